Background: an optimization exercise with open tools, aiming at small area, a short achievable clock period and few clock cycles. Do not read the settings as production practice. Function was checked by simulation only, so behaviour that the tests miss may differ from the original. Runs are listed by start time; runs that overlapped did not see each other's results, and the first one shown may already differ from the original design. The series may have gaps, and a smaller design here may also do less where the tests do not look. Power and IR drop assume default switching activity.

$ cat design/flow/run.sh
#!/bin/bash
# synth_recipe.tcl (not shown) runs the flow's synth.tcl, then flattens the netlist and writes it again
# the make line also repeats each setting of config.mk as NAME=value (left out here)
make -C /OpenROAD-flow-scripts/flow DESIGN_CONFIG=/design/flow/config.mk WORK_HOME=/design/flow/orfs CLKGATE_MAP_FILE= SYNTH_SCRIPT=/design/flow/synth_recipe.tcl finish
$ cat design/flow/design.v
module cvu_core (
    input  wire         clk,
    input  wire         rst,
    input  wire         go,
    input  wire [1:0]   go_alg,
    input  wire         go_init,
    input  wire         go_final,
    input  wire [30:0]  go_len,
    input  wire         ctx_we,
    input  wire [3:0]   ctx_sel,
    input  wire [31:0]  ctx_wdata,
    input  wire         done_clr,
    input  wire         in_valid,
    output wire         in_ready,
    input  wire [31:0]  in_data,
    output wire         busy,
    output reg          done,
    output reg          finalised,
    output reg  [3:0]   cfg_err,
    output wire [255:0] state,
    output wire [63:0]  count
);
    localparam ALG_CRC32C = 2'd0;
    localparam ALG_CRC32  = 2'd1;
    localparam ALG_CRC16  = 2'd2;
    localparam ALG_SHA256 = 2'd3;
    localparam S_IDLE  = 3'd0;
    localparam S_CRC   = 3'd1;   
    localparam S_LOAD  = 3'd2;   
    localparam S_PAD   = 3'd3;   
    localparam S_PAD2  = 3'd4;   
    localparam S_ROUND = 3'd5;   
    localparam S_ADD   = 3'd6;   
    reg  [2:0]  fsm;
    reg  [1:0]  alg;
    reg         fin;         
    reg  [30:0] rem;         
    reg  [5:0]  bpos;        
    reg         last_blk;    
    reg         len_blk;     
    reg  [5:0]  rnd;
    reg  [31:0] st [0:7];    
    reg  [63:0] cnt;         
    reg  [31:0] w  [0:15];   
    reg  [31:0] va, vb, vc, vd, ve, vf, vg, vh;
    integer i;
    function [31:0] rotr(input [31:0] x, input integer n);
        rotr = (x >> n) | (x << (32 - n));
    endfunction
    function [31:0] sha_iv(input [2:0] idx);
        case (idx)
            3'd0: sha_iv = 32'h6a09e667; 3'd1: sha_iv = 32'hbb67ae85;
            3'd2: sha_iv = 32'h3c6ef372; 3'd3: sha_iv = 32'ha54ff53a;
            3'd4: sha_iv = 32'h510e527f; 3'd5: sha_iv = 32'h9b05688c;
            3'd6: sha_iv = 32'h1f83d9ab; default: sha_iv = 32'h5be0cd19;
        endcase
    endfunction
    function [31:0] crc_refl_byte(input [31:0] c, input [7:0] b, input [31:0] poly_rev);
        integer k;
        reg [31:0] x;
        begin
            x = c ^ {24'd0, b};
            for (k = 0; k < 8; k = k + 1)
                x = x[0] ? ((x >> 1) ^ poly_rev) : (x >> 1);
            crc_refl_byte = x;
        end
    endfunction
    function [15:0] crc16_byte(input [15:0] c, input [7:0] b);
        integer k;
        reg [15:0] x;
        begin
            x = c ^ {b, 8'd0};
            for (k = 0; k < 8; k = k + 1)
                x = x[15] ? ((x << 1) ^ 16'h1021) : (x << 1);
            crc16_byte = x;
        end
    endfunction
    wire [2:0] nbytes = (rem >= 31'd4) ? 3'd4 : rem[2:0];    
    wire       take   = in_valid && in_ready;
    assign in_ready = ((fsm == S_CRC) || (fsm == S_LOAD)) && (rem != 31'd0);
    assign busy     = (fsm != S_IDLE);
    reg [31:0] crc_next;
    always @(*) begin
        crc_next = st[0];
        for (i = 0; i < 4; i = i + 1) begin
            if (i < nbytes) begin
                case (alg)
                    ALG_CRC32C: crc_next = crc_refl_byte(crc_next, in_data[8*i +: 8], 32'h82F63B78);
                    ALG_CRC32:  crc_next = crc_refl_byte(crc_next, in_data[8*i +: 8], 32'hEDB88320);
                    default:    crc_next = {16'd0, crc16_byte(crc_next[15:0], in_data[8*i +: 8])};
                endcase
            end
        end
    end
    reg [31:0] sha_word;
    always @(*) begin
        sha_word = 32'd0;
        for (i = 0; i < 4; i = i + 1)
            if (i < nbytes)
                sha_word[31 - 8*i -: 8] = in_data[8*i +: 8];
    end
    wire [63:0] bit_len = {cnt[60:0], 3'b000};
    reg  [511:0] blk_cur;
    reg  [511:0] blk_pad;
    always @(*) begin
        for (i = 0; i < 16; i = i + 1)
            blk_cur[511 - 32*i -: 32] = w[i];
        for (i = 0; i < 64; i = i + 1) begin
            if (i < bpos)       blk_pad[511 - 8*i -: 8] = blk_cur[511 - 8*i -: 8];
            else if (i == bpos) blk_pad[511 - 8*i -: 8] = 8'h80;
            else                blk_pad[511 - 8*i -: 8] = 8'h00;
        end
        if (bpos < 6'd56)
            blk_pad[63:0] = bit_len;
    end
    reg [31:0] k_t;
    always @(*) begin
        case (rnd)
            6'd0:  k_t = 32'h428a2f98; 6'd1:  k_t = 32'h71374491;
            6'd2:  k_t = 32'hb5c0fbcf; 6'd3:  k_t = 32'he9b5dba5;
            6'd4:  k_t = 32'h3956c25b; 6'd5:  k_t = 32'h59f111f1;
            6'd6:  k_t = 32'h923f82a4; 6'd7:  k_t = 32'hab1c5ed5;
            6'd8:  k_t = 32'hd807aa98; 6'd9:  k_t = 32'h12835b01;
            6'd10: k_t = 32'h243185be; 6'd11: k_t = 32'h550c7dc3;
            6'd12: k_t = 32'h72be5d74; 6'd13: k_t = 32'h80deb1fe;
            6'd14: k_t = 32'h9bdc06a7; 6'd15: k_t = 32'hc19bf174;
            6'd16: k_t = 32'he49b69c1; 6'd17: k_t = 32'hefbe4786;
            6'd18: k_t = 32'h0fc19dc6; 6'd19: k_t = 32'h240ca1cc;
            6'd20: k_t = 32'h2de92c6f; 6'd21: k_t = 32'h4a7484aa;
            6'd22: k_t = 32'h5cb0a9dc; 6'd23: k_t = 32'h76f988da;
            6'd24: k_t = 32'h983e5152; 6'd25: k_t = 32'ha831c66d;
            6'd26: k_t = 32'hb00327c8; 6'd27: k_t = 32'hbf597fc7;
            6'd28: k_t = 32'hc6e00bf3; 6'd29: k_t = 32'hd5a79147;
            6'd30: k_t = 32'h06ca6351; 6'd31: k_t = 32'h14292967;
            6'd32: k_t = 32'h27b70a85; 6'd33: k_t = 32'h2e1b2138;
            6'd34: k_t = 32'h4d2c6dfc; 6'd35: k_t = 32'h53380d13;
            6'd36: k_t = 32'h650a7354; 6'd37: k_t = 32'h766a0abb;
            6'd38: k_t = 32'h81c2c92e; 6'd39: k_t = 32'h92722c85;
            6'd40: k_t = 32'ha2bfe8a1; 6'd41: k_t = 32'ha81a664b;
            6'd42: k_t = 32'hc24b8b70; 6'd43: k_t = 32'hc76c51a3;
            6'd44: k_t = 32'hd192e819; 6'd45: k_t = 32'hd6990624;
            6'd46: k_t = 32'hf40e3585; 6'd47: k_t = 32'h106aa070;
            6'd48: k_t = 32'h19a4c116; 6'd49: k_t = 32'h1e376c08;
            6'd50: k_t = 32'h2748774c; 6'd51: k_t = 32'h34b0bcb5;
            6'd52: k_t = 32'h391c0cb3; 6'd53: k_t = 32'h4ed8aa4a;
            6'd54: k_t = 32'h5b9cca4f; 6'd55: k_t = 32'h682e6ff3;
            6'd56: k_t = 32'h748f82ee; 6'd57: k_t = 32'h78a5636f;
            6'd58: k_t = 32'h84c87814; 6'd59: k_t = 32'h8cc70208;
            6'd60: k_t = 32'h90befffa; 6'd61: k_t = 32'ha4506ceb;
            6'd62: k_t = 32'hbef9a3f7; default: k_t = 32'hc67178f2;
        endcase
    end
    wire [31:0] s1   = rotr(ve, 6) ^ rotr(ve, 11) ^ rotr(ve, 25);
    wire [31:0] ch   = (ve & vf) ^ (~ve & vg);
    wire [31:0] t1   = vh + s1 + ch + k_t + w[0];
    wire [31:0] s0   = rotr(va, 2) ^ rotr(va, 13) ^ rotr(va, 22);
    wire [31:0] maj  = (va & vb) ^ (va & vc) ^ (vb & vc);
    wire [31:0] t2   = s0 + maj;
    wire [31:0] ms0  = rotr(w[1], 7) ^ rotr(w[1], 18) ^ (w[1] >> 3);
    wire [31:0] ms1  = rotr(w[14], 17) ^ rotr(w[14], 19) ^ (w[14] >> 10);
    wire [31:0] wnew = ms1 + w[9] + ms0 + w[0];
    wire [63:0] cnt_eff = go_init ? 64'd0 : cnt;
    reg  [3:0]  go_err;
    always @(*) begin
        if ((go_len > 31'h4000_0000) || (go_len == 31'd0 && !go_final))
            go_err = 4'd2;
        else if (go_alg == ALG_SHA256 && !go_final &&
                 (go_len[5:0] != 6'd0 || cnt_eff[5:0] != 6'd0))
            go_err = 4'd3;
        else if (!go_init && finalised)
            go_err = 4'd4;
        else if (busy)
            go_err = 4'd5;
        else
            go_err = 4'd0;
    end
    always @(posedge clk) begin
        if (rst) begin
            fsm       <= S_IDLE;
            alg       <= 2'd0;
            fin       <= 1'b0;
            rem       <= 31'd0;
            bpos      <= 6'd0;
            last_blk  <= 1'b0;
            len_blk   <= 1'b0;
            rnd       <= 6'd0;
            cnt       <= 64'd0;
            done      <= 1'b0;
            finalised <= 1'b0;
            cfg_err   <= 4'd0;
            for (i = 0; i < 8; i = i + 1)
                st[i] <= 32'd0;
        end else begin
            if (done_clr)
                done <= 1'b0;
            if (go && busy)
                cfg_err <= go_err;
            case (fsm)
            S_IDLE: begin
                if (go) begin
                    cfg_err <= go_err;
                    if (go_err == 4'd0) begin
                        alg  <= go_alg;
                        fin  <= go_final;
                        rem  <= go_len;
                        bpos <= 6'd0;
                        if (go_init) begin
                            cnt       <= 64'd0;
                            finalised <= 1'b0;
                            for (i = 0; i < 8; i = i + 1)
                                st[i] <= (go_alg == ALG_SHA256) ? sha_iv(i[2:0]) : 32'd0;
                            if (go_alg == ALG_CRC16)
                                st[0] <= 32'h0000_FFFF;
                            else if (go_alg != ALG_SHA256)
                                st[0] <= 32'hFFFF_FFFF;
                        end
                        fsm <= (go_alg == ALG_SHA256) ? S_LOAD : S_CRC;
                    end
                end else if (ctx_we && ctx_sel <= 4'd9) begin
                    finalised <= 1'b0;
                    case (ctx_sel)
                        4'd8:    cnt[31:0]  <= ctx_wdata;
                        4'd9:    cnt[63:32] <= ctx_wdata;
                        default: st[ctx_sel[2:0]] <= ctx_wdata;
                    endcase
                end
            end
            S_CRC: begin
                if (rem == 31'd0) begin
                    fsm       <= S_IDLE;
                    done      <= 1'b1;
                    finalised <= fin;
                end else if (take) begin
                    st[0] <= crc_next;
                    rem   <= rem - {28'd0, nbytes};
                    cnt   <= cnt + {61'd0, nbytes};
                end
            end
            S_LOAD: begin
                if (rem == 31'd0) begin
                    if (fin) begin
                        fsm <= S_PAD;
                    end else begin
                        fsm  <= S_IDLE;
                        done <= 1'b1;
                    end
                end else if (take) begin
                    w[bpos[5:2]] <= sha_word;
                    rem  <= rem - {28'd0, nbytes};
                    cnt  <= cnt + {61'd0, nbytes};
                    bpos <= bpos + {3'd0, nbytes};
                    if (bpos + {3'd0, nbytes} == 6'd0) begin   
                        fsm      <= S_ROUND;
                        rnd      <= 6'd0;
                        last_blk <= 1'b0;
                        len_blk  <= 1'b0;
                        va <= st[0]; vb <= st[1]; vc <= st[2]; vd <= st[3];
                        ve <= st[4]; vf <= st[5]; vg <= st[6]; vh <= st[7];
                    end
                end
            end
            S_PAD: begin
                for (i = 0; i < 16; i = i + 1)
                    w[i] <= blk_pad[511 - 32*i -: 32];
                fsm      <= S_ROUND;
                rnd      <= 6'd0;
                last_blk <= (bpos < 6'd56);
                len_blk  <= (bpos >= 6'd56);
                va <= st[0]; vb <= st[1]; vc <= st[2]; vd <= st[3];
                ve <= st[4]; vf <= st[5]; vg <= st[6]; vh <= st[7];
            end
            S_PAD2: begin
                for (i = 0; i < 14; i = i + 1)
                    w[i] <= 32'd0;
                w[14]    <= bit_len[63:32];
                w[15]    <= bit_len[31:0];
                fsm      <= S_ROUND;
                rnd      <= 6'd0;
                last_blk <= 1'b1;
                len_blk  <= 1'b0;
                va <= st[0]; vb <= st[1]; vc <= st[2]; vd <= st[3];
                ve <= st[4]; vf <= st[5]; vg <= st[6]; vh <= st[7];
            end
            S_ROUND: begin
                vh <= vg;
                vg <= vf;
                vf <= ve;
                ve <= vd + t1;
                vd <= vc;
                vc <= vb;
                vb <= va;
                va <= t1 + t2;
                for (i = 0; i < 15; i = i + 1)
                    w[i] <= w[i + 1];
                w[15] <= wnew;
                rnd <= rnd + 6'd1;
                if (rnd == 6'd63)
                    fsm <= S_ADD;
            end
            S_ADD: begin
                st[0] <= st[0] + va; st[1] <= st[1] + vb;
                st[2] <= st[2] + vc; st[3] <= st[3] + vd;
                st[4] <= st[4] + ve; st[5] <= st[5] + vf;
                st[6] <= st[6] + vg; st[7] <= st[7] + vh;
                bpos <= 6'd0;
                if (len_blk) begin
                    fsm <= S_PAD2;
                end else if (last_blk) begin
                    fsm       <= S_IDLE;
                    done      <= 1'b1;
                    finalised <= 1'b1;
                end else begin
                    fsm <= S_LOAD;
                end
            end
            default: fsm <= S_IDLE;
            endcase
        end
    end
    assign state = {st[7], st[6], st[5], st[4], st[3], st[2], st[1], st[0]};
    assign count = cnt;
endmodule
$ cat design/flow/config.mk
export PLATFORM = sky130hd
export DESIGN_NAME = cvu_core
export DESIGN_NICKNAME = cvu_core
export VERILOG_FILES = /design/flow/design.v
export SDC_FILE = /design/flow/constraint.sdc
export NUM_CORES = 4
export LEC_CHECK = 0
export CAP_MARGIN = 20
export CORE_MARGIN = 2
export CORE_UTILIZATION = 35
export PLACE_DENSITY = 0.55
export SLEW_MARGIN = 20
$ cat design/flow/constraint.sdc
create_clock -name core_clock -period 11.0 [get_ports {clk}]
set_input_delay 2.2000 -clock core_clock [delete_from_list [all_inputs] [get_ports {clk}]]
set_output_delay 2.2000 -clock core_clock [all_outputs]
set_load 0.01 [all_outputs]
==> summary.txt, run 1 <==
----------------------------------------------------
[Worst setup path]
  Startpoint Class ... input port
  CP Launch Point ... in_data[7]
  Crit Reg-Reg Endpoint ... va[31]
  End point of the critical path ... st[0][12]
  Class of the most critical setup path ... input port to flip-flop
  Required time of the worst setup path ... 11.55 ns
  Maximum fanout along the worst path ... 9
  Setup slack, reg-to-reg ... 1.23 ns
  Worst Path Arrival ... 10.42 ns
  Start of the worst register-to-register path ... ve[27]
  Sort of element at the end of the critical path ... flip-flop
  Worst Reg-to-Reg Cells ... 41

[Global route]
  Maximum number of pins on one net before global-route repair ... 187
  Via count of the first global-routing pass ... 76447
  Global router's overall resource usage ... 32.41%
  Number of antenna violations at the first check in global routing ... 39
  Total overflow reported by the global router ... 0
  First-pass GRT wire length ... 595800 um

[Detailed routing]
  Remaining routing DRC violations ... 0
  Average wire per cell in the routed design ... 31.14 um
  Via count ... 81544
  Initial drt markers ... 11072
  Initial DRT Pass Iterations ... 6
  Routed Antenna Nets ... 0
  Number of vias per cell after detailed routing ... 5.904
  Wirelength, routed ... 430100 um

[Clock network]
  Clock tree buffer depth ... 3
  PostCTS Resize Cnt ... 0
  CTS HTree Levels ... 4
  Clock root buffer ... sky130_fd_sc_hd__clkbuf_16
  Clock tree from TritonCTS ... done
  Clock slew seen by the registers of the worst setup and hold paths ... 0.06 ns
  Number of clock sinks ... 1177
  Total CTS buffers ... 147
  Insertion delay to the later sink of the worst-skew pair ... 0.87 ns
  Cts-stage hold buffer count ... 0
  Setup repair bufs after CTS ... 0

[Synthesis]
  Avg Cell Area, Syn ... 8.869 um2
  Share of the synthesized area in the top cell type ... 33.57%
  Cell type contributing the most total cell area after synthesis ... sky130_fd_sc_hd__edfxtp_1
  Number of synthesized flops with an enable pin ... 992
  Yosys synthesis warning count ... 1
  FF+latch count, synth ... 1177
  Top_reg_cell synth ... sky130_fd_sc_hd__edfxtp_1
  Cell count after synthesis ... 10004
  Sequential-to-total area share from yosys stat ... 37.75%
  Share of synthesized flip-flops with an asynchronous set or reset ... 0%
  Synth Cell Area ... 88730 um2
  Count of distinct cell types in the synthesized netlist ... 108
  Top area cells in the synthesized netlist ... sky130_fd_sc_hd__edfxtp_1 34%, sky130_fd_sc_hd__nand2_1 9.2%, sky130_fd_sc_hd__xnor2_1 7.2%

[Floorplan]
  Die ar. ... 257600 um2
  Starting density of the core ... 35.26%
  I/O pins ... 437
  Std-Cell Rows ... 184
  Core area ... 251600 um2
  Width of the die ... 507.5 um
  Die span in y ... 507.5 um

[Timing]
  Final worst path period share ... 89.80%
  Final max-slew violation count ... 0
  Least-Margin Pin Slew ... 1.249 ns
  RSZ-0062 raised after global routing ... no
  Achievable clock frequency ... 101.2 MHz
  Final critical-path required period ... 9.878 ns
  Clock skew ... 0.09265 ns
  Hold Violations, Final ... 0
  Final setup TNS ... 0 ns
  Count of final setup violators ... 0
  Slew Limit Headroom ... 15.83%

[Hold path]
  Hold/Removal Path Class ... flip-flop to flip-flop

[Cells and area]
  Area occupied by registers ... 33500 um2
  Filler cells ... 24964
  Synthesis-to-finish area growth ... 15.85%
  Net total in the final layout ... 11016
  Area of combinational cells with multiple inputs ... 51510 um2
  Fraction of layout instances using a drive strength above 1 ... 7.378%

[Status]
  Result of the run ... no timing/DRC/antenna violations

[Run]
  Max capacitance violation total ... 0

[Place]
  Sum of net half-perimeters after detailed placement ... 326500 um
  Number of buffer cells added on primary ports ... 436
  Weighted congestion reported at the end of routability-driven placement ... 0.9763

----------------------------------------------------
==> logic make-up after synthesis <==
logic type / Yosys count / synth area share (%)
multiplexers: 79 / 0.9448
buffers and inverters: 1068 / 4.584
flip-flops: 1177 / 37.75
AO/OA/AOI/OAI: 2418 / 17.22
AND/OR/NAND/NOR: 3558 / 16.72
other: 1 / 0.004226
adder cells (fa/ha/maj): 595 / 10.05
XOR/XNOR: 1108 / 12.73
==> per-layer routing <==
layer  share of wire [%]  track usage [%]  wire length, um
met1                  41            43.74           176700
met2                  43            48.78           186400
met3                 9.4            6.371            40600
met4                 6.1            17.50            26220
met5               0.028                0              121
==> metrics by stage <==
stage | utilization, % | worst slack [ns] | hold WS, ns | instance area (um2) | std cells
2_1_floorplan | - | 0.1250 | 0.4610 | 88730 | 10004
3_3_place_gp | 38.87 | 0.4713 | 0.4527 | 97800 | 13510
3_5_place_dp | 38.88 | 0.3888 | 0.4516 | 97830 | 13511
4_1_cts | 40.81 | 1.216 | 0.4683 | 102700 | 13783
5_1_grt | 40.83 | 0.5160 | 0.4980 | 102700 | 13791
6_report | 40.85 | 1.122 | 0.4790 | 102800 | 13812
==> Yosys cell counts (all sizes together) (45+ instances only) <==
cell,count
a31oi,82
clkbuf,547
inv,442
nand2,2176
edfxtp,992
a221oi,67
dfxtp,185
nor3,194
nor2,663
xnor3,63
o21ai,681
o31ai,50
xor2,266
nand2b,54
a211oi,101
ha,396
and3,63
xnor2,770
nand3,153
a21oi,688
o21bai,97
o211ai,58
or3,45
a22oi,64
fa,197
a21o,106
o22ai,47
buf,72
==> layout make-up <==
type,instances,share of cell area [%]
diodes,27,0.06573
clock buffers,189,3.839
clock inverters,83,0.8861
inverters,449,1.640
multi-input cells,7759,50.11
flip-flops and latches,1177,32.59
well taps,3348,4.075
repair buffers,780,6.798
==> flip-flops by register name, summed over array words and instances (netlist names), 31 cells and up <==
| name | cells |
|---|---|
| w | 512 |
| st | 256 |
| cnt | 64 |
| k_t | 32 |
| va | 32 |
| vb | 32 |
| vc | 32 |
| vd | 32 |
| ve | 32 |
| vf | 32 |
| vg | 32 |
| vh | 32 |
| rem | 31 |
==> how the worst min path moves through the flow <==
stage | from | to | cells after the start
5_1_grt | cfg_err[3] | cfg_err[3] | 1
3_3_place_gp | cfg_err[3] | cfg_err[3] | 1
2_1_floorplan | rem[29] | rem[29] | 2
4_1_cts | cfg_err[3] | cfg_err[3] | 1
6_report | cfg_err[3] | cfg_err[3] | 1
3_5_place_dp | cfg_err[3] | cfg_err[3] | 1
==> critical path: stages <==
cell                              delay, ns
sky130_fd_sc_hd__clkdlybuf4s50_1       0.80
sky130_fd_sc_hd__xnor2_2               0.34
sky130_fd_sc_hd__buf_4                 0.22
sky130_fd_sc_hd__xnor3_2               0.47
sky130_fd_sc_hd__o32ai_1               0.48
sky130_fd_sc_hd__or4_1                 0.23
sky130_fd_sc_hd__and3_1                0.68
sky130_fd_sc_hd__xnor3_1               0.32
sky130_fd_sc_hd__xnor3_1               0.34
sky130_fd_sc_hd__mux2i_1               0.32
sky130_fd_sc_hd__o211a_1               0.43
sky130_fd_sc_hd__xnor3_1               0.53
sky130_fd_sc_hd__xnor2_1               0.24
sky130_fd_sc_hd__xnor2_1               0.72
sky130_fd_sc_hd__xnor2_1               0.20
sky130_fd_sc_hd__o21ai_1               0.07
sky130_fd_sc_hd__o21ai_1               0.18
sky130_fd_sc_hd__xnor3_1               0.44
sky130_fd_sc_hd__xor2_1                0.18
sky130_fd_sc_hd__xnor2_1               0.14
sky130_fd_sc_hd__a221oi_1              0.47
sky130_fd_sc_hd__o21ai_0               0.19
sky130_fd_sc_hd__a21o_1                0.20
==> placed cells by master (no fill, tap or decap), types with 40 or more instances in the layout <==
cell type,synthesis,routed
sky130_fd_sc_hd__nand2_1,2176,2172
sky130_fd_sc_hd__edfxtp_1,992,992
sky130_fd_sc_hd__xnor2_1,734,733
sky130_fd_sc_hd__a21oi_1,686,679
sky130_fd_sc_hd__o21ai_0,667,657
sky130_fd_sc_hd__nor2_1,661,646
sky130_fd_sc_hd__inv_1,440,439
sky130_fd_sc_hd__clkdlybuf4s50_1,0,434
sky130_fd_sc_hd__ha_1,396,396
sky130_fd_sc_hd__buf_4,3,341
sky130_fd_sc_hd__xor2_1,257,257
sky130_fd_sc_hd__fa_1,197,197
sky130_fd_sc_hd__nor3_1,193,187
sky130_fd_sc_hd__dfxtp_1,185,183
sky130_fd_sc_hd__nand3_1,151,150
sky130_fd_sc_hd__clkbuf_16,0,147
sky130_fd_sc_hd__a21o_1,106,105
sky130_fd_sc_hd__a211oi_1,101,100
sky130_fd_sc_hd__o21bai_1,97,97
sky130_fd_sc_hd__a31oi_1,81,79
sky130_fd_sc_hd__a221oi_1,66,66
sky130_fd_sc_hd__a22oi_1,64,64
sky130_fd_sc_hd__and3_1,63,63
sky130_fd_sc_hd__xnor3_1,60,60
sky130_fd_sc_hd__o211ai_1,56,56
sky130_fd_sc_hd__nand2b_1,54,50
sky130_fd_sc_hd__o31ai_1,50,50
sky130_fd_sc_hd__o22ai_1,47,47
sky130_fd_sc_hd__or3_1,45,44
sky130_fd_sc_hd__a221o_1,42,42
sky130_fd_sc_hd__and2_1,43,41
sky130_fd_sc_hd__mux2i_1,41,41
sky130_fd_sc_hd__nor2b_1,42,40
Testbench counts, summed over its fixed seeds: cycles 41,803.
Power of run 1 is not shown: default switching activity piles up to over one toggle a cycle in this logic, so the estimate is an artifact.
==> inputs of run 2 (changes only) <==
==> design/flow/design.v (replaced) <==
module cvu_core (
    input  wire         clk,
    input  wire         rst,
    input  wire         go,
    input  wire [1:0]   go_alg,
    input  wire         go_init,
    input  wire         go_final,
    input  wire [30:0]  go_len,
    input  wire         ctx_we,
    input  wire [3:0]   ctx_sel,
    input  wire [31:0]  ctx_wdata,
    input  wire         done_clr,
    input  wire         in_valid,
    output wire         in_ready,
    input  wire [31:0]  in_data,
    output wire         busy,
    output reg          done,
    output reg          finalised,
    output reg  [3:0]   cfg_err,
    output wire [255:0] state,
    output wire [63:0]  count
);
    localparam ALG_SHA256 = 2'd3;
    reg         busy_r;
    reg         start;       
    reg  [1:0]  alg;
    reg         ini;
    reg         fin;
    reg  [28:0] wrem;        
    reg  [1:0]  tailb;       
    reg         rdy;         
    reg  [31:0] ib;          
    reg  [1:0]  ibnb;        
    reg         ibv;
    reg  [6:0]  c;           
    reg         tailm;       
    reg         zrot;        
    reg         p80;         
    reg         lenin;       
    reg  [31:0] st0, st1, st2, st3, st4, st5, st6, st7;
    reg  [63:0] cnt;
    reg  [31:0] va, vb, vc, vd, ve, vf, vg, vh;
    reg  [31:0] w0, w1, w2, w3, w4, w5, w6, w7;
    reg  [31:0] w8, w9, w10, w11, w12, w13, w14, w15;
    reg  [31:0] kw;          
    assign busy     = busy_r;
    assign in_ready = rdy;
    assign state    = {st7, st6, st5, st4, st3, st2, st1, st0};
    assign count    = cnt;
    wire is_sha   = (alg == ALG_SHA256);
    wire sha_busy = busy_r & is_sha;
    wire crc_busy = busy_r & ~is_sha;
    wire err2 = (go_len[30] & (|go_len[29:0])) | ((go_len == 31'd0) & ~go_final);
    wire err3 = (go_alg == ALG_SHA256) & ~go_final &
                ((|go_len[5:0]) | (~go_init & (|cnt[5:0])));
    wire err4 = ~go_init & finalised;
    wire [3:0] go_err = err2 ? 4'd2 : err3 ? 4'd3 : err4 ? 4'd4 : 4'd0;
    wire go_idle = go & ~busy_r;
    wire go_ok   = go_idle & ~err2 & ~err3 & ~err4;
    wire ctx_wr  = ctx_we & ~busy_r & ~go & (ctx_sel <= 4'd9);
    wire wrem_nz = |wrem;
    wire dleft   = wrem_nz | (|tailb);           
    wire take    = in_valid & rdy;
    wire [1:0] tnb = wrem_nz ? 2'd0 : tailb;     
    reg [31:0] fmt;
    always @(*) begin
        fmt = {in_data[7:0], in_data[15:8], in_data[23:16], in_data[31:24]};
        case (tnb)
            2'd1: fmt = {fmt[31:24], 24'h800000};
            2'd2: fmt = {fmt[31:16], 16'h8000};
            2'd3: fmt = {fmt[31:8], 8'h80};
            default: ;
        endcase
    end
    wire c_lt16  = (c < 7'd16);
    wire cleft   = dleft | ibv;                   
    wire need    = sha_busy & ~tailm & c_lt16 & cleft;
    wire adv     = ~need | ibv;                   
    wire ins     = sha_busy & ~tailm & (c < 7'd64) & adv;    
    wire rnd     = sha_busy & adv & (c >= 7'd2) & (c <= 7'd65);
    wire upd     = sha_busy & adv & ((c >= 7'd66) | (c <= 7'd1));
    wire c_wrap  = (c == 7'd67);
    wire more    = fin ? ~lenin : cleft;          
    wire sha_end = sha_busy & adv & tailm & (c == 7'd1);
    wire [6:0] c_nx = c_wrap ? 7'd0 : c + 7'd1;
    wire [63:0] bitlen = {cnt[60:0], 3'b000};
    reg  [31:0] padw;
    always @(*) begin
        if (!p80)
            padw = 32'h8000_0000;
        else if (c[3:0] == 4'd14)
            padw = bitlen[63:32];
        else if (c[3:0] == 4'd15 && lenin)
            padw = bitlen[31:0];
        else
            padw = 32'd0;
    end
    wire [31:0] ss0 = {w1[6:0], w1[31:7]} ^ {w1[17:0], w1[31:18]} ^ {3'd0, w1[31:3]};
    wire [31:0] ss1 = {w14[16:0], w14[31:17]} ^ {w14[18:0], w14[31:19]} ^ {10'd0, w14[31:10]};
    wire [31:0] sc1s = w0 ^ w9 ^ ss0;
    wire [31:0] sc1c = ((w0 & w9) | (w0 & ss0) | (w9 & ss0)) << 1;
    wire [31:0] sc2s = sc1s ^ sc1c ^ ss1;
    wire [31:0] sc2c = ((sc1s & sc1c) | (sc1s & ss1) | (sc1c & ss1)) << 1;
    wire [31:0] wsch = sc2s + sc2c;
    wire [31:0] wnew = ~c_lt16 ? wsch : (cleft ? ib : padw);
    reg [31:0] kc;
    always @(*) begin
        case (c[5:0])
            6'd1:  kc = 32'h428a2f98; 6'd2:  kc = 32'h71374491;
            6'd3:  kc = 32'hb5c0fbcf; 6'd4:  kc = 32'he9b5dba5;
            6'd5:  kc = 32'h3956c25b; 6'd6:  kc = 32'h59f111f1;
            6'd7:  kc = 32'h923f82a4; 6'd8:  kc = 32'hab1c5ed5;
            6'd9:  kc = 32'hd807aa98; 6'd10: kc = 32'h12835b01;
            6'd11: kc = 32'h243185be; 6'd12: kc = 32'h550c7dc3;
            6'd13: kc = 32'h72be5d74; 6'd14: kc = 32'h80deb1fe;
            6'd15: kc = 32'h9bdc06a7; 6'd16: kc = 32'hc19bf174;
            6'd17: kc = 32'he49b69c1; 6'd18: kc = 32'hefbe4786;
            6'd19: kc = 32'h0fc19dc6; 6'd20: kc = 32'h240ca1cc;
            6'd21: kc = 32'h2de92c6f; 6'd22: kc = 32'h4a7484aa;
            6'd23: kc = 32'h5cb0a9dc; 6'd24: kc = 32'h76f988da;
            6'd25: kc = 32'h983e5152; 6'd26: kc = 32'ha831c66d;
            6'd27: kc = 32'hb00327c8; 6'd28: kc = 32'hbf597fc7;
            6'd29: kc = 32'hc6e00bf3; 6'd30: kc = 32'hd5a79147;
            6'd31: kc = 32'h06ca6351; 6'd32: kc = 32'h14292967;
            6'd33: kc = 32'h27b70a85; 6'd34: kc = 32'h2e1b2138;
            6'd35: kc = 32'h4d2c6dfc; 6'd36: kc = 32'h53380d13;
            6'd37: kc = 32'h650a7354; 6'd38: kc = 32'h766a0abb;
            6'd39: kc = 32'h81c2c92e; 6'd40: kc = 32'h92722c85;
            6'd41: kc = 32'ha2bfe8a1; 6'd42: kc = 32'ha81a664b;
            6'd43: kc = 32'hc24b8b70; 6'd44: kc = 32'hc76c51a3;
            6'd45: kc = 32'hd192e819; 6'd46: kc = 32'hd6990624;
            6'd47: kc = 32'hf40e3585; 6'd48: kc = 32'h106aa070;
            6'd49: kc = 32'h19a4c116; 6'd50: kc = 32'h1e376c08;
            6'd51: kc = 32'h2748774c; 6'd52: kc = 32'h34b0bcb5;
            6'd53: kc = 32'h391c0cb3; 6'd54: kc = 32'h4ed8aa4a;
            6'd55: kc = 32'h5b9cca4f; 6'd56: kc = 32'h682e6ff3;
            6'd57: kc = 32'h748f82ee; 6'd58: kc = 32'h78a5636f;
            6'd59: kc = 32'h84c87814; 6'd60: kc = 32'h8cc70208;
            6'd61: kc = 32'h90befffa; 6'd62: kc = 32'ha4506ceb;
            6'd63: kc = 32'hbef9a3f7; default: kc = 32'hc67178f2;   
        endcase
    end
    wire [31:0] bs0 = {va[1:0], va[31:2]} ^ {va[12:0], va[31:13]} ^ {va[21:0], va[31:22]};
    wire [31:0] bs1 = {ve[5:0], ve[31:6]} ^ {ve[10:0], ve[31:11]} ^ {ve[24:0], ve[31:25]};
    wire [31:0] ch  = (ve & vf) | (~ve & vg);
    wire [31:0] mj  = (va & vb) | (va & vc) | (vb & vc);
    wire [31:0] x1s = vh ^ kw ^ ch;
    wire [31:0] x1c = ((vh & kw) | (vh & ch) | (kw & ch)) << 1;
    wire [31:0] y1s = bs0 ^ bs1 ^ mj;
    wire [31:0] y1c = ((bs0 & bs1) | (bs0 & mj) | (bs1 & mj)) << 1;
    wire [31:0] x2s = x1s ^ x1c ^ y1s;
    wire [31:0] x2c = ((x1s & x1c) | (x1s & y1s) | (x1c & y1s)) << 1;
    wire [31:0] x3s = x2s ^ x2c ^ y1c;
    wire [31:0] x3c = ((x2s & x2c) | (x2s & y1c) | (x2c & y1c)) << 1;
    wire [31:0] a_nx = x3s + x3c;
    wire [31:0] e2s = x1s ^ x1c ^ vd;
    wire [31:0] e2c = ((x1s & x1c) | (x1s & vd) | (x1c & vd)) << 1;
    wire [31:0] e3s = e2s ^ e2c ^ bs1;
    wire [31:0] e3c = ((e2s & e2c) | (e2s & bs1) | (e2c & bs1)) << 1;
    wire [31:0] e_nx = e3s + e3c;
    reg [31:0] iva, ive;
    always @(*) begin
        case (c[1:0])
            2'd2:    begin iva = 32'ha54ff53a; ive = 32'h5be0cd19; end
            2'd3:    begin iva = 32'h3c6ef372; ive = 32'h1f83d9ab; end
            2'd0:    begin iva = 32'hbb67ae85; ive = 32'h9b05688c; end
            default: begin iva = 32'h6a09e667; ive = 32'h510e527f; end
        endcase
    end
    wire        ivsel = zrot & ini;
    wire [31:0] hsa = (ivsel ? iva : st3) + (zrot ? 32'd0 : vd);
    wire [31:0] hse = (ivsel ? ive : st7) + (zrot ? 32'd0 : vh);
    wire [1:0]  csh = 2'd0 - ibnb;                
    wire [31:0] ible = {ib[7:0], ib[15:8], ib[23:16], ib[31:24]};
    wire [31:0] ru   = st0 ^ ible;
    reg  [31:0] rz, rs, qz;
    always @(*) begin
        case (csh)
            2'd0: begin rz = ru;                 rs = 32'd0;                 end
            2'd1: begin rz = {ru[23:0], 8'd0};   rs = {24'd0, st0[31:24]};   end
            2'd2: begin rz = {ru[15:0], 16'd0};  rs = {16'd0, st0[31:16]};   end
            default: begin rz = {ru[7:0], 24'd0}; rs = {8'd0, st0[31:8]};    end
        endcase
        case (csh)
            2'd0: qz = {st0[15:0], 16'd0} ^ ib;
            2'd1: qz = ({st0[15:0], 16'd0} ^ ib) >> 8;
            2'd2: qz = ({st0[15:0], 16'd0} ^ ib) >> 16;
            default: qz = ({st0[15:0], 16'd0} ^ ib) >> 24;
        endcase
    end
    wire [31:0] z_g32c = rz;
    wire [31:0] z_g32  = rz;
    wire [31:0] z_m16  = qz;
    wire [31:0] g32c, g32;
    wire [15:0] m16;
    assign g32c[0] = ^(z_g32c & 32'h1f91caf6);
    assign g32c[1] = ^(z_g32c & 32'h3f2395ec);
    assign g32c[2] = ^(z_g32c & 32'h7e472bd8);
    assign g32c[3] = ^(z_g32c & 32'hfc8e57b1);
    assign g32c[4] = ^(z_g32c & 32'he68d6595);
    assign g32c[5] = ^(z_g32c & 32'hd28b01dd);
    assign g32c[6] = ^(z_g32c & 32'hba87c94c);
    assign g32c[7] = ^(z_g32c & 32'h6a9e586f);
    assign g32c[8] = ^(z_g32c & 32'hd53cb0de);
    assign g32c[9] = ^(z_g32c & 32'hb5e8ab4b);
    assign g32c[10] = ^(z_g32c & 32'h74409c60);
    assign g32c[11] = ^(z_g32c & 32'he88138c1);
    assign g32c[12] = ^(z_g32c & 32'hce93bb74);
    assign g32c[13] = ^(z_g32c & 32'h82b6bc1f);
    assign g32c[14] = ^(z_g32c & 32'h1afcb2c8);
    assign g32c[15] = ^(z_g32c & 32'h35f96591);
    assign g32c[16] = ^(z_g32c & 32'h6bf2cb23);
    assign g32c[17] = ^(z_g32c & 32'hd7e59646);
    assign g32c[18] = ^(z_g32c & 32'hb05ae67b);
    assign g32c[19] = ^(z_g32c & 32'h7f240600);
    assign g32c[20] = ^(z_g32c & 32'hfe480c00);
    assign g32c[21] = ^(z_g32c & 32'he301d2f6);
    assign g32c[22] = ^(z_g32c & 32'hd9926f1b);
    assign g32c[23] = ^(z_g32c & 32'hacb514c0);
    assign g32c[24] = ^(z_g32c & 32'h46fbe377);
    assign g32c[25] = ^(z_g32c & 32'h8df7c6ee);
    assign g32c[26] = ^(z_g32c & 32'h047e472b);
    assign g32c[27] = ^(z_g32c & 32'h08fc8e57);
    assign g32c[28] = ^(z_g32c & 32'h11f91caf);
    assign g32c[29] = ^(z_g32c & 32'h23f2395e);
    assign g32c[30] = ^(z_g32c & 32'h47e472bd);
    assign g32c[31] = ^(z_g32c & 32'h8fc8e57b);
    assign g32[0] = ^(z_g32 & 32'h04d101df);
    assign g32[1] = ^(z_g32 & 32'h09a203be);
    assign g32[2] = ^(z_g32 & 32'h1344077d);
    assign g32[3] = ^(z_g32 & 32'h26880efa);
    assign g32[4] = ^(z_g32 & 32'h4d101df4);
    assign g32[5] = ^(z_g32 & 32'h9a203be9);
    assign g32[6] = ^(z_g32 & 32'h3091760d);
    assign g32[7] = ^(z_g32 & 32'h6122ec1a);
    assign g32[8] = ^(z_g32 & 32'hc245d835);
    assign g32[9] = ^(z_g32 & 32'h805ab1b5);
    assign g32[10] = ^(z_g32 & 32'h046462b5);
    assign g32[11] = ^(z_g32 & 32'h08c8c56a);
    assign g32[12] = ^(z_g32 & 32'h11918ad4);
    assign g32[13] = ^(z_g32 & 32'h232315a9);
    assign g32[14] = ^(z_g32 & 32'h46462b53);
    assign g32[15] = ^(z_g32 & 32'h8c8c56a6);
    assign g32[16] = ^(z_g32 & 32'h1dc9ac92);
    assign g32[17] = ^(z_g32 & 32'h3b935924);
    assign g32[18] = ^(z_g32 & 32'h7726b249);
    assign g32[19] = ^(z_g32 & 32'hee4d6493);
    assign g32[20] = ^(z_g32 & 32'hd84bc8f9);
    assign g32[21] = ^(z_g32 & 32'hb446902d);
    assign g32[22] = ^(z_g32 & 32'h6c5c2184);
    assign g32[23] = ^(z_g32 & 32'hd8b84309);
    assign g32[24] = ^(z_g32 & 32'hb5a187cc);
    assign g32[25] = ^(z_g32 & 32'h6f920e46);
    assign g32[26] = ^(z_g32 & 32'hdf241c8c);
    assign g32[27] = ^(z_g32 & 32'hba9938c7);
    assign g32[28] = ^(z_g32 & 32'h71e37051);
    assign g32[29] = ^(z_g32 & 32'he3c6e0a3);
    assign g32[30] = ^(z_g32 & 32'hc35cc098);
    assign g32[31] = ^(z_g32 & 32'h826880ef);
    assign m16[0] = ^(z_m16 & 32'h1c581911);
    assign m16[1] = ^(z_m16 & 32'h38b03222);
    assign m16[2] = ^(z_m16 & 32'h71606444);
    assign m16[3] = ^(z_m16 & 32'he2c0c888);
    assign m16[4] = ^(z_m16 & 32'hc5819110);
    assign m16[5] = ^(z_m16 & 32'h975b3b31);
    assign m16[6] = ^(z_m16 & 32'h2eb67662);
    assign m16[7] = ^(z_m16 & 32'h5d6cecc4);
    assign m16[8] = ^(z_m16 & 32'hbad9d988);
    assign m16[9] = ^(z_m16 & 32'h75b3b310);
    assign m16[10] = ^(z_m16 & 32'heb676620);
    assign m16[11] = ^(z_m16 & 32'hd6cecc40);
    assign m16[12] = ^(z_m16 & 32'hb1c58191);
    assign m16[13] = ^(z_m16 & 32'h638b0322);
    assign m16[14] = ^(z_m16 & 32'hc7160644);
    assign m16[15] = ^(z_m16 & 32'h8e2c0c88);
    wire [15:0] q16 = m16 ^ ((csh == 2'd3) ? {st0[7:0], 8'd0} : 16'd0);
    wire [31:0] crc_nx = (alg == 2'd0) ? (g32c ^ rs) :
                         (alg == 2'd1) ? (g32 ^ rs) : {16'd0, q16};
    wire crc_end = crc_busy & ~dleft;
    wire crc_ini = crc_busy & start & ini;
    wire job_end = sha_end | crc_end;
    wire        dleft_nx = take ? ((|wrem[28:1]) | (wrem[0] & (|tailb))) : dleft;
    wire        ibv_nx   = take | (ibv & ~(crc_busy | (ins & c_lt16)));
    wire        c_nx_lt16 = adv ? (c_wrap | (c < 7'd15)) : c_lt16;
    wire        rdy_nx   = ~job_end & dleft_nx &
                           (~is_sha | ~ibv_nx | (c_nx_lt16 & ~(tailm | (c_wrap & ~more))));
    always @(posedge clk) begin
        if (rst) begin
            busy_r    <= 1'b0;
            start     <= 1'b0;
            rdy       <= 1'b0;
            ibv       <= 1'b0;
            done      <= 1'b0;
            finalised <= 1'b0;
            cfg_err   <= 4'd0;
        end else begin
            if (done_clr)
                done <= 1'b0;
            start <= 1'b0;
            if (go_idle) begin
                cfg_err <= go_err;
                busy_r  <= go_ok;
                start   <= go_ok;
                rdy     <= go_ok & (go_len != 31'd0);
                ibv     <= 1'b0;
            end else if (busy_r) begin
                rdy <= rdy_nx;
                ibv <= ibv_nx;
                if (job_end) begin
                    busy_r    <= 1'b0;
                    done      <= 1'b1;
                    finalised <= fin;
                end
            end
            if (ctx_wr)
                finalised <= 1'b0;
        end
    end
    always @(posedge clk) begin
        if (go_idle) begin
            alg   <= go_alg;
            ini   <= go_init;
            fin   <= go_final;
            wrem  <= go_len[30:2];
            tailb <= go_len[1:0];
            c     <= 7'd66;
            tailm <= 1'b0;
            zrot  <= 1'b1;
            p80   <= 1'b0;
            lenin <= 1'b0;
        end else begin
            if (take) begin
                ib   <= fmt;
                ibnb <= tnb;
                if (wrem_nz) wrem  <= wrem - 29'd1;
                else         tailb <= 2'd0;
            end
            if (sha_busy && adv) begin
                c <= c_nx;
                if (c_wrap)
                    tailm <= ~more;
                if (c == 7'd1)
                    zrot <= 1'b0;
                if (ins && c_lt16) begin
                    if (cleft) begin
                        if (ibnb != 2'd0) p80 <= 1'b1;
                    end else if (!p80) begin
                        p80 <= 1'b1;
                    end else if (c[3:0] == 4'd14) begin
                        lenin <= 1'b1;
                    end
                end
            end
        end
    end
    always @(posedge clk) begin
        if (ins) begin
            w0 <= w1;   w1 <= w2;   w2 <= w3;   w3 <= w4;
            w4 <= w5;   w5 <= w6;   w6 <= w7;   w7 <= w8;
            w8 <= w9;   w9 <= w10;  w10 <= w11; w11 <= w12;
            w12 <= w13; w13 <= w14; w14 <= w15; w15 <= wnew;
        end
        if (sha_busy && adv)
            kw <= kc + w15;
    end
    always @(posedge clk) begin
        if (rnd) begin
            va <= a_nx; vb <= va; vc <= vb; vd <= vc;
            ve <= e_nx; vf <= ve; vg <= vf; vh <= vg;
        end else if (upd) begin
            va <= hsa;  vb <= va; vc <= vb; vd <= vc;
            ve <= hse;  vf <= ve; vg <= vf; vh <= vg;
        end
    end
    always @(posedge clk) begin
        if (rst) begin
            st0 <= 32'd0; st1 <= 32'd0; st2 <= 32'd0; st3 <= 32'd0;
            st4 <= 32'd0; st5 <= 32'd0; st6 <= 32'd0; st7 <= 32'd0;
            cnt <= 64'd0;
        end else begin
            if (ctx_wr) begin
                case (ctx_sel)
                    4'd0: st0 <= ctx_wdata;
                    4'd1: st1 <= ctx_wdata;
                    4'd2: st2 <= ctx_wdata;
                    4'd3: st3 <= ctx_wdata;
                    4'd4: st4 <= ctx_wdata;
                    4'd5: st5 <= ctx_wdata;
                    4'd6: st6 <= ctx_wdata;
                    4'd7: st7 <= ctx_wdata;
                    4'd8: cnt[31:0]  <= ctx_wdata;
                    default: cnt[63:32] <= ctx_wdata;
                endcase
            end
            if (start)
                cnt <= (ini ? 64'd0 : cnt) + {33'd0, wrem, tailb};
            if (upd) begin
                st0 <= hsa; st1 <= st0; st2 <= st1; st3 <= st2;
                st4 <= hse; st5 <= st4; st6 <= st5; st7 <= st6;
            end
            if (crc_ini) begin
                st0 <= (alg == 2'd2) ? 32'h0000_FFFF : 32'hFFFF_FFFF;
                st1 <= 32'd0; st2 <= 32'd0; st3 <= 32'd0;
                st4 <= 32'd0; st5 <= 32'd0; st6 <= 32'd0; st7 <= 32'd0;
            end
            if (crc_busy && ibv)
                st0 <= crc_nx;
        end
    end
endmodule
==> summary.txt, run 2 <==
----------------------------------------------------
[Cells and area]
  Finished Core Util ... 41.13%
  Filler cells ... 21055
  Most common library cell in the layout ignoring fill and taps ... sky130_fd_sc_hd__edfxtp_1
  Area of combinational cells with multiple inputs ... 40540 um2
  Area occupied by registers ... 33540 um2
  Most frequent cells in the layout ... 869 x sky130_fd_sc_hd__edfxtp_1, 758 x sky130_fd_sc_hd__xnor2_1, 555 x sky130_fd_sc_hd__nor2_1
  Final instance area ... 89410 um2
  Fraction of layout instances using a drive strength above 1 ... 7.327%
  Register with the most flip-flops ... cnt
  Synthesis-to-finish area growth ... 16.74%
  Net total in the final layout ... 8148
  Largest register FFs ... 64

[Synthesis]
  Most instantiated library cell after synthesis ... sky130_fd_sc_hd__edfxtp_1
  Synth Cell Area ... 76590 um2
  FF+latch count, synth ... 1241
  Yosys synthesis warning count ... 1
  Share of synthesized flip-flops with an asynchronous set or reset ... 0%
  Top_reg_cell synth ... sky130_fd_sc_hd__edfxtp_1
  Cell type contributing the most total cell area after synthesis ... sky130_fd_sc_hd__edfxtp_1
  Number of synthesized flops with an enable pin ... 869
  Top area cells in the synthesized netlist ... sky130_fd_sc_hd__edfxtp_1 34%, sky130_fd_sc_hd__dfxtp_1 9.7%, sky130_fd_sc_hd__xnor2_1 8.7%
  Count of distinct cell types in the synthesized netlist ... 110
  Avg Cell Area, Syn ... 10.64 um2
  Sequential-to-total area share from yosys stat ... 43.80%
  Top post-synthesis cells by count ... 869 x sky130_fd_sc_hd__edfxtp_1, 759 x sky130_fd_sc_hd__xnor2_1, 558 x sky130_fd_sc_hd__nor2_1, 515 x sky130_fd_sc_hd__nand2_1, 378 x sky130_fd_sc_hd__a21oi_1
  Share of the synthesized area in the top cell type ... 34.07%
  Cell count after synthesis ... 7198

[Timing]
  Slew Limit Headroom ... 18.30%
  Final critical-path required period ... 6.879 ns
  RSZ-0062 raised after global routing ... no
  Final max-slew violation count ... 0
  Final worst path period share ... 62.54%
  Count of final setup violators ... 0
  Hold Violations, Final ... 0
  Achievable clock frequency ... 145.4 MHz
  Least-Margin Pin Slew ... 1.222 ns
  Clock skew ... 0.05749 ns

[Clock network]
  CTS HTree Levels ... 4
  Clock tree buffer depth ... 3
  Insertion delay to the later sink of the worst-skew pair ... 0.84 ns
  Clock tree from TritonCTS ... done
  Clock slew seen by the registers of the worst setup and hold paths ... 0.06 ns
  Total CTS buffers ... 148
  PostCTS Resize Cnt ... 0
  Cts-stage hold buffer count ... 0
  Setup repair bufs after CTS ... 0
  Number of clock sinks ... 1241
  Clock root buffer ... sky130_fd_sc_hd__clkbuf_16

[Worst setup path]
  Family with the most delay on the worst path ... compound AO/OA/AOI/OAI gates
  Sort of element at the end of the critical path ... flip-flop
  Required time of the worst setup path ... 11.57 ns
  Delay of the slowest critical-path stage ... 0.99 ns
  Worst path bufs/invs ... 1
  Worst Path Arrival ... 7.45 ns
  Worst path cell trace ... buf_4, and2_2, nand2_1, o21a_1, ha_1, a21o_1, a2111oi_0, nor2b_1, o31a_1, o311ai_0, a31oi_1, o21ai_0, nor3b_1, o21ai_0, o31a_1
  Slowest cell on the critical path ... sky130_fd_sc_hd__and2_2
  Maximum fanout along the worst path ... 67
  Startpoint Class ... flip-flop
  Class of the most critical setup path ... flip-flop to flip-flop

[Floorplan]
  Die ar. ... 222600 um2
  Std-Cell Rows ... 171
  Die span in y ... 471.8 um
  I/O pins ... 437
  Starting density of the core ... 35.23%
  Width of the die ... 471.8 um
  Core area ... 217400 um2

[Detailed routing]
  Met2 WL post-DR ... 143900 um
  Highest metal layer with signal wires ... met5
  Remaining routing DRC violations ... 0
  Average wire per cell in the routed design ... 31.92 um
  Routed Antenna Nets ... 0
  Via count ... 60095
  Wirelength, routed ... 336200 um
  Initial drt markers ... 6960
  Number of vias per cell after detailed routing ... 5.705
  Routed length on met1 ... 141000 um
  Initial DRT Pass Iterations ... 8
  Detailed-routed wire length on met3 ... 27460 um

[Place]
  DP Area ... 84250 um2
  Number of buffer cells added on primary ports ... 435
  Weighted congestion reported at the end of routability-driven placement ... 1.010
  Sum of net half-perimeters after detailed placement ... 256400 um

[Global route]
  Via count of the first global-routing pass ... 58192
  First-pass GRT wire length ... 462200 um
  Total overflow reported by the global router ... 0
  Maximum number of pins on one net before global-route repair ... 208
  Number of antenna violations at the first check in global routing ... 36
  Global router's overall resource usage ... 29.40%

[Run]
  Max capacitance violation total ... 0

[Pwr]
  Power density over cell area ... 188.5 nW/um2
  Leakage power of the design ... 33.34 nW
  Maximum vdd drop ... 0.1672 mV
  Final Total Pwr ... 16.85 mW

[Status]
  Result of the run ... no timing/DRC/antenna violations

[Hold path]
  Hold/Removal Path Class ... flip-flop to flip-flop

----------------------------------------------------
## run 2: changes by cell type after synthesis, moves of 187 or more
cell and change:
sky130_fd_sc_hd__mux2i_1 +253, sky130_fd_sc_hd__dfxtp_1 +187, sky130_fd_sc_hd__nand2_1 -1661, sky130_fd_sc_hd__a21oi_1 -308, sky130_fd_sc_hd__o21ai_0 -324, sky130_fd_sc_hd__clkbuf_1 -254
## run 2: layout make-up
cell class,count,area share (%)
antenna,9,0.02519
sequential,1241,37.52
timing repair buffer,584,6.166
clock inverter,96,1.404
multi-input combinational,5280,45.34
clock buffer,177,4.331
inverter,292,1.226
tap,2854,3.994
## run 2: cells by family after synthesis
group           synth area share [%]
simple gates                   10.10
other cells                 0.004896
xor+xnor                       12.95
buf+inv                        3.462
mux                            4.831
flops                          43.80
fa+ha+maj                      10.51
compound gates                 14.33
## run 2: worst reg2reg max path, delay by kind of cell (launching register included)
kind                     cells  cell delay (ns)
AO/OA/AOI/OAI                9             3.10
adder cells (fa/ha/maj)      1             0.36
buffers and inverters        1             0.64
flip-flops                   1             0.32
AND/OR/NAND/NOR              4             2.20
## run 2: final timing paths
path | start | slack [ns] | to | cells past startpoint
worst min register to register | w3[2] | 0.39 | w2[2] | 0
worst min-delay path | w3[2] | 0.39 | w2[2] | 0
worst max register to register | zrot | 4.12 | ve[31] | 15
worst max-delay path | zrot | 4.12 | ve[31] | 15
## run 2: routing by layer
metal	vias to the layer above	global-route usage (%)
li1	26456	-
met1	29939	39.46
met2	2966	43.82
met3	718	5.792
met4	16	17.68
met5	-	0
## run 2: power by group
part           switching, mW  total (mW)  internal (mW)
clock                   2.20        5.17           2.97
combinational           3.77        6.15           2.39
sequential             0.310        5.53           5.22
total                   6.28        16.9           10.6
## run 2: stage by stage
step           cells  TNS [ns]  worst slack, ns  hold WS, ns
2_1_floorplan   7198  -1728.65           -3.376       0.4003
3_3_place_gp   10251         0            4.391       0.4004
3_5_place_dp   10251         0            4.332       0.4045
4_1_cts        10524         0            4.286       0.4008
5_1_grt        10526         0            3.918       0.3969
6_report       10533         0            4.121       0.3944
Testbench counts for the RTL of run 2, summed over its fixed seeds: cycles 37,797.
==> inputs of run 3 (changes only) <==
==> design/flow/design.v (replaced) <==
module cvu_core (
    input  wire         clk,
    input  wire         rst,
    input  wire         go,
    input  wire [1:0]   go_alg,
    input  wire         go_init,
    input  wire         go_final,
    input  wire [30:0]  go_len,
    input  wire         ctx_we,
    input  wire [3:0]   ctx_sel,
    input  wire [31:0]  ctx_wdata,
    input  wire         done_clr,
    input  wire         in_valid,
    output wire         in_ready,
    input  wire [31:0]  in_data,
    output wire         busy,
    output reg          done,
    output reg          finalised,
    output reg  [3:0]   cfg_err,
    output wire [255:0] state,
    output wire [63:0]  count
);
    localparam ALG_SHA256 = 2'd3;
    reg         busy_r;
    reg         start;       
    reg  [1:0]  alg;
    reg         ini;
    reg         fin;
    reg  [28:0] wrem;        
    reg  [1:0]  tailb;       
    reg         dl;          
    reg         rdy;         
    reg  [31:0] ib;          
    reg  [1:0]  ibnb;        
    reg         ibv;
    reg  [6:0]  c;           
    reg         tailm;       
    reg         zrot;        
    reg         p80;         
    reg         lenin;       
    reg         ph_need;     
    reg         ph_ins;      
    reg         ph_rnd;      
    reg         ph_upd;      
    reg  [31:0] st0, st1, st2, st3, st4, st5, st6, st7;
    reg  [63:0] cnt;
    reg  [31:0] va, vb, vc, vd, ve, vf, vg, vh;
    reg  [31:0] w0, w1, w2, w3, w4, w5, w6, w7;
    reg  [31:0] w8, w9, w10, w11, w12, w13, w14, w15;
    reg  [31:0] kwh;         
    reg  [31:0] kr;          
    assign busy     = busy_r;
    assign in_ready = rdy;
    assign state    = {st7, st6, st5, st4, st3, st2, st1, st0};
    assign count    = cnt;
    wire is_sha   = (alg == ALG_SHA256);
    wire sha_busy = busy_r & is_sha;
    wire crc_busy = busy_r & ~is_sha;
    wire len_z = (go_len == 31'd0);
    wire err2 = (go_len[30] & (|go_len[29:0])) | (len_z & ~go_final);
    wire err3 = (go_alg == ALG_SHA256) & ~go_final &
                ((|go_len[5:0]) | (~go_init & (|cnt[5:0])));
    wire err4 = ~go_init & finalised;
    wire [3:0] go_err = err2 ? 4'd2 : err3 ? 4'd3 : err4 ? 4'd4 : 4'd0;
    wire go_idle = go & ~busy_r;
    wire go_ok   = go_idle & ~err2 & ~err3 & ~err4;
    wire go_sha  = (go_alg == ALG_SHA256);
    wire ctx_wr  = ctx_we & ~busy_r & ~go & (ctx_sel <= 4'd9);
    wire wrem_nz = |wrem;
    wire take    = in_valid & rdy;
    wire [1:0] tnb = wrem_nz ? 2'd0 : tailb;     
    wire lastw   = ~wrem_nz | ((wrem == 29'd1) & (tailb == 2'd0));
    reg [31:0] fmt;
    always @(*) begin
        fmt = {in_data[7:0], in_data[15:8], in_data[23:16], in_data[31:24]};
        case (tnb)
            2'd1: fmt = {fmt[31:24], 24'h800000};
            2'd2: fmt = {fmt[31:16], 16'h8000};
            2'd3: fmt = {fmt[31:8], 8'h80};
            default: ;
        endcase
    end
    wire [2:0] ibn = {ibnb == 2'd0, ibnb};
    wire adv     = ~ph_need | ibv | ~dl;          
    wire ins     = ph_ins & adv;                  
    wire rnd     = ph_rnd & adv;
    wire upd     = ph_upd & adv;
    wire sha_cons = ph_need & ibv;                
    wire c_wrap  = (c == 7'd67);
    wire more    = fin ? ~lenin : (dl | ibv);     
    wire sha_end = ph_upd & tailm & (c == 7'd1);  
    wire [6:0] c_nx   = c_wrap ? 7'd0 : c + 7'd1;
    wire       tailm_nx = c_wrap ? ~more : tailm;
    wire [63:0] bitlen = {cnt[60:0], 3'b000};
    reg  [31:0] padw;
    always @(*) begin
        if (!p80)
            padw = 32'h8000_0000;
        else if (c[3:0] == 4'd14)
            padw = bitlen[63:32];
        else if (c[3:0] == 4'd15 && lenin)
            padw = bitlen[31:0];
        else
            padw = 32'd0;
    end
    wire [31:0] ss0 = {w1[6:0], w1[31:7]} ^ {w1[17:0], w1[31:18]} ^ {3'd0, w1[31:3]};
    wire [31:0] ss1 = {w14[16:0], w14[31:17]} ^ {w14[18:0], w14[31:19]} ^ {10'd0, w14[31:10]};
    wire [31:0] sc1s = w0 ^ w9 ^ ss0;
    wire [31:0] sc1c = ((w0 & w9) | (w0 & ss0) | (w9 & ss0)) << 1;
    wire [31:0] sc2s = sc1s ^ sc1c ^ ss1;
    wire [31:0] sc2c = ((sc1s & sc1c) | (sc1s & ss1) | (sc1c & ss1)) << 1;
    wire [31:0] wsch = sc2s + sc2c;
    wire [31:0] wnew = ~ph_need ? wsch : (ibv ? ib : padw);
    reg [31:0] kc;
    always @(*) begin
        case (c[5:0])
            6'd0:  kc = 32'h428a2f98; 6'd1:   kc = 32'h71374491;
            6'd2:  kc = 32'hb5c0fbcf; 6'd3:   kc = 32'he9b5dba5;
            6'd4:  kc = 32'h3956c25b; 6'd5:   kc = 32'h59f111f1;
            6'd6:  kc = 32'h923f82a4; 6'd7:   kc = 32'hab1c5ed5;
            6'd8:  kc = 32'hd807aa98; 6'd9:   kc = 32'h12835b01;
            6'd10: kc = 32'h243185be; 6'd11:  kc = 32'h550c7dc3;
            6'd12: kc = 32'h72be5d74; 6'd13:  kc = 32'h80deb1fe;
            6'd14: kc = 32'h9bdc06a7; 6'd15:  kc = 32'hc19bf174;
            6'd16: kc = 32'he49b69c1; 6'd17:  kc = 32'hefbe4786;
            6'd18: kc = 32'h0fc19dc6; 6'd19:  kc = 32'h240ca1cc;
            6'd20: kc = 32'h2de92c6f; 6'd21:  kc = 32'h4a7484aa;
            6'd22: kc = 32'h5cb0a9dc; 6'd23:  kc = 32'h76f988da;
            6'd24: kc = 32'h983e5152; 6'd25:  kc = 32'ha831c66d;
            6'd26: kc = 32'hb00327c8; 6'd27:  kc = 32'hbf597fc7;
            6'd28: kc = 32'hc6e00bf3; 6'd29:  kc = 32'hd5a79147;
            6'd30: kc = 32'h06ca6351; 6'd31:  kc = 32'h14292967;
            6'd32: kc = 32'h27b70a85; 6'd33:  kc = 32'h2e1b2138;
            6'd34: kc = 32'h4d2c6dfc; 6'd35:  kc = 32'h53380d13;
            6'd36: kc = 32'h650a7354; 6'd37:  kc = 32'h766a0abb;
            6'd38: kc = 32'h81c2c92e; 6'd39:  kc = 32'h92722c85;
            6'd40: kc = 32'ha2bfe8a1; 6'd41:  kc = 32'ha81a664b;
            6'd42: kc = 32'hc24b8b70; 6'd43:  kc = 32'hc76c51a3;
            6'd44: kc = 32'hd192e819; 6'd45:  kc = 32'hd6990624;
            6'd46: kc = 32'hf40e3585; 6'd47:  kc = 32'h106aa070;
            6'd48: kc = 32'h19a4c116; 6'd49:  kc = 32'h1e376c08;
            6'd50: kc = 32'h2748774c; 6'd51:  kc = 32'h34b0bcb5;
            6'd52: kc = 32'h391c0cb3; 6'd53:  kc = 32'h4ed8aa4a;
            6'd54: kc = 32'h5b9cca4f; 6'd55:  kc = 32'h682e6ff3;
            6'd56: kc = 32'h748f82ee; 6'd57:  kc = 32'h78a5636f;
            6'd58: kc = 32'h84c87814; 6'd59:  kc = 32'h8cc70208;
            6'd60: kc = 32'h90befffa; 6'd61:  kc = 32'ha4506ceb;
            6'd62: kc = 32'hbef9a3f7; default: kc = 32'hc67178f2;
        endcase
    end
    wire [31:0] k1s = kr ^ w15 ^ vg;
    wire [31:0] k1c = ((kr & w15) | (kr & vg) | (w15 & vg)) << 1;
    wire [31:0] kwh_nx = k1s + k1c;
    wire [31:0] bs0 = {va[1:0], va[31:2]} ^ {va[12:0], va[31:13]} ^ {va[21:0], va[31:22]};
    wire [31:0] bs1 = {ve[5:0], ve[31:6]} ^ {ve[10:0], ve[31:11]} ^ {ve[24:0], ve[31:25]};
    wire [31:0] ch  = (ve & vf) | (~ve & vg);
    wire [31:0] mj  = (va & vb) | (va & vc) | (vb & vc);
    wire [31:0] x1s = kwh ^ ch ^ mj;
    wire [31:0] x1c = ((kwh & ch) | (kwh & mj) | (ch & mj)) << 1;
    wire [31:0] x2s = x1s ^ x1c ^ bs1;
    wire [31:0] x2c = ((x1s & x1c) | (x1s & bs1) | (x1c & bs1)) << 1;
    wire [31:0] x3s = x2s ^ x2c ^ bs0;
    wire [31:0] x3c = ((x2s & x2c) | (x2s & bs0) | (x2c & bs0)) << 1;
    wire [31:0] y1s = kwh ^ ch ^ vd;
    wire [31:0] y1c = ((kwh & ch) | (kwh & vd) | (ch & vd)) << 1;
    wire [31:0] y2s = y1s ^ y1c ^ bs1;
    wire [31:0] y2c = ((y1s & y1c) | (y1s & bs1) | (y1c & bs1)) << 1;
    reg [31:0] iva, ive;
    always @(*) begin
        case (c[1:0])
            2'd2:    begin iva = 32'ha54ff53a; ive = 32'h5be0cd19; end
            2'd3:    begin iva = 32'h3c6ef372; ive = 32'h1f83d9ab; end
            2'd0:    begin iva = 32'hbb67ae85; ive = 32'h9b05688c; end
            default: begin iva = 32'h6a09e667; ive = 32'h510e527f; end
        endcase
    end
    wire        ivsel = zrot & ini;
    wire [31:0] hua = ivsel ? iva : st3;
    wire [31:0] hue = ivsel ? ive : st7;
    wire [31:0] hva = zrot ? 32'd0 : vd;
    wire [31:0] hve = zrot ? 32'd0 : vh;
    wire [31:0] sum_a = (ph_rnd ? x3s : hua) + (ph_rnd ? x3c : hva);
    wire [31:0] sum_e = (ph_rnd ? y2s : hue) + (ph_rnd ? y2c : hve);
    wire [1:0]  csh = 2'd0 - ibnb;                
    wire [31:0] ible = {ib[7:0], ib[15:8], ib[23:16], ib[31:24]};
    wire [31:0] ru   = st0 ^ ible;
    wire [31:0] qu   = {st0[15:0], 16'd0} ^ ib;
    reg  [31:0] rz, rs, qz;
    always @(*) begin
        case (csh)
            2'd0: begin rz = ru;                  rs = 32'd0;               qz = qu;                 end
            2'd1: begin rz = {ru[23:0], 8'd0};    rs = {24'd0, st0[31:24]}; qz = {8'd0, qu[31:8]};   end
            2'd2: begin rz = {ru[15:0], 16'd0};   rs = {16'd0, st0[31:16]}; qz = {16'd0, qu[31:16]}; end
            default: begin rz = {ru[7:0], 24'd0}; rs = {8'd0, st0[31:8]};   qz = {24'd0, qu[31:24]}; end
        endcase
    end
    wire [31:0] g32c, g32;
    wire [15:0] m16;
    wire [149:0] t_r;
    assign t_r[31:0] = rz;
    assign t_r[32] = t_r[2] ^ t_r[23];
    assign t_r[33] = t_r[0] ^ t_r[22];
    assign t_r[34] = t_r[6] ^ t_r[15];
    assign t_r[35] = t_r[4] ^ t_r[7];
    assign t_r[36] = t_r[10] ^ t_r[26];
    assign t_r[37] = t_r[25] ^ t_r[30];
    assign t_r[38] = t_r[3] ^ t_r[21];
    assign t_r[39] = t_r[5] ^ t_r[14];
    assign t_r[40] = t_r[11] ^ t_r[27];
    assign t_r[41] = t_r[24] ^ t_r[28];
    assign t_r[42] = t_r[1] ^ t_r[9];
    assign t_r[43] = t_r[8] ^ t_r[17];
    assign t_r[44] = t_r[19] ^ t_r[31];
    assign t_r[45] = t_r[16] ^ t_r[32];
    assign t_r[46] = t_r[12] ^ t_r[29];
    assign t_r[47] = t_r[18] ^ t_r[37];
    assign t_r[48] = t_r[13] ^ t_r[20];
    assign t_r[49] = t_r[33] ^ t_r[39];
    assign t_r[50] = t_r[7] ^ t_r[38];
    assign t_r[51] = t_r[34] ^ t_r[41];
    assign t_r[52] = t_r[27] ^ t_r[36];
    assign t_r[53] = t_r[35] ^ t_r[44];
    assign t_r[54] = t_r[20] ^ t_r[40];
    assign t_r[55] = t_r[3] ^ t_r[28];
    assign t_r[56] = t_r[13] ^ t_r[47];
    assign t_r[57] = t_r[0] ^ t_r[46];
    assign t_r[58] = t_r[2] ^ t_r[5];
    assign t_r[59] = t_r[29] ^ t_r[36];
    assign t_r[60] = t_r[31] ^ t_r[40];
    assign t_r[61] = t_r[4] ^ t_r[48];
    assign t_r[62] = t_r[42] ^ t_r[43];
    assign t_r[63] = t_r[26] ^ t_r[35];
    assign t_r[64] = t_r[25] ^ t_r[43];
    assign t_r[65] = t_r[23] ^ t_r[30];
    assign t_r[66] = t_r[19] ^ t_r[23];
    assign t_r[67] = t_r[39] ^ t_r[42];
    assign t_r[68] = t_r[45] ^ t_r[51];
    assign t_r[69] = t_r[16] ^ t_r[46];
    assign t_r[70] = t_r[9] ^ t_r[18];
    assign t_r[71] = t_r[34] ^ t_r[45];
    assign t_r[72] = t_r[1] ^ t_r[3];
    assign t_r[73] = t_r[1] ^ t_r[38];
    assign t_r[74] = t_r[8] ^ t_r[33];
    assign t_r[75] = t_r[15] ^ t_r[17];
    assign t_r[76] = t_r[18] ^ t_r[31];
    assign t_r[77] = t_r[12] ^ t_r[50];
    assign t_r[78] = t_r[24] ^ t_r[49];
    assign t_r[79] = t_r[6] ^ t_r[25];
    assign t_r[80] = t_r[9] ^ t_r[56];
    assign t_r[81] = t_r[16] ^ t_r[40];
    assign t_r[82] = t_r[29] ^ t_r[55];
    assign t_r[83] = t_r[43] ^ t_r[53];
    assign t_r[84] = t_r[0] ^ t_r[8];
    assign t_r[85] = t_r[14] ^ t_r[53];
    assign t_r[86] = t_r[6] ^ t_r[17];
    assign t_r[87] = t_r[32] ^ t_r[54];
    assign t_r[88] = t_r[26] ^ t_r[51];
    assign t_r[89] = t_r[23] ^ t_r[29];
    assign t_r[90] = t_r[5] ^ t_r[11];
    assign t_r[91] = t_r[22] ^ t_r[28];
    assign t_r[92] = t_r[10] ^ t_r[61];
    assign t_r[93] = t_r[11] ^ t_r[73];
    assign t_r[94] = t_r[12] ^ t_r[32];
    assign t_r[95] = t_r[25] ^ t_r[34];
    assign t_r[96] = t_r[14] ^ t_r[41];
    assign t_r[97] = t_r[35] ^ t_r[66];
    assign t_r[98] = t_r[24] ^ t_r[35];
    assign t_r[99] = t_r[22] ^ t_r[24];
    assign t_r[100] = t_r[18] ^ t_r[19];
    assign t_r[101] = t_r[4] ^ t_r[10];
    assign t_r[102] = t_r[1] ^ t_r[33];
    assign t_r[103] = t_r[50] ^ t_r[52];
    assign t_r[104] = t_r[6] ^ t_r[63];
    assign t_r[105] = t_r[22] ^ t_r[81];
    assign t_r[106] = t_r[28] ^ t_r[57];
    assign t_r[107] = t_r[56] ^ t_r[85];
    assign t_r[108] = t_r[45] ^ t_r[55];
    assign t_r[109] = t_r[60] ^ t_r[71];
    assign t_r[110] = t_r[39] ^ t_r[72];
    assign t_r[111] = t_r[86] ^ t_r[87];
    assign t_r[112] = t_r[2] ^ t_r[12];
    assign t_r[113] = t_r[30] ^ t_r[48];
    assign t_r[114] = t_r[13] ^ t_r[44];
    assign t_r[115] = t_r[38] ^ t_r[88];
    assign t_r[116] = t_r[30] ^ t_r[34];
    assign t_r[117] = t_r[6] ^ t_r[7];
    assign t_r[118] = t_r[13] ^ t_r[60];
    assign t_r[119] = t_r[16] ^ t_r[57];
    assign t_r[120] = t_r[5] ^ t_r[9];
    assign t_r[121] = t_r[26] ^ t_r[37];
    assign t_r[122] = t_r[61] ^ t_r[121];
    assign t_r[123] = t_r[0] ^ t_r[92];
    assign t_r[124] = t_r[75] ^ t_r[76];
    assign t_r[125] = t_r[27] ^ t_r[66];
    assign t_r[126] = t_r[21] ^ t_r[96];
    assign t_r[127] = t_r[59] ^ t_r[97];
    assign t_r[128] = t_r[21] ^ t_r[62];
    assign t_r[129] = t_r[78] ^ t_r[89];
    assign t_r[130] = t_r[12] ^ t_r[36];
    assign t_r[131] = t_r[21] ^ t_r[42];
    assign t_r[132] = t_r[31] ^ t_r[47];
    assign t_r[133] = t_r[17] ^ t_r[49];
    assign t_r[134] = t_r[21] ^ t_r[52];
    assign t_r[135] = t_r[41] ^ t_r[47];
    assign t_r[136] = t_r[37] ^ t_r[59];
    assign t_r[137] = t_r[40] ^ t_r[44];
    assign t_r[138] = t_r[20] ^ t_r[76];
    assign t_r[139] = t_r[20] ^ t_r[38];
    assign t_r[140] = t_r[20] ^ t_r[45];
    assign t_r[141] = t_r[46] ^ t_r[64];
    assign t_r[142] = t_r[3] ^ t_r[79];
    assign t_r[143] = t_r[28] ^ t_r[84];
    assign t_r[144] = t_r[9] ^ t_r[14];
    assign t_r[145] = t_r[4] ^ t_r[11];
    assign t_r[146] = t_r[33] ^ t_r[58];
    assign t_r[147] = t_r[8] ^ t_r[22];
    assign t_r[148] = t_r[9] ^ t_r[68];
    assign t_r[149] = t_r[1] ^ t_r[7];
    assign g32c[0] = t_r[25] ^ t_r[54] ^ t_r[63] ^ t_r[67] ^ t_r[68];
    assign g32c[1] = t_r[51] ^ t_r[58] ^ t_r[64] ^ t_r[69] ^ t_r[103];
    assign g32c[2] = t_r[43] ^ t_r[80] ^ t_r[82] ^ t_r[104] ^ t_r[105];
    assign g32c[3] = t_r[39] ^ t_r[52] ^ t_r[65] ^ t_r[70] ^ t_r[83] ^ t_r[106];
    assign g32c[4] = t_r[45] ^ t_r[59] ^ t_r[84] ^ t_r[107];
    assign g32c[5] = t_r[0] ^ t_r[6] ^ t_r[37] ^ t_r[83] ^ t_r[108];
    assign g32c[6] = t_r[14] ^ t_r[18] ^ t_r[64] ^ t_r[82] ^ t_r[109];
    assign g32c[7] = t_r[19] ^ t_r[47] ^ t_r[57] ^ t_r[110] ^ t_r[111];
    assign g32c[8] = t_r[18] ^ t_r[53] ^ t_r[73] ^ t_r[88] ^ t_r[112] ^ t_r[113];
    assign g32c[9] = t_r[11] ^ t_r[42] ^ t_r[74] ^ t_r[89] ^ t_r[114] ^ t_r[115];
    assign g32c[10] = t_r[36] ^ t_r[46] ^ t_r[90] ^ t_r[91] ^ t_r[116];
    assign g32c[11] = t_r[65] ^ t_r[117] ^ t_r[118] ^ t_r[119];
    assign g32c[12] = t_r[12] ^ t_r[43] ^ t_r[109] ^ t_r[120] ^ t_r[122];
    assign g32c[13] = t_r[25] ^ t_r[93] ^ t_r[94] ^ t_r[123] ^ t_r[124];
    assign g32c[14] = t_r[48] ^ t_r[70] ^ t_r[77] ^ t_r[91] ^ t_r[95] ^ t_r[125];
    assign g32c[15] = t_r[16] ^ t_r[48] ^ t_r[74] ^ t_r[126] ^ t_r[127];
    assign g32c[16] = t_r[15] ^ t_r[37] ^ t_r[54] ^ t_r[128] ^ t_r[129];
    assign g32c[17] = t_r[22] ^ t_r[68] ^ t_r[130] ^ t_r[131] ^ t_r[132];
    assign g32c[18] = t_r[34] ^ t_r[42] ^ t_r[44] ^ t_r[82] ^ t_r[92] ^ t_r[133];
    assign g32c[19] = t_r[9] ^ t_r[29] ^ t_r[134] ^ t_r[135];
    assign g32c[20] = t_r[91] ^ t_r[136] ^ t_r[137];
    assign g32c[21] = t_r[2] ^ t_r[31] ^ t_r[34] ^ t_r[37] ^ t_r[67] ^ t_r[69] ^ t_r[98];
    assign g32c[22] = t_r[3] ^ t_r[60] ^ t_r[62] ^ t_r[65] ^ t_r[96] ^ t_r[123];
    assign g32c[23] = t_r[23] ^ t_r[69] ^ t_r[117] ^ t_r[134] ^ t_r[138];
    assign g32c[24] = t_r[19] ^ t_r[49] ^ t_r[71] ^ t_r[122] ^ t_r[128];
    assign g32c[25] = t_r[17] ^ t_r[67] ^ t_r[71] ^ t_r[99] ^ t_r[103] ^ t_r[138];
    assign g32c[26] = t_r[36] ^ t_r[49] ^ t_r[62] ^ t_r[100] ^ t_r[139];
    assign g32c[27] = t_r[33] ^ t_r[34] ^ t_r[87] ^ t_r[100] ^ t_r[101] ^ t_r[131];
    assign g32c[28] = t_r[10] ^ t_r[19] ^ t_r[41] ^ t_r[77] ^ t_r[90] ^ t_r[102] ^ t_r[140];
    assign g32c[29] = t_r[6] ^ t_r[32] ^ t_r[61] ^ t_r[93] ^ t_r[99] ^ t_r[141];
    assign g32c[30] = t_r[38] ^ t_r[63] ^ t_r[78] ^ t_r[80] ^ t_r[94];
    assign g32c[31] = t_r[4] ^ t_r[8] ^ t_r[23] ^ t_r[52] ^ t_r[72] ^ t_r[78] ^ t_r[95] ^ t_r[114];
    assign g32[0] = t_r[72] ^ t_r[74] ^ t_r[104] ^ t_r[140];
    assign g32[1] = t_r[5] ^ t_r[27] ^ t_r[32] ^ t_r[38] ^ t_r[62] ^ t_r[98];
    assign g32[2] = t_r[41] ^ t_r[58] ^ t_r[70] ^ t_r[74] ^ t_r[101] ^ t_r[142];
    assign g32[3] = t_r[42] ^ t_r[90] ^ t_r[127] ^ t_r[142];
    assign g32[4] = t_r[6] ^ t_r[8] ^ t_r[30] ^ t_r[54] ^ t_r[58] ^ t_r[98] ^ t_r[130];
    assign g32[5] = t_r[77] ^ t_r[79] ^ t_r[118] ^ t_r[120] ^ t_r[143];
    assign g32[6] = t_r[10] ^ t_r[48] ^ t_r[57] ^ t_r[108] ^ t_r[144];
    assign g32[7] = t_r[13] ^ t_r[14] ^ t_r[24] ^ t_r[29] ^ t_r[30] ^ t_r[75] ^ t_r[93] ^ t_r[101];
    assign g32[8] = t_r[15] ^ t_r[16] ^ t_r[49] ^ t_r[112] ^ t_r[132] ^ t_r[145];
    assign g32[9] = t_r[12] ^ t_r[15] ^ t_r[48] ^ t_r[83] ^ t_r[146];
    assign g32[10] = t_r[2] ^ t_r[13] ^ t_r[21] ^ t_r[49] ^ t_r[63] ^ t_r[70];
    assign g32[11] = t_r[10] ^ t_r[34] ^ t_r[110] ^ t_r[125] ^ t_r[147];
    assign g32[12] = t_r[11] ^ t_r[20] ^ t_r[35] ^ t_r[148];
    assign g32[13] = t_r[5] ^ t_r[10] ^ t_r[24] ^ t_r[50] ^ t_r[64] ^ t_r[119];
    assign g32[14] = t_r[6] ^ t_r[26] ^ t_r[33] ^ t_r[56] ^ t_r[62] ^ t_r[145];
    assign g32[15] = t_r[7] ^ t_r[18] ^ t_r[44] ^ t_r[52] ^ t_r[67] ^ t_r[94];
    assign g32[16] = t_r[1] ^ t_r[13] ^ t_r[15] ^ t_r[36] ^ t_r[41] ^ t_r[97] ^ t_r[105];
    assign g32[17] = t_r[39] ^ t_r[41] ^ t_r[45] ^ t_r[54] ^ t_r[141];
    assign g32[18] = t_r[17] ^ t_r[57] ^ t_r[80] ^ t_r[115];
    assign g32[19] = t_r[16] ^ t_r[29] ^ t_r[52] ^ t_r[102] ^ t_r[107];
    assign g32[20] = t_r[53] ^ t_r[55] ^ t_r[81] ^ t_r[116] ^ t_r[133];
    assign g32[21] = t_r[26] ^ t_r[46] ^ t_r[55] ^ t_r[124] ^ t_r[146];
    assign g32[22] = t_r[2] ^ t_r[7] ^ t_r[26] ^ t_r[27] ^ t_r[29] ^ t_r[100] ^ t_r[113] ^ t_r[147];
    assign g32[23] = t_r[27] ^ t_r[44] ^ t_r[65] ^ t_r[139] ^ t_r[143] ^ t_r[144];
    assign g32[24] = t_r[8] ^ t_r[31] ^ t_r[50] ^ t_r[59] ^ t_r[148];
    assign g32[25] = t_r[24] ^ t_r[42] ^ t_r[111] ^ t_r[136];
    assign g32[26] = t_r[2] ^ t_r[36] ^ t_r[60] ^ t_r[77] ^ t_r[135];
    assign g32[27] = t_r[45] ^ t_r[48] ^ t_r[79] ^ t_r[106] ^ t_r[137] ^ t_r[149];
    assign g32[28] = t_r[4] ^ t_r[13] ^ t_r[33] ^ t_r[65] ^ t_r[69] ^ t_r[86] ^ t_r[126];
    assign g32[29] = t_r[31] ^ t_r[56] ^ t_r[75] ^ t_r[129] ^ t_r[149];
    assign g32[30] = t_r[3] ^ t_r[15] ^ t_r[20] ^ t_r[47] ^ t_r[85] ^ t_r[99];
    assign g32[31] = t_r[44] ^ t_r[50] ^ t_r[58] ^ t_r[95] ^ t_r[102];
    wire [66:0] t_q;
    assign t_q[31:0] = qz;
    assign t_q[32] = t_q[22] ^ t_q[28];
    assign t_q[33] = t_q[23] ^ t_q[29];
    assign t_q[34] = t_q[24] ^ t_q[30];
    assign t_q[35] = t_q[25] ^ t_q[31];
    assign t_q[36] = t_q[11] ^ t_q[19];
    assign t_q[37] = t_q[12] ^ t_q[20];
    assign t_q[38] = t_q[13] ^ t_q[21];
    assign t_q[39] = t_q[8] ^ t_q[16];
    assign t_q[40] = t_q[9] ^ t_q[17];
    assign t_q[41] = t_q[10] ^ t_q[18];
    assign t_q[42] = t_q[26] ^ t_q[36];
    assign t_q[43] = t_q[27] ^ t_q[37];
    assign t_q[44] = t_q[32] ^ t_q[42];
    assign t_q[45] = t_q[6] ^ t_q[14];
    assign t_q[46] = t_q[34] ^ t_q[38];
    assign t_q[47] = t_q[7] ^ t_q[15];
    assign t_q[48] = t_q[4] ^ t_q[39];
    assign t_q[49] = t_q[5] ^ t_q[40];
    assign t_q[50] = t_q[35] ^ t_q[41];
    assign t_q[51] = t_q[1] ^ t_q[33];
    assign t_q[52] = t_q[33] ^ t_q[47];
    assign t_q[53] = t_q[0] ^ t_q[44];
    assign t_q[54] = t_q[38] ^ t_q[43];
    assign t_q[55] = t_q[51] ^ t_q[54];
    assign t_q[56] = t_q[2] ^ t_q[45];
    assign t_q[57] = t_q[29] ^ t_q[46];
    assign t_q[58] = t_q[3] ^ t_q[14];
    assign t_q[59] = t_q[35] ^ t_q[52];
    assign t_q[60] = t_q[58] ^ t_q[59];
    assign t_q[61] = t_q[15] ^ t_q[23];
    assign t_q[62] = t_q[26] ^ t_q[34];
    assign t_q[63] = t_q[31] ^ t_q[48];
    assign t_q[64] = t_q[37] ^ t_q[48];
    assign t_q[65] = t_q[25] ^ t_q[49];
    assign t_q[66] = t_q[27] ^ t_q[50];
    assign m16[0] = t_q[4] ^ t_q[8] ^ t_q[43] ^ t_q[53];
    assign m16[1] = t_q[5] ^ t_q[9] ^ t_q[28] ^ t_q[55];
    assign m16[2] = t_q[10] ^ t_q[32] ^ t_q[56] ^ t_q[57];
    assign m16[3] = t_q[11] ^ t_q[22] ^ t_q[30] ^ t_q[60];
    assign m16[4] = t_q[12] ^ t_q[61] ^ t_q[62] ^ t_q[63];
    assign m16[5] = t_q[13] ^ t_q[24] ^ t_q[35] ^ t_q[49] ^ t_q[53] ^ t_q[64];
    assign m16[6] = t_q[26] ^ t_q[41] ^ t_q[45] ^ t_q[55] ^ t_q[65];
    assign m16[7] = t_q[27] ^ t_q[41] ^ t_q[44] ^ t_q[46] ^ t_q[47] ^ t_q[56];
    assign m16[8] = t_q[32] ^ t_q[36] ^ t_q[39] ^ t_q[43] ^ t_q[60];
    assign m16[9] = t_q[15] ^ t_q[26] ^ t_q[28] ^ t_q[33] ^ t_q[40] ^ t_q[46] ^ t_q[64];
    assign m16[10] = t_q[14] ^ t_q[16] ^ t_q[22] ^ t_q[49] ^ t_q[57] ^ t_q[66];
    assign m16[11] = t_q[17] ^ t_q[30] ^ t_q[44] ^ t_q[45] ^ t_q[50] ^ t_q[61];
    assign m16[12] = t_q[0] ^ t_q[18] ^ t_q[24] ^ t_q[32] ^ t_q[52] ^ t_q[63];
    assign m16[13] = t_q[19] ^ t_q[34] ^ t_q[39] ^ t_q[51] ^ t_q[65];
    assign m16[14] = t_q[2] ^ t_q[6] ^ t_q[20] ^ t_q[40] ^ t_q[50] ^ t_q[62];
    assign m16[15] = t_q[3] ^ t_q[7] ^ t_q[21] ^ t_q[42] ^ t_q[66];
    wire [15:0] q16 = m16 ^ ((csh == 2'd3) ? {st0[7:0], 8'd0} : 16'd0);
    wire [31:0] crc_nx = (alg == 2'd0) ? (g32c ^ rs) :
                         (alg == 2'd1) ? (g32 ^ rs) : {16'd0, q16};
    wire crc_end = crc_busy & ~dl;
    wire crc_ini = crc_busy & start & ini;
    wire job_end = sha_end | crc_end;
    wire dl_nx    = dl & ~(take & lastw);
    wire ibv_nx   = take | (ibv & ~crc_busy & ~ph_need);
    wire need_nx  = adv ? (~tailm_nx & ((c_nx < 7'd16))) : ph_need;
    wire rdy_nx   = ~job_end & dl_nx & (~is_sha | ~ibv_nx | need_nx);
    always @(posedge clk) begin
        if (rst) begin
            busy_r    <= 1'b0;
            start     <= 1'b0;
            rdy       <= 1'b0;
            ibv       <= 1'b0;
            ph_need   <= 1'b0;
            ph_ins    <= 1'b0;
            ph_rnd    <= 1'b0;
            ph_upd    <= 1'b0;
            done      <= 1'b0;
            finalised <= 1'b0;
            cfg_err   <= 4'd0;
        end else begin
            if (done_clr)
                done <= 1'b0;
            start <= 1'b0;
            if (go_idle) begin
                cfg_err <= go_err;
                busy_r  <= go_ok;
                start   <= go_ok;
                rdy     <= go_ok & ~len_z;
                ibv     <= 1'b0;
                ph_need <= 1'b0;
                ph_ins  <= 1'b0;
                ph_rnd  <= 1'b0;
                ph_upd  <= go_ok & go_sha;
            end else if (busy_r) begin
                rdy <= rdy_nx;
                ibv <= ibv_nx;
                if (sha_busy && adv) begin
                    ph_need <= ~tailm_nx & (c_nx < 7'd16);
                    ph_ins  <= ~tailm_nx & (c_nx < 7'd64);
                    ph_rnd  <= (c_nx >= 7'd2) & (c_nx <= 7'd65);
                    ph_upd  <= (c_nx >= 7'd66) | (c_nx <= 7'd1);
                end
                if (job_end) begin
                    busy_r    <= 1'b0;
                    done      <= 1'b1;
                    finalised <= fin;
                    ph_need   <= 1'b0;
                    ph_ins    <= 1'b0;
                    ph_rnd    <= 1'b0;
                    ph_upd    <= 1'b0;
                end
            end
            if (ctx_wr)
                finalised <= 1'b0;
        end
    end
    always @(posedge clk) begin
        if (go_idle) begin
            alg   <= go_alg;
            ini   <= go_init;
            fin   <= go_final;
            wrem  <= go_len[30:2];
            tailb <= go_len[1:0];
            dl    <= ~len_z;
            c     <= 7'd66;
            tailm <= 1'b0;
            zrot  <= 1'b1;
            p80   <= 1'b0;
            lenin <= 1'b0;
        end else begin
            if (take) begin
                ib   <= fmt;
                ibnb <= tnb;
                dl   <= ~lastw;
                if (wrem_nz) wrem  <= wrem - 29'd1;
                else         tailb <= 2'd0;
            end
            if (sha_busy && adv) begin
                c     <= c_nx;
                tailm <= tailm_nx;
                if (c == 7'd1)
                    zrot <= 1'b0;
                if (ph_need) begin
                    if (ibv) begin
                        if (ibnb != 2'd0) p80 <= 1'b1;
                    end else if (!p80) begin
                        p80 <= 1'b1;
                    end else if (c[3:0] == 4'd14) begin
                        lenin <= 1'b1;
                    end
                end
            end
        end
    end
    always @(posedge clk) begin
        if (ins) begin
            w0 <= w1;   w1 <= w2;   w2 <= w3;   w3 <= w4;
            w4 <= w5;   w5 <= w6;   w6 <= w7;   w7 <= w8;
            w8 <= w9;   w9 <= w10;  w10 <= w11; w11 <= w12;
            w12 <= w13; w13 <= w14; w14 <= w15; w15 <= wnew;
        end
        if (sha_busy && adv) begin
            kwh <= kwh_nx;
            kr  <= kc;
        end
    end
    always @(posedge clk) begin
        if (rnd | upd) begin
            va <= sum_a; vb <= va; vc <= vb; vd <= vc;
            ve <= sum_e; vf <= ve; vg <= vf; vh <= vg;
        end
    end
    always @(posedge clk) begin
        if (rst) begin
            st0 <= 32'd0; st1 <= 32'd0; st2 <= 32'd0; st3 <= 32'd0;
            st4 <= 32'd0; st5 <= 32'd0; st6 <= 32'd0; st7 <= 32'd0;
            cnt <= 64'd0;
        end else begin
            if (ctx_wr) begin
                case (ctx_sel)
                    4'd0: st0 <= ctx_wdata;
                    4'd1: st1 <= ctx_wdata;
                    4'd2: st2 <= ctx_wdata;
                    4'd3: st3 <= ctx_wdata;
                    4'd4: st4 <= ctx_wdata;
                    4'd5: st5 <= ctx_wdata;
                    4'd6: st6 <= ctx_wdata;
                    4'd7: st7 <= ctx_wdata;
                    4'd8: cnt[31:0]  <= ctx_wdata;
                    default: cnt[63:32] <= ctx_wdata;
                endcase
            end
            if (start && ini)
                cnt <= 64'd0;
            if ((crc_busy && ibv) || sha_cons)
                cnt <= cnt + {61'd0, ibn};
            if (upd) begin
                st0 <= sum_a; st1 <= st0; st2 <= st1; st3 <= st2;
                st4 <= sum_e; st5 <= st4; st6 <= st5; st7 <= st6;
            end
            if (crc_ini) begin
                st0 <= (alg == 2'd2) ? 32'h0000_FFFF : 32'hFFFF_FFFF;
                st1 <= 32'd0; st2 <= 32'd0; st3 <= 32'd0;
                st4 <= 32'd0; st5 <= 32'd0; st6 <= 32'd0; st7 <= 32'd0;
            end
            if (crc_busy && ibv)
                st0 <= crc_nx;
        end
    end
endmodule
--- a/design/flow/config.mk
+++ b/design/flow/config.mk
@@ -10,3 +10,4 @@
 export CORE_UTILIZATION = 35
 export PLACE_DENSITY = 0.55
+export SETUP_SLACK_MARGIN = 5
 export SLEW_MARGIN = 20
==> summary.txt, run 3 <==
----------------------------------------------------
[Timing]
  Final setup TNS ... 0 ns
  RSZ-0062 raised after global routing ... yes
  Hold Violations, Final ... 0
  Count of final setup violators ... 0
  Final worst path period share ... 53.17%
  Achievable clock frequency ... 171.0 MHz
  Final max-slew violation count ... 0
  Clock skew ... 0.06050 ns
  Least-Margin Pin Slew ... 1.246 ns
  Slew Limit Headroom ... 16.67%
  Final critical-path required period ... 5.849 ns

[Synthesis]
  Share of synthesized flip-flops with an asynchronous set or reset ... 0%
  Count of distinct cell types in the synthesized netlist ... 103
  Yosys synthesis warning count ... 1
  Top area cells in the synthesized netlist ... sky130_fd_sc_hd__edfxtp_1 37%, sky130_fd_sc_hd__dfxtp_1 9.5%, sky130_fd_sc_hd__xnor2_1 8.3%
  Avg Cell Area, Syn ... 10.73 um2
  Number of synthesized flops with an enable pin ... 902
  Synth Cell Area ... 72480 um2
  Cell type contributing the most total cell area after synthesis ... sky130_fd_sc_hd__edfxtp_1
  Most instantiated library cell after synthesis ... sky130_fd_sc_hd__edfxtp_1
  Share of the synthesized area in the top cell type ... 37.37%
  Cell count after synthesis ... 6752
  Top post-synthesis cells by count ... 902 x sky130_fd_sc_hd__edfxtp_1, 685 x sky130_fd_sc_hd__xnor2_1, 678 x sky130_fd_sc_hd__nand2_1, 526 x sky130_fd_sc_hd__a21oi_1, 384 x sky130_fd_sc_hd__nor2_1
  Top_reg_cell synth ... sky130_fd_sc_hd__edfxtp_1
  FF+latch count, synth ... 1246
  Sequential-to-total area share from yosys stat ... 46.87%

[Clock network]
  Clock tree from TritonCTS ... done
  Clock root buffer ... sky130_fd_sc_hd__clkbuf_16
  Setup repair bufs after CTS ... 0
  CTS HTree Levels ... 4
  Total CTS buffers ... 149
  Clock tree buffer depth ... 3
  Clock slew seen by the registers of the worst setup and hold paths ... 0.06 ns
  Number of clock sinks ... 1246
  Cts-stage hold buffer count ... 0
  PostCTS Resize Cnt ... 0
  Insertion delay to the later sink of the worst-skew pair ... 0.85 ns

[Global route]
  Total overflow reported by the global router ... 0
  First-pass GRT wire length ... 448100 um
  Maximum number of pins on one net before global-route repair ... 198
  Number of antenna violations at the first check in global routing ... 21
  Global router's overall resource usage ... 30.17%
  Via count of the first global-routing pass ... 55089

[Floorplan]
  Die ar. ... 210700 um2
  Starting density of the core ... 35.11%
  Die span in y ... 459.1 um
  Core area ... 206400 um2
  Std-Cell Rows ... 167
  I/O pins ... 437
  Width of the die ... 459.1 um

[Cells and area]
  Filler cells ... 19869
  Net total in the final layout ... 7577
  Register with the most flip-flops ... cnt
  Largest register FFs ... 64
  Fraction of layout instances using a drive strength above 1 ... 8.116%
  Synthesis-to-finish area growth ... 17.35%
  Most common library cell in the layout ignoring fill and taps ... sky130_fd_sc_hd__edfxtp_1
  Final instance area ... 85060 um2
  Most frequent cells in the layout ... 902 x sky130_fd_sc_hd__edfxtp_1, 684 x sky130_fd_sc_hd__xnor2_1, 676 x sky130_fd_sc_hd__nand2_1

[Worst setup path]
  Worst Path Arrival ... 6.59 ns
  Required time of the worst setup path ... 11.74 ns
  CP Launch Point ... c[1]
  Setup slack, reg-to-reg ... 5.15 ns
  Class of the most critical setup path ... flip-flop to flip-flop
  Crit Reg-Reg Endpoint ... st4[31]
  Sort of element at the end of the critical path ... flip-flop
  Startpoint Class ... flip-flop
  Maximum fanout along the worst path ... 25
  Start of the worst register-to-register path ... c[1]
  Worst Reg-to-Reg Cells ... 18

[Pwr]
  Leakage power of the design ... 29.80 nW
  Power density over cell area ... 183.7 nW/um2
  Final Total Pwr ... 15.63 mW
  Maximum vdd drop ... 0.1732 mV

[Place]
  Number of buffer cells added on primary ports ... 435
  Sum of net half-perimeters after detailed placement ... 246800 um
  Weighted congestion reported at the end of routability-driven placement ... 1.027
  DP Area ... 79910 um2

[Run]
  Max capacitance violation total ... 0

[Detailed routing]
  Remaining routing DRC violations ... 0
  Average wire per cell in the routed design ... 32.98 um
  Wirelength, routed ... 327000 um
  Initial DRT Pass Iterations ... 6
  Via count ... 58316
  Initial drt markers ... 7395
  Number of vias per cell after detailed routing ... 5.883
  Routed Antenna Nets ... 0

[Status]
  Result of the run ... no timing/DRC/antenna violations

[Hold path]
  Min-Delay Endpoint ... w12[11]
  Hold-critical path depth ... 0
  Min-Delay Startpoint ... w13[11]
  Hold/Removal Path Class ... flip-flop to flip-flop

----------------------------------------------------
-- run 3: worst max-delay path by stage --
stage	to	slack, ns	cells after the start
after CTS	st4[31]	5.01	18
after detailed placement	st4[31]	5.04	18
final	st4[31]	5.15	18
after global placement	st4[31]	5.06	18
after global routing	st0[20]	4.99	17
after floorplan	st0[20]	5.97	17
-- run 3: final cells by class --
class,instances,area (um2),share of cell area [%]
Clock inverter,92,1046,1.230
Sequential cell,1246,33990,39.96
Inverter,233,877.1,1.031
Multi-Input combinational cell,4843,36160,42.51
Tap cell,2704,3383,3.978
Timing Repair Buffer,598,5543,6.517
Antenna cell,13,32.53,0.03825
Clock buffer,184,4026,4.734
-- run 3: power by group --
part	total [mW]	switching, mW	internal (mW)
registers	5.67	0.367	5.30
clock network	5.13	2.20	2.93
logic	4.82	2.96	1.87
total	15.6	5.52	10.1
-- run 3: kinds of logic after synthesis --
logic type | count (synthesis) | synth area share, %
compound gates | 1756 | 15.53
buf+inv | 663 | 3.551
fa+ha+maj | 427 | 9.847
xor+xnor | 931 | 11.88
other cells | 1 | 0.005174
simple gates | 1544 | 9.484
flops | 1246 | 46.87
mux | 184 | 2.828
-- run 3: routing by layer --
metal	global-route usage, %	part of all wire, %	up-vias
li1	-	-	24964
met1	39.48	40	29415
met2	45.43	44	3195
met3	6.579	8.5	736
met4	18.71	7.1	6
met5	0	0.011	-
-- run 3: critical path, cell delays in order, from the launching register on --
cell	delay (ns)
sky130_fd_sc_hd__dfxtp_1	0.31
sky130_fd_sc_hd__buf_4	0.33
sky130_fd_sc_hd__clkinv_1	0.44
sky130_fd_sc_hd__ha_1	0.37
sky130_fd_sc_hd__buf_4	0.24
sky130_fd_sc_hd__or3_1	0.62
sky130_fd_sc_hd__o21ai_0	0.16
sky130_fd_sc_hd__mux2i_1	0.13
sky130_fd_sc_hd__ha_1	0.32
sky130_fd_sc_hd__a21o_1	0.16
sky130_fd_sc_hd__a21oi_1	0.29
sky130_fd_sc_hd__o21ai_0	0.32
sky130_fd_sc_hd__and4_1	0.30
sky130_fd_sc_hd__a211o_1	0.37
sky130_fd_sc_hd__a221oi_2	0.58
sky130_fd_sc_hd__o31a_1	0.29
sky130_fd_sc_hd__mux2i_1	0.21
sky130_fd_sc_hd__nand4_1	0.11
sky130_fd_sc_hd__o21a_1	0.19
-- run 3: through the flow --
step | cells | setup WS, ns | hold slack, ns | utilization (%)
global placement | 9621 | 5.058 | 0.4002 | 38.69
finish | 9913 | 5.151 | 0.3807 | 41.20
detailed placement | 9622 | 5.038 | 0.4045 | 38.71
global route | 9905 | 4.989 | 0.3969 | 41.19
floorplan | 6752 | 5.975 | 0.4003 | -
CTS | 9898 | 5.012 | 0.3768 | 41.17
Testbench counts for the RTL of run 3, summed over its fixed seeds: cycles 37,797.
==> inputs of run 4 (changes only) <==
==> design/flow/flow/run.sh (new file) <==
#!/bin/bash
# The standard layout (standard.sh), with a tighter target for ORFS's
# timing repair: repair_timing aims for 8 ns of setup slack on the design's
# clock (its -setup_margin) and works on the worst 5% of endpoints.
set -euo pipefail
bash standard.sh SETUP_SLACK_MARGIN=8 TNS_END_PERCENT=5 finish > standard_flow.log 2>&1
==> design/flow/standard.sh (new file) <==
#!/bin/bash
# synth_recipe.tcl (not shown) runs the flow's synth.tcl, then flattens the netlist and writes it again
# the make line also repeats each setting of config.mk as NAME=value (left out here)
make -C /OpenROAD-flow-scripts/flow DESIGN_CONFIG=/design/flow/config.mk WORK_HOME=/design/flow/orfs CLKGATE_MAP_FILE= SYNTH_SCRIPT=/design/flow/synth_recipe.tcl "${@:-finish}"
--- a/design/flow/config.mk
+++ b/design/flow/config.mk
@@ -8,6 +8,5 @@
 export CAP_MARGIN = 20
 export CORE_MARGIN = 2
-export CORE_UTILIZATION = 35
-export PLACE_DENSITY = 0.55
-export SETUP_SLACK_MARGIN = 5
+export CORE_UTILIZATION = 55
+export PLACE_DENSITY = 0.7
 export SLEW_MARGIN = 20
removed: design/flow/run.sh
==> summary.txt, run 4 <==
----------------------------------------------------
[Cells and area]
  Synthesis-to-finish area growth ... 21.41%
  Register with the most flip-flops ... cnt
  Finished Core Util ... 67.11%
  Filler cells ... 9927
  Largest register FFs ... 64
  Most common library cell in the layout ignoring fill and taps ... sky130_fd_sc_hd__edfxtp_1
  Net total in the final layout ... 7812
  Most frequent cells in the layout ... 902 x sky130_fd_sc_hd__edfxtp_1, 661 x sky130_fd_sc_hd__nand2_1, 647 x sky130_fd_sc_hd__xnor2_1
  Fraction of layout instances using a drive strength above 1 ... 14.64%
  Number of non-filler instances in the completed layout ... 9198

[Global route]
  Maximum number of pins on one net before global-route repair ... 98
  Number of antenna violations at the first check in global routing ... 30
  Global router's overall resource usage ... 45.62%
  First-pass GRT wire length ... 434900 um
  Via count of the first global-routing pass ... 56855
  Total overflow reported by the global router ... 0

[Clock network]
  Clock root buffer ... sky130_fd_sc_hd__clkbuf_16
  Total CTS buffers ... 136
  Number of clock sinks ... 1246
  Clock tree buffer depth ... 3
  CTS HTree Levels ... 4
  Clock slew seen by the registers of the worst setup and hold paths ... 0.07 ns
  Insertion delay to the later sink of the worst-skew pair ... 0.82 ns
  Clock tree from TritonCTS ... done
  Cts-stage hold buffer count ... 0

[Synthesis]
  Synth Cell Area ... 72480 um2
  Most instantiated library cell after synthesis ... sky130_fd_sc_hd__edfxtp_1
  Avg Cell Area, Syn ... 10.73 um2
  Share of synthesized flip-flops with an asynchronous set or reset ... 0%
  Cell count after synthesis ... 6752
  Top post-synthesis cells by count ... 902 x sky130_fd_sc_hd__edfxtp_1, 685 x sky130_fd_sc_hd__xnor2_1, 678 x sky130_fd_sc_hd__nand2_1, 526 x sky130_fd_sc_hd__a21oi_1, 384 x sky130_fd_sc_hd__nor2_1
  Number of synthesized flops with an enable pin ... 902
  Top_reg_cell synth ... sky130_fd_sc_hd__edfxtp_1
  Top area cells in the synthesized netlist ... sky130_fd_sc_hd__edfxtp_1 37%, sky130_fd_sc_hd__dfxtp_1 9.5%, sky130_fd_sc_hd__xnor2_1 8.3%
  FF+latch count, synth ... 1246
  Count of distinct cell types in the synthesized netlist ... 103
  Share of the synthesized area in the top cell type ... 37.37%
  Yosys synthesis warning count ... 1
  Sequential-to-total area share from yosys stat ... 46.87%
  Cell type contributing the most total cell area after synthesis ... sky130_fd_sc_hd__edfxtp_1

[Detailed routing]
  Via count ... 62068
  Routed Antenna Nets ... 0
  Number of vias per cell after detailed routing ... 6.748
  Initial DRT Pass Iterations ... 8
  Initial drt markers ... 11263
  Remaining routing DRC violations ... 0
  Wirelength, routed ... 319600 um
  Average wire per cell in the routed design ... 34.75 um

[Worst setup path]
  Sort of element at the end of the critical path ... flip-flop
  Maximum fanout along the worst path ... 2
  Startpoint Class ... flip-flop
  Delay of the slowest critical-path stage ... 0.55 ns
  Slowest cell on the critical path ... sky130_fd_sc_hd__fa_1
  Most common cell type on the critical path ... sky130_fd_sc_hd__fa_1
  Required time of the worst setup path ... 11.64 ns
  Worst path cell trace ... mux2_4, fa_1, fa_1, inv_2, fa_1, mux2i_1, ha_1, nor2b_4, o31a_1, o41ai_4, o211ai_1, buf_4, and4_4, a21o_1, a221oi_2, xnor2_1, a221oi_2, o21ai_1
  Family with the most delay on the worst path ... adder cells
  Class of the most critical setup path ... flip-flop to flip-flop
  Worst Path Arrival ... 6.03 ns
  Worst path bufs/invs ... 2

[Pwr]
  Switching power of the nets ... 5.661 mW
  Maximum vdd drop ... 0.1534 mV
  Cell-internal power ... 9.977 mW
  Power density over cell area ... 177.7 nW/um2
  Final Total Pwr ... 15.64 mW
  Switching share of total power ... 36.20%
  Proportion of power drawn by combinational gates ... 33.9%
  Leakage power of the design ... 31.44 nW
  Clock network fraction of total power ... 30.0%
  Sequential group share of total power ... 36.1%

[Floorplan]
  Width of the die ... 367.0 um
  Core area ... 131100 um2
  Std-Cell Rows ... 133
  Starting density of the core ... 55.27%
  Die ar. ... 134700 um2
  I/O pins ... 437
  Die span in y ... 367.0 um

[Place]
  Number of buffer cells added on primary ports ... 435
  Number of cells in the design after placement ... 8658
  Weighted congestion reported at the end of routability-driven placement ... 1.088
  Sum of net half-perimeters after detailed placement ... 228100 um

[Timing]
  Final worst path period share ... 48.92%
  Clock skew ... 0.08500 ns
  Final setup TNS ... 0 ns
  Hold Violations, Final ... 0
  Count of final setup violators ... 0
  Final worst hold slack ... 0.3643 ns
  Least-Margin Pin Slew ... 1.334 ns
  RSZ-0062 raised after global routing ... yes
  Final max-slew violation count ... 0
  Final critical-path required period ... 5.381 ns
  Slew Limit Headroom ... 10.13%
  Achievable clock frequency ... 185.8 MHz

[Run]
  Max capacitance violation total ... 0

[Status]
  Result of the run ... no timing/DRC/antenna violations

[Hold path]
  Hold/Removal Path Class ... flip-flop to flip-flop

----------------------------------------------------
-- run 4: per-layer routing --
metal	vias to the layer above	GRT usage, %	wire, um
li1	25421	-	-
met1	30163	61.19	116700
met2	5230	62.95	129700
met3	1232	16.68	47760
met4	22	27.41	25300
met5	-	0	191
-- run 4: power groups by stage --
stage	Sequential [mW]	Combinational, mW	Clock, mW
after floorplan	5.62	2.89	0
after global placement	5.74	4.72	0
after detailed placement	5.75	4.72	0
after CTS	5.62	4.94	4.71
after global routing	5.64	5.44	4.89
final	5.65	5.30	4.70
-- run 4: worst register-to-register path: stages (launching register included) --
cell	delay (ns)
sky130_fd_sc_hd__edfxtp_1	0.47
sky130_fd_sc_hd__mux2_4	0.36
sky130_fd_sc_hd__fa_1	0.50
sky130_fd_sc_hd__fa_1	0.56
sky130_fd_sc_hd__inv_2	0.07
sky130_fd_sc_hd__fa_1	0.49
sky130_fd_sc_hd__mux2i_1	0.08
sky130_fd_sc_hd__ha_1	0.38
sky130_fd_sc_hd__nor2b_4	0.14
sky130_fd_sc_hd__o31a_1	0.34
sky130_fd_sc_hd__o41ai_4	0.27
sky130_fd_sc_hd__o211ai_1	0.12
sky130_fd_sc_hd__buf_4	0.16
sky130_fd_sc_hd__and4_4	0.17
sky130_fd_sc_hd__a21o_1	0.22
sky130_fd_sc_hd__a221oi_2	0.32
sky130_fd_sc_hd__xnor2_1	0.17
sky130_fd_sc_hd__a221oi_2	0.26
sky130_fd_sc_hd__o21ai_1	0.12
-- run 4: worst paths after layout --
| check | slack, ns | endpoint | startpoint | cells past startpoint |
|---|---|---|---|---|
| min | 0.36 | w7[28] | w8[28] | 0 |
| max reg2reg | 5.62 | st0[30] | ve[2] | 18 |
| min reg2reg | 0.36 | w7[28] | w8[28] | 0 |
| max | 5.62 | st0[30] | ve[2] | 18 |
-- run 4: cell type report --
cell class              count  area [um2]  area share [%]
clock buffers             174        3606           4.098
well taps                1755        2196           2.495
multi-input cells        4844       38360           43.60
clock inverters            76       955.9           1.086
diodes                     25       62.56         0.07109
repair buffers            845        7934           9.016
flip-flops and latches   1246       33990           38.62
inverters                 233       893.4           1.015
-- run 4: per-stage QoR --
| step | area [um2] | worst slack, ns |
|---|---|---|
| 2_1_floorplan | 72520 | 6.212 |
| 3_3_place_gp | 78590 | 5.196 |
| 3_5_place_dp | 78590 | 5.089 |
| 4_1_cts | 85580 | 5.753 |
| 5_1_grt | 87940 | 5.603 |
| 6_report | 88000 | 5.619 |
-- run 4: kinds of logic (layout without fill, tap and decap cells) --
family | count (synthesis) | after routing | share of synthesized area (%)
simple gates | 1544 | 1545 | 9.484
flops | 1246 | 1246 | 46.87
compound gates | 1756 | 1756 | 15.53
buf+inv | 663 | 1328 | 3.551
mux | 184 | 184 | 2.828
fa+ha+maj | 427 | 427 | 9.847
xor+xnor | 931 | 931 | 11.88
other cells | 1 | 26 | 0.005174
-- run 4: timing repair --
action,in CTS,in global routing
pin swaps,147,166
resized for setup,297,273
cloned,0,9
setup endpoints to repair,1227,1493
setup buffers,147,104
==> inputs of run 5 (changes only) <==
==> design/flow/design.v (replaced) <==
module cvu_core (
    input  wire         clk,
    input  wire         rst,
    input  wire         go,
    input  wire [1:0]   go_alg,
    input  wire         go_init,
    input  wire         go_final,
    input  wire [30:0]  go_len,
    input  wire         ctx_we,
    input  wire [3:0]   ctx_sel,
    input  wire [31:0]  ctx_wdata,
    input  wire         done_clr,
    input  wire         in_valid,
    output wire         in_ready,
    input  wire [31:0]  in_data,
    output wire         busy,
    output reg          done,
    output reg          finalised,
    output reg  [3:0]   cfg_err,
    output wire [255:0] state,
    output wire [63:0]  count
);
    localparam ALG_SHA256 = 2'd3;
    reg         busy_r;
    reg         start;       
    reg  [1:0]  alg;
    reg         ini;
    reg         fin;
    reg  [28:0] wrem;        
    reg  [1:0]  tailb;       
    reg         dl;          
    reg         rdy;         
    reg  [31:0] ib;          
    reg  [1:0]  ibnb;        
    reg         ibv;
    reg  [6:0]  c;           
    reg         tailm;       
    reg         zrot;        
    reg         p80;         
    reg         lenin;       
    reg         ph_need;     
    reg         ph_ins;      
    reg         ph_rnd;      
    reg         ph_upd;      
    reg         ph_sts;      
    reg  [31:0] st0, st1, st2, st3, st4, st5, st6, st7;
    reg  [63:0] cnt;
    reg  [31:0] va, vb, vc, vd, ve, vf, vg, vh;
    reg  [31:0] w0, w1, w2, w3, w4, w5, w6, w7;
    reg  [31:0] w8, w9, w10, w11, w12, w13, w14, w15;
    reg  [31:0] kwh;         
    reg  [31:0] kr;          
    assign busy     = busy_r;
    assign in_ready = rdy;
    assign state    = {st7, st6, st5, st4, st3, st2, st1, st0};
    assign count    = cnt;
    wire is_sha   = (alg == ALG_SHA256);
    wire sha_busy = busy_r & is_sha;
    wire crc_busy = busy_r & ~is_sha;
    wire len_z = (go_len == 31'd0);
    wire err2 = (go_len[30] & (|go_len[29:0])) | (len_z & ~go_final);
    wire err3 = (go_alg == ALG_SHA256) & ~go_final &
                ((|go_len[5:0]) | (~go_init & (|cnt[5:0])));
    wire err4 = ~go_init & finalised;
    wire [3:0] go_err = err2 ? 4'd2 : err3 ? 4'd3 : err4 ? 4'd4 : 4'd0;
    wire go_idle = go & ~busy_r;
    wire go_ok   = go_idle & ~err2 & ~err3 & ~err4;
    wire go_sha  = (go_alg == ALG_SHA256);
    wire ctx_wr  = ctx_we & ~busy_r & ~go & (ctx_sel <= 4'd9);
    wire wrem_nz = |wrem;
    wire take    = in_valid & rdy;
    wire [1:0] tnb = wrem_nz ? 2'd0 : tailb;     
    wire lastw   = ~wrem_nz | ((wrem == 29'd1) & (tailb == 2'd0));
    reg [31:0] fmt;
    always @(*) begin
        fmt = {in_data[7:0], in_data[15:8], in_data[23:16], in_data[31:24]};
        case (tnb)
            2'd1: fmt = {fmt[31:24], 24'h800000};
            2'd2: fmt = {fmt[31:16], 16'h8000};
            2'd3: fmt = {fmt[31:8], 8'h80};
            default: ;
        endcase
    end
    wire [2:0] ibn = {ibnb == 2'd0, ibnb};
    wire adv     = ~ph_need | ibv | ~dl;          
    wire ins     = ph_ins & adv;                  
    wire rnd     = ph_rnd & adv;
    wire upd     = ph_upd & adv;
    wire sha_cons = ph_need & ibv;                
    wire c_wrap  = (c == 7'd67);
    wire more    = fin ? ~lenin : (dl | ibv);     
    wire sts     = ph_sts & adv;
    wire sha_end = ph_sts & tailm & (c == 7'd2);  
    wire [6:0] c_nx   = c_wrap ? 7'd0 : c + 7'd1;
    wire       tailm_nx = c_wrap ? ~more : tailm;
    wire [63:0] bitlen = {cnt[60:0], 3'b000};
    reg  [31:0] padw;
    always @(*) begin
        if (!p80)
            padw = 32'h8000_0000;
        else if (c[3:0] == 4'd14)
            padw = bitlen[63:32];
        else if (c[3:0] == 4'd15 && lenin)
            padw = bitlen[31:0];
        else
            padw = 32'd0;
    end
    wire [31:0] ss0 = {w1[6:0], w1[31:7]} ^ {w1[17:0], w1[31:18]} ^ {3'd0, w1[31:3]};
    wire [31:0] ss1 = {w14[16:0], w14[31:17]} ^ {w14[18:0], w14[31:19]} ^ {10'd0, w14[31:10]};
    wire [31:0] sc1s = w0 ^ w9 ^ ss0;
    wire [31:0] sc1c = ((w0 & w9) | (w0 & ss0) | (w9 & ss0)) << 1;
    wire [31:0] sc2s = sc1s ^ sc1c ^ ss1;
    wire [31:0] sc2c = ((sc1s & sc1c) | (sc1s & ss1) | (sc1c & ss1)) << 1;
    wire [31:0] wsch = sc2s + sc2c;
    wire [31:0] wnew = ~ph_need ? wsch : (ibv ? ib : padw);
    reg [31:0] kc;
    always @(*) begin
        case (c[5:0])
            6'd0:  kc = 32'h428a2f98; 6'd1:   kc = 32'h71374491;
            6'd2:  kc = 32'hb5c0fbcf; 6'd3:   kc = 32'he9b5dba5;
            6'd4:  kc = 32'h3956c25b; 6'd5:   kc = 32'h59f111f1;
            6'd6:  kc = 32'h923f82a4; 6'd7:   kc = 32'hab1c5ed5;
            6'd8:  kc = 32'hd807aa98; 6'd9:   kc = 32'h12835b01;
            6'd10: kc = 32'h243185be; 6'd11:  kc = 32'h550c7dc3;
            6'd12: kc = 32'h72be5d74; 6'd13:  kc = 32'h80deb1fe;
            6'd14: kc = 32'h9bdc06a7; 6'd15:  kc = 32'hc19bf174;
            6'd16: kc = 32'he49b69c1; 6'd17:  kc = 32'hefbe4786;
            6'd18: kc = 32'h0fc19dc6; 6'd19:  kc = 32'h240ca1cc;
            6'd20: kc = 32'h2de92c6f; 6'd21:  kc = 32'h4a7484aa;
            6'd22: kc = 32'h5cb0a9dc; 6'd23:  kc = 32'h76f988da;
            6'd24: kc = 32'h983e5152; 6'd25:  kc = 32'ha831c66d;
            6'd26: kc = 32'hb00327c8; 6'd27:  kc = 32'hbf597fc7;
            6'd28: kc = 32'hc6e00bf3; 6'd29:  kc = 32'hd5a79147;
            6'd30: kc = 32'h06ca6351; 6'd31:  kc = 32'h14292967;
            6'd32: kc = 32'h27b70a85; 6'd33:  kc = 32'h2e1b2138;
            6'd34: kc = 32'h4d2c6dfc; 6'd35:  kc = 32'h53380d13;
            6'd36: kc = 32'h650a7354; 6'd37:  kc = 32'h766a0abb;
            6'd38: kc = 32'h81c2c92e; 6'd39:  kc = 32'h92722c85;
            6'd40: kc = 32'ha2bfe8a1; 6'd41:  kc = 32'ha81a664b;
            6'd42: kc = 32'hc24b8b70; 6'd43:  kc = 32'hc76c51a3;
            6'd44: kc = 32'hd192e819; 6'd45:  kc = 32'hd6990624;
            6'd46: kc = 32'hf40e3585; 6'd47:  kc = 32'h106aa070;
            6'd48: kc = 32'h19a4c116; 6'd49:  kc = 32'h1e376c08;
            6'd50: kc = 32'h2748774c; 6'd51:  kc = 32'h34b0bcb5;
            6'd52: kc = 32'h391c0cb3; 6'd53:  kc = 32'h4ed8aa4a;
            6'd54: kc = 32'h5b9cca4f; 6'd55:  kc = 32'h682e6ff3;
            6'd56: kc = 32'h748f82ee; 6'd57:  kc = 32'h78a5636f;
            6'd58: kc = 32'h84c87814; 6'd59:  kc = 32'h8cc70208;
            6'd60: kc = 32'h90befffa; 6'd61:  kc = 32'ha4506ceb;
            6'd62: kc = 32'hbef9a3f7; default: kc = 32'hc67178f2;
        endcase
    end
    wire [31:0] k1s = kr ^ w15 ^ vg;
    wire [31:0] k1c = ((kr & w15) | (kr & vg) | (w15 & vg)) << 1;
    wire [31:0] kwh_nx = k1s + k1c;
    wire [31:0] bs0 = {va[1:0], va[31:2]} ^ {va[12:0], va[31:13]} ^ {va[21:0], va[31:22]};
    wire [31:0] bs1 = {ve[5:0], ve[31:6]} ^ {ve[10:0], ve[31:11]} ^ {ve[24:0], ve[31:25]};
    wire [31:0] ch  = (ve & vf) | (~ve & vg);
    wire [31:0] mj  = (va & vb) | (va & vc) | (vb & vc);
    wire [31:0] x1s = kwh ^ ch ^ mj;
    wire [31:0] x1c = ((kwh & ch) | (kwh & mj) | (ch & mj)) << 1;
    wire [31:0] x2s = x1s ^ x1c ^ bs1;
    wire [31:0] x2c = ((x1s & x1c) | (x1s & bs1) | (x1c & bs1)) << 1;
    wire [31:0] x3s = x2s ^ x2c ^ bs0;
    wire [31:0] x3c = ((x2s & x2c) | (x2s & bs0) | (x2c & bs0)) << 1;
    wire [31:0] y1s = kwh ^ ch ^ vd;
    wire [31:0] y1c = ((kwh & ch) | (kwh & vd) | (ch & vd)) << 1;
    wire [31:0] y2s = y1s ^ y1c ^ bs1;
    wire [31:0] y2c = ((y1s & y1c) | (y1s & bs1) | (y1c & bs1)) << 1;
    reg [31:0] iva, ive;
    always @(*) begin
        case (c[1:0])
            2'd2:    begin iva = 32'ha54ff53a; ive = 32'h5be0cd19; end
            2'd3:    begin iva = 32'h3c6ef372; ive = 32'h1f83d9ab; end
            2'd0:    begin iva = 32'hbb67ae85; ive = 32'h9b05688c; end
            default: begin iva = 32'h6a09e667; ive = 32'h510e527f; end
        endcase
    end
    wire        ivsel = zrot & ini;
    wire [31:0] hua = ivsel ? iva : st3;
    wire [31:0] hue = ivsel ? ive : st7;
    wire [31:0] hva = zrot ? 32'd0 : vd;
    wire [31:0] hve = zrot ? 32'd0 : vh;
    wire [31:0] sum_a = (ph_rnd ? x3s : hua) + (ph_rnd ? x3c : hva);
    wire [31:0] sum_e = (ph_rnd ? y2s : hue) + (ph_rnd ? y2c : hve);
    wire [1:0]  csh = 2'd0 - ibnb;                
    wire [31:0] yc = (alg == 2'd2) ? {st0[15:0], 16'd0}
                                   : {st0[7:0], st0[15:8], st0[23:16], st0[31:24]};
    wire [31:0] xc = yc ^ ib;
    reg  [31:0] zc, rs;
    always @(*) begin
        case (csh)
            2'd0:    begin zc = xc;                rs = 32'd0;               end
            2'd1:    begin zc = {8'd0, xc[31:8]};  rs = {24'd0, st0[31:24]}; end
            2'd2:    begin zc = {16'd0, xc[31:16]}; rs = {16'd0, st0[31:16]}; end
            default: begin zc = {24'd0, xc[31:24]}; rs = {8'd0, st0[31:8]};   end
        endcase
    end
    wire [31:0] g32c, g32;
    wire [15:0] m16;
    wire [175:0] t_z;
    assign t_z[31:0] = zc;
    assign t_z[32] = t_z[15] ^ t_z[30];
    assign t_z[33] = t_z[26] ^ t_z[31];
    assign t_z[34] = t_z[24] ^ t_z[28];
    assign t_z[35] = t_z[23] ^ t_z[29];
    assign t_z[36] = t_z[13] ^ t_z[27];
    assign t_z[37] = t_z[14] ^ t_z[25];
    assign t_z[38] = t_z[2] ^ t_z[18];
    assign t_z[39] = t_z[4] ^ t_z[8];
    assign t_z[40] = t_z[1] ^ t_z[5];
    assign t_z[41] = t_z[6] ^ t_z[10];
    assign t_z[42] = t_z[3] ^ t_z[19];
    assign t_z[43] = t_z[9] ^ t_z[16];
    assign t_z[44] = t_z[7] ^ t_z[11];
    assign t_z[45] = t_z[12] ^ t_z[20];
    assign t_z[46] = t_z[17] ^ t_z[22];
    assign t_z[47] = t_z[21] ^ t_z[34];
    assign t_z[48] = t_z[0] ^ t_z[33];
    assign t_z[49] = t_z[32] ^ t_z[37];
    assign t_z[50] = t_z[21] ^ t_z[36];
    assign t_z[51] = t_z[32] ^ t_z[39];
    assign t_z[52] = t_z[26] ^ t_z[45];
    assign t_z[53] = t_z[0] ^ t_z[22];
    assign t_z[54] = t_z[12] ^ t_z[46];
    assign t_z[55] = t_z[3] ^ t_z[38];
    assign t_z[56] = t_z[40] ^ t_z[43];
    assign t_z[57] = t_z[6] ^ t_z[42];
    assign t_z[58] = t_z[30] ^ t_z[35];
    assign t_z[59] = t_z[36] ^ t_z[48];
    assign t_z[60] = t_z[2] ^ t_z[41];
    assign t_z[61] = t_z[33] ^ t_z[44];
    assign t_z[62] = t_z[17] ^ t_z[23];
    assign t_z[63] = t_z[7] ^ t_z[20];
    assign t_z[64] = t_z[14] ^ t_z[47];
    assign t_z[65] = t_z[25] ^ t_z[28];
    assign t_z[66] = t_z[4] ^ t_z[44];
    assign t_z[67] = t_z[15] ^ t_z[29];
    assign t_z[68] = t_z[40] ^ t_z[41];
    assign t_z[69] = t_z[24] ^ t_z[37];
    assign t_z[70] = t_z[18] ^ t_z[27];
    assign t_z[71] = t_z[1] ^ t_z[35];
    assign t_z[72] = t_z[17] ^ t_z[30];
    assign t_z[73] = t_z[27] ^ t_z[31];
    assign t_z[74] = t_z[5] ^ t_z[31];
    assign t_z[75] = t_z[15] ^ t_z[16];
    assign t_z[76] = t_z[11] ^ t_z[39];
    assign t_z[77] = t_z[9] ^ t_z[35];
    assign t_z[78] = t_z[22] ^ t_z[44];
    assign t_z[79] = t_z[21] ^ t_z[42];
    assign t_z[80] = t_z[7] ^ t_z[10];
    assign t_z[81] = t_z[9] ^ t_z[25];
    assign t_z[82] = t_z[5] ^ t_z[19];
    assign t_z[83] = t_z[16] ^ t_z[49];
    assign t_z[84] = t_z[4] ^ t_z[14];
    assign t_z[85] = t_z[13] ^ t_z[64];
    assign t_z[86] = t_z[38] ^ t_z[41];
    assign t_z[87] = t_z[43] ^ t_z[47];
    assign t_z[88] = t_z[10] ^ t_z[29];
    assign t_z[89] = t_z[19] ^ t_z[28];
    assign t_z[90] = t_z[2] ^ t_z[71];
    assign t_z[91] = t_z[48] ^ t_z[65];
    assign t_z[92] = t_z[20] ^ t_z[55];
    assign t_z[93] = t_z[39] ^ t_z[56];
    assign t_z[94] = t_z[14] ^ t_z[73];
    assign t_z[95] = t_z[34] ^ t_z[43];
    assign t_z[96] = t_z[46] ^ t_z[67];
    assign t_z[97] = t_z[11] ^ t_z[32];
    assign t_z[98] = t_z[24] ^ t_z[29];
    assign t_z[99] = t_z[30] ^ t_z[50];
    assign t_z[100] = t_z[0] ^ t_z[62];
    assign t_z[101] = t_z[8] ^ t_z[32];
    assign t_z[102] = t_z[17] ^ t_z[52];
    assign t_z[103] = t_z[18] ^ t_z[23];
    assign t_z[104] = t_z[0] ^ t_z[15];
    assign t_z[105] = t_z[1] ^ t_z[63];
    assign t_z[106] = t_z[13] ^ t_z[26];
    assign t_z[107] = t_z[49] ^ t_z[106];
    assign t_z[108] = t_z[38] ^ t_z[40];
    assign t_z[109] = t_z[12] ^ t_z[33];
    assign t_z[110] = t_z[28] ^ t_z[45];
    assign t_z[111] = t_z[25] ^ t_z[61];
    assign t_z[112] = t_z[42] ^ t_z[51];
    assign t_z[113] = t_z[54] ^ t_z[90];
    assign t_z[114] = t_z[28] ^ t_z[79];
    assign t_z[115] = t_z[60] ^ t_z[72];
    assign t_z[116] = t_z[92] ^ t_z[96];
    assign t_z[117] = t_z[8] ^ t_z[22];
    assign t_z[118] = t_z[38] ^ t_z[75];
    assign t_z[119] = t_z[47] ^ t_z[68];
    assign t_z[120] = t_z[1] ^ t_z[61];
    assign t_z[121] = t_z[6] ^ t_z[51];
    assign t_z[122] = t_z[22] ^ t_z[27];
    assign t_z[123] = t_z[42] ^ t_z[52];
    assign t_z[124] = t_z[60] ^ t_z[99];
    assign t_z[125] = t_z[2] ^ t_z[24];
    assign t_z[126] = t_z[50] ^ t_z[82];
    assign t_z[127] = t_z[6] ^ t_z[58];
    assign t_z[128] = t_z[21] ^ t_z[24];
    assign t_z[129] = t_z[57] ^ t_z[101];
    assign t_z[130] = t_z[7] ^ t_z[21];
    assign t_z[131] = t_z[1] ^ t_z[19];
    assign t_z[132] = t_z[15] ^ t_z[52];
    assign t_z[133] = t_z[1] ^ t_z[84];
    assign t_z[134] = t_z[3] ^ t_z[31];
    assign t_z[135] = t_z[10] ^ t_z[62];
    assign t_z[136] = t_z[12] ^ t_z[53];
    assign t_z[137] = t_z[13] ^ t_z[35];
    assign t_z[138] = t_z[54] ^ t_z[57];
    assign t_z[139] = t_z[104] ^ t_z[138];
    assign t_z[140] = t_z[86] ^ t_z[105];
    assign t_z[141] = t_z[5] ^ t_z[9];
    assign t_z[142] = t_z[54] ^ t_z[66];
    assign t_z[143] = t_z[0] ^ t_z[17];
    assign t_z[144] = t_z[13] ^ t_z[55];
    assign t_z[145] = t_z[57] ^ t_z[108];
    assign t_z[146] = t_z[11] ^ t_z[107];
    assign t_z[147] = t_z[8] ^ t_z[55];
    assign t_z[148] = t_z[36] ^ t_z[69];
    assign t_z[149] = t_z[43] ^ t_z[88];
    assign t_z[150] = t_z[18] ^ t_z[34];
    assign t_z[151] = t_z[18] ^ t_z[69];
    assign t_z[152] = t_z[45] ^ t_z[76];
    assign t_z[153] = t_z[59] ^ t_z[67];
    assign t_z[154] = t_z[0] ^ t_z[56];
    assign t_z[155] = t_z[49] ^ t_z[89];
    assign t_z[156] = t_z[27] ^ t_z[53];
    assign t_z[157] = t_z[17] ^ t_z[65];
    assign t_z[158] = t_z[16] ^ t_z[72];
    assign t_z[159] = t_z[26] ^ t_z[34];
    assign t_z[160] = t_z[16] ^ t_z[38];
    assign t_z[161] = t_z[29] ^ t_z[30];
    assign t_z[162] = t_z[4] ^ t_z[42];
    assign t_z[163] = t_z[31] ^ t_z[98];
    assign t_z[164] = t_z[33] ^ t_z[46];
    assign t_z[165] = t_z[3] ^ t_z[11];
    assign t_z[166] = t_z[51] ^ t_z[62];
    assign t_z[167] = t_z[10] ^ t_z[111];
    assign t_z[168] = t_z[31] ^ t_z[37];
    assign t_z[169] = t_z[20] ^ t_z[24];
    assign t_z[170] = t_z[16] ^ t_z[109];
    assign t_z[171] = t_z[26] ^ t_z[32];
    assign t_z[172] = t_z[24] ^ t_z[51];
    assign t_z[173] = t_z[31] ^ t_z[53];
    assign t_z[174] = t_z[68] ^ t_z[77];
    assign t_z[175] = t_z[35] ^ t_z[78];
    assign g32c[0] = t_z[91] ^ t_z[112] ^ t_z[113];
    assign g32c[1] = t_z[58] ^ t_z[59] ^ t_z[92] ^ t_z[93];
    assign g32c[2] = t_z[93] ^ t_z[94] ^ t_z[114] ^ t_z[115];
    assign g32c[3] = t_z[41] ^ t_z[66] ^ t_z[74] ^ t_z[95] ^ t_z[116];
    assign g32c[4] = t_z[61] ^ t_z[117] ^ t_z[118] ^ t_z[119];
    assign g32c[5] = t_z[27] ^ t_z[95] ^ t_z[120] ^ t_z[121];
    assign g32c[6] = t_z[23] ^ t_z[26] ^ t_z[56] ^ t_z[80] ^ t_z[112] ^ t_z[122];
    assign g32c[7] = t_z[68] ^ t_z[81] ^ t_z[97] ^ t_z[98] ^ t_z[122] ^ t_z[123];
    assign g32c[8] = t_z[23] ^ t_z[45] ^ t_z[66] ^ t_z[91] ^ t_z[124];
    assign g32c[9] = t_z[66] ^ t_z[83] ^ t_z[100] ^ t_z[125] ^ t_z[126];
    assign g32c[10] = t_z[20] ^ t_z[38] ^ t_z[82] ^ t_z[84] ^ t_z[127];
    assign g32c[11] = t_z[63] ^ t_z[74] ^ t_z[128] ^ t_z[129];
    assign g32c[12] = t_z[28] ^ t_z[43] ^ t_z[90] ^ t_z[102] ^ t_z[129] ^ t_z[130];
    assign g32c[13] = t_z[36] ^ t_z[47] ^ t_z[80] ^ t_z[81] ^ t_z[103] ^ t_z[131] ^ t_z[132];
    assign g32c[14] = t_z[45] ^ t_z[50] ^ t_z[97] ^ t_z[133] ^ t_z[134] ^ t_z[135];
    assign g32c[15] = t_z[74] ^ t_z[76] ^ t_z[85] ^ t_z[118] ^ t_z[136];
    assign g32c[16] = t_z[56] ^ t_z[69] ^ t_z[137] ^ t_z[139];
    assign g32c[17] = t_z[39] ^ t_z[100] ^ t_z[107] ^ t_z[140];
    assign g32c[18] = t_z[37] ^ t_z[47] ^ t_z[58] ^ t_z[70] ^ t_z[141] ^ t_z[142];
    assign g32c[19] = t_z[4] ^ t_z[68] ^ t_z[143] ^ t_z[144];
    assign g32c[20] = t_z[14] ^ t_z[66] ^ t_z[145];
    assign g32c[21] = t_z[8] ^ t_z[40] ^ t_z[46] ^ t_z[63] ^ t_z[91] ^ t_z[127];
    assign g32c[22] = t_z[4] ^ t_z[7] ^ t_z[25] ^ t_z[70] ^ t_z[87] ^ t_z[139];
    assign g32c[23] = t_z[45] ^ t_z[74] ^ t_z[80] ^ t_z[101] ^ t_z[144];
    assign g32c[24] = t_z[6] ^ t_z[8] ^ t_z[87] ^ t_z[113] ^ t_z[146];
    assign g32c[25] = t_z[49] ^ t_z[54] ^ t_z[59] ^ t_z[77] ^ t_z[80] ^ t_z[147];
    assign g32c[26] = t_z[11] ^ t_z[38] ^ t_z[54] ^ t_z[148] ^ t_z[149];
    assign g32c[27] = t_z[12] ^ t_z[42] ^ t_z[135] ^ t_z[146] ^ t_z[150];
    assign g32c[28] = t_z[19] ^ t_z[151] ^ t_z[152] ^ t_z[153];
    assign g32c[29] = t_z[50] ^ t_z[52] ^ t_z[154] ^ t_z[155];
    assign g32c[30] = t_z[1] ^ t_z[20] ^ t_z[59] ^ t_z[60] ^ t_z[64] ^ t_z[96];
    assign g32c[31] = t_z[44] ^ t_z[47] ^ t_z[55] ^ t_z[71] ^ t_z[83] ^ t_z[156];
    assign g32[0] = t_z[2] ^ t_z[8] ^ t_z[27] ^ t_z[34] ^ t_z[83] ^ t_z[109];
    assign g32[1] = t_z[3] ^ t_z[43] ^ t_z[153] ^ t_z[157];
    assign g32[2] = t_z[0] ^ t_z[70] ^ t_z[88] ^ t_z[133] ^ t_z[158] ^ t_z[159];
    assign g32[3] = t_z[19] ^ t_z[29] ^ t_z[73] ^ t_z[97] ^ t_z[108] ^ t_z[157];
    assign g32[4] = t_z[48] ^ t_z[57] ^ t_z[110] ^ t_z[160] ^ t_z[161];
    assign g32[5] = t_z[50] ^ t_z[105] ^ t_z[158] ^ t_z[162] ^ t_z[163];
    assign g32[6] = t_z[5] ^ t_z[39] ^ t_z[46] ^ t_z[70] ^ t_z[128] ^ t_z[132];
    assign g32[7] = t_z[6] ^ t_z[9] ^ t_z[53] ^ t_z[65] ^ t_z[103] ^ t_z[126];
    assign g32[8] = t_z[14] ^ t_z[19] ^ t_z[41] ^ t_z[63] ^ t_z[71] ^ t_z[117] ^ t_z[159];
    assign g32[9] = t_z[35] ^ t_z[43] ^ t_z[45] ^ t_z[61] ^ t_z[64];
    assign g32[10] = t_z[2] ^ t_z[85] ^ t_z[88] ^ t_z[164];
    assign g32[11] = t_z[22] ^ t_z[35] ^ t_z[70] ^ t_z[83] ^ t_z[165];
    assign g32[12] = t_z[12] ^ t_z[48] ^ t_z[89] ^ t_z[166];
    assign g32[13] = t_z[8] ^ t_z[18] ^ t_z[20] ^ t_z[36] ^ t_z[154] ^ t_z[163];
    assign g32[14] = t_z[37] ^ t_z[87] ^ t_z[115] ^ t_z[131];
    assign g32[15] = t_z[116] ^ t_z[167];
    assign g32[16] = t_z[23] ^ t_z[38] ^ t_z[76] ^ t_z[104] ^ t_z[114] ^ t_z[168];
    assign g32[17] = t_z[53] ^ t_z[67] ^ t_z[93] ^ t_z[123];
    assign g32[18] = t_z[4] ^ t_z[9] ^ t_z[40] ^ t_z[100] ^ t_z[124] ^ t_z[169];
    assign g32[19] = t_z[78] ^ t_z[119] ^ t_z[147] ^ t_z[168];
    assign g32[20] = t_z[9] ^ t_z[34] ^ t_z[39] ^ t_z[57] ^ t_z[58] ^ t_z[78] ^ t_z[94];
    assign g32[21] = t_z[5] ^ t_z[10] ^ t_z[26] ^ t_z[27] ^ t_z[63] ^ t_z[77] ^ t_z[84] ^ t_z[125];
    assign g32[22] = t_z[5] ^ t_z[14] ^ t_z[21] ^ t_z[60] ^ t_z[165] ^ t_z[170];
    assign g32[23] = t_z[3] ^ t_z[6] ^ t_z[24] ^ t_z[36] ^ t_z[75] ^ t_z[142];
    assign g32[24] = t_z[5] ^ t_z[7] ^ t_z[59] ^ t_z[160] ^ t_z[166];
    assign g32[25] = t_z[12] ^ t_z[81] ^ t_z[143] ^ t_z[145] ^ t_z[171];
    assign g32[26] = t_z[59] ^ t_z[140] ^ t_z[162];
    assign g32[27] = t_z[40] ^ t_z[45] ^ t_z[79] ^ t_z[111] ^ t_z[172];
    assign g32[28] = t_z[20] ^ t_z[53] ^ t_z[85] ^ t_z[121] ^ t_z[141];
    assign g32[29] = t_z[15] ^ t_z[69] ^ t_z[130] ^ t_z[173] ^ t_z[174];
    assign g32[30] = t_z[1] ^ t_z[23] ^ t_z[28] ^ t_z[41] ^ t_z[44] ^ t_z[94] ^ t_z[136];
    assign g32[31] = t_z[58] ^ t_z[120] ^ t_z[148];
    assign m16[0] = t_z[52] ^ t_z[76] ^ t_z[89] ^ t_z[156];
    assign m16[1] = t_z[40] ^ t_z[50] ^ t_z[77] ^ t_z[110];
    assign m16[2] = t_z[22] ^ t_z[60] ^ t_z[85] ^ t_z[161];
    assign m16[3] = t_z[49] ^ t_z[134] ^ t_z[175];
    assign m16[4] = t_z[23] ^ t_z[170] ^ t_z[172];
    assign m16[5] = t_z[13] ^ t_z[25] ^ t_z[46] ^ t_z[48] ^ t_z[82] ^ t_z[95] ^ t_z[152];
    assign m16[6] = t_z[18] ^ t_z[37] ^ t_z[50] ^ t_z[102] ^ t_z[174];
    assign m16[7] = t_z[19] ^ t_z[36] ^ t_z[64] ^ t_z[78] ^ t_z[86] ^ t_z[171];
    assign m16[8] = t_z[8] ^ t_z[37] ^ t_z[42] ^ t_z[73] ^ t_z[75] ^ t_z[110] ^ t_z[175];
    assign m16[9] = t_z[51] ^ t_z[87] ^ t_z[102] ^ t_z[137];
    assign m16[10] = t_z[46] ^ t_z[74] ^ t_z[99] ^ t_z[149] ^ t_z[151];
    assign m16[11] = t_z[11] ^ t_z[41] ^ t_z[103] ^ t_z[155] ^ t_z[164];
    assign m16[12] = t_z[7] ^ t_z[35] ^ t_z[39] ^ t_z[75] ^ t_z[150] ^ t_z[173];
    assign m16[13] = t_z[8] ^ t_z[17] ^ t_z[19] ^ t_z[24] ^ t_z[25] ^ t_z[56] ^ t_z[58];
    assign m16[14] = t_z[33] ^ t_z[72] ^ t_z[81] ^ t_z[86] ^ t_z[169];
    assign m16[15] = t_z[70] ^ t_z[79] ^ t_z[167];
    wire [15:0] q16 = m16 ^ ((csh == 2'd3) ? {st0[7:0], 8'd0} : 16'd0);
    wire [31:0] crc_nx = (alg == 2'd0) ? (g32c ^ rs) :
                         (alg == 2'd1) ? (g32 ^ rs) : {16'd0, q16};
    wire crc_end = crc_busy & ~dl;
    wire crc_ini = crc_busy & start & ini;
    wire job_end = sha_end | crc_end;
    wire dl_nx    = dl & ~(take & lastw);
    wire ibv_nx   = take | (ibv & ~crc_busy & ~ph_need);
    wire need_nx  = adv ? (~tailm_nx & ((c_nx < 7'd16))) : ph_need;
    wire rdy_nx   = ~job_end & dl_nx & (~is_sha | ~ibv_nx | need_nx);
    always @(posedge clk) begin
        if (rst) begin
            busy_r    <= 1'b0;
            start     <= 1'b0;
            rdy       <= 1'b0;
            ibv       <= 1'b0;
            ph_need   <= 1'b0;
            ph_ins    <= 1'b0;
            ph_rnd    <= 1'b0;
            ph_upd    <= 1'b0;
            ph_sts    <= 1'b0;
            done      <= 1'b0;
            finalised <= 1'b0;
            cfg_err   <= 4'd0;
        end else begin
            if (done_clr)
                done <= 1'b0;
            start <= 1'b0;
            if (go_idle) begin
                cfg_err <= go_err;
                busy_r  <= go_ok;
                start   <= go_ok;
                rdy     <= go_ok & ~len_z;
                ibv     <= 1'b0;
                ph_need <= 1'b0;
                ph_ins  <= 1'b0;
                ph_rnd  <= 1'b0;
                ph_upd  <= go_ok & go_sha;
                ph_sts  <= go_ok & go_sha;
            end else if (busy_r) begin
                rdy <= rdy_nx;
                ibv <= ibv_nx;
                if (sha_busy && adv) begin
                    ph_need <= ~tailm_nx & (c_nx < 7'd16);
                    ph_ins  <= ~tailm_nx & (c_nx < 7'd64);
                    ph_rnd  <= (c_nx >= 7'd2) & (c_nx <= 7'd65);
                    ph_upd  <= (c_nx >= 7'd66) | (c_nx <= 7'd1);
                    ph_sts  <= (c_nx >= 7'd66) | (c_nx <= 7'd2);
                end
                if (job_end) begin
                    busy_r    <= 1'b0;
                    done      <= 1'b1;
                    finalised <= fin;
                    ph_need   <= 1'b0;
                    ph_ins    <= 1'b0;
                    ph_rnd    <= 1'b0;
                    ph_upd    <= 1'b0;
                    ph_sts    <= 1'b0;
                end
            end
            if (ctx_wr)
                finalised <= 1'b0;
        end
    end
    always @(posedge clk) begin
        if (go_idle) begin
            alg   <= go_alg;
            ini   <= go_init;
            fin   <= go_final;
            wrem  <= go_len[30:2];
            tailb <= go_len[1:0];
            dl    <= ~len_z;
            c     <= 7'd66;
            tailm <= 1'b0;
            zrot  <= 1'b1;
            p80   <= 1'b0;
            lenin <= 1'b0;
        end else begin
            if (take) begin
                ib   <= fmt;
                ibnb <= tnb;
                dl   <= ~lastw;
                if (wrem_nz) wrem  <= wrem - 29'd1;
                else         tailb <= 2'd0;
            end
            if (sha_busy && adv) begin
                c     <= c_nx;
                tailm <= tailm_nx;
                if (c == 7'd1)
                    zrot <= 1'b0;
                if (ph_need) begin
                    if (ibv) begin
                        if (ibnb != 2'd0) p80 <= 1'b1;
                    end else if (!p80) begin
                        p80 <= 1'b1;
                    end else if (c[3:0] == 4'd14) begin
                        lenin <= 1'b1;
                    end
                end
            end
        end
    end
    always @(posedge clk) begin
        if (ins) begin
            w0 <= w1;   w1 <= w2;   w2 <= w3;   w3 <= w4;
            w4 <= w5;   w5 <= w6;   w6 <= w7;   w7 <= w8;
            w8 <= w9;   w9 <= w10;  w10 <= w11; w11 <= w12;
            w12 <= w13; w13 <= w14; w14 <= w15; w15 <= wnew;
        end
        if (sha_busy && adv) begin
            kwh <= kwh_nx;
            kr  <= kc;
        end
    end
    always @(posedge clk) begin
        if (rnd | upd) begin
            va <= sum_a; vb <= va; vc <= vb; vd <= vc;
            ve <= sum_e; vf <= ve; vg <= vf; vh <= vg;
        end
    end
    always @(posedge clk) begin
        if (rst) begin
            st0 <= 32'd0; st1 <= 32'd0; st2 <= 32'd0; st3 <= 32'd0;
            st4 <= 32'd0; st5 <= 32'd0; st6 <= 32'd0; st7 <= 32'd0;
            cnt <= 64'd0;
        end else begin
            if (ctx_wr) begin
                case (ctx_sel)
                    4'd0: st0 <= ctx_wdata;
                    4'd1: st1 <= ctx_wdata;
                    4'd2: st2 <= ctx_wdata;
                    4'd3: st3 <= ctx_wdata;
                    4'd4: st4 <= ctx_wdata;
                    4'd5: st5 <= ctx_wdata;
                    4'd6: st6 <= ctx_wdata;
                    4'd7: st7 <= ctx_wdata;
                    4'd8: cnt[31:0]  <= ctx_wdata;
                    default: cnt[63:32] <= ctx_wdata;
                endcase
            end
            if (start && ini)
                cnt <= 64'd0;
            if ((crc_busy && ibv) || sha_cons)
                cnt <= cnt + {61'd0, ibn};
            if (sts) begin
                st0 <= va; st1 <= st0; st2 <= st1; st3 <= st2;
                st4 <= ve; st5 <= st4; st6 <= st5; st7 <= st6;
            end
            if (crc_ini) begin
                st0 <= (alg == 2'd2) ? 32'h0000_FFFF : 32'hFFFF_FFFF;
                st1 <= 32'd0; st2 <= 32'd0; st3 <= 32'd0;
                st4 <= 32'd0; st5 <= 32'd0; st6 <= 32'd0; st7 <= 32'd0;
            end
            if (crc_busy && ibv)
                st0 <= crc_nx;
        end
    end
endmodule
==> design/flow/run.sh (new file) <==
#!/bin/bash
# synth_recipe.tcl (not shown) runs the flow's synth.tcl, then flattens the netlist and writes it again
# the make line also repeats each setting of config.mk as NAME=value (left out here)
make -C /OpenROAD-flow-scripts/flow DESIGN_CONFIG=/design/flow/config.mk WORK_HOME=/design/flow/orfs CLKGATE_MAP_FILE= SYNTH_SCRIPT=/design/flow/synth_recipe.tcl finish
--- a/design/flow/config.mk
+++ b/design/flow/config.mk
@@ -9,4 +9,7 @@
 export CORE_MARGIN = 2
 export CORE_UTILIZATION = 55
+export CTS_CLUSTER_DIAMETER = 60
+export CTS_CLUSTER_SIZE = 20
 export PLACE_DENSITY = 0.7
+export SETUP_SLACK_MARGIN = 5
 export SLEW_MARGIN = 20
removed: design/flow/flow/run.sh
removed: design/flow/standard.sh
==> summary.txt, run 5 <==
----------------------------------------------------
[Timing]
  Final critical-path required period ... 5.947 ns
  Slew Limit Headroom ... 10.56%
  Least-Margin Pin Slew ... 1.328 ns
  Achievable clock frequency ... 168.1 MHz
  Hold Violations, Final ... 0
  RSZ-0062 raised after global routing ... yes
  Clock skew ... 0.08656 ns
  Final max-slew violation count ... 0
  Final worst path period share ... 54.07%
  Final setup TNS ... 0 ns
  Count of final setup violators ... 0
  Final critical-path setup slack ... 5.053 ns

[Cells and area]
  Final instance area ... 81440 um2
  Most frequent cells in the layout ... 902 x sky130_fd_sc_hd__edfxtp_1, 677 x sky130_fd_sc_hd__nand2_1, 616 x sky130_fd_sc_hd__xnor2_1
  Area occupied by registers ... 34000 um2
  Filler cells ... 9895
  Most common library cell in the layout ignoring fill and taps ... sky130_fd_sc_hd__edfxtp_1
  Number of non-filler instances in the completed layout ... 8698
  Largest register FFs ... 64
  Register with the most flip-flops ... cnt
  Net total in the final layout ... 7341
  Fraction of layout instances using a drive strength above 1 ... 7.213%
  Synthesis-to-finish area growth ... 13.85%
  Area of combinational cells with multiple inputs ... 35230 um2

[Synthesis]
  Cell count after synthesis ... 6583
  Top_reg_cell synth ... sky130_fd_sc_hd__edfxtp_1
  FF+latch count, synth ... 1247
  Top area cells in the synthesized netlist ... sky130_fd_sc_hd__edfxtp_1 38%, sky130_fd_sc_hd__dfxtp_1 9.7%, sky130_fd_sc_hd__xnor2_1 7.6%
  Yosys synthesis warning count ... 1
  Count of distinct cell types in the synthesized netlist ... 100
  Cell type contributing the most total cell area after synthesis ... sky130_fd_sc_hd__edfxtp_1
  Share of the synthesized area in the top cell type ... 37.86%
  Avg Cell Area, Syn ... 10.87 um2
  Top post-synthesis cells by count ... 902 x sky130_fd_sc_hd__edfxtp_1, 679 x sky130_fd_sc_hd__nand2_1, 617 x sky130_fd_sc_hd__xnor2_1, 464 x sky130_fd_sc_hd__a21oi_1, 420 x sky130_fd_sc_hd__o21ai_0
  Sequential-to-total area share from yosys stat ... 47.52%
  Share of synthesized flip-flops with an asynchronous set or reset ... 0%
  Most instantiated library cell after synthesis ... sky130_fd_sc_hd__edfxtp_1
  Synth Cell Area ... 71530 um2
  Number of synthesized flops with an enable pin ... 902

[Floorplan]
  Die ar. ... 133000 um2
  Width of the die ... 364.6 um
  Std-Cell Rows ... 132
  Starting density of the core ... 55.32%
  Die span in y ... 364.6 um
  I/O pins ... 437
  Core area ... 129300 um2

[Worst setup path]
  Setup slack, reg-to-reg ... 5.05 ns
  Sort of element at the end of the critical path ... flip-flop
  Required time of the worst setup path ... 11.49 ns
  Class of the most critical setup path ... flip-flop to flip-flop
  Startpoint Class ... flip-flop
  Worst Path Arrival ... 6.44 ns
  Maximum fanout along the worst path ... 11

[Detailed routing]
  Wirelength, routed ... 321000 um
  Number of vias per cell after detailed routing ... 6.879
  Via count ... 59830
  Remaining routing DRC violations ... 0
  Initial drt markers ... 10154
  Initial DRT Pass Iterations ... 10
  Average wire per cell in the routed design ... 36.91 um
  Routed Antenna Nets ... 0

[Place]
  Number of buffer cells added on primary ports ... 435
  Number of cells in the design after placement ... 8465
  Pre-CTS setup slack ... 4.935 ns
  Sum of net half-perimeters after detailed placement ... 238000 um
  Weighted congestion reported at the end of routability-driven placement ... 1.079
  DP Area ... 77700 um2

[Clock network]
  Clock slew seen by the registers of the worst setup and hold paths ... 0.09 ns
  Clock tree buffer depth ... 3
  Clock root buffer ... sky130_fd_sc_hd__clkbuf_16
  Total CTS buffers ... 104
  CTS HTree Levels ... 3
  Clock tree from TritonCTS ... done
  Insertion delay to the later sink of the worst-skew pair ... 0.79 ns
  Number of clock sinks ... 1247

[Run]
  Max capacitance violation total ... 0

[Global route]
  Via count of the first global-routing pass ... 55949
  Maximum number of pins on one net before global-route repair ... 196
  Number of antenna violations at the first check in global routing ... 37
  Global router's overall resource usage ... 47.37%
  First-pass GRT wire length ... 436800 um
  Total overflow reported by the global router ... 0

[Hold path]
  Hold/Removal Path Class ... flip-flop to flip-flop

[Pwr]
  Maximum vdd drop ... 0.1594 mV
  Power density over cell area ... 174.8 nW/um2
  Leakage power of the design ... 28.85 nW

[Status]
  Result of the run ... no timing/DRC/antenna violations

----------------------------------------------------
==> run 5: cells by family after synthesis <==
group                    count (synthesis)  share of synthesized area [%]
XOR/XNOR                               853                          11.32
AO/OA/AOI/OAI                         1681                          14.99
other                                    1                       0.005242
multiplexers                           201                          3.203
buffers and inverters                  670                          3.633
AND/OR/NAND/NOR                       1503                          9.351
flip-flops                            1247                          47.52
adder cells (fa/ha/maj)                427                          9.977
==> run 5: routing by layer <==
| metal | routed length, um | up-vias | global-route usage (%) |
|---|---|---|---|
| li1 | - | 24156 | - |
| met1 | 109700 | 29083 | 57.44 |
| met2 | 134900 | 5261 | 68.28 |
| met3 | 46010 | 1304 | 18.19 |
| met4 | 29950 | 26 | 35.46 |
| met5 | 427 | - | 1.307 |
==> run 5: repair_timing <==
item                       4_1_cts  5_1_grt
hold buffers                     0        0
resized for setup                3       10
setup endpoints to repair        3       10
setup buffers                    0        5
==> run 5: path summary, 6_finish.rpt <==
check,from,to,cells after the start
worst max-delay path,c[1],ve[31],19
worst min-delay path,w13[2],w12[2],0
worst max register to register,c[1],ve[31],19
worst min register to register,w13[2],w12[2],0
==> run 5: final cells by class <==
type	count	area share, %
flip-flops and latches	1247	41.75
well taps	1742	2.676
clock buffers	116	3.315
repair buffers	589	6.818
inverters	227	1.049
multi-input cells	4666	43.25
clock inverters	73	1.020
diodes	38	0.1168
==> run 5: critical path: stages, from the launching register on <==
cell and delay [ns]:
sky130_fd_sc_hd__dfxtp_1 0.31, sky130_fd_sc_hd__inv_1 0.43, sky130_fd_sc_hd__ha_1 0.25, sky130_fd_sc_hd__buf_4 0.29, sky130_fd_sc_hd__inv_1 0.30, sky130_fd_sc_hd__nor2_1 0.99
sky130_fd_sc_hd__a21oi_1 0.13, sky130_fd_sc_hd__o21ai_0 0.29, sky130_fd_sc_hd__ha_1 0.39, sky130_fd_sc_hd__o21a_1 0.23, sky130_fd_sc_hd__o21a_1 0.17, sky130_fd_sc_hd__o32a_1 0.23
sky130_fd_sc_hd__a41oi_1 0.43, sky130_fd_sc_hd__o211ai_1 0.16, sky130_fd_sc_hd__nand4_1 0.12, sky130_fd_sc_hd__nand2_1 0.10, sky130_fd_sc_hd__nor3_1 0.27, sky130_fd_sc_hd__o41a_1 0.28
sky130_fd_sc_hd__o21ai_0 0.13, sky130_fd_sc_hd__xor2_1 0.15
==> run 5: stage by stage <==
step           hold WS (ns)  utilization [%]  total power, mW
2_1_floorplan        0.4003                -            8.271
3_3_place_gp         0.4003            60.08            10.15
3_5_place_dp         0.4045            60.09            10.17
4_1_cts              0.4171            62.82            14.04
5_1_grt              0.4250            62.93            14.52
6_report             0.4193            62.98            14.24
==> run 5: power breakdown <==
| part | internal (mW) | switching [mW] | total, mW |
|---|---|---|---|
| Clock | 1.92 | 2.03 | 3.94 |
| Combinational | 1.74 | 2.85 | 4.59 |
| Sequential | 5.30 | 0.405 | 5.71 |
| Total | 8.95 | 5.28 | 14.2 |
Testbench counts for the RTL of run 5, summed over its fixed seeds: cycles 37,894.
==> inputs of run 6 (changes only) <==
==> design/flow/flow/run.sh (new file) <==
#!/bin/bash
# The standard layout (standard.sh) with two changes to how it is made:
# ORFS's timing repair aims for 8 ns of setup slack on the design's clock
# (repair_timing -setup_margin 8) and works on the worst 5% of endpoints, and
# the port buffers are buf_2 cells. ORFS writes each step's log under
# orfs/logs; make's own output goes to standard_flow.log.
set -euo pipefail
bash standard.sh SETUP_SLACK_MARGIN=8 TNS_END_PERCENT=5 \
    "BUFFER_PORTS_ARGS=-buffer_cell sky130_fd_sc_hd__buf_2" finish > standard_flow.log 2>&1
==> design/flow/standard.sh (new file) <==
#!/bin/bash
# synth_recipe.tcl (not shown) runs the flow's synth.tcl, then flattens the netlist and writes it again
# the make line also repeats each setting of config.mk as NAME=value (left out here)
make -C /OpenROAD-flow-scripts/flow DESIGN_CONFIG=/design/flow/config.mk WORK_HOME=/design/flow/orfs CLKGATE_MAP_FILE= SYNTH_SCRIPT=/design/flow/synth_recipe.tcl "${@:-finish}"
--- a/design/flow/config.mk
+++ b/design/flow/config.mk
@@ -12,4 +12,3 @@
 export CTS_CLUSTER_SIZE = 20
 export PLACE_DENSITY = 0.7
-export SETUP_SLACK_MARGIN = 5
 export SLEW_MARGIN = 20
removed: design/flow/run.sh
==> summary.txt, run 6 <==
----------------------------------------------------
[Clock network]
  CTS HTree Levels ... 3
  Total CTS buffers ... 106
  Clock slew seen by the registers of the worst setup and hold paths ... 0.10 ns
  Clock root buffer ... sky130_fd_sc_hd__clkbuf_16
  Number of clock sinks ... 1247
  Insertion delay to the later sink of the worst-skew pair ... 0.77 ns
  Clock tree buffer depth ... 3
  Clock tree from TritonCTS ... done

[Detailed routing]
  Routed Antenna Nets ... 0
  Via count ... 61730
  Number of vias per cell after detailed routing ... 6.770
  Initial drt markers ... 10162
  Wirelength, routed ... 329800 um
  Average wire per cell in the routed design ... 36.17 um
  Initial DRT Pass Iterations ... 10
  Remaining routing DRC violations ... 0

[Synthesis]
  Synth Cell Area ... 71530 um2
  Yosys synthesis warning count ... 1
  FF+latch count, synth ... 1247
  Cell type contributing the most total cell area after synthesis ... sky130_fd_sc_hd__edfxtp_1
  Most instantiated library cell after synthesis ... sky130_fd_sc_hd__edfxtp_1
  Top area cells in the synthesized netlist ... sky130_fd_sc_hd__edfxtp_1 38%, sky130_fd_sc_hd__dfxtp_1 9.7%, sky130_fd_sc_hd__xnor2_1 7.6%
  Number of synthesized flops with an enable pin ... 902
  Cell count after synthesis ... 6583
  Count of distinct cell types in the synthesized netlist ... 100
  Sequential-to-total area share from yosys stat ... 47.52%
  Avg Cell Area, Syn ... 10.87 um2
  Share of the synthesized area in the top cell type ... 37.86%
  Top post-synthesis cells by count ... 902 x sky130_fd_sc_hd__edfxtp_1, 679 x sky130_fd_sc_hd__nand2_1, 617 x sky130_fd_sc_hd__xnor2_1, 464 x sky130_fd_sc_hd__a21oi_1, 420 x sky130_fd_sc_hd__o21ai_0
  Share of synthesized flip-flops with an asynchronous set or reset ... 0%
  Top_reg_cell synth ... sky130_fd_sc_hd__edfxtp_1

[Cells and area]
  Most common library cell in the layout ignoring fill and taps ... sky130_fd_sc_hd__edfxtp_1
  Largest register FFs ... 64
  Register with the most flip-flops ... cnt
  Synthesis-to-finish area growth ... 22.23%
  Net total in the final layout ... 7766
  Fraction of layout instances using a drive strength above 1 ... 25.03%
  Most frequent cells in the layout ... 902 x sky130_fd_sc_hd__edfxtp_1, 656 x sky130_fd_sc_hd__nand2_1, 501 x sky130_fd_sc_hd__xnor2_1

[Status]
  Result of the run ... no timing/DRC/antenna violations

[Worst setup path]
  Maximum fanout along the worst path ... 5
  Worst Path Arrival ... 5.80 ns
  Sort of element at the end of the critical path ... flip-flop
  Startpoint Class ... flip-flop
  Class of the most critical setup path ... flip-flop to flip-flop
  Required time of the worst setup path ... 11.53 ns

[Place]
  Weighted congestion reported at the end of routability-driven placement ... 1.129
  Number of buffer cells added on primary ports ... 435
  Sum of net half-perimeters after detailed placement ... 230500 um

[Global route]
  Number of antenna violations at the first check in global routing ... 51
  First-pass GRT wire length ... 439800 um
  Total overflow reported by the global router ... 0
  Maximum number of pins on one net before global-route repair ... 174
  Via count of the first global-routing pass ... 57275
  Global router's overall resource usage ... 47.68%

[Timing]
  RSZ-0062 raised after global routing ... yes
  Least-Margin Pin Slew ... 1.261 ns
  Final worst path period share ... 47.97%
  Count of final setup violators ... 0
  Clock skew ... 0.05400 ns
  Hold Violations, Final ... 0
  Final max-slew violation count ... 0
  Final setup TNS ... 0 ns
  Achievable clock frequency ... 189.5 MHz
  Slew Limit Headroom ... 15.93%
  Final worst hold slack ... 0.4127 ns
  Final critical-path required period ... 5.276 ns

[Pwr]
  Leakage power of the design ... 33.03 nW
  Maximum vdd drop ... 0.1402 mV
  Power density over cell area ... 172.0 nW/um2

[Floorplan]
  Die span in y ... 364.6 um
  Core area ... 129300 um2
  Width of the die ... 364.6 um
  Die ar. ... 133000 um2
  Starting density of the core ... 55.32%
  Std-Cell Rows ... 132
  I/O pins ... 437

[Run]
  Max capacitance violation total ... 0

[Hold path]
  Hold/Removal Path Class ... flip-flop to flip-flop

----------------------------------------------------
==> run 6: cell counts after synthesis <==
Identical to the previous run, type by type.
==> run 6: where the power goes <==
group          internal (mW)  switching, mW
clock                   2.09           2.04
sequential              5.30          0.358
combinational           2.14           3.11
total                   9.53           5.51
==> run 6: worst max-delay path, cell delays in order (launching register included) <==
cell and delay [ns]:
sky130_fd_sc_hd__edfxtp_1 0.48, sky130_fd_sc_hd__buf_4 0.18, sky130_fd_sc_hd__buf_4 0.17, sky130_fd_sc_hd__xnor2_1 0.36, sky130_fd_sc_hd__xnor2_2 0.21, sky130_fd_sc_hd__fa_1 0.57
sky130_fd_sc_hd__inv_1 0.05, sky130_fd_sc_hd__fa_1 0.48, sky130_fd_sc_hd__mux2i_1 0.07, sky130_fd_sc_hd__ha_1 0.41, sky130_fd_sc_hd__and4_1 0.23, sky130_fd_sc_hd__a221oi_2 0.30
sky130_fd_sc_hd__a21o_1 0.30, sky130_fd_sc_hd__nand3_4 0.17, sky130_fd_sc_hd__a41o_4 0.28, sky130_fd_sc_hd__o41ai_4 0.39, sky130_fd_sc_hd__o21bai_1 0.12, sky130_fd_sc_hd__a21oi_1 0.19
sky130_fd_sc_hd__xnor2_1 0.08
==> run 6: cell families after synthesis <==
kind of cell | after synthesis | share of synthesized area (%)
buffers and inverters | 670 | 3.633
other | 1 | 0.005242
DFF | 1247 | 47.52
and+or+nand+nor | 1503 | 9.351
AOI/OAI and AO/OA | 1681 | 14.99
adders and majority gates | 427 | 9.977
muxes | 201 | 3.203
xor gates and xnor gates | 853 | 11.32
==> run 6: stage by stage <==
stage	utilization (%)	power, mW	instances	setup slack [ns]	cell area (um2)
after floorplan	-	8.276	6583	6.173	71640
after global placement	58.29	9.902	8438	4.988	75370
after detailed placement	58.29	9.914	8438	4.785	75370
after CTS	65.83	14.63	8985	5.909	85130
after global routing	67.57	15.36	9098	5.586	87390
final	67.61	15.04	9118	5.724	87440
==> run 6: routing by layer <==
metal,track usage [%],wire (um),vias to the layer above,part of all wire (%)
li1,-,-,25031,-
met1,59.19,113000,30066,34
met2,66.57,136000,5212,41
met3,20.28,50120,1383,15
met4,33.96,30380,38,9.2
met5,0.4720,314,-,0.095
==> run 6: worst paths after layout <==
kind / start / to / slack [ns] / depth (start not counted)
max: ve[2] / va[28] / 5.72 / 18
min: w6[29] / w5[29] / 0.41 / 0
max reg2reg: ve[2] / va[28] / 5.72 / 18
min reg2reg: w6[29] / w5[29] / 0.41 / 0
==> run 6: layout make-up <==
| type | count | area (um2) |
|---|---|---|
| fill | 9462 | 41880 |
| tap | 1742 | 2180 |
| inverter | 227 | 874.6 |
| sequential | 1247 | 34020 |
| clock inverter | 71 | 893.4 |
| timing repair buffer | 1006 | 7458 |
| timing repair inverter | 1 | 5.005 |
| multi-input combinational | 4671 | 39080 |
| antenna | 32 | 80.08 |
| clock buffer | 121 | 2845 |
==> run 6: what timing repair did <==
item | CTS | global route
hold buffers | 0 | 0
gates resized for setup | 547 | 297
endpoints found under the setup margin | 1346 | 1459
cloned | 14 | 0
pin swaps | 201 | 165
setup buffers | 341 | 99
==> inputs of run 7 (changes only) <==
==> design/flow/flow/run.sh (replaced) <==
#!/bin/bash
# The standard layout (standard.sh) with two changes to how it is made:
# ORFS's timing repair aims for 8 ns of setup slack on the design's clock
# (repair_timing -setup_margin 8) and works on the worst 10% of endpoints, and
# the port buffers are buf_2 cells. ORFS writes each step's log under
# orfs/logs; make's own output goes to standard_flow.log.
set -euo pipefail
bash standard.sh SETUP_SLACK_MARGIN=8 TNS_END_PERCENT=10 \
    "BUFFER_PORTS_ARGS=-buffer_cell sky130_fd_sc_hd__buf_2" finish > standard_flow.log 2>&1
--- a/design/flow/config.mk
+++ b/design/flow/config.mk
@@ -8,7 +8,7 @@
 export CAP_MARGIN = 20
 export CORE_MARGIN = 2
-export CORE_UTILIZATION = 55
+export CORE_UTILIZATION = 62
 export CTS_CLUSTER_DIAMETER = 60
 export CTS_CLUSTER_SIZE = 20
-export PLACE_DENSITY = 0.7
+export PLACE_DENSITY = 0.75
 export SLEW_MARGIN = 20
==> summary.txt, run 7 <==
----------------------------------------------------
[Status]
  Result of the run ... did not finish
  Stage where the flow stopped ... global routing (5_1_grt)
  First error line in the log ... [ERROR GRT-0232] Routing congestion too high. Check the congestion heatmap in the GUI.

[Floorplan]
  Std-Cell Rows ... 124
  Starting density of the core ... 62.56%
  Width of the die ... 343.7 um
  I/O pins ... 437
  Die span in y ... 343.7 um

[Clock network]
  Clock root buffer ... sky130_fd_sc_hd__clkbuf_16
  CTS HTree Levels ... 3
  Clock tree buffer depth ... 3
  Total CTS buffers ... 100
  Cts-stage hold buffer count ... 0
  Number of clock sinks ... 1247

[Synthesis]
  Synth Cell Area ... 71530 um2
  Count of distinct cell types in the synthesized netlist ... 100
  Top_reg_cell synth ... sky130_fd_sc_hd__edfxtp_1
  Share of synthesized flip-flops with an asynchronous set or reset ... 0%
  Cell count after synthesis ... 6583
  Most instantiated library cell after synthesis ... sky130_fd_sc_hd__edfxtp_1
  Top post-synthesis cells by count ... 902 x sky130_fd_sc_hd__edfxtp_1, 679 x sky130_fd_sc_hd__nand2_1, 617 x sky130_fd_sc_hd__xnor2_1, 464 x sky130_fd_sc_hd__a21oi_1, 420 x sky130_fd_sc_hd__o21ai_0
  Cell type contributing the most total cell area after synthesis ... sky130_fd_sc_hd__edfxtp_1
  Sequential-to-total area share from yosys stat ... 47.52%
  Share of the synthesized area in the top cell type ... 37.86%
  Number of synthesized flops with an enable pin ... 902
  FF+latch count, synth ... 1247
  Avg Cell Area, Syn ... 10.87 um2
  Yosys synthesis warning count ... 1
  Top area cells in the synthesized netlist ... sky130_fd_sc_hd__edfxtp_1 38%, sky130_fd_sc_hd__dfxtp_1 9.7%, sky130_fd_sc_hd__xnor2_1 7.6%

[Global route]
  Total overflow reported by the global router ... 121
  Global router's overall resource usage ... 73.70%
  Maximum number of pins on one net before global-route repair ... 93

[Timing]
  Type of pin the worst path ends at ... register input
  Endpoint pin with the least setup slack after global-route repair ... va[29]$_DFFE_PP_/D

[Place]
  Sum of net half-perimeters after detailed placement ... 230300 um
  Number of buffer cells added on primary ports ... 435
  DP Area ... 75010 um2
  Weighted congestion reported at the end of routability-driven placement ... 1.137

----------------------------------------------------
-- run 7: kinds of logic after synthesis --
logic type,count (synthesis),synth area share [%]
other,1,0.005242
buffers and inverters,670,3.633
flip-flops,1247,47.52
XOR/XNOR,853,11.32
AO/OA/AOI/OAI,1681,14.99
adder cells (fa/ha/maj),427,9.977
AND/OR/NAND/NOR,1503,9.351
multiplexers,201,3.203
-- run 7: repair_timing --
| action | in CTS |
|---|---|
| endpoints found under the setup margin | 1410 |
| pin swaps | 371 |
| setup buffers | 425 |
| endpoints found under the hold margin | 0 |
| gates resized for setup | 882 |
| gates cloned | 22 |
-- run 7: how the worst max path moves through the flow --
stage	startpoint	endpoint	slack [ns]	cells after the start
floorplan	ve[15]	va[30]	6.17	20
global placement	ve[19]	va[29]	5.26	17
detailed placement	c[0]	ve[28]	4.98	20
CTS	vc[11]	va[31]	6.01	17
-- run 7: routing by layer --
| metal | global-route usage, % | GRT overflow |
|---|---|---|
| met3 | 60.57 | 5 |
| met5 | 38.18 | 0 |
| met2 | 88.59 | 54 |
| met1 | 74.59 | 12 |
| met4 | 68.91 | 50 |
-- run 7: through the flow --
step / setup WS (ns) / std cells / hold WS, ns
after floorplan: 6.173 / 6583 / 0.4003
after global placement: 5.263 / 8202 / 0.4003
after detailed placement: 4.976 / 8203 / 0.4045
after CTS: 6.011 / 8832 / 0.4038
==> inputs of run 8 (changes only) <==
--- a/design/flow/design.v
+++ b/design/flow/design.v
@@ -30,8 +30,6 @@
     reg  [1:0]  tailb;       
     reg         dl;          
-    reg         rdy;         
-    reg  [31:0] ib;          
-    reg  [1:0]  ibnb;        
-    reg         ibv;
+    reg         cv;          
+    reg  [1:0]  cnb;         
     reg  [6:0]  c;           
     reg         tailm;       
@@ -50,7 +48,5 @@
     reg  [31:0] w8, w9, w10, w11, w12, w13, w14, w15;
     reg  [31:0] kwh;         
-    reg  [31:0] kr;          
     assign busy     = busy_r;
-    assign in_ready = rdy;
     assign state    = {st7, st6, st5, st4, st3, st2, st1, st0};
     assign count    = cnt;
@@ -69,6 +65,8 @@
     wire ctx_wr  = ctx_we & ~busy_r & ~go & (ctx_sel <= 4'd9);
     wire wrem_nz = |wrem;
-    wire take    = in_valid & rdy;
+    assign in_ready = dl & (crc_busy | ph_need);
+    wire take    = in_valid & in_ready;
     wire [1:0] tnb = wrem_nz ? 2'd0 : tailb;     
+    wire [2:0] tnn = {tnb == 2'd0, tnb};
     wire lastw   = ~wrem_nz | ((wrem == 29'd1) & (tailb == 2'd0));
     reg [31:0] fmt;
@@ -82,12 +80,10 @@
         endcase
     end
-    wire [2:0] ibn = {ibnb == 2'd0, ibnb};
-    wire adv     = ~ph_need | ibv | ~dl;          
+    wire adv     = ~ph_need | ~dl | in_valid;     
     wire ins     = ph_ins & adv;                  
     wire rnd     = ph_rnd & adv;
     wire upd     = ph_upd & adv;
-    wire sha_cons = ph_need & ibv;                
     wire c_wrap  = (c == 7'd67);
-    wire more    = fin ? ~lenin : (dl | ibv);     
+    wire more    = fin ? ~lenin : dl;             
     wire sts     = ph_sts & adv;
     wire sha_end = ph_sts & tailm & (c == 7'd2);  
@@ -113,8 +109,9 @@
     wire [31:0] sc2c = ((sc1s & sc1c) | (sc1s & ss1) | (sc1c & ss1)) << 1;
     wire [31:0] wsch = sc2s + sc2c;
-    wire [31:0] wnew = ~ph_need ? wsch : (ibv ? ib : padw);
+    wire [31:0] wnew = (ph_need | crc_busy) ? (dl ? fmt : padw) : wsch;
+    wire [5:0] kidx = c[5:0] - 6'd1;
     reg [31:0] kc;
     always @(*) begin
-        case (c[5:0])
+        case (kidx)
             6'd0:  kc = 32'h428a2f98; 6'd1:   kc = 32'h71374491;
             6'd2:  kc = 32'hb5c0fbcf; 6'd3:   kc = 32'he9b5dba5;
@@ -151,6 +148,6 @@
         endcase
     end
-    wire [31:0] k1s = kr ^ w15 ^ vg;
-    wire [31:0] k1c = ((kr & w15) | (kr & vg) | (w15 & vg)) << 1;
+    wire [31:0] k1s = kc ^ w15 ^ vg;
+    wire [31:0] k1c = ((kc & w15) | (kc & vg) | (w15 & vg)) << 1;
     wire [31:0] kwh_nx = k1s + k1c;
     wire [31:0] bs0 = {va[1:0], va[31:2]} ^ {va[12:0], va[31:13]} ^ {va[21:0], va[31:22]};
@@ -184,8 +181,8 @@
     wire [31:0] sum_a = (ph_rnd ? x3s : hua) + (ph_rnd ? x3c : hva);
     wire [31:0] sum_e = (ph_rnd ? y2s : hue) + (ph_rnd ? y2c : hve);
-    wire [1:0]  csh = 2'd0 - ibnb;                
+    wire [1:0]  csh = 2'd0 - cnb;                 
     wire [31:0] yc = (alg == 2'd2) ? {st0[15:0], 16'd0}
                                    : {st0[7:0], st0[15:8], st0[23:16], st0[31:24]};
-    wire [31:0] xc = yc ^ ib;
+    wire [31:0] xc = yc ^ w15;
     reg  [31:0] zc, rs;
     always @(*) begin
@@ -431,14 +428,9 @@
     wire crc_ini = crc_busy & start & ini;
     wire job_end = sha_end | crc_end;
-    wire dl_nx    = dl & ~(take & lastw);
-    wire ibv_nx   = take | (ibv & ~crc_busy & ~ph_need);
-    wire need_nx  = adv ? (~tailm_nx & ((c_nx < 7'd16))) : ph_need;
-    wire rdy_nx   = ~job_end & dl_nx & (~is_sha | ~ibv_nx | need_nx);
     always @(posedge clk) begin
         if (rst) begin
             busy_r    <= 1'b0;
             start     <= 1'b0;
-            rdy       <= 1'b0;
-            ibv       <= 1'b0;
+            cv        <= 1'b0;
             ph_need   <= 1'b0;
             ph_ins    <= 1'b0;
@@ -457,6 +449,5 @@
                 busy_r  <= go_ok;
                 start   <= go_ok;
-                rdy     <= go_ok & ~len_z;
-                ibv     <= 1'b0;
+                cv      <= 1'b0;
                 ph_need <= 1'b0;
                 ph_ins  <= 1'b0;
@@ -465,6 +456,5 @@
                 ph_sts  <= go_ok & go_sha;
             end else if (busy_r) begin
-                rdy <= rdy_nx;
-                ibv <= ibv_nx;
+                cv  <= crc_busy & take;
                 if (sha_busy && adv) begin
                     ph_need <= ~tailm_nx & (c_nx < 7'd16);
@@ -504,6 +494,5 @@
         end else begin
             if (take) begin
-                ib   <= fmt;
-                ibnb <= tnb;
+                cnb  <= tnb;
                 dl   <= ~lastw;
                 if (wrem_nz) wrem  <= wrem - 29'd1;
@@ -516,6 +505,6 @@
                     zrot <= 1'b0;
                 if (ph_need) begin
-                    if (ibv) begin
-                        if (ibnb != 2'd0) p80 <= 1'b1;
+                    if (dl) begin
+                        if (tnb != 2'd0) p80 <= 1'b1;
                     end else if (!p80) begin
                         p80 <= 1'b1;
@@ -528,5 +517,5 @@
     end
     always @(posedge clk) begin
-        if (ins) begin
+        if (ins | crc_busy) begin
             w0 <= w1;   w1 <= w2;   w2 <= w3;   w3 <= w4;
             w4 <= w5;   w5 <= w6;   w6 <= w7;   w7 <= w8;
@@ -534,8 +523,6 @@
             w12 <= w13; w13 <= w14; w14 <= w15; w15 <= wnew;
         end
-        if (sha_busy && adv) begin
+        if (sha_busy && adv)
             kwh <= kwh_nx;
-            kr  <= kc;
-        end
     end
     always @(posedge clk) begin
@@ -567,6 +554,6 @@
             if (start && ini)
                 cnt <= 64'd0;
-            if ((crc_busy && ibv) || sha_cons)
-                cnt <= cnt + {61'd0, ibn};
+            if (take)    
+                cnt <= ((start && ini) ? 64'd0 : cnt) + {61'd0, tnn};
             if (sts) begin
                 st0 <= va; st1 <= st0; st2 <= st1; st3 <= st2;
@@ -578,5 +565,5 @@
                 st4 <= 32'd0; st5 <= 32'd0; st6 <= 32'd0; st7 <= 32'd0;
             end
-            if (crc_busy && ibv)
+            if (crc_busy && cv)
                 st0 <= crc_nx;
         end
==> design/flow/flow/run.sh (replaced) <==
#!/bin/bash
# The standard layout (standard.sh) with two changes to how it is made:
# ORFS's timing repair aims for 8 ns of setup slack on the design's clock
# (repair_timing -setup_margin 8) and works on the worst 5% of endpoints, and
# the port buffers are buf_2 cells. ORFS writes each step's log under
# orfs/logs; make's own output goes to standard_flow.log.
set -euo pipefail
bash standard.sh SETUP_SLACK_MARGIN=8 TNS_END_PERCENT=5 \
    "BUFFER_PORTS_ARGS=-buffer_cell sky130_fd_sc_hd__buf_2" finish > standard_flow.log 2>&1
--- a/design/flow/config.mk
+++ b/design/flow/config.mk
@@ -8,7 +8,7 @@
 export CAP_MARGIN = 20
 export CORE_MARGIN = 2
-export CORE_UTILIZATION = 62
+export CORE_UTILIZATION = 55
 export CTS_CLUSTER_DIAMETER = 60
 export CTS_CLUSTER_SIZE = 20
-export PLACE_DENSITY = 0.75
+export PLACE_DENSITY = 0.7
 export SLEW_MARGIN = 20
==> summary.txt, run 8 <==
----------------------------------------------------
[Synthesis]
  Sequential-to-total area share from yosys stat ... 45.39%
  Top post-synthesis cells by count ... 838 x sky130_fd_sc_hd__edfxtp_1, 698 x sky130_fd_sc_hd__nand2_1, 599 x sky130_fd_sc_hd__xnor2_1, 549 x sky130_fd_sc_hd__a21oi_1, 421 x sky130_fd_sc_hd__o21ai_0
  Top_reg_cell synth ... sky130_fd_sc_hd__edfxtp_1
  Cell type contributing the most total cell area after synthesis ... sky130_fd_sc_hd__edfxtp_1
  Avg Cell Area, Syn ... 10.42 um2
  Synth Cell Area ... 70610 um2
  Share of the synthesized area in the top cell type ... 35.64%
  Number of synthesized flops with an enable pin ... 838
  Cell count after synthesis ... 6775
  Share of synthesized flip-flops with an asynchronous set or reset ... 0%
  Count of distinct cell types in the synthesized netlist ... 103
  Yosys synthesis warning count ... 1
  FF+latch count, synth ... 1182
  Most instantiated library cell after synthesis ... sky130_fd_sc_hd__edfxtp_1
  Top area cells in the synthesized netlist ... sky130_fd_sc_hd__edfxtp_1 36%, sky130_fd_sc_hd__dfxtp_1 9.8%, sky130_fd_sc_hd__xnor2_1 7.4%

[Detailed routing]
  Initial DRT Pass Iterations ... 10
  Average wire per cell in the routed design ... 36.30 um
  Via count ... 63916
  Wirelength, routed ... 337700 um
  Number of vias per cell after detailed routing ... 6.871
  Initial drt markers ... 11516
  Remaining routing DRC violations ... 0
  Routed Antenna Nets ... 0

[Clock network]
  Total CTS buffers ... 102
  Clock tree from TritonCTS ... done
  Clock slew seen by the registers of the worst setup and hold paths ... 0.09 ns
  Clock tree buffer depth ... 3
  Insertion delay to the later sink of the worst-skew pair ... 0.79 ns
  Clock root buffer ... sky130_fd_sc_hd__clkbuf_16
  Number of clock sinks ... 1182
  CTS HTree Levels ... 3

[Pwr]
  Maximum vdd drop ... 0.1683 mV
  Cell-internal power ... 11.46 mW
  Power density over cell area ... 226.3 nW/um2
  Clock network fraction of total power ... 20.2%
  Sequential group share of total power ... 28.8%
  Switching share of total power ... 41.92%
  Proportion of power drawn by combinational gates ... 51.0%
  Switching power of the nets ... 8.269 mW
  Leakage power of the design ... 34.48 nW
  Final Total Pwr ... 19.73 mW

[Worst setup path]
  Startpoint Class ... flip-flop
  Slowest cell on the critical path ... sky130_fd_sc_hd__o41ai_1
  Worst Path Arrival ... 5.87 ns
  Delay of the slowest critical-path stage ... 0.89 ns
  Class of the most critical setup path ... flip-flop to flip-flop
  Required time of the worst setup path ... 11.53 ns
  Worst path cell trace ... buf_12, clkinv_16, ha_4, ha_4, buf_6, bufbuf_16, nand2_1, o21ai_0, o41ai_1, o21ai_0, fa_1, inv_1, ha_1, nand2_1, a211o_1, a31oi_2, o21a_1, nor2_2, xnor2_1
  Maximum fanout along the worst path ... 15
  Sort of element at the end of the critical path ... flip-flop
  Setup slack, reg-to-reg ... 5.66 ns

[Global route]
  First-pass GRT wire length ... 445900 um
  Global router's overall resource usage ... 48.44%
  Maximum number of pins on one net before global-route repair ... 91
  Via count of the first global-routing pass ... 57936
  Number of antenna violations at the first check in global routing ... 42
  Total overflow reported by the global router ... 0

[Status]
  Result of the run ... no timing/DRC/antenna violations

[Timing]
  Final worst hold slack ... 0.4168 ns
  Clock skew ... 0.05958 ns
  Achievable clock frequency ... 187.3 MHz
  RSZ-0062 raised after global routing ... yes
  Final worst path period share ... 48.55%
  Final setup TNS ... 0 ns
  Hold Violations, Final ... 0
  Least-Margin Pin Slew ... 1.270 ns
  Final max-slew violation count ... 0
  Count of final setup violators ... 0
  Final critical-path required period ... 5.340 ns
  Slew Limit Headroom ... 15.04%

[Cells and area]
  Synthesis-to-finish area growth ... 23.44%
  Number of non-filler instances in the completed layout ... 9302
  Fraction of layout instances using a drive strength above 1 ... 24.56%
  Most frequent cells in the layout ... 838 x sky130_fd_sc_hd__edfxtp_1, 667 x sky130_fd_sc_hd__nand2_1, 535 x sky130_fd_sc_hd__xnor2_1
  Largest register FFs ... 64
  Most common library cell in the layout ignoring fill and taps ... sky130_fd_sc_hd__edfxtp_1
  Area of combinational cells with multiple inputs ... 38940 um2
  Register with the most flip-flops ... cnt
  Final instance area ... 87170 um2
  Net total in the final layout ... 8056
  Filler cells ... 9318
  Area occupied by registers ... 32070 um2

[Floorplan]
  Core area ... 127500 um2
  Width of the die ... 362.3 um
  Die span in y ... 362.3 um
  Die ar. ... 131300 um2
  I/O pins ... 437
  Std-Cell Rows ... 131
  Starting density of the core ... 55.37%

[Place]
  Sum of net half-perimeters after detailed placement ... 232200 um
  Number of cells in the design after placement ... 8576
  Number of buffer cells added on primary ports ... 435
  Weighted congestion reported at the end of routability-driven placement ... 1.083
  DP Area ... 74560 um2

[Hold path]
  Hold/Removal Path Class ... flip-flop to flip-flop

[Run]
  Max capacitance violation total ... 0

----------------------------------------------------
## run 8: cell count changes after synthesis, moves of 23 or more
| cell | previous run | this run |
|---|---|---|
| sky130_fd_sc_hd__a211oi_1 | 113 | 78 |
| sky130_fd_sc_hd__a21o_1 | 56 | 90 |
| sky130_fd_sc_hd__a21oi_1 | 464 | 549 |
| sky130_fd_sc_hd__a221o_1 | 6 | 31 |
| sky130_fd_sc_hd__a22oi_1 | 195 | 235 |
| sky130_fd_sc_hd__and2_1 | 50 | 25 |
| sky130_fd_sc_hd__edfxtp_1 | 902 | 838 |
| sky130_fd_sc_hd__inv_1 | 223 | 358 |
| sky130_fd_sc_hd__maj3_1 | 30 | 1 |
| sky130_fd_sc_hd__mux2_2 | 33 | 3 |
| sky130_fd_sc_hd__mux2i_1 | 149 | 109 |
| sky130_fd_sc_hd__o31ai_1 | 46 | 23 |
| sky130_fd_sc_hd__xor2_1 | 185 | 212 |
## run 8: final cells by class
type,instances,area share [%]
Inverter,364,1.639
Timing Repair Buffer,1114,10.38
Sequential cell,1182,36.79
Clock buffer,114,3.065
Tap cell,1662,2.386
Multi-Input combinational cell,4782,44.68
Antenna cell,17,0.04880
Clock inverter,67,1.009
## run 8: worst max-delay path: cells and delay by family (launching register included)
kind                     cells  cell delay (ns)
AO/OA/AOI/OAI                6             2.14
adder cells (fa/ha/maj)      4             1.47
buffers and inverters        5             0.70
flip-flops                   1             0.36
AND/OR/NAND/NOR              3             0.27
XOR/XNOR                     1             0.11
## run 8: worst paths after layout
check          from       to  cells after the start
max reg2reg    c[0]  kwh[31]                     19
min          w7[20]   w6[20]                      0
max            c[0]  kwh[31]                     19
min reg2reg  w7[20]   w6[20]                      0
## run 8: cell families after synthesis
family          share of synthesized area [%]
buf+inv                                 4.448
simple gates                            9.581
mux                                     2.015
compound gates                          16.53
xor+xnor                                12.27
fa+ha+maj                               9.767
flops                                   45.39
other cells                          0.005311
## run 8: power by group through the flow
stage          clock [mW]  combinational [mW]  sequential (mW)
2_1_floorplan           0                5.58             5.57
3_3_place_gp            0                8.18             5.75
3_5_place_dp            0                8.16             5.76
4_1_cts              3.94                8.82             5.64
5_1_grt              4.10                10.4             5.68
6_report             3.98                10.1             5.69
## run 8: stage by stage
step / setup slack [ns] / util, %
after floorplan: 4.809 / -
after global placement: 3.577 / 58.47
after detailed placement: 3.480 / 58.47
after CTS: 5.809 / 65.10
after global routing: 5.542 / 68.33
final: 5.660 / 68.36
## run 8: repair_timing
item,in CTS,in global routing
endpoints found under the setup margin,1649,1648
pin swaps,150,146
setup buffers,279,200
hold buffers,0,0
gates cloned,19,29
gates resized for setup,508,368
## run 8: per-layer routing
layer  track usage (%)  up-vias  part of all wire [%]
met2             67.11     5830                    40
li1                  -    25655                     -
met1             60.94    30800                    34
met3             20.61     1593                    16
met4             33.52       38                   9.5
met5            0.9249        -                  0.19
Testbench counts for the RTL of run 8, summed over its fixed seeds: cycles 37,894.
==> inputs of run 9 (changes only) <==
==> design/flow/design.v: back to that of run 5 <==
--- a/design/flow/config.mk
+++ b/design/flow/config.mk
@@ -11,4 +11,5 @@
 export CTS_CLUSTER_DIAMETER = 60
 export CTS_CLUSTER_SIZE = 20
+export GPL_TIMING_DRIVEN = 1
 export PLACE_DENSITY = 0.7
 export SLEW_MARGIN = 20
==> summary.txt, run 9 <==
----------------------------------------------------
[Pwr]
  Leakage power of the design ... 33.03 nW
  Power density over cell area ... 172.0 nW/um2
  Maximum vdd drop ... 0.1402 mV
  Final Total Pwr ... 15.04 mW

[Synthesis]
  Top post-synthesis cells by count ... 902 x sky130_fd_sc_hd__edfxtp_1, 679 x sky130_fd_sc_hd__nand2_1, 617 x sky130_fd_sc_hd__xnor2_1, 464 x sky130_fd_sc_hd__a21oi_1, 420 x sky130_fd_sc_hd__o21ai_0
  FF+latch count, synth ... 1247
  Share of the synthesized area in the top cell type ... 37.86%
  Cell count after synthesis ... 6583
  Top area cells in the synthesized netlist ... sky130_fd_sc_hd__edfxtp_1 38%, sky130_fd_sc_hd__dfxtp_1 9.7%, sky130_fd_sc_hd__xnor2_1 7.6%
  Cell type contributing the most total cell area after synthesis ... sky130_fd_sc_hd__edfxtp_1
  Yosys synthesis warning count ... 1
  Top_reg_cell synth ... sky130_fd_sc_hd__edfxtp_1
  Number of synthesized flops with an enable pin ... 902
  Synth Cell Area ... 71530 um2
  Count of distinct cell types in the synthesized netlist ... 100
  Most instantiated library cell after synthesis ... sky130_fd_sc_hd__edfxtp_1
  Share of synthesized flip-flops with an asynchronous set or reset ... 0%
  Avg Cell Area, Syn ... 10.87 um2
  Sequential-to-total area share from yosys stat ... 47.52%

[Cells and area]
  Most frequent cells in the layout ... 902 x sky130_fd_sc_hd__edfxtp_1, 656 x sky130_fd_sc_hd__nand2_1, 501 x sky130_fd_sc_hd__xnor2_1
  Filler cells ... 9462
  Synthesis-to-finish area growth ... 22.23%
  Area occupied by registers ... 34020 um2
  Area of combinational cells with multiple inputs ... 39080 um2
  Largest register FFs ... 64
  Register with the most flip-flops ... cnt
  Most common library cell in the layout ignoring fill and taps ... sky130_fd_sc_hd__edfxtp_1
  Net total in the final layout ... 7766
  Fraction of layout instances using a drive strength above 1 ... 25.03%

[Global route]
  Via count of the first global-routing pass ... 57275
  Global router's overall resource usage ... 47.68%
  First-pass GRT wire length ... 439800 um
  Maximum number of pins on one net before global-route repair ... 174
  Total overflow reported by the global router ... 0
  Number of antenna violations at the first check in global routing ... 51

[Floorplan]
  Width of the die ... 364.6 um
  Std-Cell Rows ... 132
  Starting density of the core ... 55.32%
  I/O pins ... 437
  Core area ... 129300 um2
  Die ar. ... 133000 um2
  Die span in y ... 364.6 um

[Clock network]
  Number of clock sinks ... 1247
  Total CTS buffers ... 106
  Clock tree buffer depth ... 3
  Clock slew seen by the registers of the worst setup and hold paths ... 0.10 ns
  Insertion delay to the later sink of the worst-skew pair ... 0.77 ns
  Clock tree from TritonCTS ... done
  CTS HTree Levels ... 3
  Clock root buffer ... sky130_fd_sc_hd__clkbuf_16

[Timing]
  Final critical-path required period ... 5.276 ns
  Final worst path period share ... 47.97%
  Count of final setup violators ... 0
  RSZ-0062 raised after global routing ... yes
  Clock skew ... 0.05400 ns
  Final setup TNS ... 0 ns
  Final max-slew violation count ... 0
  Achievable clock frequency ... 189.5 MHz
  Hold Violations, Final ... 0
  Least-Margin Pin Slew ... 1.261 ns
  Slew Limit Headroom ... 15.93%

[Worst setup path]
  Sort of element at the end of the critical path ... flip-flop
  Worst Reg-to-Reg Cells ... 18
  Class of the most critical setup path ... flip-flop to flip-flop
  Startpoint Class ... flip-flop
  Worst path cell trace ... buf_4, buf_4, xnor2_1, xnor2_2, fa_1, inv_1, fa_1, mux2i_1, ha_1, and4_1, a221oi_2, a21o_1, nand3_4, a41o_4, o41ai_4, o21bai_1, a21oi_1, xnor2_1
  Worst Path Arrival ... 5.80 ns
  Delay of the slowest critical-path stage ... 0.57 ns
  Required time of the worst setup path ... 11.53 ns
  Slowest cell on the critical path ... sky130_fd_sc_hd__fa_1
  Maximum fanout along the worst path ... 5

[Hold path]
  Hold/Removal Path Class ... flip-flop to flip-flop
  Hold-critical path depth ... 0

[Detailed routing]
  Remaining routing DRC violations ... 0
  Routed Antenna Nets ... 0
  Average wire per cell in the routed design ... 36.17 um
  Wirelength, routed ... 329800 um
  Via count ... 61730
  Initial drt markers ... 10162
  Initial DRT Pass Iterations ... 10
  Number of vias per cell after detailed routing ... 6.770

[Place]
  Number of buffer cells added on primary ports ... 435
  Sum of net half-perimeters after detailed placement ... 230500 um
  Weighted congestion reported at the end of routability-driven placement ... 1.129

[Run]
  Max capacitance violation total ... 0

[Status]
  Result of the run ... no timing/DRC/antenna violations

----------------------------------------------------
## run 9: changes by cell type in the layout (fill, tap and decap cells not counted), moves of 29 or more
cell | before | now
sky130_fd_sc_hd__a22oi_1 | 234 | 195
sky130_fd_sc_hd__a21oi_1 | 484 | 414
sky130_fd_sc_hd__mux2i_1 | 102 | 137
sky130_fd_sc_hd__inv_1 | 335 | 210
sky130_fd_sc_hd__xnor2_1 | 535 | 501
sky130_fd_sc_hd__edfxtp_1 | 838 | 902
sky130_fd_sc_hd__a21o_1 | 87 | 56
sky130_fd_sc_hd__xor2_1 | 194 | 154
sky130_fd_sc_hd__buf_4 | 505 | 444
sky130_fd_sc_hd__xnor2_2 | 53 | 90
sky130_fd_sc_hd__a211oi_1 | 70 | 99
## run 9: worst paths after layout
check | slack, ns | from | endpoint
setup / recovery | 5.72 | ve[2] | va[28]
hold / removal | 0.41 | w6[29] | w5[29]
hold reg to reg | 0.41 | w6[29] | w5[29]
setup reg to reg | 5.72 | ve[2] | va[28]
## run 9: cell families after synthesis
family	Yosys count	synth area share, %
AOI/OAI and AO/OA	1681	14.99
adders and majority gates	427	9.977
other	1	0.005242
DFF	1247	47.52
muxes	201	3.203
buffers and inverters	670	3.633
and+or+nand+nor	1503	9.351
xor gates and xnor gates	853	11.32
## run 9: cell type report
| type | count | area share [%] |
|---|---|---|
| Timing Repair Buffer | 1006 | 8.530 |
| Antenna cell | 32 | 0.09158 |
| Tap cell | 1742 | 2.493 |
| Clock buffer | 121 | 3.254 |
| Sequential cell | 1247 | 38.90 |
| Timing Repair inverter | 1 | 0.005724 |
| Clock inverter | 71 | 1.022 |
| Inverter | 227 | 1.000 |
| Multi-Input combinational cell | 4671 | 44.70 |
## run 9: per-stage QoR
stage / std cells / worst slack (ns) / instance area [um2] / util [%] / hold WS (ns)
2_1_floorplan: 6583 / 6.173 / 71640 / - / 0.4003
3_3_place_gp: 8438 / 4.988 / 75370 / 58.29 / 0.4002
3_5_place_dp: 8438 / 4.785 / 75370 / 58.29 / 0.4045
4_1_cts: 8985 / 5.909 / 85130 / 65.83 / 0.4154
5_1_grt: 9098 / 5.586 / 87390 / 67.57 / 0.4149
6_report: 9118 / 5.724 / 87440 / 67.61 / 0.4127
## run 9: critical path: cells and delay by family, from the launching register on
kind                       cells  cell delay, ns
AOI/OAI and AO/OA              6            1.58
DFF                            1            0.48
muxes                          1            0.07
buffers and inverters          3            0.40
xor gates and xnor gates       3            0.65
and+or+nand+nor                2            0.40
adders and majority gates      3            1.46
## run 9: per-layer routing
metal | track usage [%] | routed length, um | part of all wire, % | up-vias
li1 | - | - | - | 25031
met1 | 59.19 | 113000 | 34 | 30066
met2 | 66.57 | 136000 | 41 | 5212
met3 | 20.28 | 50120 | 15 | 1383
met4 | 33.96 | 30380 | 9.2 | 38
met5 | 0.4720 | 314 | 0.095 | -
## run 9: power by group
group          internal [mW]  switching [mW]  total [mW]  leakage, nW
Combinational           2.14            3.11        5.25         20.2
Sequential              5.30           0.358        5.66         11.0
Clock                   2.09            2.04        4.14         1.82
Total                   9.53            5.51        15.0         33.0
## run 9: timing repair
item                                     CTS  global route
endpoints found under the setup margin  1346          1459
gates resized for setup                  547           297
endpoints found under the hold margin      0             0
cloned                                    14             0
pin swaps                                201           165
hold buffers                               0             0
setup buffers                            341            99
Testbench counts for the RTL of run 9, summed over its fixed seeds: cycles 37,894.
==> inputs of run 10 (changes only) <==
==> design/flow/flow/run.sh (replaced) <==
#!/bin/bash
# The standard layout (standard.sh) with two changes to how it is made:
# ORFS's timing repair aims for 8 ns of setup slack on the design's clock
# (repair_timing -setup_margin 8) and works on the worst 2% of endpoints, and
# the port buffers are buf_2 cells. ORFS writes each step's log under
# orfs/logs; make's own output goes to standard_flow.log.
set -euo pipefail
bash standard.sh SETUP_SLACK_MARGIN=8 TNS_END_PERCENT=2 \
    "BUFFER_PORTS_ARGS=-buffer_cell sky130_fd_sc_hd__buf_2" finish > standard_flow.log 2>&1
--- a/design/flow/config.mk
+++ b/design/flow/config.mk
@@ -11,5 +11,4 @@
 export CTS_CLUSTER_DIAMETER = 60
 export CTS_CLUSTER_SIZE = 20
-export GPL_TIMING_DRIVEN = 1
 export PLACE_DENSITY = 0.7
 export SLEW_MARGIN = 20
==> summary.txt, run 10 <==
----------------------------------------------------
[Status]
  Result of the run ... no timing/DRC/antenna violations

[Hold path]
  Hold-critical path depth ... 0
  Min-Delay Startpoint ... w13[9]
  Min-Delay Endpoint ... w12[9]
  Hold/Removal Path Class ... flip-flop to flip-flop

[Timing]
  Least-Margin Pin Slew ... 1.207 ns
  Final critical-path setup slack ... 5.751 ns
  Count of final setup violators ... 0
  Final max-slew violation count ... 0
  Final critical-path required period ... 5.249 ns
  Hold Violations, Final ... 0
  Final setup TNS ... 0 ns
  Clock skew ... 0.05728 ns
  Final worst path period share ... 47.72%
  Slew Limit Headroom ... 19.55%
  Achievable clock frequency ... 190.5 MHz
  RSZ-0062 raised after global routing ... yes

[Synthesis]
  Top area cells in the synthesized netlist ... sky130_fd_sc_hd__edfxtp_1 38%, sky130_fd_sc_hd__dfxtp_1 9.7%, sky130_fd_sc_hd__xnor2_1 7.6%
  Top_reg_cell synth ... sky130_fd_sc_hd__edfxtp_1
  Sequential-to-total area share from yosys stat ... 47.52%
  Yosys synthesis warning count ... 1
  Cell count after synthesis ... 6583
  Number of synthesized flops with an enable pin ... 902
  Most instantiated library cell after synthesis ... sky130_fd_sc_hd__edfxtp_1
  Cell type contributing the most total cell area after synthesis ... sky130_fd_sc_hd__edfxtp_1
  Synth Cell Area ... 71530 um2
  Avg Cell Area, Syn ... 10.87 um2
  FF+latch count, synth ... 1247
  Top post-synthesis cells by count ... 902 x sky130_fd_sc_hd__edfxtp_1, 679 x sky130_fd_sc_hd__nand2_1, 617 x sky130_fd_sc_hd__xnor2_1, 464 x sky130_fd_sc_hd__a21oi_1, 420 x sky130_fd_sc_hd__o21ai_0
  Share of synthesized flip-flops with an asynchronous set or reset ... 0%
  Count of distinct cell types in the synthesized netlist ... 100
  Share of the synthesized area in the top cell type ... 37.86%

[Pwr]
  Power density over cell area ... 173.6 nW/um2
  Maximum vdd drop ... 0.1394 mV
  Leakage power of the design ... 31.40 nW

[Worst setup path]
  Family with the most delay on the worst path ... adder cells
  Start of the worst register-to-register path ... ve[2]
  Worst path bufs/invs ... 1
  Slowest cell on the critical path ... sky130_fd_sc_hd__fa_1
  Class of the most critical setup path ... flip-flop to flip-flop
  Most common cell type on the critical path ... sky130_fd_sc_hd__fa_1
  CP Launch Point ... ve[2]
  Crit Reg-Reg Endpoint ... va[30]
  Delay of the slowest critical-path stage ... 0.51 ns
  Maximum fanout along the worst path ... 3
  Setup slack, reg-to-reg ... 5.75 ns
  Startpoint Class ... flip-flop
  Worst Path Arrival ... 5.79 ns
  Required time of the worst setup path ... 11.54 ns
  Worst path cell trace ... mux2_4, fa_1, fa_1, inv_1, fa_1, mux2i_1, ha_1, nor2b_2, o21ai_2, a21boi_2, o211ai_1, a21o_1, nand3_4, a41o_4, o41ai_4, o2111ai_2, a21oi_2, xnor2_1
  Worst Reg-to-Reg Cells ... 18
  Sort of element at the end of the critical path ... flip-flop

[Cells and area]
  Most common library cell in the layout ignoring fill and taps ... sky130_fd_sc_hd__edfxtp_1
  Filler cells ... 9953
  Largest register FFs ... 64
  Register with the most flip-flops ... cnt
  Synthesis-to-finish area growth ... 17.09%
  Most frequent cells in the layout ... 902 x sky130_fd_sc_hd__edfxtp_1, 668 x sky130_fd_sc_hd__nand2_1, 547 x sky130_fd_sc_hd__xnor2_1
  Finished Core Util ... 64.77%
  Fraction of layout instances using a drive strength above 1 ... 20.50%
  Number of non-filler instances in the completed layout ... 8917
  Net total in the final layout ... 7579

[Floorplan]
  Std-Cell Rows ... 132
  Die span in y ... 364.6 um
  Width of the die ... 364.6 um
  Die ar. ... 133000 um2
  Starting density of the core ... 55.32%
  Core area ... 129300 um2
  I/O pins ... 437

[Clock network]
  Number of clock sinks ... 1247
  Clock tree buffer depth ... 3
  Clock root buffer ... sky130_fd_sc_hd__clkbuf_16
  Clock slew seen by the registers of the worst setup and hold paths ... 0.08 ns
  Clock tree from TritonCTS ... done
  Insertion delay to the later sink of the worst-skew pair ... 0.78 ns
  CTS HTree Levels ... 3
  Total CTS buffers ... 106

[Global route]
  Global router's overall resource usage ... 46.27%
  Via count of the first global-routing pass ... 55440
  First-pass GRT wire length ... 426900 um
  Total overflow reported by the global router ... 0
  Maximum number of pins on one net before global-route repair ... 174
  Number of antenna violations at the first check in global routing ... 44

[Place]
  Sum of net half-perimeters after detailed placement ... 230500 um
  Number of cells in the design after placement ... 8438
  Weighted congestion reported at the end of routability-driven placement ... 1.129
  Pre-CTS setup slack ... 4.785 ns
  Number of buffer cells added on primary ports ... 435

[Detailed routing]
  Number of vias per cell after detailed routing ... 6.723
  Routed Antenna Nets ... 0
  Initial drt markers ... 9797
  Initial DRT Pass Iterations ... 9
  Wirelength, routed ... 318800 um
  Via count ... 59948
  Remaining routing DRC violations ... 0
  Average wire per cell in the routed design ... 35.75 um

[Run]
  Max capacitance violation total ... 0

----------------------------------------------------
## run 10: cell counts after synthesis
No cell type changed its count.
## run 10: per-layer routing
layer / vias up / track usage (%) / routed length (um)
li1: 24606 / - / -
met1: 29355 / 59.07 / 112000
met2: 4818 / 65.38 / 132400
met3: 1139 / 17.82 / 47840
met4: 30 / 30.33 / 26400
met5: - / 0 / 180
## run 10: what timing repair did
item,CTS,global route
setup endpoints to repair,1346,1457
hold buffers,0,0
pin swaps,74,113
gates resized for setup,272,209
setup buffers,178,84
cloned,7,0
## run 10: through the flow
| stage | power (mW) | area, um2 | hold slack, ns |
|---|---|---|---|
| after floorplan | 8.276 | 71640 | 0.4003 |
| after global placement | 9.902 | 75370 | 0.4002 |
| after detailed placement | 9.914 | 75370 | 0.4045 |
| after CTS | 14.25 | 82050 | 0.4154 |
| after global routing | 14.88 | 83740 | 0.4270 |
| final | 14.54 | 83760 | 0.4165 |
## run 10: cell families after synthesis
logic type | share of synthesized area [%]
flops | 47.52
mux | 3.203
compound gates | 14.99
simple gates | 9.351
fa+ha+maj | 9.977
other cells | 0.005242
buf+inv | 3.633
xor+xnor | 11.32
## run 10: worst reg2reg max path, stage by stage (launching register included)
cell,delay (ns)
sky130_fd_sc_hd__edfxtp_1,0.48
sky130_fd_sc_hd__mux2_4,0.35
sky130_fd_sc_hd__fa_1,0.50
sky130_fd_sc_hd__fa_1,0.51
sky130_fd_sc_hd__inv_1,0.05
sky130_fd_sc_hd__fa_1,0.48
sky130_fd_sc_hd__mux2i_1,0.08
sky130_fd_sc_hd__ha_1,0.35
sky130_fd_sc_hd__nor2b_2,0.17
sky130_fd_sc_hd__o21ai_2,0.16
sky130_fd_sc_hd__a21boi_2,0.09
sky130_fd_sc_hd__o211ai_1,0.27
sky130_fd_sc_hd__a21o_1,0.31
sky130_fd_sc_hd__nand3_4,0.17
sky130_fd_sc_hd__a41o_4,0.28
sky130_fd_sc_hd__o41ai_4,0.39
sky130_fd_sc_hd__o2111ai_2,0.15
sky130_fd_sc_hd__a21oi_2,0.16
sky130_fd_sc_hd__xnor2_1,0.08
## run 10: final cells by class
class / count / area, um2 / share of cell area, %
sequential: 1247 / 34020 / 40.61
tap: 1742 / 2180 / 2.602
multi-input combinational: 4669 / 37400 / 44.66
clock buffer: 121 / 2845 / 3.397
inverter: 227 / 879.6 / 1.050
timing repair inverter: 1 / 5.005 / 0.005976
antenna: 18 / 45.04 / 0.05378
clock inverter: 71 / 893.4 / 1.067
timing repair buffer: 821 / 5488 / 6.552
## run 10: how the worst max path moves through the flow
stage,endpoint,cells past startpoint
after floorplan,va[30],20
after CTS,va[30],18
final,va[30],18
after global routing,va[28],18
after global placement,ve[28],20
after detailed placement,ve[28],20
## run 10: report_power, final
group | internal (mW) | switching [mW]
sequential | 5.30 | 0.352
clock | 2.09 | 2.02
combinational | 1.86 | 2.92
==> inputs of run 11 (changes only) <==
--- a/design/flow/design.v
+++ b/design/flow/design.v
@@ -37,4 +37,6 @@
     reg         tailm;       
     reg         zrot;        
+    reg         ivs;         
+    reg  [1:0]  rk;          
     reg         p80;         
     reg         lenin;       
@@ -83,4 +85,7 @@
     end
     wire [2:0] ibn = {ibnb == 2'd0, ibnb};
+    wire [3:0]  cnt_lo = {1'b0, cnt[2:0]} + {1'b0, ibn};
+    wire [60:0] cnt_hi;
+    cvu_inc61 u_inc (.a(cnt[63:3]), .ci(cnt_lo[3]), .s(cnt_hi));
     wire adv     = ~ph_need | ibv | ~dl;          
     wire ins     = ph_ins & adv;                  
@@ -108,9 +113,13 @@
     wire [31:0] ss0 = {w1[6:0], w1[31:7]} ^ {w1[17:0], w1[31:18]} ^ {3'd0, w1[31:3]};
     wire [31:0] ss1 = {w14[16:0], w14[31:17]} ^ {w14[18:0], w14[31:19]} ^ {10'd0, w14[31:10]};
-    wire [31:0] sc1s = w0 ^ w9 ^ ss0;
-    wire [31:0] sc1c = ((w0 & w9) | (w0 & ss0) | (w9 & ss0)) << 1;
-    wire [31:0] sc2s = sc1s ^ sc1c ^ ss1;
-    wire [31:0] sc2c = ((sc1s & sc1c) | (sc1s & ss1) | (sc1c & ss1)) << 1;
-    wire [31:0] wsch = sc2s + sc2c;
+    wire [31:0] sp  = w0 ^ w9;
+    wire [31:0] sq  = ss0 ^ ss1;
+    wire [31:0] sr  = sp ^ sq;
+    wire [31:0] st_ = (sp & ss0) | (~sp & w0);                   
+    wire [31:0] sti = {st_[30:0], 1'b0};
+    wire [31:0] sc2s = sr ^ sti;
+    wire [31:0] sc2c = ((sr & sti) | (~sr & ss1)) << 1;
+    wire [31:0] wsch;
+    cvu_add32 u_add_w (.a(sc2s), .b(sc2c), .s(wsch));
     wire [31:0] wnew = ~ph_need ? wsch : (ibv ? ib : padw);
     reg [31:0] kc;
@@ -153,5 +162,6 @@
     wire [31:0] k1s = kr ^ w15 ^ vg;
     wire [31:0] k1c = ((kr & w15) | (kr & vg) | (w15 & vg)) << 1;
-    wire [31:0] kwh_nx = k1s + k1c;
+    wire [31:0] kwh_nx;
+    cvu_add32 u_add_k (.a(k1s), .b(k1c), .s(kwh_nx));
     wire [31:0] bs0 = {va[1:0], va[31:2]} ^ {va[12:0], va[31:13]} ^ {va[21:0], va[31:22]};
     wire [31:0] bs1 = {ve[5:0], ve[31:6]} ^ {ve[10:0], ve[31:11]} ^ {ve[24:0], ve[31:25]};
@@ -160,15 +170,21 @@
     wire [31:0] x1s = kwh ^ ch ^ mj;
     wire [31:0] x1c = ((kwh & ch) | (kwh & mj) | (ch & mj)) << 1;
-    wire [31:0] x2s = x1s ^ x1c ^ bs1;
-    wire [31:0] x2c = ((x1s & x1c) | (x1s & bs1) | (x1c & bs1)) << 1;
-    wire [31:0] x3s = x2s ^ x2c ^ bs0;
-    wire [31:0] x3c = ((x2s & x2c) | (x2s & bs0) | (x2c & bs0)) << 1;
-    wire [31:0] y1s = kwh ^ ch ^ vd;
-    wire [31:0] y1c = ((kwh & ch) | (kwh & vd) | (ch & vd)) << 1;
-    wire [31:0] y2s = y1s ^ y1c ^ bs1;
-    wire [31:0] y2c = ((y1s & y1c) | (y1s & bs1) | (y1c & bs1)) << 1;
+    wire [31:0] xp  = x1s ^ x1c;
+    wire [31:0] xq  = bs1 ^ bs0;
+    wire [31:0] xr  = xp ^ xq;
+    wire [31:0] xt  = (xp & bs1) | (~xp & x1s);                  
+    wire [31:0] xti = {xt[30:0], 1'b0};
+    wire [31:0] x3s = xr ^ xti;
+    wire [31:0] x3c = ((xr & xti) | (~xr & bs0)) << 1;
+    wire [31:0] yp  = kwh ^ vd;
+    wire [31:0] yq  = ch ^ bs1;
+    wire [31:0] yr  = yp ^ yq;
+    wire [31:0] yt  = (yp & ch) | (~yp & kwh);                   
+    wire [31:0] yti = {yt[30:0], 1'b0};
+    wire [31:0] y2s = yr ^ yti;
+    wire [31:0] y2c = ((yr & yti) | (~yr & bs1)) << 1;
     reg [31:0] iva, ive;
     always @(*) begin
-        case (c[1:0])
+        case (rk)
             2'd2:    begin iva = 32'ha54ff53a; ive = 32'h5be0cd19; end
             2'd3:    begin iva = 32'h3c6ef372; ive = 32'h1f83d9ab; end
@@ -177,11 +193,11 @@
         endcase
     end
-    wire        ivsel = zrot & ini;
-    wire [31:0] hua = ivsel ? iva : st3;
-    wire [31:0] hue = ivsel ? ive : st7;
+    wire [31:0] hua = ivs ? iva : st3;
+    wire [31:0] hue = ivs ? ive : st7;
     wire [31:0] hva = zrot ? 32'd0 : vd;
     wire [31:0] hve = zrot ? 32'd0 : vh;
-    wire [31:0] sum_a = (ph_rnd ? x3s : hua) + (ph_rnd ? x3c : hva);
-    wire [31:0] sum_e = (ph_rnd ? y2s : hue) + (ph_rnd ? y2c : hve);
+    wire [31:0] sum_a, sum_e;
+    cvu_add32 u_add_a (.a(ph_rnd ? x3s : hua), .b(ph_rnd ? x3c : hva), .s(sum_a));
+    cvu_add32 u_add_e (.a(ph_rnd ? y2s : hue), .b(ph_rnd ? y2c : hve), .s(sum_e));
     wire [1:0]  csh = 2'd0 - ibnb;                
     wire [31:0] yc = (alg == 2'd2) ? {st0[15:0], 16'd0}
@@ -500,4 +516,6 @@
             tailm <= 1'b0;
             zrot  <= 1'b1;
+            ivs   <= go_init;
+            rk    <= 2'd2;
             p80   <= 1'b0;
             lenin <= 1'b0;
@@ -512,7 +530,10 @@
             if (sha_busy && adv) begin
                 c     <= c_nx;
+                rk    <= c_nx[1:0];
                 tailm <= tailm_nx;
-                if (c == 7'd1)
+                if (c == 7'd1) begin
                     zrot <= 1'b0;
+                    ivs  <= 1'b0;
+                end
                 if (ph_need) begin
                     if (ibv) begin
@@ -568,5 +589,5 @@
                 cnt <= 64'd0;
             if ((crc_busy && ibv) || sha_cons)
-                cnt <= cnt + {61'd0, ibn};
+                cnt <= {cnt_hi, cnt_lo[2:0]};
             if (sts) begin
                 st0 <= va; st1 <= st0; st2 <= st1; st3 <= st2;
@@ -583,2 +604,16 @@
     end
 endmodule
+module cvu_add32 (
+    input  wire [31:0] a,
+    input  wire [31:0] b,
+    output wire [31:0] s
+);
+    assign s = a + b;
+endmodule
+module cvu_inc61 (
+    input  wire [60:0] a,
+    input  wire        ci,
+    output wire [60:0] s
+);
+    assign s = a + {60'd0, ci};
+endmodule
==> design/flow/flow/run.sh (replaced) <==
#!/bin/bash
# The standard layout (standard.sh) with two changes to how it is made:
# ORFS's timing repair aims for 8 ns of setup slack on the design's clock
# (repair_timing -setup_margin 8) and works on the worst 5% of endpoints, and
# the port buffers are buf_2 cells. ORFS writes each step's log under
# orfs/logs; make's own output goes to standard_flow.log.
set -euo pipefail
bash standard.sh SETUP_SLACK_MARGIN=8 TNS_END_PERCENT=5 \
    "BUFFER_PORTS_ARGS=-buffer_cell sky130_fd_sc_hd__buf_2" finish > standard_flow.log 2>&1
--- a/design/flow/config.mk
+++ b/design/flow/config.mk
@@ -13,2 +13,3 @@
 export PLACE_DENSITY = 0.7
 export SLEW_MARGIN = 20
+export SYNTH_HIERARCHICAL = 1
==> summary.txt, run 11 <==
----------------------------------------------------
[Status]
  Result of the run ... no timing/DRC/antenna violations

[Floorplan]
  Core area ... 135100 um2
  Starting density of the core ... 55.29%
  Std-Cell Rows ... 135
  I/O pins ... 437
  Die ar. ... 138800 um2
  Die span in y ... 372.6 um
  Width of the die ... 372.6 um

[Cells and area]
  Register with the most flip-flops ... cnt
  Finished Core Util ... 69.26%
  Largest register FFs ... 64
  Net total in the final layout ... 8382
  Most frequent cells in the layout ... 903 x sky130_fd_sc_hd__edfxtp_1, 749 x sky130_fd_sc_hd__nand2_1, 675 x sky130_fd_sc_hd__xnor2_1
  Synthesis-to-finish area growth ... 25.27%
  Most common library cell in the layout ignoring fill and taps ... sky130_fd_sc_hd__edfxtp_1
  Fraction of layout instances using a drive strength above 1 ... 26.11%

[Clock network]
  Clock tree from TritonCTS ... done
  Number of clock sinks ... 1248
  Total CTS buffers ... 110
  Clock root buffer ... sky130_fd_sc_hd__clkbuf_16
  CTS HTree Levels ... 3
  Clock tree buffer depth ... 3
  Clock slew seen by the registers of the worst setup and hold paths ... 0.08 ns
  Cts-stage hold buffer count ... 0
  Insertion delay to the later sink of the worst-skew pair ... 0.79 ns

[Timing]
  Clock skew ... 0.05817 ns
  Least-Margin Pin Slew ... 1.231 ns
  Final setup TNS ... 0 ns
  Slew Limit Headroom ... 17.61%
  Final worst path period share ... 42.70%
  Achievable clock frequency ... 212.9 MHz
  Count of final setup violators ... 0
  Final max-slew violation count ... 0
  RSZ-0062 raised after global routing ... yes
  Hold Violations, Final ... 0
  Final critical-path required period ... 4.697 ns

[Detailed routing]
  Via count ... 67903
  Routed Antenna Nets ... 0
  Average wire per cell in the routed design ... 34.17 um
  Wirelength, routed ... 340400 um
  Number of vias per cell after detailed routing ... 6.818
  Remaining routing DRC violations ... 0
  Initial DRT Pass Iterations ... 13
  Initial drt markers ... 11520

[Worst setup path]
  Slowest cell on the critical path ... sky130_fd_sc_hd__a222oi_1
  Worst path cell trace ... buf_6, xor2_2, xnor2_2, o21ai_0, xnor2_2, ha_1, nand2_1, o32ai_2, a21oi_2, a21oi_2, nand3_2, a311oi_2, xor2_1, a222oi_1, nand2_1
  Start of the worst register-to-register path ... w1[11]
  Sort of element at the end of the critical path ... flip-flop
  CP Launch Point ... w1[11]
  Worst Path Arrival ... 5.14 ns
  Worst path bufs/invs ... 1
  Class of the most critical setup path ... flip-flop to flip-flop
  Delay of the slowest critical-path stage ... 0.90 ns
  Family with the most delay on the worst path ... compound AO/OA/AOI/OAI gates
  Maximum fanout along the worst path ... 5
  Required time of the worst setup path ... 11.45 ns
  Startpoint Class ... flip-flop

[Synthesis]
  Yosys synthesis warning count ... 7
  Share of synthesized flip-flops with an asynchronous set or reset ... 0%
  Sequential-to-total area share from yosys stat ... 45.54%
  Synth Cell Area ... 74710 um2
  FF+latch count, synth ... 1248
  Top area cells in the synthesized netlist ... sky130_fd_sc_hd__edfxtp_1 36%, sky130_fd_sc_hd__xnor2_1 10%, sky130_fd_sc_hd__dfxtp_1 9.2%
  Share of the synthesized area in the top cell type ... 36.30%
  Number of synthesized flops with an enable pin ... 903
  Cell count after synthesis ... 7285
  Avg Cell Area, Syn ... 10.26 um2
  Top post-synthesis cells by count ... 903 x sky130_fd_sc_hd__edfxtp_1, 859 x sky130_fd_sc_hd__xnor2_1, 791 x sky130_fd_sc_hd__nand2_1, 492 x sky130_fd_sc_hd__a21oi_1, 437 x sky130_fd_sc_hd__nor2_1
  Cell type contributing the most total cell area after synthesis ... sky130_fd_sc_hd__edfxtp_1
  Top_reg_cell synth ... sky130_fd_sc_hd__edfxtp_1
  Count of distinct cell types in the synthesized netlist ... 112
  Most instantiated library cell after synthesis ... sky130_fd_sc_hd__edfxtp_1

[Pwr]
  Power density over cell area ... 175.2 nW/um2
  Maximum vdd drop ... 0.1384 mV
  Leakage power of the design ... 35.65 nW

[Hold path]
  Hold/Removal Path Class ... flip-flop to flip-flop
  Min-Delay Startpoint ... w7[31]

[Global route]
  Number of antenna violations at the first check in global routing ... 28
  Total overflow reported by the global router ... 0
  First-pass GRT wire length ... 460000 um
  Via count of the first global-routing pass ... 61464
  Global router's overall resource usage ... 46.97%
  Maximum number of pins on one net before global-route repair ... 199

[Run]
  Max capacitance violation total ... 0

[Place]
  Weighted congestion reported at the end of routability-driven placement ... 1.109
  Sum of net half-perimeters after detailed placement ... 234700 um
  Number of buffer cells added on primary ports ... 435

----------------------------------------------------
==> run 11: cell types whose count changed in the layout (fill, tap and decap cells not counted), sizes merged, moves of 31 or more <==
cell / delta
a211oi: -32
a21o: +85
a22o: +43
buf: +294
fa: -182
inv: -83
maj3: +76
nand2: +115
nand3: +77
nand4: +53
nor2: +77
o31ai: -31
xnor2: +240
xor2: +171
==> run 11: Yosys stat by module, one instance, submodules excluded <==
module	area, um2	copies in the design	flops+latches	cells
cvu_add32	1744	4	0	241
cvu_core	66460	1	1248	6134
cvu_inc61	1276	1	0	187
==> run 11: layout make-up <==
| class | count | area (um2) |
|---|---|---|
| Timing Repair Buffer | 1126 | 9032 |
| Timing Repair inverter | 1 | 7.507 |
| Inverter | 142 | 573.1 |
| Clock buffer | 133 | 2902 |
| Sequential cell | 1248 | 34050 |
| Clock inverter | 68 | 958.4 |
| Multi-Input combinational cell | 5429 | 43760 |
| Fill cell | 9866 | 41540 |
| Tap cell | 1781 | 2228 |
| Antenna cell | 32 | 80.08 |
==> run 11: cell families (layout without fill, tap and decap cells) <==
| group | Yosys count | after routing | synth area share, % |
|---|---|---|---|
| buffers and inverters | 622 | 1470 | 3.267 |
| other | 1 | 35 | 0.005019 |
| adders and majority gates | 321 | 321 | 5.694 |
| and+or+nand+nor | 1833 | 1844 | 10.96 |
| muxes | 165 | 166 | 2.428 |
| xor gates and xnor gates | 1280 | 1280 | 16.12 |
| AOI/OAI and AO/OA | 1815 | 1815 | 15.98 |
| DFF | 1248 | 1248 | 45.54 |
==> run 11: what timing repair did <==
item                        CTS  global route
cloned                       20             8
pin swaps                   291           151
setup buffers               471            77
resized for setup           856           261
setup endpoints to repair  1620          1666
==> run 11: worst paths after layout <==
| check | end | slack (ns) | depth (start not counted) |
|---|---|---|---|
| setup reg to reg | w15[18] | 6.30 | 15 |
| hold / removal | w6[31] | 0.39 | 0 |
| setup / recovery | w15[18] | 6.30 | 15 |
| hold reg to reg | w6[31] | 0.39 | 0 |
==> run 11: per-layer routing <==
layer	GRT usage (%)	wire length (um)	vias up
met5	0.4545	121	-
met2	65.42	136700	5841
li1	-	-	27814
met1	60.36	120800	32670
met4	33.97	31380	20
met3	16.50	51380	1558
==> run 11: report_power, final <==
group,internal (mW),switching (mW)
Sequential,5.31,0.386
Clock,2.17,2.05
Combinational,2.89,3.59
==> run 11: through the flow <==
step	setup WS, ns	std cells	cell area [um2]	hold WS, ns	power [mW]
final	6.303	9960	93580	0.3900	16.40
after detailed placement	5.422	9149	78430	0.4045	10.70
after CTS	6.588	9841	91420	0.3946	16.00
after floorplan	6.396	7287	74750	0.4003	9.071
after global routing	6.298	9932	93510	0.4052	16.76
after global placement	4.525	9148	78380	0.4004	10.70
Testbench counts for the RTL of run 11, summed over its fixed seeds: cycles 37,894.
==> inputs of run 12 (changes only) <==
==> design/flow/run.sh (new file) <==
#!/bin/bash
# synth_recipe.tcl (not shown) runs the flow's synth.tcl, then flattens the netlist and writes it again
# the make line also repeats each setting of config.mk as NAME=value (left out here)
make -C /OpenROAD-flow-scripts/flow DESIGN_CONFIG=/design/flow/config.mk WORK_HOME=/design/flow/orfs CLKGATE_MAP_FILE= SYNTH_SCRIPT=/design/flow/synth_recipe.tcl finish
--- a/design/flow/config.mk
+++ b/design/flow/config.mk
@@ -12,4 +12,5 @@
 export CTS_CLUSTER_SIZE = 20
 export PLACE_DENSITY = 0.7
+export SETUP_SLACK_MARGIN = 5
 export SLEW_MARGIN = 20
 export SYNTH_HIERARCHICAL = 1
removed: design/flow/flow/run.sh
removed: design/flow/standard.sh
==> summary.txt, run 12 <==
----------------------------------------------------
[Floorplan]
  Width of the die ... 372.6 um
  Starting density of the core ... 55.29%
  Std-Cell Rows ... 135
  Die span in y ... 372.6 um
  Die ar. ... 138800 um2
  Core area ... 135100 um2
  I/O pins ... 437

[Detailed routing]
  Routed Antenna Nets ... 0
  Average wire per cell in the routed design ... 33.05 um
  Via count ... 62750
  Remaining routing DRC violations ... 0
  Number of vias per cell after detailed routing ... 6.688
  Initial drt markers ... 10424
  Wirelength, routed ... 310100 um
  Initial DRT Pass Iterations ... 16

[Cells and area]
  Fraction of layout instances using a drive strength above 1 ... 6.626%
  Area of combinational cells with multiple inputs ... 38420 um2
  Most frequent cells in the layout ... 903 x sky130_fd_sc_hd__edfxtp_1, 859 x sky130_fd_sc_hd__xnor2_1, 787 x sky130_fd_sc_hd__nand2_1
  Most common library cell in the layout ignoring fill and taps ... sky130_fd_sc_hd__edfxtp_1
  Largest register FFs ... 64
  Finished Core Util ... 62.63%
  Register with the most flip-flops ... cnt
  Final instance area ... 84630 um2
  Filler cells ... 11040
  Area occupied by registers ... 34040 um2
  Net total in the final layout ... 7825
  Synthesis-to-finish area growth ... 13.27%

[Worst setup path]
  Delay of the slowest critical-path stage ... 0.73 ns
  Sort of element at the end of the critical path ... flip-flop
  Most common cell type on the critical path ... sky130_fd_sc_hd__xnor2_1
  CP Launch Point ... ibnb[0]
  Required time of the worst setup path ... 11.61 ns
  Worst Reg-to-Reg Cells ... 13
  Class of the most critical setup path ... flip-flop to flip-flop
  Slowest cell on the critical path ... sky130_fd_sc_hd__mux2i_4
  Worst Path Arrival ... 6.29 ns
  Crit Reg-Reg Endpoint ... st0[12]
  Maximum fanout along the worst path ... 52
  Worst path cell trace ... buf_4, inv_2, nand2_2, buf_4, inv_1, a211o_1, mux2i_4, xor2_4, xnor2_1, xnor2_1, xnor2_1, a221oi_1, a21oi_1
  Setup slack, reg-to-reg ... 5.32 ns
  End point of the critical path ... st0[12]
  Startpoint Class ... flip-flop
  Start of the worst register-to-register path ... ibnb[0]

[Global route]
  Number of antenna violations at the first check in global routing ... 18
  Maximum number of pins on one net before global-route repair ... 194
  First-pass GRT wire length ... 429400 um
  Via count of the first global-routing pass ... 57677
  Total overflow reported by the global router ... 0
  Global router's overall resource usage ... 43.58%

[Clock network]
  Clock root buffer ... sky130_fd_sc_hd__clkbuf_16
  Setup repair bufs after CTS ... 0
  Clock tree from TritonCTS ... done
  Number of clock sinks ... 1248
  CTS HTree Levels ... 3
  Clock tree buffer depth ... 3
  PostCTS Resize Cnt ... 0
  Clock slew seen by the registers of the worst setup and hold paths ... 0.08 ns
  Insertion delay to the later sink of the worst-skew pair ... 0.78 ns
  Cts-stage hold buffer count ... 0
  Total CTS buffers ... 108

[Pwr]
  Leakage power of the design ... 30.12 nW
  Maximum vdd drop ... 0.1566 mV
  Power density over cell area ... 180.0 nW/um2

[Synthesis]
  Cell count after synthesis ... 7285
  Cell type contributing the most total cell area after synthesis ... sky130_fd_sc_hd__edfxtp_1
  Top_reg_cell synth ... sky130_fd_sc_hd__edfxtp_1
  Most instantiated library cell after synthesis ... sky130_fd_sc_hd__edfxtp_1
  Number of synthesized flops with an enable pin ... 903
  Count of distinct cell types in the synthesized netlist ... 112
  Yosys synthesis warning count ... 7
  Top post-synthesis cells by count ... 903 x sky130_fd_sc_hd__edfxtp_1, 859 x sky130_fd_sc_hd__xnor2_1, 791 x sky130_fd_sc_hd__nand2_1, 492 x sky130_fd_sc_hd__a21oi_1, 437 x sky130_fd_sc_hd__nor2_1
  Synth Cell Area ... 74710 um2
  FF+latch count, synth ... 1248
  Avg Cell Area, Syn ... 10.26 um2
  Sequential-to-total area share from yosys stat ... 45.54%
  Top area cells in the synthesized netlist ... sky130_fd_sc_hd__edfxtp_1 36%, sky130_fd_sc_hd__xnor2_1 10%, sky130_fd_sc_hd__dfxtp_1 9.2%
  Share of the synthesized area in the top cell type ... 36.30%
  Share of synthesized flip-flops with an asynchronous set or reset ... 0%

[Timing]
  Clock skew ... 0.06404 ns
  Final max-slew violation count ... 0
  Final critical-path setup slack ... 5.317 ns
  Achievable clock frequency ... 176.0 MHz
  Least-Margin Pin Slew ... 1.266 ns
  Final critical-path required period ... 5.683 ns
  Slew Limit Headroom ... 15.31%
  Hold Violations, Final ... 0
  Final setup TNS ... 0 ns
  Count of final setup violators ... 0
  Final worst path period share ... 51.66%
  RSZ-0062 raised after global routing ... no

[Status]
  Result of the run ... no timing/DRC/antenna violations

[Place]
  Pre-CTS setup slack ... 5.181 ns
  Number of buffer cells added on primary ports ... 435
  DP Area ... 80730 um2
  Weighted congestion reported at the end of routability-driven placement ... 1.066
  Sum of net half-perimeters after detailed placement ... 231600 um

[Hold path]
  Hold-critical path depth ... 0
  Hold/Removal Path Class ... flip-flop to flip-flop

[Run]
  Max capacitance violation total ... 0

----------------------------------------------------
-- run 12: cell counts after synthesis --
Identical to the previous run, type by type.
-- run 12: how the worst min path moves through the flow --
| stage | start | to | slack [ns] |
|---|---|---|---|
| 2_1_floorplan | w11[0] | w10[0] | 0.40 |
| 3_3_place_gp | w5[25] | w4[25] | 0.40 |
| 3_5_place_dp | w11[14] | w10[14] | 0.40 |
| 4_1_cts | w2[28] | w1[28] | 0.39 |
| 5_1_grt | w2[28] | w1[28] | 0.40 |
| 6_report | w2[28] | w1[28] | 0.40 |
-- run 12: cell families (layout without fill, tap and decap cells) --
kind of cell | Yosys count | in the layout | share of synthesized area [%]
flops | 1248 | 1248 | 45.54
other cells | 1 | 13 | 0.005019
simple gates | 1833 | 1833 | 10.96
xor+xnor | 1280 | 1280 | 16.12
compound gates | 1815 | 1815 | 15.98
buf+inv | 622 | 926 | 3.267
mux | 165 | 165 | 2.428
fa+ha+maj | 321 | 321 | 5.694
-- run 12: through the flow --
| stage | hold WS (ns) | instances | power, mW |
|---|---|---|---|
| floorplan | 0.4003 | 7287 | 9.077 |
| global placement | 0.4001 | 9172 | 10.94 |
| detailed placement | 0.4045 | 9172 | 10.93 |
| CTS | 0.3923 | 9372 | 15.03 |
| global route | 0.3963 | 9376 | 15.59 |
| finish | 0.4042 | 9382 | 15.23 |
-- run 12: worst max-delay path, delay by kind of cell (launching register included) --
kind                      cells  cell delay, ns
buffers and inverters         4            1.73
xor gates and xnor gates      4            1.30
AOI/OAI and AO/OA             3            1.23
muxes                         1            0.73
DFF                           1            0.34
and+or+nand+nor               1            0.15
-- run 12: where the power goes --
group          internal, mW  total [mW]  switching, mW
clock                  2.02        4.14           2.11
sequential             5.31        5.72          0.408
combinational          2.19        5.38           3.18
total                  9.52        15.2           5.70
-- run 12: metal layers --
layer / track usage [%] / vias up / routed length, um
met3: 11.73 / 946 / 41120
met4: 28.53 / 12 / 25250
met1: 58.98 / 30591 / 117100
met5: 0.8392 / - / 207
li1: - / 26653 / -
met2: 61.26 / 4548 / 126400
-- run 12: final cells by class --
cell class,instances,area share [%]
clock buffer,124,3.301
timing repair buffer,584,6.523
antenna,10,0.02957
sequential,1248,40.22
tap,1781,2.633
multi-input combinational,5417,45.40
inverter,142,0.6298
clock inverter,76,1.267
-- run 12: per-module statistics from Yosys, one instance, submodules excluded --
module     cells inside  flip-flops and latches  times used  cell area [um2]
cvu_core           6134                    1248           1            66460
cvu_inc61           187                       0           1             1276
cvu_add32           241                       0           4             1744
==> inputs of run 13 (changes only) <==
==> design/flow/flow/run.sh (new file) <==
#!/bin/bash
# The standard layout (standard.sh) with two changes to how it is made:
# ORFS's timing repair aims for 8 ns of setup slack on the design's clock
# (repair_timing -setup_margin 8) and works on the worst 2% of endpoints, and
# the port buffers are buf_2 cells. ORFS writes each step's log under
# orfs/logs; make's own output goes to standard_flow.log.
set -euo pipefail
bash standard.sh SETUP_SLACK_MARGIN=8 TNS_END_PERCENT=2 \
    "BUFFER_PORTS_ARGS=-buffer_cell sky130_fd_sc_hd__buf_2" finish > standard_flow.log 2>&1
==> design/flow/standard.sh (new file) <==
#!/bin/bash
# synth_recipe.tcl (not shown) runs the flow's synth.tcl, then flattens the netlist and writes it again
# the make line also repeats each setting of config.mk as NAME=value (left out here)
make -C /OpenROAD-flow-scripts/flow DESIGN_CONFIG=/design/flow/config.mk WORK_HOME=/design/flow/orfs CLKGATE_MAP_FILE= SYNTH_SCRIPT=/design/flow/synth_recipe.tcl "${@:-finish}"
--- a/design/flow/config.mk
+++ b/design/flow/config.mk
@@ -12,5 +12,4 @@
 export CTS_CLUSTER_SIZE = 20
 export PLACE_DENSITY = 0.7
-export SETUP_SLACK_MARGIN = 5
 export SLEW_MARGIN = 20
 export SYNTH_HIERARCHICAL = 1
removed: design/flow/run.sh
==> summary.txt, run 13 <==
----------------------------------------------------
[Status]
  Result of the run ... no timing/DRC/antenna violations

[Synthesis]
  Count of distinct cell types in the synthesized netlist ... 112
  Sequential-to-total area share from yosys stat ... 45.54%
  Share of synthesized flip-flops with an asynchronous set or reset ... 0%
  Synth Cell Area ... 74710 um2
  Number of synthesized flops with an enable pin ... 903
  Yosys synthesis warning count ... 7
  Cell count after synthesis ... 7285
  Avg Cell Area, Syn ... 10.26 um2
  Cell type contributing the most total cell area after synthesis ... sky130_fd_sc_hd__edfxtp_1
  FF+latch count, synth ... 1248
  Share of the synthesized area in the top cell type ... 36.30%
  Top area cells in the synthesized netlist ... sky130_fd_sc_hd__edfxtp_1 36%, sky130_fd_sc_hd__xnor2_1 10%, sky130_fd_sc_hd__dfxtp_1 9.2%
  Top_reg_cell synth ... sky130_fd_sc_hd__edfxtp_1
  Most instantiated library cell after synthesis ... sky130_fd_sc_hd__edfxtp_1
  Top post-synthesis cells by count ... 903 x sky130_fd_sc_hd__edfxtp_1, 859 x sky130_fd_sc_hd__xnor2_1, 791 x sky130_fd_sc_hd__nand2_1, 492 x sky130_fd_sc_hd__a21oi_1, 437 x sky130_fd_sc_hd__nor2_1

[Detailed routing]
  Initial DRT Pass Iterations ... 10
  Wirelength, routed ... 333800 um
  Initial drt markers ... 11621
  Average wire per cell in the routed design ... 33.83 um
  Via count ... 67106
  Remaining routing DRC violations ... 0
  Number of vias per cell after detailed routing ... 6.802
  Routed Antenna Nets ... 0

[Place]
  Pre-CTS setup slack ... 5.422 ns
  Sum of net half-perimeters after detailed placement ... 234700 um
  Number of buffer cells added on primary ports ... 435
  Weighted congestion reported at the end of routability-driven placement ... 1.109
  DP Area ... 78430 um2

[Floorplan]
  I/O pins ... 437
  Std-Cell Rows ... 135
  Die ar. ... 138800 um2
  Starting density of the core ... 55.29%
  Width of the die ... 372.6 um
  Core area ... 135100 um2
  Die span in y ... 372.6 um

[Worst setup path]
  Class of the most critical setup path ... flip-flop to flip-flop
  Maximum fanout along the worst path ... 5
  Sort of element at the end of the critical path ... flip-flop
  Required time of the worst setup path ... 11.44 ns
  Crit Reg-Reg Endpoint ... w15[18]
  Setup slack, reg-to-reg ... 6.38 ns
  Worst Reg-to-Reg Cells ... 15
  Startpoint Class ... flip-flop
  Start of the worst register-to-register path ... w1[17]
  Worst Path Arrival ... 5.06 ns

[Global route]
  Via count of the first global-routing pass ... 60212
  Number of antenna violations at the first check in global routing ... 25
  First-pass GRT wire length ... 451900 um
  Maximum number of pins on one net before global-route repair ... 199
  Total overflow reported by the global router ... 0
  Global router's overall resource usage ... 46.15%

[Timing]
  Count of final setup violators ... 0
  Achievable clock frequency ... 216.3 MHz
  RSZ-0062 raised after global routing ... yes
  Hold Violations, Final ... 0
  Least-Margin Pin Slew ... 1.238 ns
  Final critical-path setup slack ... 6.376 ns
  Clock skew ... 0.05379 ns
  Final setup TNS ... 0 ns
  Final worst path period share ... 42.03%
  Final max-slew violation count ... 0
  Final critical-path required period ... 4.624 ns
  Slew Limit Headroom ... 17.16%

[Cells and area]
  Net total in the final layout ... 8298
  Most common library cell in the layout ignoring fill and taps ... sky130_fd_sc_hd__edfxtp_1
  Fraction of layout instances using a drive strength above 1 ... 24.26%
  Largest register FFs ... 64
  Most frequent cells in the layout ... 903 x sky130_fd_sc_hd__edfxtp_1, 766 x sky130_fd_sc_hd__nand2_1, 693 x sky130_fd_sc_hd__xnor2_1
  Area occupied by registers ... 34050 um2
  Area of combinational cells with multiple inputs ... 42980 um2
  Register with the most flip-flops ... cnt
  Filler cells ... 10127
  Final instance area ... 91640 um2
  Synthesis-to-finish area growth ... 22.67%

[Hold path]
  Hold/Removal Path Class ... flip-flop to flip-flop
  Min-Delay Endpoint ... w6[31]
  Hold-critical path depth ... 0
  Min-Delay Startpoint ... w7[31]

[Clock network]
  Clock tree from TritonCTS ... done
  Insertion delay to the later sink of the worst-skew pair ... 0.78 ns
  Clock tree buffer depth ... 3
  Clock slew seen by the registers of the worst setup and hold paths ... 0.08 ns
  Number of clock sinks ... 1248
  CTS HTree Levels ... 3
  Clock root buffer ... sky130_fd_sc_hd__clkbuf_16
  Cts-stage hold buffer count ... 0
  Total CTS buffers ... 110

[Run]
  Max capacitance violation total ... 0

[Pwr]
  Leakage power of the design ... 34.71 nW
  Maximum vdd drop ... 0.1307 mV
  Power density over cell area ... 176.2 nW/um2

----------------------------------------------------
run 13: kinds of logic after synthesis:
logic type | Yosys count | synth area share, %
flip-flops | 1248 | 45.54
AO/OA/AOI/OAI | 1815 | 15.98
other | 1 | 0.005019
AND/OR/NAND/NOR | 1833 | 10.96
buffers and inverters | 622 | 3.267
XOR/XNOR | 1280 | 16.12
multiplexers | 165 | 2.428
adder cells (fa/ha/maj) | 321 | 5.694
run 13: stage by stage:
stage	util [%]	hold WS (ns)	power, mW	std cells
final	67.82	0.3935	16.14	9866
after global routing	67.78	0.4052	16.50	9845
after CTS	65.62	0.3946	15.68	9705
after detailed placement	58.04	0.4045	10.70	9149
after global placement	58.00	0.4004	10.70	9148
after floorplan	-	0.4003	9.071	7287
run 13: repair_timing:
item | in CTS | in global routing
hold endpoints to repair | 0 | 0
pin swaps | 175 | 165
gates resized for setup | 562 | 356
gates cloned | 17 | 1
endpoints found under the setup margin | 1620 | 1679
setup buffers | 338 | 137
run 13: worst max path at each step:
| stage | start | to |
|---|---|---|
| CTS | ve[9] | va[31] |
| finish | w1[17] | w15[18] |
| floorplan | ibv | w0[0] |
| global placement | go | st0[13] |
| global route | w1[23] | w15[27] |
| detailed placement | ibnb[0] | cnt[57] |
run 13: per-module statistics from Yosys, one instance, submodules excluded:
module     flops+latches  area, um2  cells inside  copies in the design
cvu_add32              0       1744           241                     4
cvu_core            1248      66460          6134                     1
cvu_inc61              0       1276           187                     1
run 13: worst max-delay path, stage by stage, from the launching register on:
cell and delay [ns]:
sky130_fd_sc_hd__edfxtp_1 0.55, sky130_fd_sc_hd__xor2_2 0.36, sky130_fd_sc_hd__xnor2_2 0.14, sky130_fd_sc_hd__xnor2_2 0.23, sky130_fd_sc_hd__xnor2_1 0.17, sky130_fd_sc_hd__xnor2_1 0.11
sky130_fd_sc_hd__ha_1 0.39, sky130_fd_sc_hd__and3_4 0.22, sky130_fd_sc_hd__and2_4 0.14, sky130_fd_sc_hd__nand4_1 0.14, sky130_fd_sc_hd__a21oi_2 0.24, sky130_fd_sc_hd__nand3_2 0.12
sky130_fd_sc_hd__a311oi_2 0.23, sky130_fd_sc_hd__xor2_1 0.12, sky130_fd_sc_hd__a222oi_1 0.82, sky130_fd_sc_hd__nand2_1 0.29
run 13: final cells by class:
| type | count | area share, % |
|---|---|---|
| Sequential cell | 1248 | 37.15 |
| Antenna cell | 22 | 0.06007 |
| Timing Repair Buffer | 1046 | 8.624 |
| Timing Repair inverter | 1 | 0.008192 |
| Multi-Input combinational cell | 5425 | 46.90 |
| Clock inverter | 68 | 1.046 |
| Inverter | 142 | 0.6171 |
| Tap cell | 1781 | 2.432 |
| Clock buffer | 133 | 3.166 |
run 13: layer usage:
metal | track usage, % | wire, um
met1 | 59.99 | 119700
met2 | 64.31 | 135500
met3 | 15.49 | 48420
met4 | 32.82 | 30010
met5 | 0.1049 | 265
run 13: where the power goes:
part | switching [mW] | internal [mW] | total [mW] | leakage, nW
Sequential | 0.390 | 5.31 | 5.70 | 11.1
Combinational | 3.49 | 2.74 | 6.23 | 21.8
Clock | 2.04 | 2.17 | 4.21 | 1.85
==> inputs of run 14 (changes only) <==
==> design/flow/flow/run.sh (replaced) <==
#!/bin/bash
# The standard layout (standard.sh) with two changes to how it is made:
# ORFS's timing repair aims for 8 ns of setup slack on the design's clock
# (repair_timing -setup_margin 8) and works on the worst 1% of endpoints, and
# the port buffers are buf_2 cells. ORFS writes each step's log under
# orfs/logs; make's own output goes to standard_flow.log.
set -euo pipefail
bash standard.sh SETUP_SLACK_MARGIN=8 TNS_END_PERCENT=1 \
    "BUFFER_PORTS_ARGS=-buffer_cell sky130_fd_sc_hd__buf_2" finish > standard_flow.log 2>&1
==> summary.txt, run 14 <==
----------------------------------------------------
[Pwr]
  Power density over cell area ... 176.9 nW/um2
  Maximum vdd drop ... 0.1333 mV
  Final Total Pwr ... 15.80 mW
  Leakage power of the design ... 33.68 nW

[Synthesis]
  Number of synthesized flops with an enable pin ... 903
  FF+latch count, synth ... 1248
  Cell type contributing the most total cell area after synthesis ... sky130_fd_sc_hd__edfxtp_1
  Top_reg_cell synth ... sky130_fd_sc_hd__edfxtp_1
  Top post-synthesis cells by count ... 903 x sky130_fd_sc_hd__edfxtp_1, 859 x sky130_fd_sc_hd__xnor2_1, 791 x sky130_fd_sc_hd__nand2_1, 492 x sky130_fd_sc_hd__a21oi_1, 437 x sky130_fd_sc_hd__nor2_1
  Share of synthesized flip-flops with an asynchronous set or reset ... 0%
  Top area cells in the synthesized netlist ... sky130_fd_sc_hd__edfxtp_1 36%, sky130_fd_sc_hd__xnor2_1 10%, sky130_fd_sc_hd__dfxtp_1 9.2%
  Sequential-to-total area share from yosys stat ... 45.54%
  Count of distinct cell types in the synthesized netlist ... 112
  Synth Cell Area ... 74710 um2
  Yosys synthesis warning count ... 7
  Avg Cell Area, Syn ... 10.26 um2
  Share of the synthesized area in the top cell type ... 36.30%
  Most instantiated library cell after synthesis ... sky130_fd_sc_hd__edfxtp_1
  Cell count after synthesis ... 7285

[Worst setup path]
  Worst Reg-to-Reg Cells ... 14
  Worst path bufs/invs ... 0
  Class of the most critical setup path ... flip-flop to flip-flop
  Worst Path Arrival ... 5.07 ns
  Startpoint Class ... flip-flop
  Worst path cell trace ... xor2_1, xnor2_2, xnor2_1, xnor2_1, ha_1, nand2_1, o32ai_2, a21oi_2, a21oi_2, nand3_2, a311oi_2, xor2_1, a222oi_1, nand2_1
  Start of the worst register-to-register path ... w14[28]
  Slowest cell on the critical path ... sky130_fd_sc_hd__a222oi_1
  Sort of element at the end of the critical path ... flip-flop
  Setup slack, reg-to-reg ... 6.37 ns
  Family with the most delay on the worst path ... compound AO/OA/AOI/OAI gates
  Delay of the slowest critical-path stage ... 0.87 ns
  Crit Reg-Reg Endpoint ... w15[18]
  Maximum fanout along the worst path ... 5
  Required time of the worst setup path ... 11.45 ns

[Detailed routing]
  Highest metal layer with signal wires ... met5
  Average wire per cell in the routed design ... 33.87 um
  Via count ... 65888
  Initial DRT Pass Iterations ... 10
  Initial drt markers ... 11193
  Remaining routing DRC violations ... 0
  Detailed-routed wire length on met3 ... 48000 um
  Met2 WL post-DR ... 133800 um
  Routed Antenna Nets ... 0
  Routed length on met1 ... 119200 um
  Number of vias per cell after detailed routing ... 6.755
  Wirelength, routed ... 330400 um

[Hold path]
  Hold-critical path depth ... 0
  Min-Delay Endpoint ... w6[4]
  Min-Delay Startpoint ... w7[4]
  Hold/Removal Path Class ... flip-flop to flip-flop

[Cells and area]
  Most frequent cells in the layout ... 903 x sky130_fd_sc_hd__edfxtp_1, 773 x sky130_fd_sc_hd__nand2_1, 744 x sky130_fd_sc_hd__xnor2_1
  Synthesis-to-finish area growth ... 19.57%
  Filler cells ... 10452
  Net total in the final layout ... 8195
  Fraction of layout instances using a drive strength above 1 ... 21.55%
  Register with the most flip-flops ... cnt
  Most common library cell in the layout ignoring fill and taps ... sky130_fd_sc_hd__edfxtp_1
  Largest register FFs ... 64

[Timing]
  Hold Violations, Final ... 0
  Final max-slew violation count ... 0
  Final setup TNS ... 0 ns
  Final critical-path required period ... 4.627 ns
  Final worst path period share ... 42.07%
  Least-Margin Pin Slew ... 1.285 ns
  RSZ-0062 raised after global routing ... yes
  Achievable clock frequency ... 216.1 MHz
  Slew Limit Headroom ... 13.99%
  Count of final setup violators ... 0
  Clock skew ... 0.05804 ns

[Global route]
  Total overflow reported by the global router ... 0
  First-pass GRT wire length ... 447900 um
  Via count of the first global-routing pass ... 59596
  Global router's overall resource usage ... 45.79%
  Number of antenna violations at the first check in global routing ... 26
  Maximum number of pins on one net before global-route repair ... 199

[Floorplan]
  Die ar. ... 138800 um2
  Starting density of the core ... 55.29%
  Width of the die ... 372.6 um
  Die span in y ... 372.6 um
  I/O pins ... 437
  Core area ... 135100 um2
  Std-Cell Rows ... 135

[Clock network]
  Insertion delay to the later sink of the worst-skew pair ... 0.79 ns
  Number of clock sinks ... 1248
  Clock tree buffer depth ... 3
  Clock tree from TritonCTS ... done
  Total CTS buffers ... 110
  Clock slew seen by the registers of the worst setup and hold paths ... 0.08 ns
  Clock root buffer ... sky130_fd_sc_hd__clkbuf_16
  CTS HTree Levels ... 3
  Cts-stage hold buffer count ... 0

[Place]
  Sum of net half-perimeters after detailed placement ... 234700 um
  Weighted congestion reported at the end of routability-driven placement ... 1.109
  Number of buffer cells added on primary ports ... 435

[Status]
  Result of the run ... no timing/DRC/antenna violations

[Run]
  Max capacitance violation total ... 0

----------------------------------------------------
==> run 14: cell count changes in the layout (fill, tap and decap cells not counted), sizes merged <==
cell | before | now
buf | 1038 | 935
diode | 22 | 13
==> run 14: cells by family (layout without fill, tap and decap cells) <==
kind of cell	Yosys count	after routing	synth area share, %
AND/OR/NAND/NOR	1833	1840	10.96
AO/OA/AOI/OAI	1815	1815	15.98
XOR/XNOR	1280	1280	16.12
flip-flops	1248	1248	45.54
buffers and inverters	622	1287	3.267
adder cells (fa/ha/maj)	321	321	5.694
multiplexers	165	166	2.428
other	1	16	0.005019
==> run 14: power by group <==
part           total (mW)  leakage (nW)  switching, mW  internal [mW]
Sequential           5.69          11.1          0.386           5.31
Combinational        5.89          20.8           3.37           2.53
Clock                4.21          1.85           2.04           2.17
Total                15.8          33.7           5.80           10.0
==> run 14: worst max-delay path by stage <==
| stage | from | to | slack, ns | depth (start not counted) |
|---|---|---|---|---|
| 2_1_floorplan | ibv | w0[0] | 6.40 | 4 |
| 3_3_place_gp | go | st0[13] | 4.53 | 10 |
| 3_5_place_dp | ibnb[0] | cnt[57] | 5.42 | 17 |
| 4_1_cts | ve[9] | va[31] | 6.59 | 15 |
| 5_1_grt | w1[11] | w15[18] | 6.36 | 16 |
| 6_report | w14[28] | w15[18] | 6.37 | 14 |
==> run 14: cell type report <==
type / count / area, um2 / area share [%]
Multi-Input combinational cell: 5425 / 41760 / 46.75
Sequential cell: 1248 / 34050 / 38.11
Timing Repair Buffer: 943 / 6833 / 7.649
Clock buffer: 133 / 2902 / 3.248
Tap cell: 1781 / 2228 / 2.495
Clock inverter: 68 / 958.4 / 1.073
Inverter: 142 / 565.5 / 0.6331
Antenna cell: 13 / 32.53 / 0.03642
Timing Repair inverter: 1 / 5.005 / 0.005603
==> run 14: per-module statistics from Yosys, one instance, submodules excluded <==
| module | times used | cells inside | cell area, um2 |
|---|---|---|---|
| cvu_add32 | 4 | 241 | 1744 |
| cvu_core | 1 | 6134 | 66460 |
| cvu_inc61 | 1 | 187 | 1276 |
==> run 14: what timing repair did <==
| action | 4_1_cts | 5_1_grt |
|---|---|---|
| setup endpoints to repair | 1620 | 1679 |
| setup buffers | 260 | 113 |
| pin swaps | 111 | 113 |
| resized for setup | 428 | 251 |
| gates cloned | 16 | 1 |
==> run 14: routing by layer <==
metal  vias up  global-route usage, %
li1      27414                      -
met1     31893                  59.57
met2      5285                  63.77
met3      1264                  15.27
met4        32                  32.58
met5         -                 0.4545
==> run 14: stage by stage <==
| step | util [%] | setup WS [ns] | hold slack (ns) | cells | area (um2) |
|---|---|---|---|---|---|
| floorplan | - | 6.396 | 0.4003 | 7287 | 74750 |
| global placement | 58.00 | 4.525 | 0.4004 | 9148 | 78380 |
| detailed placement | 58.04 | 5.422 | 0.4045 | 9149 | 78430 |
| CTS | 64.45 | 6.586 | 0.3946 | 9626 | 87090 |
| global route | 66.09 | 6.358 | 0.4052 | 9745 | 89310 |
| finish | 66.11 | 6.373 | 0.3888 | 9754 | 89330 |
==> inputs of run 15 (changes only) <==
==> design/flow/flow/run.sh (replaced) <==
#!/bin/bash
# The standard layout (standard.sh) with two changes to how it is made:
# ORFS's timing repair aims for 8 ns of setup slack on the design's clock
# (repair_timing -setup_margin 8) and works on the worst endpoint at a time, and
# the port buffers are buf_2 cells. ORFS writes each step's log under
# orfs/logs; make's own output goes to standard_flow.log.
set -euo pipefail
bash standard.sh SETUP_SLACK_MARGIN=8 TNS_END_PERCENT=0 \
    "BUFFER_PORTS_ARGS=-buffer_cell sky130_fd_sc_hd__buf_2" finish > standard_flow.log 2>&1
==> summary.txt, run 15 <==
----------------------------------------------------
[Worst setup path]
  End point of the critical path ... w15[18]
  Maximum fanout along the worst path ... 5
  Worst Path Arrival ... 5.05 ns
  Class of the most critical setup path ... flip-flop to flip-flop
  Crit Reg-Reg Endpoint ... w15[18]
  Setup slack, reg-to-reg ... 6.40 ns
  CP Launch Point ... w14[28]
  Required time of the worst setup path ... 11.45 ns
  Startpoint Class ... flip-flop
  Start of the worst register-to-register path ... w14[28]
  Sort of element at the end of the critical path ... flip-flop
  Worst Reg-to-Reg Cells ... 14

[Timing]
  Final critical-path required period ... 4.605 ns
  RSZ-0062 raised after global routing ... yes
  Least-Margin Pin Slew ... 1.178 ns
  Slew Limit Headroom ... 21.15%
  Final max-slew violation count ... 0
  Count of final setup violators ... 0
  Clock skew ... 0.05841 ns
  Final setup TNS ... 0 ns
  Final worst path period share ... 41.86%
  Hold Violations, Final ... 0
  Achievable clock frequency ... 217.2 MHz
  Final critical-path setup slack ... 6.395 ns

[Cells and area]
  Synthesis-to-finish area growth ... 13.72%
  Register with the most flip-flops ... cnt
  Net total in the final layout ... 7961
  Number of non-filler instances in the completed layout ... 9514
  Most common library cell in the layout ignoring fill and taps ... sky130_fd_sc_hd__edfxtp_1
  Fraction of layout instances using a drive strength above 1 ... 16.14%
  Most frequent cells in the layout ... 903 x sky130_fd_sc_hd__edfxtp_1, 797 x sky130_fd_sc_hd__xnor2_1, 781 x sky130_fd_sc_hd__nand2_1
  Largest register FFs ... 64

[Clock network]
  Clock slew seen by the registers of the worst setup and hold paths ... 0.08 ns
  Clock tree from TritonCTS ... done
  Clock tree buffer depth ... 3
  CTS HTree Levels ... 3
  Clock root buffer ... sky130_fd_sc_hd__clkbuf_16
  Insertion delay to the later sink of the worst-skew pair ... 0.78 ns
  Cts-stage hold buffer count ... 0
  Total CTS buffers ... 110
  Number of clock sinks ... 1248

[Synthesis]
  Synth Cell Area ... 74710 um2
  Yosys synthesis warning count ... 7
  FF+latch count, synth ... 1248
  Cell count after synthesis ... 7285
  Share of the synthesized area in the top cell type ... 36.30%
  Top area cells in the synthesized netlist ... sky130_fd_sc_hd__edfxtp_1 36%, sky130_fd_sc_hd__xnor2_1 10%, sky130_fd_sc_hd__dfxtp_1 9.2%
  Top_reg_cell synth ... sky130_fd_sc_hd__edfxtp_1
  Cell type contributing the most total cell area after synthesis ... sky130_fd_sc_hd__edfxtp_1
  Top post-synthesis cells by count ... 903 x sky130_fd_sc_hd__edfxtp_1, 859 x sky130_fd_sc_hd__xnor2_1, 791 x sky130_fd_sc_hd__nand2_1, 492 x sky130_fd_sc_hd__a21oi_1, 437 x sky130_fd_sc_hd__nor2_1
  Count of distinct cell types in the synthesized netlist ... 112
  Share of synthesized flip-flops with an asynchronous set or reset ... 0%
  Avg Cell Area, Syn ... 10.26 um2
  Number of synthesized flops with an enable pin ... 903
  Most instantiated library cell after synthesis ... sky130_fd_sc_hd__edfxtp_1
  Sequential-to-total area share from yosys stat ... 45.54%

[Pwr]
  Power density over cell area ... 179.6 nW/um2
  Clock network fraction of total power ... 27.6%
  Final Total Pwr ... 15.26 mW
  Cell-internal power ... 9.688 mW
  Sequential group share of total power ... 37.3%
  Switching power of the nets ... 5.573 mW
  Maximum vdd drop ... 0.1321 mV
  Proportion of power drawn by combinational gates ... 35.1%
  Leakage power of the design ... 31.84 nW
  Switching share of total power ... 36.52%

[Floorplan]
  I/O pins ... 437
  Width of the die ... 372.6 um
  Core area ... 135100 um2
  Starting density of the core ... 55.29%
  Die ar. ... 138800 um2
  Std-Cell Rows ... 135
  Die span in y ... 372.6 um

[Detailed routing]
  Wirelength, routed ... 319500 um
  Initial drt markers ... 10990
  Via count ... 64006
  Initial DRT Pass Iterations ... 12
  Remaining routing DRC violations ... 0
  Average wire per cell in the routed design ... 33.58 um
  Routed Antenna Nets ... 0
  Number of vias per cell after detailed routing ... 6.728

[Place]
  Number of buffer cells added on primary ports ... 435
  Sum of net half-perimeters after detailed placement ... 234700 um
  Pre-CTS setup slack ... 5.422 ns
  Weighted congestion reported at the end of routability-driven placement ... 1.109
  Number of cells in the design after placement ... 9149

[Global route]
  First-pass GRT wire length ... 438200 um
  Total overflow reported by the global router ... 0
  Maximum number of pins on one net before global-route repair ... 199
  Global router's overall resource usage ... 44.72%
  Via count of the first global-routing pass ... 58341
  Number of antenna violations at the first check in global routing ... 24

[Hold path]
  Hold/Removal Path Class ... flip-flop to flip-flop

[Status]
  Result of the run ... no timing/DRC/antenna violations

[Run]
  Max capacitance violation total ... 0

----------------------------------------------------
-- run 15: per-module statistics from Yosys, one instance, submodules excluded --
module | area (um2) | flops+latches | times used
cvu_core | 66460 | 1248 | 1
cvu_inc61 | 1276 | 0 | 1
cvu_add32 | 1744 | 0 | 4
-- run 15: per-layer routing --
layer / global-route usage [%] / part of all wire (%) / vias up
met4: 29.95 / 8.3 / 30
met5: 0 / 0.078 / -
met2: 63.27 / 41 / 4884
li1: - / - / 26914
met3: 13.38 / 14 / 1125
met1: 59.11 / 37 / 31053
-- run 15: layout make-up --
class,instances,area [um2]
antenna,7,17.52
clock buffer,133,2902
clock inverter,68,958.4
fill,10916,50170
inverter,142,548.0
multi-input combinational,5418,39780
sequential,1248,34040
tap,1781,2228
timing repair buffer,716,4487
timing repair inverter,1,5.005
-- run 15: worst min path at each step --
stage,slack (ns),depth (start not counted),endpoint,from
after detailed placement,0.40,0,w10[10],w11[10]
final,0.39,0,w6[31],w7[31]
after global routing,0.41,0,w4[31],w5[31]
after CTS,0.39,0,w6[31],w7[31]
after floorplan,0.40,0,w10[0],w11[0]
after global placement,0.40,0,w4[25],w5[25]
-- run 15: repair_timing --
item / in CTS / in global routing
cloned: 2 / 0
setup endpoints to repair: 1620 / 1679
gates resized for setup: 215 / 27
pin swaps: 44 / 19
setup buffers: 143 / 11
-- run 15: power by group through the flow --
stage / Combinational [mW] / Clock [mW] / Sequential [mW]
global placement: 4.89 / 0 / 5.81
global route: 5.57 / 4.39 / 5.68
detailed placement: 4.89 / 0 / 5.81
CTS: 5.19 / 4.23 / 5.66
finish: 5.36 / 4.21 / 5.69
floorplan: 3.46 / 0 / 5.61
-- run 15: through the flow --
step           hold slack [ns]  util [%]  area (um2)
6_report                0.3901     62.88       84960
3_3_place_gp            0.4004     58.00       78380
5_1_grt                 0.4052     62.86       84950
2_1_floorplan           0.4003         -       74750
3_5_place_dp            0.4045     58.04       78430
4_1_cts                 0.3946     62.66       84670
-- run 15: critical path: stages (launching register included) --
cell,delay [ns]
sky130_fd_sc_hd__edfxtp_1,0.55
sky130_fd_sc_hd__xor2_1,0.25
sky130_fd_sc_hd__xnor2_2,0.40
sky130_fd_sc_hd__xnor2_1,0.14
sky130_fd_sc_hd__xnor2_1,0.33
sky130_fd_sc_hd__ha_1,0.30
sky130_fd_sc_hd__and3_4,0.21
sky130_fd_sc_hd__and2_1,0.13
sky130_fd_sc_hd__nand4_1,0.14
sky130_fd_sc_hd__a21oi_2,0.24
sky130_fd_sc_hd__nand3_2,0.11
sky130_fd_sc_hd__a311oi_2,0.24
sky130_fd_sc_hd__xor2_1,0.11
sky130_fd_sc_hd__a222oi_1,0.84
sky130_fd_sc_hd__nand2_1,0.26
-- run 15: kinds of logic after synthesis --
kind of cell               synth area share (%)
and+or+nand+nor                           10.96
DFF                                       45.54
other                                  0.005019
buffers and inverters                     3.267
muxes                                     2.428
xor gates and xnor gates                  16.12
adders and majority gates                 5.694
AOI/OAI and AO/OA                         15.98
==> inputs of run 16 (changes only) <==
==> design/flow/flow/run.sh (replaced) <==
#!/bin/bash
# The standard layout (standard.sh) with two changes to how it is made:
# ORFS's timing repair aims for 7 ns of setup slack on the design's clock
# (repair_timing -setup_margin 7) and works on the worst 1% of endpoints, and
# the port buffers are buf_2 cells. ORFS writes each step's log under
# orfs/logs; make's own output goes to standard_flow.log.
set -euo pipefail
bash standard.sh SETUP_SLACK_MARGIN=7 TNS_END_PERCENT=1 \
    "BUFFER_PORTS_ARGS=-buffer_cell sky130_fd_sc_hd__buf_2" finish > standard_flow.log 2>&1
==> summary.txt, run 16 <==
----------------------------------------------------
[Status]
  Result of the run ... no timing/DRC/antenna violations

[Detailed routing]
  Met2 WL post-DR ... 134100 um
  Routed Antenna Nets ... 0
  Wirelength, routed ... 329900 um
  Remaining routing DRC violations ... 0
  Initial drt markers ... 10830
  Via count ... 65650
  Highest metal layer with signal wires ... met5
  Average wire per cell in the routed design ... 34.42 um
  Detailed-routed wire length on met3 ... 48690 um
  Number of vias per cell after detailed routing ... 6.848
  Initial DRT Pass Iterations ... 13
  Routed length on met1 ... 118700 um

[Synthesis]
  Top_reg_cell synth ... sky130_fd_sc_hd__edfxtp_1
  Cell count after synthesis ... 7285
  Share of synthesized flip-flops with an asynchronous set or reset ... 0%
  Top area cells in the synthesized netlist ... sky130_fd_sc_hd__edfxtp_1 36%, sky130_fd_sc_hd__xnor2_1 10%, sky130_fd_sc_hd__dfxtp_1 9.2%
  Synth Cell Area ... 74710 um2
  FF+latch count, synth ... 1248
  Top post-synthesis cells by count ... 903 x sky130_fd_sc_hd__edfxtp_1, 859 x sky130_fd_sc_hd__xnor2_1, 791 x sky130_fd_sc_hd__nand2_1, 492 x sky130_fd_sc_hd__a21oi_1, 437 x sky130_fd_sc_hd__nor2_1
  Number of synthesized flops with an enable pin ... 903
  Most instantiated library cell after synthesis ... sky130_fd_sc_hd__edfxtp_1
  Sequential-to-total area share from yosys stat ... 45.54%
  Avg Cell Area, Syn ... 10.26 um2
  Count of distinct cell types in the synthesized netlist ... 112
  Share of the synthesized area in the top cell type ... 36.30%
  Yosys synthesis warning count ... 7
  Cell type contributing the most total cell area after synthesis ... sky130_fd_sc_hd__edfxtp_1

[Pwr]
  Final Total Pwr ... 15.55 mW
  Power density over cell area ... 180.3 nW/um2
  Maximum vdd drop ... 0.1776 mV
  Leakage power of the design ... 32.28 nW

[Timing]
  Hold Violations, Final ... 0
  Least-Margin Pin Slew ... 1.212 ns
  Slew Limit Headroom ... 18.43%
  Final max-slew violation count ... 0
  Achievable clock frequency ... 207.6 MHz
  Final worst path period share ... 43.80%
  Count of final setup violators ... 0
  Final critical-path required period ... 4.818 ns
  Clock skew ... 0.05667 ns
  RSZ-0062 raised after global routing ... yes
  Final setup TNS ... 0 ns

[Worst setup path]
  Most common cell type on the critical path ... sky130_fd_sc_hd__xnor2_2
  Slowest cell on the critical path ... sky130_fd_sc_hd__a222oi_1
  Worst path cell trace ... xor2_1, xnor2_2, xnor2_2, buf_4, nand2_1, a21o_1, ha_1, o21a_1, o211ai_1, o21bai_4, a22oi_4, a21o_1, a31oi_2, xnor2_2, a222oi_1, nand2_1
  Worst Path Arrival ... 5.28 ns
  Required time of the worst setup path ... 11.46 ns
  Delay of the slowest critical-path stage ... 0.84 ns
  Sort of element at the end of the critical path ... flip-flop
  Class of the most critical setup path ... flip-flop to flip-flop
  Startpoint Class ... flip-flop
  Maximum fanout along the worst path ... 4

[Floorplan]
  Core area ... 135100 um2
  Die ar. ... 138800 um2
  Starting density of the core ... 55.29%
  Std-Cell Rows ... 135
  Width of the die ... 372.6 um
  Die span in y ... 372.6 um
  I/O pins ... 437

[Global route]
  Maximum number of pins on one net before global-route repair ... 204
  First-pass GRT wire length ... 448300 um
  Global router's overall resource usage ... 45.95%
  Total overflow reported by the global router ... 0
  Number of antenna violations at the first check in global routing ... 31
  Via count of the first global-routing pass ... 59445

[Cells and area]
  Largest register FFs ... 64
  Most frequent cells in the layout ... 903 x sky130_fd_sc_hd__edfxtp_1, 786 x sky130_fd_sc_hd__xnor2_1, 783 x sky130_fd_sc_hd__nand2_1
  Synthesis-to-finish area growth ... 15.43%
  Finished Core Util ... 63.82%
  Register with the most flip-flops ... cnt
  Most common library cell in the layout ignoring fill and taps ... sky130_fd_sc_hd__edfxtp_1
  Fraction of layout instances using a drive strength above 1 ... 17.52%
  Net total in the final layout ... 8002

[Place]
  Sum of net half-perimeters after detailed placement ... 238800 um
  Weighted congestion reported at the end of routability-driven placement ... 1.100
  Number of buffer cells added on primary ports ... 435

[Clock network]
  Clock tree buffer depth ... 3
  CTS HTree Levels ... 3
  Clock root buffer ... sky130_fd_sc_hd__clkbuf_16
  Clock tree from TritonCTS ... done
  Number of clock sinks ... 1248
  Insertion delay to the later sink of the worst-skew pair ... 0.79 ns
  Cts-stage hold buffer count ... 0
  Clock slew seen by the registers of the worst setup and hold paths ... 0.08 ns
  Total CTS buffers ... 113

[Run]
  Max capacitance violation total ... 0

[Hold path]
  Hold/Removal Path Class ... flip-flop to flip-flop

----------------------------------------------------
[run 16: cell types whose count changed in the layout (fill, tap and decap cells not counted), sizes merged]
cell / before / now
clkinv: 21 / 38
inv: 172 / 178
bufbuf: 0 / 2
diode: 7 / 28
bufinv: 8 / 0
nand2: 792 / 793
buf: 716 / 752
clkbuf: 133 / 136
clkinvlp: 10 / 5
[run 16: kinds of logic after synthesis]
kind of cell             count (synthesis)  synth area share, %
AND/OR/NAND/NOR                       1833                10.96
AO/OA/AOI/OAI                         1815                15.98
XOR/XNOR                              1280                16.12
flip-flops                            1248                45.54
buffers and inverters                  622                3.267
adder cells (fa/ha/maj)                321                5.694
multiplexers                           165                2.428
other                                    1             0.005019
[run 16: final cells by class]
cell class / count / area [um2]
fillers: 10742 / 48890
multi-input cells: 5419 / 40450
flip-flops and latches: 1248 / 34040
repair buffers: 754 / 4866
clock buffers: 136 / 2997
well taps: 1781 / 2228
clock inverters: 79 / 1035
inverters: 142 / 554.3
diodes: 28 / 70.07
[run 16: layer usage]
layer,track usage [%],up-vias
met2,64.09,5555
met3,15.76,1338
li1,-,27038
met1,59.90,31693
met5,1.993,-
met4,31.09,26
[run 16: Yosys stat by module (local to each module, per instance)]
module / flops+latches / cell area [um2] / times used
cvu_inc61: 0 / 1276 / 1
cvu_add32: 0 / 1744 / 4
cvu_core: 1248 / 66460 / 1
[run 16: path summary, 6_finish.rpt]
| path | startpoint | end | slack, ns | depth (start not counted) |
|---|---|---|---|---|
| hold / removal | w7[13] | w6[13] | 0.39 | 0 |
| setup reg to reg | w1[8] | w15[21] | 6.18 | 16 |
| hold reg to reg | w7[13] | w6[13] | 0.39 | 0 |
| setup / recovery | w1[8] | w15[21] | 6.18 | 16 |
[run 16: what timing repair did]
action | 4_1_cts | 5_1_grt
setup endpoints to repair | 550 | 613
gates cloned | 4 | 0
resized for setup | 218 | 140
pin swaps | 55 | 56
setup buffers | 151 | 47
[run 16: worst max-delay path: cells and delay by family, from the launching register on]
family | cells | cell delay (ns)
buffers and inverters | 1 | 0.17
XOR/XNOR | 4 | 0.96
AND/OR/NAND/NOR | 2 | 0.26
flip-flops | 1 | 0.55
adder cells (fa/ha/maj) | 1 | 0.33
AO/OA/AOI/OAI | 8 | 2.19
[run 16: through the flow]
step | area, um2 | hold slack, ns | std cells | setup WS, ns
final | 86240 | 0.3950 | 9587 | 6.182
after global routing | 86180 | 0.4121 | 9563 | 6.144
after floorplan | 74750 | 0.4003 | 7287 | 6.285
after global placement | 78310 | 0.4003 | 9140 | 5.338
after detailed placement | 78350 | 0.4045 | 9141 | 5.235
after CTS | 84900 | 0.3941 | 9511 | 6.535
[run 16: power breakdown]
part / switching, mW / internal [mW] / leakage, nW
clock network: 2.18 / 2.10 / 1.94
logic: 3.31 / 2.26 / 19.3
registers: 0.391 / 5.31 / 11.1
total: 5.88 / 9.67 / 32.3
==> inputs of run 17 (changes only) <==
--- a/design/flow/design.v
+++ b/design/flow/design.v
@@ -60,14 +60,16 @@
     wire sha_busy = busy_r & is_sha;
     wire crc_busy = busy_r & ~is_sha;
-    wire len_z = (go_len == 31'd0);
-    wire err2 = (go_len[30] & (|go_len[29:0])) | (len_z & ~go_final);
-    wire err3 = (go_alg == ALG_SHA256) & ~go_final &
-                ((|go_len[5:0]) | (~go_init & (|cnt[5:0])));
-    wire err4 = ~go_init & finalised;
-    wire [3:0] go_err = err2 ? 4'd2 : err3 ? 4'd3 : err4 ? 4'd4 : 4'd0;
+    wire       len_z, go_ok;
+    wire [3:0] go_err;
+    cvu_gocheck u_gochk (
+        .go(go), .busy(busy_r), .go_alg(go_alg), .go_init(go_init),
+        .go_final(go_final), .go_len(go_len), .cnt_lo(cnt[5:0]),
+        .finalised(finalised), .len_z(len_z), .go_err(go_err), .go_ok(go_ok));
     wire go_idle = go & ~busy_r;
-    wire go_ok   = go_idle & ~err2 & ~err3 & ~err4;
     wire go_sha  = (go_alg == ALG_SHA256);
-    wire ctx_wr  = ctx_we & ~busy_r & ~go & (ctx_sel <= 4'd9);
+    wire [9:0] ctx_wr_w;
+    cvu_ctxdec u_ctxdec (.ctx_we(ctx_we), .busy(busy_r), .go(go), .ctx_sel(ctx_sel),
+                         .wr(ctx_wr_w));
+    wire ctx_wr  = |ctx_wr_w;
     wire wrem_nz = |wrem;
     wire take    = in_valid & rdy;
@@ -572,18 +574,4 @@
             cnt <= 64'd0;
         end else begin
-            if (ctx_wr) begin
-                case (ctx_sel)
-                    4'd0: st0 <= ctx_wdata;
-                    4'd1: st1 <= ctx_wdata;
-                    4'd2: st2 <= ctx_wdata;
-                    4'd3: st3 <= ctx_wdata;
-                    4'd4: st4 <= ctx_wdata;
-                    4'd5: st5 <= ctx_wdata;
-                    4'd6: st6 <= ctx_wdata;
-                    4'd7: st7 <= ctx_wdata;
-                    4'd8: cnt[31:0]  <= ctx_wdata;
-                    default: cnt[63:32] <= ctx_wdata;
-                endcase
-            end
             if (start && ini)
                 cnt <= 64'd0;
@@ -601,4 +589,14 @@
             if (crc_busy && ibv)
                 st0 <= crc_nx;
+            if (ctx_wr_w[0]) st0 <= ctx_wdata;
+            if (ctx_wr_w[1]) st1 <= ctx_wdata;
+            if (ctx_wr_w[2]) st2 <= ctx_wdata;
+            if (ctx_wr_w[3]) st3 <= ctx_wdata;
+            if (ctx_wr_w[4]) st4 <= ctx_wdata;
+            if (ctx_wr_w[5]) st5 <= ctx_wdata;
+            if (ctx_wr_w[6]) st6 <= ctx_wdata;
+            if (ctx_wr_w[7]) st7 <= ctx_wdata;
+            if (ctx_wr_w[8]) cnt[31:0]  <= ctx_wdata;
+            if (ctx_wr_w[9]) cnt[63:32] <= ctx_wdata;
         end
     end
@@ -618,2 +616,38 @@
     assign s = a + {60'd0, ci};
 endmodule
+module cvu_gocheck (
+    input  wire        go,
+    input  wire        busy,
+    input  wire [1:0]  go_alg,
+    input  wire        go_init,
+    input  wire        go_final,
+    input  wire [30:0] go_len,
+    input  wire [5:0]  cnt_lo,
+    input  wire        finalised,
+    output wire        len_z,
+    output wire [3:0]  go_err,
+    output wire        go_ok
+);
+    assign len_z = (go_len == 31'd0);
+    wire err2 = (go_len[30] & (|go_len[29:0])) | (len_z & ~go_final);
+    wire err3 = (go_alg == 2'd3) & ~go_final &
+                ((|go_len[5:0]) | (~go_init & (|cnt_lo)));
+    wire err4 = ~go_init & finalised;
+    assign go_err = err2 ? 4'd2 : err3 ? 4'd3 : err4 ? 4'd4 : 4'd0;
+    assign go_ok  = go & ~busy & ~err2 & ~err3 & ~err4;
+endmodule
+module cvu_ctxdec (
+    input  wire       ctx_we,
+    input  wire       busy,
+    input  wire       go,
+    input  wire [3:0] ctx_sel,
+    output wire [9:0] wr
+);
+    wire en = ctx_we & ~busy & ~go;
+    genvar i;
+    generate
+        for (i = 0; i < 10; i = i + 1) begin : g_wr
+            assign wr[i] = en & (ctx_sel == i);
+        end
+    endgenerate
+endmodule
==> design/flow/flow/run.sh (replaced) <==
#!/bin/bash
# The standard layout (standard.sh) with two changes to how it is made:
# ORFS's timing repair aims for 8 ns of setup slack on the design's clock
# (repair_timing -setup_margin 8) and works on the worst endpoint at a time, and
# the port buffers are buf_2 cells. ORFS writes each step's log under
# orfs/logs; make's own output goes to standard_flow.log.
set -euo pipefail
bash standard.sh SETUP_SLACK_MARGIN=8 TNS_END_PERCENT=0 \
    "BUFFER_PORTS_ARGS=-buffer_cell sky130_fd_sc_hd__buf_2" finish > standard_flow.log 2>&1
==> summary.txt, run 17 <==
----------------------------------------------------
[Status]
  Result of the run ... complete, but fails checks
  Failing layout criteria ..... slew limit

[Timing]
  RSZ-0062 raised after global routing ... yes
  Final setup TNS ... 0 ns
  Achievable clock frequency ... 212.3 MHz
  Hold Violations, Final ... 0
  Final worst path period share ... 42.82%
  Final max-slew violation count ... 120
  Final critical-path required period ... 4.710 ns
  Slew Limit Headroom ... -4.227%
  Clock skew ... 0.09225 ns
  Least-Margin Pin Slew ... 1.563 ns
  Count of final setup violators ... 0

[Detailed routing]
  Average wire per cell in the routed design ... 36.28 um
  Remaining routing DRC violations ... 0
  Number of vias per cell after detailed routing ... 6.864
  Wirelength, routed ... 363200 um
  Via count ... 68711
  Initial drt markers ... 11990
  Routed Antenna Nets ... 0
  Initial DRT Pass Iterations ... 10

[Clock network]
  Clock tree buffer depth ... 3
  Clock tree from TritonCTS ... done
  Clock root buffer ... sky130_fd_sc_hd__clkbuf_16
  Number of clock sinks ... 1249
  Clock slew seen by the registers of the worst setup and hold paths ... 0.09 ns
  Total CTS buffers ... 110
  CTS HTree Levels ... 3
  Insertion delay to the later sink of the worst-skew pair ... 0.82 ns

[Synthesis]
  Yosys synthesis warning count ... 7
  Count of distinct cell types in the synthesized netlist ... 116
  Cell type contributing the most total cell area after synthesis ... sky130_fd_sc_hd__edfxtp_1
  Share of synthesized flip-flops with an asynchronous set or reset ... 0%
  Share of the synthesized area in the top cell type ... 35.58%
  Synth Cell Area ... 76210 um2
  Number of synthesized flops with an enable pin ... 903
  Top post-synthesis cells by count ... 1137 x sky130_fd_sc_hd__nand2_1, 903 x sky130_fd_sc_hd__edfxtp_1, 889 x sky130_fd_sc_hd__xnor2_1, 546 x sky130_fd_sc_hd__nor2_1, 405 x sky130_fd_sc_hd__a21oi_1
  Cell count after synthesis ... 7703
  Avg Cell Area, Syn ... 9.893 um2
  Most instantiated library cell after synthesis ... sky130_fd_sc_hd__nand2_1
  FF+latch count, synth ... 1249
  Top area cells in the synthesized netlist ... sky130_fd_sc_hd__edfxtp_1 36%, sky130_fd_sc_hd__xnor2_1 10%, sky130_fd_sc_hd__dfxtp_1 9.1%
  Sequential-to-total area share from yosys stat ... 44.67%
  Top_reg_cell synth ... sky130_fd_sc_hd__edfxtp_1

[Global route]
  Total overflow reported by the global router ... 0
  Number of antenna violations at the first check in global routing ... 48
  First-pass GRT wire length ... 495900 um
  Via count of the first global-routing pass ... 63890
  Global router's overall resource usage ... 50.00%
  Maximum number of pins on one net before global-route repair ... 207

[Place]
  Number of buffer cells added on primary ports ... 436
  Weighted congestion reported at the end of routability-driven placement ... 1.082
  Sum of net half-perimeters after detailed placement ... 257800 um

[Floorplan]
  Width of the die ... 376.2 um
  Die ar. ... 141600 um2
  Core area ... 137500 um2
  Starting density of the core ... 55.43%
  I/O pins ... 437
  Die span in y ... 376.2 um
  Std-Cell Rows ... 136

[Cells and area]
  Synthesis-to-finish area growth ... 14.75%
  Most common library cell in the layout ignoring fill and taps ... sky130_fd_sc_hd__nand2_1
  Most frequent cells in the layout ... 1127 x sky130_fd_sc_hd__nand2_1, 903 x sky130_fd_sc_hd__edfxtp_1, 784 x sky130_fd_sc_hd__xnor2_1
  Finished Core Util ... 63.60%
  Filler cells ... 10769
  Fraction of layout instances using a drive strength above 1 ... 16.97%
  Register with the most flip-flops ... cnt
  Net total in the final layout ... 8416
  Largest register FFs ... 64

[Worst setup path]
  Required time of the worst setup path ... 11.51 ns
  Class of the most critical setup path ... flip-flop to flip-flop
  Maximum fanout along the worst path ... 6
  Worst Path Arrival ... 5.22 ns
  Startpoint Class ... flip-flop
  Setup slack, reg-to-reg ... 6.29 ns
  Sort of element at the end of the critical path ... flip-flop

[Run]
  Max capacitance violation total ... 0

[Pwr]
  Switching power of the nets ... 5.141 mW
  Clock network fraction of total power ... 30.0%
  Switching share of total power ... 36.46%
  Leakage power of the design ... 33.63 nW
  Maximum vdd drop ... 0.1506 mV
  Proportion of power drawn by combinational gates ... 31.6%
  Cell-internal power ... 8.959 mW
  Final Total Pwr ... 14.10 mW
  Power density over cell area ... 161.2 nW/um2
  Sequential group share of total power ... 38.4%

[Hold path]
  Hold/Removal Path Class ... flip-flop to flip-flop

----------------------------------------------------
-- run 17: cell types whose count changed in the layout (fill, tap and decap cells not counted), sizes merged, moves of 29 or more --
cell	change
a21o	-43
nand2	+344
and2	+30
o21ai	-61
nand3	-51
and3	+38
mux2i	-48
a21oi	-76
maj3	+29
inv	+65
nor2	+113
a22oi	+39
-- run 17: worst paths after layout --
path | to | cells after the start | from
max | w15[30] | 15 | w1[0]
min | w2[17] | 0 | w3[17]
max reg2reg | w15[30] | 15 | w1[0]
min reg2reg | w2[17] | 0 | w3[17]
-- run 17: per-module statistics from Yosys, one instance, submodules excluded --
| module | area, um2 | copies in the design |
|---|---|---|
| cvu_gocheck | 209.0 | 1 |
| cvu_core | 67630 | 1 |
| cvu_ctxdec | 103.8 | 1 |
| cvu_inc61 | 1276 | 1 |
| cvu_add32 | 1747 | 4 |
-- run 17: layer usage --
metal / vias up / part of all wire, % / GRT usage, %
met5: - / 0.039 / 0
met4: 22 / 9.5 / 38.97
met3: 1534 / 15 / 18.69
met2: 6127 / 41 / 71.35
met1: 32956 / 34 / 60.95
li1: 28072 / - / -
-- run 17: area by class of cell --
type	count	area [um2]	area share [%]
diodes	27	67.56	0.07726
clock buffers	135	2909	3.327
well taps	1794	2245	2.567
inverters	201	759.5	0.8685
multi-input cells	5758	41480	47.44
repair buffers	772	4980	5.695
flip-flops and latches	1249	34060	38.94
clock inverters	75	947.2	1.083
-- run 17: power by group through the flow --
stage,sequential [mW],clock [mW],combinational [mW]
finish,5.41,4.23,4.46
global route,5.41,4.37,4.53
CTS,5.39,4.20,4.24
detailed placement,5.53,0,3.91
global placement,5.52,0,3.93
floorplan,5.40,0,2.59
-- run 17: cell families after synthesis --
logic type      Yosys count  synth area share, %
simple gates           2312                13.41
mux                     114                1.785
buf+inv                 697                3.555
xor+xnor               1295                15.85
flops                  1249                44.67
compound gates         1684                14.76
other cells               2             0.009855
fa+ha+maj               350                5.963
-- run 17: what timing repair did --
action	CTS	global route
hold buffers	0	0
pin swaps	84	21
endpoints found under the setup margin	1005	1085
setup buffers	186	13
gates resized for setup	309	23
-- run 17: metrics by stage --
| stage | setup WS [ns] | area (um2) | hold WS [ns] | instances |
|---|---|---|---|---|
| 6_report | 6.290 | 87450 | 0.3830 | 10011 |
| 2_1_floorplan | 6.425 | 76240 | 0.4003 | 7704 |
| 3_5_place_dp | 5.864 | 79930 | 0.4045 | 9572 |
| 4_1_cts | 6.706 | 87070 | 0.3845 | 9968 |
| 5_1_grt | 6.297 | 87390 | 0.3939 | 9986 |
| 3_3_place_gp | 5.590 | 79920 | 0.4001 | 9572 |
-- run 17: critical path: stages, from the launching register on --
cell                       delay, ns
sky130_fd_sc_hd__edfxtp_1       0.62
sky130_fd_sc_hd__xnor2_4        0.37
sky130_fd_sc_hd__xnor2_2        0.14
sky130_fd_sc_hd__xnor2_2        0.27
sky130_fd_sc_hd__xnor2_2        0.12
sky130_fd_sc_hd__xnor2_2        0.23
sky130_fd_sc_hd__ha_4           0.26
sky130_fd_sc_hd__and2_1         0.20
sky130_fd_sc_hd__a221o_1        0.37
sky130_fd_sc_hd__a21oi_1        0.14
sky130_fd_sc_hd__o21ai_1        0.07
sky130_fd_sc_hd__a31oi_1        0.24
sky130_fd_sc_hd__nand3_1        0.15
sky130_fd_sc_hd__xor2_2         0.21
sky130_fd_sc_hd__a222oi_1       0.82
sky130_fd_sc_hd__nand2_1        0.17
Testbench counts for the RTL of run 17, summed over its fixed seeds: cycles 37,894.
==> inputs of run 18 (changes only) <==
==> design/flow/design.v: back to that of run 11 <==
==> design/flow/flow/run.sh (replaced) <==
#!/bin/bash
# The standard layout (standard.sh) with two changes to how it is made:
# ORFS's timing repair aims for 9 ns of setup slack on the design's clock
# (repair_timing -setup_margin 9) and works on the worst endpoint at a time, and
# the port buffers are buf_2 cells. ORFS writes each step's log under
# orfs/logs; make's own output goes to standard_flow.log.
set -euo pipefail
bash standard.sh SETUP_SLACK_MARGIN=9 TNS_END_PERCENT=0 \
    "BUFFER_PORTS_ARGS=-buffer_cell sky130_fd_sc_hd__buf_2" finish > standard_flow.log 2>&1
==> summary.txt, run 18 <==
----------------------------------------------------
[Floorplan]
  Die ar. ... 138800 um2
  I/O pins ... 437
  Die span in y ... 372.6 um
  Width of the die ... 372.6 um
  Core area ... 135100 um2
  Std-Cell Rows ... 135
  Starting density of the core ... 55.29%

[Worst setup path]
  Worst Reg-to-Reg Cells ... 14
  Family with the most delay on the worst path ... compound AO/OA/AOI/OAI gates
  Slowest cell on the critical path ... sky130_fd_sc_hd__a222oi_1
  Class of the most critical setup path ... flip-flop to flip-flop
  Maximum fanout along the worst path ... 5
  Worst Path Arrival ... 5.05 ns
  Required time of the worst setup path ... 11.45 ns
  Sort of element at the end of the critical path ... flip-flop
  Worst path cell trace ... xor2_1, xnor2_2, xnor2_1, xnor2_1, ha_1, and3_4, and2_1, nand4_1, a21oi_2, nand3_2, a311oi_2, xor2_1, a222oi_1, nand2_1
  Start of the worst register-to-register path ... w14[28]
  Stages on worst setup path ... 14
  Delay of the slowest critical-path stage ... 0.84 ns
  CP Launch Point ... w14[28]
  Worst path bufs/invs ... 0
  Startpoint Class ... flip-flop

[Synthesis]
  Number of synthesized flops with an enable pin ... 903
  Cell type contributing the most total cell area after synthesis ... sky130_fd_sc_hd__edfxtp_1
  Top area cells in the synthesized netlist ... sky130_fd_sc_hd__edfxtp_1 36%, sky130_fd_sc_hd__xnor2_1 10%, sky130_fd_sc_hd__dfxtp_1 9.2%
  Top_reg_cell synth ... sky130_fd_sc_hd__edfxtp_1
  Yosys synthesis warning count ... 7
  Count of distinct cell types in the synthesized netlist ... 112
  Most instantiated library cell after synthesis ... sky130_fd_sc_hd__edfxtp_1
  Synth Cell Area ... 74710 um2
  Share of synthesized flip-flops with an asynchronous set or reset ... 0%
  Share of the synthesized area in the top cell type ... 36.30%
  Sequential-to-total area share from yosys stat ... 45.54%
  Top post-synthesis cells by count ... 903 x sky130_fd_sc_hd__edfxtp_1, 859 x sky130_fd_sc_hd__xnor2_1, 791 x sky130_fd_sc_hd__nand2_1, 492 x sky130_fd_sc_hd__a21oi_1, 437 x sky130_fd_sc_hd__nor2_1
  Avg Cell Area, Syn ... 10.26 um2
  FF+latch count, synth ... 1248
  Cell count after synthesis ... 7285

[Cells and area]
  Fraction of layout instances using a drive strength above 1 ... 16.14%
  Most frequent cells in the layout ... 903 x sky130_fd_sc_hd__edfxtp_1, 797 x sky130_fd_sc_hd__xnor2_1, 781 x sky130_fd_sc_hd__nand2_1
  Largest register FFs ... 64
  Register with the most flip-flops ... cnt
  Net total in the final layout ... 7961
  Filler cells ... 10916
  Synthesis-to-finish area growth ... 13.72%
  Most common library cell in the layout ignoring fill and taps ... sky130_fd_sc_hd__edfxtp_1

[Global route]
  Number of antenna violations at the first check in global routing ... 24
  First-pass GRT wire length ... 438200 um
  Global router's overall resource usage ... 44.72%
  Maximum number of pins on one net before global-route repair ... 199
  Via count of the first global-routing pass ... 58341
  Total overflow reported by the global router ... 0

[Hold path]
  Hold-critical path depth ... 0
  Hold/Removal Path Class ... flip-flop to flip-flop
  Min-Delay Startpoint ... w7[31]

[Timing]
  Least-Margin Pin Slew ... 1.178 ns
  Count of final setup violators ... 0
  Final worst path period share ... 41.86%
  Final critical-path setup slack ... 6.395 ns
  Final critical-path required period ... 4.605 ns
  RSZ-0062 raised after global routing ... yes
  Hold Violations, Final ... 0
  Clock skew ... 0.05841 ns
  Final max-slew violation count ... 0
  Achievable clock frequency ... 217.2 MHz
  Slew Limit Headroom ... 21.15%
  Final setup TNS ... 0 ns

[Clock network]
  Clock tree buffer depth ... 3
  Clock tree from TritonCTS ... done
  Total CTS buffers ... 110
  Clock root buffer ... sky130_fd_sc_hd__clkbuf_16
  Number of clock sinks ... 1248
  Cts-stage hold buffer count ... 0
  CTS HTree Levels ... 3
  Clock slew seen by the registers of the worst setup and hold paths ... 0.08 ns
  Insertion delay to the later sink of the worst-skew pair ... 0.78 ns

[Place]
  Pre-CTS setup slack ... 5.422 ns
  Number of buffer cells added on primary ports ... 435
  Sum of net half-perimeters after detailed placement ... 234700 um
  Weighted congestion reported at the end of routability-driven placement ... 1.109

[Pwr]
  Leakage power of the design ... 31.84 nW
  Power density over cell area ... 179.6 nW/um2
  Maximum vdd drop ... 0.1321 mV

[Detailed routing]
  Routed Antenna Nets ... 0
  Initial DRT Pass Iterations ... 12
  Remaining routing DRC violations ... 0
  Initial drt markers ... 10990
  Wirelength, routed ... 319500 um
  Via count ... 64006
  Average wire per cell in the routed design ... 33.58 um
  Number of vias per cell after detailed routing ... 6.728

[Status]
  Result of the run ... no timing/DRC/antenna violations

[Run]
  Max capacitance violation total ... 0

----------------------------------------------------
[run 18: cell count changes after synthesis, sizes merged, moves of 37 or more]
cell / change
clkbuf: -37
a21oi: +76
a22oi: -39
nor2: -113
mux2i: +48
nand3: +51
and3: -38
nand2: -345
inv: -60
a21o: +43
o21ai: +61
[run 18: cell type report]
class,count,area [um2],share of cell area (%)
repair inverters,1,5.005,0.005891
clock inverters,68,958.4,1.128
diodes,7,17.52,0.02062
multi-input cells,5418,39780,46.82
repair buffers,716,4487,5.281
clock buffers,133,2902,3.415
flip-flops and latches,1248,34040,40.06
inverters,142,548.0,0.6450
well taps,1781,2228,2.623
[run 18: cell families after synthesis]
kind of cell | Yosys count | synth area share [%]
AOI/OAI and AO/OA | 1815 | 15.98
other | 1 | 0.005019
DFF | 1248 | 45.54
buffers and inverters | 622 | 3.267
muxes | 165 | 2.428
xor gates and xnor gates | 1280 | 16.12
and+or+nand+nor | 1833 | 10.96
adders and majority gates | 321 | 5.694
[run 18: where the power goes]
part | leakage [nW] | switching (mW) | internal (mW)
clock network | 1.85 | 2.04 | 2.17
logic | 18.9 | 3.15 | 2.21
registers | 11.1 | 0.385 | 5.31
total | 31.8 | 5.57 | 9.69
[run 18: layer usage]
layer / GRT usage (%) / vias up / wire (um)
met5: 0 / - / 249
met4: 29.95 / 30 / 26630
met3: 13.38 / 1125 / 44000
met2: 63.27 / 4884 / 130400
met1: 59.11 / 31053 / 118200
li1: - / 26914 / -
[run 18: final timing paths]
path,end,slack (ns)
max,w15[18],6.40
min,w6[31],0.39
min reg2reg,w6[31],0.39
max reg2reg,w15[18],6.40
[run 18: repair_timing]
action | CTS | global route
pin swaps | 44 | 19
cloned | 2 | 0
setup buffers | 143 | 11
gates resized for setup | 215 | 27
setup endpoints to repair | 1790 | 1792
[run 18: Yosys stat by module, one instance, submodules excluded]
module / cell area (um2) / cells
cvu_add32: 1744 / 241
cvu_core: 66460 / 6134
cvu_inc61: 1276 / 187
[run 18: stage by stage]
stage | hold WS [ns] | power [mW] | area [um2] | utilization [%] | instances
2_1_floorplan | 0.4003 | 9.071 | 74750 | - | 7287
3_3_place_gp | 0.4004 | 10.70 | 78380 | 58.00 | 9148
3_5_place_dp | 0.4045 | 10.70 | 78430 | 58.04 | 9149
4_1_cts | 0.3946 | 15.08 | 84670 | 62.66 | 9495
5_1_grt | 0.4052 | 15.65 | 84950 | 62.86 | 9507
6_report | 0.3901 | 15.26 | 84960 | 62.88 | 9514
Testbench counts for the RTL of run 18, summed over its fixed seeds: cycles 37,894.
==> inputs of run 19 (changes only) <==
--- a/design/flow/design.v
+++ b/design/flow/design.v
@@ -85,7 +85,4 @@
     end
     wire [2:0] ibn = {ibnb == 2'd0, ibnb};
-    wire [3:0]  cnt_lo = {1'b0, cnt[2:0]} + {1'b0, ibn};
-    wire [60:0] cnt_hi;
-    cvu_inc61 u_inc (.a(cnt[63:3]), .ci(cnt_lo[3]), .s(cnt_hi));
     wire adv     = ~ph_need | ibv | ~dl;          
     wire ins     = ph_ins & adv;                  
@@ -589,5 +586,5 @@
                 cnt <= 64'd0;
             if ((crc_busy && ibv) || sha_cons)
-                cnt <= {cnt_hi, cnt_lo[2:0]};
+                cnt <= cnt + {61'd0, ibn};
             if (sts) begin
                 st0 <= va; st1 <= st0; st2 <= st1; st3 <= st2;
@@ -611,9 +608,2 @@
     assign s = a + b;
 endmodule
-module cvu_inc61 (
-    input  wire [60:0] a,
-    input  wire        ci,
-    output wire [60:0] s
-);
-    assign s = a + {60'd0, ci};
-endmodule
==> design/flow/flow/run.sh (replaced) <==
#!/bin/bash
# The standard layout (standard.sh) with two changes to how it is made:
# ORFS's timing repair aims for 8 ns of setup slack on the design's clock
# (repair_timing -setup_margin 8) and works on the worst endpoint at a time, and
# the port buffers are buf_2 cells. ORFS writes each step's log under
# orfs/logs; make's own output goes to standard_flow.log.
set -euo pipefail
bash standard.sh SETUP_SLACK_MARGIN=8 TNS_END_PERCENT=0 \
    "BUFFER_PORTS_ARGS=-buffer_cell sky130_fd_sc_hd__buf_2" finish > standard_flow.log 2>&1
==> summary.txt, run 19 <==
----------------------------------------------------
[Global route]
  Met3 Track Usage GR ... 16.20%
  Number of antenna violations at the first check in global routing ... 32
  Via count of the first global-routing pass ... 59160
  Total overflow reported by the global router ... 0
  Met2 demand-to-capacity share in global routing ... 64.08%
  Maximum number of pins on one net before global-route repair ... 180
  GRT Max-Usage Layer ... met2
  First-pass GRT wire length ... 450200 um
  Met1 Usage GRT ... 60.36%
  Global router's overall resource usage ... 46.27%

[Synthesis]
  Compound-cell area share of the yosys netlist ... 17.03%
  Xor and xnor fraction of the mapped netlist area ... 15.52%
  Adder and majority gate portion of the synthesized area ... 5.677%
  Cell count after synthesis ... 7273
  FF+latch count, synth ... 1248
  Share of the synthesized area in the top cell type ... 36.40%
  Top post-synthesis cells by count ... 903 x sky130_fd_sc_hd__edfxtp_1, 840 x sky130_fd_sc_hd__xnor2_1, 763 x sky130_fd_sc_hd__nand2_1, 573 x sky130_fd_sc_hd__a21oi_1, 423 x sky130_fd_sc_hd__nor2_1
  Dominant combinational cell family by area after synthesis ... compound AO/OA/AOI/OAI gates
  Cell type contributing the most total cell area after synthesis ... sky130_fd_sc_hd__edfxtp_1
  Share of synthesized flip-flops with an asynchronous set or reset ... 0%
  Area fraction in and, or, nand and nor cells after synthesis ... 10.21%
  Most instantiated library cell after synthesis ... sky130_fd_sc_hd__edfxtp_1
  Avg Cell Area, Syn ... 10.24 um2
  Sequential-to-total area share from yosys stat ... 45.67%
  Yosys synthesis warning count ... 7
  Number of synthesized flops with an enable pin ... 903
  Top area cells in the synthesized netlist ... sky130_fd_sc_hd__edfxtp_1 36%, sky130_fd_sc_hd__xnor2_1 9.9%, sky130_fd_sc_hd__dfxtp_1 9.3%
  Share of synthesized area spent on multiplexers ... 2.538%
  Count of distinct cell types in the synthesized netlist ... 108
  Synth Cell Area ... 74500 um2
  Top_reg_cell synth ... sky130_fd_sc_hd__edfxtp_1

[Pwr]
  Proportion of power drawn by combinational gates ... 34.2%
  Leakage power of the design ... 32.12 nW
  Clock network fraction of total power ... 28.8%
  Sequential group share of total power ... 36.9%
  Power density over cell area ... 177.2 nW/um2
  Cell-internal power ... 9.607 mW
  Switching share of total power ... 36.99%
  Maximum vdd drop ... 0.1629 mV
  Switching power of the nets ... 5.641 mW

[Worst setup path]
  Start of the worst register-to-register path ... c[0]
  Worst Path Arrival ... 5.00 ns
  Worst Reg-to-Reg Cells ... 18
  Crit Reg-Reg Endpoint ... ve[31]
  Required time of the worst setup path ... 11.53 ns
  Setup slack, reg-to-reg ... 6.53 ns
  Maximum fanout along the worst path ... 16
  Class of the most critical setup path ... flip-flop to flip-flop
  Startpoint Class ... flip-flop
  Sort of element at the end of the critical path ... flip-flop

[Cells and area]
  Most frequent cells in the layout ... 903 x sky130_fd_sc_hd__edfxtp_1, 756 x sky130_fd_sc_hd__nand2_1, 750 x sky130_fd_sc_hd__xnor2_1
  Register with the most flip-flops ... cnt
  Finished Core Util ... 63.75%
  Filler cells ... 10604
  Area occupied by registers ... 34040 um2
  Synthesis-to-finish area growth ... 15.50%
  Area of combinational cells with multiple inputs ... 40040 um2
  Fraction of layout instances using a drive strength above 1 ... 17.29%
  Net total in the final layout ... 7988
  Largest register FFs ... 64
  Most common library cell in the layout ignoring fill and taps ... sky130_fd_sc_hd__edfxtp_1

[Place]
  Sum of net half-perimeters after detailed placement ... 243300 um
  Pre-CTS setup slack ... 5.429 ns
  Number of buffer cells added on primary ports ... 435
  Weighted congestion reported at the end of routability-driven placement ... 1.106

[Timing]
  Count of final setup violators ... 0
  RSZ-0062 raised after global routing ... yes
  Least-Margin Pin Slew ... 1.152 ns
  Final critical-path setup slack ... 6.532 ns
  Final max-slew violation count ... 0
  Hold Violations, Final ... 0
  Clock skew ... 0.08559 ns
  Final worst path period share ... 40.61%
  Final critical-path required period ... 4.468 ns
  Final setup TNS ... 0 ns
  Slew Limit Headroom ... 22.39%
  Achievable clock frequency ... 223.8 MHz

[Detailed routing]
  Initial drt markers ... 10639
  Via count ... 65106
  Initial DRT Pass Iterations ... 10
  Number of vias per cell after detailed routing ... 6.803
  Routed Antenna Nets ... 0
  Remaining routing DRC violations ... 0
  Wirelength, routed ... 331300 um
  Average wire per cell in the routed design ... 34.61 um

[Clock network]
  Clock slew seen by the registers of the worst setup and hold paths ... 0.08 ns
  Number of clock sinks ... 1248
  Clock root buffer ... sky130_fd_sc_hd__clkbuf_16
  Total CTS buffers ... 113
  CTS HTree Levels ... 3
  Insertion delay to the later sink of the worst-skew pair ... 0.80 ns
  Clock tree from TritonCTS ... done
  Clock tree buffer depth ... 3
  Cts-stage hold buffer count ... 0

[Floorplan]
  Std-Cell Rows ... 135
  Die ar. ... 138400 um2
  Starting density of the core ... 55.20%
  I/O pins ... 437
  Width of the die ... 372.0 um
  Core area ... 135000 um2
  Die span in y ... 372.0 um

[Run]
  Max capacitance violation total ... 0

[Hold path]
  Hold-critical path depth ... 0
  Min-Delay Endpoint ... w12[3]
  Hold/Removal Path Class ... flip-flop to flip-flop
  Min-Delay Startpoint ... w13[3]

[Status]
  Result of the run ... no timing/DRC/antenna violations

----------------------------------------------------
==> run 19: worst max path at each step <==
| stage | from | endpoint | slack (ns) | cells after the start |
|---|---|---|---|---|
| finish | c[0] | ve[31] | 6.53 | 18 |
| global route | w1[8] | w15[17] | 6.44 | 14 |
| CTS | ve[9] | va[31] | 6.67 | 14 |
| detailed placement | c[0] | ve[31] | 5.43 | 15 |
| global placement | c[0] | ve[30] | 5.52 | 15 |
| floorplan | ibv | w0[0] | 6.42 | 4 |
==> run 19: through the flow <==
stage          hold slack, ns  area [um2]  power (mW)  cells
2_1_floorplan          0.4003       74520       8.809   7275
4_1_cts                0.4003       85220       14.99   9522
3_5_place_dp           0.4045       78220       10.40   9123
5_1_grt                0.4027       85990       15.61   9549
3_3_place_gp           0.4005       78110       10.40   9119
6_report               0.4066       86040       15.25   9570
==> run 19: kinds of logic (layout without fill, tap and decap cells) <==
group	after synthesis	after routing
AOI/OAI and AO/OA	1934	1934
xor gates and xnor gates	1242	1242
adders and majority gates	319	319
buffers and inverters	638	1129
DFF	1248	1248
muxes	173	173
other	1	26
and+or+nand+nor	1718	1718
==> run 19: cell type report <==
cell class / count / area share (%)
flip-flops and latches: 1248 / 39.56
clock inverters: 76 / 1.280
well taps: 1781 / 2.590
repair buffers: 764 / 5.776
multi-input cells: 5389 / 46.54
diodes: 23 / 0.06689
clock buffers: 139 / 3.509
inverters: 150 / 0.6791
==> run 19: repair_timing <==
| action | CTS | global route |
|---|---|---|
| pin swaps | 50 | 38 |
| gates cloned | 1 | 0 |
| gates resized for setup | 231 | 98 |
| setup buffers | 183 | 25 |
| endpoints found under the setup margin | 1353 | 1392 |
==> run 19: routing by layer <==
| layer | part of all wire (%) | routed length, um | vias up |
|---|---|---|---|
| met1 | 37 | 121600 | 31629 |
| met3 | 15 | 48120 | 1198 |
| met4 | 8.4 | 27970 | 14 |
| met2 | 40 | 133400 | 5193 |
| li1 | - | - | 27072 |
| met5 | 0.052 | 173 | - |
==> run 19: per-module statistics from Yosys, one instance, submodules excluded <==
module     copies in the design  area (um2)  cells  flops+latches
cvu_add32                     4        1744    241              0
cvu_core                      1       67520   6309           1248
==> run 19: power by group through the flow <==
stage               clock [mW]  sequential, mW  combinational (mW)
finish                    4.40            5.63                5.22
global route              4.59            5.63                5.39
CTS                       4.41            5.60                4.98
detailed placement           0            5.77                4.64
global placement             0            5.76                4.64
floorplan                    0            5.60                3.21
==> run 19: critical path, stage by stage, from the launching register on <==
cell and delay [ns]:
sky130_fd_sc_hd__dfxtp_2 0.40, sky130_fd_sc_hd__buf_12 0.19, sky130_fd_sc_hd__clkinvlp_4 0.14, sky130_fd_sc_hd__buf_4 0.16
sky130_fd_sc_hd__ha_1 0.22, sky130_fd_sc_hd__buf_6 0.19, sky130_fd_sc_hd__nand3b_1 0.17, sky130_fd_sc_hd__buf_4 0.20
sky130_fd_sc_hd__buf_4 0.20, sky130_fd_sc_hd__o21ai_0 0.10, sky130_fd_sc_hd__mux2i_1 0.12, sky130_fd_sc_hd__ha_1 0.36
sky130_fd_sc_hd__o211ai_1 0.12, sky130_fd_sc_hd__o21ai_2 0.27, sky130_fd_sc_hd__o21bai_4 0.11, sky130_fd_sc_hd__a22oi_4 0.33
sky130_fd_sc_hd__a311oi_4 0.21, sky130_fd_sc_hd__o311a_1 0.36, sky130_fd_sc_hd__or3_1 0.36
Testbench counts for the RTL of run 19, summed over its fixed seeds: cycles 37,894.
==> inputs of run 20 (changes only) <==
--- a/design/flow/design.v
+++ b/design/flow/design.v
@@ -85,4 +85,7 @@
     end
     wire [2:0] ibn = {ibnb == 2'd0, ibnb};
+    wire [3:0]  cnt_lo = {1'b0, cnt[2:0]} + {1'b0, ibn};
+    wire [60:0] cnt_hi;
+    cvu_inc61 u_inc (.a(cnt[63:3]), .ci(cnt_lo[3]), .s(cnt_hi));
     wire adv     = ~ph_need | ibv | ~dl;          
     wire ins     = ph_ins & adv;                  
@@ -586,5 +589,5 @@
                 cnt <= 64'd0;
             if ((crc_busy && ibv) || sha_cons)
-                cnt <= cnt + {61'd0, ibn};
+                cnt <= {cnt_hi, cnt_lo[2:0]};
             if (sts) begin
                 st0 <= va; st1 <= st0; st2 <= st1; st3 <= st2;
@@ -608,2 +611,9 @@
     assign s = a + b;
 endmodule
+module cvu_inc61 (
+    input  wire [60:0] a,
+    input  wire        ci,
+    output wire [60:0] s
+);
+    assign s = a + {60'd0, ci};
+endmodule
--- a/design/flow/config.mk
+++ b/design/flow/config.mk
@@ -8,8 +8,8 @@
 export CAP_MARGIN = 20
 export CORE_MARGIN = 2
-export CORE_UTILIZATION = 55
+export CORE_UTILIZATION = 50
 export CTS_CLUSTER_DIAMETER = 60
 export CTS_CLUSTER_SIZE = 20
-export PLACE_DENSITY = 0.7
+export PLACE_DENSITY = 0.65
 export SLEW_MARGIN = 20
 export SYNTH_HIERARCHICAL = 1
==> summary.txt, run 20 <==
----------------------------------------------------
[Status]
  Result of the run ... no timing/DRC/antenna violations

[Pwr]
  Cell-internal power ... 9.532 mW
  Maximum vdd drop ... 0.1275 mV
  Switching power of the nets ... 5.680 mW
  Proportion of power drawn by combinational gates ... 35.9%
  Power density over cell area ... 179.4 nW/um2
  Switching share of total power ... 37.34%
  Sequential group share of total power ... 37.4%
  Clock network fraction of total power ... 26.7%
  Leakage power of the design ... 31.66 nW

[Floorplan]
  Die ar. ... 152500 um2
  Width of the die ... 390.5 um
  Starting density of the core ... 50.47%
  I/O pins ... 437
  Die span in y ... 390.5 um
  Std-Cell Rows ... 141
  Core area ... 148000 um2

[Detailed routing]
  Detailed-routed wire length on met3 ... 40030 um
  Via count ... 63109
  Wirelength, routed ... 316600 um
  Number of vias per cell after detailed routing ... 6.542
  Met2 WL post-DR ... 131300 um
  Initial drt markers ... 9797
  Routed length on met1 ... 122800 um
  Initial DRT Pass Iterations ... 13
  Highest metal layer with signal wires ... met5
  Routed Antenna Nets ... 0
  Average wire per cell in the routed design ... 32.82 um
  Remaining routing DRC violations ... 0

[Global route]
  Via count of the first global-routing pass ... 57688
  Global router's overall resource usage ... 40.30%
  Number of antenna violations at the first check in global routing ... 28
  Total overflow reported by the global router ... 0
  First-pass GRT wire length ... 437000 um
  Maximum number of pins on one net before global-route repair ... 187

[Synthesis]
  Yosys synthesis warning count ... 7
  Top post-synthesis cells by count ... 903 x sky130_fd_sc_hd__edfxtp_1, 859 x sky130_fd_sc_hd__xnor2_1, 791 x sky130_fd_sc_hd__nand2_1, 492 x sky130_fd_sc_hd__a21oi_1, 437 x sky130_fd_sc_hd__nor2_1
  Synth Cell Area ... 74710 um2
  Cell count after synthesis ... 7285
  Cell type contributing the most total cell area after synthesis ... sky130_fd_sc_hd__edfxtp_1
  Count of distinct cell types in the synthesized netlist ... 112
  Sequential-to-total area share from yosys stat ... 45.54%
  Share of the synthesized area in the top cell type ... 36.30%
  Top area cells in the synthesized netlist ... sky130_fd_sc_hd__edfxtp_1 36%, sky130_fd_sc_hd__xnor2_1 10%, sky130_fd_sc_hd__dfxtp_1 9.2%
  Number of synthesized flops with an enable pin ... 903
  Most instantiated library cell after synthesis ... sky130_fd_sc_hd__edfxtp_1
  Top_reg_cell synth ... sky130_fd_sc_hd__edfxtp_1
  Avg Cell Area, Syn ... 10.26 um2
  Share of synthesized flip-flops with an asynchronous set or reset ... 0%
  FF+latch count, synth ... 1248

[Cells and area]
  Net total in the final layout ... 7935
  Most frequent cells in the layout ... 903 x sky130_fd_sc_hd__edfxtp_1, 798 x sky130_fd_sc_hd__xnor2_1, 783 x sky130_fd_sc_hd__nand2_1
  Area of combinational cells with multiple inputs ... 39770 um2
  Area occupied by registers ... 34040 um2
  Synthesis-to-finish area growth ... 13.50%
  Fraction of layout instances using a drive strength above 1 ... 15.82%
  Filler cells ... 12703
  Register with the most flip-flops ... cnt
  Largest register FFs ... 64
  Most common library cell in the layout ignoring fill and taps ... sky130_fd_sc_hd__edfxtp_1

[Timing]
  Final max-slew violation count ... 0
  Slew Limit Headroom ... 13.42%
  Least-Margin Pin Slew ... 1.299 ns
  Final critical-path required period ... 4.692 ns
  Achievable clock frequency ... 213.1 MHz
  Count of final setup violators ... 0
  Final worst path period share ... 42.65%
  Clock skew ... 0.05113 ns
  RSZ-0062 raised after global routing ... yes
  Hold Violations, Final ... 0
  Final critical-path setup slack ... 6.308 ns
  Final setup TNS ... 0 ns

[Clock network]
  Clock slew seen by the registers of the worst setup and hold paths ... 0.08 ns
  Clock root buffer ... sky130_fd_sc_hd__clkbuf_16
  Cts-stage hold buffer count ... 0
  Total CTS buffers ... 107
  Clock tree buffer depth ... 3
  Insertion delay to the later sink of the worst-skew pair ... 0.78 ns
  Clock tree from TritonCTS ... done
  Number of clock sinks ... 1248
  CTS HTree Levels ... 3

[Worst setup path]
  Maximum fanout along the worst path ... 4
  Class of the most critical setup path ... flip-flop to flip-flop
  Worst Path Arrival ... 5.10 ns
  Required time of the worst setup path ... 11.41 ns
  Sort of element at the end of the critical path ... flip-flop
  Startpoint Class ... flip-flop

[Place]
  Weighted congestion reported at the end of routability-driven placement ... 1.037
  Pre-CTS setup slack ... 5.224 ns
  Number of buffer cells added on primary ports ... 435
  Sum of net half-perimeters after detailed placement ... 234700 um

[Hold path]
  Hold/Removal Path Class ... flip-flop to flip-flop

[Run]
  Max capacitance violation total ... 0

----------------------------------------------------
[run 20: layer usage]
layer	vias up	global-route usage (%)
li1	26854	-
met1	31023	54.39
met2	4288	57.76
met3	922	11.53
met4	22	23.16
met5	-	0.1595
[run 20: worst paths after layout]
kind           from  endpoint  slack [ns]  cells after the start
max           w1[8]   w15[28]        6.31                     15
min          w8[12]    w7[12]        0.41                      0
max reg2reg   w1[8]   w15[28]        6.31                     15
min reg2reg  w8[12]    w7[12]        0.41                      0
[run 20: power by group through the flow]
stage                     clock network [mW]  logic (mW)  registers, mW
after floorplan                            0        3.46           5.61
after global placement                     0        5.02           5.81
after detailed placement                   0        5.00           5.82
after CTS                               4.10        5.26           5.67
after global routing                    4.25        5.67           5.69
final                                   4.06        5.46           5.69
[run 20: logic make-up after synthesis]
family | after synthesis | share of synthesized area, %
DFF | 1248 | 45.54
buffers and inverters | 622 | 3.267
other | 1 | 0.005019
and+or+nand+nor | 1833 | 10.96
muxes | 165 | 2.428
adders and majority gates | 321 | 5.694
xor gates and xnor gates | 1280 | 16.12
AOI/OAI and AO/OA | 1815 | 15.98
[run 20: Yosys stat by module (local to each module, per instance)]
module	cell area, um2	cells	flops+latches
cvu_add32	1744	241	0
cvu_core	66460	6134	1248
cvu_inc61	1276	187	0
[run 20: stage by stage]
| stage | cells | total power, mW | hold WS [ns] | cell area (um2) | utilization, % |
|---|---|---|---|---|---|
| floorplan | 7287 | 9.071 | 0.4003 | 74750 | - |
| global placement | 9286 | 10.83 | 0.4003 | 78470 | 53.01 |
| detailed placement | 9286 | 10.82 | 0.4045 | 78490 | 53.03 |
| CTS | 9618 | 15.03 | 0.4067 | 84280 | 56.94 |
| global route | 9634 | 15.61 | 0.4091 | 84760 | 57.27 |
| finish | 9647 | 15.21 | 0.4138 | 84800 | 57.29 |
[run 20: area by class of cell]
cell class	count	share of cell area, %
multi-input combinational	5418	46.90
sequential	1248	40.14
timing repair buffer	694	5.029
clock buffer	124	3.296
tap	1930	2.848
clock inverter	74	1.095
inverter	142	0.6389
antenna	17	0.05017
[run 20: worst max-delay path, cell delays in order (launching register included)]
cell and delay, ns:
sky130_fd_sc_hd__edfxtp_1 0.54, sky130_fd_sc_hd__xor2_2 0.37, sky130_fd_sc_hd__xnor2_2 0.15, sky130_fd_sc_hd__xnor2_2 0.31, sky130_fd_sc_hd__xnor2_2 0.13, sky130_fd_sc_hd__xnor2_2 0.17
sky130_fd_sc_hd__fa_2 0.41, sky130_fd_sc_hd__a21o_1 0.23, sky130_fd_sc_hd__a31o_2 0.30, sky130_fd_sc_hd__nand4_1 0.19, sky130_fd_sc_hd__a21oi_4 0.11, sky130_fd_sc_hd__a21oi_2 0.17
sky130_fd_sc_hd__o21ai_0 0.11, sky130_fd_sc_hd__xor2_1 0.19, sky130_fd_sc_hd__a222oi_1 0.63, sky130_fd_sc_hd__nand2_1 0.35
[run 20: timing repair]
item	in CTS	in global routing
pin swaps	55	38
cloned	1	0
setup buffers	133	11
setup endpoints to repair	1436	1572
gates resized for setup	181	63
Testbench counts for the RTL of run 20, summed over its fixed seeds: cycles 37,894.
==> inputs of run 21 (changes only) <==
--- a/design/flow/design.v
+++ b/design/flow/design.v
@@ -85,7 +85,4 @@
     end
     wire [2:0] ibn = {ibnb == 2'd0, ibnb};
-    wire [3:0]  cnt_lo = {1'b0, cnt[2:0]} + {1'b0, ibn};
-    wire [60:0] cnt_hi;
-    cvu_inc61 u_inc (.a(cnt[63:3]), .ci(cnt_lo[3]), .s(cnt_hi));
     wire adv     = ~ph_need | ibv | ~dl;          
     wire ins     = ph_ins & adv;                  
@@ -162,6 +159,5 @@
     wire [31:0] k1s = kr ^ w15 ^ vg;
     wire [31:0] k1c = ((kr & w15) | (kr & vg) | (w15 & vg)) << 1;
-    wire [31:0] kwh_nx;
-    cvu_add32 u_add_k (.a(k1s), .b(k1c), .s(kwh_nx));
+    wire [31:0] kwh_nx = k1s + k1c;
     wire [31:0] bs0 = {va[1:0], va[31:2]} ^ {va[12:0], va[31:13]} ^ {va[21:0], va[31:22]};
     wire [31:0] bs1 = {ve[5:0], ve[31:6]} ^ {ve[10:0], ve[31:11]} ^ {ve[24:0], ve[31:25]};
@@ -589,5 +585,5 @@
                 cnt <= 64'd0;
             if ((crc_busy && ibv) || sha_cons)
-                cnt <= {cnt_hi, cnt_lo[2:0]};
+                cnt <= cnt + {61'd0, ibn};
             if (sts) begin
                 st0 <= va; st1 <= st0; st2 <= st1; st3 <= st2;
@@ -611,9 +607,2 @@
     assign s = a + b;
 endmodule
-module cvu_inc61 (
-    input  wire [60:0] a,
-    input  wire        ci,
-    output wire [60:0] s
-);
-    assign s = a + {60'd0, ci};
-endmodule
--- a/design/flow/config.mk
+++ b/design/flow/config.mk
@@ -8,8 +8,8 @@
 export CAP_MARGIN = 20
 export CORE_MARGIN = 2
-export CORE_UTILIZATION = 50
+export CORE_UTILIZATION = 55
 export CTS_CLUSTER_DIAMETER = 60
 export CTS_CLUSTER_SIZE = 20
-export PLACE_DENSITY = 0.65
+export PLACE_DENSITY = 0.7
 export SLEW_MARGIN = 20
 export SYNTH_HIERARCHICAL = 1
==> summary.txt, run 21 <==
----------------------------------------------------
[Synthesis]
  Sequential-to-total area share from yosys stat ... 45.86%
  Cell type contributing the most total cell area after synthesis ... sky130_fd_sc_hd__edfxtp_1
  Top post-synthesis cells by count ... 903 x sky130_fd_sc_hd__edfxtp_1, 820 x sky130_fd_sc_hd__xnor2_1, 791 x sky130_fd_sc_hd__nand2_1, 569 x sky130_fd_sc_hd__a21oi_1, 432 x sky130_fd_sc_hd__nor2_1
  Top_reg_cell synth ... sky130_fd_sc_hd__edfxtp_1
  Cell count after synthesis ... 7262
  Most instantiated library cell after synthesis ... sky130_fd_sc_hd__edfxtp_1
  Share of the synthesized area in the top cell type ... 36.55%
  Count of distinct cell types in the synthesized netlist ... 103
  Share of synthesized flip-flops with an asynchronous set or reset ... 0%
  Synth Cell Area ... 74180 um2
  FF+latch count, synth ... 1248
  Yosys synthesis warning count ... 7
  Number of synthesized flops with an enable pin ... 903
  Avg Cell Area, Syn ... 10.22 um2
  Top area cells in the synthesized netlist ... sky130_fd_sc_hd__edfxtp_1 37%, sky130_fd_sc_hd__xnor2_1 9.7%, sky130_fd_sc_hd__dfxtp_1 9.3%

[Timing]
  Least-Margin Pin Slew ... 1.159 ns
  Final worst path period share ... 42.34%
  Slew Limit Headroom ... 21.65%
  Achievable clock frequency ... 214.7 MHz
  Final max-slew violation count ... 0
  Final worst hold slack ... 0.4150 ns
  Final setup TNS ... 0 ns
  Count of final setup violators ... 0
  Hold Violations, Final ... 0
  Final critical-path required period ... 4.658 ns
  Clock skew ... 0.03657 ns
  RSZ-0062 raised after global routing ... yes
  Final critical-path setup slack ... 6.342 ns

[Place]
  Number of buffer cells added on primary ports ... 435
  DP Area ... 77930 um2
  Pre-CTS setup slack ... 5.464 ns
  Sum of net half-perimeters after detailed placement ... 244800 um
  Number of cells in the design after placement ... 9119
  Weighted congestion reported at the end of routability-driven placement ... 1.100

[Worst setup path]
  Class of the most critical setup path ... input port to flip-flop
  Startpoint Class ... input port
  Slowest cell on the critical path ... sky130_fd_sc_hd__nor4_1
  Required time of the worst setup path ... 11.66 ns
  Setup slack, reg-to-reg ... 6.35 ns
  Most common cell type on the critical path ... sky130_fd_sc_hd__nor2_1
  Family with the most delay on the worst path ... simple AND/OR/NAND/NOR gates
  Start of the worst register-to-register path ... ve[24]
  Worst Path Arrival ... 5.32 ns
  Worst path bufs/invs ... 1
  Worst Reg-to-Reg Cells ... 18
  Sort of element at the end of the critical path ... flip-flop
  Delay of the slowest critical-path stage ... 0.60 ns
  Crit Reg-Reg Endpoint ... va[26]
  Maximum fanout along the worst path ... 4
  Worst path cell trace ... buf_2, nor4_1, nand4_1, nor3_1, mux2_2, nor3b_1, o21ai_0, nor2_1, nor2_1, a221oi_1

[Clock network]
  Insertion delay to the later sink of the worst-skew pair ... 0.78 ns
  Clock tree buffer depth ... 3
  Clock root buffer ... sky130_fd_sc_hd__clkbuf_16
  Cts-stage hold buffer count ... 0
  Clock slew seen by the registers of the worst setup and hold paths ... 0.08 ns
  CTS HTree Levels ... 3
  Total CTS buffers ... 108
  Number of clock sinks ... 1248
  Clock tree from TritonCTS ... done

[Pwr]
  Switching share of total power ... 38.53%
  Sequential group share of total power ... 36.4%
  Cell-internal power ... 9.727 mW
  Leakage power of the design ... 31.89 nW
  Power density over cell area ... 185.3 nW/um2
  Clock network fraction of total power ... 26.2%
  Switching power of the nets ... 6.096 mW
  Final Total Pwr ... 15.82 mW
  Maximum vdd drop ... 0.1765 mV
  Proportion of power drawn by combinational gates ... 37.5%

[Cells and area]
  Final instance area ... 85380 um2
  Largest register FFs ... 64
  Synthesis-to-finish area growth ... 15.10%
  Filler cells ... 10470
  Register with the most flip-flops ... cnt
  Fraction of layout instances using a drive strength above 1 ... 16.95%
  Net total in the final layout ... 7993
  Most frequent cells in the layout ... 903 x sky130_fd_sc_hd__edfxtp_1, 784 x sky130_fd_sc_hd__nand2_1, 726 x sky130_fd_sc_hd__xnor2_1
  Number of non-filler instances in the completed layout ... 9566
  Finished Core Util ... 63.90%
  Most common library cell in the layout ignoring fill and taps ... sky130_fd_sc_hd__edfxtp_1

[Detailed routing]
  Via count ... 65958
  Initial drt markers ... 11302
  Number of vias per cell after detailed routing ... 6.895
  Average wire per cell in the routed design ... 35.45 um
  Wirelength, routed ... 339100 um
  Routed Antenna Nets ... 0
  Remaining routing DRC violations ... 0
  Initial DRT Pass Iterations ... 13

[Floorplan]
  Die ar. ... 137800 um2
  Starting density of the core ... 55.52%
  Width of the die ... 371.3 um
  Core area ... 133600 um2
  Die span in y ... 371.3 um
  I/O pins ... 437
  Std-Cell Rows ... 134

[Global route]
  Total overflow reported by the global router ... 0
  Global router's overall resource usage ... 47.37%
  Met3 Track Usage GR ... 19.78%
  Met2 demand-to-capacity share in global routing ... 65.73%
  Number of antenna violations at the first check in global routing ... 29
  First-pass GRT wire length ... 455000 um
  Maximum number of pins on one net before global-route repair ... 179
  Via count of the first global-routing pass ... 59161
  Met1 Usage GRT ... 59.21%
  GRT Max-Usage Layer ... met2

[Run]
  Max capacitance violation total ... 0

[Hold path]
  Min-Delay Startpoint ... w8[25]
  Min-Delay Endpoint ... w7[25]
  Hold-critical path depth ... 0
  Hold/Removal Path Class ... flip-flop to flip-flop

[Status]
  Result of the run ... no timing/DRC/antenna violations

----------------------------------------------------
run 21: changes by cell type after synthesis, moves of 18 or more:
| cell | delta |
|---|---|
| sky130_fd_sc_hd__a211oi_1 | -19 |
| sky130_fd_sc_hd__a21oi_1 | +77 |
| sky130_fd_sc_hd__buf_1 | -32 |
| sky130_fd_sc_hd__clkbuf_1 | +26 |
| sky130_fd_sc_hd__inv_1 | +24 |
| sky130_fd_sc_hd__nand2b_1 | +18 |
| sky130_fd_sc_hd__nand3_1 | -70 |
| sky130_fd_sc_hd__nand4_1 | -27 |
| sky130_fd_sc_hd__o31ai_1 | +31 |
| sky130_fd_sc_hd__xnor2_1 | -39 |
| sky130_fd_sc_hd__xor2_1 | -19 |
run 21: worst max path at each step:
| stage | from | slack, ns | cells past startpoint | endpoint |
|---|---|---|---|---|
| floorplan | dl | 6.44 | 2 | w0[0] |
| global placement | ibnb[0] | 5.55 | 13 | st0[7] |
| detailed placement | ibnb[0] | 5.46 | 13 | st0[7] |
| CTS | ve[8] | 6.44 | 15 | va[31] |
| global route | ve[26] | 6.25 | 14 | va[30] |
| finish | go_len[15] | 6.34 | 10 | ph_sts |
run 21: routing by layer:
layer | wire length, um | vias to the layer above | share of wire (%)
li1 | - | 26992 | -
met1 | 117100 | 31872 | 35
met2 | 137700 | 5783 | 41
met3 | 53830 | 1281 | 16
met4 | 30010 | 30 | 8.8
met5 | 442 | - | 0.13
run 21: Yosys stat by module, one instance, submodules excluded:
module / cells / copies in the design / area (um2)
cvu_core: 6539 / 1 / 68950
cvu_add32: 241 / 3 / 1744
run 21: layout make-up:
| class | instances | area (um2) | share of cell area [%] |
|---|---|---|---|
| Multi-Input combinational cell | 5383 | 39690 | 46.49 |
| Sequential cell | 1248 | 34040 | 39.87 |
| Tap cell | 1768 | 2212 | 2.591 |
| Clock buffer | 135 | 2879 | 3.372 |
| Clock inverter | 67 | 879.6 | 1.030 |
| Inverter | 168 | 651.9 | 0.7635 |
| Timing Repair Buffer | 763 | 4942 | 5.788 |
| Antenna cell | 34 | 85.08 | 0.09965 |
run 21: power by group through the flow:
stage	registers, mW	clock network (mW)	logic (mW)
final	5.75	4.14	5.93
after global routing	5.74	4.31	6.04
after CTS	5.72	4.13	5.41
after detailed placement	5.87	0	5.09
after global placement	5.86	0	5.08
after floorplan	5.65	0	3.43
run 21: repair_timing:
action | CTS | global route
pin swaps | 18 | 48
endpoints found under the setup margin | 1395 | 1627
setup buffers | 116 | 93
gates cloned | 0 | 1
resized for setup | 164 | 153
run 21: logic make-up (layout without fill, tap and decap cells):
logic type      after synthesis  in the layout  synth area share (%)
compound gates             1924           1924                 16.81
mux                         155            155                 2.410
simple gates               1768           1769                 10.57
xor+xnor                   1215           1215                 15.33
flops                      1248           1248                 45.86
other cells                   1             36              0.005055
buf+inv                     633           1133                 3.329
fa+ha+maj                   318            318                 5.684
Testbench counts for the RTL of run 21, summed over its fixed seeds: cycles 37,894.

port drivers added, routing unchanged:
How much do the figures lean on ideal ports? The routed layouts below were timed once more, with nothing changed but the port constraints. Step 1, drivers: a clkbuf_16 drives clk and a buf_2 each remaining input, both assumed. Step 2 moves the port delays by t, midway between the first and last clock arrival at a register: inputs arrive t later, outputs are due t later. That takes back most of the time a late clock gives input paths. Three values: ideal, step 1, step 2; two values: the first two.
| run | shift t [ns] | setup slack, ns | worst register clock-pin slew, ns | cell pins on the clock port's net |
|---|---|---|---|---|
| run 1 | 0.931 | 1.122 / 1.199 / 0.268 | 0.07 / 0.07 | 1 |
| run 2 | 0.915 | 4.121 / 4.121 / 4.121 | 0.08 / 0.08 | 1 |
| run 3 | 0.916 | 5.151 / 5.151 / 5.037 | 0.06 / 0.06 | 1 |
| run 4 | 0.859 | 5.619 / 5.619 / 5.464 | 0.08 / 0.08 | 1 |
| run 5 | 0.831 | 5.053 / 5.053 / 4.923 | 0.09 / 0.09 | 1 |
| run 6 | 0.836 | 5.724 / 5.724 / 5.724 | 0.10 / 0.10 | 1 |
| run 8 | 0.838 | 5.660 / 5.660 / 5.529 | 0.10 / 0.10 | 1 |
| run 9 | 0.836 | 5.724 / 5.724 / 5.724 | 0.10 / 0.10 | 1 |
| run 10 | 0.844 | 5.751 / 5.751 / 5.731 | 0.09 / 0.09 | 1 |
| run 11 | 0.853 | 6.303 / 6.303 / 6.303 | 0.09 / 0.09 | 1 |
| run 12 | 0.849 | 5.317 / 5.317 / 4.960 | 0.09 / 0.09 | 1 |
| run 13 | 0.845 | 6.376 / 6.376 / 5.885 | 0.09 / 0.09 | 1 |
| run 14 | 0.847 | 6.373 / 6.373 / 5.818 | 0.09 / 0.09 | 1 |
| run 15 | 0.847 | 6.395 / 6.395 / 5.707 | 0.09 / 0.09 | 1 |
| run 16 | 0.859 | 6.182 / 6.182 / 5.650 | 0.09 / 0.09 | 1 |
| run 17 | 0.867 | 6.290 / 6.290 / 5.834 | 0.10 / 0.10 | 1 |
| run 18 | 0.847 | 6.395 / 6.395 / 5.707 | 0.09 / 0.09 | 1 |
| run 19 | 0.844 | 6.532 / 6.532 / 5.824 | 0.09 / 0.09 | 1 |
| run 20 | 0.839 | 6.308 / 6.308 / 5.739 | 0.09 / 0.09 | 1 |
| run 21 | 0.845 | 6.342 / 6.352 / 5.565 | 0.09 / 0.09 | 1 |
For run 1, which loses most, drivers alone change the setup slack by +0.077 ns; drivers and shift together by -0.854 ns.
